This is an optimization exercise on Yosys and OpenROAD, whose aim is small area, a short achievable clock period and few clock cycles per item, not a production implementation.
RTL that was checked went through simulation tests only; none was proved equivalent to the original.
Runs are listed by start time; runs that overlapped did not see each other's results, and the first one shown may already differ from the original design.
Not every run is shown, and edits may drop behaviour that the tests do not exercise.
Function not checked in runs 1, 3, 4, 13 to 16, 26, 28, 29, 33, 50 and 51: the RTL went through the layout flow alone.
The clock cells of runs 44 to 53 come from the design's own scripts or RTL, not from TritonCTS.
The clock port is modelled as an ideal driver, which makes a skipped or thinned clock tree look cheaper than it is; a real chip needs a root buffer or a tree.

==> flow/design.v <==
module str_rebuild (
  input         clk,
  input         rst,
  input         in_valid,
  output        in_ready,
  input  [31:0] in_data,
  input  [31:0] in_mask,
  output        out_valid,
  input         out_ready,
  output [1:0]  out_n,
  output [4:0]  out_role_a,
  output [31:0] out_data_a,
  output [4:0]  out_role_b,
  output [31:0] out_data_b
);
  function [7:0] gf_mul(input [7:0] a, input [7:0] b);
    integer i;
    reg [7:0] p, t;
    begin
      p = 8'h00;
      t = a;
      for (i = 0; i < 8; i = i + 1) begin
        if (b[i]) p = p ^ t;
        t = {t[6:0], 1'b0} ^ (t[7] ? 8'h1D : 8'h00);
      end
      gf_mul = p;
    end
  endfunction
  function [7:0] alpha_pow(input [4:0] k);
    case (k)
      5'd0: alpha_pow = 8'h01;
      5'd1: alpha_pow = 8'h02;
      5'd2: alpha_pow = 8'h04;
      5'd3: alpha_pow = 8'h08;
      5'd4: alpha_pow = 8'h10;
      5'd5: alpha_pow = 8'h20;
      5'd6: alpha_pow = 8'h40;
      5'd7: alpha_pow = 8'h80;
      5'd8: alpha_pow = 8'h1D;
      5'd9: alpha_pow = 8'h3A;
      5'd10: alpha_pow = 8'h74;
      5'd11: alpha_pow = 8'hE8;
      5'd12: alpha_pow = 8'hCD;
      5'd13: alpha_pow = 8'h87;
      5'd14: alpha_pow = 8'h13;
      5'd15: alpha_pow = 8'h26;
      5'd16: alpha_pow = 8'h4C;
      5'd17: alpha_pow = 8'h98;
      5'd18: alpha_pow = 8'h2D;
      5'd19: alpha_pow = 8'h5A;
      5'd20: alpha_pow = 8'hB4;
      5'd21: alpha_pow = 8'h75;
      5'd22: alpha_pow = 8'hEA;
      5'd23: alpha_pow = 8'hC9;
      5'd24: alpha_pow = 8'h8F;
      5'd25: alpha_pow = 8'h03;
      5'd26: alpha_pow = 8'h06;
      5'd27: alpha_pow = 8'h0C;
      5'd28: alpha_pow = 8'h18;
      5'd29: alpha_pow = 8'h30;
      5'd30: alpha_pow = 8'h60;
      5'd31: alpha_pow = 8'hC0;
      default: alpha_pow = 8'h00;
    endcase
  endfunction
  function [7:0] gf_inv(input [7:0] a);
    case (a)
      8'h00: gf_inv = 8'h00;
      8'h01: gf_inv = 8'h01;
      8'h02: gf_inv = 8'h8E;
      8'h03: gf_inv = 8'hF4;
      8'h04: gf_inv = 8'h47;
      8'h05: gf_inv = 8'hA7;
      8'h06: gf_inv = 8'h7A;
      8'h07: gf_inv = 8'hBA;
      8'h08: gf_inv = 8'hAD;
      8'h09: gf_inv = 8'h9D;
      8'h0A: gf_inv = 8'hDD;
      8'h0B: gf_inv = 8'h98;
      8'h0C: gf_inv = 8'h3D;
      8'h0D: gf_inv = 8'hAA;
      8'h0E: gf_inv = 8'h5D;
      8'h0F: gf_inv = 8'h96;
      8'h10: gf_inv = 8'hD8;
      8'h11: gf_inv = 8'h72;
      8'h12: gf_inv = 8'hC0;
      8'h13: gf_inv = 8'h58;
      8'h14: gf_inv = 8'hE0;
      8'h15: gf_inv = 8'h3E;
      8'h16: gf_inv = 8'h4C;
      8'h17: gf_inv = 8'h66;
      8'h18: gf_inv = 8'h90;
      8'h19: gf_inv = 8'hDE;
      8'h1A: gf_inv = 8'h55;
      8'h1B: gf_inv = 8'h80;
      8'h1C: gf_inv = 8'hA0;
      8'h1D: gf_inv = 8'h83;
      8'h1E: gf_inv = 8'h4B;
      8'h1F: gf_inv = 8'h2A;
      8'h20: gf_inv = 8'h6C;
      8'h21: gf_inv = 8'hED;
      8'h22: gf_inv = 8'h39;
      8'h23: gf_inv = 8'h51;
      8'h24: gf_inv = 8'h60;
      8'h25: gf_inv = 8'h56;
      8'h26: gf_inv = 8'h2C;
      8'h27: gf_inv = 8'h8A;
      8'h28: gf_inv = 8'h70;
      8'h29: gf_inv = 8'hD0;
      8'h2A: gf_inv = 8'h1F;
      8'h2B: gf_inv = 8'h4A;
      8'h2C: gf_inv = 8'h26;
      8'h2D: gf_inv = 8'h8B;
      8'h2E: gf_inv = 8'h33;
      8'h2F: gf_inv = 8'h6E;
      8'h30: gf_inv = 8'h48;
      8'h31: gf_inv = 8'h89;
      8'h32: gf_inv = 8'h6F;
      8'h33: gf_inv = 8'h2E;
      8'h34: gf_inv = 8'hA4;
      8'h35: gf_inv = 8'hC3;
      8'h36: gf_inv = 8'h40;
      8'h37: gf_inv = 8'h5E;
      8'h38: gf_inv = 8'h50;
      8'h39: gf_inv = 8'h22;
      8'h3A: gf_inv = 8'hCF;
      8'h3B: gf_inv = 8'hA9;
      8'h3C: gf_inv = 8'hAB;
      8'h3D: gf_inv = 8'h0C;
      8'h3E: gf_inv = 8'h15;
      8'h3F: gf_inv = 8'hE1;
      8'h40: gf_inv = 8'h36;
      8'h41: gf_inv = 8'h5F;
      8'h42: gf_inv = 8'hF8;
      8'h43: gf_inv = 8'hD5;
      8'h44: gf_inv = 8'h92;
      8'h45: gf_inv = 8'h4E;
      8'h46: gf_inv = 8'hA6;
      8'h47: gf_inv = 8'h04;
      8'h48: gf_inv = 8'h30;
      8'h49: gf_inv = 8'h88;
      8'h4A: gf_inv = 8'h2B;
      8'h4B: gf_inv = 8'h1E;
      8'h4C: gf_inv = 8'h16;
      8'h4D: gf_inv = 8'h67;
      8'h4E: gf_inv = 8'h45;
      8'h4F: gf_inv = 8'h93;
      8'h50: gf_inv = 8'h38;
      8'h51: gf_inv = 8'h23;
      8'h52: gf_inv = 8'h68;
      8'h53: gf_inv = 8'h8C;
      8'h54: gf_inv = 8'h81;
      8'h55: gf_inv = 8'h1A;
      8'h56: gf_inv = 8'h25;
      8'h57: gf_inv = 8'h61;
      8'h58: gf_inv = 8'h13;
      8'h59: gf_inv = 8'hC1;
      8'h5A: gf_inv = 8'hCB;
      8'h5B: gf_inv = 8'h63;
      8'h5C: gf_inv = 8'h97;
      8'h5D: gf_inv = 8'h0E;
      8'h5E: gf_inv = 8'h37;
      8'h5F: gf_inv = 8'h41;
      8'h60: gf_inv = 8'h24;
      8'h61: gf_inv = 8'h57;
      8'h62: gf_inv = 8'hCA;
      8'h63: gf_inv = 8'h5B;
      8'h64: gf_inv = 8'hB9;
      8'h65: gf_inv = 8'hC4;
      8'h66: gf_inv = 8'h17;
      8'h67: gf_inv = 8'h4D;
      8'h68: gf_inv = 8'h52;
      8'h69: gf_inv = 8'h8D;
      8'h6A: gf_inv = 8'hEF;
      8'h6B: gf_inv = 8'hB3;
      8'h6C: gf_inv = 8'h20;
      8'h6D: gf_inv = 8'hEC;
      8'h6E: gf_inv = 8'h2F;
      8'h6F: gf_inv = 8'h32;
      8'h70: gf_inv = 8'h28;
      8'h71: gf_inv = 8'hD1;
      8'h72: gf_inv = 8'h11;
      8'h73: gf_inv = 8'hD9;
      8'h74: gf_inv = 8'hE9;
      8'h75: gf_inv = 8'hFB;
      8'h76: gf_inv = 8'hDA;
      8'h77: gf_inv = 8'h79;
      8'h78: gf_inv = 8'hDB;
      8'h79: gf_inv = 8'h77;
      8'h7A: gf_inv = 8'h06;
      8'h7B: gf_inv = 8'hBB;
      8'h7C: gf_inv = 8'h84;
      8'h7D: gf_inv = 8'hCD;
      8'h7E: gf_inv = 8'hFE;
      8'h7F: gf_inv = 8'hFC;
      8'h80: gf_inv = 8'h1B;
      8'h81: gf_inv = 8'h54;
      8'h82: gf_inv = 8'hA1;
      8'h83: gf_inv = 8'h1D;
      8'h84: gf_inv = 8'h7C;
      8'h85: gf_inv = 8'hCC;
      8'h86: gf_inv = 8'hE4;
      8'h87: gf_inv = 8'hB0;
      8'h88: gf_inv = 8'h49;
      8'h89: gf_inv = 8'h31;
      8'h8A: gf_inv = 8'h27;
      8'h8B: gf_inv = 8'h2D;
      8'h8C: gf_inv = 8'h53;
      8'h8D: gf_inv = 8'h69;
      8'h8E: gf_inv = 8'h02;
      8'h8F: gf_inv = 8'hF5;
      8'h90: gf_inv = 8'h18;
      8'h91: gf_inv = 8'hDF;
      8'h92: gf_inv = 8'h44;
      8'h93: gf_inv = 8'h4F;
      8'h94: gf_inv = 8'h9B;
      8'h95: gf_inv = 8'hBC;
      8'h96: gf_inv = 8'h0F;
      8'h97: gf_inv = 8'h5C;
      8'h98: gf_inv = 8'h0B;
      8'h99: gf_inv = 8'hDC;
      8'h9A: gf_inv = 8'hBD;
      8'h9B: gf_inv = 8'h94;
      8'h9C: gf_inv = 8'hAC;
      8'h9D: gf_inv = 8'h09;
      8'h9E: gf_inv = 8'hC7;
      8'h9F: gf_inv = 8'hA2;
      8'hA0: gf_inv = 8'h1C;
      8'hA1: gf_inv = 8'h82;
      8'hA2: gf_inv = 8'h9F;
      8'hA3: gf_inv = 8'hC6;
      8'hA4: gf_inv = 8'h34;
      8'hA5: gf_inv = 8'hC2;
      8'hA6: gf_inv = 8'h46;
      8'hA7: gf_inv = 8'h05;
      8'hA8: gf_inv = 8'hCE;
      8'hA9: gf_inv = 8'h3B;
      8'hAA: gf_inv = 8'h0D;
      8'hAB: gf_inv = 8'h3C;
      8'hAC: gf_inv = 8'h9C;
      8'hAD: gf_inv = 8'h08;
      8'hAE: gf_inv = 8'hBE;
      8'hAF: gf_inv = 8'hB7;
      8'hB0: gf_inv = 8'h87;
      8'hB1: gf_inv = 8'hE5;
      8'hB2: gf_inv = 8'hEE;
      8'hB3: gf_inv = 8'h6B;
      8'hB4: gf_inv = 8'hEB;
      8'hB5: gf_inv = 8'hF2;
      8'hB6: gf_inv = 8'hBF;
      8'hB7: gf_inv = 8'hAF;
      8'hB8: gf_inv = 8'hC5;
      8'hB9: gf_inv = 8'h64;
      8'hBA: gf_inv = 8'h07;
      8'hBB: gf_inv = 8'h7B;
      8'hBC: gf_inv = 8'h95;
      8'hBD: gf_inv = 8'h9A;
      8'hBE: gf_inv = 8'hAE;
      8'hBF: gf_inv = 8'hB6;
      8'hC0: gf_inv = 8'h12;
      8'hC1: gf_inv = 8'h59;
      8'hC2: gf_inv = 8'hA5;
      8'hC3: gf_inv = 8'h35;
      8'hC4: gf_inv = 8'h65;
      8'hC5: gf_inv = 8'hB8;
      8'hC6: gf_inv = 8'hA3;
      8'hC7: gf_inv = 8'h9E;
      8'hC8: gf_inv = 8'hD2;
      8'hC9: gf_inv = 8'hF7;
      8'hCA: gf_inv = 8'h62;
      8'hCB: gf_inv = 8'h5A;
      8'hCC: gf_inv = 8'h85;
      8'hCD: gf_inv = 8'h7D;
      8'hCE: gf_inv = 8'hA8;
      8'hCF: gf_inv = 8'h3A;
      8'hD0: gf_inv = 8'h29;
      8'hD1: gf_inv = 8'h71;
      8'hD2: gf_inv = 8'hC8;
      8'hD3: gf_inv = 8'hF6;
      8'hD4: gf_inv = 8'hF9;
      8'hD5: gf_inv = 8'h43;
      8'hD6: gf_inv = 8'hD7;
      8'hD7: gf_inv = 8'hD6;
      8'hD8: gf_inv = 8'h10;
      8'hD9: gf_inv = 8'h73;
      8'hDA: gf_inv = 8'h76;
      8'hDB: gf_inv = 8'h78;
      8'hDC: gf_inv = 8'h99;
      8'hDD: gf_inv = 8'h0A;
      8'hDE: gf_inv = 8'h19;
      8'hDF: gf_inv = 8'h91;
      8'hE0: gf_inv = 8'h14;
      8'hE1: gf_inv = 8'h3F;
      8'hE2: gf_inv = 8'hE6;
      8'hE3: gf_inv = 8'hF0;
      8'hE4: gf_inv = 8'h86;
      8'hE5: gf_inv = 8'hB1;
      8'hE6: gf_inv = 8'hE2;
      8'hE7: gf_inv = 8'hF1;
      8'hE8: gf_inv = 8'hFA;
      8'hE9: gf_inv = 8'h74;
      8'hEA: gf_inv = 8'hF3;
      8'hEB: gf_inv = 8'hB4;
      8'hEC: gf_inv = 8'h6D;
      8'hED: gf_inv = 8'h21;
      8'hEE: gf_inv = 8'hB2;
      8'hEF: gf_inv = 8'h6A;
      8'hF0: gf_inv = 8'hE3;
      8'hF1: gf_inv = 8'hE7;
      8'hF2: gf_inv = 8'hB5;
      8'hF3: gf_inv = 8'hEA;
      8'hF4: gf_inv = 8'h03;
      8'hF5: gf_inv = 8'h8F;
      8'hF6: gf_inv = 8'hD3;
      8'hF7: gf_inv = 8'hC9;
      8'hF8: gf_inv = 8'h42;
      8'hF9: gf_inv = 8'hD4;
      8'hFA: gf_inv = 8'hE8;
      8'hFB: gf_inv = 8'h75;
      8'hFC: gf_inv = 8'h7F;
      8'hFD: gf_inv = 8'hFF;
      8'hFE: gf_inv = 8'h7E;
      8'hFF: gf_inv = 8'hFD;
      default: gf_inv = 8'h00;
    endcase
  endfunction
  localparam S_COLLECT = 2'd0;
  localparam S_COEF    = 2'd1;
  localparam S_SOLVE   = 2'd2;
  localparam S_OUT     = 2'd3;
  reg [1:0]  state;
  reg [4:0]  role;
  reg [31:0] mask_r;
  wire       accept    = in_valid && in_ready;
  wire [31:0] cur_mask = (role == 5'd0) ? in_mask : mask_r;
  wire       cur_erased = cur_mask[role];
  assign in_ready  = (state == S_COLLECT);
  assign out_valid = (state == S_OUT);
  always @(posedge clk) begin
    if (rst) begin
      state <= S_COLLECT;
      role  <= 5'd0;
    end else begin
      case (state)
        S_COLLECT: if (accept) begin
          role <= role + 5'd1;
          if (role == 5'd31) state <= S_COEF;
        end
        S_COEF:  state <= S_SOLVE;
        S_SOLVE: state <= S_OUT;
        S_OUT:   if (out_ready) state <= S_COLLECT;
      endcase
    end
  end
  always @(posedge clk) begin
    if (accept && role == 5'd0) mask_r <= in_mask;
  end
  reg [31:0] ps, qs;
  reg [31:0] p_term, q_term;
  integer b;
  always @(*) begin
    for (b = 0; b < 4; b = b + 1) begin
      p_term[8*b +: 8] = 8'h00;
      q_term[8*b +: 8] = 8'h00;
      if (!cur_erased) begin
        if (role < 5'd30) begin
          p_term[8*b +: 8] = in_data[8*b +: 8];
          q_term[8*b +: 8] = gf_mul(alpha_pow(role), in_data[8*b +: 8]);
        end else if (role == 5'd30) begin
          p_term[8*b +: 8] = in_data[8*b +: 8];
        end else begin
          q_term[8*b +: 8] = in_data[8*b +: 8];
        end
      end
    end
  end
  always @(posedge clk) begin
    if (accept) begin
      if (role == 5'd0) begin
        ps <= p_term;
        qs <= q_term;
      end else begin
        ps <= ps ^ p_term;
        qs <= qs ^ q_term;
      end
    end
  end
  reg [1:0] ecount;    
  reg [4:0] pos_x, pos_y;
  always @(posedge clk) begin
    if (accept) begin
      if (role == 5'd0) begin
        ecount <= cur_erased ? 2'd1 : 2'd0;
        pos_x  <= 5'd0;
        pos_y  <= 5'd0;
      end else if (cur_erased) begin
        if (ecount == 2'd0) pos_x <= role;
        if (ecount == 2'd1) pos_y <= role;
        if (ecount != 2'd3) ecount <= ecount + 2'd1;
      end
    end
  end
  reg [1:0] n_r;
  reg [4:0] x_r, y_r;
  reg [7:0] ax_r, ay_r, inv_x_r, inv_xy_r;
  always @(posedge clk) begin
    if (state == S_COEF) begin
      n_r      <= ecount;
      x_r      <= pos_x;
      y_r      <= pos_y;
      ax_r     <= alpha_pow(pos_x);
      ay_r     <= alpha_pow(pos_y);
      inv_x_r  <= gf_inv(alpha_pow(pos_x));
      inv_xy_r <= gf_inv(alpha_pow(pos_x) ^ alpha_pow(pos_y));
    end
  end
  reg [31:0] va, vb;
  reg [7:0]  ps_b, qs_b, dx;
  always @(*) begin
    va = 32'h0;
    vb = 32'h0;
    for (b = 0; b < 4; b = b + 1) begin
      ps_b = ps[8*b +: 8];
      qs_b = qs[8*b +: 8];
      dx   = 8'h00;
      if (n_r == 2'd1) begin
        if (x_r == 5'd31) va[8*b +: 8] = qs_b;
        else              va[8*b +: 8] = ps_b;
      end else if (n_r == 2'd2) begin
        if (x_r == 5'd30) begin
          va[8*b +: 8] = ps_b;
          vb[8*b +: 8] = qs_b;
        end else if (y_r == 5'd31) begin
          dx = ps_b;
          va[8*b +: 8] = dx;
          vb[8*b +: 8] = qs_b ^ gf_mul(ax_r, dx);
        end else if (y_r == 5'd30) begin
          dx = gf_mul(inv_x_r, qs_b);
          va[8*b +: 8] = dx;
          vb[8*b +: 8] = ps_b ^ dx;
        end else begin
          dx = gf_mul(inv_xy_r, qs_b ^ gf_mul(ay_r, ps_b));
          va[8*b +: 8] = dx;
          vb[8*b +: 8] = ps_b ^ dx;
        end
      end
    end
  end
  reg [1:0]  on_r;
  reg [4:0]  ora_r, orb_r;
  reg [31:0] oda_r, odb_r;
  always @(posedge clk) begin
    if (state == S_SOLVE) begin
      on_r  <= n_r;
      ora_r <= (n_r == 2'd1 || n_r == 2'd2) ? x_r : 5'd0;
      orb_r <= (n_r == 2'd2) ? y_r : 5'd0;
      oda_r <= va;
      odb_r <= vb;
    end
  end
  assign out_n      = on_r;
  assign out_role_a = ora_r;
  assign out_data_a = oda_r;
  assign out_role_b = orb_r;
  assign out_data_b = odb_r;
endmodule
==> flow/run.sh <==
#!/bin/bash
# synth_recipe.tcl (not shown) runs the flow's synth.tcl, then flattens the netlist and writes it again
# the make line also repeats each setting of config.mk as NAME=value (left out here)
make -C /OpenROAD-flow-scripts/flow DESIGN_CONFIG=/design/flow/config.mk WORK_HOME=/design/flow/orfs CLKGATE_MAP_FILE= SYNTH_SCRIPT=/design/flow/synth_recipe.tcl finish
==> flow/config.mk <==
export PLATFORM = sky130hd
export DESIGN_NAME = str_rebuild
export DESIGN_NICKNAME = str_rebuild
export VERILOG_FILES = /design/flow/design.v
export SDC_FILE = /design/flow/constraint.sdc
export NUM_CORES = 4
export LEC_CHECK = 0
export CAP_MARGIN = 20
export CORE_MARGIN = 2
export CORE_UTILIZATION = 30
export PLACE_DENSITY = 0.5
export SLEW_MARGIN = 20
==> flow/constraint.sdc <==
create_clock -name core_clock -period 8.0 [get_ports {clk}]
set_input_delay 1.6000 -clock core_clock [delete_from_list [all_inputs] [get_ports {clk}]]
set_output_delay 1.6000 -clock core_clock [all_outputs]
set_load 0.01 [all_outputs]
==> out/qor.yml, run 1 <==
min_path:
  hold_start: "state[0]"
  hold_depth: 2
  hold_path.class: "flip-flop to flip-flop"
  hold_end: "state[0]"
timing:
  finalCriticalPeriod_ns: 5.71
  fin_crit_sh_pct: 71.3
  rsz0062_at_grt: "no"
  slew_headroom_pct: 23.0
  worstMarginPinSlew_ns: 1.15
  finalHoldViolations: 0
  setup_violations: 0
  finClkSkew_ns: 0.0352
  fmax_ghz: 0.175
  timing.final.max_slew_violations: 0
  setup_tns_ns: 0
grt:
  grt_max_degree: 72
  antenna_found_initial: 6
  grt_overflow: 0
  grt_pass1_vias: 39100
  grt_usage_pct: 25.4
  grt_pass1_wl_um: 274000
setup_path:
  cp.required_ns: 8.48
  r2r_start: "role[1]"
  worstSetupPathType: "flip-flop to flip-flop"
  cp.arrival_ns: 6.19
  critical_path_peak_fanout: 16
  worstRegToRegCells: 17
  path_cells: "inv_1 -> ha_1 -> nor3b_2 -> buf_4 -> mux2_2 -> mux4_2 -> mux2_2 -> o22ai_1 -> o31ai_4 -> and3_1 -> o31ai_2 -> inv_1 -> ha_1 -> nand2_1 -> a21boi_0 -> o221a_2 -> nor2_1"
  start_kind: "flip-flop"
  cp-end-kind: "flip-flop"
  critPathMaxStageDelay_ns: 0.72
  r2r_slack_ns: 2.29
  slowest_stage: "o31ai_2"
logic_synthesis:
  synth.avg_cell_area_sq_um: 7.14
  ys_seq_area_share_pct: 18.0
  synth-seq-cells: 259
  synth_cell_type_count: 95
  synth_fp_nets: 5960
  synth_ff_type: "edfxtp_1"
  synth_edf_count: 228
  async_flop_share_pct: 0
  synth.cell_area_sq_um: 41600
  synthCells: 5822
  ys_warn_count: 1
routing:
  drc_errors: 0
  wl_per_cell_um: 25.1
  via_count: 42400
  dr.pass1.iters: 6
  first_iter_violations: 5696
  drt_wl_total_um: 187000
  via_per_inst: 5.71
  ant_nets: 0
finish:
  seq_area_sq_um: 7480
  multi_input_area_sq_um: 31800
  syn_to_final_growth_pct: 9.80
  mostFrequentLayoutCell: "nand2_1"
  num-nets-final: 5738
  drive_above_1_share_pct: 6.82
  n_fill_cell: 14600
  mostFrequentLayoutCells: "nand2_1, xnor2_1, o21ai_0"
  fin_cells: 7424
die:
  die_area_sq_um: 142000
  initial_core_util_pct: 30.2
  core.rowCount: 136
  die_w_um: 376
  coreArea_sq_um: 137000
  pin_count: 146
  die_h_um: 376
clocking:
  cts_root_buf: "clkbuf_16"
  cts_made_buffers: 35
  cts_tree: "built"
  clock_latency_ns: 0.60
  postCtsResizedCells: 0
  cts_hold_buf: 0
  cts_sinks: 259
  clk_pin_slew_ns: 0.07
  clk_path_buf_depth: 3
  postCtsSetupBuffers: 0
  cts_max_level: 2
placed_design:
  hpwl_um: 129000
  portBuffers: 145
  gp_congestion: 0.965
  numPlacedInstances: 7356
outcome:
  outcome: "timing/DRC/antenna clean"
job:
  drv_cap: 0
## area by class of cell
class                           count  area share [%]
Clock buffer                       40            1.96
Antenna cell                        3          0.0164
Clock inverter                     24           0.589
Timing Repair Buffer              308            5.89
Inverter                           75           0.617
Sequential cell                   259            16.4
Tap cell                         1794            4.92
Multi-Input combinational cell   4921            69.6
## kinds of logic after synthesis
kind of cell	share of synthesized area [%]
AOI/OAI and AO/OA	21.1
xor gates and xnor gates	27.9
adders and majority gates	2.11
buffers and inverters	6.13
DFF	18.0
muxes	4.40
and+or+nand+nor	20.3
## cells in the mapped netlist, drive strengths merged, types with 47 or more instances
cell type / count / area, sq um
a211oi: 72 / 546
mux2: 62 / 698
inv: 68 / 255
mux2i: 70 / 704
nor2: 357 / 1350
nand3: 75 / 375
a21oi: 365 / 1830
xnor2: 902 / 7970
o22ai: 59 / 369
clkbuf: 422 / 1590
xor2: 283 / 2530
edfxtp: 228 / 6850
o211ai: 70 / 526
ha: 70 / 876
buf: 145 / 681
nand2b: 63 / 394
a31oi: 47 / 294
nor3: 65 / 325
nand2: 1403 / 5270
a22oi: 99 / 743
o21ai: 398 / 2000
## worst max-delay path by stage
stage          depth (start not counted)        end  startpoint
2_1_floorplan                         12  flip-flop    in_valid
3_3_place_gp                          14  flip-flop  in_mask[1]
3_5_place_dp                          14  flip-flop  in_mask[0]
4_1_cts                               17  flip-flop     role[1]
5_1_grt                               17  flip-flop     role[1]
6_report                              17  flip-flop     role[1]
## worst max-delay path: cells and delay by family (launching register included)
family                   cells  cell delay [ns]
adder cells (fa/ha/maj)      2             0.52
AND/OR/NAND/NOR              4             1.02
AO/OA/AOI/OAI                5             1.51
flip-flops                   1             0.53
multiplexers                 3             1.13
buffers and inverters        3             0.87
## registers in the layout (all words and copies together) (netlist names), 8 cells and up, named ones only
name      flops
ay_r          8
inv_xy_r      8
inv_x_r       8
qs           32
mask_r       32
odb_r        32
ps           32
oda_r        32
ax_r          8
## per-stage QoR
step / area (sq um) / hold slack (ns) / setup slack [ns] / utilization (%)
finish: 45700 / 0.537 / 2.29 / 33.2
detailed placement: 44500 / 0.525 / 2.29 / 32.3
floorplan: 41600 / 0.424 / 1.97 / -
CTS: 45600 / 0.539 / 2.36 / 33.2
global route: 45700 / 0.578 / 1.95 / 33.2
global placement: 44400 / 0.535 / 2.25 / 32.3
## layer usage
metal  global-route usage, %  share of wire (%)
met3                    3.49                8.8
met1                    35.3                 43
met4                    10.9                4.9
met2                    39.3                 44
met5                       0              0.022
Power of run 1 is not shown: the default activity estimate is doubtful for this run.
==> run 2: changes to the inputs <==
==> flow/design.v (replaced) <==
module str_rebuild (
  input         clk,
  input         rst,
  input         in_valid,
  output        in_ready,
  input  [31:0] in_data,
  input  [31:0] in_mask,
  output        out_valid,
  input         out_ready,
  output [1:0]  out_n,
  output [4:0]  out_role_a,
  output [31:0] out_data_a,
  output [4:0]  out_role_b,
  output [31:0] out_data_b
);
  function [7:0] gf_mul(input [7:0] a, input [7:0] b);
    integer i;
    reg [7:0] p, t;
    begin
      p = 8'h00;
      t = a;
      for (i = 0; i < 8; i = i + 1) begin
        if (b[i]) p = p ^ t;
        t = {t[6:0], 1'b0} ^ (t[7] ? 8'h1D : 8'h00);
      end
      gf_mul = p;
    end
  endfunction
  function [7:0] gf_div2(input [7:0] a);
    gf_div2 = {1'b0, a[7:1]} ^ (a[0] ? 8'h8E : 8'h00);
  endfunction
  function [7:0] apow(input [4:0] k);
    case (k)
      5'd0: apow = 8'h01;
      5'd1: apow = 8'h02;
      5'd2: apow = 8'h04;
      5'd3: apow = 8'h08;
      5'd4: apow = 8'h10;
      5'd5: apow = 8'h20;
      5'd6: apow = 8'h40;
      5'd7: apow = 8'h80;
      5'd8: apow = 8'h1D;
      5'd9: apow = 8'h3A;
      5'd10: apow = 8'h74;
      5'd11: apow = 8'hE8;
      5'd12: apow = 8'hCD;
      5'd13: apow = 8'h87;
      5'd14: apow = 8'h13;
      5'd15: apow = 8'h26;
      5'd16: apow = 8'h4C;
      5'd17: apow = 8'h98;
      5'd18: apow = 8'h2D;
      5'd19: apow = 8'h5A;
      5'd20: apow = 8'hB4;
      5'd21: apow = 8'h75;
      5'd22: apow = 8'hEA;
      5'd23: apow = 8'hC9;
      5'd24: apow = 8'h8F;
      5'd25: apow = 8'h03;
      5'd26: apow = 8'h06;
      5'd27: apow = 8'h0C;
      5'd28: apow = 8'h18;
      5'd29: apow = 8'h30;
      5'd30: apow = 8'h60;
      5'd31: apow = 8'hC0;
    endcase
  endfunction
  function [7:0] ainv(input [4:0] k);
    case (k)
      5'd0: ainv = 8'h01;
      5'd1: ainv = 8'h8E;
      5'd2: ainv = 8'h47;
      5'd3: ainv = 8'hAD;
      5'd4: ainv = 8'hD8;
      5'd5: ainv = 8'h6C;
      5'd6: ainv = 8'h36;
      5'd7: ainv = 8'h1B;
      5'd8: ainv = 8'h83;
      5'd9: ainv = 8'hCF;
      5'd10: ainv = 8'hE9;
      5'd11: ainv = 8'hFA;
      5'd12: ainv = 8'h7D;
      5'd13: ainv = 8'hB0;
      5'd14: ainv = 8'h58;
      5'd15: ainv = 8'h2C;
      5'd16: ainv = 8'h16;
      5'd17: ainv = 8'h0B;
      5'd18: ainv = 8'h8B;
      5'd19: ainv = 8'hCB;
      5'd20: ainv = 8'hEB;
      5'd21: ainv = 8'hFB;
      5'd22: ainv = 8'hF3;
      5'd23: ainv = 8'hF7;
      5'd24: ainv = 8'hF5;
      5'd25: ainv = 8'hF4;
      5'd26: ainv = 8'h7A;
      5'd27: ainv = 8'h3D;
      5'd28: ainv = 8'h90;
      5'd29: ainv = 8'h48;
      5'd30: ainv = 8'h24;
      5'd31: ainv = 8'h12;
    endcase
  endfunction
  function [7:0] wtab(input [4:0] k);
    case (k)
      5'd0: wtab = 8'h00;
      5'd1: wtab = 8'hF4;
      5'd2: wtab = 8'hA7;
      5'd3: wtab = 8'h9D;
      5'd4: wtab = 8'h72;
      5'd5: wtab = 8'hED;
      5'd6: wtab = 8'h5F;
      5'd7: wtab = 8'h54;
      5'd8: wtab = 8'hA0;
      5'd9: wtab = 8'hA9;
      5'd10: wtab = 8'hFB;
      5'd11: wtab = 8'h74;
      5'd12: wtab = 8'h85;
      5'd13: wtab = 8'hE4;
      5'd14: wtab = 8'hC0;
      5'd15: wtab = 8'h8A;
      5'd16: wtab = 8'h67;
      5'd17: wtab = 8'hDC;
      5'd18: wtab = 8'h26;
      5'd19: wtab = 8'h63;
      5'd20: wtab = 8'hF2;
      5'd21: wtab = 8'hE9;
      5'd22: wtab = 8'hB4;
      5'd23: wtab = 8'hD2;
      5'd24: wtab = 8'h02;
      5'd25: wtab = 8'h8E;
      5'd26: wtab = 8'hBA;
      5'd27: wtab = 8'hAA;
      5'd28: wtab = 8'hDE;
      5'd29: wtab = 8'h89;
      5'd30: wtab = 8'h57;
      5'd31: wtab = 8'h59;
    endcase
  endfunction
  reg        rdy_r;
  reg [4:0]  role;
  reg [31:1] mask_r;
  reg [1:0]  ecnt;
  reg [4:0]  px, py;
  reg [31:0] ps, h;
  wire        accept = in_valid && rdy_r;
  wire        first  = (role == 5'd0);
  wire [31:0] mm     = {mask_r, in_mask[0]};
  wire        erased = mm[role];
  wire        last   = (role == 5'd31);
  reg [1:0] ecnt_n;
  reg [4:0] px_n, py_n;
  always @(*) begin
    ecnt_n = ecnt;
    px_n   = px;
    py_n   = py;
    if (first) begin
      ecnt_n = {1'b0, erased};
      px_n   = 5'd0;
      py_n   = 5'd0;
    end else if (erased) begin
      if (ecnt == 2'd0) px_n = role;
      if (ecnt == 2'd1) py_n = role;
      if (ecnt != 2'd3) ecnt_n = ecnt + 2'd1;
    end
  end
  always @(posedge clk) begin
    if (accept) begin
      ecnt <= ecnt_n;
      px   <= px_n;
      py   <= py_n;
      if (first) mask_r <= in_mask[31:1];
    end
  end
  wire        keep_p = accept && !erased && !last;
  wire        keep_h = !erased && (role < 5'd30);
  wire [31:0] dp = in_data & {32{keep_p}};
  wire [31:0] dh = in_data & {32{keep_h}};
  wire [31:0] hm = h & {32{!first}};
  integer b;
  always @(posedge clk) begin
    ps <= (ps & {32{!(accept && first)}}) ^ dp;
    if (accept && role < 5'd30)
      for (b = 0; b < 4; b = b + 1)
        h[8*b +: 8] <= gf_div2(hm[8*b +: 8]) ^ dh[8*b +: 8];
  end
  reg [31:0] qs;
  always @(*)
    for (b = 0; b < 4; b = b + 1)
      qs[8*b +: 8] = gf_mul(h[8*b +: 8], 8'h30) ^ (mask_r[31] ? 8'h00 : in_data[8*b +: 8]);
  reg        busy, ov;
  reg [1:0]  sub, lane;
  reg [1:0]  on_r;
  reg [4:0]  ora, orb;
  reg [31:0] ra, rb;
  wire load = accept && last;
  wire two   = (on_r == 2'd2);
  wire c_pq  = two && (ora == 5'd30);
  wire c_xq  = two && (orb == 5'd31) && !c_pq;
  wire c_xp  = two && (orb == 5'd30);
  wire c_xy  = two && (orb < 5'd30);
  wire c_q   = (on_r == 2'd1) && (ora == 5'd31);
  reg [7:0] coef;
  always @(*) begin
    case (sub)
      2'd0:    coef = c_xy ? apow(orb) : (c_xq ? apow(ora) : 8'h00);
      2'd1:    coef = c_xy ? wtab(orb - ora) : 8'h01;
      default: coef = (c_xy || c_xp) ? ainv(ora) : 8'h01;
    endcase
  end
  wire [7:0] a0   = ra[7:0];
  wire [7:0] b0   = rb[7:0];
  wire [7:0] opnd = (sub == 2'd0) ? a0 : b0;
  wire [7:0] mo   = gf_mul(opnd, coef);
  wire       sva  = c_xy || c_xp || c_q;
  wire       svb  = c_xy || c_xp;
  wire [7:0] va   = sva ? mo : a0;
  wire [7:0] vb   = svb ? (a0 ^ va) : (c_q ? 8'h00 : b0);
  wire       e1   = (ecnt_n == 2'd1);
  wire       e2   = (ecnt_n == 2'd2);
  wire       selp = e2 || (e1 && px_n != 5'd31);
  wire       selq = e2 || (e1 && px_n == 5'd31);
  assign in_ready = rdy_r;
  always @(posedge clk) begin
    if (load) begin
      ra   <= ps & {32{selp}};
      rb   <= qs & {32{selq}};
      on_r <= ecnt_n;
      ora  <= (ecnt_n == 2'd3) ? 5'd0 : px_n;
      orb  <= (ecnt_n == 2'd3) ? 5'd0 : py_n;
    end else if (busy) begin
      if (sub == 2'd2) begin
        ra <= {va, ra[31:8]};
        rb <= {vb, rb[31:8]};
      end else begin
        rb[7:0] <= mo ^ ((sub == 2'd0) ? b0 : 8'h00);
      end
    end
  end
  wire ov_n   = (busy && sub == 2'd2 && lane == 2'd3) || (ov && !out_ready);
  wire busy_n = load || (busy && !(sub == 2'd2 && lane == 2'd3));
  wire [4:0] role_n = accept ? role + 5'd1 : role;
  always @(posedge clk) begin
    if (rst) begin
      role  <= 5'd0;
      busy  <= 1'b0;
      ov    <= 1'b0;
      sub   <= 2'd0;
      lane  <= 2'd0;
      rdy_r <= 1'b1;
    end else begin
      role  <= role_n;
      busy  <= busy_n;
      ov    <= ov_n;
      if (load) begin
        sub  <= 2'd0;
        lane <= 2'd0;
      end else if (busy) begin
        sub  <= (sub == 2'd2) ? 2'd0 : sub + 2'd1;
        if (sub == 2'd2) lane <= lane + 2'd1;
      end
      rdy_r <= !((role_n == 5'd31) && (busy_n || ov_n));
    end
  end
  assign out_valid  = ov;
  assign out_n      = on_r;
  assign out_role_a = ora;
  assign out_data_a = ra;
  assign out_role_b = orb;
  assign out_data_b = rb;
endmodule
==> run 2 against run 1 <==
Still clean on timing, DRC and antenna; setup slack gained 0.15 ns; fmax grew 2.7%; synthesized area shrank 65%; flip-flop and latch count shrank 40; synthesized cell count shrank 74%; cell count shrank 70%; die area shrank 64%; wire length shrank 75%; count of clock-buffer cells in the layout shrank 2; first-iteration DRC count shrank 82%; critical path depth shrank 2; register-to-register slack gained 0.15 ns; critical path type unchanged.
==> out/qor.yml, run 2 <==
outcome:
  outcome: "timing/DRC/antenna clean"
job:
  drv_cap: 0  # unchanged
logic_synthesis:
  synth_simple_gate_area_share_pct: 15.8  # -4.5 points
  synth_edf_count: 151  # -34%
  synth_cell_type_count: 93  # -2.1%
  synth-seq-cells: 219  # -15%
  synth_comb_area_leader: "compound AO/OA/AOI/OAI gates"
  synthXorXnorAreaFrac_pct: 16.3  # -12 points
  synthAdderAreaFrac_pct: 3.03  # +0.92 points
  ys_warn_count: 1  # unchanged
  synth.cell_area_sq_um: 14600  # -65%
  yosys.area.top_type: "edfxtp_1"
  synth.avg_cell_area_sq_um: 9.48  # +33%
  synth_top_area_share_pct: 31.0  # +12 points
  synthMuxAreaShare_pct: 3.78  # -0.62 points
  synth_ff_type: "edfxtp_1"
  synthTopCellsByArea: "edfxtp_1, dfxtp_1, xnor2_1, nand2_1, xor2_1"
  async_flop_share_pct: 0  # unchanged
  synth_common_cells: "nand2_1, edfxtp_1, nor2_1, xnor2_1, xor2_1"
  yosysMostFrequentCell: "nand2_1"
  synth_compound_area_share_pct: 16.5  # -4.7 points
  synth_fp_nets: 1644  # -72%
  ys_seq_area_share_pct: 40.3  # +22 points
  synthCells: 1542  # -74%
routing:
  ant_nets: 0  # unchanged
  drc_errors: 0  # unchanged
  via_count: 11800  # -72%
  first_iter_violations: 1009  # -82%
  via_per_inst: 5.21  # -8.7%
  wl_per_cell_um: 20.6  # -18%
  drt_wl_total_um: 46600  # -75%
  dr.pass1.iters: 6  # unchanged
timing:
  setup_tns_ns: 0  # unchanged
  fin_ws_ns: 2.44  # +0.149 ns
  finClkSkew_ns: 0.0136  # -0.0215 ns
  finalCriticalPeriod_ns: 5.56  # -0.149 ns
  timing.final.max_slew_violations: 0  # unchanged
  worstMarginPinSlew_ns: 1.04  # -0.118 ns
  finalHoldViolations: 0  # unchanged
  setup_violations: 0  # unchanged
  slew_headroom_pct: 30.9  # +7.9 points
  rsz0062_at_grt: "no"
  fin_crit_sh_pct: 69.5  # -1.9 points
  fmax_ghz: 0.180  # +2.7%
finish:
  mostFrequentLayoutCells: "nand2_1, edfxtp_1, clkdlybuf4s50_1"
  antennaDiodeCount: 0  # -3
  multi_input_area_sq_um: 8140  # -74%
  num-nets-final: 1731  # -70%
  n_fill_cell: 4891  # -67%
  seq_area_sq_um: 5900  # -21%
  drive_above_1_share_pct: 5.95  # -0.87 points
  syn_to_final_growth_pct: 18.3
  mostFrequentLayoutCell: "nand2_1"
setup_path:
  crit_start: "orb[0]"
  path_common_cell: "inv_1"
  critPathMaxStageDelay_ns: 0.78  # +0.06 ns
  r2r_start: "orb[0]"
  cp-end-kind: "flip-flop"
  worstRegToRegCells: 15  # -2
  path_cells: "inv_1 -> ha_1 -> inv_1 -> fa_1 -> inv_1 -> ha_1 -> or4_1 -> nand4_1 -> and3_1 -> nor2_1 -> xnor3_1 -> xor2_1 -> xor3_1 -> a22oi_1 -> o21ai_1"
  cp.arrival_ns: 5.82  # -0.37 ns
  cp.required_ns: 8.26  # -0.22 ns
  slowest_stage: "fa_1"
  worst-path-buf-inv: 3  # unchanged
  critical_path_peak_fanout: 13  # -3
  worstSetupPathType: "flip-flop to flip-flop"
  start_kind: "flip-flop"
  crit_cells: 15  # -2
  path_delay_family: "adder cells"
min_path:
  hold_start: "ps[10]"
  hold_depth: 2  # unchanged
  hold_path.class: "flip-flop to flip-flop"
die:
  die_area_sq_um: 50500  # -64%
  coreArea_sq_um: 47900  # -65%
  die_w_um: 225  # -40%
  initial_core_util_pct: 30.5  # +0.25 points
  core.rowCount: 80  # -41%
  pin_count: 146  # unchanged
  die_h_um: 225  # -40%
clocking:
  postCtsSetupBuffers: 0  # unchanged
  postCtsResizedCells: 0  # unchanged
  cts_sinks: 219  # -15%
  cts_tree: "built"
  clk_pin_slew_ns: 0.06  # about the same
  cts_made_buffers: 25  # -29%
  cts_max_level: 1  # -1
  cts_hold_buf: 0  # unchanged
  cts_root_buf: "clkbuf_16"
  clock_latency_ns: 0.53  # -0.07 ns
  clk_path_buf_depth: 3  # unchanged
grt:
  use_met1_pct: 26.8  # -8.6 points
  grt_pass1_wl_um: 70400  # -74%
  antenna_found_initial: 0  # -6
  grt_overflow: 0  # unchanged
  grt.met2_usage_pct: 27.9  # -11 points
  grt_usage_pct: 18.1  # -7.4 points
  busiest_layer: "met2"
  grt_max_degree: 93  # +29%
  grt_pass1_vias: 11300  # -71%
  use_met3_pct: 2.50  # -0.99 points
placed_design:
  gp_congestion: 0.892  # -7.6%
  hpwl_um: 34700  # -73%
  portBuffers: 145  # unchanged
  place_ws_ns: 2.31  # +0.0224 ns
## run 2: kinds of logic after synthesis
family                     count (synthesis)
AOI/OAI and AO/OA                        347
xor gates and xnor gates                 246
adders and majority gates                 35
buffers and inverters                    134
DFF                                      219
muxes                                     36
and+or+nand+nor                          525
## run 2: worst min-delay path, stage by stage (launching register included)
cell	delay, ns
dfxtp_1	0.31
nand2_1	0.06
xor2_1	0.05
## run 2: metal layers
| layer | vias to the layer above | part of all wire [%] |
|---|---|---|
| met2 | 399 | 44 |
| met5 | - | 0 |
| li1 | 5626 | - |
| met4 | 0 | 1.6 |
| met3 | 42 | 6.2 |
| met1 | 5729 | 48 |
## run 2: through the flow
| stage | hold WS (ns) | cell area, sq um | cells | utilization (%) |
|---|---|---|---|---|
| floorplan | 0.452 | 14600 | 1542 | - |
| global placement | 0.461 | 16500 | 2217 | 34.4 |
| detailed placement | 0.463 | 16500 | 2217 | 34.4 |
| CTS | 0.474 | 17300 | 2262 | 36.1 |
| global route | 0.492 | 17300 | 2262 | 36.1 |
| finish | 0.470 | 17300 | 2262 | 36.1 |
## run 2: final timing paths
path,endpoint,slack [ns]
worst max-delay path,rb[28],2.44
worst min-delay path,ps[10],0.47
worst max register to register,rb[28],2.44
worst min register to register,ps[10],0.47
## run 2: area by class of cell
cell class              instances  share of cell area, %
multi-input cells            1189                   47.1
flip-flops and latches        219                   34.1
repair buffers                163                   9.17
well taps                     615                   4.45
clock buffers                  38                   4.34
inverters                      31                  0.673
clock inverters                 7                  0.210
Testbench counts for the RTL of run 2, summed over its fixed seeds: cycles 61,544, columns 1,920.
Power of run 2 is not shown: the default activity estimate is doubtful for this run.
==> run 3: changes to the inputs <==
--- a/flow/design.v
+++ b/flow/design.v
@@ -169,8 +169,8 @@
       ecnt <= ecnt_n;
       px   <= px_n;
       py   <= py_n;
-      if (first) mask_r <= in_mask[31:1];
-    end
+    end
+    if (first) mask_r <= in_mask[31:1];
   end
   wire        keep_p = accept && !erased && !last;
   wire        keep_h = !erased && (role < 5'd30);
@@ -189,7 +189,7 @@
     for (b = 0; b < 4; b = b + 1)
       qs[8*b +: 8] = gf_mul(h[8*b +: 8], 8'h30) ^ (mask_r[31] ? 8'h00 : in_data[8*b +: 8]);
   reg        busy, ov;
-  reg [1:0]  sub, lane;
+  reg [1:0]  sub;
   reg [1:0]  on_r;
   reg [4:0]  ora, orb;
   reg [31:0] ra, rb;
@@ -200,12 +200,15 @@
   wire c_xp  = two && (orb == 5'd30);
   wire c_xy  = two && (orb < 5'd30);
   wire c_q   = (on_r == 2'd1) && (ora == 5'd31);
-  reg [7:0] coef;
+  wire c_one = (on_r == 2'd1) && !c_q;
+  reg  [3:0] step;
+  wire [1:0] sub_n = (step == 4'd0) ? 2'd0 : ((sub == 2'd2) ? 2'd0 : sub + 2'd1);
+  reg [7:0] coef_n, coef;
   always @(*) begin
-    case (sub)
-      2'd0:    coef = c_xy ? apow(orb) : (c_xq ? apow(ora) : 8'h00);
-      2'd1:    coef = c_xy ? wtab(orb - ora) : 8'h01;
-      default: coef = (c_xy || c_xp) ? ainv(ora) : 8'h01;
+    case (sub_n)
+      2'd0:    coef_n = c_xy ? apow(orb) : (c_xq ? apow(ora) : 8'h00);
+      2'd1:    coef_n = c_xy ? wtab(orb - ora) : 8'h01;
+      default: coef_n = (c_xy || c_xp) ? ainv(ora) : 8'h01;
     endcase
   end
   wire [7:0] a0   = ra[7:0];
@@ -214,21 +217,19 @@
   wire [7:0] mo   = gf_mul(opnd, coef);
   wire       sva  = c_xy || c_xp || c_q;
   wire       svb  = c_xy || c_xp;
-  wire [7:0] va   = sva ? mo : a0;
-  wire [7:0] vb   = svb ? (a0 ^ va) : (c_q ? 8'h00 : b0);
-  wire       e1   = (ecnt_n == 2'd1);
-  wire       e2   = (ecnt_n == 2'd2);
-  wire       selp = e2 || (e1 && px_n != 5'd31);
-  wire       selq = e2 || (e1 && px_n == 5'd31);
+  wire       keepa = two || c_one;           
+  wire       keepb = two;                    
+  wire [7:0] va   = sva ? mo : (a0 & {8{keepa}});
+  wire [7:0] vb   = svb ? (a0 ^ va) : (b0 & {8{keepb}});
   assign in_ready = rdy_r;
   always @(posedge clk) begin
     if (load) begin
-      ra   <= ps & {32{selp}};
-      rb   <= qs & {32{selq}};
+      ra   <= ps;
+      rb   <= qs;
       on_r <= ecnt_n;
       ora  <= (ecnt_n == 2'd3) ? 5'd0 : px_n;
       orb  <= (ecnt_n == 2'd3) ? 5'd0 : py_n;
-    end else if (busy) begin
+    end else if (busy && step != 4'd0) begin
       if (sub == 2'd2) begin
         ra <= {va, ra[31:8]};
         rb <= {vb, rb[31:8]};
@@ -237,29 +238,31 @@
       end
     end
   end
-  wire ov_n   = (busy && sub == 2'd2 && lane == 2'd3) || (ov && !out_ready);
-  wire busy_n = load || (busy && !(sub == 2'd2 && lane == 2'd3));
+  always @(posedge clk) begin
+    coef <= coef_n;
+  end
+  wire done   = busy && (step == 4'd12);
+  wire ov_n   = done || (ov && !out_ready);
+  wire busy_n = load || (busy && !done);
   wire [4:0] role_n = accept ? role + 5'd1 : role;
   always @(posedge clk) begin
     if (rst) begin
       role  <= 5'd0;
       busy  <= 1'b0;
       ov    <= 1'b0;
-      sub   <= 2'd0;
-      lane  <= 2'd0;
       rdy_r <= 1'b1;
     end else begin
       role  <= role_n;
       busy  <= busy_n;
       ov    <= ov_n;
-      if (load) begin
-        sub  <= 2'd0;
-        lane <= 2'd0;
-      end else if (busy) begin
-        sub  <= (sub == 2'd2) ? 2'd0 : sub + 2'd1;
-        if (sub == 2'd2) lane <= lane + 2'd1;
-      end
       rdy_r <= !((role_n == 5'd31) && (busy_n || ov_n));
+    end
+    if (load) begin
+      step <= 4'd0;
+      sub  <= 2'd0;
+    end else if (busy) begin
+      step <= step + 4'd1;
+      sub  <= sub_n;
     end
   end
   assign out_valid  = ov;
--- a/flow/config.mk
+++ b/flow/config.mk
@@ -5,8 +5,10 @@
 export SDC_FILE = /design/flow/constraint.sdc
 export NUM_CORES = 4
 export LEC_CHECK = 0
+export ABC_CLOCK_PERIOD_IN_PS = 2500
 export CAP_MARGIN = 20
 export CORE_MARGIN = 2
 export CORE_UTILIZATION = 30
 export PLACE_DENSITY = 0.5
+export SETUP_SLACK_MARGIN = 5
 export SLEW_MARGIN = 20
==> run 3 against run 2 <==
Still clean on timing, DRC and antenna; via count up 13%; cell count up 16%; fmax up 43%; global-route usage up 1.8 points.
==> out/qor.yml, run 3 <==
logic_synthesis:
  synth.cell_area_sq_um: 14800  # +1.3%
  yosysMostFrequentCell: "nand2_1"
  async_flop_share_pct: 0  # unchanged
  synth_common_cells: "nand2_1, edfxtp_1, xnor2_1, nor2_1, xor2_1"
  synth_edf_count: 151  # unchanged
  synth_top_area_share_pct: 30.6  # -0.40 points
  synth-seq-cells: 229  # +4.6%
  synthCells: 1591  # +3.2%
  synth_fp_nets: 1694  # +3.0%
  synth.avg_cell_area_sq_um: 9.31  # -1.8%
  ys_seq_area_share_pct: 41.2  # +0.83 points
  synth_ff_type: "edfxtp_1"
  synthTopCellsByArea: "edfxtp_1, dfxtp_1, xnor2_1, nand2_1, xor2_1"
  synth_cell_type_count: 89  # -4.3%
  yosys.area.top_type: "edfxtp_1"
  ys_warn_count: 1  # unchanged
timing:
  worstMarginPinSlew_ns: 0.798  # -0.239 ns
  finalCriticalPeriod_ns: 3.90  # -1.66 ns
  finClkSkew_ns: 0.0279  # +0.0143 ns
  timing.final.max_slew_violations: 0  # unchanged
  fmax_ghz: 0.256  # +43%
  fin_ws_ns: 4.10  # +1.66 ns
  slew_headroom_pct: 46.8  # +16 points
  setup_violations: 0  # unchanged
  rsz0062_at_grt: "yes"
  fin_crit_sh_pct: 48.8  # -21 points
  setup_tns_ns: 0  # unchanged
  finalHoldViolations: 0  # unchanged
setup_path:
  worst-path-buf-inv: 6  # +3
  cp.arrival_ns: 4.34  # -1.48 ns
  worstRegToRegCells: 12  # -3
  worstSetupPathType: "input port to flip-flop"
  start_kind: "input port"
  critPathMaxStageDelay_ns: 0.40  # -0.38 ns
  r2r_slack_ns: 4.22  # +1.78 ns
  critical_path_peak_fanout: 8  # -5
  cp-end-kind: "flip-flop"
  slowest_stage: "nor4b_4"
  r2r_start: "role[1]"
  path_delay_family: "compound AO/OA/AOI/OAI gates"
  crit_start: "in_mask[0]"
  path_common_cell: "buf_6"
  cp.required_ns: 8.44  # +0.18 ns
  path_cells: "buf_6 -> mux4_2 -> nor2_4 -> nor4b_4 -> a211oi_4 -> buf_6 -> buf_6 -> buf_6 -> buf_4 -> o41ai_4 -> a31o_2 -> buf_4 -> nor2_1 -> a21o_1 -> o32a_1"
  crit_cells: 15  # unchanged
finish:
  mostFrequentLayoutCell: "nand2_1"
  antennaDiodeCount: 0  # unchanged
  fin_cells: 2624  # +16%
  drive_above_1_share_pct: 30.7  # +25 points
  syn_to_final_growth_pct: 49.1
  final_core_util_pct: 45.2  # +9.1 points
  n_fill_cell: 4694  # -4.0%
  mostFrequentLayoutCells: "nand2_1, buf_4, edfxtp_1"
  num-nets-final: 2042  # +18%
grt:
  grt_max_degree: 60  # -35%
  use_met1_pct: 28.6  # +1.8 points
  grt_pass1_vias: 12600  # +11%
  grt_overflow: 0  # unchanged
  grt_pass1_wl_um: 78100  # +11%
  antenna_found_initial: 0  # unchanged
  grt.met2_usage_pct: 31.6  # +3.7 points
  busiest_layer: "met2"
  use_met3_pct: 2.06  # -0.44 points
  grt_usage_pct: 19.8  # +1.8 points
die:
  initial_core_util_pct: 30.3  # -0.17 points
  die_h_um: 226  # +0.64%
  core.rowCount: 81  # +1.3%
  die_area_sq_um: 51200  # +1.3%
  coreArea_sq_um: 48800  # +1.9%
  die_w_um: 226  # +0.64%
  pin_count: 146  # unchanged
routing:
  maxUsedRoutingLayer: "met4"
  ant_nets: 0  # unchanged
  drc_errors: 0  # unchanged
  drt_wl_total_um: 53600  # +15%
  dr.pass1.iters: 5  # -1
  first_iter_violations: 939  # -6.9%
  wl_met2_um: 25100  # +21%
  wl_met1_um: 24400  # +9.8%
  wl_per_cell_um: 20.4  # -0.77%
  via_count: 13300  # +13%
  met3_length_um: 2730  # -6.2%
  via_per_inst: 5.07  # -2.8%
placed_design:
  portBuffers: 145  # unchanged
  gp_congestion: 0.857  # -3.9%
  hpwl_um: 33800  # -2.6%
  numPlacedInstances: 2334  # +5.3%
  place_ws_ns: 2.46  # +0.148 ns
min_path:
  hold_path.class: "flip-flop to flip-flop"
  hold_depth: 2  # unchanged
  hold_end: "coef[3]"
outcome:
  outcome: "timing/DRC/antenna clean"
clocking:
  cts_made_buffers: 27  # +8.0%
  clock_latency_ns: 0.57  # +0.04 ns
  cts_hold_buf: 0  # unchanged
  cts_root_buf: "clkbuf_16"
  cts_max_level: 1  # unchanged
  clk_path_buf_depth: 3  # unchanged
  clk_pin_slew_ns: 0.06  # about the same
  cts_sinks: 229  # +4.6%
  cts_tree: "built"
job:
  drv_cap: 0  # unchanged
[run 3: changes by cell type after synthesis, moves of 8 or more]
| cell | before | now |
|---|---|---|
| nand2_1 | 236 | 314 |
| a22o_1 | 28 | 1 |
| a221oi_1 | 8 | 25 |
| o31ai_1 | 22 | 7 |
| o21ai_0 | 73 | 61 |
| a22oi_1 | 16 | 5 |
| buf_2 | 29 | 18 |
| mux2i_1 | 22 | 33 |
| dfxtp_1 | 68 | 78 |
| mux2_2 | 0 | 10 |
| buf_1 | 1 | 9 |
| nor3_1 | 25 | 17 |
[run 3: worst reg2reg max path: stages, from the launching register on]
cell and delay [ns]:
dfxtp_2 0.52, inv_1 0.25, a2111oi_1 0.62, o31ai_2 0.22, a211o_4 0.41, mux2i_2 0.17
o211ai_1 0.26, nand2_2 0.18, ha_2 0.28, inv_1 0.10, nor2_2 0.06, o211a_1 0.22
or3_1 0.37
[run 3: timing repair]
item / 4_1_cts / 5_1_grt
pin swaps: 121 / 101
setup buffers: 152 / 76
cloned: 9 / 3
resized for setup: 371 / 195
setup endpoints to repair: 345 / 197
[run 3: cell type report]
type / count / area [sq um] / share of cell area, %
multi-input combinational: 1234 / 10100 / 45.6
sequential: 229 / 6110 / 27.7
timing repair buffer: 408 / 4010 / 18.2
tap: 664 / 831 / 3.76
clock buffer: 29 / 683 / 3.09
clock inverter: 21 / 201 / 0.912
inverter: 39 / 184 / 0.833
[run 3: metrics by stage]
step	area, sq um	hold slack [ns]
2_1_floorplan	15100	0.420
3_3_place_gp	17100	0.455
3_5_place_dp	17100	0.464
4_1_cts	20500	0.477
5_1_grt	22100	0.491
6_report	22100	0.473
[run 3: cells by family after synthesis]
group | after synthesis | share of synthesized area, %
mux | 48 | 3.57
compound gates | 312 | 14.9
flops | 229 | 41.2
xor+xnor | 250 | 16.2
buf+inv | 129 | 3.84
fa+ha+maj | 36 | 3.10
simple gates | 587 | 17.2
[run 3: how the worst max path moves through the flow]
stage	to	slack (ns)
2_1_floorplan	flip-flop	3.58
3_3_place_gp	flip-flop	2.49
3_5_place_dp	flip-flop	2.46
4_1_cts	flip-flop	4.14
5_1_grt	flip-flop	4.02
6_report	flip-flop	4.10
Power of run 3 is not shown: the default activity estimate is doubtful for this run.
==> run 4: changes to the inputs <==
--- a/flow/config.mk
+++ b/flow/config.mk
@@ -5,7 +5,6 @@
 export SDC_FILE = /design/flow/constraint.sdc
 export NUM_CORES = 4
 export LEC_CHECK = 0
-export ABC_CLOCK_PERIOD_IN_PS = 2500
 export CAP_MARGIN = 20
 export CORE_MARGIN = 2
 export CORE_UTILIZATION = 30
==> run 4 against run 3 <==
Utilization unchanged; largest cell class unchanged; setup slack unchanged; still clean on timing, DRC and antenna; first-iteration DRC count unchanged; critical path depth unchanged; final area unchanged; count of clock-buffer cells in the layout unchanged; global-route usage unchanged; flip-flop and latch count unchanged; wire length unchanged; synthesized area unchanged; cell count unchanged.
==> out/qor.yml, run 4 <==
logic_synthesis:
  ys_seq_area_share_pct: 41.2  # unchanged
  synth-seq-cells: 229  # unchanged
  synth_ff_type: "edfxtp_1"
  yosysMostFrequentCell: "nand2_1"
  synth_top_area_share_pct: 30.6  # unchanged
  synth.cell_area_sq_um: 14800  # unchanged
  synth_cell_type_count: 89  # unchanged
  async_flop_share_pct: 0  # unchanged
  synth_fp_nets: 1694  # unchanged
  synthCells: 1591  # unchanged
  synthTopCellsByArea: "edfxtp_1, dfxtp_1, xnor2_1, nand2_1, xor2_1"
  synth_common_cells: "nand2_1, edfxtp_1, xnor2_1, nor2_1, xor2_1"
  synth.avg_cell_area_sq_um: 9.31  # unchanged
  synth_edf_count: 151  # unchanged
  yosys.area.top_type: "edfxtp_1"
  ys_warn_count: 1  # unchanged
timing:
  finalCriticalPeriod_ns: 3.90  # unchanged
  worstMarginPinSlew_ns: 0.798  # unchanged
  setup_tns_ns: 0  # unchanged
  fmax_ghz: 0.256  # unchanged
  timing.final.max_slew_violations: 0  # unchanged
  finClkSkew_ns: 0.0279  # unchanged
  rsz0062_at_grt: "yes"
  slew_headroom_pct: 46.8  # unchanged
  setup_violations: 0  # unchanged
  fin_crit_sh_pct: 48.8  # unchanged
  finalHoldViolations: 0  # unchanged
setup_path:
  cp.required_ns: 8.44  # about the same
  critical_path_peak_fanout: 8  # unchanged
  start_kind: "input port"
  r2r_start: "role[1]"
  worstSetupPathType: "input port to flip-flop"
  cp.arrival_ns: 4.34  # about the same
  crit_start: "in_mask[0]"
  cp-end-kind: "flip-flop"
clocking:
  cts_hold_buf: 0  # unchanged
  clk_path_buf_depth: 3  # unchanged
  cts_made_buffers: 27  # unchanged
  cts_tree: "built"
  clk_pin_slew_ns: 0.06  # about the same
  clock_latency_ns: 0.57  # about the same
  cts_max_level: 1  # unchanged
  cts_root_buf: "clkbuf_16"
  cts_sinks: 229  # unchanged
die:
  die_area_sq_um: 51200  # unchanged
  die_w_um: 226  # unchanged
  core.rowCount: 81  # unchanged
  pin_count: 146  # unchanged
  initial_core_util_pct: 30.3  # unchanged
  die_h_um: 226  # unchanged
  coreArea_sq_um: 48800  # unchanged
grt:
  grt_usage_pct: 19.8  # unchanged
  grt_max_degree: 60  # unchanged
  antenna_found_initial: 0  # unchanged
  grt_pass1_vias: 12600  # unchanged
  grt_pass1_wl_um: 78100  # unchanged
  grt_overflow: 0  # unchanged
routing:
  ant_nets: 0  # unchanged
  drt_wl_total_um: 53600  # unchanged
  wl_per_cell_um: 20.4  # unchanged
  first_iter_violations: 939  # unchanged
  dr.pass1.iters: 5  # unchanged
  via_count: 13300  # unchanged
  via_per_inst: 5.07  # unchanged
  drc_errors: 0  # unchanged
min_path:
  hold_path.class: "flip-flop to flip-flop"
finish:
  antennaDiodeCount: 0  # unchanged
  mostFrequentLayoutCell: "nand2_1"
  mostFrequentLayoutCells: "nand2_1, buf_4, edfxtp_1"
  num-nets-final: 2042  # unchanged
  drive_above_1_share_pct: 30.7  # unchanged
  syn_to_final_growth_pct: 49.1  # unchanged
outcome:
  outcome: "timing/DRC/antenna clean"
job:
  drv_cap: 0  # unchanged
placed_design:
  hpwl_um: 33800  # unchanged
  gp_congestion: 0.857  # unchanged
  portBuffers: 145  # unchanged
==> run 4: repair_timing <==
item / CTS / global route
gates resized for setup: 371 / 195
gates cloned: 9 / 3
endpoints found under the setup margin: 345 / 197
setup buffers: 152 / 76
pin swaps: 121 / 101
==> run 4: final cells by class <==
cell class              instances  area [sq um]
fillers                      4694         26800
multi-input cells            1234         10100
flip-flops and latches        229          6110
repair buffers                408          4010
well taps                     664           831
clock buffers                  29           683
clock inverters                21           201
inverters                      39           184
==> run 4: path summary, 6_finish.rpt <==
check	endpoint	slack, ns	cells after the start
max reg2reg	flip-flop	4.22	12
min reg2reg	coef[3]	0.47	2
min	coef[3]	0.47	2
max	flip-flop	4.10	15
==> run 4: cell families (layout without fill, tap and decap cells) <==
group	after synthesis	count (layout)	synth area share, %
fa+ha+maj	36	36	3.10
flops	229	229	41.2
buf+inv	129	497	3.84
simple gates	587	587	17.2
compound gates	312	313	14.9
xor+xnor	250	250	16.2
mux	48	48	3.57
==> run 4: metrics by stage <==
| step | area [sq um] | setup slack, ns | std cells | util [%] | hold slack (ns) |
|---|---|---|---|---|---|
| 2_1_floorplan | 15100 | 3.58 | 1591 | - | 0.420 |
| 3_3_place_gp | 17100 | 2.49 | 2334 | 34.9 | 0.455 |
| 3_5_place_dp | 17100 | 2.46 | 2334 | 34.9 | 0.464 |
| 4_1_cts | 20500 | 4.14 | 2545 | 42.0 | 0.477 |
| 5_1_grt | 22100 | 4.02 | 2624 | 45.2 | 0.491 |
| 6_report | 22100 | 4.10 | 2624 | 45.2 | 0.473 |
==> run 4: metal layers <==
layer	share of wire (%)	routed length [um]	vias up	GRT usage, %
met3	5.1	2730	71	2.06
met1	46	24400	6505	28.6
met2	47	25100	423	31.6
li1	-	-	6296	-
met5	0	0	-	0
met4	2.5	1360	0	5.14
==> run 4: critical path: stages <==
cell	delay, ns
buf_6	0.07
mux4_2	0.25
nor2_4	0.04
nor4b_4	0.40
a211oi_4	0.07
buf_6	0.16
buf_6	0.12
buf_6	0.12
buf_4	0.14
o41ai_4	0.40
a31o_2	0.31
buf_4	0.17
nor2_1	0.08
a21o_1	0.21
o32a_1	0.20
Power of run 4 is not shown: the default activity estimate is doubtful for this run.
==> run 5: changes to the inputs <==
--- a/flow/design.v
+++ b/flow/design.v
@@ -139,47 +139,58 @@
   endfunction
   reg        rdy_r;
   reg [4:0]  role;
-  reg [31:1] mask_r;
+  reg [31:0] mask_r;       
+  reg        er_r;
   reg [1:0]  ecnt;
   reg [4:0]  px, py;
   reg [31:0] ps, h;
-  wire        accept = in_valid && rdy_r;
-  wire        first  = (role == 5'd0);
-  wire [31:0] mm     = {mask_r, in_mask[0]};
-  wire        erased = mm[role];
-  wire        last   = (role == 5'd31);
-  reg [1:0] ecnt_n;
-  reg [4:0] px_n, py_n;
+  wire accept = in_valid && rdy_r;
+  wire first  = (role == 5'd0);
+  wire last   = (role == 5'd31);
+  wire drop0  = (role == 5'd1) && mask_r[0];
+  wire [4:0] role_n = accept ? role + 5'd1 : role;
+  always @(posedge clk) begin
+    if (first) begin
+      mask_r <= in_mask;
+      er_r   <= in_mask[1];
+    end else if (accept) begin
+      er_r   <= mask_r[role + 5'd1];
+    end
+  end
+  reg [1:0] ecnt_t;
+  reg [4:0] px_t, py_t;
   always @(*) begin
-    ecnt_n = ecnt;
-    px_n   = px;
-    py_n   = py;
-    if (first) begin
-      ecnt_n = {1'b0, erased};
-      px_n   = 5'd0;
-      py_n   = 5'd0;
-    end else if (erased) begin
-      if (ecnt == 2'd0) px_n = role;
-      if (ecnt == 2'd1) py_n = role;
-      if (ecnt != 2'd3) ecnt_n = ecnt + 2'd1;
+    ecnt_t = ecnt;
+    px_t   = px;
+    py_t   = py;
+    if (er_r) begin
+      if (ecnt == 2'd0) px_t = role;
+      if (ecnt == 2'd1) py_t = role;
+      if (ecnt != 2'd3) ecnt_t = ecnt + 2'd1;
     end
   end
   always @(posedge clk) begin
     if (accept) begin
-      ecnt <= ecnt_n;
-      px   <= px_n;
-      py   <= py_n;
-    end
-    if (first) mask_r <= in_mask[31:1];
-  end
-  wire        keep_p = accept && !erased && !last;
-  wire        keep_h = !erased && (role < 5'd30);
+      if (first) begin
+        ecnt <= {1'b0, in_mask[0]};
+        px   <= 5'd0;
+        py   <= 5'd0;
+      end else begin
+        ecnt <= ecnt_t;
+        px   <= px_t;
+        py   <= py_t;
+      end
+    end
+  end
+  wire        clr    = accept && (first || drop0);
+  wire        keep_p = accept && (first || (!er_r && !last));
+  wire        keep_h = first || !er_r;
   wire [31:0] dp = in_data & {32{keep_p}};
   wire [31:0] dh = in_data & {32{keep_h}};
-  wire [31:0] hm = h & {32{!first}};
+  wire [31:0] hm = h & {32{!(first || drop0)}};
   integer b;
   always @(posedge clk) begin
-    ps <= (ps & {32{!(accept && first)}}) ^ dp;
+    ps <= (ps & {32{!clr}}) ^ dp;
     if (accept && role < 5'd30)
       for (b = 0; b < 4; b = b + 1)
         h[8*b +: 8] <= gf_div2(hm[8*b +: 8]) ^ dh[8*b +: 8];
@@ -187,9 +198,10 @@
   reg [31:0] qs;
   always @(*)
     for (b = 0; b < 4; b = b + 1)
-      qs[8*b +: 8] = gf_mul(h[8*b +: 8], 8'h30) ^ (mask_r[31] ? 8'h00 : in_data[8*b +: 8]);
+      qs[8*b +: 8] = gf_mul(h[8*b +: 8], 8'h30) ^ (er_r ? 8'h00 : in_data[8*b +: 8]);
   reg        busy, ov;
   reg [1:0]  sub;
+  reg [3:0]  step;
   reg [1:0]  on_r;
   reg [4:0]  ora, orb;
   reg [31:0] ra, rb;
@@ -201,7 +213,6 @@
   wire c_xy  = two && (orb < 5'd30);
   wire c_q   = (on_r == 2'd1) && (ora == 5'd31);
   wire c_one = (on_r == 2'd1) && !c_q;
-  reg  [3:0] step;
   wire [1:0] sub_n = (step == 4'd0) ? 2'd0 : ((sub == 2'd2) ? 2'd0 : sub + 2'd1);
   reg [7:0] coef_n, coef;
   always @(*) begin
@@ -211,24 +222,25 @@
       default: coef_n = (c_xy || c_xp) ? ainv(ora) : 8'h01;
     endcase
   end
-  wire [7:0] a0   = ra[7:0];
-  wire [7:0] b0   = rb[7:0];
-  wire [7:0] opnd = (sub == 2'd0) ? a0 : b0;
-  wire [7:0] mo   = gf_mul(opnd, coef);
-  wire       sva  = c_xy || c_xp || c_q;
-  wire       svb  = c_xy || c_xp;
+  wire [7:0] a0    = ra[7:0];
+  wire [7:0] b0    = rb[7:0];
+  wire [7:0] opnd  = (sub == 2'd0) ? a0 : b0;
+  wire [7:0] mo    = gf_mul(opnd, coef);
+  wire       sva   = c_xy || c_xp || c_q;
+  wire       svb   = c_xy || c_xp;
   wire       keepa = two || c_one;           
   wire       keepb = two;                    
-  wire [7:0] va   = sva ? mo : (a0 & {8{keepa}});
-  wire [7:0] vb   = svb ? (a0 ^ va) : (b0 & {8{keepb}});
-  assign in_ready = rdy_r;
+  wire [7:0] va    = sva ? mo : (a0 & {8{keepa}});
+  wire [7:0] vb    = svb ? (a0 ^ va) : (b0 & {8{keepb}});
+  wire [1:0] ecnt_l = ecnt_t;
+  wire       many   = (ecnt_l == 2'd3);
   always @(posedge clk) begin
     if (load) begin
       ra   <= ps;
       rb   <= qs;
-      on_r <= ecnt_n;
-      ora  <= (ecnt_n == 2'd3) ? 5'd0 : px_n;
-      orb  <= (ecnt_n == 2'd3) ? 5'd0 : py_n;
+      on_r <= ecnt_l;
+      ora  <= many ? 5'd0 : px_t;
+      orb  <= many ? 5'd0 : py_t;
     end else if (busy && step != 4'd0) begin
       if (sub == 2'd2) begin
         ra <= {va, ra[31:8]};
@@ -244,7 +256,6 @@
   wire done   = busy && (step == 4'd12);
   wire ov_n   = done || (ov && !out_ready);
   wire busy_n = load || (busy && !done);
-  wire [4:0] role_n = accept ? role + 5'd1 : role;
   always @(posedge clk) begin
     if (rst) begin
       role  <= 5'd0;
@@ -265,6 +276,7 @@
       sub  <= sub_n;
     end
   end
+  assign in_ready   = rdy_r;
   assign out_valid  = ov;
   assign out_n      = on_r;
   assign out_role_a = ora;
==> run 5 against run 4 <==
Still clean on timing, DRC and antenna; worst hold slack improved by 0.0027 ns; synthesized area fell by 1.5%; register-to-register slack improved by 0.67 ns; setup slack improved by 0.79 ns.
==> out/qor.yml, run 5 <==
outcome:
  outcome: "timing/DRC/antenna clean"
timing:
  worstMarginPinSlew_ns: 0.795  # -0.00293 ns
  setup_tns_ns: 0  # unchanged
  fmax_ghz: 0.322  # +26%
  slew_headroom_pct: 46.8  # about the same
  timing.final.max_slew_violations: 0  # unchanged
  rsz0062_at_grt: "yes"
  fin_crit_sh_pct: 38.8  # -9.9 points
  finalCriticalPeriod_ns: 3.11  # -0.793 ns
  finClkSkew_ns: 0.0171  # -0.0108 ns
  finalHoldViolations: 0  # unchanged
  setup_violations: 0  # unchanged
logic_synthesis:
  synth_cell_type_count: 71  # -20%
  ys_seq_area_share_pct: 42.2  # +1.0 points
  synth.cell_area_sq_um: 14600  # -1.5%
  synth_compound_area_share_pct: 12.8  # -2.1 points
  synth_comb_area_leader: "XOR/XNOR gates"
  synth_ff_type: "edfxtp_1"
  synthXorXnorAreaFrac_pct: 17.3  # +1.1 points
  ys_warn_count: 1  # unchanged
  synthCells: 1556  # -2.2%
  synthMuxAreaShare_pct: 4.73  # +1.2 points
  synth_simple_gate_area_share_pct: 16.0  # -1.2 points
  async_flop_share_pct: 0  # unchanged
  synth.avg_cell_area_sq_um: 9.38  # +0.70%
  synth_common_cells: "nand2_1, edfxtp_1, xnor2_1, xor2_1, nor2_1"
  synth_top_area_share_pct: 31.5  # +0.88 points
  synth_edf_count: 153  # +1.3%
  synthAdderAreaFrac_pct: 3.14  # +0.039 points
  yosys.area.top_type: "edfxtp_1"
  synthTopCellsByArea: "edfxtp_1, dfxtp_1, nand2_1, xnor2_1, xor2_1"
  synth_fp_nets: 1660  # -2.0%
  yosysMostFrequentCell: "nand2_1"
  synth-seq-cells: 231  # +0.87%
setup_path:
  r2r_slack_ns: 4.89  # +0.67 ns
  cp.required_ns: 8.24  # -0.20 ns
  worstSetupPathType: "flip-flop to flip-flop"
  path_delay_family: "XOR/XNOR gates"
  start_kind: "flip-flop"
  slowest_stage: "xnor3_1"
  cp-end-kind: "flip-flop"
  path_common_cell: "buf_12"
  cp.arrival_ns: 3.35  # -0.99 ns
  path_cells: "buf_4 -> xnor3_1 -> mux2i_4 -> buf_12 -> buf_12 -> nand2_1 -> xnor2_1 -> xnor3_2 -> xor2_1 -> a221oi_2 -> a21oi_2"
  critical_path_peak_fanout: 5  # -3
  worst-path-buf-inv: 3  # -3
  worstRegToRegCells: 11  # -1
  crit_cells: 11  # -4
  critPathMaxStageDelay_ns: 0.45  # +0.05 ns
routing:
  drc_errors: 0  # unchanged
  ant_nets: 0  # unchanged
  wl_per_cell_um: 19.5  # -4.6%
  via_per_inst: 5.01  # -1.1%
  via_count: 12200  # -8.6%
  first_iter_violations: 822  # -12%
  dr.pass1.iters: 6  # +1
  drt_wl_total_um: 47300  # -12%
finish:
  drive_above_1_share_pct: 19.2  # -12 points
  fin_cells: 2427  # -7.5%
  num-nets-final: 1896  # -7.1%
  syn_to_final_growth_pct: 33.4
  n_fill_cell: 4691  # -0.064%
  mostFrequentLayoutCells: "nand2_1, edfxtp_1, buf_4"
  design_area_sq_um: 19500  # -12%
  antennaDiodeCount: 0  # unchanged
  seq_area_sq_um: 6160  # +0.94%
  mostFrequentLayoutCell: "nand2_1"
  multi_input_area_sq_um: 8540  # -15%
job:
  drv_cap: 0  # unchanged
min_path:
  hold_depth: 2  # unchanged
  hold_path.class: "flip-flop to flip-flop"
placed_design:
  portBuffers: 145  # unchanged
  gp_congestion: 0.817  # -4.7%
  post_dp_cell_area_sq_um: 16700  # -2.2%
  numPlacedInstances: 2234  # -4.3%
  hpwl_um: 31800  # -6.0%
grt:
  grt_usage_pct: 18.2  # -1.6 points
  antenna_found_initial: 0  # unchanged
  grt_pass1_vias: 11700  # -6.8%
  grt_max_degree: 59  # -1.7%
  grt_pass1_wl_um: 71100  # -9.0%
  grt_overflow: 0  # unchanged
clocking:
  cts_root_buf: "clkbuf_16"
  cts_tree: "built"
  cts_max_level: 1  # unchanged
  clk_path_buf_depth: 3  # unchanged
  clk_pin_slew_ns: 0.06  # about the same
  cts_made_buffers: 26  # -3.7%
  cts_sinks: 231  # +0.87%
  cts_hold_buf: 0  # unchanged
  clock_latency_ns: 0.54  # -0.03 ns
die:
  core.rowCount: 80  # -1.2%
  coreArea_sq_um: 47800  # -2.1%
  initial_core_util_pct: 30.5  # +0.17 points
  die_h_um: 225  # -0.75%
  pin_count: 146  # unchanged
  die_area_sq_um: 50400  # -1.5%
  die_w_um: 225  # -0.75%
## run 5: kinds of logic (layout without fill, tap and decap cells)
group | count (synthesis) | after routing
AND/OR/NAND/NOR | 553 | 555
AO/OA/AOI/OAI | 295 | 295
XOR/XNOR | 257 | 257
flip-flops | 231 | 231
buffers and inverters | 133 | 387
multiplexers | 51 | 51
adder cells (fa/ha/maj) | 36 | 36
## run 5: per-layer routing
layer | part of all wire, % | track usage (%) | up-vias
met5 | 0 | 0 | -
met4 | 2.4 | 4.87 | 0
met3 | 5.0 | 2.38 | 67
met2 | 46 | 29.1 | 379
met1 | 47 | 26.0 | 5857
li1 | - | - | 5853
## run 5: what timing repair did
item,4_1_cts,5_1_grt
hold endpoints to repair,0,0
resized for setup,172,74
pin swaps,21,23
endpoints found under the setup margin,247,54
cloned,7,2
setup buffers,97,39
## run 5: stage by stage
stage / hold WS, ns / util [%] / setup slack [ns]
after floorplan: 0.433 / - / 4.68
after global placement: 0.466 / 34.9 / 3.19
after detailed placement: 0.466 / 34.9 / 3.20
after CTS: 0.477 / 39.3 / 4.92
after global routing: 0.489 / 40.7 / 4.80
final: 0.475 / 40.7 / 4.89
## run 5: path summary, 6_finish.rpt
kind                                to    from
worst min register to register  ps[20]  ps[20]
worst max register to register  rb[30]   ra[2]
worst max-delay path            rb[30]   ra[2]
worst min-delay path            ps[20]  ps[20]
## run 5: worst reg2reg max path: stages (launching register included)
cell and delay [ns]:
edfxtp_1 0.39, buf_4 0.20, xnor3_1 0.46, mux2i_4 0.18
buf_12 0.15, buf_12 0.11, nand2_1 0.06, xnor2_1 0.21
xnor3_2 0.45, xor2_1 0.18, a221oi_2 0.34, a21oi_2 0.08
## run 5: cell type report
type / count / share of cell area (%)
timing repair inverter: 3 / 0.154
clock buffer: 40 / 4.22
sequential: 231 / 31.7
tap: 615 / 3.95
multi-input combinational: 1194 / 43.9
clock inverter: 8 / 0.321
inverter: 31 / 0.907
timing repair buffer: 305 / 14.9
Testbench counts for the RTL of run 5, summed over its fixed seeds: cycles 61,552, columns 1,920.
Power of run 5 is not shown: the default activity estimate is doubtful for this run.
==> run 6: changes to the inputs <==
--- a/flow/config.mk
+++ b/flow/config.mk
@@ -5,6 +5,7 @@
 export SDC_FILE = /design/flow/constraint.sdc
 export NUM_CORES = 4
 export LEC_CHECK = 0
+export ABC_AREA = 1
 export CAP_MARGIN = 20
 export CORE_MARGIN = 2
 export CORE_UTILIZATION = 30
==> run 6 against run 5 <==
Sequential share of layout area fell by 0.32 points; synthesized area rose by 1.7%; fmax rose by 4.6%; still clean; clock skew rose by 0.0061 ns; critical path depth rose by 3; count of clock-buffer cells in the layout fell by 3.
==> out/qor.yml, run 6 <==
die:
  core.rowCount: 81  # +1.3%
  coreArea_sq_um: 48800  # +2.1%
  die_area_sq_um: 51200  # +1.7%
  initial_core_util_pct: 30.4  # -0.12 points
  die_w_um: 226  # +0.83%
  pin_count: 146  # unchanged
  die_h_um: 226  # +0.83%
clocking:
  cts_tree: "built"
  cts_hold_buf: 0  # unchanged
  cts_root_buf: "clkbuf_16"
  cts_sinks: 231  # unchanged
  cts_made_buffers: 27  # +3.8%
  cts_max_level: 1  # unchanged
  clock_latency_ns: 0.56  # +0.02 ns
  clk_path_buf_depth: 3  # unchanged
  clk_pin_slew_ns: 0.06  # about the same
timing:
  setup_tns_ns: 0  # unchanged
  fin_ws_ns: 5.03  # +0.136 ns
  finalHoldViolations: 0  # unchanged
  slew_headroom_pct: 26.8  # -20 points
  rsz0062_at_grt: "yes"
  setup_violations: 0  # unchanged
  finalCriticalPeriod_ns: 2.97  # -0.136 ns
  timing.final.max_slew_violations: 0  # unchanged
  fin_crit_sh_pct: 37.1  # -1.7 points
  fmax_ghz: 0.337  # +4.6%
  finClkSkew_ns: 0.0232  # +0.00610 ns
  worstMarginPinSlew_ns: 1.09  # +0.295 ns
grt:
  grt_usage_pct: 18.9  # +0.71 points
  antenna_found_initial: 0  # unchanged
  grt_overflow: 0  # unchanged
  grt_pass1_vias: 12800  # +9.3%
  grt_max_degree: 102  # +73%
  grt_pass1_wl_um: 75200  # +5.8%
routing:
  wl_per_cell_um: 17.7  # -9.1%
  via_count: 13500  # +11%
  drt_wl_total_um: 50300  # +6.2%
  drc_errors: 0  # unchanged
  ant_nets: 0  # unchanged
  first_iter_violations: 959  # +17%
  dr.pass1.iters: 5  # -1
  via_per_inst: 4.77  # -4.8%
min_path:
  hold_depth: 2  # unchanged
  hold_path.class: "flip-flop to flip-flop"
logic_synthesis:
  ys_warn_count: 1  # unchanged
  yosysMostFrequentCell: "nand2_1"
  synthTopCellsByArea: "edfxtp_1, nand2_1, dfxtp_1, xor2_1, xnor2_1"
  synth_ff_type: "edfxtp_1"
  synthCells: 1933  # +24%
  synth_edf_count: 153  # unchanged
  synth_fp_nets: 2037  # +23%
  yosys.area.top_type: "edfxtp_1"
  synth-seq-cells: 231  # unchanged
  ys_seq_area_share_pct: 41.5  # -0.70 points
  async_flop_share_pct: 0  # unchanged
  synth_common_cells: "nand2_1, inv_1, nor2_1, edfxtp_1, xor2_1"
  synth_top_area_share_pct: 31.0  # -0.53 points
  synth.avg_cell_area_sq_um: 7.67  # -18%
  synth_cell_type_count: 56  # -21%
  synth.cell_area_sq_um: 14800  # +1.7%
job:
  drv_cap: 0  # unchanged
setup_path:
  cp.required_ns: 8.42  # +0.18 ns
  worstSetupPathType: "input port to flip-flop"
  start_kind: "input port"
  critical_path_peak_fanout: 9  # +4
  worstRegToRegCells: 24  # +13
  cp.arrival_ns: 3.39  # +0.04 ns
  cp-end-kind: "flip-flop"
finish:
  multi_input_area_sq_um: 8490  # -0.60%
  design_area_sq_um: 19700  # +1.0%
  num-nets-final: 2256  # +19%
  mostFrequentLayoutCells: "nand2_1, inv_1, nor2_1"
  mostFrequentLayoutCell: "nand2_1"
  seq_area_sq_um: 6160  # unchanged
  syn_to_final_growth_pct: 32.5
  antennaDiodeCount: 0  # unchanged
  n_fill_cell: 5146  # +9.7%
  drive_above_1_share_pct: 17.1  # -2.1 points
placed_design:
  hpwl_um: 35800  # +13%
  place_ws_ns: 2.79  # -0.405 ns
  post_dp_cell_area_sq_um: 17100  # +2.6%
  portBuffers: 145  # unchanged
  gp_congestion: 0.888  # +8.7%
outcome:
  outcome: "timing/DRC/antenna clean"
run 6: area by class of cell:
type | count | area share [%]
clock buffers | 37 | 4.00
clock inverters | 13 | 0.878
inverters | 194 | 4.08
multi-input cells | 1432 | 43.2
flip-flops and latches | 231 | 31.4
well taps | 664 | 4.23
repair buffers | 266 | 12.3
run 6: per-stage QoR:
stage	hold slack [ns]	util (%)	std cells
after floorplan	0.412	-	1933
after global placement	0.456	35.1	2671
after detailed placement	0.464	35.1	2671
after CTS	0.470	38.4	2781
after global routing	0.490	40.2	2837
final	0.474	40.2	2837
run 6: cells by family after synthesis:
logic type | share of synthesized area [%]
XOR/XNOR | 12.0
multiplexers | 0.270
buffers and inverters | 7.25
flip-flops | 41.5
adder cells (fa/ha/maj) | 3.09
AO/OA/AOI/OAI | 10.3
AND/OR/NAND/NOR | 25.6
run 6: routing by layer:
layer / routed length (um) / track usage, % / vias to the layer above
met5: 0 / 0 / -
met4: 1110 / 5.01 / 0
met3: 2340 / 2.00 / 60
met2: 23200 / 30.3 / 341
met1: 23600 / 27.1 / 6413
li1: - / - / 6709
run 6: path summary, 6_finish.rpt:
path	slack, ns	startpoint	end
setup / recovery	5.03	in_valid	flip-flop
hold / removal	0.47	flip-flop	coef[3]
setup reg to reg	5.14	sub[1]	rb[30]
hold reg to reg	0.47	flip-flop	coef[3]
run 6: critical path, stage by stage:
cell        delay, ns
buf_4            0.13
nand2_8          0.07
clkinvlp_4       0.15
nand2_8          0.15
inv_12           0.05
buf_16           0.13
or2_4            0.23
o21ai_4          0.16
inv_4            0.12
ha_4             0.19
nand2_2          0.06
o21ai_1          0.07
a211oi_2         0.17
a21oi_1          0.08
run 6: repair_timing:
action                     4_1_cts  5_1_grt
pin swaps                        9       38
setup buffers                   56       53
setup endpoints to repair      286      164
gates cloned                     4        3
resized for setup              152      121
Power of run 6 is not shown: the default activity estimate is doubtful for this run.
==> run 7: changes to the inputs <==
--- a/flow/design.v
+++ b/flow/design.v
@@ -30,112 +30,46 @@
     gf_div2 = {1'b0, a[7:1]} ^ (a[0] ? 8'h8E : 8'h00);
   endfunction
   function [7:0] apow(input [4:0] k);
-    case (k)
-      5'd0: apow = 8'h01;
-      5'd1: apow = 8'h02;
-      5'd2: apow = 8'h04;
-      5'd3: apow = 8'h08;
-      5'd4: apow = 8'h10;
-      5'd5: apow = 8'h20;
-      5'd6: apow = 8'h40;
-      5'd7: apow = 8'h80;
-      5'd8: apow = 8'h1D;
-      5'd9: apow = 8'h3A;
-      5'd10: apow = 8'h74;
-      5'd11: apow = 8'hE8;
-      5'd12: apow = 8'hCD;
-      5'd13: apow = 8'h87;
-      5'd14: apow = 8'h13;
-      5'd15: apow = 8'h26;
-      5'd16: apow = 8'h4C;
-      5'd17: apow = 8'h98;
-      5'd18: apow = 8'h2D;
-      5'd19: apow = 8'h5A;
-      5'd20: apow = 8'hB4;
-      5'd21: apow = 8'h75;
-      5'd22: apow = 8'hEA;
-      5'd23: apow = 8'hC9;
-      5'd24: apow = 8'h8F;
-      5'd25: apow = 8'h03;
-      5'd26: apow = 8'h06;
-      5'd27: apow = 8'h0C;
-      5'd28: apow = 8'h18;
-      5'd29: apow = 8'h30;
-      5'd30: apow = 8'h60;
-      5'd31: apow = 8'hC0;
-    endcase
+    reg [31:0] t0, t1, t2, t3, t4, t5, t6, t7;
+    begin
+      t0 = 32'h03A47101;
+      t1 = 32'h0748E202;
+      t2 = 32'h0D35B504;
+      t3 = 32'h19CF1B08;
+      t4 = 32'h303A4710;
+      t5 = 32'h60748E20;
+      t6 = 32'hC0E91C40;
+      t7 = 32'h81D23880;
+      apow = {t7[k], t6[k], t5[k], t4[k], t3[k], t2[k], t1[k], t0[k]};
+    end
   endfunction
   function [7:0] ainv(input [4:0] k);
-    case (k)
-      5'd0: ainv = 8'h01;
-      5'd1: ainv = 8'h8E;
-      5'd2: ainv = 8'h47;
-      5'd3: ainv = 8'hAD;
-      5'd4: ainv = 8'hD8;
-      5'd5: ainv = 8'h6C;
-      5'd6: ainv = 8'h36;
-      5'd7: ainv = 8'h1B;
-      5'd8: ainv = 8'h83;
-      5'd9: ainv = 8'hCF;
-      5'd10: ainv = 8'hE9;
-      5'd11: ainv = 8'hFA;
-      5'd12: ainv = 8'h7D;
-      5'd13: ainv = 8'hB0;
-      5'd14: ainv = 8'h58;
-      5'd15: ainv = 8'h2C;
-      5'd16: ainv = 8'h16;
-      5'd17: ainv = 8'h0B;
-      5'd18: ainv = 8'h8B;
-      5'd19: ainv = 8'hCB;
-      5'd20: ainv = 8'hEB;
-      5'd21: ainv = 8'hFB;
-      5'd22: ainv = 8'hF3;
-      5'd23: ainv = 8'hF7;
-      5'd24: ainv = 8'hF5;
-      5'd25: ainv = 8'hF4;
-      5'd26: ainv = 8'h7A;
-      5'd27: ainv = 8'h3D;
-      5'd28: ainv = 8'h90;
-      5'd29: ainv = 8'h48;
-      5'd30: ainv = 8'h24;
-      5'd31: ainv = 8'h12;
-    endcase
+    reg [31:0] t0, t1, t2, t3, t4, t5, t6, t7;
+    begin
+      t0 = 32'h09FE178D;
+      t1 = 32'h84FF0BC6;
+      t2 = 32'h4B81926E;
+      t3 = 32'h2C3EDEBA;
+      t4 = 32'h9FE178D0;
+      t5 = 32'h4FF0BC68;
+      t6 = 32'h27F85E34;
+      t7 = 32'h13FC2F1A;
+      ainv = {t7[k], t6[k], t5[k], t4[k], t3[k], t2[k], t1[k], t0[k]};
+    end
   endfunction
   function [7:0] wtab(input [4:0] k);
-    case (k)
-      5'd0: wtab = 8'h00;
-      5'd1: wtab = 8'hF4;
-      5'd2: wtab = 8'hA7;
-      5'd3: wtab = 8'h9D;
-      5'd4: wtab = 8'h72;
-      5'd5: wtab = 8'hED;
-      5'd6: wtab = 8'h5F;
-      5'd7: wtab = 8'h54;
-      5'd8: wtab = 8'hA0;
-      5'd9: wtab = 8'hA9;
-      5'd10: wtab = 8'hFB;
-      5'd11: wtab = 8'h74;
-      5'd12: wtab = 8'h85;
-      5'd13: wtab = 8'hE4;
-      5'd14: wtab = 8'hC0;
-      5'd15: wtab = 8'h8A;
-      5'd16: wtab = 8'h67;
-      5'd17: wtab = 8'hDC;
-      5'd18: wtab = 8'h26;
-      5'd19: wtab = 8'h63;
-      5'd20: wtab = 8'hF2;
-      5'd21: wtab = 8'hE9;
-      5'd22: wtab = 8'hB4;
-      5'd23: wtab = 8'hD2;
-      5'd24: wtab = 8'h02;
-      5'd25: wtab = 8'h8E;
-      5'd26: wtab = 8'hBA;
-      5'd27: wtab = 8'hAA;
-      5'd28: wtab = 8'hDE;
-      5'd29: wtab = 8'h89;
-      5'd30: wtab = 8'h57;
-      5'd31: wtab = 8'h59;
-    endcase
+    reg [31:0] t0, t1, t2, t3, t4, t5, t6, t7;
+    begin
+      t0 = 32'hE029166C;
+      t1 = 32'h5F9D8454;
+      t2 = 32'h524738EE;
+      t3 = 32'hBE228668;
+      t4 = 32'hD4D20CDA;
+      t5 = 32'h0C7D2F36;
+      t6 = 32'hD0BB6CF2;
+      t7 = 32'h3EF2F72E;
+      wtab = {t7[k], t6[k], t5[k], t4[k], t3[k], t2[k], t1[k], t0[k]};
+    end
   endfunction
   reg        rdy_r;
   reg [4:0]  role;
--- a/flow/config.mk
+++ b/flow/config.mk
@@ -10,5 +10,5 @@
 export CORE_MARGIN = 2
 export CORE_UTILIZATION = 30
 export PLACE_DENSITY = 0.5
-export SETUP_SLACK_MARGIN = 5
+export SETUP_SLACK_MARGIN = 4.5
 export SLEW_MARGIN = 20
==> run 7 against run 6 <==
Clock skew is 0.0047 ns higher; critical path depth decreased by 13; sequential share of layout area is 1.8 points higher; worst hold slack better by 0.0068 ns; synthesized area shrank 4.7%; fmax down 13%; non-clock buffer count is 97 lower; critical path type is now flip-flop to output pin; register-to-register slack got worse by 0.42 ns; first-iteration DRC count increased by 3.0%; via count shrank 6.2%; setup slack worse by 0.46 ns.
==> out/qor.yml, run 7 <==
min_path:
  hold_start: "ps[20]"
  hold_path.class: "flip-flop to flip-flop"
setup_path:
  critPathMaxStageDelay_ns: 0.67  # +0.44 ns
  crit_start: "ora[0]"
  cp.required_ns: 6.40  # -2.02 ns
  r2r_start: "orb[0]"
  slowest_stage: "edfxtp_1"
  critical_path_peak_fanout: 10  # +1
  path_delay_family: "flip-flops"
  cp-end-kind: "output pin"
  worst-path-buf-inv: 1  # -4
  cp.arrival_ns: 1.83  # -1.56 ns
  path_cells: "clkdlybuf4s50_1"
  start_kind: "flip-flop"
  worstSetupPathType: "flip-flop to output pin"
routing:
  drt_wl_total_um: 46000  # -8.5%
  via_count: 12700  # -6.2%
  ant_nets: 0  # unchanged
  wl_per_cell_um: 17.4  # -1.6%
  first_iter_violations: 988  # +3.0%
  drc_errors: 0  # unchanged
  via_per_inst: 4.81  # +0.93%
  dr.pass1.iters: 5  # unchanged
clocking:
  cts_hold_buf: 0  # unchanged
  cts_max_level: 1  # unchanged
  cts_tree: "built"
  cts_sinks: 207  # -10%
  cts_root_buf: "clkbuf_16"
  cts_made_buffers: 24  # -11%
  clk_path_buf_depth: 3  # unchanged
  clock_latency_ns: 0.54  # -0.02 ns
  clk_pin_slew_ns: 0.06  # about the same
logic_synthesis:
  synthTopCellsByArea: "edfxtp_1, nand2_1, dfxtp_1, xor2_1, nor2_1"
  synth.cell_area_sq_um: 14100  # -4.7%
  ys_warn_count: 1  # unchanged
  synth_edf_count: 153  # unchanged
  synth_top_area_share_pct: 32.5  # +1.5 points
  synth_ff_type: "edfxtp_1"
  synth.avg_cell_area_sq_um: 7.51  # -2.2%
  synth_cell_type_count: 57  # +1.8%
  synthCells: 1884  # -2.5%
  synth_fp_nets: 1980  # -2.8%
  async_flop_share_pct: 0  # unchanged
  ys_seq_area_share_pct: 40.1  # -1.4 points
  synth-seq-cells: 207  # -10%
  yosys.area.top_type: "edfxtp_1"
  synth_common_cells: "nand2_1, nor2_1, inv_1, edfxtp_1, o21ai_0"
  yosysMostFrequentCell: "nand2_1"
finish:
  mostFrequentLayoutCell: "nand2_1"
  num-nets-final: 2108  # -6.6%
  antennaDiodeCount: 0  # unchanged
  mostFrequentLayoutCells: "nand2_1, nor2_1, inv_1"
  drive_above_1_share_pct: 5.52  # -12 points
  syn_to_final_growth_pct: 21.1
timing:
  fin_ws_ns: 4.57  # -0.458 ns
  worstMarginPinSlew_ns: 0.718  # -0.372 ns
  setup_violations: 0  # unchanged
  finalCriticalPeriod_ns: 3.43  # +0.458 ns
  finClkSkew_ns: 0.0280  # +0.00473 ns
  slew_headroom_pct: 51.5  # +25 points
  timing.final.max_slew_violations: 0  # unchanged
  setup_tns_ns: 0  # unchanged
  fin_crit_sh_pct: 42.9  # +5.7 points
  rsz0062_at_grt: "yes"
  finalHoldViolations: 0  # unchanged
  fmax_ghz: 0.292  # -13%
placed_design:
  hpwl_um: 34900  # -2.5%
  place_ws_ns: 3.48  # +0.684 ns
  portBuffers: 145  # unchanged
  gp_congestion: 0.883  # -0.60%
die:
  coreArea_sq_um: 46600  # -4.7%
  die_area_sq_um: 48900  # -4.6%
  pin_count: 146  # unchanged
  die_h_um: 221  # -2.3%
  initial_core_util_pct: 30.4  # about the same
  die_w_um: 221  # -2.3%
  core.rowCount: 79  # -2.5%
grt:
  grt_pass1_wl_um: 71100  # -5.4%
  grt_pass1_vias: 12100  # -5.4%
  grt_usage_pct: 18.1  # -0.78 points
  grt_max_degree: 103  # +0.98%
  antenna_found_initial: 0  # unchanged
  grt_overflow: 0  # unchanged
job:
  drv_cap: 0  # unchanged
outcome:
  outcome: "timing/DRC/antenna clean"
[run 7: cells by family after synthesis]
kind of cell,after synthesis,synth area share [%]
AOI/OAI and AO/OA,270,11.2
xor gates and xnor gates,192,11.9
adders and majority gates,28,2.53
buffers and inverters,263,7.25
DFF,207,40.1
muxes,6,0.425
and+or+nand+nor,918,26.5
[run 7: path summary, 6_finish.rpt]
kind | depth (start not counted) | end | slack [ns]
setup / recovery | 1 | out_role_a[0] | 4.57
hold / removal | 2 | ps[20] | 0.48
setup reg to reg | 14 | rb[29] | 4.72
hold reg to reg | 2 | ps[20] | 0.48
[run 7: layer usage]
layer	global-route usage [%]	wire (um)
met4	4.01	892
met3	1.70	2310
met2	30.0	21400
met1	25.6	21400
met5	0	0
[run 7: per-stage QoR]
| step | utilization (%) | instances | hold slack (ns) | area, sq um |
|---|---|---|---|---|
| 2_1_floorplan | - | 1884 | 0.459 | 14200 |
| 3_3_place_gp | 34.8 | 2580 | 0.470 | 16200 |
| 3_5_place_dp | 34.8 | 2580 | 0.475 | 16200 |
| 4_1_cts | 36.5 | 2627 | 0.484 | 17000 |
| 5_1_grt | 36.8 | 2637 | 0.504 | 17100 |
| 6_report | 36.8 | 2637 | 0.481 | 17100 |
[run 7: tightest hold or removal path, stage by stage, from the launching register on]
cell and delay [ns]:
dfxtp_1 0.31, nand2_1 0.07, xnor2_1 0.06
[run 7: cell type report]
| type | instances | area (sq um) |
|---|---|---|
| multi-input combinational | 1415 | 7540 |
| clock buffer | 36 | 669 |
| sequential | 207 | 5680 |
| inverter | 195 | 746 |
| clock inverter | 8 | 78.8 |
| timing repair buffer | 169 | 1660 |
| fill | 4900 | 29400 |
| tap | 607 | 759 |
[run 7: repair_timing]
item | 4_1_cts | 5_1_grt
setup buffers | 3 | 9
pin swaps | 0 | 1
cloned | 0 | 1
endpoints found under the setup margin | 162 | 141
gates resized for setup | 9 | 9
Testbench counts for the RTL of run 7, summed over its fixed seeds: cycles 61,552, columns 1,920.
Power of run 7 is not shown: the default activity estimate is doubtful for this run.
==> run 8: changes to the inputs <==
--- a/flow/config.mk
+++ b/flow/config.mk
@@ -10,5 +10,5 @@
 export CORE_MARGIN = 2
 export CORE_UTILIZATION = 30
 export PLACE_DENSITY = 0.5
-export SETUP_SLACK_MARGIN = 4.5
+export SETUP_SLACK_MARGIN = 5
 export SLEW_MARGIN = 20
==> run 8 against run 7 <==
Worst hold slack worse by 0.0014 ns; setup slack better by 0.46 ns; highest routed layer unchanged; utilization is 2.3 points higher; critical endpoint is now out_data_b[2]; via count is 3.1% higher; first-iteration DRC count is 5.8% higher; die area stayed put; cell count is 2.6% higher; count of clock-buffer cells in the layout is 7 lower.
==> out/qor.yml, run 8 <==
outcome:
  outcome: "timing/DRC/antenna clean"
finish:
  num-nets-final: 2176  # +3.2%
  syn_to_final_growth_pct: 28.6
  mostFrequentLayoutCell: "nand2_1"
  mostFrequentLayoutCells: "nand2_1, nor2_1, inv_1"
  design_area_sq_um: 18200  # +6.2%
  drive_above_1_share_pct: 13.0  # +7.4 points
  antennaDiodeCount: 0  # unchanged
  n_fill_cell: 4841  # -1.2%
routing:
  via_per_inst: 4.84  # +0.54%
  dr.pass1.iters: 5  # unchanged
  first_iter_violations: 1045  # +5.8%
  ant_nets: 0  # unchanged
  drc_errors: 0  # unchanged
  drt_wl_total_um: 47900  # +4.2%
  via_count: 13100  # +3.1%
  wl_per_cell_um: 17.7  # +1.5%
die:
  coreArea_sq_um: 46600  # unchanged
  core.rowCount: 79  # unchanged
  die_h_um: 221  # unchanged
  initial_core_util_pct: 30.4  # unchanged
  die_area_sq_um: 48900  # unchanged
  die_w_um: 221  # unchanged
  pin_count: 146  # unchanged
grt:
  grt_pass1_vias: 12600  # +3.6%
  use_met3_pct: 2.08  # +0.39 points
  grt_max_degree: 57  # -45%
  antenna_found_initial: 0  # unchanged
  grt.met2_usage_pct: 31.5  # +1.5 points
  use_met1_pct: 26.2  # +0.51 points
  grt_pass1_wl_um: 73400  # +3.2%
  grt_overflow: 0  # unchanged
  busiest_layer: "met2"
  grt_usage_pct: 18.9  # +0.73 points
clocking:
  cts_made_buffers: 24  # unchanged
  cts_tree: "built"
  cts_sinks: 207  # unchanged
  cts_root_buf: "clkbuf_16"
  cts_max_level: 1  # unchanged
  clk_path_buf_depth: 3  # unchanged
  clock_latency_ns: 0.54  # about the same
  clk_pin_slew_ns: 0.07  # about the same
  cts_hold_buf: 0  # unchanged
setup_path:
  r2r_start: "rb[3]"
  start_kind: "flip-flop"
  critPathMaxStageDelay_ns: 0.47  # -0.20 ns
  critical_path_peak_fanout: 4  # -6
  worst-path-buf-inv: 1  # unchanged
  cp.required_ns: 6.40  # about the same
  r2r_slack_ns: 5.16  # +0.44 ns
  cp-end-kind: "output pin"
  path_cells: "dlygate4sd2_1"
  r2r_end: "rb[24]"
  slowest_stage: "edfxtp_1"
  path_delay_family: "flip-flops"
  cp.arrival_ns: 1.37  # -0.46 ns
  worstSetupPathType: "flip-flop to output pin"
  worstRegToRegCells: 14  # unchanged
timing:
  fmax_ghz: 0.337  # +16%
  fin_crit_sh_pct: 37.1  # -5.8 points
  setup_violations: 0  # unchanged
  finalHoldViolations: 0  # unchanged
  fin_ws_ns: 5.03  # +0.462 ns
  finalCriticalPeriod_ns: 2.97  # -0.462 ns
  finClkSkew_ns: 0.0120  # -0.0160 ns
  slew_headroom_pct: 41.0  # -11 points
  worstMarginPinSlew_ns: 0.882  # +0.164 ns
  timing.final.max_slew_violations: 0  # unchanged
  setup_tns_ns: 0  # unchanged
  rsz0062_at_grt: "yes"
placed_design:
  gp_congestion: 0.887  # +0.52%
  place_ws_ns: 3.27  # -0.212 ns
  post_dp_cell_area_sq_um: 16200  # about the same
  hpwl_um: 34500  # -1.1%
  portBuffers: 145  # unchanged
logic_synthesis:
  ys_warn_count: 1  # unchanged
  synth_edf_count: 153  # unchanged
  synth-seq-cells: 207  # unchanged
  synth_cell_type_count: 57  # unchanged
  yosys.area.top_type: "edfxtp_1"
  synthCells: 1884  # unchanged
  synth.avg_cell_area_sq_um: 7.51  # unchanged
  synth_fp_nets: 1980  # unchanged
  yosysMostFrequentCell: "nand2_1"
  synth_common_cells: "nand2_1, nor2_1, inv_1, edfxtp_1, o21ai_0"
  synth.cell_area_sq_um: 14100  # unchanged
  synthTopCellsByArea: "edfxtp_1, nand2_1, dfxtp_1, xor2_1, nor2_1"
  synth_ff_type: "edfxtp_1"
  synth_top_area_share_pct: 32.5  # unchanged
  ys_seq_area_share_pct: 40.1  # unchanged
  async_flop_share_pct: 0  # unchanged
min_path:
  hold_depth: 2  # unchanged
  hold_start: "ps[17]"
  hold_path.class: "flip-flop to flip-flop"
  hold_end: "ps[17]"
job:
  drv_cap: 0  # unchanged
## run 8: cell counts after synthesis
No cell type changed its count.
## run 8: per-layer routing
layer	wire length (um)	part of all wire (%)	vias to the layer above
li1	-	-	6507
met1	22100	46	6138
met2	22600	47	382
met3	2270	4.7	57
met4	978	2.0	0
met5	0	0	-
## run 8: how the worst max path moves through the flow
stage / cells after the start / end / startpoint
5_1_grt: 23 / rb[28] / sub[0]
4_1_cts: 15 / coef[0] / orb[0]
3_5_place_dp: 9 / rb[5] / in_valid
3_3_place_gp: 9 / rb[5] / in_valid
2_1_floorplan: 6 / ra[0] / in_valid
6_report: 1 / out_data_b[2] / rb[2]
## run 8: cell families after synthesis
kind of cell / synth area share (%)
AO/OA/AOI/OAI: 11.2
XOR/XNOR: 11.9
adder cells (fa/ha/maj): 2.53
buffers and inverters: 7.25
flip-flops: 40.1
multiplexers: 0.425
AND/OR/NAND/NOR: 26.5
## run 8: repair_timing
item,in CTS,in global routing
setup buffers,49,30
resized for setup,111,102
endpoints found under the setup margin,299,70
pin swaps,2,32
gates cloned,3,2
## run 8: cell type report
| type | count | area (sq um) | share of cell area, % |
|---|---|---|---|
| Sequential cell | 207 | 5690 | 31.3 |
| Clock inverter | 15 | 211 | 1.16 |
| Tap cell | 607 | 759 | 4.18 |
| Multi-Input combinational cell | 1417 | 7900 | 43.4 |
| Inverter | 195 | 769 | 4.23 |
| Clock buffer | 29 | 671 | 3.69 |
| Timing Repair Buffer | 235 | 2190 | 12.0 |
## run 8: stage by stage
stage / cells / hold WS [ns] / utilization [%]
final: 2705 / 0.479 / 39.1
after detailed placement: 2577 / 0.473 / 34.8
after global routing: 2705 / 0.497 / 39.1
after CTS: 2673 / 0.483 / 37.8
after floorplan: 1884 / 0.459 / -
after global placement: 2577 / 0.472 / 34.8
Power of run 8 is not shown: the default activity estimate is doubtful for this run.
==> run 9: changes to the inputs <==
--- a/flow/config.mk
+++ b/flow/config.mk
@@ -9,6 +9,8 @@
 export CAP_MARGIN = 20
 export CORE_MARGIN = 2
 export CORE_UTILIZATION = 30
+export CTS_CLUSTER_DIAMETER = 60
+export CTS_CLUSTER_SIZE = 30
 export PLACE_DENSITY = 0.5
 export SETUP_SLACK_MARGIN = 5
 export SLEW_MARGIN = 20
==> run 9 against run 8 <==
Still clean; final area decreased by 1.3%; fmax about the same; die area unchanged; clock skew increased by 0.0040 ns; worst hold slack improved by 0.0051 ns; non-clock buffer count decreased by 2; first-iteration DRC count increased by 6.0%; global-route usage decreased by 0.080 points; critical path type unchanged; critical endpoint is now out_data_b[0]; largest cell class unchanged.
==> out/qor.yml, run 9 <==
placed_design:
  gp_congestion: 0.887  # unchanged
  portBuffers: 145  # unchanged
  numPlacedInstances: 2577  # unchanged
  place_ws_ns: 3.27  # unchanged
  hpwl_um: 34500  # unchanged
routing:
  dr.pass1.iters: 5  # unchanged
  wl_per_cell_um: 17.7  # about the same
  first_iter_violations: 1108  # +6.0%
  ant_nets: 0  # unchanged
  via_count: 13100  # -0.023%
  via_per_inst: 4.86  # +0.39%
  drt_wl_total_um: 47700  # -0.49%
  drc_errors: 0  # unchanged
die:
  initial_core_util_pct: 30.4  # unchanged
  die_h_um: 221  # unchanged
  pin_count: 146  # unchanged
  die_area_sq_um: 48900  # unchanged
  die_w_um: 221  # unchanged
  coreArea_sq_um: 46600  # unchanged
  core.rowCount: 79  # unchanged
finish:
  antennaDiodeCount: 0  # unchanged
  multi_input_area_sq_um: 7830  # -0.87%
  syn_to_final_growth_pct: 27.0
  fin_cells: 2694  # -0.41%
  n_fill_cell: 4839  # -0.041%
  seq_area_sq_um: 5690  # about the same
  final_core_util_pct: 38.6  # -0.49 points
  mostFrequentLayoutCells: "nand2_1, nor2_1, inv_1"
  mostFrequentLayoutCell: "nand2_1"
  num-nets-final: 2169  # -0.32%
  drive_above_1_share_pct: 12.0  # -0.99 points
timing:
  slew_headroom_pct: 39.6  # -1.3 points
  fmax_ghz: 0.337  # about the same
  setup_violations: 0  # unchanged
  worstMarginPinSlew_ns: 0.902  # +0.0200 ns
  timing.final.max_slew_violations: 0  # unchanged
  finalHoldViolations: 0  # unchanged
  setup_tns_ns: 0  # unchanged
  finClkSkew_ns: 0.0160  # +0.00401 ns
  rsz0062_at_grt: "yes"
  fin_crit_sh_pct: 37.0  # about the same
  fin_ws_ns: 5.04  # +0.00250 ns
  finalCriticalPeriod_ns: 2.96  # -0.00250 ns
clocking:
  cts_made_buffers: 20  # -17%
  clock_latency_ns: 0.53  # about the same
  clk_pin_slew_ns: 0.08  # about the same
  cts_tree: "built"
  cts_sinks: 207  # unchanged
  clk_path_buf_depth: 3  # unchanged
  cts_max_level: 1  # unchanged
  cts_hold_buf: 0  # unchanged
  cts_root_buf: "clkbuf_16"
setup_path:
  slowest_stage: "edfxtp_1"
  path_cells: "dlygate4sd2_1"
  worstSetupPathType: "flip-flop to output pin"
  cp-end-kind: "output pin"
  cp.arrival_ns: 1.36  # about the same
  cp.required_ns: 6.40  # about the same
  critical_path_peak_fanout: 4  # unchanged
  start_kind: "flip-flop"
  worst-path-buf-inv: 1  # unchanged
  critPathMaxStageDelay_ns: 0.48  # about the same
  path_delay_family: "flip-flops"
grt:
  grt_usage_pct: 18.8  # -0.080 points
  grt_pass1_vias: 12500  # -0.28%
  grt_pass1_wl_um: 73100  # -0.36%
  grt_max_degree: 57  # unchanged
  grt_overflow: 0  # unchanged
  antenna_found_initial: 1  # +1
logic_synthesis:
  synth_cell_type_count: 57  # unchanged
  synth_top_area_share_pct: 32.5  # unchanged
  ys_seq_area_share_pct: 40.1  # unchanged
  synthCells: 1884  # unchanged
  synth-seq-cells: 207  # unchanged
  synth_fp_nets: 1980  # unchanged
  synth.cell_area_sq_um: 14100  # unchanged
  yosys.area.top_type: "edfxtp_1"
  synth_ff_type: "edfxtp_1"
  synthTopCellsByArea: "edfxtp_1, nand2_1, dfxtp_1, xor2_1, nor2_1"
  synth.avg_cell_area_sq_um: 7.51  # unchanged
  ys_warn_count: 1  # unchanged
  synth_common_cells: "nand2_1, nor2_1, inv_1, edfxtp_1, o21ai_0"
  async_flop_share_pct: 0  # unchanged
  yosysMostFrequentCell: "nand2_1"
  synth_edf_count: 153  # unchanged
job:
  drv_cap: 0  # unchanged
outcome:
  outcome: "timing/DRC/antenna clean"
min_path:
  hold_path.class: "flip-flop to flip-flop"
run 9: cell types whose count changed in the layout (fill, tap and decap cells not counted), sizes merged:
cell | previous run | this run
clkinv | 13 | 10
nand2 | 586 | 585
bufinv | 5 | 0
inv | 185 | 193
clkbuf | 29 | 21
nor2 | 205 | 204
clkinvlp | 7 | 8
buf | 88 | 86
run 9: cell families after synthesis:
| kind of cell | count (synthesis) | share of synthesized area [%] |
|---|---|---|
| simple gates | 918 | 26.5 |
| xor+xnor | 192 | 11.9 |
| fa+ha+maj | 28 | 2.53 |
| flops | 207 | 40.1 |
| mux | 6 | 0.425 |
| compound gates | 270 | 11.2 |
| buf+inv | 263 | 7.25 |
run 9: what timing repair did:
item,in CTS,in global routing
gates cloned,3,1
resized for setup,112,84
setup buffers,51,26
pin swaps,3,26
setup endpoints to repair,299,71
run 9: final cells by class:
cell class / instances / area share, %
clock buffer: 21 / 2.93
clock inverter: 15 / 1.17
inverter: 195 / 4.29
multi-input combinational: 1415 / 43.6
sequential: 207 / 31.7
tap: 607 / 4.23
timing repair buffer: 233 / 12.1
timing repair inverter: 1 / 0.0279
run 9: worst paths after layout:
kind | from | endpoint | slack (ns) | depth (start not counted)
min reg2reg | ps[12] | ps[12] | 0.48 | 2
max | rb[0] | out_data_b[0] | 5.04 | 1
max reg2reg | sub[0] | rb[24] | 5.16 | 19
min | ps[12] | ps[12] | 0.48 | 2
run 9: routing by layer:
layer | up-vias | part of all wire (%) | global-route usage (%)
met5 | - | 0 | 0
li1 | 6489 | - | -
met2 | 345 | 47 | 31.5
met1 | 6187 | 46 | 26.1
met4 | 0 | 2.0 | 4.11
met3 | 60 | 4.7 | 1.95
run 9: per-stage QoR:
| step | area [sq um] | hold slack [ns] |
|---|---|---|
| 5_1_grt | 18000 | 0.501 |
| 3_5_place_dp | 16200 | 0.473 |
| 3_3_place_gp | 16200 | 0.472 |
| 6_report | 18000 | 0.484 |
| 4_1_cts | 17500 | 0.486 |
| 2_1_floorplan | 14200 | 0.459 |
Power of run 9 is not shown: the default activity estimate is doubtful for this run.
==> run 10: changes to the inputs <==
--- a/flow/config.mk
+++ b/flow/config.mk
@@ -8,9 +8,7 @@
 export ABC_AREA = 1
 export CAP_MARGIN = 20
 export CORE_MARGIN = 2
-export CORE_UTILIZATION = 30
-export CTS_CLUSTER_DIAMETER = 60
-export CTS_CLUSTER_SIZE = 30
-export PLACE_DENSITY = 0.5
+export CORE_UTILIZATION = 50
+export PLACE_DENSITY = 0.65
 export SETUP_SLACK_MARGIN = 5
 export SLEW_MARGIN = 20
==> run 10 against run 9 <==
Still clean; flip-flop and latch count unchanged; via count up 2.4%; wire length down 8.6%; highest routed layer unchanged.
==> out/qor.yml, run 10 <==
timing:
  slew_headroom_pct: 31.0  # -8.6 points
  setup_tns_ns: 0  # unchanged
  finalHoldViolations: 0  # unchanged
  finalCriticalPeriod_ns: 2.98  # +0.0172 ns
  worstMarginPinSlew_ns: 1.03  # +0.132 ns
  finClkSkew_ns: 0.0124  # -0.00357 ns
  fin_crit_sh_pct: 37.3  # +0.21 points
  timing.final.max_slew_violations: 0  # unchanged
  fmax_ghz: 0.335  # -0.58%
  rsz0062_at_grt: "yes"
  setup_violations: 0  # unchanged
grt:
  grt.met2_usage_pct: 48.3  # +17 points
  use_met3_pct: 3.11  # +1.2 points
  busiest_layer: "met2"
  grt_pass1_wl_um: 66500  # -9.1%
  antenna_found_initial: 0  # -1
  use_met1_pct: 39.5  # +13 points
  grt_pass1_vias: 12300  # -1.4%
  grt_max_degree: 57  # unchanged
  grt_usage_pct: 28.9  # +10 points
  grt_overflow: 0  # unchanged
setup_path:
  path_cells: "buf_4 -> dlygate4sd2_1"
  cp-end-kind: "output pin"
  cp.required_ns: 6.40  # about the same
  worstSetupPathType: "flip-flop to output pin"
  critPathMaxStageDelay_ns: 0.42  # -0.06 ns
  critical_path_peak_fanout: 2  # -2
  slowest_stage: "edfxtp_1"
  start_kind: "flip-flop"
  cp.arrival_ns: 1.38  # +0.02 ns
logic_synthesis:
  synth.cell_area_sq_um: 14100  # unchanged
  synth_common_cells: "nand2_1, nor2_1, inv_1, edfxtp_1, o21ai_0"
  synth_top_area_share_pct: 32.5  # unchanged
  ys_seq_area_share_pct: 40.1  # unchanged
  yosysMostFrequentCell: "nand2_1"
  yosys.area.top_type: "edfxtp_1"
  synthTopCellsByArea: "edfxtp_1, nand2_1, dfxtp_1, xor2_1, nor2_1"
  synth_ff_type: "edfxtp_1"
  async_flop_share_pct: 0  # unchanged
  synth_cell_type_count: 57  # unchanged
  synth.avg_cell_area_sq_um: 7.51  # unchanged
  synth_fp_nets: 1980  # unchanged
  synthCells: 1884  # unchanged
  synth-seq-cells: 207  # unchanged
  ys_warn_count: 1  # unchanged
  synth_edf_count: 153  # unchanged
outcome:
  outcome: "timing/DRC/antenna clean"
clocking:
  clk_path_buf_depth: 3  # unchanged
  cts_root_buf: "clkbuf_16"
  clk_pin_slew_ns: 0.07  # about the same
  cts_sinks: 207  # unchanged
  clock_latency_ns: 0.52  # about the same
  cts_made_buffers: 24  # +20%
  cts_tree: "built"
  cts_max_level: 1  # unchanged
die:
  die_w_um: 172  # -22%
  initial_core_util_pct: 50.9  # +21 points
  pin_count: 146  # unchanged
  coreArea_sq_um: 27800  # -40%
  die_h_um: 172  # -22%
  core.rowCount: 61  # -23%
  die_area_sq_um: 29600  # -39%
routing:
  first_iter_violations: 1316  # +19%
  dr.pass1.iters: 7  # +2
  drc_errors: 0  # unchanged
  via_per_inst: 5.43  # +12%
  via_count: 13400  # +2.4%
  drt_wl_total_um: 43600  # -8.6%
  wl_per_cell_um: 17.7  # -0.16%
  ant_nets: 0  # unchanged
finish:
  mostFrequentLayoutCells: "nand2_1, nor2_1, inv_1"
  num-nets-final: 2167  # -0.092%
  drive_above_1_share_pct: 10.8  # -1.2 points
  antennaDiodeCount: 0  # unchanged
  mostFrequentLayoutCell: "nand2_1"
  syn_to_final_growth_pct: 24.2
  n_fill_cell: 2571  # -47%
placed_design:
  portBuffers: 145  # unchanged
  hpwl_um: 31200  # -9.8%
  gp_congestion: 0.930  # +4.8%
job:
  drv_cap: 0  # unchanged
min_path:
  hold_path.class: "flip-flop to flip-flop"
-- run 10: area by class of cell --
type	count	area [sq um]	share of cell area, %
clock buffer	28	637	3.63
clock inverter	16	166	0.948
inverter	195	771	4.39
multi-input combinational	1419	7770	44.3
sequential	207	5690	32.4
tap	378	473	2.69
timing repair buffer	224	2050	11.7
-- run 10: layer usage --
| metal | vias to the layer above | part of all wire, % |
|---|---|---|
| met5 | - | 0 |
| met4 | 0 | 3.3 |
| met3 | 99 | 7.4 |
| met2 | 577 | 47 |
| met1 | 6225 | 42 |
| li1 | 6496 | - |
-- run 10: cells by family after synthesis --
| kind of cell | count (synthesis) | share of synthesized area [%] |
|---|---|---|
| xor+xnor | 192 | 11.9 |
| flops | 207 | 40.1 |
| fa+ha+maj | 28 | 2.53 |
| mux | 6 | 0.425 |
| buf+inv | 263 | 7.25 |
| simple gates | 918 | 26.5 |
| compound gates | 270 | 11.2 |
-- run 10: path summary, 6_finish.rpt --
kind	from	endpoint	slack [ns]	depth (start not counted)
worst max-delay path	rb[7]	out_data_b[7]	5.02	2
worst min-delay path	ps[8]	ps[8]	0.48	2
worst max register to register	sub[0]	rb[29]	5.12	23
worst min register to register	ps[8]	ps[8]	0.48	2
-- run 10: critical path: cells and delay by family (launching register included) --
| kind | cells | cell delay (ns) |
|---|---|---|
| buffers and inverters | 2 | 0.45 |
| flip-flops | 1 | 0.42 |
-- run 10: timing repair --
item,CTS,global route
endpoints found under the setup margin,297,90
setup buffers,40,29
pin swaps,2,14
hold buffers,0,0
resized for setup,102,65
gates cloned,4,3
-- run 10: through the flow --
| step | utilization [%] | hold slack [ns] | std cells | area, sq um | worst slack, ns |
|---|---|---|---|---|---|
| after global routing | 63.2 | 0.493 | 2467 | 17600 | 4.90 |
| after CTS | 61.4 | 0.483 | 2435 | 17100 | 5.00 |
| after floorplan | - | 0.459 | 1884 | 14200 | 5.01 |
| after detailed placement | 57.3 | 0.474 | 2347 | 15900 | 3.80 |
| after global placement | 57.3 | 0.471 | 2347 | 15900 | 3.83 |
| final | 63.2 | 0.481 | 2467 | 17600 | 5.02 |
Power of run 10 is not shown: the default activity estimate is doubtful for this run.
==> run 11: changes to the inputs <==
==> flow/flow/run.sh (new file) <==
#!/bin/bash
# Standard ORFS layout (standard.sh) with the port buffers placed as
# buf_2 cells, and repair_timing aiming at a 5.5 ns setup margin.
set -euo pipefail
export BUFFER_PORTS_ARGS="-buffer_cell sky130_fd_sc_hd__buf_2"
bash standard.sh SETUP_SLACK_MARGIN=5.5 finish > standard.log 2>&1
==> flow/standard.sh (new file) <==
#!/bin/bash
# synth_recipe.tcl (not shown) runs the flow's synth.tcl, then flattens the netlist and writes it again
# the make line also repeats each setting of config.mk as NAME=value (left out here)
make -C /OpenROAD-flow-scripts/flow DESIGN_CONFIG=/design/flow/config.mk WORK_HOME=/design/flow/orfs CLKGATE_MAP_FILE= SYNTH_SCRIPT=/design/flow/synth_recipe.tcl "${@:-finish}"
--- a/flow/config.mk
+++ b/flow/config.mk
@@ -9,6 +9,8 @@
 export CAP_MARGIN = 20
 export CORE_MARGIN = 2
 export CORE_UTILIZATION = 50
+export CTS_CLUSTER_DIAMETER = 60
+export CTS_CLUSTER_SIZE = 30
 export PLACE_DENSITY = 0.65
 export SETUP_SLACK_MARGIN = 5
 export SLEW_MARGIN = 20
removed: flow/run.sh
==> run 11 against run 10 <==
Still clean on timing, DRC and antenna; count of clock-buffer cells in the layout down 9; die area unchanged; non-clock buffer count rose by 70; setup slack improved by 0.13 ns; register-to-register slack improved by 0.06 ns; flip-flop and latch count stayed put; worst hold slack better by 0.0062 ns; synthesized cell count did not move; global-route usage grew 1.3 points; sequential share of layout area is 1.8 points lower; cell count increased by 2.6%; final area grew 6.0%; critical endpoint unchanged; largest cell class unchanged; highest routed layer unchanged.
==> out/qor.yml, run 11 <==
logic_synthesis:
  synthTopCellsByArea: "edfxtp_1, nand2_1, dfxtp_1, xor2_1, nor2_1"
  synth-seq-cells: 207  # unchanged
  yosysMostFrequentCell: "nand2_1"
  synth_top_area_share_pct: 32.5  # unchanged
  synth.cell_area_sq_um: 14100  # unchanged
  synth_ff_type: "edfxtp_1"
  synth_common_cells: "nand2_1, nor2_1, inv_1, edfxtp_1, o21ai_0"
  synth_cell_type_count: 57  # unchanged
  async_flop_share_pct: 0  # unchanged
  synth_fp_nets: 1980  # unchanged
  synthCells: 1884  # unchanged
  yosys.area.top_type: "edfxtp_1"
  ys_warn_count: 1  # unchanged
  synth.avg_cell_area_sq_um: 7.51  # unchanged
  synth_edf_count: 153  # unchanged
  ys_seq_area_share_pct: 40.1  # unchanged
timing:
  fin_ws_ns: 5.15  # +0.130 ns
  worstMarginPinSlew_ns: 0.579  # -0.456 ns
  timing.final.max_slew_violations: 0  # unchanged
  setup_violations: 0  # unchanged
  rsz0062_at_grt: "yes"
  finClkSkew_ns: 0.0218  # +0.00939 ns
  finalCriticalPeriod_ns: 2.85  # -0.130 ns
  setup_tns_ns: 0  # unchanged
  finalHoldViolations: 0  # unchanged
  fin_crit_sh_pct: 35.6  # -1.6 points
  slew_headroom_pct: 60.9  # +30 points
  fmax_ghz: 0.351  # +4.5%
grt:
  antenna_found_initial: 0  # unchanged
  grt_pass1_wl_um: 69600  # +4.7%
  grt_pass1_vias: 12800  # +3.4%
  grt_max_degree: 57  # unchanged
  grt_overflow: 0  # unchanged
  grt_usage_pct: 30.2  # +1.3 points
finish:
  syn_to_final_growth_pct: 31.6
  n_fill_cell: 2373  # -7.7%
  num-nets-final: 2236  # +3.2%
  drive_above_1_share_pct: 29.1  # +18 points
  mostFrequentLayoutCells: "nand2_1, nor2_1, inv_1"
  antennaDiodeCount: 0  # unchanged
  fin_cells: 2530  # +2.6%
  mostFrequentLayoutCell: "nand2_1"
setup_path:
  path_common_cell: "buf_6"
  path_delay_family: "flip-flops"
  start_kind: "flip-flop"
  critical_path_peak_fanout: 3  # +1
  critPathMaxStageDelay_ns: 0.47  # +0.05 ns
  cp.required_ns: 6.40  # about the same
  path_cells: "buf_6 -> buf_6"
  worst-path-buf-inv: 2  # unchanged
  slowest_stage: "edfxtp_1"
  cp.arrival_ns: 1.25  # -0.13 ns
  worstSetupPathType: "flip-flop to output pin"
  r2r_slack_ns: 5.18  # +0.06 ns
  cp-end-kind: "output pin"
die:
  core.rowCount: 61  # unchanged
  die_area_sq_um: 29600  # unchanged
  pin_count: 146  # unchanged
  initial_core_util_pct: 50.9  # unchanged
  die_w_um: 172  # unchanged
  die_h_um: 172  # unchanged
  coreArea_sq_um: 27800  # unchanged
clocking:
  clk_pin_slew_ns: 0.08  # about the same
  clock_latency_ns: 0.51  # about the same
  clk_path_buf_depth: 3  # unchanged
  cts_max_level: 1  # unchanged
  cts_made_buffers: 19  # -21%
  cts_tree: "built"
  cts_root_buf: "clkbuf_16"
  cts_sinks: 207  # unchanged
placed_design:
  portBuffers: 145  # unchanged
  place_ws_ns: 3.61  # -0.197 ns
  numPlacedInstances: 2346  # -0.043%
  hpwl_um: 30800  # -1.2%
  gp_congestion: 0.893  # -4.0%
routing:
  ant_nets: 0  # unchanged
  dr.pass1.iters: 6  # -1
  drt_wl_total_um: 46300  # +6.2%
  via_per_inst: 5.47  # +0.68%
  via_count: 13800  # +3.3%
  drc_errors: 0  # unchanged
  first_iter_violations: 1127  # -14%
  wl_per_cell_um: 18.3  # +3.5%
job:
  drv_cap: 0  # unchanged
outcome:
  outcome: "timing/DRC/antenna clean"
min_path:
  hold_path.class: "flip-flop to flip-flop"
==> run 11: what timing repair did <==
item / CTS / global route
hold buffers: 0 / 0
gates cloned: 11 / 1
pin swaps: 57 / 82
setup endpoints to repair: 301 / 189
setup buffers: 108 / 31
resized for setup: 206 / 189
==> run 11: cell families after synthesis <==
group / count (synthesis) / synth area share [%]
muxes: 6 / 0.425
AOI/OAI and AO/OA: 270 / 11.2
adders and majority gates: 28 / 2.53
and+or+nand+nor: 918 / 26.5
xor gates and xnor gates: 192 / 11.9
buffers and inverters: 263 / 7.25
DFF: 207 / 40.1
==> run 11: layer usage <==
layer	GRT usage, %	vias to the layer above	wire, um
met3	3.14	93	3680
met1	41.7	6507	19300
met2	50.6	613	22000
li1	-	6620	-
met5	0	-	0
met4	8.55	0	1310
==> run 11: cell type report <==
cell class	count	area, sq um	share of cell area [%]
clock buffers	19	475	2.56
well taps	378	473	2.54
inverters	195	793	4.26
clock inverters	14	195	1.05
flip-flops and latches	207	5690	30.6
multi-input cells	1420	8800	47.3
repair buffers	294	2150	11.6
repair inverters	3	18.8	0.101
==> run 11: worst paths after layout <==
kind	start	endpoint	depth (start not counted)
setup reg to reg	sub[1]	rb[30]	23
hold / removal	ps[0]	ps[0]	2
setup / recovery	rb[7]	out_data_b[7]	2
hold reg to reg	ps[0]	ps[0]	2
==> run 11: stage by stage <==
| stage | utilization, % | hold WS, ns | area, sq um |
|---|---|---|---|
| floorplan | - | 0.459 | 14300 |
| global placement | 54.7 | 0.468 | 15200 |
| detailed placement | 54.7 | 0.473 | 15200 |
| CTS | 63.3 | 0.486 | 17600 |
| global route | 67.0 | 0.500 | 18600 |
| finish | 67.0 | 0.487 | 18600 |
==> run 11: worst min-delay path, cell delays in order, from the launching register on <==
cell and delay, ns:
dfxtp_1 0.31, nand2_1 0.08, xnor2_1 0.06
Power of run 11 is not shown: the default activity estimate is doubtful for this run.
==> run 12: changes to the inputs <==
==> flow/flow/run.sh (replaced) <==
#!/bin/bash
# Standard ORFS layout (standard.sh) with the port buffers placed as
# buf_2 cells instead of the smallest buffer-like cell.
set -euo pipefail
export BUFFER_PORTS_ARGS="-buffer_cell sky130_fd_sc_hd__buf_2"
bash standard.sh > standard.log 2>&1
==> run 12 against run 11 <==
Wire length is 11% lower; clock skew hardly changed; first-iteration DRC count is 3.4% higher; count of clock-buffer cells in the layout is 2 lower; sequential share of layout area is 4.4 points higher; register-to-register slack worse by 0.05 ns; die area stayed put; cell count is 4.3% lower; worst hold slack worse by 0.0013 ns; critical endpoint is now out_role_b[1]; largest cell class unchanged.
==> out/qor.yml, run 12 <==
outcome:
  outcome: "timing/DRC/antenna clean"
finish:
  fin_cells: 2420  # -4.3%
  seq_area_sq_um: 5690  # -0.13%
  n_fill_cell: 2685  # +13%
  design_area_sq_um: 16300  # -13%
  drive_above_1_share_pct: 14.8  # -14 points
  syn_to_final_growth_pct: 14.9
  num-nets-final: 2127  # -4.9%
  mostFrequentLayoutCells: "nand2_1, nor2_1, inv_1"
  antennaDiodeCount: 0  # unchanged
  mostFrequentLayoutCell: "nand2_1"
  multi_input_area_sq_um: 7630  # -13%
logic_synthesis:
  synthTopCellsByArea: "edfxtp_1, nand2_1, dfxtp_1, xor2_1, nor2_1"
  yosys.area.top_type: "edfxtp_1"
  synth_common_cells: "nand2_1, nor2_1, inv_1, edfxtp_1, o21ai_0"
  synthCells: 1884  # unchanged
  synth.cell_area_sq_um: 14100  # unchanged
  synth-seq-cells: 207  # unchanged
  async_flop_share_pct: 0  # unchanged
  synth_edf_count: 153  # unchanged
  yosysMostFrequentCell: "nand2_1"
  synth_ff_type: "edfxtp_1"
  synth_top_area_share_pct: 32.5  # unchanged
  synth_cell_type_count: 57  # unchanged
  ys_seq_area_share_pct: 40.1  # unchanged
  synth.avg_cell_area_sq_um: 7.51  # unchanged
  synth_fp_nets: 1980  # unchanged
  ys_warn_count: 1  # unchanged
clocking:
  cts_sinks: 207  # unchanged
  cts_tree: "built"
  cts_root_buf: "clkbuf_16"
  clk_path_buf_depth: 3  # unchanged
  clock_latency_ns: 0.51  # about the same
  cts_made_buffers: 17  # -2
  clk_pin_slew_ns: 0.09  # about the same
  cts_max_level: 1  # unchanged
setup_path:
  r2r_end: "ra[27]"
  cp.required_ns: 6.40  # about the same
  worstRegToRegCells: 18  # -22%
  cp.arrival_ns: 1.30  # +0.05 ns
  slowest_stage: "edfxtp_1"
  path_delay_family: "flip-flops"
  critPathMaxStageDelay_ns: 0.49  # +0.02 ns
  critPathCapture: "out_role_b[1]"
  r2r_start: "sub[0]"
  r2r_slack_ns: 5.13  # -0.05 ns
  critical_path_peak_fanout: 6  # +3
  path_cells: "buf_4 -> buf_2"
  start_kind: "flip-flop"
  worstSetupPathType: "flip-flop to output pin"
  crit_start: "orb[1]"
  crit_cells: 2  # unchanged
  cp-end-kind: "output pin"
  worst-path-buf-inv: 2  # unchanged
die:
  die_area_sq_um: 29600  # unchanged
  initial_core_util_pct: 50.9  # unchanged
  core.rowCount: 61  # unchanged
  pin_count: 146  # unchanged
  die_h_um: 172  # unchanged
  coreArea_sq_um: 27800  # unchanged
  die_w_um: 172  # unchanged
timing:
  finalHoldViolations: 0  # unchanged
  setup_violations: 0  # unchanged
  setup_tns_ns: 0  # unchanged
  finClkSkew_ns: 0.0214  # -0.000381 ns
  fin_ws_ns: 5.10  # -0.0535 ns
  fmax_ghz: 0.344  # -1.8%
  finalCriticalPeriod_ns: 2.90  # +0.0535 ns
  fin_crit_sh_pct: 36.3  # +0.67 points
  worstMarginPinSlew_ns: 0.997  # +0.419 ns
  timing.final.max_slew_violations: 0  # unchanged
  slew_headroom_pct: 33.4  # -28 points
  rsz0062_at_grt: "yes"
grt:
  antenna_found_initial: 1  # +1
  grt_overflow: 0  # unchanged
  grt_pass1_vias: 11800  # -7.8%
  grt_usage_pct: 27.4  # -2.8 points
  grt_pass1_wl_um: 63400  # -8.9%
  grt_max_degree: 78  # +37%
routing:
  wl_per_cell_um: 17.0  # -7.0%
  first_iter_violations: 1165  # +3.4%
  ant_nets: 0  # unchanged
  dr.pass1.iters: 5  # -1
  drt_wl_total_um: 41200  # -11%
  drc_errors: 0  # unchanged
  via_count: 13000  # -6.1%
  via_per_inst: 5.37  # -1.8%
placed_design:
  numPlacedInstances: 2348  # +0.085%
  post_dp_cell_area_sq_um: 15200  # about the same
  portBuffers: 145  # unchanged
  place_ws_ns: 4.13  # +0.521 ns
  gp_congestion: 0.921  # +3.1%
  hpwl_um: 31100  # +0.92%
min_path:
  hold_path.class: "flip-flop to flip-flop"
  hold_depth: 2  # unchanged
job:
  drv_cap: 0  # unchanged
## run 12: worst min-delay path by stage
stage	start	end
6_report	ps[1]	ps[1]
5_1_grt	ps[12]	ps[12]
4_1_cts	ps[1]	ps[1]
3_5_place_dp	ps[1]	ps[1]
3_3_place_gp	ps[20]	ps[20]
2_1_floorplan	ps[0]	ps[0]
## run 12: what timing repair did
item | CTS | global route
hold buffers | 0 | 0
pin swaps | 2 | 4
resized for setup | 21 | 30
gates cloned | 1 | 1
setup endpoints to repair | 122 | 91
setup buffers | 11 | 29
## run 12: tightest hold or removal path, delay by kind of cell, from the launching register on
kind / cells / cell delay (ns)
flops: 1 / 0.32
xor+xnor: 1 / 0.06
simple gates: 1 / 0.07
## run 12: cell type report
class,instances,area share (%)
Inverter,195,4.69
Timing Repair inverter,1,0.0308
Clock buffer,17,2.62
Multi-Input combinational cell,1415,47.0
Sequential cell,207,35.0
Tap cell,378,2.91
Clock inverter,13,0.908
Timing Repair Buffer,194,6.88
## run 12: cells by family after synthesis
family,Yosys count,share of synthesized area (%)
buffers and inverters,263,7.25
XOR/XNOR,192,11.9
AO/OA/AOI/OAI,270,11.2
multiplexers,6,0.425
AND/OR/NAND/NOR,918,26.5
adder cells (fa/ha/maj),28,2.53
flip-flops,207,40.1
## run 12: per-layer routing
metal | wire length, um | global-route usage (%) | up-vias
li1 | - | - | 6411
met4 | 919 | 6.54 | 0
met2 | 18900 | 44.2 | 492
met5 | 0 | 0 | -
met3 | 3010 | 3.04 | 67
met1 | 18400 | 39.5 | 6023
## run 12: metrics by stage
step                util, %  hold slack, ns
finish                 58.5           0.485
global route           58.5           0.511
CTS                    57.3           0.487
detailed placement     54.7           0.473
global placement       54.7           0.468
floorplan                 -           0.459
Power of run 12 is not shown: the default activity estimate is doubtful for this run.
==> run 13: changes to the inputs <==
--- a/flow/design.v
+++ b/flow/design.v
@@ -78,9 +78,8 @@
   reg [1:0]  ecnt;
   reg [4:0]  px, py;
   reg [31:0] ps, h;
+  reg  first, last;        
   wire accept = in_valid && rdy_r;
-  wire first  = (role == 5'd0);
-  wire last   = (role == 5'd31);
   wire drop0  = (role == 5'd1) && mask_r[0];
   wire [4:0] role_n = accept ? role + 5'd1 : role;
   always @(posedge clk) begin
@@ -134,11 +133,13 @@
     for (b = 0; b < 4; b = b + 1)
       qs[8*b +: 8] = gf_mul(h[8*b +: 8], 8'h30) ^ (er_r ? 8'h00 : in_data[8*b +: 8]);
   reg        busy, ov;
-  reg [1:0]  sub;
-  reg [3:0]  step;
+  reg [2:0]  sub;
+  reg [4:0]  step;
   reg [1:0]  on_r;
   reg [4:0]  ora, orb;
   reg [31:0] ra, rb;
+  reg [7:0]  mo_r;
+  wire lden = last && rdy_r;
   wire load = accept && last;
   wire two   = (on_r == 2'd2);
   wire c_pq  = two && (ora == 5'd30);
@@ -147,66 +148,72 @@
   wire c_xy  = two && (orb < 5'd30);
   wire c_q   = (on_r == 2'd1) && (ora == 5'd31);
   wire c_one = (on_r == 2'd1) && !c_q;
-  wire [1:0] sub_n = (step == 4'd0) ? 2'd0 : ((sub == 2'd2) ? 2'd0 : sub + 2'd1);
+  wire [2:0] sub_n = (step == 5'd0 || sub == 3'd5) ? 3'd0 : sub + 3'd1;
   reg [7:0] coef_n, coef;
   always @(*) begin
     case (sub_n)
-      2'd0:    coef_n = c_xy ? apow(orb) : (c_xq ? apow(ora) : 8'h00);
-      2'd1:    coef_n = c_xy ? wtab(orb - ora) : 8'h01;
+      3'd0:    coef_n = c_xy ? apow(orb) : (c_xq ? apow(ora) : 8'h00);
+      3'd2:    coef_n = c_xy ? wtab(orb - ora) : 8'h01;
       default: coef_n = (c_xy || c_xp) ? ainv(ora) : 8'h01;
     endcase
   end
   wire [7:0] a0    = ra[7:0];
   wire [7:0] b0    = rb[7:0];
-  wire [7:0] opnd  = (sub == 2'd0) ? a0 : b0;
-  wire [7:0] mo    = gf_mul(opnd, coef);
+  wire [7:0] opnd  = (sub == 3'd0) ? a0 : b0;
   wire       sva   = c_xy || c_xp || c_q;
   wire       svb   = c_xy || c_xp;
   wire       keepa = two || c_one;           
   wire       keepb = two;                    
-  wire [7:0] va    = sva ? mo : (a0 & {8{keepa}});
+  wire [7:0] va    = sva ? mo_r : (a0 & {8{keepa}});
   wire [7:0] vb    = svb ? (a0 ^ va) : (b0 & {8{keepb}});
   wire [1:0] ecnt_l = ecnt_t;
   wire       many   = (ecnt_l == 2'd3);
   always @(posedge clk) begin
-    if (load) begin
+    mo_r <= gf_mul(opnd, coef);
+    coef <= coef_n;
+  end
+  always @(posedge clk) begin
+    if (lden) begin
       ra   <= ps;
       rb   <= qs;
       on_r <= ecnt_l;
       ora  <= many ? 5'd0 : px_t;
       orb  <= many ? 5'd0 : py_t;
-    end else if (busy && step != 4'd0) begin
-      if (sub == 2'd2) begin
+    end else if (busy) begin
+      if (sub == 3'd5) begin
         ra <= {va, ra[31:8]};
         rb <= {vb, rb[31:8]};
-      end else begin
-        rb[7:0] <= mo ^ ((sub == 2'd0) ? b0 : 8'h00);
+      end else if (sub == 3'd1) begin
+        rb[7:0] <= b0 ^ mo_r;
+      end else if (sub == 3'd3) begin
+        rb[7:0] <= mo_r;
       end
     end
   end
-  always @(posedge clk) begin
-    coef <= coef_n;
-  end
-  wire done   = busy && (step == 4'd12);
+  wire done   = busy && (step == 5'd24);
   wire ov_n   = done || (ov && !out_ready);
   wire busy_n = load || (busy && !done);
   always @(posedge clk) begin
     if (rst) begin
       role  <= 5'd0;
+      first <= 1'b1;
+      last  <= 1'b0;
       busy  <= 1'b0;
       ov    <= 1'b0;
       rdy_r <= 1'b1;
     end else begin
       role  <= role_n;
+      first <= (role_n == 5'd0);
+      last  <= (role_n == 5'd31);
       busy  <= busy_n;
       ov    <= ov_n;
       rdy_r <= !((role_n == 5'd31) && (busy_n || ov_n));
     end
     if (load) begin
-      step <= 4'd0;
-      sub  <= 2'd0;
+      step <= 5'd0;
+      sub  <= 3'd0;
     end else if (busy) begin
-      step <= step + 4'd1;
+      step <= step + 5'd1;
       sub  <= sub_n;
     end
   end
==> run 13 against run 12 <==
Final area barely moved; critical endpoint is now out_role_b[0]; die area rose by 0.76%; register-to-register slack improved by 0.06 ns; worst hold slack got worse by 0.0032 ns.
==> out/qor.yml, run 13 <==
timing:
  fin_crit_sh_pct: 36.0  # -0.29 points
  worstMarginPinSlew_ns: 1.06  # +0.0609 ns
  setup_tns_ns: 0  # unchanged
  timing.final.max_slew_violations: 0  # unchanged
  slew_headroom_pct: 29.4  # -4.1 points
  finClkSkew_ns: 0.0334  # +0.0119 ns
  setup_violations: 0  # unchanged
  finalHoldViolations: 0  # unchanged
  finalCriticalPeriod_ns: 2.88  # -0.0233 ns
  fmax_ghz: 0.347  # +0.81%
  rsz0062_at_grt: "no"
logic_synthesis:
  ys_seq_area_share_pct: 41.5  # +1.4 points
  synth.cell_area_sq_um: 14200  # +0.78%
  synthTopCellsByArea: "edfxtp_1, nand2_1, xor2_1, dfxtp_1, nor2_1"
  synth_fp_nets: 1959  # -1.1%
  synth_edf_count: 153  # unchanged
  yosysMostFrequentCell: "nand2_1"
  synthCells: 1861  # -1.2%
  synth.avg_cell_area_sq_um: 7.66  # +2.0%
  yosys.area.top_type: "edfxtp_1"
  synth_ff_type: "edfxtp_1"
  synth_cell_type_count: 55  # -3.5%
  synth_top_area_share_pct: 32.2  # -0.25 points
  ys_warn_count: 1  # unchanged
  synth_common_cells: "nand2_1, nor2_1, inv_1, edfxtp_1, xor2_1"
  synth-seq-cells: 219  # +5.8%
  async_flop_share_pct: 0  # unchanged
setup_path:
  cp.required_ns: 6.40  # about the same
  worst-path-buf-inv: 1  # -1
  critical_path_peak_fanout: 8  # +2
  cp.arrival_ns: 1.28  # -0.02 ns
  worstSetupPathType: "flip-flop to output pin"
  path_delay_family: "flip-flops"
  path_cells: "buf_2"
  critPathMaxStageDelay_ns: 0.57  # +0.08 ns
  start_kind: "flip-flop"
  r2r_slack_ns: 5.19  # +0.06 ns
  slowest_stage: "edfxtp_1"
  cp-end-kind: "output pin"
placed_design:
  portBuffers: 145  # unchanged
  gp_congestion: 0.912  # -0.97%
  hpwl_um: 30300  # -2.4%
finish:
  mostFrequentLayoutCells: "nand2_1, nor2_1, edfxtp_1"
  drive_above_1_share_pct: 12.8  # -2.0 points
  syn_to_final_growth_pct: 14.0
  mostFrequentLayoutCell: "nand2_1"
  num-nets-final: 2081  # -2.2%
  final_core_util_pct: 58.2  # -0.32 points
job:
  drv_cap: 0  # unchanged
clocking:
  clk_path_buf_depth: 3  # unchanged
  cts_hold_buf: 0  # unchanged
  clk_pin_slew_ns: 0.07  # -0.02 ns
  cts_root_buf: "clkbuf_16"
  clock_latency_ns: 0.53  # +0.02 ns
  cts_max_level: 1  # unchanged
  cts_tree: "built"
  cts_made_buffers: 23  # +6
  cts_sinks: 219  # +5.8%
routing:
  via_count: 12800  # -1.7%
  wl_per_cell_um: 17.6  # +3.3%
  ant_nets: 0  # unchanged
  dr.pass1.iters: 8  # +3
  drt_wl_total_um: 41800  # +1.6%
  drc_errors: 0  # unchanged
  first_iter_violations: 1044  # -10%
  via_per_inst: 5.37  # about the same
min_path:
  hold_path.class: "flip-flop to flip-flop"
die:
  pin_count: 146  # unchanged
  die_area_sq_um: 29900  # +0.76%
  core.rowCount: 61  # unchanged
  die_w_um: 173  # +0.38%
  initial_core_util_pct: 51.0  # +0.12 points
  coreArea_sq_um: 27900  # +0.55%
  die_h_um: 173  # +0.38%
grt:
  grt_pass1_vias: 12000  # +1.9%
  grt_pass1_wl_um: 66000  # +4.1%
  grt_usage_pct: 27.4  # +0.062 points
  grt_max_degree: 84  # +7.7%
  antenna_found_initial: 5  # +4
  grt_overflow: 0  # unchanged
outcome:
  outcome: "timing/DRC/antenna clean"
==> run 13: cell type report <==
class	instances	area [sq um]
clock inverter	17	221
sequential	219	5920
tap	378	473
multi-input combinational	1405	7500
clock buffer	24	579
antenna	3	7.51
inverter	163	614
fill	2684	11700
timing repair buffer	171	933
==> run 13: metrics by stage <==
step / area, sq um / instances / hold slack [ns] / setup slack [ns]
floorplan: 14300 / 1861 / 0.452 / 5.08
detailed placement: 15200 / 2317 / 0.471 / 4.49
finish: 16300 / 2380 / 0.482 / 5.12
global placement: 15200 / 2317 / 0.468 / 4.18
CTS: 16100 / 2369 / 0.485 / 5.01
global route: 16200 / 2379 / 0.502 / 5.00
==> run 13: worst paths after layout <==
kind,start,end,depth (start not counted)
setup / recovery,orb[0],out_role_b[0],1
hold / removal,ps[9],ps[9],2
setup reg to reg,role[0],h[25],6
hold reg to reg,ps[9],ps[9],2
==> run 13: cells by family (layout without fill, tap and decap cells) <==
group | count (synthesis) | in the layout | synth area share [%]
compound gates | 275 | 275 | 11.4
mux | 5 | 5 | 0.360
xor+xnor | 202 | 202 | 12.5
buf+inv | 237 | 375 | 6.45
fa+ha+maj | 30 | 30 | 2.69
simple gates | 893 | 893 | 25.1
other cells | 0 | 3 | 0
flops | 219 | 219 | 41.5
==> run 13: timing repair <==
action,CTS,global route
endpoints found under the hold margin,0,0
setup buffers,11,7
pin swaps,0,1
endpoints found under the setup margin,31,80
gates resized for setup,7,12
==> run 13: per-layer routing <==
layer	vias up	wire length [um]	GRT usage (%)
met5	-	28	0
met4	4	1160	7.77
met3	92	3090	4.66
met2	466	19300	44.5
met1	5877	18200	37.9
li1	6333	-	-
Power of run 13 is not shown: the default activity estimate is doubtful for this run.
==> run 14: changes to the inputs <==
==> flow/flow/run.sh (replaced) <==
#!/bin/bash
# Standard ORFS layout (standard.sh) with the port buffers placed as
# buf_2 cells instead of the smallest buffer-like cell.
set -euo pipefail
export BUFFER_PORTS_ARGS="-buffer_cell sky130_fd_sc_hd__buf_2"
bash standard.sh SETUP_SLACK_MARGIN=5.2 finish > standard.log 2>&1
==> run 14 against run 13 <==
Still clean; sequential share of layout area is 0.97 points lower; die area did not move; count of clock-buffer cells in the layout increased by 5; worst hold slack got worse by 0.00066 ns; wire length increased by 2.4%; global-route usage up 0.40 points; utilization grew 1.6 points; synthesized area is the same.
==> out/qor.yml, run 14 <==
routing:
  drc_errors: 0  # unchanged
  first_iter_violations: 1275  # +22%
  via_per_inst: 5.45  # +1.5%
  dr.pass1.iters: 6  # -2
  ant_nets: 0  # unchanged
  drt_wl_total_um: 42800  # +2.4%
  wl_per_cell_um: 17.7  # +0.87%
  via_count: 13200  # +3.0%
logic_synthesis:
  synth_simple_gate_area_share_pct: 25.1  # unchanged
  synth_fp_nets: 1959  # unchanged
  synthMuxAreaShare_pct: 0.360  # unchanged
  synthAdderAreaFrac_pct: 2.69  # unchanged
  synth_ff_type: "edfxtp_1"
  async_flop_share_pct: 0  # unchanged
  ys_seq_area_share_pct: 41.5  # unchanged
  synth_edf_count: 153  # unchanged
  synth_cell_type_count: 55  # unchanged
  synthXorXnorAreaFrac_pct: 12.5  # unchanged
  ys_warn_count: 1  # unchanged
  synth_comb_area_leader: "simple AND/OR/NAND/NOR gates"
  synthCells: 1861  # unchanged
  synth.cell_area_sq_um: 14200  # unchanged
  synth-seq-cells: 219  # unchanged
  yosysMostFrequentCell: "nand2_1"
  yosys.area.top_type: "edfxtp_1"
  synth_common_cells: "nand2_1, nor2_1, inv_1, edfxtp_1, xor2_1"
  synthTopCellsByArea: "edfxtp_1, nand2_1, xor2_1, dfxtp_1, nor2_1"
  synth_compound_area_share_pct: 11.4  # unchanged
  synth.avg_cell_area_sq_um: 7.66  # unchanged
  synth_top_area_share_pct: 32.2  # unchanged
die:
  die_h_um: 173  # unchanged
  pin_count: 146  # unchanged
  initial_core_util_pct: 51.0  # unchanged
  die_area_sq_um: 29900  # unchanged
  core.rowCount: 61  # unchanged
  coreArea_sq_um: 27900  # unchanged
  die_w_um: 173  # unchanged
min_path:
  hold_path.class: "flip-flop to flip-flop"
  hold_depth: 2  # unchanged
setup_path:
  worstRegToRegCells: 13  # +7
  path_delay_family: "flip-flops"
  worstSetupPathType: "flip-flop to output pin"
  cp.arrival_ns: 1.25  # -0.03 ns
  critical_path_peak_fanout: 3  # -5
  slowest_stage: "edfxtp_1"
  critPathMaxStageDelay_ns: 0.50  # -0.07 ns
  path_cells: "buf_2"
  cp.required_ns: 6.40  # about the same
  crit_cells: 1  # unchanged
  cp-end-kind: "output pin"
  worst-path-buf-inv: 1  # unchanged
  start_kind: "flip-flop"
timing:
  setup_tns_ns: 0  # unchanged
  slew_headroom_pct: 41.6  # +12 points
  fmax_ghz: 0.351  # +1.1%
  timing.final.max_slew_violations: 0  # unchanged
  finalCriticalPeriod_ns: 2.85  # -0.0326 ns
  fin_crit_sh_pct: 35.6  # -0.41 points
  rsz0062_at_grt: "yes"
  worstMarginPinSlew_ns: 0.875  # -0.183 ns
  finClkSkew_ns: 0.0360  # +0.00260 ns
  finalHoldViolations: 0  # unchanged
  setup_violations: 0  # unchanged
clocking:
  cts_sinks: 219  # unchanged
  cts_hold_buf: 0  # unchanged
  cts_max_level: 1  # unchanged
  clock_latency_ns: 0.55  # +0.02 ns
  cts_tree: "built"
  cts_made_buffers: 24  # +4.3%
  cts_root_buf: "clkbuf_16"
  clk_pin_slew_ns: 0.08  # about the same
  clk_path_buf_depth: 3  # unchanged
outcome:
  outcome: "timing/DRC/antenna clean"
placed_design:
  portBuffers: 145  # unchanged
  gp_congestion: 0.922  # +1.2%
  post_dp_cell_area_sq_um: 15200  # about the same
  hpwl_um: 30300  # about the same
grt:
  grt_max_degree: 83  # -1.2%
  antenna_found_initial: 7  # +2
  grt_overflow: 0  # unchanged
  grt_usage_pct: 27.8  # +0.40 points
  grt_pass1_wl_um: 67100  # +1.6%
  grt_pass1_vias: 12400  # +3.2%
finish:
  mostFrequentLayoutCell: "nand2_1"
  seq_area_sq_um: 5920  # about the same
  n_fill_cell: 2607  # -2.9%
  design_area_sq_um: 16700  # +2.8%
  drive_above_1_share_pct: 14.8  # +2.0 points
  syn_to_final_growth_pct: 17.2
  multi_input_area_sq_um: 7600  # +1.3%
  mostFrequentLayoutCells: "nand2_1, nor2_1, edfxtp_1"
  num-nets-final: 2110  # +1.4%
job:
  drv_cap: 0  # unchanged
-- run 14: cell counts after synthesis --
No cell type changed its count.
-- run 14: logic make-up (layout without fill, tap and decap cells) --
kind of cell | count (synthesis) | after routing
buf+inv | 237 | 406
flops | 219 | 219
compound gates | 275 | 275
fa+ha+maj | 30 | 30
xor+xnor | 202 | 202
mux | 5 | 5
simple gates | 893 | 893
other cells | 0 | 7
-- run 14: area by class of cell --
cell class,count,share of cell area (%)
clock buffer,29,4.02
tap,378,2.83
antenna,7,0.105
clock inverter,15,1.37
multi-input combinational,1405,45.5
timing repair buffer,198,6.90
sequential,219,35.5
inverter,163,3.79
timing repair inverter,1,0.0449
-- run 14: per-layer routing --
layer  global-route usage (%)  vias to the layer above  routed length, um
li1                         -                     6391                  -
met1                     37.6                     6124              18200
met2                     44.6                      540              19500
met3                     5.47                       95               3560
met4                     9.92                        2               1570
met5                        0                        -                  7
-- run 14: repair_timing --
action | CTS | global route
setup buffers | 32 | 14
gates cloned | 0 | 1
endpoints found under the setup margin | 86 | 101
pin swaps | 0 | 2
gates resized for setup | 15 | 29
-- run 14: per-stage QoR --
step	worst slack (ns)	hold slack, ns	util (%)	instances
after floorplan	5.21	0.452	-	1861
after global routing	5.13	0.499	59.8	2411
after global placement	4.34	0.467	54.5	2317
after CTS	5.16	0.484	58.8	2393
final	5.15	0.482	59.8	2415
after detailed placement	4.57	0.470	54.6	2317
-- run 14: final timing paths --
check	slack [ns]	endpoint	from
setup / recovery	5.15	out_data_a[7]	ra[7]
hold / removal	0.48	ps[12]	ps[12]
setup reg to reg	5.29	rb[26]	ora[0]
hold reg to reg	0.48	ps[12]	ps[12]
Power of run 14 is not shown: the default activity estimate is doubtful for this run.
==> run 15: changes to the inputs <==
==> flow/flow/run.sh (replaced) <==
#!/bin/bash
# Standard ORFS layout (standard.sh) with the port buffers placed as
# buf_2 cells instead of the smallest buffer-like cell.
set -euo pipefail
export BUFFER_PORTS_ARGS="-buffer_cell sky130_fd_sc_hd__buf_2"
bash standard.sh SETUP_SLACK_MARGIN=5.4 finish > standard.log 2>&1
==> run 15 against run 14 <==
Still clean on timing, DRC and antenna; fmax is 1.4% higher; sequential share of layout area decreased by 1.1 points; worst hold slack about the same; non-clock buffer count rose by 52; clock skew fell by 0.016 ns; final area is 3.1% higher; critical path depth stayed put; count of clock-buffer cells in the layout down 1; critical path type unchanged; highest routed layer unchanged.
==> out/qor.yml, run 15 <==
setup_path:
  cp.required_ns: 6.40  # about the same
  cp-end-kind: "output pin"
  start_kind: "flip-flop"
  cp.arrival_ns: 1.21  # -0.04 ns
  path_delay_family: "flip-flops"
  worstSetupPathType: "flip-flop to output pin"
  critical_path_peak_fanout: 2  # -1
  path_cells: "buf_2"
  worst-path-buf-inv: 1  # unchanged
  r2r_slack_ns: 5.47  # +0.18 ns
  critPathMaxStageDelay_ns: 0.49  # about the same
  slowest_stage: "edfxtp_1"
routing:
  via_per_inst: 5.38  # -1.3%
  wl_per_cell_um: 17.4  # -1.8%
  ant_nets: 0  # unchanged
  drc_errors: 0  # unchanged
  drt_wl_total_um: 42900  # +0.19%
  via_count: 13200  # +0.66%
  dr.pass1.iters: 5  # -1
  first_iter_violations: 1160  # -9.0%
logic_synthesis:
  yosysMostFrequentCell: "nand2_1"
  synthMuxAreaShare_pct: 0.360  # unchanged
  synthAdderAreaFrac_pct: 2.69  # unchanged
  synthXorXnorAreaFrac_pct: 12.5  # unchanged
  synth_common_cells: "nand2_1, nor2_1, inv_1, edfxtp_1, xor2_1"
  synth_compound_area_share_pct: 11.4  # unchanged
  yosys.area.top_type: "edfxtp_1"
  synth_top_area_share_pct: 32.2  # unchanged
  ys_seq_area_share_pct: 41.5  # unchanged
  ys_warn_count: 1  # unchanged
  synthCells: 1861  # unchanged
  synth_simple_gate_area_share_pct: 25.1  # unchanged
  synth.cell_area_sq_um: 14200  # unchanged
  synth-seq-cells: 219  # unchanged
  synth.avg_cell_area_sq_um: 7.66  # unchanged
  async_flop_share_pct: 0  # unchanged
  synth_cell_type_count: 55  # unchanged
  synth_comb_area_leader: "simple AND/OR/NAND/NOR gates"
  synthTopCellsByArea: "edfxtp_1, nand2_1, xor2_1, dfxtp_1, nor2_1"
  synth_fp_nets: 1959  # unchanged
  synth_ff_type: "edfxtp_1"
  synth_edf_count: 153  # unchanged
grt:
  grt_overflow: 0  # unchanged
  grt_pass1_wl_um: 67600  # +0.81%
  grt_usage_pct: 28.0  # +0.15 points
  grt_pass1_vias: 12400  # +0.50%
  grt_max_degree: 83  # unchanged
  antenna_found_initial: 3  # -4
die:
  die_h_um: 173  # unchanged
  die_area_sq_um: 29900  # unchanged
  coreArea_sq_um: 27900  # unchanged
  die_w_um: 173  # unchanged
  pin_count: 146  # unchanged
  initial_core_util_pct: 51.0  # unchanged
  core.rowCount: 61  # unchanged
clocking:
  clk_path_buf_depth: 3  # unchanged
  cts_tree: "built"
  cts_made_buffers: 25  # +4.2%
  clk_pin_slew_ns: 0.07  # about the same
  cts_root_buf: "clkbuf_16"
  clock_latency_ns: 0.54  # about the same
  cts_sinks: 219  # unchanged
  cts_max_level: 1  # unchanged
outcome:
  outcome: "timing/DRC/antenna clean"
finish:
  drive_above_1_share_pct: 18.2  # +3.4 points
  syn_to_final_growth_pct: 20.9
  seq_area_sq_um: 5930  # about the same
  multi_input_area_sq_um: 7730  # +1.8%
  mostFrequentLayoutCell: "nand2_1"
  mostFrequentLayoutCells: "nand2_1, edfxtp_1, xor2_1"
  num-nets-final: 2163  # +2.5%
  n_fill_cell: 2542  # -2.5%
  design_area_sq_um: 17200  # +3.1%
timing:
  setup_violations: 0  # unchanged
  finalHoldViolations: 0  # unchanged
  timing.final.max_slew_violations: 0  # unchanged
  worstMarginPinSlew_ns: 0.881  # +0.00555 ns
  finClkSkew_ns: 0.0199  # -0.0160 ns
  slew_headroom_pct: 41.3  # -0.30 points
  fin_crit_sh_pct: 35.1  # -0.48 points
  fmax_ghz: 0.356  # +1.4%
  fin_hold_ws_ns: 0.482  # -0.0000440 ns
  finalCriticalPeriod_ns: 2.81  # -0.0384 ns
  rsz0062_at_grt: "yes"
  setup_tns_ns: 0  # unchanged
job:
  drv_cap: 0  # unchanged
placed_design:
  post_dp_cell_area_sq_um: 15200  # about the same
  gp_congestion: 0.922  # about the same
  portBuffers: 145  # unchanged
  hpwl_um: 30100  # -0.64%
min_path:
  hold_path.class: "flip-flop to flip-flop"
-- run 15: worst paths after layout --
check / startpoint / depth (start not counted) / endpoint
worst min register to register: ps[23] / 2 / ps[23]
worst min-delay path: ps[23] / 2 / ps[23]
worst max register to register: orb[1] / 14 / coef[2]
worst max-delay path: rb[30] / 1 / out_data_b[30]
-- run 15: through the flow --
| step | std cells | utilization [%] | setup slack, ns |
|---|---|---|---|
| floorplan | 1861 | - | 5.24 |
| global placement | 2316 | 54.6 | 4.22 |
| detailed placement | 2316 | 54.6 | 4.21 |
| CTS | 2426 | 59.8 | 5.19 |
| global route | 2463 | 61.7 | 5.17 |
| finish | 2463 | 61.7 | 5.19 |
-- run 15: kinds of logic after synthesis --
family / after synthesis
AND/OR/NAND/NOR: 893
buffers and inverters: 237
adder cells (fa/ha/maj): 30
flip-flops: 219
multiplexers: 5
AO/OA/AOI/OAI: 275
XOR/XNOR: 202
-- run 15: metal layers --
layer  up-vias  track usage (%)  routed length (um)  share of wire, %
met5         -                0                  27             0.063
met4         4             10.0                1430               3.3
met3       104             4.93                3010               7.0
met2       496             45.0               19800                46
met1      6128             38.0               18700                43
li1       6507                -                   -                 -
-- run 15: layout make-up --
type / instances / share of cell area [%]
Clock inverter: 18 / 1.18
Clock buffer: 28 / 3.75
Tap cell: 378 / 2.75
Timing Repair inverter: 1 / 0.0436
Sequential cell: 219 / 34.4
Timing Repair Buffer: 250 / 9.26
Antenna cell: 1 / 0.0145
Multi-Input combinational cell: 1405 / 44.9
Inverter: 163 / 3.70
-- run 15: timing repair --
action | 4_1_cts | 5_1_grt
cloned | 1 | 0
setup buffers | 63 | 36
pin swaps | 2 | 6
hold buffers | 0 | 0
resized for setup | 34 | 60
setup endpoints to repair | 187 | 167
Power of run 15 is not shown: the default activity estimate is doubtful for this run.
==> run 16: changes to the inputs <==
==> flow/flow/run.sh (replaced) <==
#!/bin/bash
# Standard ORFS layout (standard.sh) with the port buffers placed as
# buf_1 cells instead of the smallest buffer-like cell.
set -euo pipefail
export BUFFER_PORTS_ARGS="-buffer_cell sky130_fd_sc_hd__buf_1"
bash standard.sh > standard.log 2>&1
==> run 16 against run 15 <==
Still clean; sequential share of layout area is 2.3 points higher; synthesized area stayed put; die area stayed put; setup slack worse by 0.16 ns; clock skew is 0.012 ns higher; utilization is 4.0 points lower; critical path type unchanged.
==> out/qor.yml, run 16 <==
logic_synthesis:
  synth_ff_type: "edfxtp_1"
  ys_seq_area_share_pct: 41.5  # unchanged
  synth_top_area_share_pct: 32.2  # unchanged
  yosys.area.top_type: "edfxtp_1"
  synth-seq-cells: 219  # unchanged
  synth_cell_type_count: 55  # unchanged
  yosysMostFrequentCell: "nand2_1"
  synth.avg_cell_area_sq_um: 7.66  # unchanged
  synthCells: 1861  # unchanged
  synth.cell_area_sq_um: 14200  # unchanged
  synthTopCellsByArea: "edfxtp_1, nand2_1, xor2_1, dfxtp_1, nor2_1"
  synth_edf_count: 153  # unchanged
  async_flop_share_pct: 0  # unchanged
  ys_warn_count: 1  # unchanged
  synth_fp_nets: 1959  # unchanged
  synth_common_cells: "nand2_1, nor2_1, inv_1, edfxtp_1, xor2_1"
routing:
  drc_errors: 0  # unchanged
  first_iter_violations: 1357  # +17%
  wl_per_cell_um: 17.3  # -0.34%
  ant_nets: 0  # unchanged
  dr.pass1.iters: 10  # +5
  via_per_inst: 5.45  # +1.4%
  drt_wl_total_um: 41300  # -3.8%
  via_count: 13000  # -2.1%
die:
  die_h_um: 173  # unchanged
  coreArea_sq_um: 27900  # unchanged
  initial_core_util_pct: 51.0  # unchanged
  die_w_um: 173  # unchanged
  die_area_sq_um: 29900  # unchanged
  pin_count: 146  # unchanged
  core.rowCount: 61  # unchanged
timing:
  setup_tns_ns: 0  # unchanged
  setup_violations: 0  # unchanged
  fmax_ghz: 0.337  # -5.3%
  fin_crit_sh_pct: 37.1  # +2.0 points
  finalHoldViolations: 0  # unchanged
  finClkSkew_ns: 0.0321  # +0.0121 ns
  worstMarginPinSlew_ns: 0.927  # +0.0458 ns
  slew_headroom_pct: 38.2  # -3.1 points
  finalCriticalPeriod_ns: 2.97  # +0.157 ns
  rsz0062_at_grt: "no"
  timing.final.max_slew_violations: 0  # unchanged
setup_path:
  worst-path-buf-inv: 1  # unchanged
  cp.arrival_ns: 1.37  # +0.16 ns
  start_kind: "flip-flop"
  critPathMaxStageDelay_ns: 0.62  # +0.13 ns
  cp-end-kind: "output pin"
  path_cells: "buf_1"
  critical_path_peak_fanout: 12  # +10
  path_delay_family: "flip-flops"
  slowest_stage: "edfxtp_1"
  cp.required_ns: 6.40  # about the same
  worstSetupPathType: "flip-flop to output pin"
finish:
  syn_to_final_growth_pct: 13.2
  drive_above_1_share_pct: 5.70  # -12 points
  antennaDiodeCount: 0  # -1
  design_area_sq_um: 16100  # -6.4%
  num-nets-final: 2080  # -3.8%
  fin_cells: 2378  # -3.5%
  mostFrequentLayoutCells: "nand2_1, nor2_1, edfxtp_1"
  mostFrequentLayoutCell: "nand2_1"
  final_core_util_pct: 57.7  # -4.0 points
clocking:
  cts_made_buffers: 24  # -4.0%
  cts_hold_buf: 0  # unchanged
  cts_tree: "built"
  cts_root_buf: "clkbuf_16"
  clk_path_buf_depth: 3  # unchanged
  clk_pin_slew_ns: 0.08  # about the same
  clock_latency_ns: 0.55  # about the same
  cts_sinks: 219  # unchanged
  cts_max_level: 1  # unchanged
grt:
  grt_pass1_vias: 12200  # -2.2%
  grt_max_degree: 84  # +1.2%
  antenna_found_initial: 2  # -1
  grt_usage_pct: 26.9  # -1.1 points
  grt_overflow: 0  # unchanged
  grt_pass1_wl_um: 65200  # -3.6%
placed_design:
  gp_congestion: 0.916  # -0.64%
  portBuffers: 145  # unchanged
  numPlacedInstances: 2316  # unchanged
  hpwl_um: 30000  # -0.31%
  post_dp_cell_area_sq_um: 15000  # -1.3%
outcome:
  outcome: "timing/DRC/antenna clean"
job:
  drv_cap: 0  # unchanged
min_path:
  hold_path.class: "flip-flop to flip-flop"
-- run 16: per-layer routing --
metal  GRT usage, %  vias to the layer above  wire (um)  share of wire [%]
li1               -                     6334          -                  -
met1           36.8                     5987      17900                 43
met2           44.0                      543      18700                 45
met3           4.29                       91       3230                7.8
met4           8.23                        4       1340                3.2
met5              0                        -         19              0.046
-- run 16: layout make-up --
cell class	instances	area, sq um
clock buffers	27	632
fillers	2648	11800
clock inverters	17	224
well taps	378	473
multi-input cells	1405	7530
flip-flops and latches	219	5920
inverters	163	617
repair buffers	169	732
-- run 16: cell families after synthesis --
group | Yosys count | share of synthesized area (%)
buffers and inverters | 237 | 6.45
adder cells (fa/ha/maj) | 30 | 2.69
AO/OA/AOI/OAI | 275 | 11.4
flip-flops | 219 | 41.5
AND/OR/NAND/NOR | 893 | 25.1
multiplexers | 5 | 0.360
XOR/XNOR | 202 | 12.5
-- run 16: repair_timing --
action,in CTS,in global routing
setup buffers,8,9
pin swaps,1,1
setup endpoints to repair,59,48
gates resized for setup,11,11
-- run 16: through the flow --
step,setup slack (ns),hold slack (ns)
global route,5.00,0.501
finish,5.03,0.481
CTS,5.00,0.485
global placement,4.13,0.465
floorplan,5.08,0.452
detailed placement,4.19,0.471
-- run 16: worst register-to-register path: cells and delay by family, from the launching register on --
kind	cells	cell delay, ns
compound gates	4	1.35
flops	1	0.54
buf+inv	1	0.21
simple gates	1	0.13
fa+ha+maj	1	0.38
-- run 16: worst paths after layout --
path	endpoint	cells after the start	slack, ns	start
min reg2reg	step[4]	2	0.48	step[4]
min	step[4]	2	0.48	step[4]
max	out_role_a[2]	1	5.03	ora[2]
max reg2reg	coef[1]	7	5.23	ora[0]
Power of run 16 is not shown: the default activity estimate is doubtful for this run.
==> run 17: changes to the inputs <==
--- a/flow/design.v
+++ b/flow/design.v
@@ -29,20 +29,6 @@
   function [7:0] gf_div2(input [7:0] a);
     gf_div2 = {1'b0, a[7:1]} ^ (a[0] ? 8'h8E : 8'h00);
   endfunction
-  function [7:0] apow(input [4:0] k);
-    reg [31:0] t0, t1, t2, t3, t4, t5, t6, t7;
-    begin
-      t0 = 32'h03A47101;
-      t1 = 32'h0748E202;
-      t2 = 32'h0D35B504;
-      t3 = 32'h19CF1B08;
-      t4 = 32'h303A4710;
-      t5 = 32'h60748E20;
-      t6 = 32'hC0E91C40;
-      t7 = 32'h81D23880;
-      apow = {t7[k], t6[k], t5[k], t4[k], t3[k], t2[k], t1[k], t0[k]};
-    end
-  endfunction
   function [7:0] ainv(input [4:0] k);
     reg [31:0] t0, t1, t2, t3, t4, t5, t6, t7;
     begin
@@ -60,7 +46,7 @@
   function [7:0] wtab(input [4:0] k);
     reg [31:0] t0, t1, t2, t3, t4, t5, t6, t7;
     begin
-      t0 = 32'hE029166C;
+      t0 = 32'h1FD6E992;
       t1 = 32'h5F9D8454;
       t2 = 32'h524738EE;
       t3 = 32'hBE228668;
@@ -149,27 +135,30 @@
   wire c_q   = (on_r == 2'd1) && (ora == 5'd31);
   wire c_one = (on_r == 2'd1) && !c_q;
   wire [2:0] sub_n = (step == 5'd0 || sub == 3'd5) ? 3'd0 : sub + 3'd1;
-  reg [7:0] coef_n, coef;
+  wire [4:0] tidx = (sub_n == 3'd0) ? (c_xy ? orb : ora) : ~ora;
+  wire [7:0] tinv = ainv(tidx);
+  reg  [7:0] coef_n, coef;
   always @(*) begin
     case (sub_n)
-      3'd0:    coef_n = c_xy ? apow(orb) : (c_xq ? apow(ora) : 8'h00);
-      3'd2:    coef_n = c_xy ? wtab(orb - ora) : 8'h01;
-      default: coef_n = (c_xy || c_xp) ? ainv(ora) : 8'h01;
+      3'd0:    coef_n = (c_xy || c_xp || c_xq) ? tinv : 8'h01;
+      3'd2:    coef_n = c_xy ? wtab(orb - ora) : (c_xq ? tinv : 8'h01);
+      default: coef_n = c_xq ? 8'hC0 : 8'h01;
     endcase
   end
   wire [7:0] a0    = ra[7:0];
   wire [7:0] b0    = rb[7:0];
-  wire [7:0] opnd  = (sub == 3'd0) ? a0 : b0;
-  wire       sva   = c_xy || c_xp || c_q;
-  wire       svb   = c_xy || c_xp;
+  wire       s1    = c_xy || c_xq;
+  wire       sva   = c_xy || c_xp || c_q;    
+  wire       svb   = c_xy || c_xp;           
+  wire       mvb   = c_xq;                   
   wire       keepa = two || c_one;           
   wire       keepb = two;                    
   wire [7:0] va    = sva ? mo_r : (a0 & {8{keepa}});
-  wire [7:0] vb    = svb ? (a0 ^ va) : (b0 & {8{keepb}});
+  wire [7:0] vb    = svb ? (a0 ^ mo_r) : (mvb ? mo_r : (b0 & {8{keepb}}));
   wire [1:0] ecnt_l = ecnt_t;
   wire       many   = (ecnt_l == 2'd3);
   always @(posedge clk) begin
-    mo_r <= gf_mul(opnd, coef);
+    mo_r <= gf_mul(b0, coef);
     coef <= coef_n;
   end
   always @(posedge clk) begin
@@ -184,7 +173,7 @@
         ra <= {va, ra[31:8]};
         rb <= {vb, rb[31:8]};
       end else if (sub == 3'd1) begin
-        rb[7:0] <= b0 ^ mo_r;
+        rb[7:0] <= mo_r ^ (a0 & {8{s1}});
       end else if (sub == 3'd3) begin
         rb[7:0] <= mo_r;
       end
==> flow/flow/run.sh (replaced) <==
#!/bin/bash
# Standard ORFS layout (standard.sh) with the port buffers placed as
# buf_2 cells instead of the smallest buffer-like cell.
set -euo pipefail
export BUFFER_PORTS_ARGS="-buffer_cell sky130_fd_sc_hd__buf_2"
bash standard.sh > standard.log 2>&1
==> run 17 against run 16 <==
Utilization increased by 0.44 points; sequential share of layout area increased by 2.2 points; global-route usage decreased by 2.5 points; synthesized cell count decreased by 14%; first-iteration DRC count decreased by 28%; via count decreased by 16%; non-clock buffer count decreased by 8; count of clock-buffer cells in the layout decreased by 5; critical path type unchanged; largest cell class unchanged.
==> out/qor.yml, run 17 <==
setup_path:
  r2r_end: "coef[2]"
  critical_path_peak_fanout: 5  # -7
  r2r_start: "step[0]"
  start_kind: "flip-flop"
  r2r_slack_ns: 5.26  # +0.03 ns
  worst-path-buf-inv: 1  # unchanged
  worstRegToRegCells: 16  # +9
  slowest_stage: "edfxtp_1"
  path_cells: "buf_2"
  cp.arrival_ns: 1.29  # -0.08 ns
  worstSetupPathType: "flip-flop to output pin"
  cp-end-kind: "output pin"
  cp.required_ns: 6.40  # about the same
  critPathMaxStageDelay_ns: 0.55  # -0.07 ns
  path_delay_family: "flip-flops"
timing:
  fin_hold_ws_ns: 0.484  # +0.00287 ns
  finClkSkew_ns: 0.0503  # +0.0182 ns
  setup_violations: 0  # unchanged
  finalCriticalPeriod_ns: 2.89  # -0.0791 ns
  finalHoldViolations: 0  # unchanged
  timing.final.max_slew_violations: 0  # unchanged
  fmax_ghz: 0.346  # +2.7%
  fin_crit_sh_pct: 36.1  # -0.99 points
  worstMarginPinSlew_ns: 0.994  # +0.0674 ns
  slew_headroom_pct: 33.7  # -4.6 points
  setup_tns_ns: 0  # unchanged
  rsz0062_at_grt: "no"
die:
  die_area_sq_um: 28000  # -6.2%
  initial_core_util_pct: 51.0  # about the same
  pin_count: 146  # unchanged
  core.rowCount: 59  # -3.3%
  coreArea_sq_um: 26100  # -6.4%
  die_w_um: 167  # -3.2%
  die_h_um: 167  # -3.2%
routing:
  wl_per_cell_um: 16.6  # -4.5%
  ant_nets: 0  # unchanged
  drc_errors: 0  # unchanged
  dr.pass1.iters: 17  # +7
  first_iter_violations: 975  # -28%
  via_count: 10900  # -16%
  drt_wl_total_um: 34200  # -17%
  via_per_inst: 5.28  # -3.2%
logic_synthesis:
  synth_fp_nets: 1686  # -14%
  synthXorXnorAreaFrac_pct: 16.4  # +3.9 points
  ys_warn_count: 1  # unchanged
  synth.cell_area_sq_um: 13300  # -6.4%
  synth_ff_type: "edfxtp_1"
  synth_common_cells: "nand2_1, xor2_1, edfxtp_1, nor2_1, inv_1"
  async_flop_share_pct: 0  # unchanged
  synth_cell_type_count: 51  # -7.3%
  synthTopCellsByArea: "edfxtp_1, nand2_1, xor2_1, dfxtp_1, xnor2_1"
  synth_top_area_share_pct: 34.4  # +2.2 points
  synthAdderAreaFrac_pct: 2.49  # -0.19 points
  synthMuxAreaShare_pct: 0.375  # +0.015 points
  synth.avg_cell_area_sq_um: 8.38  # +9.4%
  synth_comb_area_leader: "simple AND/OR/NAND/NOR gates"
  yosysMostFrequentCell: "nand2_1"
  synth_simple_gate_area_share_pct: 22.6  # -2.5 points
  ys_seq_area_share_pct: 44.3  # +2.8 points
  synth-seq-cells: 219  # unchanged
  synthCells: 1592  # -14%
  yosys.area.top_type: "edfxtp_1"
  synth_compound_area_share_pct: 8.55  # -2.8 points
  synth_edf_count: 153  # unchanged
grt:
  grt_pass1_vias: 10400  # -15%
  grt_max_degree: 90  # +7.1%
  grt_usage_pct: 24.4  # -2.5 points
  grt_pass1_wl_um: 55100  # -15%
  grt_overflow: 0  # unchanged
  antenna_found_initial: 0  # -2
min_path:
  hold_end: "ps[7]"
  hold_path.class: "flip-flop to flip-flop"
  hold_start: "ps[7]"
  hold_depth: 2  # unchanged
clocking:
  clk_path_buf_depth: 3  # unchanged
  cts_made_buffers: 20  # -17%
  cts_hold_buf: 0  # unchanged
  cts_sinks: 219  # unchanged
  clk_pin_slew_ns: 0.08  # about the same
  clock_latency_ns: 0.55  # about the same
  cts_max_level: 1  # unchanged
  cts_tree: "built"
  cts_root_buf: "clkbuf_16"
job:
  drv_cap: 0  # unchanged
finish:
  num-nets-final: 1809  # -13%
  final_core_util_pct: 58.2  # +0.44 points
  mostFrequentLayoutCell: "nand2_1"
  drive_above_1_share_pct: 14.6  # +8.9 points
  syn_to_final_growth_pct: 13.9
  design_area_sq_um: 15200  # -5.7%
  antennaDiodeCount: 0  # unchanged
  mostFrequentLayoutCells: "nand2_1, xor2_1, edfxtp_1"
placed_design:
  post_dp_cell_area_sq_um: 14300  # -5.1%
  portBuffers: 145  # unchanged
  hpwl_um: 25400  # -16%
  gp_congestion: 0.906  # -1.2%
outcome:
  outcome: "timing/DRC/antenna clean"
run 17: worst max-delay path by stage:
stage / startpoint / cells past startpoint / slack (ns) / endpoint
after floorplan: in_valid / 3 / 5.02 / h[0]
after global placement: in_valid / 6 / 4.21 / ps[11]
after detailed placement: in_valid / 6 / 4.13 / ps[0]
after CTS: rdy_r / 6 / 5.02 / rb[31]
after global routing: step[0] / 16 / 5.03 / coef[5]
final: rb[1] / 1 / 5.11 / out_data_b[1]
run 17: metrics by stage:
stage          worst slack (ns)  instances
2_1_floorplan              5.02       1592
3_3_place_gp               4.21       2017
3_5_place_dp               4.13       2017
4_1_cts                    5.02       2056
5_1_grt                    5.03       2064
6_report                   5.11       2064
run 17: what timing repair did:
item / CTS / global route
setup buffers: 3 / 7
endpoints found under the setup margin: 37 / 99
resized for setup: 2 / 5
run 17: cell families after synthesis:
kind of cell / count (synthesis)
DFF: 219
xor gates and xnor gates: 245
AOI/OAI and AO/OA: 193
and+or+nand+nor: 733
buffers and inverters: 171
adders and majority gates: 26
muxes: 5
run 17: cell type report:
type | count | area, sq um
Clock buffer | 22 | 529
Clock inverter | 14 | 259
Fill cell | 2386 | 10900
Inverter | 111 | 423
Multi-Input combinational cell | 1202 | 6790
Sequential cell | 219 | 5920
Tap cell | 335 | 419
Timing Repair Buffer | 161 | 863
run 17: per-layer routing:
metal / part of all wire (%) / track usage [%] / wire, um / vias up
met5: 0 / 0 / 0 / -
met4: 2.4 / 7.15 / 811 / 0
met3: 6.1 / 2.69 / 2100 / 62
met2: 46 / 39.6 / 15700 / 360
met1: 46 / 34.7 / 15600 / 5053
li1: - / - / - / 5417
Testbench counts for the RTL of run 17, summed over its fixed seeds: cycles 61,648, columns 1,920.
Power of run 17 is not shown: the default activity estimate is doubtful for this run.
==> run 18: changes to the inputs <==
--- a/flow/config.mk
+++ b/flow/config.mk
@@ -10,7 +10,7 @@
 export CORE_MARGIN = 2
 export CORE_UTILIZATION = 50
 export CTS_CLUSTER_DIAMETER = 60
-export CTS_CLUSTER_SIZE = 30
+export CTS_CLUSTER_SIZE = 40
 export PLACE_DENSITY = 0.65
 export SETUP_SLACK_MARGIN = 5
 export SLEW_MARGIN = 20
==> run 18 against run 17 <==
Still clean on timing, DRC and antenna; synthesized cell count stayed put; clock skew unchanged; first-iteration DRC count unchanged; global-route usage stayed put; final area did not move; critical endpoint unchanged; largest cell class unchanged.
==> out/qor.yml, run 18 <==
min_path:
  hold_path.class: "flip-flop to flip-flop"
  hold_start: "ps[7]"
finish:
  drive_above_1_share_pct: 14.6  # unchanged
  antennaDiodeCount: 0  # unchanged
  mostFrequentLayoutCells: "nand2_1, xor2_1, edfxtp_1"
  syn_to_final_growth_pct: 13.9  # unchanged
  mostFrequentLayoutCell: "nand2_1"
  final_core_util_pct: 58.2  # unchanged
  num-nets-final: 1809  # unchanged
  design_area_sq_um: 15200  # unchanged
timing:
  worstMarginPinSlew_ns: 0.994  # unchanged
  finalCriticalPeriod_ns: 2.89  # unchanged
  finClkSkew_ns: 0.0503  # unchanged
  fin_crit_sh_pct: 36.1  # unchanged
  slew_headroom_pct: 33.7  # unchanged
  setup_tns_ns: 0  # unchanged
  timing.final.max_slew_violations: 0  # unchanged
  setup_violations: 0  # unchanged
  finalHoldViolations: 0  # unchanged
  rsz0062_at_grt: "no"
  fmax_ghz: 0.346  # unchanged
clocking:
  cts_made_buffers: 20  # unchanged
  cts_root_buf: "clkbuf_16"
  clk_pin_slew_ns: 0.08  # about the same
  cts_sinks: 219  # unchanged
  clk_path_buf_depth: 3  # unchanged
  cts_max_level: 1  # unchanged
  clock_latency_ns: 0.55  # about the same
  cts_tree: "built"
  cts_hold_buf: 0  # unchanged
routing:
  dr.pass1.iters: 17  # unchanged
  drc_errors: 0  # unchanged
  drt_wl_total_um: 34200  # unchanged
  via_count: 10900  # unchanged
  via_per_inst: 5.28  # unchanged
  first_iter_violations: 975  # unchanged
  ant_nets: 0  # unchanged
  wl_per_cell_um: 16.6  # unchanged
placed_design:
  post_dp_cell_area_sq_um: 14300  # unchanged
  gp_congestion: 0.906  # unchanged
  hpwl_um: 25400  # unchanged
  portBuffers: 145  # unchanged
logic_synthesis:
  synthTopCellsByArea: "edfxtp_1, nand2_1, xor2_1, dfxtp_1, xnor2_1"
  yosysMostFrequentCell: "nand2_1"
  synth_ff_type: "edfxtp_1"
  synth-seq-cells: 219  # unchanged
  yosys.area.top_type: "edfxtp_1"
  synth_common_cells: "nand2_1, xor2_1, edfxtp_1, nor2_1, inv_1"
  synthCells: 1592  # unchanged
  synth_cell_type_count: 51  # unchanged
  synth_top_area_share_pct: 34.4  # unchanged
  ys_seq_area_share_pct: 44.3  # unchanged
  synth_fp_nets: 1686  # unchanged
  ys_warn_count: 1  # unchanged
  synth.avg_cell_area_sq_um: 8.38  # unchanged
  synth.cell_area_sq_um: 13300  # unchanged
  async_flop_share_pct: 0  # unchanged
  synth_edf_count: 153  # unchanged
setup_path:
  r2r_start: "step[0]"
  cp-end-kind: "output pin"
  path_cells: "buf_2"
  worstSetupPathType: "flip-flop to output pin"
  critical_path_peak_fanout: 5  # unchanged
  crit_start: "rb[1]"
  cp.arrival_ns: 1.29  # about the same
  critPathMaxStageDelay_ns: 0.55  # about the same
  slowest_stage: "edfxtp_1"
  worst-path-buf-inv: 1  # unchanged
  start_kind: "flip-flop"
  cp.required_ns: 6.40  # about the same
  path_delay_family: "flip-flops"
die:
  core.rowCount: 59  # unchanged
  initial_core_util_pct: 51.0  # unchanged
  die_area_sq_um: 28000  # unchanged
  coreArea_sq_um: 26100  # unchanged
  die_h_um: 167  # unchanged
  die_w_um: 167  # unchanged
  pin_count: 146  # unchanged
grt:
  antenna_found_initial: 0  # unchanged
  grt_overflow: 0  # unchanged
  grt_usage_pct: 24.4  # unchanged
  grt_max_degree: 90  # unchanged
  grt_pass1_vias: 10400  # unchanged
  grt_pass1_wl_um: 55100  # unchanged
job:
  drv_cap: 0  # unchanged
outcome:
  outcome: "timing/DRC/antenna clean"
[run 18: cell counts after synthesis]
No cell type changed its count.
[run 18: metal layers]
| layer | GRT usage (%) | share of wire, % |
|---|---|---|
| met5 | 0 | 0 |
| met3 | 2.69 | 6.1 |
| met1 | 34.7 | 46 |
| met4 | 7.15 | 2.4 |
| met2 | 39.6 | 46 |
[run 18: worst paths after layout]
path,to,slack (ns),depth (start not counted)
setup / recovery,out_data_b[1],5.11,1
hold / removal,ps[7],0.48,2
setup reg to reg,coef[2],5.26,16
hold reg to reg,ps[7],0.48,2
[run 18: kinds of logic after synthesis]
| group | share of synthesized area [%] |
|---|---|
| and+or+nand+nor | 22.6 |
| xor gates and xnor gates | 16.4 |
| DFF | 44.3 |
| AOI/OAI and AO/OA | 8.55 |
| buffers and inverters | 5.21 |
| adders and majority gates | 2.49 |
| muxes | 0.375 |
[run 18: final cells by class]
| type | instances | area [sq um] |
|---|---|---|
| fillers | 2386 | 10900 |
| multi-input cells | 1202 | 6790 |
| flip-flops and latches | 219 | 5920 |
| repair buffers | 161 | 863 |
| clock buffers | 22 | 529 |
| inverters | 111 | 423 |
| well taps | 335 | 419 |
| clock inverters | 14 | 259 |
[run 18: repair_timing]
item	4_1_cts	5_1_grt
hold endpoints to repair	0	0
setup buffers	3	7
gates resized for setup	2	5
setup endpoints to repair	37	99
[run 18: through the flow]
step	cells	hold WS, ns	setup slack [ns]
global placement	2017	0.464	4.21
floorplan	1592	0.451	5.02
CTS	2056	0.485	5.02
detailed placement	2017	0.474	4.13
finish	2064	0.484	5.11
global route	2064	0.518	5.03
Power of run 18 is not shown: the default activity estimate is doubtful for this run.
==> run 19: changes to the inputs <==
--- a/flow/config.mk
+++ b/flow/config.mk
@@ -9,8 +9,8 @@
 export CAP_MARGIN = 20
 export CORE_MARGIN = 2
 export CORE_UTILIZATION = 50
-export CTS_CLUSTER_DIAMETER = 60
-export CTS_CLUSTER_SIZE = 40
+export CTS_CLUSTER_DIAMETER = 40
+export CTS_CLUSTER_SIZE = 20
 export PLACE_DENSITY = 0.65
 export SETUP_SLACK_MARGIN = 5
 export SLEW_MARGIN = 20
==> run 19 against run 18 <==
Still clean on timing, DRC and antenna; clock skew shrank 0.016 ns; synthesized cell count is the same; synthesized area is the same; sequential share of layout area shrank 0.85 points; flip-flop and latch count is the same; via count grew 1.1%; register-to-register slack lost 0.04 ns; setup slack lost 0.043 ns; utilization grew 1.3 points; worst hold slack lost 0.0029 ns; non-clock buffer count grew 1; final area grew 2.2%; critical path type unchanged; highest routed layer unchanged.
==> out/qor.yml, run 19 <==
die:
  die_area_sq_um: 28000  # unchanged
  coreArea_sq_um: 26100  # unchanged
  die_h_um: 167  # unchanged
  initial_core_util_pct: 51.0  # unchanged
  pin_count: 146  # unchanged
  core.rowCount: 59  # unchanged
  die_w_um: 167  # unchanged
routing:
  drt_wl_total_um: 34400  # +0.78%
  wl_per_cell_um: 16.5  # -0.53%
  via_count: 11000  # +1.1%
  dr.pass1.iters: 17  # unchanged
  ant_nets: 0  # unchanged
  first_iter_violations: 779  # -20%
  via_per_inst: 5.26  # -0.24%
  drc_errors: 0  # unchanged
placed_design:
  hpwl_um: 25400  # unchanged
  portBuffers: 145  # unchanged
  gp_congestion: 0.906  # unchanged
timing:
  rsz0062_at_grt: "no"
  worstMarginPinSlew_ns: 1.01  # +0.0158 ns
  timing.final.max_slew_violations: 0  # unchanged
  finClkSkew_ns: 0.0339  # -0.0164 ns
  finalHoldViolations: 0  # unchanged
  slew_headroom_pct: 32.6  # -1.1 points
  setup_tns_ns: 0  # unchanged
  finalCriticalPeriod_ns: 2.93  # +0.0426 ns
  setup_violations: 0  # unchanged
  fin_crit_sh_pct: 36.6  # +0.53 points
  fmax_ghz: 0.341  # -1.5%
finish:
  antennaDiodeCount: 0  # unchanged
  mostFrequentLayoutCells: "nand2_1, xor2_1, edfxtp_1"
  syn_to_final_growth_pct: 16.5
  mostFrequentLayoutCell: "nand2_1"
  drive_above_1_share_pct: 15.6  # +0.97 points
  num-nets-final: 1824  # +0.83%
min_path:
  hold_path.class: "flip-flop to flip-flop"
  hold_end: "ps[7]"
  hold_depth: 2  # unchanged
  hold_start: "ps[7]"
clocking:
  cts_max_level: 2  # +1
  clk_pin_slew_ns: 0.05  # -0.03 ns
  cts_hold_buf: 0  # unchanged
  cts_root_buf: "clkbuf_16"
  cts_sinks: 219  # unchanged
  clk_path_buf_depth: 3  # unchanged
  clock_latency_ns: 0.52  # -0.03 ns
  cts_made_buffers: 34  # +70%
  cts_tree: "built"
setup_path:
  r2r_slack_ns: 5.22  # -0.04 ns
  worst-path-buf-inv: 1  # unchanged
  path_delay_family: "flip-flops"
  r2r_end: "coef[7]"
  path_cells: "buf_2"
  critPathMaxStageDelay_ns: 0.62  # +0.07 ns
  cp.required_ns: 6.40  # about the same
  critical_path_peak_fanout: 11  # +6
  crit_start: "rb[5]"
  cp.arrival_ns: 1.33  # +0.04 ns
  start_kind: "flip-flop"
  r2r_start: "orb[0]"
  worstRegToRegCells: 13  # -3
  worstSetupPathType: "flip-flop to output pin"
  slowest_stage: "edfxtp_1"
  cp-end-kind: "output pin"
logic_synthesis:
  synthAdderAreaFrac_pct: 2.49  # unchanged
  synth.cell_area_sq_um: 13300  # unchanged
  yosysMostFrequentCell: "nand2_1"
  synth_comb_area_leader: "simple AND/OR/NAND/NOR gates"
  async_flop_share_pct: 0  # unchanged
  synth_fp_nets: 1686  # unchanged
  synth_edf_count: 153  # unchanged
  synthCells: 1592  # unchanged
  yosys.area.top_type: "edfxtp_1"
  synth-seq-cells: 219  # unchanged
  synthTopCellsByArea: "edfxtp_1, nand2_1, xor2_1, dfxtp_1, xnor2_1"
  ys_warn_count: 1  # unchanged
  synth_top_area_share_pct: 34.4  # unchanged
  synth_simple_gate_area_share_pct: 22.6  # unchanged
  synth_cell_type_count: 51  # unchanged
  synth_ff_type: "edfxtp_1"
  synth.avg_cell_area_sq_um: 8.38  # unchanged
  ys_seq_area_share_pct: 44.3  # unchanged
  synth_compound_area_share_pct: 8.55  # unchanged
  synth_common_cells: "nand2_1, xor2_1, edfxtp_1, nor2_1, inv_1"
  synthMuxAreaShare_pct: 0.375  # unchanged
  synthXorXnorAreaFrac_pct: 16.4  # unchanged
grt:
  grt_overflow: 0  # unchanged
  antenna_found_initial: 0  # unchanged
  grt_pass1_wl_um: 55600  # +0.93%
  grt_pass1_vias: 10600  # +1.9%
  grt_max_degree: 90  # unchanged
  grt_usage_pct: 24.7  # +0.31 points
outcome:
  outcome: "timing/DRC/antenna clean"
job:
  drv_cap: 0  # unchanged
run 19: changes by cell type in the layout (fill, tap and decap cells not counted), sizes merged:
cell	previous run	this run
bufinv	0	2
clkbuf	23	39
inv	116	117
clkinv	8	10
buf	160	162
clkinvlp	1	5
run 19: worst max-delay path by stage:
stage	end	slack, ns	cells past startpoint
floorplan	h[0]	5.02	3
global placement	ps[11]	4.21	6
detailed placement	ps[0]	4.13	6
CTS	ra[31]	5.01	6
global route	coef[0]	5.00	14
finish	out_data_b[5]	5.07	1
run 19: layer usage:
| metal | vias up | wire length [um] | track usage (%) |
|---|---|---|---|
| li1 | 5462 | - | - |
| met1 | 5111 | 15600 | 34.6 |
| met2 | 374 | 15800 | 39.7 |
| met3 | 61 | 2190 | 3.73 |
| met4 | 0 | 879 | 7.98 |
| met5 | - | 0 | 0 |
run 19: cell families after synthesis:
kind of cell / Yosys count
flops: 219
fa+ha+maj: 26
compound gates: 193
buf+inv: 171
simple gates: 733
mux: 5
xor+xnor: 245
run 19: timing repair:
| item | CTS | global route |
|---|---|---|
| gates resized for setup | 2 | 4 |
| setup buffers | 2 | 9 |
| setup endpoints to repair | 36 | 97 |
run 19: area by class of cell:
cell class	count	area (sq um)
Sequential cell	219	5920
Timing Repair Buffer	162	873
Clock buffer	39	891
Tap cell	335	419
Clock inverter	23	236
Multi-Input combinational cell	1202	6780
Inverter	111	423
Fill cell	2371	10600
run 19: stage by stage:
step	utilization [%]	setup slack, ns	hold WS, ns	cells	cell area, sq um
5_1_grt	59.5	5.00	0.514	2091	15500
3_5_place_dp	54.6	4.13	0.474	2017	14300
4_1_cts	59.0	5.01	0.482	2081	15400
6_report	59.5	5.07	0.481	2091	15500
3_3_place_gp	54.6	4.21	0.464	2017	14300
2_1_floorplan	-	5.02	0.451	1592	13400
Power of run 19 is not shown: the default activity estimate is doubtful for this run.
==> run 20: changes to the inputs <==
==> flow/flow/run.sh (replaced) <==
#!/bin/bash
# Standard ORFS layout (standard.sh) with two changes: the port
# buffers are buf_2 cells instead of the smallest buffer-like cell, and the
# clock tree is built without sink clustering (two clkbuf_16 levels).
set -euo pipefail
export BUFFER_PORTS_ARGS="-buffer_cell sky130_fd_sc_hd__buf_2"
export CTS_ARGS="-repair_clock_nets"
bash standard.sh > standard.log 2>&1
--- a/flow/config.mk
+++ b/flow/config.mk
@@ -9,8 +9,8 @@
 export CAP_MARGIN = 20
 export CORE_MARGIN = 2
 export CORE_UTILIZATION = 50
-export CTS_CLUSTER_DIAMETER = 40
-export CTS_CLUSTER_SIZE = 20
+export CTS_CLUSTER_DIAMETER = 60
+export CTS_CLUSTER_SIZE = 30
 export PLACE_DENSITY = 0.65
 export SETUP_SLACK_MARGIN = 5
 export SLEW_MARGIN = 20
==> run 20 against run 19 <==
Die area unchanged; wire length is 1.6% lower; critical path depth unchanged; synthesized area unchanged; synthesized cell count unchanged; cell count decreased by 1.5%; setup slack gained 0.023 ns; final area is 3.5% lower; clock skew decreased by 0.017 ns; first-iteration DRC count increased by 18%; highest routed layer unchanged.
==> out/qor.yml, run 20 <==
timing:
  fmax_ghz: 0.344  # +0.79%
  finalHoldViolations: 0  # unchanged
  slew_headroom_pct: 33.5  # +0.88 points
  fin_ws_ns: 5.09  # +0.0231 ns
  timing.final.max_slew_violations: 0  # unchanged
  finClkSkew_ns: 0.0173  # -0.0166 ns
  fin_crit_sh_pct: 36.3  # -0.29 points
  setup_violations: 0  # unchanged
  rsz0062_at_grt: "no"
  worstMarginPinSlew_ns: 0.997  # -0.0132 ns
  setup_tns_ns: 0  # unchanged
  finalCriticalPeriod_ns: 2.91  # -0.0231 ns
logic_synthesis:
  synth_fp_nets: 1686  # unchanged
  synth_top_area_share_pct: 34.4  # unchanged
  yosysMostFrequentCell: "nand2_1"
  synth_ff_type: "edfxtp_1"
  ys_warn_count: 1  # unchanged
  ys_seq_area_share_pct: 44.3  # unchanged
  synth_cell_type_count: 51  # unchanged
  synthTopCellsByArea: "edfxtp_1, nand2_1, xor2_1, dfxtp_1, xnor2_1"
  async_flop_share_pct: 0  # unchanged
  synth_common_cells: "nand2_1, xor2_1, edfxtp_1, nor2_1, inv_1"
  synthCells: 1592  # unchanged
  synth.avg_cell_area_sq_um: 8.38  # unchanged
  yosys.area.top_type: "edfxtp_1"
  synth_edf_count: 153  # unchanged
  synth.cell_area_sq_um: 13300  # unchanged
  synth-seq-cells: 219  # unchanged
clocking:
  clk_path_buf_depth: 2  # -1
  clock_latency_ns: 0.44  # -0.08 ns
  cts_made_buffers: 17  # -50%
  cts_max_level: 4  # +2
  cts_sinks: 219  # unchanged
  cts_root_buf: "clkbuf_16"
  clk_pin_slew_ns: 0.07  # +0.02 ns
  cts_tree: "built"
die:
  die_h_um: 167  # unchanged
  die_w_um: 167  # unchanged
  pin_count: 146  # unchanged
  initial_core_util_pct: 51.0  # unchanged
  coreArea_sq_um: 26100  # unchanged
  core.rowCount: 59  # unchanged
  die_area_sq_um: 28000  # unchanged
routing:
  via_per_inst: 5.29  # +0.54%
  ant_nets: 0  # unchanged
  via_count: 10900  # -1.0%
  drt_wl_total_um: 33900  # -1.6%
  first_iter_violations: 917  # +18%
  drc_errors: 0  # unchanged
  dr.pass1.iters: 17  # unchanged
  wl_per_cell_um: 16.5  # about the same
placed_design:
  portBuffers: 145  # unchanged
  gp_congestion: 0.906  # unchanged
  hpwl_um: 25400  # unchanged
  place_ws_ns: 4.13  # unchanged
  post_dp_cell_area_sq_um: 14300  # unchanged
setup_path:
  cp.arrival_ns: 1.31  # -0.02 ns
  cp.required_ns: 6.40  # about the same
  worstSetupPathType: "flip-flop to output pin"
  path_delay_family: "flip-flops"
  critPathMaxStageDelay_ns: 0.65  # +0.03 ns
  crit_start: "rb[6]"
  path_cells: "buf_2"
  worst-path-buf-inv: 1  # unchanged
  cp-end-kind: "output pin"
  critical_path_peak_fanout: 10  # -1
  slowest_stage: "edfxtp_1"
  start_kind: "flip-flop"
  r2r_start: "step[0]"
finish:
  num-nets-final: 1805  # -1.0%
  n_fill_cell: 2435  # +2.7%
  design_area_sq_um: 15000  # -3.5%
  antennaDiodeCount: 0  # unchanged
  syn_to_final_growth_pct: 12.3
  drive_above_1_share_pct: 14.4  # -1.2 points
  mostFrequentLayoutCell: "nand2_1"
  mostFrequentLayoutCells: "nand2_1, xor2_1, edfxtp_1"
  final_core_util_pct: 57.3  # -2.1 points
grt:
  grt_usage_pct: 24.5  # -0.24 points
  grt_pass1_vias: 10300  # -2.4%
  grt_overflow: 0  # unchanged
  grt_max_degree: 90  # unchanged
  grt_pass1_wl_um: 54500  # -1.9%
  antenna_found_initial: 0  # unchanged
outcome:
  outcome: "timing/DRC/antenna clean"
job:
  drv_cap: 0  # unchanged
min_path:
  hold_path.class: "flip-flop to flip-flop"
  hold_start: "ps[7]"
[run 20: cell counts after synthesis]
Identical to the previous run, type by type.
[run 20: repair_timing]
item                                   CTS  global route
gates cloned                             0             0
hold buffers                             0             0
gates resized for setup                  3             4
setup buffers                            0             9
setup endpoints to repair               34            86
endpoints found under the hold margin    0             0
[run 20: final cells by class]
class / count / area (sq um) / share of cell area (%)
Sequential cell: 219 / 5920 / 39.5
Multi-Input combinational cell: 1202 / 6790 / 45.3
Clock inverter: 15 / 155 / 1.04
Inverter: 111 / 423 / 2.82
Clock buffer: 17 / 425 / 2.84
Tap cell: 335 / 419 / 2.80
Timing Repair Buffer: 160 / 858 / 5.73
[run 20: worst paths after layout]
check / endpoint / slack [ns] / cells past startpoint
setup / recovery: out_data_b[6] / 5.09 / 1
hold / removal: ps[7] / 0.48 / 2
setup reg to reg: coef[2] / 5.26 / 16
hold reg to reg: ps[7] / 0.48 / 2
[run 20: stage by stage]
stage	cells	hold slack, ns
2_1_floorplan	1592	0.451
3_3_place_gp	2017	0.464
3_5_place_dp	2017	0.474
4_1_cts	2049	0.485
5_1_grt	2059	0.516
6_report	2059	0.484
[run 20: logic make-up after synthesis]
logic type | Yosys count | share of synthesized area [%]
mux | 5 | 0.375
xor+xnor | 245 | 16.4
compound gates | 193 | 8.55
flops | 219 | 44.3
fa+ha+maj | 26 | 2.49
simple gates | 733 | 22.6
buf+inv | 171 | 5.21
[run 20: metal layers]
layer / track usage [%] / up-vias / routed length (um)
li1: - / 5416 / -
met4: 7.15 / 0 / 716
met5: 0 / - / 0
met1: 34.6 / 5083 / 15500
met2: 39.7 / 347 / 15700
met3: 3.03 / 52 / 1950
Power of run 20 is not shown: the default activity estimate is doubtful for this run.
==> run 21: changes to the inputs <==
--- a/flow/flow/run.sh
+++ b/flow/flow/run.sh
@@ -5,4 +5,4 @@
 set -euo pipefail
 export BUFFER_PORTS_ARGS="-buffer_cell sky130_fd_sc_hd__buf_2"
 export CTS_ARGS="-repair_clock_nets"
-bash standard.sh > standard.log 2>&1
+bash standard.sh SETUP_SLACK_MARGIN=5.15 finish > standard.log 2>&1
==> run 21 against run 20 <==
Worst hold slack barely moved; critical path depth did not move; die area did not move; cell count fell by 0.24%; first-iteration DRC count rose by 6.0%; non-clock buffer count fell by 5; sequential share of layout area rose by 0.088 points; utilization fell by 0.11 points; flip-flop and latch count did not move; clock skew rose by 0.0013 ns; register-to-register slack improved by 0.09 ns; synthesized cell count did not move; critical endpoint is now out_data_b[2]; largest cell class unchanged; highest routed layer unchanged.
==> out/qor.yml, run 21 <==
outcome:
  outcome: "timing/DRC/antenna clean"
clocking:
  cts_tree: "built"
  cts_sinks: 219  # unchanged
  cts_made_buffers: 17  # unchanged
  cts_root_buf: "clkbuf_16"
  clock_latency_ns: 0.45  # about the same
  clk_pin_slew_ns: 0.08  # about the same
  clk_path_buf_depth: 2  # unchanged
  cts_max_level: 4  # unchanged
  cts_hold_buf: 0  # unchanged
logic_synthesis:
  synthAdderAreaFrac_pct: 2.49  # unchanged
  synth_common_cells: "nand2_1, xor2_1, edfxtp_1, nor2_1, inv_1"
  async_flop_share_pct: 0  # unchanged
  synth-seq-cells: 219  # unchanged
  synth_compound_area_share_pct: 8.55  # unchanged
  synth_comb_area_leader: "simple AND/OR/NAND/NOR gates"
  synth_cell_type_count: 51  # unchanged
  ys_seq_area_share_pct: 44.3  # unchanged
  synth.avg_cell_area_sq_um: 8.38  # unchanged
  yosysMostFrequentCell: "nand2_1"
  synth.cell_area_sq_um: 13300  # unchanged
  synth_top_area_share_pct: 34.4  # unchanged
  ys_warn_count: 1  # unchanged
  synth_fp_nets: 1686  # unchanged
  synthTopCellsByArea: "edfxtp_1, nand2_1, xor2_1, dfxtp_1, xnor2_1"
  synth_simple_gate_area_share_pct: 22.6  # unchanged
  yosys.area.top_type: "edfxtp_1"
  synthMuxAreaShare_pct: 0.375  # unchanged
  synth_ff_type: "edfxtp_1"
  synthXorXnorAreaFrac_pct: 16.4  # unchanged
  synthCells: 1592  # unchanged
  synth_edf_count: 153  # unchanged
finish:
  mostFrequentLayoutCells: "nand2_1, xor2_1, edfxtp_1"
  drive_above_1_share_pct: 14.4  # +0.042 points
  mostFrequentLayoutCell: "nand2_1"
  num-nets-final: 1800  # -0.28%
  antennaDiodeCount: 0  # unchanged
  syn_to_final_growth_pct: 12.1
  n_fill_cell: 2427  # -0.33%
timing:
  fmax_ghz: 0.358  # +4.1%
  setup_tns_ns: 0  # unchanged
  worstMarginPinSlew_ns: 0.869  # -0.128 ns
  finClkSkew_ns: 0.0186  # +0.00129 ns
  finalCriticalPeriod_ns: 2.79  # -0.116 ns
  setup_violations: 0  # unchanged
  finalHoldViolations: 0  # unchanged
  rsz0062_at_grt: "yes"
  timing.final.max_slew_violations: 0  # unchanged
  slew_headroom_pct: 42.1  # +8.6 points
  fin_crit_sh_pct: 34.9  # -1.4 points
die:
  die_w_um: 167  # unchanged
  coreArea_sq_um: 26100  # unchanged
  core.rowCount: 59  # unchanged
  die_area_sq_um: 28000  # unchanged
  pin_count: 146  # unchanged
  die_h_um: 167  # unchanged
  initial_core_util_pct: 51.0  # unchanged
setup_path:
  worstSetupPathType: "flip-flop to output pin"
  cp.required_ns: 6.40  # about the same
  path_cells: "buf_2"
  slowest_stage: "edfxtp_1"
  start_kind: "flip-flop"
  cp.arrival_ns: 1.19  # -0.12 ns
  worst-path-buf-inv: 1  # unchanged
  path_delay_family: "flip-flops"
  critical_path_peak_fanout: 5  # -5
  cp-end-kind: "output pin"
  r2r_slack_ns: 5.35  # +0.09 ns
  critPathMaxStageDelay_ns: 0.55  # -0.10 ns
placed_design:
  hpwl_um: 25700  # +1.2%
  portBuffers: 145  # unchanged
  gp_congestion: 0.877  # -3.1%
routing:
  drt_wl_total_um: 34800  # +2.7%
  drc_errors: 0  # unchanged
  first_iter_violations: 972  # +6.0%
  wl_per_cell_um: 17.0  # +2.9%
  ant_nets: 0  # unchanged
  via_count: 10900  # -0.13%
  via_per_inst: 5.30  # +0.11%
  dr.pass1.iters: 17  # unchanged
grt:
  grt_overflow: 0  # unchanged
  grt_pass1_wl_um: 56200  # +3.0%
  grt_pass1_vias: 10400  # +1.3%
  grt_max_degree: 90  # unchanged
  antenna_found_initial: 0  # unchanged
  grt_usage_pct: 25.4  # +0.89 points
min_path:
  hold_path.class: "flip-flop to flip-flop"
job:
  drv_cap: 0  # unchanged
==> run 21: cell counts after synthesis <==
No cell type changed its count.
==> run 21: final timing paths <==
path | from | to | cells past startpoint
setup / recovery | rb[2] | out_data_b[2] | 1
hold / removal | ps[7] | ps[7] | 2
setup reg to reg | sub[0] | coef[2] | 13
hold reg to reg | ps[7] | ps[7] | 2
==> run 21: through the flow <==
| step | cell area, sq um | cells | worst slack, ns | util [%] | hold WS, ns |
|---|---|---|---|---|---|
| final | 15000 | 2054 | 5.21 | 57.2 | 0.484 |
| after global routing | 15000 | 2054 | 5.11 | 57.2 | 0.499 |
| after CTS | 14900 | 2054 | 5.19 | 57.1 | 0.487 |
| after detailed placement | 14300 | 2018 | 4.32 | 54.7 | 0.474 |
| after global placement | 14300 | 2018 | 4.44 | 54.7 | 0.466 |
| after floorplan | 13400 | 1592 | 5.13 | - | 0.451 |
==> run 21: final cells by class <==
class	count	area [sq um]	share of cell area, %
Clock buffer	18	429	2.87
Clock inverter	14	163	1.09
Inverter	111	425	2.84
Multi-Input combinational cell	1202	6800	45.5
Sequential cell	219	5920	39.6
Tap cell	335	419	2.80
Timing Repair Buffer	155	801	5.35
==> run 21: cell families (layout without fill, tap and decap cells) <==
kind of cell | after synthesis | in the layout
compound gates | 193 | 193
xor+xnor | 245 | 245
fa+ha+maj | 26 | 26
buf+inv | 171 | 298
flops | 219 | 219
mux | 5 | 5
simple gates | 733 | 733
==> run 21: worst reg2reg max path, delay by kind of cell, from the launching register on <==
family | cells | cell delay [ns]
adders and majority gates | 2 | 0.61
and+or+nand+nor | 10 | 1.45
DFF | 1 | 0.37
buffers and inverters | 1 | 0.12
==> run 21: what timing repair did <==
| action | in CTS | in global routing |
|---|---|---|
| setup endpoints to repair | 105 | 67 |
| setup buffers | 4 | 0 |
| pin swaps | 0 | 0 |
| gates resized for setup | 4 | 7 |
==> run 21: per-layer routing <==
metal / up-vias / part of all wire [%] / global-route usage, %
li1: 5400 / - / -
met1: 5060 / 45 / 35.2
met2: 367 / 46 / 40.8
met3: 57 / 6.5 / 3.52
met4: 0 / 3.1 / 9.19
met5: - / 0 / 0
Power of run 21 is not shown: the default activity estimate is doubtful for this run.
==> run 22: changes to the inputs <==
--- a/flow/flow/run.sh
+++ b/flow/flow/run.sh
@@ -5,4 +5,4 @@
 set -euo pipefail
 export BUFFER_PORTS_ARGS="-buffer_cell sky130_fd_sc_hd__buf_2"
 export CTS_ARGS="-repair_clock_nets"
-bash standard.sh SETUP_SLACK_MARGIN=5.15 finish > standard.log 2>&1
+bash standard.sh SETUP_SLACK_MARGIN=5.25 finish > standard.log 2>&1
==> run 22 against run 21 <==
Global-route usage up 0.18 points; count of clock-buffer cells in the layout stayed put; non-clock buffer count is 15 higher; critical path depth unchanged; first-iteration DRC count grew 9.2%; setup slack gained 0.051 ns; flip-flop and latch count did not move; clock skew hardly changed.
==> out/qor.yml, run 22 <==
setup_path:
  cp-end-kind: "output pin"
  path_delay_family: "flip-flops"
  start_kind: "flip-flop"
  critPathMaxStageDelay_ns: 0.51  # -0.04 ns
  worstSetupPathType: "flip-flop to output pin"
  slowest_stage: "edfxtp_1"
  cp.arrival_ns: 1.14  # -0.05 ns
  r2r_slack_ns: 5.45  # +0.10 ns
  path_cells: "buf_2"
  critical_path_peak_fanout: 2  # -3
  worst-path-buf-inv: 1  # unchanged
  cp.required_ns: 6.40  # about the same
logic_synthesis:
  synthCells: 1592  # unchanged
  ys_seq_area_share_pct: 44.3  # unchanged
  yosysMostFrequentCell: "nand2_1"
  synth_ff_type: "edfxtp_1"
  synthTopCellsByArea: "edfxtp_1, nand2_1, xor2_1, dfxtp_1, xnor2_1"
  synth_top_area_share_pct: 34.4  # unchanged
  synth_common_cells: "nand2_1, xor2_1, edfxtp_1, nor2_1, inv_1"
  synth.cell_area_sq_um: 13300  # unchanged
  async_flop_share_pct: 0  # unchanged
  ys_warn_count: 1  # unchanged
  synth_fp_nets: 1686  # unchanged
  yosys.area.top_type: "edfxtp_1"
  synth_cell_type_count: 51  # unchanged
  synth.avg_cell_area_sq_um: 8.38  # unchanged
  synth_edf_count: 153  # unchanged
  synth-seq-cells: 219  # unchanged
finish:
  mostFrequentLayoutCells: "nand2_1, xor2_1, edfxtp_1"
  num-nets-final: 1815  # +0.83%
  antennaDiodeCount: 0  # unchanged
  drive_above_1_share_pct: 15.3  # +0.91 points
  syn_to_final_growth_pct: 13.2
  mostFrequentLayoutCell: "nand2_1"
timing:
  setup_tns_ns: 0  # unchanged
  fmax_ghz: 0.365  # +1.9%
  finalCriticalPeriod_ns: 2.74  # -0.0514 ns
  worstMarginPinSlew_ns: 0.870  # +0.00109 ns
  finalHoldViolations: 0  # unchanged
  finClkSkew_ns: 0.0191  # +0.000474 ns
  timing.final.max_slew_violations: 0  # unchanged
  setup_violations: 0  # unchanged
  fin_crit_sh_pct: 34.3  # -0.64 points
  slew_headroom_pct: 42.0  # -0.073 points
  rsz0062_at_grt: "yes"
die:
  die_w_um: 167  # unchanged
  die_h_um: 167  # unchanged
  coreArea_sq_um: 26100  # unchanged
  pin_count: 146  # unchanged
  die_area_sq_um: 28000  # unchanged
  core.rowCount: 59  # unchanged
  initial_core_util_pct: 51.0  # unchanged
routing:
  via_count: 11000  # +1.0%
  via_per_inst: 5.31  # +0.28%
  drc_errors: 0  # unchanged
  first_iter_violations: 1061  # +9.2%
  drt_wl_total_um: 35100  # +0.94%
  ant_nets: 0  # unchanged
  wl_per_cell_um: 17.0  # +0.21%
  dr.pass1.iters: 17  # unchanged
grt:
  grt_pass1_vias: 10500  # +0.66%
  grt_overflow: 0  # unchanged
  grt_usage_pct: 25.5  # +0.18 points
  grt_pass1_wl_um: 56500  # +0.54%
  grt_max_degree: 90  # unchanged
  antenna_found_initial: 2  # +2
clocking:
  cts_root_buf: "clkbuf_16"
  cts_max_level: 4  # unchanged
  cts_tree: "built"
  cts_made_buffers: 17  # unchanged
  clk_pin_slew_ns: 0.08  # about the same
  cts_sinks: 219  # unchanged
  clock_latency_ns: 0.45  # about the same
  clk_path_buf_depth: 2  # unchanged
job:
  drv_cap: 0  # unchanged
placed_design:
  gp_congestion: 0.877  # unchanged
  portBuffers: 145  # unchanged
  hpwl_um: 25700  # unchanged
min_path:
  hold_path.class: "flip-flop to flip-flop"
outcome:
  outcome: "timing/DRC/antenna clean"
## run 22: cell counts after synthesis
Identical to the previous run, type by type.
## run 22: cells by family after synthesis
group / share of synthesized area (%)
simple gates: 22.6
xor+xnor: 16.4
flops: 44.3
compound gates: 8.55
buf+inv: 5.21
fa+ha+maj: 2.49
mux: 0.375
## run 22: path summary, 6_finish.rpt
kind / start / to / depth (start not counted)
worst min-delay path: ps[7] / ps[7] / 2
worst max-delay path: ra[24] / out_data_a[24] / 1
worst min register to register: ps[7] / ps[7] / 2
worst max register to register: role[0] / h[29] / 6
## run 22: metrics by stage
stage | cells | hold slack, ns | cell area (sq um) | utilization [%] | setup WS (ns)
after CTS | 2065 | 0.487 | 15000 | 57.5 | 5.25
after detailed placement | 2018 | 0.474 | 14300 | 54.7 | 4.32
after floorplan | 1592 | 0.451 | 13400 | - | 5.13
after global placement | 2018 | 0.466 | 14300 | 54.7 | 4.44
after global routing | 2069 | 0.499 | 15100 | 57.8 | 5.23
final | 2069 | 0.485 | 15100 | 57.8 | 5.26
## run 22: repair_timing
action	CTS	global route
hold buffers	0	0
setup buffers	15	4
resized for setup	5	13
pin swaps	0	1
setup endpoints to repair	115	127
cloned	0	0
## run 22: layout make-up
cell class,instances,area [sq um]
fillers,2411,11000
multi-input cells,1202,6830
flip-flops and latches,219,5920
repair buffers,170,917
clock buffers,18,429
inverters,111,429
well taps,335,419
clock inverters,14,163
## run 22: per-layer routing
| metal | wire, um | track usage (%) | share of wire, % |
|---|---|---|---|
| met3 | 2280 | 3.85 | 6.5 |
| met5 | 18 | 0 | 0.051 |
| met4 | 1070 | 9.26 | 3.0 |
| met2 | 16100 | 41.0 | 46 |
| met1 | 15600 | 35.3 | 45 |
## run 22: tightest hold or removal path, stage by stage (launching register included)
cell and delay [ns]:
dfxtp_1 0.31, nand2_1 0.07, xor2_1 0.06
Power of run 22 is not shown: the default activity estimate is doubtful for this run.
==> run 23: changes to the inputs <==
--- a/flow/flow/run.sh
+++ b/flow/flow/run.sh
@@ -5,4 +5,4 @@
 set -euo pipefail
 export BUFFER_PORTS_ARGS="-buffer_cell sky130_fd_sc_hd__buf_2"
 export CTS_ARGS="-repair_clock_nets"
-bash standard.sh SETUP_SLACK_MARGIN=5.25 finish > standard.log 2>&1
+bash standard.sh SETUP_SLACK_MARGIN=5.35 finish > standard.log 2>&1
==> run 23 against run 22 <==
Still clean; fmax rose by 0.95%; count of clock-buffer cells in the layout is the same; utilization is 1.6 points higher; critical path depth did not move; setup slack improved by 0.026 ns; cell count rose by 2.2%; synthesized cell count is the same; die area did not move; register-to-register slack gained 0.05 ns; flip-flop and latch count unchanged.
==> out/qor.yml, run 23 <==
routing:
  via_per_inst: 5.33  # +0.29%
  first_iter_violations: 1029  # -3.0%
  via_count: 11300  # +2.5%
  wl_per_cell_um: 16.7  # -1.9%
  dr.pass1.iters: 16  # -1
  drt_wl_total_um: 35200  # +0.24%
  ant_nets: 0  # unchanged
  drc_errors: 0  # unchanged
logic_synthesis:
  synthTopCellsByArea: "edfxtp_1, nand2_1, xor2_1, dfxtp_1, xnor2_1"
  synth.avg_cell_area_sq_um: 8.38  # unchanged
  yosys.area.top_type: "edfxtp_1"
  synth_common_cells: "nand2_1, xor2_1, edfxtp_1, nor2_1, inv_1"
  synth-seq-cells: 219  # unchanged
  synthCells: 1592  # unchanged
  yosysMostFrequentCell: "nand2_1"
  ys_seq_area_share_pct: 44.3  # unchanged
  ys_warn_count: 1  # unchanged
  async_flop_share_pct: 0  # unchanged
  synth_top_area_share_pct: 34.4  # unchanged
  synth_ff_type: "edfxtp_1"
  synth_fp_nets: 1686  # unchanged
  synth_cell_type_count: 51  # unchanged
  synth_edf_count: 153  # unchanged
  synth.cell_area_sq_um: 13300  # unchanged
finish:
  mostFrequentLayoutCell: "nand2_1"
  mostFrequentLayoutCells: "nand2_1, xor2_1, edfxtp_1"
  num-nets-final: 1859  # +2.4%
  drive_above_1_share_pct: 17.9  # +2.5 points
  syn_to_final_growth_pct: 16.4
timing:
  fin_crit_sh_pct: 33.9  # -0.32 points
  rsz0062_at_grt: "yes"
  timing.final.max_slew_violations: 0  # unchanged
  finalCriticalPeriod_ns: 2.72  # -0.0257 ns
  finClkSkew_ns: 0.0241  # +0.00498 ns
  finalHoldViolations: 0  # unchanged
  fmax_ghz: 0.368  # +0.95%
  setup_tns_ns: 0  # unchanged
  slew_headroom_pct: 45.4  # +3.4 points
  worstMarginPinSlew_ns: 0.819  # -0.0509 ns
  setup_violations: 0  # unchanged
die:
  pin_count: 146  # unchanged
  core.rowCount: 59  # unchanged
  die_h_um: 167  # unchanged
  coreArea_sq_um: 26100  # unchanged
  die_w_um: 167  # unchanged
  initial_core_util_pct: 51.0  # unchanged
  die_area_sq_um: 28000  # unchanged
clocking:
  clk_path_buf_depth: 2  # unchanged
  cts_sinks: 219  # unchanged
  cts_hold_buf: 0  # unchanged
  cts_made_buffers: 17  # unchanged
  clk_pin_slew_ns: 0.08  # about the same
  cts_root_buf: "clkbuf_16"
  cts_max_level: 4  # unchanged
  clock_latency_ns: 0.45  # about the same
  cts_tree: "built"
setup_path:
  cp.required_ns: 6.40  # about the same
  r2r_end: "coef[7]"
  path_delay_family: "flip-flops"
  cp-end-kind: "output pin"
  worstSetupPathType: "flip-flop to output pin"
  worstRegToRegCells: 13  # +7
  r2r_start: "orb[0]"
  crit_start: "ra[24]"
  path_cells: "buf_2"
  critPathCapture: "out_data_a[24]"
  start_kind: "flip-flop"
  critical_path_peak_fanout: 2  # unchanged
  slowest_stage: "edfxtp_1"
  r2r_slack_ns: 5.50  # +0.05 ns
  cp.arrival_ns: 1.12  # -0.02 ns
  critPathMaxStageDelay_ns: 0.49  # -0.02 ns
  worst-path-buf-inv: 1  # unchanged
  crit_cells: 1  # unchanged
grt:
  grt_usage_pct: 25.3  # -0.27 points
  grt_max_degree: 90  # unchanged
  grt_pass1_vias: 10600  # +0.78%
  antenna_found_initial: 1  # -1
  grt_overflow: 0  # unchanged
  grt_pass1_wl_um: 56200  # -0.54%
outcome:
  outcome: "timing/DRC/antenna clean"
placed_design:
  gp_congestion: 0.894  # +1.9%
  hpwl_um: 25600  # -0.17%
  portBuffers: 145  # unchanged
job:
  drv_cap: 0  # unchanged
min_path:
  hold_path.class: "flip-flop to flip-flop"
run 23: cell count changes in the layout (fill, tap and decap cells not counted), sizes merged:
cell,change
bufinv,+2
inv,-2
buf,+44
diode,+1
run 23: metrics by stage:
| step | std cells | cell area (sq um) | setup slack, ns | util [%] | hold WS (ns) |
|---|---|---|---|---|---|
| after detailed placement | 2018 | 14300 | 4.41 | 54.7 | 0.476 |
| after global routing | 2113 | 15500 | 5.26 | 59.4 | 0.500 |
| after floorplan | 1592 | 13400 | 5.13 | - | 0.451 |
| after CTS | 2091 | 15300 | 5.28 | 58.4 | 0.488 |
| after global placement | 2018 | 14300 | 4.47 | 54.7 | 0.466 |
| final | 2114 | 15500 | 5.28 | 59.4 | 0.486 |
run 23: area by class of cell:
cell class | count | area (sq um)
Clock buffer | 18 | 429
Clock inverter | 14 | 195
Timing Repair Buffer | 214 | 1260
Multi-Input combinational cell | 1202 | 6880
Inverter | 111 | 428
Fill cell | 2407 | 10600
Antenna cell | 1 | 2.50
Sequential cell | 219 | 5920
Tap cell | 335 | 419
run 23: logic make-up after synthesis:
group / share of synthesized area [%]
AND/OR/NAND/NOR: 22.6
flip-flops: 44.3
multiplexers: 0.375
adder cells (fa/ha/maj): 2.49
buffers and inverters: 5.21
AO/OA/AOI/OAI: 8.55
XOR/XNOR: 16.4
run 23: worst min path at each step:
| stage | startpoint | to | slack, ns | cells after the start |
|---|---|---|---|---|
| after floorplan | step[4] | step[4] | 0.45 | 2 |
| after global placement | step[4] | step[4] | 0.47 | 2 |
| after detailed placement | ps[31] | ps[31] | 0.48 | 2 |
| after CTS | ps[31] | ps[31] | 0.49 | 2 |
| after global routing | ps[5] | ps[5] | 0.50 | 2 |
| final | ps[31] | ps[31] | 0.49 | 2 |
run 23: routing by layer:
| metal | up-vias | share of wire, % | track usage (%) |
|---|---|---|---|
| met1 | 5317 | 44 | 34.7 |
| met3 | 47 | 6.8 | 3.62 |
| met5 | - | 0 | 0 |
| li1 | 5520 | - | - |
| met2 | 382 | 47 | 41.8 |
| met4 | 0 | 2.0 | 7.49 |
run 23: what timing repair did:
| action | in CTS | in global routing |
|---|---|---|
| resized for setup | 7 | 26 |
| pin swaps | 0 | 7 |
| setup endpoints to repair | 103 | 128 |
| setup buffers | 41 | 22 |
Power of run 23 is not shown: the default activity estimate is doubtful for this run.
==> run 24: changes to the inputs <==
--- a/flow/flow/run.sh
+++ b/flow/flow/run.sh
@@ -5,4 +5,4 @@
 set -euo pipefail
 export BUFFER_PORTS_ARGS="-buffer_cell sky130_fd_sc_hd__buf_2"
 export CTS_ARGS="-repair_clock_nets"
-bash standard.sh SETUP_SLACK_MARGIN=5.35 finish > standard.log 2>&1
+bash standard.sh SETUP_SLACK_MARGIN=5.45 finish > standard.log 2>&1
==> run 24 against run 23 <==
Non-clock buffer count increased by 29; global-route usage increased by 0.38 points; die area unchanged; setup slack got worse by 0.0027 ns; synthesized area unchanged; clock skew decreased by 0.0080 ns; sequential share of layout area decreased by 0.51 points; synthesized cell count unchanged; register-to-register slack got worse by 0.03 ns; cell count increased by 1.3%; final area increased by 1.4%.
==> out/qor.yml, run 24 <==
routing:
  drc_errors: 0  # unchanged
  wl_per_cell_um: 16.7  # +0.31%
  via_per_inst: 5.30  # -0.54%
  first_iter_violations: 965  # -6.2%
  drt_wl_total_um: 35800  # +1.6%
  ant_nets: 0  # unchanged
  dr.pass1.iters: 18  # +2
  via_count: 11400  # +0.78%
clocking:
  cts_hold_buf: 0  # unchanged
  clk_pin_slew_ns: 0.08  # about the same
  cts_made_buffers: 17  # unchanged
  cts_max_level: 4  # unchanged
  clk_path_buf_depth: 2  # unchanged
  cts_sinks: 219  # unchanged
  cts_tree: "built"
  clock_latency_ns: 0.45  # about the same
  cts_root_buf: "clkbuf_16"
setup_path:
  critPathMaxStageDelay_ns: 0.49  # about the same
  cp.required_ns: 6.40  # about the same
  worst-path-buf-inv: 1  # unchanged
  slowest_stage: "edfxtp_1"
  worstSetupPathType: "flip-flop to output pin"
  path_cells: "buf_2"
  critical_path_peak_fanout: 2  # unchanged
  path_delay_family: "flip-flops"
  cp.arrival_ns: 1.12  # about the same
  cp-end-kind: "output pin"
  start_kind: "flip-flop"
timing:
  rsz0062_at_grt: "yes"
  worstMarginPinSlew_ns: 0.833  # +0.0136 ns
  finClkSkew_ns: 0.0161  # -0.00795 ns
  setup_violations: 0  # unchanged
  setup_tns_ns: 0  # unchanged
  slew_headroom_pct: 44.5  # -0.90 points
  finalHoldViolations: 0  # unchanged
  timing.final.max_slew_violations: 0  # unchanged
  fin_hold_ws_ns: 0.485  # -0.00146 ns
  fin_crit_sh_pct: 34.0  # about the same
  fmax_ghz: 0.368  # about the same
  finalCriticalPeriod_ns: 2.72  # +0.00267 ns
grt:
  grt_pass1_vias: 10700  # +1.1%
  grt_pass1_wl_um: 56800  # +1.1%
  grt_overflow: 0  # unchanged
  grt_max_degree: 90  # unchanged
  grt_usage_pct: 25.7  # +0.38 points
  antenna_found_initial: 0  # -1
placed_design:
  hpwl_um: 25600  # -0.25%
  portBuffers: 145  # unchanged
  gp_congestion: 0.882  # -1.4%
  numPlacedInstances: 2019  # +0.050%
logic_synthesis:
  ys_seq_area_share_pct: 44.3  # unchanged
  synth_fp_nets: 1686  # unchanged
  synth-seq-cells: 219  # unchanged
  synth_top_area_share_pct: 34.4  # unchanged
  synth_cell_type_count: 51  # unchanged
  synthTopCellsByArea: "edfxtp_1, nand2_1, xor2_1, dfxtp_1, xnor2_1"
  ys_warn_count: 1  # unchanged
  synth_edf_count: 153  # unchanged
  synth.cell_area_sq_um: 13300  # unchanged
  synth_common_cells: "nand2_1, xor2_1, edfxtp_1, nor2_1, inv_1"
  yosysMostFrequentCell: "nand2_1"
  synth.avg_cell_area_sq_um: 8.38  # unchanged
  async_flop_share_pct: 0  # unchanged
  synthCells: 1592  # unchanged
  synth_ff_type: "edfxtp_1"
  yosys.area.top_type: "edfxtp_1"
die:
  die_h_um: 167  # unchanged
  die_area_sq_um: 28000  # unchanged
  initial_core_util_pct: 51.0  # unchanged
  core.rowCount: 59  # unchanged
  coreArea_sq_um: 26100  # unchanged
  die_w_um: 167  # unchanged
  pin_count: 146  # unchanged
finish:
  syn_to_final_growth_pct: 18.0
  antennaDiodeCount: 0  # -1
  mostFrequentLayoutCell: "nand2_1"
  num-nets-final: 1888  # +1.6%
  fin_cells: 2142  # +1.3%
  drive_above_1_share_pct: 19.5  # +1.6 points
  mostFrequentLayoutCells: "nand2_1, xor2_1, edfxtp_1"
min_path:
  hold_path.class: "flip-flop to flip-flop"
job:
  drv_cap: 0  # unchanged
outcome:
  outcome: "timing/DRC/antenna clean"
==> run 24: metrics by stage <==
stage | setup WS [ns] | util, % | area, sq um
2_1_floorplan | 5.13 | - | 13400
3_3_place_gp | 4.44 | 54.7 | 14300
3_5_place_dp | 4.32 | 54.7 | 14300
4_1_cts | 5.29 | 58.8 | 15400
5_1_grt | 5.26 | 60.3 | 15700
6_report | 5.28 | 60.3 | 15700
==> run 24: logic make-up (layout without fill, tap and decap cells) <==
kind of cell / after synthesis / count (layout) / synth area share, %
XOR/XNOR: 245 / 245 / 16.4
flip-flops: 219 / 219 / 44.3
multiplexers: 5 / 5 / 0.375
AO/OA/AOI/OAI: 193 / 193 / 8.55
AND/OR/NAND/NOR: 733 / 733 / 22.6
buffers and inverters: 171 / 386 / 5.21
adder cells (fa/ha/maj): 26 / 26 / 2.49
==> run 24: cell type report <==
cell class / count / area (sq um)
Inverter: 111 / 430
Tap cell: 335 / 419
Clock buffer: 19 / 443
Sequential cell: 219 / 5920
Timing Repair Buffer: 243 / 1510
Multi-Input combinational cell: 1202 / 6890
Clock inverter: 13 / 126
Fill cell: 2387 / 10400
==> run 24: routing by layer <==
layer | vias up | share of wire [%] | GRT usage (%) | wire length [um]
met3 | 50 | 6.7 | 4.63 | 2380
li1 | 5583 | - | - | -
met1 | 5342 | 44 | 35.1 | 15900
met5 | - | 0 | 0 | 0
met2 | 379 | 47 | 41.8 | 16900
met4 | 0 | 1.9 | 7.67 | 672
==> run 24: worst paths after layout <==
path	from	end	slack, ns	cells after the start
worst max-delay path	rb[8]	out_data_b[8]	5.28	1
worst min register to register	ps[21]	ps[21]	0.48	2
worst min-delay path	ps[21]	ps[21]	0.48	2
worst max register to register	ora[0]	coef[0]	5.47	15
==> run 24: what timing repair did <==
action                     in CTS  in global routing
pin swaps                       0                 10
setup buffers                  53                 38
resized for setup              20                 28
setup endpoints to repair     158                200
Power of run 24 is not shown: the default activity estimate is doubtful for this run.
==> run 25: changes to the inputs <==
==> flow/flow/run.sh (replaced) <==
#!/bin/bash
# Standard ORFS layout (standard.sh) with three changes: the port
# buffers are buf_2 cells instead of the smallest buffer-like cell, the clock
# tree is built without sink clustering (two clkbuf_16 levels), and
# repair_timing aims at a 5.25 ns setup margin (a 2.75 ns period).
set -euo pipefail
export BUFFER_PORTS_ARGS="-buffer_cell sky130_fd_sc_hd__buf_2"
export CTS_ARGS="-repair_clock_nets"
bash standard.sh SETUP_SLACK_MARGIN=5.25 finish > standard.log 2>&1
==> run 25 against run 24 <==
Count of clock-buffer cells in the layout decreased by 1; fmax decreased by 0.84%; final area decreased by 4.1%; critical path depth unchanged; non-clock buffer count decreased by 73; die area unchanged; still clean on timing, DRC and antenna; clock skew increased by 0.0030 ns; sequential share of layout area increased by 1.6 points; via count decreased by 3.2%; worst hold slack about the same.
==> out/qor.yml, run 25 <==
outcome:
  outcome: "timing/DRC/antenna clean"
setup_path:
  worstSetupPathType: "flip-flop to output pin"
  slowest_stage: "edfxtp_1"
  worst-path-buf-inv: 1  # unchanged
  critPathMaxStageDelay_ns: 0.51  # +0.02 ns
  r2r_slack_ns: 5.45  # -0.02 ns
  cp-end-kind: "output pin"
  cp.arrival_ns: 1.14  # +0.02 ns
  cp.required_ns: 6.40  # about the same
  start_kind: "flip-flop"
  path_cells: "buf_2"
  critical_path_peak_fanout: 2  # unchanged
  path_delay_family: "flip-flops"
logic_synthesis:
  yosys.area.top_type: "edfxtp_1"
  ys_warn_count: 1  # unchanged
  yosysMostFrequentCell: "nand2_1"
  synth_edf_count: 153  # unchanged
  synth_common_cells: "nand2_1, xor2_1, edfxtp_1, nor2_1, inv_1"
  synth_fp_nets: 1686  # unchanged
  synth.cell_area_sq_um: 13300  # unchanged
  synth_top_area_share_pct: 34.4  # unchanged
  synth_cell_type_count: 51  # unchanged
  synth-seq-cells: 219  # unchanged
  synth.avg_cell_area_sq_um: 8.38  # unchanged
  ys_seq_area_share_pct: 44.3  # unchanged
  synthCells: 1592  # unchanged
  async_flop_share_pct: 0  # unchanged
  synthTopCellsByArea: "edfxtp_1, nand2_1, xor2_1, dfxtp_1, xnor2_1"
  synth_ff_type: "edfxtp_1"
clocking:
  cts_root_buf: "clkbuf_16"
  clk_path_buf_depth: 2  # unchanged
  cts_sinks: 219  # unchanged
  clk_pin_slew_ns: 0.08  # about the same
  cts_max_level: 4  # unchanged
  cts_tree: "built"
  clock_latency_ns: 0.45  # about the same
  cts_hold_buf: 0  # unchanged
  cts_made_buffers: 17  # unchanged
timing:
  fmax_ghz: 0.365  # -0.84%
  finClkSkew_ns: 0.0191  # +0.00297 ns
  slew_headroom_pct: 42.0  # -2.5 points
  finalCriticalPeriod_ns: 2.74  # +0.0231 ns
  setup_tns_ns: 0  # unchanged
  timing.final.max_slew_violations: 0  # unchanged
  rsz0062_at_grt: "yes"
  finalHoldViolations: 0  # unchanged
  setup_violations: 0  # unchanged
  fin_crit_sh_pct: 34.3  # +0.29 points
  fin_hold_ws_ns: 0.485  # +0.0000930 ns
  worstMarginPinSlew_ns: 0.870  # +0.0374 ns
placed_design:
  post_dp_cell_area_sq_um: 14300  # -0.10%
  gp_congestion: 0.877  # -0.50%
  hpwl_um: 25700  # +0.43%
  portBuffers: 145  # unchanged
routing:
  via_per_inst: 5.31  # +0.25%
  first_iter_violations: 1061  # +9.9%
  dr.pass1.iters: 17  # -1
  drc_errors: 0  # unchanged
  wl_per_cell_um: 17.0  # +1.6%
  drt_wl_total_um: 35100  # -1.9%
  ant_nets: 0  # unchanged
  via_count: 11000  # -3.2%
die:
  die_h_um: 167  # unchanged
  pin_count: 146  # unchanged
  initial_core_util_pct: 51.0  # unchanged
  coreArea_sq_um: 26100  # unchanged
  die_w_um: 167  # unchanged
  die_area_sq_um: 28000  # unchanged
  core.rowCount: 59  # unchanged
grt:
  grt_max_degree: 90  # unchanged
  grt_usage_pct: 25.5  # -0.11 points
  antenna_found_initial: 2  # +2
  grt_pass1_wl_um: 56500  # -0.51%
  grt_pass1_vias: 10500  # -1.9%
  grt_overflow: 0  # unchanged
finish:
  mostFrequentLayoutCell: "nand2_1"
  drive_above_1_share_pct: 15.3  # -4.1 points
  mostFrequentLayoutCells: "nand2_1, xor2_1, edfxtp_1"
  antennaDiodeCount: 0  # unchanged
  design_area_sq_um: 15100  # -4.1%
  syn_to_final_growth_pct: 13.2
  num-nets-final: 1815  # -3.9%
job:
  drv_cap: 0  # unchanged
min_path:
  hold_path.class: "flip-flop to flip-flop"
run 25: logic make-up after synthesis:
family,count (synthesis),synth area share [%]
xor gates and xnor gates,245,16.4
adders and majority gates,26,2.49
DFF,219,44.3
buffers and inverters,171,5.21
and+or+nand+nor,733,22.6
AOI/OAI and AO/OA,193,8.55
muxes,5,0.375
run 25: metal layers:
metal  up-vias  GRT usage, %  wire (um)
li1       5431             -          -
met3        64          3.85       2280
met4         2          9.26       1070
met2       393          41.0      16100
met5         -             0         18
met1      5104          35.3      15600
run 25: metrics by stage:
step                      setup WS (ns)  instances  utilization [%]
after detailed placement           4.32       2018             54.7
after CTS                          5.25       2065             57.5
final                              5.26       2069             57.8
after global routing               5.23       2069             57.8
after global placement             4.44       2018             54.7
after floorplan                    5.13       1592                -
run 25: worst paths after layout:
| check | startpoint | endpoint | cells after the start |
|---|---|---|---|
| max | ra[24] | out_data_a[24] | 1 |
| min | ps[7] | ps[7] | 2 |
| max reg2reg | role[0] | h[29] | 6 |
| min reg2reg | ps[7] | ps[7] | 2 |
run 25: final cells by class:
class	count	area, sq um
Tap cell	335	419
Fill cell	2411	11000
Multi-Input combinational cell	1202	6830
Clock buffer	18	429
Inverter	111	429
Timing Repair Buffer	170	917
Sequential cell	219	5920
Clock inverter	14	163
run 25: repair_timing:
action / in CTS / in global routing
pin swaps: 0 / 1
setup buffers: 15 / 4
gates resized for setup: 5 / 13
setup endpoints to repair: 115 / 127
endpoints found under the hold margin: 0 / 0
Power of run 25 is not shown: the default activity estimate is doubtful for this run.
==> run 26: changes to the inputs <==
--- a/flow/design.v
+++ b/flow/design.v
@@ -59,21 +59,24 @@
   endfunction
   reg        rdy_r;
   reg [4:0]  role;
-  reg [31:0] mask_r;       
+  reg [31:2] mask_r;
+  reg        e0;           
   reg        er_r;
   reg [1:0]  ecnt;
   reg [4:0]  px, py;
   reg [31:0] ps, h;
   reg  first, last;        
   wire accept = in_valid && rdy_r;
-  wire drop0  = (role == 5'd1) && mask_r[0];
+  wire drop0  = (role == 5'd1) && e0;
   wire [4:0] role_n = accept ? role + 5'd1 : role;
+  wire [31:0] mm = {mask_r, 2'b00};
   always @(posedge clk) begin
     if (first) begin
-      mask_r <= in_mask;
+      mask_r <= in_mask[31:2];
+      e0     <= in_mask[0];
       er_r   <= in_mask[1];
     end else if (accept) begin
-      er_r   <= mask_r[role + 5'd1];
+      er_r   <= mm[role + 5'd1];
     end
   end
   reg [1:0] ecnt_t;
@@ -102,25 +105,23 @@
     end
   end
   wire        clr    = accept && (first || drop0);
-  wire        keep_p = accept && (first || (!er_r && !last));
-  wire        keep_h = first || !er_r;
-  wire [31:0] dp = in_data & {32{keep_p}};
-  wire [31:0] dh = in_data & {32{keep_h}};
+  wire        keep = accept && (first || !er_r);
+  wire [31:0] dg   = in_data & {32{keep}};
   wire [31:0] hm = h & {32{!(first || drop0)}};
   integer b;
   always @(posedge clk) begin
-    ps <= (ps & {32{!clr}}) ^ dp;
+    ps <= (ps & {32{!clr}}) ^ dg;
     if (accept && role < 5'd30)
       for (b = 0; b < 4; b = b + 1)
-        h[8*b +: 8] <= gf_div2(hm[8*b +: 8]) ^ dh[8*b +: 8];
+        h[8*b +: 8] <= gf_div2(hm[8*b +: 8]) ^ dg[8*b +: 8];
   end
   reg [31:0] qs;
   always @(*)
     for (b = 0; b < 4; b = b + 1)
-      qs[8*b +: 8] = gf_mul(h[8*b +: 8], 8'h30) ^ (er_r ? 8'h00 : in_data[8*b +: 8]);
+      qs[8*b +: 8] = gf_mul(h[8*b +: 8], 8'h30) ^ dg[8*b +: 8];
   reg        busy, ov;
-  reg [2:0]  sub;
-  reg [4:0]  step;
+  reg [2:0]  sub;          
+  reg [1:0]  lane;
   reg [1:0]  on_r;
   reg [4:0]  ora, orb;
   reg [31:0] ra, rb;
@@ -134,7 +135,7 @@
   wire c_xy  = two && (orb < 5'd30);
   wire c_q   = (on_r == 2'd1) && (ora == 5'd31);
   wire c_one = (on_r == 2'd1) && !c_q;
-  wire [2:0] sub_n = (step == 5'd0 || sub == 3'd5) ? 3'd0 : sub + 3'd1;
+  wire [2:0] sub_n = (sub == 3'd6 || sub == 3'd5) ? 3'd0 : sub + 3'd1;
   wire [4:0] tidx = (sub_n == 3'd0) ? (c_xy ? orb : ora) : ~ora;
   wire [7:0] tinv = ainv(tidx);
   reg  [7:0] coef_n, coef;
@@ -179,7 +180,7 @@
       end
     end
   end
-  wire done   = busy && (step == 5'd24);
+  wire done   = busy && (lane == 2'd3) && (sub == 3'd5);
   wire ov_n   = done || (ov && !out_ready);
   wire busy_n = load || (busy && !done);
   always @(posedge clk) begin
@@ -199,11 +200,11 @@
       rdy_r <= !((role_n == 5'd31) && (busy_n || ov_n));
     end
     if (load) begin
-      step <= 5'd0;
-      sub  <= 3'd0;
+      sub  <= 3'd6;
+      lane <= 2'd0;
     end else if (busy) begin
-      step <= step + 5'd1;
       sub  <= sub_n;
+      if (sub == 3'd5) lane <= lane + 2'd1;
     end
   end
   assign in_ready   = rdy_r;
==> run 26 against run 25 <==
Flip-flop and latch count decreased by 4; wire length shrank 1.8%; highest routed layer is now met4; die area fell by 2.9%; synthesized area shrank 3.0%; count of clock-buffer cells in the layout did not move; global-route usage is essentially flat; synthesized cell count shrank 4.7%; still clean on timing, DRC and antenna; cell count shrank 3.2%.
==> out/qor.yml, run 26 <==
outcome:
  outcome: "timing/DRC/antenna clean"
finish:
  num-nets-final: 1754  # -3.4%
  n_fill_cell: 2364  # -1.9%
  drive_above_1_share_pct: 16.4  # +1.1 points
  mostFrequentLayoutCell: "nand2_1"
  seq_area_sq_um: 5830  # -1.5%
  syn_to_final_growth_pct: 15.1
  mostFrequentLayoutCells: "nand2_1, edfxtp_1, buf_2"
  multi_input_area_sq_um: 6640  # -2.7%
  design_area_sq_um: 14900  # -1.3%
  antennaDiodeCount: 0  # unchanged
clocking:
  clock_latency_ns: 0.44  # about the same
  clk_pin_slew_ns: 0.08  # about the same
  cts_sinks: 215  # -1.8%
  cts_tree: "built"
  cts_root_buf: "clkbuf_16"
  cts_made_buffers: 17  # unchanged
  clk_path_buf_depth: 2  # unchanged
  cts_max_level: 4  # unchanged
setup_path:
  start_kind: "input port"
  cp-end-kind: "flip-flop"
  cp.required_ns: 8.15  # +1.75 ns
  path_delay_family: "XOR/XNOR gates"
  cp.arrival_ns: 2.89  # +1.75 ns
  critPathMaxStageDelay_ns: 0.22  # -0.29 ns
  r2r_start: "on_r[0]"
  critical_path_peak_fanout: 17  # +15
  path_cells: "buf_2 -> nand2_8 -> a21oi_4 -> buf_6 -> nand2_1 -> xor2_1 -> xnor2_1 -> a22oi_1"
  r2r_slack_ns: 5.31  # -0.14 ns
  r2r_end: "ra[25]"
  worstSetupPathType: "input port to flip-flop"
  worstRegToRegCells: 8  # +2
  worst-path-buf-inv: 2  # +1
  slowest_stage: "buf_6"
logic_synthesis:
  synth.avg_cell_area_sq_um: 8.53  # +1.8%
  synth_edf_count: 152  # -0.65%
  synth-seq-cells: 215  # -1.8%
  async_flop_share_pct: 0  # unchanged
  ys_warn_count: 1  # unchanged
  synthCells: 1517  # -4.7%
  ys_seq_area_share_pct: 45.0  # +0.67 points
  synth_top_area_share_pct: 35.3  # +0.83 points
  yosys.area.top_type: "edfxtp_1"
  synth_common_cells: "nand2_1, edfxtp_1, xor2_1, nor2_1, xnor2_1"
  synth.cell_area_sq_um: 12900  # -3.0%
  yosysMostFrequentCell: "nand2_1"
  synth_cell_type_count: 49  # -3.9%
  synth_fp_nets: 1612  # -4.4%
  synthTopCellsByArea: "edfxtp_1, nand2_1, dfxtp_1, xor2_1, xnor2_1"
  synth_ff_type: "edfxtp_1"
timing:
  finClkSkew_ns: 0.0141  # -0.00495 ns
  timing.final.max_slew_violations: 0  # unchanged
  finalHoldViolations: 0  # unchanged
  finalCriticalPeriod_ns: 2.74  # +0.00303 ns
  fmax_ghz: 0.364  # -0.11%
  setup_tns_ns: 0  # unchanged
  fin_ws_ns: 5.26  # -0.00303 ns
  slew_headroom_pct: 29.5  # -12 points
  worstMarginPinSlew_ns: 1.06  # +0.186 ns
  rsz0062_at_grt: "yes"
  setup_violations: 0  # unchanged
  fin_crit_sh_pct: 34.3  # +0.038 points
routing:
  wl_per_cell_um: 17.2  # +1.5%
  via_per_inst: 5.27  # -0.84%
  first_iter_violations: 981  # -7.5%
  dr.pass1.iters: 7  # -10
  drc_errors: 0  # unchanged
  via_count: 10500  # -4.0%
  drt_wl_total_um: 34500  # -1.8%
  ant_nets: 0  # unchanged
placed_design:
  gp_congestion: 0.903  # +3.0%
  post_dp_cell_area_sq_um: 14000  # -2.2%
  hpwl_um: 25300  # -1.4%
  place_ws_ns: 4.38  # +0.0644 ns
  portBuffers: 145  # unchanged
grt:
  grt_pass1_wl_um: 53200  # -5.9%
  grt_overflow: 0  # unchanged
  grt_usage_pct: 25.6  # about the same
  grt_max_degree: 88  # -2.2%
  antenna_found_initial: 0  # -2
  grt_pass1_vias: 9906  # -5.7%
min_path:
  hold_end: "ps[1]"
  hold_depth: 2  # unchanged
  hold_path.class: "flip-flop to flip-flop"
  hold_start: "ps[1]"
die:
  die_area_sq_um: 27200  # -2.9%
  initial_core_util_pct: 51.1  # +0.053 points
  pin_count: 146  # unchanged
  die_w_um: 165  # -1.5%
  coreArea_sq_um: 25300  # -3.1%
  die_h_um: 165  # -1.5%
  core.rowCount: 58  # -1.7%
job:
  drv_cap: 0  # unchanged
[run 26: cell type report]
type / count / share of cell area [%]
multi-input cells: 1136 / 44.5
flip-flops and latches: 215 / 39.1
repair buffers: 173 / 6.36
inverters: 116 / 2.97
clock buffers: 18 / 2.88
well taps: 330 / 2.77
clock inverters: 14 / 1.34
[run 26: cell families (layout without fill, tap and decap cells)]
group	after synthesis	in the layout	share of synthesized area, %
DFF	215	215	45.0
and+or+nand+nor	675	675	21.1
buffers and inverters	166	321	5.24
xor gates and xnor gates	256	256	17.8
AOI/OAI and AO/OA	176	176	8.01
muxes	2	2	0.155
adders and majority gates	27	27	2.67
[run 26: metal layers]
layer | part of all wire [%] | global-route usage [%] | vias up
li1 | - | - | 5201
met1 | 45 | 36.4 | 4940
met2 | 46 | 40.4 | 367
met3 | 6.5 | 4.39 | 41
met4 | 1.8 | 6.80 | 0
met5 | 0 | 0 | -
[run 26: through the flow]
step | util, % | instances | hold slack [ns]
floorplan | - | 1517 | 0.458
global placement | 55.2 | 1947 | 0.472
detailed placement | 55.2 | 1947 | 0.473
CTS | 58.1 | 1991 | 0.485
global route | 58.8 | 2002 | 0.520
finish | 58.8 | 2002 | 0.483
[run 26: worst max-delay path by stage]
stage	startpoint	to	depth (start not counted)
floorplan	in_valid	h[0]	3
global placement	in_valid	rb[30]	8
detailed placement	in_valid	rb[13]	7
CTS	in_valid	rb[30]	8
global route	sub[1]	coef[0]	16
finish	in_valid	rb[27]	8
[run 26: timing repair]
| action | CTS | global route |
|---|---|---|
| pin swaps | 1 | 3 |
| gates resized for setup | 5 | 28 |
| setup buffers | 12 | 11 |
| endpoints found under the setup margin | 64 | 75 |
| hold buffers | 0 | 0 |
[run 26: worst min-delay path, stage by stage, from the launching register on]
cell and delay (ns):
dfxtp_1 0.31, nand2_1 0.07, xor2_1 0.06
Power of run 26 is not shown: the default activity estimate is doubtful for this run.
==> run 27: changes to the inputs <==
--- a/flow/design.v
+++ b/flow/design.v
@@ -118,7 +118,7 @@
   reg [31:0] qs;
   always @(*)
     for (b = 0; b < 4; b = b + 1)
-      qs[8*b +: 8] = gf_mul(h[8*b +: 8], 8'h30) ^ dg[8*b +: 8];
+      qs[8*b +: 8] = gf_mul(h[8*b +: 8], 8'h30) ^ (er_r ? 8'h00 : in_data[8*b +: 8]);
   reg        busy, ov;
   reg [2:0]  sub;          
   reg [1:0]  lane;
@@ -173,10 +173,8 @@
       if (sub == 3'd5) begin
         ra <= {va, ra[31:8]};
         rb <= {vb, rb[31:8]};
-      end else if (sub == 3'd1) begin
-        rb[7:0] <= mo_r ^ (a0 & {8{s1}});
-      end else if (sub == 3'd3) begin
-        rb[7:0] <= mo_r;
+      end else if (sub == 3'd1 || sub == 3'd3) begin
+        rb[7:0] <= mo_r ^ (a0 & {8{s1 && !sub[1]}});
       end
     end
   end
==> run 27 against run 26 <==
Utilization shrank 0.39 points; register-to-register slack improved by 0.06 ns; synthesized cell count rose by 3.5%; fmax increased by 0.55%; die area grew 1.0%; sequential share of layout area fell by 0.52 points; via count is 3.4% higher; first-iteration DRC count up 7.5%; critical path depth down 7; worst hold slack improved by 0.0063 ns; non-clock buffer count grew 16; count of clock-buffer cells in the layout decreased by 1.
==> out/qor.yml, run 27 <==
outcome:
  outcome: "timing/DRC/antenna clean"
grt:
  grt_usage_pct: 25.3  # -0.30 points
  antenna_found_initial: 0  # unchanged
  grt_overflow: 0  # unchanged
  grt_max_degree: 87  # -1.1%
  grt_pass1_vias: 10200  # +2.6%
  grt_pass1_wl_um: 54900  # +3.3%
logic_synthesis:
  synthCells: 1570  # +3.5%
  synth.cell_area_sq_um: 13100  # +1.1%
  yosysMostFrequentCell: "nand2_1"
  async_flop_share_pct: 0  # unchanged
  synth_edf_count: 152  # unchanged
  synth_common_cells: "nand2_1, edfxtp_1, nor2_1, xnor2_1, inv_1"
  synth_fp_nets: 1665  # +3.3%
  yosys.area.top_type: "edfxtp_1"
  synth_top_area_share_pct: 34.9  # -0.37 points
  synth_cell_type_count: 52  # +6.1%
  ys_warn_count: 1  # unchanged
  ys_seq_area_share_pct: 44.5  # -0.47 points
  synth_ff_type: "edfxtp_1"
  synthTopCellsByArea: "edfxtp_1, nand2_1, dfxtp_1, xnor2_1, xor2_1"
  synth.avg_cell_area_sq_um: 8.33  # -2.3%
  synth-seq-cells: 215  # unchanged
finish:
  syn_to_final_growth_pct: 15.4
  mostFrequentLayoutCells: "nand2_1, edfxtp_1, buf_2"
  design_area_sq_um: 15100  # +1.3%
  num-nets-final: 1816  # +3.5%
  drive_above_1_share_pct: 16.7  # +0.28 points
  antennaDiodeCount: 0  # unchanged
  final_core_util_pct: 58.4  # -0.39 points
  mostFrequentLayoutCell: "nand2_1"
routing:
  first_iter_violations: 1055  # +7.5%
  via_count: 10900  # +3.4%
  via_per_inst: 5.27  # about the same
  ant_nets: 0  # unchanged
  drc_errors: 0  # unchanged
  wl_per_cell_um: 17.3  # +0.22%
  drt_wl_total_um: 35700  # +3.6%
  dr.pass1.iters: 5  # -2
setup_path:
  cp-end-kind: "output pin"
  start_kind: "flip-flop"
  critical_path_peak_fanout: 2  # -15
  path_delay_family: "flip-flops"
  worstRegToRegCells: 6  # -2
  critPathMaxStageDelay_ns: 0.50  # +0.28 ns
  path_cells: "buf_2"
  r2r_slack_ns: 5.37  # +0.06 ns
  r2r_start: "role[0]"
  cp.required_ns: 6.40  # -1.75 ns
  cp.arrival_ns: 1.13  # -1.76 ns
  r2r_end: "h[17]"
  worstSetupPathType: "flip-flop to output pin"
  slowest_stage: "edfxtp_1"
  worst-path-buf-inv: 1  # -1
clocking:
  cts_hold_buf: 0  # unchanged
  clock_latency_ns: 0.45  # about the same
  cts_sinks: 215  # unchanged
  clk_path_buf_depth: 2  # unchanged
  cts_made_buffers: 17  # unchanged
  cts_max_level: 4  # unchanged
  cts_root_buf: "clkbuf_16"
  cts_tree: "built"
  clk_pin_slew_ns: 0.08  # about the same
timing:
  fmax_ghz: 0.366  # +0.55%
  setup_violations: 0  # unchanged
  finalHoldViolations: 0  # unchanged
  slew_headroom_pct: 26.4  # -3.2 points
  fin_crit_sh_pct: 34.1  # -0.19 points
  setup_tns_ns: 0  # unchanged
  finClkSkew_ns: 0.0172  # +0.00303 ns
  worstMarginPinSlew_ns: 1.10  # +0.0395 ns
  finalCriticalPeriod_ns: 2.73  # -0.0151 ns
  rsz0062_at_grt: "yes"
  timing.final.max_slew_violations: 0  # unchanged
die:
  pin_count: 146  # unchanged
  die_h_um: 166  # +0.52%
  initial_core_util_pct: 50.6  # -0.48 points
  core.rowCount: 59  # +1.7%
  die_area_sq_um: 27500  # +1.0%
  coreArea_sq_um: 25800  # +2.0%
  die_w_um: 166  # +0.52%
min_path:
  hold_end: "ps[8]"
  hold_path.class: "flip-flop to flip-flop"
  hold_start: "ps[8]"
  hold_depth: 2  # unchanged
placed_design:
  post_dp_cell_area_sq_um: 14100  # +0.64%
  portBuffers: 145  # unchanged
  gp_congestion: 0.920  # +1.9%
  hpwl_um: 25900  # +2.2%
job:
  drv_cap: 0  # unchanged
==> run 27: worst max path at each step <==
stage                         from             end  cells past startpoint
after floorplan           in_valid            h[0]                      2
after global placement    in_valid           h[13]                      6
after detailed placement  in_valid           h[15]                      6
after CTS                 in_valid           h[15]                      6
after global routing        orb[0]         coef[0]                     16
final                       rb[27]  out_data_b[27]                      1
==> run 27: metal layers <==
layer | wire [um] | global-route usage [%] | share of wire, %
met2 | 16700 | 41.2 | 47
met4 | 750 | 6.84 | 2.1
met5 | 0 | 0 | 0
met3 | 1880 | 3.24 | 5.3
met1 | 16500 | 35.7 | 46
==> run 27: repair_timing <==
| action | in CTS | in global routing |
|---|---|---|
| setup buffers | 12 | 25 |
| pin swaps | 1 | 7 |
| endpoints found under the setup margin | 47 | 61 |
| resized for setup | 5 | 25 |
| cloned | 1 | 0 |
| hold endpoints to repair | 0 | 0 |
==> run 27: area by class of cell <==
class / count / area [sq um]
Clock buffer: 17 / 425
Clock inverter: 15 / 199
Fill cell: 2391 / 10700
Inverter: 133 / 512
Multi-Input combinational cell: 1165 / 6640
Sequential cell: 215 / 5830
Tap cell: 335 / 419
Timing Repair Buffer: 189 / 1070
==> run 27: worst min-delay path: stages (launching register included) <==
cell	delay, ns
dfxtp_1	0.32
nand2_1	0.08
xnor2_1	0.06
==> run 27: cell families (layout without fill, tap and decap cells) <==
| family | after synthesis | count (layout) | share of synthesized area [%] |
|---|---|---|---|
| simple gates | 705 | 705 | 21.9 |
| mux | 5 | 5 | 0.383 |
| buf+inv | 191 | 354 | 5.94 |
| fa+ha+maj | 27 | 27 | 2.64 |
| flops | 215 | 215 | 44.5 |
| xor+xnor | 248 | 248 | 16.7 |
| compound gates | 179 | 180 | 7.93 |
==> run 27: through the flow <==
stage          setup slack, ns  hold slack (ns)  instances
3_5_place_dp              4.66            0.476       1999
5_1_grt                   5.20            0.516       2069
3_3_place_gp              4.70            0.471       1999
6_report                  5.27            0.489       2069
4_1_cts                   5.19            0.488       2044
2_1_floorplan             5.24            0.458       1570
Testbench counts for the RTL of run 27, summed over its fixed seeds: cycles 61,648, columns 1,920.
Power of run 27 is not shown: the default activity estimate is doubtful for this run.
==> run 28: changes to the inputs <==
--- a/flow/design.v
+++ b/flow/design.v
@@ -136,15 +136,18 @@
   wire c_q   = (on_r == 2'd1) && (ora == 5'd31);
   wire c_one = (on_r == 2'd1) && !c_q;
   wire [2:0] sub_n = (sub == 3'd6 || sub == 3'd5) ? 3'd0 : sub + 3'd1;
-  wire [4:0] tidx = (sub_n == 3'd0) ? (c_xy ? orb : ora) : ~ora;
-  wire [7:0] tinv = ainv(tidx);
+  wire       sel_k2 = (sub == 3'd1);
+  wire       sel_k3 = (sub == 3'd3);
+  wire [4:0] tidx   = sel_k2 ? ~ora : (c_xy ? orb : ora);
+  wire [7:0] tinv   = ainv(tidx);
   reg  [7:0] coef_n, coef;
   always @(*) begin
-    case (sub_n)
-      3'd0:    coef_n = (c_xy || c_xp || c_xq) ? tinv : 8'h01;
-      3'd2:    coef_n = c_xy ? wtab(orb - ora) : (c_xq ? tinv : 8'h01);
-      default: coef_n = c_xq ? 8'hC0 : 8'h01;
-    endcase
+    if (sel_k3)
+      coef_n = c_xq ? 8'hC0 : 8'h01;
+    else if (sel_k2)
+      coef_n = c_xy ? wtab(orb - ora) : (c_xq ? tinv : 8'h01);
+    else
+      coef_n = (c_xy || c_xp || c_xq) ? tinv : 8'h01;
   end
   wire [7:0] a0    = ra[7:0];
   wire [7:0] b0    = rb[7:0];
==> run 28 against run 27 <==
Fmax up 0.15%; via count increased by 2.9%; worst hold slack lost 0.0090 ns; synthesized cell count is 4.3% higher; critical path type unchanged.
==> out/qor.yml, run 28 <==
die:
  die_h_um: 167  # +0.81%
  die_w_um: 167  # +0.81%
  die_area_sq_um: 27900  # +1.6%
  initial_core_util_pct: 51.0  # +0.41 points
  core.rowCount: 59  # unchanged
  pin_count: 146  # unchanged
  coreArea_sq_um: 26100  # +0.86%
timing:
  slew_headroom_pct: 39.8  # +13 points
  worstMarginPinSlew_ns: 0.903  # -0.192 ns
  fin_hold_ws_ns: 0.480  # -0.00904 ns
  finalCriticalPeriod_ns: 2.72  # -0.00404 ns
  finalHoldViolations: 0  # unchanged
  setup_violations: 0  # unchanged
  fmax_ghz: 0.367  # +0.15%
  rsz0062_at_grt: "yes"
  fin_crit_sh_pct: 34.1  # -0.050 points
  finClkSkew_ns: 0.0157  # -0.00150 ns
  setup_tns_ns: 0  # unchanged
  timing.final.max_slew_violations: 0  # unchanged
clocking:
  clk_pin_slew_ns: 0.08  # about the same
  cts_sinks: 215  # unchanged
  clock_latency_ns: 0.45  # about the same
  cts_hold_buf: 0  # unchanged
  cts_root_buf: "clkbuf_16"
  cts_tree: "built"
  cts_made_buffers: 17  # unchanged
  cts_max_level: 4  # unchanged
  clk_path_buf_depth: 2  # unchanged
finish:
  num-nets-final: 1877  # +3.4%
  multi_input_area_sq_um: 6680  # +0.64%
  seq_area_sq_um: 5830  # about the same
  fin_cells: 2138  # +3.3%
  drive_above_1_share_pct: 15.9  # -0.81 points
  antennaDiodeCount: 0  # unchanged
  mostFrequentLayoutCell: "nand2_1"
  mostFrequentLayoutCells: "nand2_1, edfxtp_1, nor2_1"
  syn_to_final_growth_pct: 14.7
  n_fill_cell: 2383  # -0.33%
setup_path:
  worstSetupPathType: "flip-flop to output pin"
  r2r_end: "coef[2]"
  critPathMaxStageDelay_ns: 0.50  # about the same
  slowest_stage: "edfxtp_1"
  worst-path-buf-inv: 1  # unchanged
  path_cells: "buf_2"
  critical_path_peak_fanout: 2  # unchanged
  r2r_start: "sub[1]"
  start_kind: "flip-flop"
  cp.arrival_ns: 1.12  # about the same
  r2r_slack_ns: 5.44  # +0.07 ns
  path_delay_family: "flip-flops"
  cp-end-kind: "output pin"
  crit_cells: 1  # unchanged
  cp.required_ns: 6.40  # about the same
  worstRegToRegCells: 15  # +9
min_path:
  hold_end: "lane[0]"
  hold_path.class: "flip-flop to flip-flop"
  hold_start: "lane[0]"
  hold_depth: 2  # unchanged
grt:
  grt_max_degree: 89  # +2.3%
  antenna_found_initial: 0  # unchanged
  grt_pass1_vias: 10700  # +5.0%
  grt_overflow: 0  # unchanged
  grt_pass1_wl_um: 57500  # +4.7%
  grt_usage_pct: 26.1  # +0.87 points
routing:
  drc_errors: 0  # unchanged
  drt_wl_total_um: 36800  # +3.1%
  via_count: 11200  # +2.9%
  ant_nets: 0  # unchanged
  first_iter_violations: 1264  # +20%
  via_per_inst: 5.25  # -0.41%
  dr.pass1.iters: 6  # +1
  wl_per_cell_um: 17.2  # -0.23%
placed_design:
  portBuffers: 145  # unchanged
  numPlacedInstances: 2066  # +3.4%
  gp_congestion: 0.908  # -1.3%
  hpwl_um: 26100  # +1.1%
outcome:
  outcome: "timing/DRC/antenna clean"
logic_synthesis:
  synth_cell_type_count: 54  # +3.8%
  synth-seq-cells: 215  # unchanged
  synthTopCellsByArea: "edfxtp_1, nand2_1, dfxtp_1, xnor2_1, xor2_1"
  synth.avg_cell_area_sq_um: 8.12  # -2.6%
  synthCells: 1638  # +4.3%
  ys_warn_count: 1  # unchanged
  yosysMostFrequentCell: "nand2_1"
  synth.cell_area_sq_um: 13300  # +1.7%
  async_flop_share_pct: 0  # unchanged
  synth_ff_type: "edfxtp_1"
  synth_fp_nets: 1725  # +3.6%
  synth_top_area_share_pct: 34.3  # -0.57 points
  ys_seq_area_share_pct: 43.8  # -0.73 points
  synth_edf_count: 152  # unchanged
  yosys.area.top_type: "edfxtp_1"
  synth_common_cells: "nand2_1, edfxtp_1, nor2_1, inv_1, xnor2_1"
job:
  drv_cap: 0  # unchanged
==> run 28: cell types whose count changed after synthesis, moves of 6 or more <==
cell and delta:
a21oi_1 -16, a311oi_1 +6, buf_2 +8, ha_1 -8, inv_1 +27, nand2_1 +45
nand2_2 -6, nand2_4 +7, nand3_1 +20, o21ai_0 +17, o22ai_1 +10, xnor2_1 -6
xor2_1 -21
==> run 28: per-stage QoR <==
| step | setup slack [ns] | instance area (sq um) | utilization [%] |
|---|---|---|---|
| 2_1_floorplan | 5.24 | 13400 | - |
| 6_report | 5.28 | 15300 | 58.6 |
| 5_1_grt | 5.24 | 15300 | 58.6 |
| 3_3_place_gp | 4.69 | 14300 | 54.8 |
| 3_5_place_dp | 4.63 | 14300 | 54.8 |
| 4_1_cts | 5.24 | 15100 | 57.8 |
==> run 28: worst max path at each step <==
stage / to / startpoint
floorplan: h[0] / in_valid
CTS: out_n[0] / on_r[0]
detailed placement: h[4] / in_valid
global placement: h[13] / in_valid
global route: coef[2] / sub[1]
finish: out_data_b[9] / rb[9]
==> run 28: cell type report <==
class	count	share of cell area [%]
clock inverters	14	1.23
flip-flops and latches	215	38.2
inverters	159	3.99
well taps	335	2.75
multi-input cells	1206	43.8
repair inverters	1	0.0492
repair buffers	190	7.12
clock buffers	18	2.88
==> run 28: cells by family after synthesis <==
logic type / count (synthesis) / synth area share (%)
compound gates: 194 / 8.76
buf+inv: 218 / 6.53
fa+ha+maj: 19 / 1.84
flops: 215 / 43.8
simple gates: 765 / 23.7
mux: 2 / 0.151
xor+xnor: 225 / 15.2
==> run 28: metal layers <==
layer	part of all wire [%]	wire length (um)	global-route usage [%]	vias up
li1	-	-	-	5556
met1	44	16000	35.8	5237
met2	48	17600	43.6	378
met3	6.3	2330	3.30	51
met4	2.2	822	7.68	0
met5	0	0	0	-
==> run 28: what timing repair did <==
action,4_1_cts,5_1_grt
resized for setup,1,9
pin swaps,0,3
setup buffers,14,24
gates cloned,1,1
endpoints found under the setup margin,44,35
Power of run 28 is not shown: the default activity estimate is doubtful for this run.
==> run 29: changes to the inputs <==
--- a/flow/design.v
+++ b/flow/design.v
@@ -65,9 +65,9 @@
   reg [1:0]  ecnt;
   reg [4:0]  px, py;
   reg [31:0] ps, h;
-  reg  first, last;        
+  reg  first, last, r1;    
   wire accept = in_valid && rdy_r;
-  wire drop0  = (role == 5'd1) && e0;
+  wire drop0  = r1 && e0;
   wire [4:0] role_n = accept ? role + 5'd1 : role;
   wire [31:0] mm = {mask_r, 2'b00};
   always @(posedge clk) begin
@@ -189,6 +189,7 @@
       role  <= 5'd0;
       first <= 1'b1;
       last  <= 1'b0;
+      r1    <= 1'b0;
       busy  <= 1'b0;
       ov    <= 1'b0;
       rdy_r <= 1'b1;
@@ -196,6 +197,7 @@
       role  <= role_n;
       first <= (role_n == 5'd0);
       last  <= (role_n == 5'd31);
+      r1    <= (role_n == 5'd1);
       busy  <= busy_n;
       ov    <= ov_n;
       rdy_r <= !((role_n == 5'd31) && (busy_n || ov_n));
==> run 29 against run 28 <==
Clock skew decreased by 0.00059 ns; flip-flop and latch count increased by 1; critical path type unchanged; critical endpoint is now out_data_b[25]; wire length shrank 2.0%; non-clock buffer count shrank 17; via count decreased by 1.3%; worst hold slack gained 0.0043 ns.
==> out/qor.yml, run 29 <==
setup_path:
  cp-end-kind: "output pin"
  cp.required_ns: 6.40  # about the same
  r2r_end: "coef[0]"
  worst-path-buf-inv: 1  # unchanged
  start_kind: "flip-flop"
  worstSetupPathType: "flip-flop to output pin"
  critical_path_peak_fanout: 2  # unchanged
  critPathMaxStageDelay_ns: 0.52  # +0.02 ns
  path_delay_family: "flip-flops"
  cp.arrival_ns: 1.14  # +0.02 ns
  worstRegToRegCells: 15  # unchanged
  path_cells: "buf_2"
  r2r_start: "orb[0]"
  slowest_stage: "edfxtp_1"
  r2r_slack_ns: 5.47  # +0.03 ns
  crit_cells: 1  # unchanged
logic_synthesis:
  async_flop_share_pct: 0  # unchanged
  ys_seq_area_share_pct: 43.9  # +0.076 points
  yosysMostFrequentCell: "nand2_1"
  yosys.area.top_type: "edfxtp_1"
  synth_ff_type: "edfxtp_1"
  synth.avg_cell_area_sq_um: 8.20  # +1.0%
  synth_edf_count: 152  # unchanged
  synth.cell_area_sq_um: 13300  # +0.17%
  synth_common_cells: "nand2_1, edfxtp_1, inv_1, nor2_1, xor2_1"
  synth-seq-cells: 216  # +0.47%
  synthTopCellsByArea: "edfxtp_1, nand2_1, dfxtp_1, xor2_1, xnor2_1"
  synth_cell_type_count: 55  # +1.9%
  synthCells: 1624  # -0.85%
  synth_fp_nets: 1710  # -0.87%
  synth_top_area_share_pct: 34.3  # -0.058 points
  ys_warn_count: 1  # unchanged
finish:
  num-nets-final: 1848  # -1.5%
  drive_above_1_share_pct: 15.4  # -0.54 points
  syn_to_final_growth_pct: 13.4
  n_fill_cell: 2430  # +2.0%
  mostFrequentLayoutCells: "nand2_1, edfxtp_1, buf_2"
  antennaDiodeCount: 0  # unchanged
  design_area_sq_um: 15100  # -1.0%
  mostFrequentLayoutCell: "nand2_1"
grt:
  grt_max_degree: 91  # +2.2%
  grt_pass1_vias: 10700  # -0.056%
  antenna_found_initial: 0  # unchanged
  grt_overflow: 0  # unchanged
  grt_usage_pct: 25.8  # -0.33 points
  grt_pass1_wl_um: 56500  # -1.6%
timing:
  slew_headroom_pct: 47.8  # +8.0 points
  finClkSkew_ns: 0.0151  # -0.000594 ns
  finalHoldViolations: 0  # unchanged
  setup_violations: 0  # unchanged
  worstMarginPinSlew_ns: 0.782  # -0.121 ns
  fmax_ghz: 0.364  # -0.71%
  fin_hold_ws_ns: 0.484  # +0.00425 ns
  rsz0062_at_grt: "yes"
  timing.final.max_slew_violations: 0  # unchanged
  fin_ws_ns: 5.26  # -0.0194 ns
  fin_crit_sh_pct: 34.3  # +0.24 points
  finalCriticalPeriod_ns: 2.74  # +0.0194 ns
  setup_tns_ns: 0  # unchanged
placed_design:
  post_dp_cell_area_sq_um: 14300  # unchanged
  gp_congestion: 0.901  # -0.75%
  hpwl_um: 26400  # +0.96%
  portBuffers: 145  # unchanged
  place_ws_ns: 4.68  # +0.0498 ns
routing:
  ant_nets: 0  # unchanged
  dr.pass1.iters: 16  # +10
  via_count: 11100  # -1.3%
  wl_per_cell_um: 17.1  # -0.75%
  via_per_inst: 5.25  # about the same
  drt_wl_total_um: 36100  # -2.0%
  first_iter_violations: 928  # -27%
  drc_errors: 0  # unchanged
outcome:
  outcome: "timing/DRC/antenna clean"
clocking:
  cts_made_buffers: 17  # unchanged
  cts_hold_buf: 0  # unchanged
  cts_max_level: 4  # unchanged
  cts_sinks: 216  # +0.47%
  clock_latency_ns: 0.44  # about the same
  clk_path_buf_depth: 2  # unchanged
  cts_tree: "built"
  cts_root_buf: "clkbuf_16"
  clk_pin_slew_ns: 0.07  # about the same
die:
  coreArea_sq_um: 26100  # +0.28%
  initial_core_util_pct: 51.0  # -0.058 points
  core.rowCount: 59  # unchanged
  die_h_um: 167  # about the same
  die_area_sq_um: 28000  # +0.17%
  pin_count: 146  # unchanged
  die_w_um: 167  # about the same
min_path:
  hold_start: "lane[0]"
  hold_depth: 2  # unchanged
  hold_end: "lane[0]"
  hold_path.class: "flip-flop to flip-flop"
job:
  drv_cap: 0  # unchanged
[run 29: cell count changes after synthesis, moves of 5 or more]
cell      before  now
o211ai_1      14    7
nand3_1       81   93
xnor2_1      122  103
xor2_1        98  125
nor2_1       149  131
o21ai_1        7    2
[run 29: per-stage QoR]
stage / utilization (%) / instances
2_1_floorplan: - / 1624
3_3_place_gp: 54.6 / 2055
3_5_place_dp: 54.6 / 2055
4_1_cts: 57.3 / 2099
5_1_grt: 57.8 / 2110
6_report: 57.8 / 2110
[run 29: layer usage]
| metal | vias to the layer above | global-route usage, % | part of all wire (%) |
|---|---|---|---|
| li1 | 5492 | - | - |
| met1 | 5150 | 34.6 | 43 |
| met2 | 378 | 43.4 | 48 |
| met3 | 51 | 3.78 | 6.4 |
| met4 | 0 | 7.98 | 2.5 |
| met5 | - | 0 | 0 |
[run 29: what timing repair did]
item | in CTS | in global routing
endpoints found under the setup margin | 65 | 35
resized for setup | 4 | 12
cloned | 0 | 1
setup buffers | 12 | 10
pin swaps | 0 | 2
[run 29: cell type report]
| type | count | area (sq um) | share of cell area [%] |
|---|---|---|---|
| Multi-Input combinational cell | 1193 | 6680 | 44.2 |
| Timing Repair Buffer | 173 | 941 | 6.23 |
| Sequential cell | 216 | 5850 | 38.7 |
| Inverter | 161 | 616 | 4.08 |
| Tap cell | 335 | 419 | 2.78 |
| Clock buffer | 18 | 429 | 2.84 |
| Clock inverter | 14 | 173 | 1.14 |
[run 29: cells by family after synthesis]
logic type / share of synthesized area (%)
AND/OR/NAND/NOR: 23.2
XOR/XNOR: 15.9
flip-flops: 43.9
buffers and inverters: 6.47
AO/OA/AOI/OAI: 8.66
adder cells (fa/ha/maj): 1.75
multiplexers: 0.150
[run 29: worst max path at each step]
stage / startpoint / endpoint / slack [ns]
floorplan: in_valid / h[0] / 5.15
global placement: in_valid / ps[18] / 4.38
detailed placement: in_valid / ps[28] / 4.68
CTS: ora[0] / out_role_a[0] / 5.26
global route: rb[26] / out_data_b[26] / 5.23
finish: rb[25] / out_data_b[25] / 5.26
Power of run 29 is not shown: the default activity estimate is doubtful for this run.
==> run 30: changes to the inputs <==
--- a/flow/design.v
+++ b/flow/design.v
@@ -65,9 +65,9 @@
   reg [1:0]  ecnt;
   reg [4:0]  px, py;
   reg [31:0] ps, h;
-  reg  first, last, r1;    
+  reg  first, last;        
   wire accept = in_valid && rdy_r;
-  wire drop0  = r1 && e0;
+  wire drop0  = (role == 5'd1) && e0;
   wire [4:0] role_n = accept ? role + 5'd1 : role;
   wire [31:0] mm = {mask_r, 2'b00};
   always @(posedge clk) begin
@@ -136,18 +136,15 @@
   wire c_q   = (on_r == 2'd1) && (ora == 5'd31);
   wire c_one = (on_r == 2'd1) && !c_q;
   wire [2:0] sub_n = (sub == 3'd6 || sub == 3'd5) ? 3'd0 : sub + 3'd1;
-  wire       sel_k2 = (sub == 3'd1);
-  wire       sel_k3 = (sub == 3'd3);
-  wire [4:0] tidx   = sel_k2 ? ~ora : (c_xy ? orb : ora);
-  wire [7:0] tinv   = ainv(tidx);
+  wire [4:0] tidx = (sub_n == 3'd0) ? (c_xy ? orb : ora) : ~ora;
+  wire [7:0] tinv = ainv(tidx);
   reg  [7:0] coef_n, coef;
   always @(*) begin
-    if (sel_k3)
-      coef_n = c_xq ? 8'hC0 : 8'h01;
-    else if (sel_k2)
-      coef_n = c_xy ? wtab(orb - ora) : (c_xq ? tinv : 8'h01);
-    else
-      coef_n = (c_xy || c_xp || c_xq) ? tinv : 8'h01;
+    case (sub_n)
+      3'd0:    coef_n = (c_xy || c_xp || c_xq) ? tinv : 8'h01;
+      3'd2:    coef_n = c_xy ? wtab(orb - ora) : (c_xq ? tinv : 8'h01);
+      default: coef_n = c_xq ? 8'hC0 : 8'h01;
+    endcase
   end
   wire [7:0] a0    = ra[7:0];
   wire [7:0] b0    = rb[7:0];
@@ -189,7 +186,6 @@
       role  <= 5'd0;
       first <= 1'b1;
       last  <= 1'b0;
-      r1    <= 1'b0;
       busy  <= 1'b0;
       ov    <= 1'b0;
       rdy_r <= 1'b1;
@@ -197,7 +193,6 @@
       role  <= role_n;
       first <= (role_n == 5'd0);
       last  <= (role_n == 5'd31);
-      r1    <= (role_n == 5'd1);
       busy  <= busy_n;
       ov    <= ov_n;
       rdy_r <= !((role_n == 5'd31) && (busy_n || ov_n));
--- a/flow/flow/run.sh
+++ b/flow/flow/run.sh
@@ -6,4 +6,4 @@
 set -euo pipefail
 export BUFFER_PORTS_ARGS="-buffer_cell sky130_fd_sc_hd__buf_2"
 export CTS_ARGS="-repair_clock_nets"
-bash standard.sh SETUP_SLACK_MARGIN=5.25 finish > standard.log 2>&1
+bash standard.sh SETUP_SLACK_MARGIN=5.3 finish > standard.log 2>&1
--- a/flow/config.mk
+++ b/flow/config.mk
@@ -8,9 +8,7 @@
 export ABC_AREA = 1
 export CAP_MARGIN = 20
 export CORE_MARGIN = 2
-export CORE_UTILIZATION = 50
-export CTS_CLUSTER_DIAMETER = 60
-export CTS_CLUSTER_SIZE = 30
-export PLACE_DENSITY = 0.65
+export CORE_UTILIZATION = 60
+export PLACE_DENSITY = 0.75
 export SETUP_SLACK_MARGIN = 5
 export SLEW_MARGIN = 20
==> run 30 against run 29 <==
Die area fell by 18%; critical path depth did not move; first-iteration DRC count rose by 8.2%; via count rose by 0.86%; cell count fell by 4.0%; critical path type unchanged.
==> out/qor.yml, run 30 <==
logic_synthesis:
  async_flop_share_pct: 0  # unchanged
  synth_cell_type_count: 52  # -5.5%
  synth.cell_area_sq_um: 13100  # -1.8%
  synth-seq-cells: 215  # -0.46%
  synth_edf_count: 152  # unchanged
  yosysMostFrequentCell: "nand2_1"
  yosys.area.top_type: "edfxtp_1"
  synth_common_cells: "nand2_1, edfxtp_1, nor2_1, xnor2_1, inv_1"
  synth_top_area_share_pct: 34.9  # +0.63 points
  synthCells: 1570  # -3.3%
  synthTopCellsByArea: "edfxtp_1, nand2_1, dfxtp_1, xnor2_1, xor2_1"
  synth_ff_type: "edfxtp_1"
  ys_warn_count: 1  # unchanged
  synth_fp_nets: 1665  # -2.6%
  synth.avg_cell_area_sq_um: 8.33  # +1.6%
  ys_seq_area_share_pct: 44.5  # +0.65 points
setup_path:
  crit_start: "rb[13]"
  slowest_stage: "edfxtp_1"
  r2r_start: "sub[0]"
  critPathMaxStageDelay_ns: 0.48  # -0.04 ns
  cp.required_ns: 6.40  # about the same
  path_cells: "buf_2"
  cp.arrival_ns: 1.11  # -0.03 ns
  worstSetupPathType: "flip-flop to output pin"
  path_delay_family: "flip-flops"
  critical_path_peak_fanout: 2  # unchanged
  worst-path-buf-inv: 1  # unchanged
  start_kind: "flip-flop"
  cp-end-kind: "output pin"
clocking:
  cts_max_level: 4  # unchanged
  clock_latency_ns: 0.45  # about the same
  cts_sinks: 215  # -0.46%
  cts_tree: "built"
  clk_path_buf_depth: 2  # unchanged
  cts_root_buf: "clkbuf_16"
  cts_hold_buf: 0  # unchanged
  cts_made_buffers: 17  # unchanged
  clk_pin_slew_ns: 0.08  # about the same
timing:
  setup_violations: 0  # unchanged
  rsz0062_at_grt: "yes"
  slew_headroom_pct: 48.4  # +0.54 points
  worstMarginPinSlew_ns: 0.774  # -0.00806 ns
  setup_tns_ns: 0  # unchanged
  finalHoldViolations: 0  # unchanged
  fin_crit_sh_pct: 33.9  # -0.41 points
  fmax_ghz: 0.369  # +1.2%
  finClkSkew_ns: 0.0161  # +0.000976 ns
  timing.final.max_slew_violations: 0  # unchanged
  finalCriticalPeriod_ns: 2.71  # -0.0328 ns
  fin_ws_ns: 5.29  # +0.0328 ns
routing:
  wl_per_cell_um: 17.1  # -0.14%
  via_per_inst: 5.51  # +5.1%
  drt_wl_total_um: 34600  # -4.2%
  first_iter_violations: 1004  # +8.2%
  via_count: 11200  # +0.86%
  ant_nets: 0  # unchanged
  drc_errors: 0  # unchanged
  dr.pass1.iters: 5  # -11
finish:
  mostFrequentLayoutCells: "nand2_1, edfxtp_1, buf_2"
  drive_above_1_share_pct: 18.2  # +2.8 points
  syn_to_final_growth_pct: 15.9
  antennaDiodeCount: 0  # unchanged
  mostFrequentLayoutCell: "nand2_1"
  num-nets-final: 1827  # -1.1%
job:
  drv_cap: 0  # unchanged
grt:
  grt_pass1_wl_um: 53200  # -6.0%
  grt_usage_pct: 30.1  # +4.3 points
  grt_pass1_vias: 10300  # -3.2%
  grt_max_degree: 87  # -4.4%
  grt_overflow: 0  # unchanged
  antenna_found_initial: 0  # unchanged
die:
  initial_core_util_pct: 60.5  # +9.5 points
  die_w_um: 152  # -9.3%
  pin_count: 146  # unchanged
  core.rowCount: 54  # -8.5%
  die_area_sq_um: 23000  # -18%
  die_h_um: 152  # -9.3%
  coreArea_sq_um: 21600  # -17%
placed_design:
  hpwl_um: 25000  # -5.4%
  place_ws_ns: 4.64  # -0.0469 ns
  gp_congestion: 0.950  # +5.4%
  portBuffers: 145  # unchanged
min_path:
  hold_start: "ps[7]"
  hold_path.class: "flip-flop to flip-flop"
outcome:
  outcome: "timing/DRC/antenna clean"
run 30: metal layers:
layer	up-vias	part of all wire, %	global-route usage, %
met2	497	47	48.4
met3	75	7.1	4.61
li1	5389	-	-
met5	-	0	0
met4	0	3.3	10.8
met1	5205	42	41.6
run 30: final cells by class:
class,count,area [sq um]
Multi-Input combinational cell,1164,6680
Clock inverter,15,195
Tap cell,280,350
Fill cell,1767,6460
Timing Repair Buffer,200,1150
Clock buffer,17,425
Sequential cell,215,5840
Timing Repair inverter,1,7.51
Inverter,133,515
run 30: kinds of logic after synthesis:
kind of cell | share of synthesized area (%)
AND/OR/NAND/NOR | 21.9
XOR/XNOR | 16.7
flip-flops | 44.5
buffers and inverters | 5.94
AO/OA/AOI/OAI | 7.93
adder cells (fa/ha/maj) | 2.64
multiplexers | 0.383
run 30: worst register-to-register path: stages (launching register included):
cell	delay [ns]
dfxtp_4	0.37
ha_2	0.20
ha_4	0.23
nand2_2	0.09
nor2_4	0.04
buf_4	0.13
nor2_4	0.16
nand2_2	0.09
nand2_4	0.09
inv_2	0.07
ha_2	0.19
nand3b_1	0.25
nand3_1	0.14
nand3_1	0.09
o21ai_2	0.09
a21oi_1	0.09
and2_1	0.20
run 30: final timing paths:
check	endpoint	cells past startpoint	slack [ns]
max	out_data_b[13]	1	5.29
min	ps[7]	2	0.48
max reg2reg	coef[4]	16	5.41
min reg2reg	ps[7]	2	0.48
run 30: per-stage QoR:
stage	hold WS (ns)	cell area, sq um	utilization, %	cells
2_1_floorplan	0.458	13200	-	1570
3_3_place_gp	0.470	14000	64.9	1944
3_5_place_dp	0.474	14000	65.0	1944
4_1_cts	0.486	14900	68.8	1998
5_1_grt	0.511	15200	70.1	2025
6_report	0.481	15200	70.1	2025
run 30: repair_timing:
item / 4_1_cts / 5_1_grt
setup buffers: 22 / 26
gates resized for setup: 12 / 23
pin swaps: 2 / 9
cloned: 0 / 1
setup endpoints to repair: 91 / 56
Testbench counts for the RTL of run 30, summed over its fixed seeds: cycles 61,648, columns 1,920.
Power of run 30 is not shown: the default activity estimate is doubtful for this run.
==> run 31: changes to the inputs <==
--- a/flow/flow/run.sh
+++ b/flow/flow/run.sh
@@ -6,4 +6,4 @@
 set -euo pipefail
 export BUFFER_PORTS_ARGS="-buffer_cell sky130_fd_sc_hd__buf_2"
 export CTS_ARGS="-repair_clock_nets"
-bash standard.sh SETUP_SLACK_MARGIN=5.3 finish > standard.log 2>&1
+bash standard.sh SETUP_SLACK_MARGIN=5.25 finish > standard.log 2>&1
--- a/flow/config.mk
+++ b/flow/config.mk
@@ -8,7 +8,7 @@
 export ABC_AREA = 1
 export CAP_MARGIN = 20
 export CORE_MARGIN = 2
-export CORE_UTILIZATION = 60
-export PLACE_DENSITY = 0.75
+export CORE_UTILIZATION = 70
+export PLACE_DENSITY = 0.85
 export SETUP_SLACK_MARGIN = 5
 export SLEW_MARGIN = 20
==> run 31 against run 30 <==
Setup slack worse by 0.045 ns; clock skew is essentially flat; cell count fell by 4.2%; global-route usage increased by 5.8 points; critical path type is now input port to flip-flop; via count rose by 2.1%; flip-flop and latch count unchanged; fmax is 1.6% lower.
==> out/qor.yml, run 31 <==
outcome:
  outcome: "timing/DRC/antenna clean"
logic_synthesis:
  synth-seq-cells: 215  # unchanged
  ys_seq_area_share_pct: 44.5  # unchanged
  synth_fp_nets: 1665  # unchanged
  synth.avg_cell_area_sq_um: 8.33  # unchanged
  yosys.area.top_type: "edfxtp_1"
  synth.cell_area_sq_um: 13100  # unchanged
  synth_common_cells: "nand2_1, edfxtp_1, nor2_1, xnor2_1, inv_1"
  synth_top_area_share_pct: 34.9  # unchanged
  async_flop_share_pct: 0  # unchanged
  synthTopCellsByArea: "edfxtp_1, nand2_1, dfxtp_1, xnor2_1, xor2_1"
  synthCells: 1570  # unchanged
  synth_edf_count: 152  # unchanged
  synth_ff_type: "edfxtp_1"
  synth_cell_type_count: 52  # unchanged
  yosysMostFrequentCell: "nand2_1"
  ys_warn_count: 1  # unchanged
timing:
  slew_headroom_pct: 20.4  # -28 points
  finalCriticalPeriod_ns: 2.76  # +0.0449 ns
  fin_crit_sh_pct: 34.5  # +0.56 points
  setup_tns_ns: 0  # unchanged
  timing.final.max_slew_violations: 0  # unchanged
  fmax_ghz: 0.363  # -1.6%
  rsz0062_at_grt: "yes"
  finalHoldViolations: 0  # unchanged
  worstMarginPinSlew_ns: 1.18  # +0.409 ns
  finClkSkew_ns: 0.0158  # -0.000228 ns
  setup_violations: 0  # unchanged
routing:
  wl_per_cell_um: 18.4  # +7.5%
  drt_wl_total_um: 35600  # +2.9%
  drc_errors: 0  # unchanged
  via_count: 11400  # +2.1%
  ant_nets: 0  # unchanged
  dr.pass1.iters: 7  # +2
  via_per_inst: 5.88  # +6.6%
  first_iter_violations: 1231  # +23%
grt:
  grt_overflow: 0  # unchanged
  grt_pass1_vias: 10700  # +3.5%
  grt_usage_pct: 35.9  # +5.8 points
  grt_pass1_wl_um: 55300  # +4.0%
  grt_max_degree: 87  # unchanged
  antenna_found_initial: 0  # unchanged
setup_path:
  start_kind: "input port"
  critical_path_peak_fanout: 32  # +30
  slowest_stage: "nand2_4"
  worstSetupPathType: "input port to flip-flop"
  cp-end-kind: "flip-flop"
  cp.arrival_ns: 3.09  # +1.98 ns
  critPathMaxStageDelay_ns: 0.49  # about the same
  cp.required_ns: 8.34  # +1.94 ns
  path_cells: "buf_2 -> nand2_8 -> clkinvlp_4 -> nand2_4 -> nand2_1 -> xnor2_1"
clocking:
  clock_latency_ns: 0.46  # about the same
  cts_tree: "built"
  cts_made_buffers: 17  # unchanged
  clk_pin_slew_ns: 0.08  # about the same
  cts_sinks: 215  # unchanged
  cts_hold_buf: 0  # unchanged
  cts_root_buf: "clkbuf_16"
  cts_max_level: 4  # unchanged
  clk_path_buf_depth: 2  # unchanged
min_path:
  hold_path.class: "flip-flop to flip-flop"
finish:
  antennaDiodeCount: 0  # unchanged
  mostFrequentLayoutCell: "nand2_1"
  num-nets-final: 1792  # -1.9%
  mostFrequentLayoutCells: "nand2_1, edfxtp_1, nor2_1, buf_2, xnor2_1"
  syn_to_final_growth_pct: 13.2
  drive_above_1_share_pct: 15.4  # -2.7 points
placed_design:
  portBuffers: 145  # unchanged
  gp_congestion: 0.953  # +0.37%
  hpwl_um: 24800  # -0.66%
die:
  core.rowCount: 49  # -9.3%
  die_area_sq_um: 19800  # -14%
  die_w_um: 141  # -7.2%
  coreArea_sq_um: 18100  # -16%
  initial_core_util_pct: 72.1  # +12 points
  pin_count: 146  # unchanged
  die_h_um: 141  # -7.2%
job:
  drv_cap: 0  # unchanged
run 31: cell counts after synthesis:
Identical to the previous run, type by type.
run 31: layout make-up:
class                      instances  area [sq um]
clock inverter                    14           191
multi-input combinational       1165          6640
fill                            1109          3340
clock buffer                      18           439
inverter                         133           514
sequential                       215          5830
tap                              229           287
timing repair buffer             165           901
run 31: layer usage:
layer	vias up	track usage (%)	part of all wire [%]
met3	128	6.32	10
met4	0	16.4	4.3
li1	5320	-	-
met5	-	0	0
met1	5250	46.8	38
met2	704	59.3	48
run 31: cells by family (layout without fill, tap and decap cells):
logic type / Yosys count / count (layout) / synth area share [%]
AO/OA/AOI/OAI: 179 / 180 / 7.93
XOR/XNOR: 248 / 248 / 16.7
adder cells (fa/ha/maj): 27 / 27 / 2.64
buffers and inverters: 191 / 330 / 5.94
flip-flops: 215 / 215 / 44.5
multiplexers: 5 / 5 / 0.383
AND/OR/NAND/NOR: 705 / 705 / 21.9
run 31: through the flow:
stage	util [%]	std cells	setup slack, ns	area (sq um)	hold slack (ns)
after CTS	81.0	1934	5.27	14700	0.494
after floorplan	-	1570	5.24	13200	0.458
after global placement	76.6	1890	4.45	13900	0.469
final	81.6	1939	5.24	14800	0.497
after global routing	81.6	1939	5.16	14800	0.507
after detailed placement	76.6	1890	4.34	13900	0.479
run 31: final timing paths:
path,startpoint,to,slack (ns),cells after the start
min reg2reg,ps[12],ps[12],0.50,2
max,in_valid,ps[16],5.24,6
min,ps[12],ps[12],0.50,2
max reg2reg,role[0],h[16],5.26,6
run 31: timing repair:
item                                    in CTS  in global routing
endpoints found under the setup margin      77                 60
endpoints found under the hold margin        0                  0
setup buffers                               11                  5
gates resized for setup                      9                 19
gates cloned                                 1                  0
pin swaps                                    1                  5
run 31: critical path: cells and delay by family:
family                    cells  cell delay [ns]
and+or+nand+nor               3             0.78
buffers and inverters         2             0.53
xor gates and xnor gates      1             0.17
Power of run 31 is not shown: the default activity estimate is doubtful for this run.
==> run 32: changes to the inputs <==
--- a/flow/config.mk
+++ b/flow/config.mk
@@ -8,7 +8,9 @@
 export ABC_AREA = 1
 export CAP_MARGIN = 20
 export CORE_MARGIN = 2
-export CORE_UTILIZATION = 70
-export PLACE_DENSITY = 0.85
+export CORE_UTILIZATION = 60
+export CTS_CLUSTER_DIAMETER = 60
+export CTS_CLUSTER_SIZE = 30
+export PLACE_DENSITY = 0.75
 export SETUP_SLACK_MARGIN = 5
 export SLEW_MARGIN = 20
==> run 32 against run 31 <==
Setup slack better by 0.038 ns; non-clock buffer count up 21; synthesized cell count unchanged; fmax up 1.4%; largest cell class unchanged; worst hold slack worse by 0.0030 ns; die area up 16%; cell count up 3.8%; still clean; flip-flop and latch count unchanged.
==> out/qor.yml, run 32 <==
grt:
  grt_overflow: 0  # unchanged
  grt_pass1_wl_um: 53500  # -3.2%
  grt_max_degree: 87  # unchanged
  antenna_found_initial: 0  # unchanged
  grt_usage_pct: 30.2  # -5.7 points
  grt_pass1_vias: 10300  # -3.8%
die:
  pin_count: 146  # unchanged
  core.rowCount: 54  # +10%
  die_h_um: 152  # +7.8%
  initial_core_util_pct: 60.5  # -12 points
  die_area_sq_um: 23000  # +16%
  coreArea_sq_um: 21600  # +19%
  die_w_um: 152  # +7.8%
logic_synthesis:
  ys_seq_area_share_pct: 44.5  # unchanged
  synth_ff_type: "edfxtp_1"
  synth_edf_count: 152  # unchanged
  synthTopCellsByArea: "edfxtp_1, nand2_1, dfxtp_1, xnor2_1, xor2_1"
  synth.avg_cell_area_sq_um: 8.33  # unchanged
  synth_common_cells: "nand2_1, edfxtp_1, nor2_1, xnor2_1, inv_1"
  synth_fp_nets: 1665  # unchanged
  synth-seq-cells: 215  # unchanged
  yosys.area.top_type: "edfxtp_1"
  async_flop_share_pct: 0  # unchanged
  yosysMostFrequentCell: "nand2_1"
  synth_cell_type_count: 52  # unchanged
  synth_top_area_share_pct: 34.9  # unchanged
  ys_warn_count: 1  # unchanged
  synthCells: 1570  # unchanged
  synth.cell_area_sq_um: 13100  # unchanged
setup_path:
  start_kind: "flip-flop"
  cp-end-kind: "output pin"
  worstRegToRegCells: 6  # unchanged
  critPathMaxStageDelay_ns: 0.50  # about the same
  r2r_end: "h[3]"
  crit_start: "orb[1]"
  cp.arrival_ns: 1.12  # -1.97 ns
  r2r_start: "role[0]"
  worst-path-buf-inv: 1  # -1
  path_cells: "buf_2"
  critical_path_peak_fanout: 5  # -84%
  path_delay_family: "flip-flops"
  r2r_slack_ns: 5.40  # +0.14 ns
  worstSetupPathType: "flip-flop to output pin"
  slowest_stage: "edfxtp_1"
  cp.required_ns: 6.40  # -1.94 ns
timing:
  timing.final.max_slew_violations: 0  # unchanged
  rsz0062_at_grt: "yes"
  setup_violations: 0  # unchanged
  worstMarginPinSlew_ns: 1.09  # -0.0888 ns
  finalHoldViolations: 0  # unchanged
  finalCriticalPeriod_ns: 2.72  # -0.0384 ns
  fin_ws_ns: 5.28  # +0.0384 ns
  fin_crit_sh_pct: 34.0  # -0.48 points
  fmax_ghz: 0.368  # +1.4%
  finClkSkew_ns: 0.0137  # -0.00213 ns
  slew_headroom_pct: 26.4  # +6.0 points
  setup_tns_ns: 0  # unchanged
clocking:
  clock_latency_ns: 0.44  # -0.02 ns
  cts_root_buf: "clkbuf_16"
  clk_path_buf_depth: 2  # unchanged
  cts_made_buffers: 17  # unchanged
  cts_tree: "built"
  cts_sinks: 215  # unchanged
  cts_max_level: 4  # unchanged
  clk_pin_slew_ns: 0.08  # about the same
outcome:
  outcome: "timing/DRC/antenna clean"
routing:
  ant_nets: 0  # unchanged
  first_iter_violations: 943  # -23%
  drc_errors: 0  # unchanged
  drt_wl_total_um: 34700  # -2.7%
  via_count: 11100  # -3.0%
  dr.pass1.iters: 7  # unchanged
  wl_per_cell_um: 17.2  # -6.2%
  via_per_inst: 5.50  # -6.5%
min_path:
  hold_end: "ps[24]"
  hold_depth: 2  # unchanged
  hold_start: "ps[24]"
  hold_path.class: "flip-flop to flip-flop"
placed_design:
  portBuffers: 145  # unchanged
  place_ws_ns: 4.68  # +0.342 ns
  post_dp_cell_area_sq_um: 14000  # +0.62%
  gp_congestion: 0.913  # -4.2%
  hpwl_um: 25000  # +0.80%
finish:
  num-nets-final: 1813  # +1.2%
  design_area_sq_um: 15000  # +1.5%
  mostFrequentLayoutCell: "nand2_1"
  drive_above_1_share_pct: 16.6  # +1.1 points
  syn_to_final_growth_pct: 14.9
  mostFrequentLayoutCells: "nand2_1, edfxtp_1, buf_2"
  n_fill_cell: 1717  # +55%
  seq_area_sq_um: 5830  # unchanged
  final_core_util_pct: 69.5  # -12 points
  multi_input_area_sq_um: 6640  # about the same
job:
  drv_cap: 0  # unchanged
==> run 32: repair_timing <==
action                                  4_1_cts  5_1_grt
setup buffers                                11       23
hold buffers                                  0        0
gates cloned                                  1        0
pin swaps                                     1        6
endpoints found under the setup margin       46       50
endpoints found under the hold margin         0        0
resized for setup                             5       27
==> run 32: cells by family (layout without fill, tap and decap cells) <==
| family | after synthesis | after routing | share of synthesized area (%) |
|---|---|---|---|
| AOI/OAI and AO/OA | 179 | 180 | 7.93 |
| xor gates and xnor gates | 248 | 248 | 16.7 |
| adders and majority gates | 27 | 27 | 2.64 |
| buffers and inverters | 191 | 351 | 5.94 |
| DFF | 215 | 215 | 44.5 |
| muxes | 5 | 5 | 0.383 |
| other | 0 | 1 | 0 |
| and+or+nand+nor | 705 | 705 | 21.9 |
==> run 32: layout make-up <==
type	count	share of cell area, %
clock buffers	17	2.83
diodes	1	0.0167
flip-flops and latches	215	38.8
multi-input cells	1165	44.2
clock inverters	15	1.40
inverters	133	3.41
repair buffers	186	6.99
well taps	280	2.33
==> run 32: worst max path at each step <==
stage / to / depth (start not counted)
floorplan: h[0] / 2
global placement: h[13] / 6
detailed placement: h[22] / 6
CTS: ps[6] / 7
global route: h[8] / 6
finish: out_role_b[1] / 1
==> run 32: per-layer routing <==
metal  share of wire, %  track usage, %
met1                 42            41.9
met2                 47            48.9
met3                7.7            4.97
met4                2.4            9.17
met5                  0               0
==> run 32: stage by stage <==
step	hold slack (ns)	cells
2_1_floorplan	0.458	1570
3_3_place_gp	0.470	1944
3_5_place_dp	0.477	1944
4_1_cts	0.492	1988
5_1_grt	0.508	2011
6_report	0.494	2012
Power of run 32 is not shown: the default activity estimate is doubtful for this run.
==> run 33: changes to the inputs <==
--- a/flow/design.v
+++ b/flow/design.v
@@ -125,7 +125,6 @@
   reg [1:0]  on_r;
   reg [4:0]  ora, orb;
   reg [31:0] ra, rb;
-  reg [7:0]  mo_r;
   wire lden = last && rdy_r;
   wire load = accept && last;
   wire two   = (on_r == 2'd2);
@@ -135,31 +134,30 @@
   wire c_xy  = two && (orb < 5'd30);
   wire c_q   = (on_r == 2'd1) && (ora == 5'd31);
   wire c_one = (on_r == 2'd1) && !c_q;
-  wire [2:0] sub_n = (sub == 3'd6 || sub == 3'd5) ? 3'd0 : sub + 3'd1;
+  wire [2:0] sub_n = (sub == 3'd4 || sub == 3'd3) ? 3'd0 : sub + 3'd1;
   wire [4:0] tidx = (sub_n == 3'd0) ? (c_xy ? orb : ora) : ~ora;
   wire [7:0] tinv = ainv(tidx);
   reg  [7:0] coef_n, coef;
   always @(*) begin
     case (sub_n)
       3'd0:    coef_n = (c_xy || c_xp || c_xq) ? tinv : 8'h01;
-      3'd2:    coef_n = c_xy ? wtab(orb - ora) : (c_xq ? tinv : 8'h01);
+      3'd1:    coef_n = c_xy ? wtab(orb - ora) : (c_xq ? tinv : 8'h01);
       default: coef_n = c_xq ? 8'hC0 : 8'h01;
     endcase
   end
   wire [7:0] a0    = ra[7:0];
   wire [7:0] b0    = rb[7:0];
+  wire [7:0] mo    = gf_mul(b0, coef);
   wire       s1    = c_xy || c_xq;
   wire       sva   = c_xy || c_xp || c_q;    
   wire       svb   = c_xy || c_xp;           
-  wire       mvb   = c_xq;                   
   wire       keepa = two || c_one;           
   wire       keepb = two;                    
-  wire [7:0] va    = sva ? mo_r : (a0 & {8{keepa}});
-  wire [7:0] vb    = svb ? (a0 ^ mo_r) : (mvb ? mo_r : (b0 & {8{keepb}}));
+  wire [7:0] va    = sva ? b0 : (a0 & {8{keepa}});
+  wire [7:0] vb    = svb ? (a0 ^ b0) : (b0 & {8{keepb}});
   wire [1:0] ecnt_l = ecnt_t;
   wire       many   = (ecnt_l == 2'd3);
   always @(posedge clk) begin
-    mo_r <= gf_mul(b0, coef);
     coef <= coef_n;
   end
   always @(posedge clk) begin
@@ -170,15 +168,15 @@
       ora  <= many ? 5'd0 : px_t;
       orb  <= many ? 5'd0 : py_t;
     end else if (busy) begin
-      if (sub == 3'd5) begin
+      if (sub == 3'd3) begin
         ra <= {va, ra[31:8]};
         rb <= {vb, rb[31:8]};
-      end else if (sub == 3'd1 || sub == 3'd3) begin
-        rb[7:0] <= mo_r ^ (a0 & {8{s1 && !sub[1]}});
+      end else if (sub != 3'd4) begin
+        rb[7:0] <= mo ^ (a0 & {8{s1 && sub == 3'd0}});
       end
     end
   end
-  wire done   = busy && (lane == 2'd3) && (sub == 3'd5);
+  wire done   = busy && (lane == 2'd3) && (sub == 3'd3);
   wire ov_n   = done || (ov && !out_ready);
   wire busy_n = load || (busy && !done);
   always @(posedge clk) begin
@@ -198,11 +196,11 @@
       rdy_r <= !((role_n == 5'd31) && (busy_n || ov_n));
     end
     if (load) begin
-      sub  <= 3'd6;
+      sub  <= 3'd4;
       lane <= 2'd0;
     end else if (busy) begin
       sub  <= sub_n;
-      if (sub == 3'd5) lane <= lane + 2'd1;
+      if (sub == 3'd3) lane <= lane + 2'd1;
     end
   end
   assign in_ready   = rdy_r;
==> run 33 against run 32 <==
Wire length increased by 3.0%; register-to-register slack got worse by 0.11 ns; count of clock-buffer cells in the layout increased by 1; highest routed layer unchanged; non-clock buffer count decreased by 4; clock skew increased by 0.0035 ns; synthesized area decreased by 0.46%; synthesized cell count increased by 5.1%; flip-flop and latch count decreased by 8; sequential share of layout area decreased by 0.84 points; via count increased by 4.4%.
==> out/qor.yml, run 33 <==
logic_synthesis:
  synth_common_cells: "nand2_1, nor2_1, inv_1, edfxtp_1, xnor2_1"
  yosys.area.top_type: "edfxtp_1"
  yosysMostFrequentCell: "nand2_1"
  synthCells: 1650  # +5.1%
  synth_edf_count: 152  # unchanged
  synth_top_area_share_pct: 35.1  # +0.16 points
  synth-seq-cells: 207  # -3.7%
  synth_fp_nets: 1737  # +4.3%
  synthTopCellsByArea: "edfxtp_1, nand2_1, dfxtp_1, xnor2_1, xor2_1"
  ys_warn_count: 1  # unchanged
  synth_cell_type_count: 50  # -3.8%
  synth.cell_area_sq_um: 13000  # -0.46%
  async_flop_share_pct: 0  # unchanged
  synth.avg_cell_area_sq_um: 7.89  # -5.3%
  ys_seq_area_share_pct: 43.5  # -1.0 points
  synth_ff_type: "edfxtp_1"
routing:
  drc_errors: 0  # unchanged
  via_count: 11600  # +4.4%
  drt_wl_total_um: 35700  # +3.0%
  wl_per_cell_um: 17.1  # -0.51%
  dr.pass1.iters: 5  # -2
  first_iter_violations: 1044  # +11%
  via_per_inst: 5.54  # +0.80%
  ant_nets: 0  # unchanged
setup_path:
  critical_path_peak_fanout: 4  # -1
  cp.arrival_ns: 1.16  # +0.04 ns
  r2r_start: "orb[0]"
  worstRegToRegCells: 13  # +7
  r2r_slack_ns: 5.29  # -0.11 ns
  worst-path-buf-inv: 1  # unchanged
  slowest_stage: "edfxtp_1"
  path_cells: "buf_2"
  critPathMaxStageDelay_ns: 0.53  # +0.03 ns
  path_delay_family: "flip-flops"
  cp.required_ns: 6.40  # about the same
  r2r_end: "coef[3]"
  worstSetupPathType: "flip-flop to output pin"
  cp-end-kind: "output pin"
  start_kind: "flip-flop"
die:
  coreArea_sq_um: 21200  # -2.2%
  pin_count: 146  # unchanged
  initial_core_util_pct: 61.5  # +1.1 points
  core.rowCount: 53  # -1.9%
  die_area_sq_um: 22900  # -0.45%
  die_h_um: 151  # -0.22%
  die_w_um: 151  # -0.22%
finish:
  n_fill_cell: 1687  # -1.7%
  num-nets-final: 1882  # +3.8%
  final_core_util_pct: 70.5  # +1.0 points
  design_area_sq_um: 14900  # -0.72%
  syn_to_final_growth_pct: 14.6
  mostFrequentLayoutCell: "nand2_1"
  mostFrequentLayoutCells: "nand2_1, nor2_1, inv_1"
  drive_above_1_share_pct: 14.6  # -2.0 points
timing:
  fmax_ghz: 0.363  # -1.5%
  timing.final.max_slew_violations: 0  # unchanged
  fin_hold_ws_ns: 0.491  # -0.00266 ns
  finClkSkew_ns: 0.0171  # +0.00346 ns
  finalHoldViolations: 0  # unchanged
  finalCriticalPeriod_ns: 2.76  # +0.0404 ns
  setup_violations: 0  # unchanged
  fin_crit_sh_pct: 34.5  # +0.51 points
  setup_tns_ns: 0  # unchanged
  rsz0062_at_grt: "yes"
  worstMarginPinSlew_ns: 1.05  # -0.0453 ns
  slew_headroom_pct: 30.0  # +3.6 points
grt:
  grt_pass1_wl_um: 55300  # +3.2%
  grt_max_degree: 78  # -10%
  antenna_found_initial: 1  # +1
  grt_overflow: 0  # unchanged
  grt_pass1_vias: 10800  # +4.7%
  grt_usage_pct: 31.5  # +1.3 points
placed_design:
  hpwl_um: 25600  # +2.6%
  post_dp_cell_area_sq_um: 13900  # -0.37%
  gp_congestion: 0.903  # -1.1%
  portBuffers: 145  # unchanged
clocking:
  cts_sinks: 207  # -3.7%
  clk_path_buf_depth: 2  # unchanged
  cts_tree: "built"
  cts_root_buf: "clkbuf_16"
  clock_latency_ns: 0.44  # about the same
  cts_made_buffers: 17  # unchanged
  clk_pin_slew_ns: 0.08  # about the same
  cts_max_level: 4  # unchanged
min_path:
  hold_start: "ps[11]"
  hold_depth: 2  # unchanged
  hold_end: "ps[11]"
  hold_path.class: "flip-flop to flip-flop"
job:
  drv_cap: 0  # unchanged
outcome:
  outcome: "timing/DRC/antenna clean"
-- run 33: cell types whose count changed after synthesis, moves of 13 or more --
cell     previous run  this run
nor2_1            147       170
xor2_1            119        88
nand3_1            61        91
nand2_1           455       488
o21ai_0            77        90
inv_1             121       162
-- run 33: metrics by stage --
step	cells	setup WS, ns
global placement	2019	4.70
CTS	2067	5.12
finish	2084	5.24
global route	2084	5.17
floorplan	1650	5.24
detailed placement	2019	4.65
-- run 33: final cells by class --
type / count / area (sq um) / area share, %
multi-input cells: 1216 / 6590 / 44.2
inverters: 171 / 656 / 4.39
flip-flops and latches: 207 / 5670 / 38.0
well taps: 275 / 344 / 2.31
clock buffers: 18 / 429 / 2.88
diodes: 1 / 2.50 / 0.0168
clock inverters: 14 / 161 / 1.08
repair buffers: 182 / 1060 / 7.14
-- run 33: what timing repair did --
item                                    CTS  global route
hold buffers                              0             0
gates resized for setup                  10            13
pin swaps                                 0             4
gates cloned                              1             0
setup buffers                            15            15
endpoints found under the hold margin     0             0
endpoints found under the setup margin   55            22
-- run 33: how the worst max path moves through the flow --
stage / start / endpoint / cells after the start
4_1_cts: orb[0] / coef[3] / 12
3_5_place_dp: in_valid / h[0] / 6
5_1_grt: orb[0] / coef[4] / 18
6_report: ra[0] / out_data_a[0] / 1
3_3_place_gp: in_valid / h[13] / 6
2_1_floorplan: in_valid / h[0] / 2
-- run 33: logic make-up (layout without fill, tap and decap cells) --
logic type | count (synthesis) | after routing | synth area share [%]
simple gates | 792 | 792 | 25.0
buf+inv | 228 | 385 | 6.87
xor+xnor | 211 | 211 | 14.4
flops | 207 | 207 | 43.5
compound gates | 191 | 192 | 8.20
fa+ha+maj | 19 | 19 | 1.88
mux | 2 | 2 | 0.154
other cells | 0 | 1 | 0
-- run 33: per-layer routing --
| layer | track usage [%] | wire length [um] | part of all wire (%) | up-vias |
|---|---|---|---|---|
| met5 | 0 | 0 | 0 | - |
| li1 | - | - | - | 5584 |
| met3 | 4.34 | 2880 | 8.1 | 76 |
| met1 | 41.9 | 14600 | 41 | 5367 |
| met2 | 52.7 | 17100 | 48 | 524 |
| met4 | 12.0 | 1180 | 3.3 | 0 |
Power of run 33 is not shown: the default activity estimate is doubtful for this run.
==> run 34: changes to the inputs <==
==> flow/design.v: back to that of run 27 <==
--- a/flow/config.mk
+++ b/flow/config.mk
@@ -6,11 +6,9 @@
 export NUM_CORES = 4
 export LEC_CHECK = 0
 export ABC_AREA = 1
-export CAP_MARGIN = 20
+export CAP_MARGIN = 10
 export CORE_MARGIN = 2
 export CORE_UTILIZATION = 60
-export CTS_CLUSTER_DIAMETER = 60
-export CTS_CLUSTER_SIZE = 30
 export PLACE_DENSITY = 0.75
 export SETUP_SLACK_MARGIN = 5
-export SLEW_MARGIN = 20
+export SLEW_MARGIN = 10
==> run 34 against run 33 <==
Via count down 4.2%; setup slack gained 0.040 ns; wire length down 3.0%; fmax increased by 1.5%; clock skew fell by 0.0035 ns; utilization shrank 1.0 points; sequential share of layout area up 0.84 points; flip-flop and latch count increased by 8; non-clock buffer count grew 4; critical endpoint is now out_role_b[1]; worst hold slack gained 0.0027 ns; synthesized area up 0.46%; critical path depth did not move.
==> out/qor.yml, run 34 <==
logic_synthesis:
  yosys.area.top_type: "edfxtp_1"
  synth.cell_area_sq_um: 13100  # +0.46%
  synthTopCellsByArea: "edfxtp_1, nand2_1, dfxtp_1, xnor2_1, xor2_1"
  ys_warn_count: 1  # unchanged
  synth_common_cells: "nand2_1, edfxtp_1, nor2_1, xnor2_1, inv_1"
  synth_ff_type: "edfxtp_1"
  yosysMostFrequentCell: "nand2_1"
  synth_edf_count: 152  # unchanged
  ys_seq_area_share_pct: 44.5  # +1.0 points
  synth_top_area_share_pct: 34.9  # -0.16 points
  async_flop_share_pct: 0  # unchanged
  synth-seq-cells: 215  # +3.9%
  synth_fp_nets: 1665  # -4.1%
  synthCells: 1570  # -4.8%
  synth_cell_type_count: 52  # +4.0%
  synth.avg_cell_area_sq_um: 8.33  # +5.6%
die:
  die_w_um: 152  # +0.22%
  core.rowCount: 54  # +1.9%
  die_area_sq_um: 23000  # +0.45%
  pin_count: 146  # unchanged
  coreArea_sq_um: 21600  # +2.2%
  die_h_um: 152  # +0.22%
  initial_core_util_pct: 60.5  # -1.1 points
finish:
  syn_to_final_growth_pct: 14.9
  mostFrequentLayoutCells: "nand2_1, edfxtp_1, buf_2"
  mostFrequentLayoutCell: "nand2_1"
  drive_above_1_share_pct: 16.6  # +2.0 points
  fin_cells: 2012  # -3.5%
  num-nets-final: 1813  # -3.7%
clocking:
  clk_path_buf_depth: 2  # unchanged
  cts_root_buf: "clkbuf_16"
  clock_latency_ns: 0.44  # about the same
  cts_hold_buf: 0  # unchanged
  cts_sinks: 215  # +3.9%
  clk_pin_slew_ns: 0.08  # about the same
  cts_max_level: 4  # unchanged
  cts_tree: "built"
  cts_made_buffers: 17  # unchanged
setup_path:
  slowest_stage: "edfxtp_1"
  cp-end-kind: "output pin"
  cp.required_ns: 6.40  # about the same
  path_cells: "buf_2"
  critical_path_peak_fanout: 5  # +1
  worstRegToRegCells: 6  # -7
  critPathMaxStageDelay_ns: 0.50  # -0.03 ns
  r2r_start: "role[0]"
  cp.arrival_ns: 1.12  # -0.04 ns
  r2r_end: "h[3]"
  start_kind: "flip-flop"
  r2r_slack_ns: 5.40  # +0.11 ns
  worst-path-buf-inv: 1  # unchanged
  worstSetupPathType: "flip-flop to output pin"
  path_delay_family: "flip-flops"
min_path:
  hold_start: "ps[24]"
  hold_depth: 2  # unchanged
  hold_end: "ps[24]"
  hold_path.class: "flip-flop to flip-flop"
grt:
  antenna_found_initial: 0  # -1
  grt_overflow: 0  # unchanged
  grt_pass1_vias: 10300  # -4.4%
  grt_max_degree: 87  # +12%
  grt_pass1_wl_um: 53500  # -3.1%
  grt_usage_pct: 30.2  # -1.3 points
timing:
  finalHoldViolations: 0  # unchanged
  worstMarginPinSlew_ns: 1.09  # +0.0453 ns
  fmax_ghz: 0.368  # +1.5%
  slew_headroom_pct: 26.4  # -3.6 points
  finClkSkew_ns: 0.0137  # -0.00346 ns
  timing.final.max_slew_violations: 0  # unchanged
  setup_tns_ns: 0  # unchanged
  finalCriticalPeriod_ns: 2.72  # -0.0404 ns
  rsz0062_at_grt: "yes"
  fin_hold_ws_ns: 0.494  # +0.00266 ns
  setup_violations: 0  # unchanged
  fin_crit_sh_pct: 34.0  # -0.51 points
routing:
  first_iter_violations: 943  # -9.7%
  dr.pass1.iters: 7  # +2
  via_count: 11100  # -4.2%
  ant_nets: 0  # unchanged
  via_per_inst: 5.50  # -0.80%
  drc_errors: 0  # unchanged
  wl_per_cell_um: 17.2  # +0.52%
  drt_wl_total_um: 34700  # -3.0%
placed_design:
  portBuffers: 145  # unchanged
  gp_congestion: 0.913  # +1.1%
  numPlacedInstances: 1944  # -3.7%
  hpwl_um: 25000  # -2.5%
job:
  drv_cap: 0  # unchanged
outcome:
  outcome: "timing/DRC/antenna clean"
[run 34: how the worst max path moves through the flow]
stage,startpoint,endpoint,slack [ns],cells past startpoint
floorplan,in_valid,h[0],5.24,2
finish,orb[1],out_role_b[1],5.28,1
detailed placement,in_valid,h[22],4.68,6
CTS,in_valid,ps[6],5.22,7
global placement,in_valid,h[13],4.73,6
global route,role[0],h[8],5.20,6
[run 34: kinds of logic (layout without fill, tap and decap cells)]
kind of cell	Yosys count	in the layout	synth area share (%)
AND/OR/NAND/NOR	705	705	21.9
flip-flops	215	215	44.5
other	0	1	0
AO/OA/AOI/OAI	179	180	7.93
adder cells (fa/ha/maj)	27	27	2.64
XOR/XNOR	248	248	16.7
multiplexers	5	5	0.383
buffers and inverters	191	351	5.94
[run 34: area by class of cell]
cell class                      count  area [sq um]
Clock inverter                     15           210
Multi-Input combinational cell   1165          6640
Timing Repair Buffer              186          1050
Inverter                          133           512
Antenna cell                        1          2.50
Fill cell                        1717          6590
Tap cell                          280           350
Sequential cell                   215          5830
Clock buffer                       17           425
[run 34: per-stage QoR]
step / instance area (sq um) / setup slack, ns / util, %
2_1_floorplan: 13200 / 5.24 / -
3_3_place_gp: 14000 / 4.73 / 64.7
3_5_place_dp: 14000 / 4.68 / 64.7
4_1_cts: 14800 / 5.22 / 68.3
5_1_grt: 15000 / 5.20 / 69.5
6_report: 15000 / 5.28 / 69.5
[run 34: timing repair]
action / in CTS / in global routing
gates resized for setup: 5 / 27
pin swaps: 1 / 6
endpoints found under the setup margin: 46 / 50
cloned: 1 / 0
setup buffers: 11 / 23
[run 34: per-layer routing]
| metal | GRT usage [%] | part of all wire [%] |
|---|---|---|
| met5 | 0 | 0 |
| met4 | 9.17 | 2.4 |
| met3 | 4.97 | 7.7 |
| met2 | 48.9 | 47 |
| met1 | 41.9 | 42 |
Testbench counts for the RTL of run 34, summed over its fixed seeds: cycles 61,648, columns 1,920.
Power of run 34 is not shown: the default activity estimate is doubtful for this run.
==> run 35: changes to the inputs <==
--- a/flow/config.mk
+++ b/flow/config.mk
@@ -6,9 +6,10 @@
 export NUM_CORES = 4
 export LEC_CHECK = 0
 export ABC_AREA = 1
-export CAP_MARGIN = 10
+export CAP_MARGIN = 20
 export CORE_MARGIN = 2
 export CORE_UTILIZATION = 60
 export PLACE_DENSITY = 0.75
 export SETUP_SLACK_MARGIN = 5
-export SLEW_MARGIN = 10
+export SLEW_MARGIN = 20
+export TNS_END_PERCENT = 30
==> run 35 against run 34 <==
Die area unchanged; utilization is 0.81 points lower; register-to-register slack got worse by 0.10 ns; count of clock-buffer cells in the layout did not move; critical path depth unchanged; sequential share of layout area grew 0.42 points; non-clock buffer count decreased by 16; synthesized cell count stayed put; critical endpoint is now out_n[0]; largest cell class unchanged.
==> out/qor.yml, run 35 <==
die:
  die_w_um: 152  # unchanged
  initial_core_util_pct: 60.5  # unchanged
  die_area_sq_um: 23000  # unchanged
  die_h_um: 152  # unchanged
  core.rowCount: 54  # unchanged
  pin_count: 146  # unchanged
  coreArea_sq_um: 21600  # unchanged
routing:
  met3_length_um: 2780  # +4.4%
  via_count: 11100  # +0.054%
  drc_errors: 0  # unchanged
  wl_met2_um: 16300  # -0.55%
  via_per_inst: 5.54  # +0.81%
  wl_met1_um: 14600  # -0.54%
  drt_wl_total_um: 34800  # +0.29%
  ant_nets: 0  # unchanged
  wl_per_cell_um: 17.4  # +1.0%
  first_iter_violations: 1086  # +15%
  dr.pass1.iters: 5  # -2
  maxUsedRoutingLayer: "met4"
logic_synthesis:
  synth-seq-cells: 215  # unchanged
  synth_common_cells: "nand2_1, edfxtp_1, nor2_1, xnor2_1, inv_1"
  synth_top_area_share_pct: 34.9  # unchanged
  synthTopCellsByArea: "edfxtp_1, nand2_1, dfxtp_1, xnor2_1, xor2_1"
  ys_warn_count: 1  # unchanged
  synth.cell_area_sq_um: 13100  # unchanged
  synth_cell_type_count: 52  # unchanged
  synth_ff_type: "edfxtp_1"
  synth.avg_cell_area_sq_um: 8.33  # unchanged
  ys_seq_area_share_pct: 44.5  # unchanged
  yosys.area.top_type: "edfxtp_1"
  yosysMostFrequentCell: "nand2_1"
  async_flop_share_pct: 0  # unchanged
  synthCells: 1570  # unchanged
  synth_edf_count: 152  # unchanged
  synth_fp_nets: 1665  # unchanged
setup_path:
  cp.arrival_ns: 1.18  # +0.06 ns
  cp.required_ns: 6.40  # about the same
  critical_path_peak_fanout: 4  # -1
  r2r_slack_ns: 5.30  # -0.10 ns
  r2r_end: "coef[0]"
  path_cells: "buf_2"
  cp-end-kind: "output pin"
  critPathMaxStageDelay_ns: 0.52  # +0.02 ns
  critPathCapture: "out_n[0]"
  r2r_start: "orb[0]"
  slowest_stage: "edfxtp_1"
  crit_cells: 1  # unchanged
  worstRegToRegCells: 16  # +10
  start_kind: "flip-flop"
  worst-path-buf-inv: 1  # unchanged
  path_delay_family: "flip-flops"
  crit_start: "on_r[0]"
  worstSetupPathType: "flip-flop to output pin"
finish:
  seq_area_sq_um: 5830  # about the same
  multi_input_area_sq_um: 6610  # -0.55%
  mostFrequentLayoutCell: "nand2_1"
  drive_above_1_share_pct: 15.4  # -1.2 points
  num-nets-final: 1798  # -0.83%
  mostFrequentLayoutCells: "nand2_1, edfxtp_1, nor2_1"
  syn_to_final_growth_pct: 13.5
  n_fill_cell: 1759  # +2.4%
grt:
  grt.met2_usage_pct: 47.8  # -1.1 points
  grt_max_degree: 87  # unchanged
  antenna_found_initial: 0  # unchanged
  use_met1_pct: 42.0  # +0.055 points
  grt_overflow: 0  # unchanged
  grt_usage_pct: 30.1  # -0.14 points
  grt_pass1_vias: 10200  # -1.2%
  busiest_layer: "met2"
  grt_pass1_wl_um: 53400  # -0.31%
  use_met3_pct: 5.09  # +0.12 points
clocking:
  cts_max_level: 4  # unchanged
  cts_sinks: 215  # unchanged
  clk_path_buf_depth: 2  # unchanged
  cts_root_buf: "clkbuf_16"
  cts_hold_buf: 0  # unchanged
  clk_pin_slew_ns: 0.09  # about the same
  clock_latency_ns: 0.46  # +0.02 ns
  cts_made_buffers: 17  # unchanged
  cts_tree: "built"
timing:
  fin_crit_sh_pct: 34.7  # +0.77 points
  finClkSkew_ns: 0.0168  # +0.00314 ns
  slew_headroom_pct: 29.1  # +2.7 points
  timing.final.max_slew_violations: 0  # unchanged
  setup_violations: 0  # unchanged
  worstMarginPinSlew_ns: 1.05  # -0.0401 ns
  finalHoldViolations: 0  # unchanged
  setup_tns_ns: 0  # unchanged
  finalCriticalPeriod_ns: 2.78  # +0.0618 ns
  fmax_ghz: 0.360  # -2.2%
  rsz0062_at_grt: "yes"
job:
  drv_cap: 0  # unchanged
placed_design:
  portBuffers: 145  # unchanged
  gp_congestion: 0.932  # +2.0%
  hpwl_um: 24900  # -0.33%
outcome:
  outcome: "timing/DRC/antenna clean"
min_path:
  hold_path.class: "flip-flop to flip-flop"
==> run 35: cell count changes in the layout (fill, tap and decap cells not counted), moves of 2 or more <==
cell | previous run | this run
buf_4 | 39 | 24
nor2_1 | 143 | 146
nor2_4 | 7 | 4
clkinvlp_4 | 2 | 4
dfxtp_2 | 1 | 3
dfxtp_4 | 2 | 0
inv_2 | 12 | 10
==> run 35: what timing repair did <==
| item | in CTS | in global routing |
|---|---|---|
| setup buffers | 6 | 13 |
| resized for setup | 4 | 14 |
| endpoints found under the setup margin | 46 | 95 |
| pin swaps | 1 | 5 |
| gates cloned | 0 | 2 |
==> run 35: worst min-delay path by stage <==
| stage | start | end | cells past startpoint |
|---|---|---|---|
| after CTS | ps[7] | ps[7] | 2 |
| final | ps[8] | ps[8] | 2 |
| after detailed placement | ps[7] | ps[7] | 2 |
| after floorplan | ps[0] | ps[0] | 2 |
| after global routing | ps[7] | ps[7] | 2 |
| after global placement | ps[8] | ps[8] | 2 |
==> run 35: kinds of logic (layout without fill, tap and decap cells) <==
kind of cell / Yosys count / in the layout / synth area share [%]
DFF: 215 / 215 / 44.5
xor gates and xnor gates: 248 / 248 / 16.7
and+or+nand+nor: 705 / 705 / 21.9
other: 0 / 1 / 0
adders and majority gates: 27 / 27 / 2.64
AOI/OAI and AO/OA: 179 / 180 / 7.93
muxes: 5 / 5 / 0.383
buffers and inverters: 191 / 336 / 5.94
==> run 35: layout make-up <==
cell class / instances / share of cell area, %
diodes: 1 / 0.0168
clock buffers: 17 / 2.86
clock inverters: 15 / 1.27
inverters: 133 / 3.47
multi-input cells: 1165 / 44.5
flip-flops and latches: 215 / 39.3
well taps: 280 / 2.36
repair buffers: 170 / 6.23
repair inverters: 1 / 0.0505
==> run 35: metrics by stage <==
step           utilization, %  std cells  cell area [sq um]  setup WS [ns]  hold slack, ns
2_1_floorplan               -       1570              13100           5.24           0.459
3_3_place_gp             64.7       1943              14000           4.73           0.470
3_5_place_dp             64.7       1943              14000           4.67           0.481
4_1_cts                  67.9       1981              14700           5.16           0.492
5_1_grt                  68.7       1996              14800           5.13           0.514
6_report                 68.7       1997              14900           5.22           0.493
Power of run 35 is not shown: the default activity estimate is doubtful for this run.
==> run 36: changes to the inputs <==
--- a/flow/config.mk
+++ b/flow/config.mk
@@ -5,11 +5,9 @@
 export SDC_FILE = /design/flow/constraint.sdc
 export NUM_CORES = 4
 export LEC_CHECK = 0
-export ABC_AREA = 1
 export CAP_MARGIN = 20
 export CORE_MARGIN = 2
 export CORE_UTILIZATION = 60
 export PLACE_DENSITY = 0.75
 export SETUP_SLACK_MARGIN = 5
 export SLEW_MARGIN = 20
-export TNS_END_PERCENT = 30
==> run 36 against run 35 <==
Still clean; via count decreased by 2.2%; synthesized cell count decreased by 16%; fmax decreased by 2.4%; non-clock buffer count increased by 61; cell count decreased by 11%; global-route usage increased by 0.26 points; clock skew decreased by 0.0017 ns; die area about the same; wire length increased by 4.2%; final area increased by 5.7%; flip-flop and latch count unchanged; critical endpoint is now out_role_b[0].
==> out/qor.yml, run 36 <==
min_path:
  hold_depth: 2  # unchanged
  hold_path.class: "flip-flop to flip-flop"
placed_design:
  numPlacedInstances: 1673  # -14%
  place_ws_ns: 4.82  # +0.145 ns
  hpwl_um: 24100  # -3.3%
  gp_congestion: 0.936  # +0.42%
  portBuffers: 145  # unchanged
logic_synthesis:
  synth_ff_type: "edfxtp_1"
  synthCells: 1316  # -16%
  yosys.area.top_type: "edfxtp_1"
  synth-seq-cells: 215  # unchanged
  ys_warn_count: 1  # unchanged
  async_flop_share_pct: 0  # unchanged
  synth_fp_nets: 1411  # -15%
  yosysMostFrequentCell: "nand2_1"
  synth_top_area_share_pct: 34.9  # about the same
  synth_common_cells: "nand2_1, edfxtp_1, xnor2_1, xor2_1, nor2_1"
  synth_edf_count: 152  # unchanged
  synth.avg_cell_area_sq_um: 9.94  # +19%
  synthTopCellsByArea: "edfxtp_1, xnor2_1, dfxtp_1, nand2_1, xor2_1"
  synth.cell_area_sq_um: 13100  # about the same
  ys_seq_area_share_pct: 44.5  # about the same
  synth_cell_type_count: 77  # +48%
clocking:
  cts_max_level: 4  # unchanged
  cts_made_buffers: 17  # unchanged
  cts_root_buf: "clkbuf_16"
  cts_tree: "built"
  clock_latency_ns: 0.46  # about the same
  clk_path_buf_depth: 2  # unchanged
  cts_sinks: 215  # unchanged
  clk_pin_slew_ns: 0.08  # about the same
timing:
  finClkSkew_ns: 0.0151  # -0.00173 ns
  rsz0062_at_grt: "yes"
  setup_tns_ns: 0  # unchanged
  fin_crit_sh_pct: 35.6  # +0.84 points
  finalCriticalPeriod_ns: 2.85  # +0.0674 ns
  setup_violations: 0  # unchanged
  fmax_ghz: 0.351  # -2.4%
  slew_headroom_pct: 28.5  # -0.62 points
  timing.final.max_slew_violations: 0  # unchanged
  fin_ws_ns: 5.15  # -0.0674 ns
  finalHoldViolations: 0  # unchanged
  worstMarginPinSlew_ns: 1.07  # +0.0150 ns
finish:
  drive_above_1_share_pct: 25.8  # +10 points
  fin_cells: 1785  # -11%
  n_fill_cell: 1508  # -14%
  antennaDiodeCount: 0  # -1
  mostFrequentLayoutCells: "nand2_1, edfxtp_1, xnor2_1"
  mostFrequentLayoutCell: "nand2_1"
  num-nets-final: 1587  # -12%
  syn_to_final_growth_pct: 19.9
routing:
  ant_nets: 0  # unchanged
  wl_per_cell_um: 20.3  # +17%
  drt_wl_total_um: 36200  # +4.2%
  via_per_inst: 6.06  # +9.4%
  via_count: 10800  # -2.2%
  first_iter_violations: 921  # -15%
  dr.pass1.iters: 6  # +1
  drc_errors: 0  # unchanged
die:
  die_area_sq_um: 23000  # about the same
  pin_count: 146  # unchanged
  coreArea_sq_um: 21600  # unchanged
  core.rowCount: 54  # unchanged
  die_w_um: 152  # about the same
  die_h_um: 152  # about the same
  initial_core_util_pct: 60.5  # about the same
grt:
  grt_max_degree: 69  # -21%
  grt_overflow: 0  # unchanged
  grt_pass1_wl_um: 53000  # -0.68%
  grt_usage_pct: 30.3  # +0.26 points
  antenna_found_initial: 0  # unchanged
  grt_pass1_vias: 9667  # -4.8%
setup_path:
  cp-end-kind: "output pin"
  critical_path_peak_fanout: 2  # -2
  path_common_cell: "buf_6"
  cp.arrival_ns: 1.25  # +0.07 ns
  worstRegToRegCells: 12  # -4
  worstSetupPathType: "flip-flop to output pin"
  slowest_stage: "edfxtp_1"
  critPathMaxStageDelay_ns: 0.43  # -0.09 ns
  start_kind: "flip-flop"
  path_cells: "buf_4 -> buf_6 -> buf_6"
  cp.required_ns: 6.40  # about the same
job:
  drv_cap: 0  # unchanged
outcome:
  outcome: "timing/DRC/antenna clean"
[run 36: path summary, 6_finish.rpt]
check,slack [ns],start,endpoint
worst max-delay path,5.15,orb[0],out_role_b[0]
worst min register to register,0.47,ps[18],ps[18]
worst min-delay path,0.47,ps[18],ps[18]
worst max register to register,5.24,sub[0],coef[2]
[run 36: critical path, delay by kind of cell, from the launching register on]
kind / cells / cell delay (ns)
DFF: 1 / 0.43
buffers and inverters: 3 / 0.38
[run 36: cell families after synthesis]
kind of cell	count (synthesis)	synth area share (%)
and+or+nand+nor	434	14.5
xor gates and xnor gates	254	17.1
AOI/OAI and AO/OA	222	12.0
DFF	215	44.5
buffers and inverters	101	3.23
muxes	63	5.97
adders and majority gates	27	2.64
[run 36: final cells by class]
type | instances | area, sq um | share of cell area [%]
tap | 280 | 350 | 2.23
inverter | 25 | 109 | 0.694
timing repair inverter | 1 | 5.00 | 0.0319
timing repair buffer | 231 | 1420 | 9.06
clock inverter | 15 | 230 | 1.47
clock buffer | 17 | 425 | 2.71
multi-input combinational | 1001 | 7310 | 46.6
sequential | 215 | 5840 | 37.2
[run 36: routing by layer]
layer / share of wire, % / wire, um / vias up / global-route usage [%]
li1: - / - / 4963 / -
met1: 41 / 14700 / 5175 / 41.9
met2: 48 / 17300 / 585 / 47.9
met3: 8.5 / 3060 / 101 / 6.41
met4: 3.2 / 1140 / 0 / 10.1
met5: 0 / 0 / - / 0
[run 36: through the flow]
stage / hold slack, ns / cell area (sq um) / util, %
6_report: 0.474 / 15700 / 72.6
4_1_cts: 0.478 / 15100 / 69.9
2_1_floorplan: 0.448 / 13200 / -
5_1_grt: 0.495 / 15700 / 72.6
3_5_place_dp: 0.464 / 14000 / 64.6
3_3_place_gp: 0.457 / 14000 / 64.6
[run 36: repair_timing]
action | in CTS | in global routing
resized for setup | 27 | 64
pin swaps | 9 | 22
hold buffers | 0 | 0
setup buffers | 47 | 31
setup endpoints to repair | 76 | 23
gates cloned | 0 | 2
Power of run 36 is not shown: the default activity estimate is doubtful for this run.
==> run 37: changes to the inputs <==
==> flow/flow/run.sh (replaced) <==
#!/bin/bash
# Standard ORFS layout (standard.sh) with three changes: the port
# buffers are buf_4 cells instead of the smallest buffer-like cell, the clock
# tree is built without sink clustering (two clkbuf_16 levels), and
# repair_timing aims at a 5.25 ns setup margin (a 2.75 ns period).
set -euo pipefail
export BUFFER_PORTS_ARGS="-buffer_cell sky130_fd_sc_hd__buf_4"
export CTS_ARGS="-repair_clock_nets"
bash standard.sh SETUP_SLACK_MARGIN=5.25 finish > standard.log 2>&1
--- a/flow/config.mk
+++ b/flow/config.mk
@@ -5,9 +5,12 @@
 export SDC_FILE = /design/flow/constraint.sdc
 export NUM_CORES = 4
 export LEC_CHECK = 0
+export ABC_AREA = 1
 export CAP_MARGIN = 20
 export CORE_MARGIN = 2
 export CORE_UTILIZATION = 60
+export CTS_CLUSTER_DIAMETER = 60
+export CTS_CLUSTER_SIZE = 30
 export PLACE_DENSITY = 0.75
 export SETUP_SLACK_MARGIN = 5
 export SLEW_MARGIN = 20
==> run 37 against run 36 <==
Still clean; sequential share of layout area rose by 0.50 points; count of clock-buffer cells in the layout is the same; first-iteration DRC count up 2.7%; flip-flop and latch count did not move; fmax increased by 3.9%; critical path depth is 2 lower; final area fell by 1.4%; die area about the same; via count grew 3.0%; clock skew up 0.0068 ns; register-to-register slack better by 0.10 ns; synthesized cell count is 19% higher; critical path type unchanged.
==> out/qor.yml, run 37 <==
finish:
  seq_area_sq_um: 5830  # about the same
  mostFrequentLayoutCell: "nand2_1"
  drive_above_1_share_pct: 17.2  # -8.6 points
  mostFrequentLayoutCells: "nand2_1, buf_4, edfxtp_1"
  antennaDiodeCount: 0  # unchanged
  num-nets-final: 1824  # +15%
  fin_cells: 2022  # +13%
  syn_to_final_growth_pct: 18.3
  multi_input_area_sq_um: 6650  # -9.1%
  n_fill_cell: 1693  # +12%
routing:
  via_per_inst: 5.51  # -9.1%
  wl_per_cell_um: 17.8  # -12%
  ant_nets: 0  # unchanged
  dr.pass1.iters: 6  # unchanged
  first_iter_violations: 946  # +2.7%
  via_count: 11100  # +3.0%
  drc_errors: 0  # unchanged
  drt_wl_total_um: 35900  # -0.84%
grt:
  grt_pass1_wl_um: 54600  # +3.0%
  grt_usage_pct: 31.1  # +0.80 points
  grt_max_degree: 87  # +26%
  grt_pass1_vias: 10400  # +7.1%
  antenna_found_initial: 0  # unchanged
  grt_overflow: 0  # unchanged
logic_synthesis:
  synthTopCellsByArea: "edfxtp_1, nand2_1, dfxtp_1, xnor2_1, xor2_1"
  yosysMostFrequentCell: "nand2_1"
  ys_seq_area_share_pct: 44.5  # about the same
  synth_ff_type: "edfxtp_1"
  synth.avg_cell_area_sq_um: 8.33  # -16%
  synth_cell_type_count: 52  # -32%
  synth-seq-cells: 215  # unchanged
  synth_top_area_share_pct: 34.9  # about the same
  synth.cell_area_sq_um: 13100  # about the same
  synthCells: 1570  # +19%
  yosys.area.top_type: "edfxtp_1"
  ys_warn_count: 1  # unchanged
  synth_edf_count: 152  # unchanged
  async_flop_share_pct: 0  # unchanged
  synth_common_cells: "nand2_1, edfxtp_1, nor2_1, xnor2_1, inv_1"
  synth_fp_nets: 1665  # +18%
clocking:
  clk_path_buf_depth: 2  # unchanged
  cts_made_buffers: 17  # unchanged
  cts_root_buf: "clkbuf_16"
  clk_pin_slew_ns: 0.09  # about the same
  cts_tree: "built"
  cts_max_level: 4  # unchanged
  cts_sinks: 215  # unchanged
  clock_latency_ns: 0.46  # about the same
die:
  core.rowCount: 54  # unchanged
  die_area_sq_um: 23000  # about the same
  die_h_um: 152  # about the same
  initial_core_util_pct: 60.5  # about the same
  coreArea_sq_um: 21600  # unchanged
  pin_count: 146  # unchanged
  die_w_um: 152  # about the same
job:
  drv_cap: 0  # unchanged
setup_path:
  cp.arrival_ns: 1.14  # -0.11 ns
  r2r_slack_ns: 5.34  # +0.10 ns
  worst-path-buf-inv: 1  # -2
  cp.required_ns: 6.40  # about the same
  worstSetupPathType: "flip-flop to output pin"
  path_delay_family: "flip-flops"
  cp-end-kind: "output pin"
  critPathMaxStageDelay_ns: 0.50  # +0.07 ns
  start_kind: "flip-flop"
  slowest_stage: "edfxtp_1"
  path_cells: "buf_4"
  critical_path_peak_fanout: 4  # +2
min_path:
  hold_path.class: "flip-flop to flip-flop"
placed_design:
  gp_congestion: 0.891  # -4.8%
  hpwl_um: 25700  # +6.8%
  portBuffers: 145  # unchanged
  numPlacedInstances: 1944  # +16%
timing:
  setup_tns_ns: 0  # unchanged
  finalHoldViolations: 0  # unchanged
  slew_headroom_pct: 31.8  # +3.3 points
  finalCriticalPeriod_ns: 2.74  # -0.108 ns
  timing.final.max_slew_violations: 0  # unchanged
  rsz0062_at_grt: "yes"
  setup_violations: 0  # unchanged
  worstMarginPinSlew_ns: 1.02  # -0.0479 ns
  fin_crit_sh_pct: 34.2  # -1.3 points
  fmax_ghz: 0.365  # +3.9%
  finClkSkew_ns: 0.0219  # +0.00684 ns
outcome:
  outcome: "timing/DRC/antenna clean"
[run 37: cell types whose count changed after synthesis, moves of 14 or more]
cell / change
a221oi_1: -19
clkbuf_1: -17
inv_1: +100
mux2_2: -26
mux2i_1: -22
nand2_1: +185
nand3_1: +44
nor2_1: +79
nor2b_1: -19
o21ai_0: +27
xnor2_1: -19
xor2_1: +14
[run 37: routing by layer]
metal / track usage, % / share of wire (%)
met1: 42.6 / 43
met2: 51.0 / 48
met3: 3.95 / 6.6
met4: 11.3 / 2.8
met5: 0 / 0
[run 37: repair_timing]
item / 4_1_cts / 5_1_grt
gates resized for setup: 7 / 23
setup buffers: 10 / 34
hold buffers: 0 / 0
setup endpoints to repair: 48 / 79
gates cloned: 1 / 1
pin swaps: 1 / 7
[run 37: worst paths after layout]
check / from / endpoint / depth (start not counted)
hold reg to reg: ps[24] / ps[24] / 2
setup reg to reg: orb[0] / coef[2] / 12
setup / recovery: rb[3] / out_data_b[3] / 1
hold / removal: ps[24] / ps[24] / 2
[run 37: final cells by class]
| class | instances | area share, % |
|---|---|---|
| multi-input cells | 1165 | 43.0 |
| flip-flops and latches | 215 | 37.7 |
| repair buffers | 196 | 9.61 |
| inverters | 133 | 3.31 |
| clock buffers | 17 | 2.75 |
| well taps | 280 | 2.26 |
| clock inverters | 15 | 1.36 |
| repair inverters | 1 | 0.0485 |
[run 37: cell families (layout without fill, tap and decap cells)]
logic type | count (synthesis) | after routing | share of synthesized area, %
adder cells (fa/ha/maj) | 27 | 27 | 2.64
AND/OR/NAND/NOR | 705 | 705 | 21.9
buffers and inverters | 191 | 362 | 5.94
multiplexers | 5 | 5 | 0.383
AO/OA/AOI/OAI | 179 | 180 | 7.93
XOR/XNOR | 248 | 248 | 16.7
flip-flops | 215 | 215 | 44.5
[run 37: per-stage QoR]
stage / setup WS (ns) / instance area (sq um) / util, % / hold slack (ns)
finish: 5.26 / 15500 / 71.6 / 0.495
global route: 5.17 / 15500 / 71.6 / 0.517
floorplan: 5.24 / 13200 / - / 0.458
global placement: 4.73 / 14400 / 66.4 / 0.472
detailed placement: 4.69 / 14400 / 66.4 / 0.477
CTS: 5.18 / 15100 / 69.9 / 0.492
Power of run 37 is not shown: the default activity estimate is doubtful for this run.
==> run 38: changes to the inputs <==
--- a/flow/design.v
+++ b/flow/design.v
@@ -136,30 +136,32 @@
   wire c_q   = (on_r == 2'd1) && (ora == 5'd31);
   wire c_one = (on_r == 2'd1) && !c_q;
   wire [2:0] sub_n = (sub == 3'd6 || sub == 3'd5) ? 3'd0 : sub + 3'd1;
-  wire [4:0] tidx = (sub_n == 3'd0) ? (c_xy ? orb : ora) : ~ora;
-  wire [7:0] tinv = ainv(tidx);
+  wire       sel_k2 = (sub == 3'd2 || sub == 3'd3);
+  wire [4:0] tidx   = sel_k2 ? ~ora : (c_xy ? orb : ora);
+  wire [7:0] tinv   = ainv(tidx);
   reg  [7:0] coef_n, coef;
   always @(*) begin
-    case (sub_n)
-      3'd0:    coef_n = (c_xy || c_xp || c_xq) ? tinv : 8'h01;
-      3'd2:    coef_n = c_xy ? wtab(orb - ora) : (c_xq ? tinv : 8'h01);
-      default: coef_n = c_xq ? 8'hC0 : 8'h01;
-    endcase
+    if (sel_k2)
+      coef_n = c_xy ? wtab(orb - ora) : (c_xq ? tinv : 8'h01);
+    else
+      coef_n = (c_xy || c_xp || c_xq) ? tinv : 8'h01;
   end
   wire [7:0] a0    = ra[7:0];
   wire [7:0] b0    = rb[7:0];
+  wire       lo    = (sub == 3'd1 || sub == 3'd4);
+  wire [3:0] nib   = lo ? coef[3:0] : coef[7:4];
+  wire [7:0] m     = c_xq ? gf_mul(mo_r, 8'hC0) : mo_r;
   wire       s1    = c_xy || c_xq;
   wire       sva   = c_xy || c_xp || c_q;    
   wire       svb   = c_xy || c_xp;           
-  wire       mvb   = c_xq;                   
   wire       keepa = two || c_one;           
   wire       keepb = two;                    
-  wire [7:0] va    = sva ? mo_r : (a0 & {8{keepa}});
-  wire [7:0] vb    = svb ? (a0 ^ mo_r) : (mvb ? mo_r : (b0 & {8{keepb}}));
+  wire [7:0] va    = sva ? m : (a0 & {8{keepa}});
+  wire [7:0] vb    = svb ? (a0 ^ m) : (m & {8{keepb}});
   wire [1:0] ecnt_l = ecnt_t;
   wire       many   = (ecnt_l == 2'd3);
   always @(posedge clk) begin
-    mo_r <= gf_mul(b0, coef);
+    mo_r <= gf_mul(mo_r & {8{lo}}, 8'h10) ^ gf_mul(b0, {4'd0, nib});
     coef <= coef_n;
   end
   always @(posedge clk) begin
@@ -173,8 +175,8 @@
       if (sub == 3'd5) begin
         ra <= {va, ra[31:8]};
         rb <= {vb, rb[31:8]};
-      end else if (sub == 3'd1 || sub == 3'd3) begin
-        rb[7:0] <= mo_r ^ (a0 & {8{s1 && !sub[1]}});
+      end else if (sub == 3'd2) begin
+        rb[7:0] <= mo_r ^ (a0 & {8{s1}});
       end
     end
   end
==> flow/flow/run.sh (replaced) <==
#!/bin/bash
# Standard ORFS layout (standard.sh) with three changes: the port
# buffers are buf_2 cells instead of the smallest buffer-like cell, the clock
# tree is built without sink clustering (two clkbuf_16 levels), and
# repair_timing aims at a 5.25 ns setup margin (a 2.75 ns period).
set -euo pipefail
export BUFFER_PORTS_ARGS="-buffer_cell sky130_fd_sc_hd__buf_2"
export CTS_ARGS="-repair_clock_nets"
bash standard.sh SETUP_SLACK_MARGIN=5.25 finish > standard.log 2>&1
==> run 38 against run 37 <==
Cell count up 1.8%; via count down 0.26%; sequential share of layout area up 1.7 points; non-clock buffer count down 21; global-route usage down 0.30 points; flip-flop and latch count unchanged; utilization down 1.7 points; setup slack better by 0.018 ns.
==> out/qor.yml, run 38 <==
outcome:
  outcome: "timing/DRC/antenna clean"
timing:
  fin_hold_ws_ns: 0.483  # -0.0114 ns
  timing.final.max_slew_violations: 0  # unchanged
  finalHoldViolations: 0  # unchanged
  slew_headroom_pct: 31.6  # -0.18 points
  fin_crit_sh_pct: 34.0  # -0.22 points
  finalCriticalPeriod_ns: 2.72  # -0.0178 ns
  setup_tns_ns: 0  # unchanged
  finClkSkew_ns: 0.0127  # -0.00926 ns
  fmax_ghz: 0.367  # +0.66%
  worstMarginPinSlew_ns: 1.02  # -0.000677 ns
  rsz0062_at_grt: "no"
  setup_violations: 0  # unchanged
logic_synthesis:
  yosysMostFrequentCell: "nand2_1"
  ys_seq_area_share_pct: 44.9  # +0.36 points
  synth_edf_count: 152  # unchanged
  ys_warn_count: 1  # unchanged
  synth_compound_area_share_pct: 6.92  # -1.0 points
  synthCells: 1631  # +3.9%
  synthXorXnorAreaFrac_pct: 14.7  # -1.9 points
  synthAdderAreaFrac_pct: 2.08  # -0.56 points
  synthTopCellsByArea: "edfxtp_1, nand2_1, dfxtp_1, xnor2_1, xor2_1"
  synth_cell_type_count: 44  # -15%
  async_flop_share_pct: 0  # unchanged
  synthMuxAreaShare_pct: 0.154  # -0.23 points
  synth_ff_type: "edfxtp_1"
  synth_top_area_share_pct: 35.2  # +0.28 points
  synth.cell_area_sq_um: 13000  # -0.80%
  synth-seq-cells: 215  # unchanged
  synth_common_cells: "nand2_1, nor2_1, inv_1, edfxtp_1, xnor2_1"
  yosys.area.top_type: "edfxtp_1"
  synth.avg_cell_area_sq_um: 7.96  # -4.5%
  synth_comb_area_leader: "simple AND/OR/NAND/NOR gates"
  synth_fp_nets: 1720  # +3.3%
  synth_simple_gate_area_share_pct: 24.7  # +2.8 points
clocking:
  cts_max_level: 4  # unchanged
  cts_sinks: 215  # unchanged
  clock_latency_ns: 0.44  # -0.02 ns
  cts_made_buffers: 17  # unchanged
  clk_pin_slew_ns: 0.08  # about the same
  clk_path_buf_depth: 2  # unchanged
  cts_root_buf: "clkbuf_16"
  cts_tree: "built"
grt:
  grt_overflow: 0  # unchanged
  grt_usage_pct: 30.8  # -0.30 points
  grt_max_degree: 77  # -11%
  grt_pass1_wl_um: 54000  # -1.1%
  grt_pass1_vias: 10400  # +0.077%
  antenna_found_initial: 0  # unchanged
routing:
  maxUsedRoutingLayer: "met4"
  first_iter_violations: 998  # +5.5%
  dr.pass1.iters: 5  # -1
  ant_nets: 0  # unchanged
  via_count: 11100  # -0.26%
  via_per_inst: 5.40  # -2.1%
  drc_errors: 0  # unchanged
  drt_wl_total_um: 34300  # -4.4%
  wl_met1_um: 14500  # -5.8%
  wl_met2_um: 16400  # -4.2%
  met3_length_um: 2570  # +7.8%
  wl_per_cell_um: 16.7  # -6.1%
die:
  pin_count: 146  # unchanged
  die_area_sq_um: 22800  # -0.78%
  coreArea_sq_um: 21200  # -2.2%
  die_w_um: 151  # -0.39%
  die_h_um: 151  # -0.39%
  core.rowCount: 53  # -1.9%
  initial_core_util_pct: 61.3  # +0.84 points
setup_path:
  critical_path_peak_fanout: 6  # +2
  cp.arrival_ns: 1.12  # -0.02 ns
  critPathMaxStageDelay_ns: 0.49  # about the same
  slowest_stage: "edfxtp_1"
  path_delay_family: "flip-flops"
  worstSetupPathType: "flip-flop to output pin"
  cp-end-kind: "output pin"
  cp.required_ns: 6.40  # about the same
  worst-path-buf-inv: 1  # unchanged
  path_cells: "buf_2"
  start_kind: "flip-flop"
finish:
  mostFrequentLayoutCell: "nand2_1"
  fin_cells: 2059  # +1.8%
  n_fill_cell: 1785  # +5.4%
  num-nets-final: 1860  # +2.0%
  mostFrequentLayoutCells: "nand2_1, nor2_1, inv_1"
  seq_area_sq_um: 5830  # -0.13%
  antennaDiodeCount: 0  # unchanged
  syn_to_final_growth_pct: 13.9
  final_core_util_pct: 69.9  # -1.7 points
  drive_above_1_share_pct: 13.9  # -3.3 points
  multi_input_area_sq_um: 6400  # -3.7%
placed_design:
  gp_congestion: 0.909  # +2.1%
  numPlacedInstances: 2003  # +3.0%
  portBuffers: 145  # unchanged
  hpwl_um: 24500  # -4.7%
job:
  drv_cap: 0  # unchanged
min_path:
  hold_path.class: "flip-flop to flip-flop"
-- run 38: cell count changes after synthesis, sizes merged, moves of 23 or more --
cell / change
o21ai: +23
inv: +30
nand2: +28
nand3: +39
xor2: -27
nor2: +32
-- run 38: logic make-up (layout without fill, tap and decap cells) --
logic type | after synthesis | count (layout)
XOR/XNOR | 215 | 215
flip-flops | 215 | 215
AND/OR/NAND/NOR | 799 | 799
adder cells (fa/ha/maj) | 21 | 21
multiplexers | 2 | 2
buffers and inverters | 218 | 370
AO/OA/AOI/OAI | 161 | 162
-- run 38: per-stage QoR --
stage                     setup WS [ns]  instance area (sq um)
after floorplan                    5.24                  13000
after global placement             4.69                  13900
after detailed placement           4.62                  13900
after CTS                          5.25                  14700
after global routing               5.24                  14800
final                              5.28                  14800
-- run 38: layout make-up --
class / instances / share of cell area [%]
inverters: 163 / 4.16
flip-flops and latches: 215 / 39.4
clock buffers: 17 / 2.88
well taps: 275 / 2.33
clock inverters: 15 / 1.31
repair buffers: 175 / 6.57
multi-input cells: 1199 / 43.3
-- run 38: worst paths after layout --
path	startpoint	to	slack, ns	cells past startpoint
setup reg to reg	orb[0]	coef[0]	5.46	14
hold reg to reg	lane[0]	lane[0]	0.48	2
setup / recovery	ora[4]	out_role_a[4]	5.28	1
hold / removal	lane[0]	lane[0]	0.48	2
-- run 38: timing repair --
item	CTS	global route
cloned	1	0
hold buffers	0	0
endpoints found under the setup margin	47	65
hold endpoints to repair	0	0
pin swaps	0	1
setup buffers	14	9
gates resized for setup	3	7
-- run 38: per-layer routing --
| metal | vias up | GRT usage, % |
|---|---|---|
| li1 | 5472 | - |
| met4 | 0 | 9.21 |
| met5 | - | 0 |
| met1 | 5169 | 42.7 |
| met2 | 418 | 50.9 |
| met3 | 58 | 4.07 |
Testbench counts for the RTL of run 38, summed over its fixed seeds: cycles 61,648, columns 1,920.
Power of run 38 is not shown: the default activity estimate is doubtful for this run.
==> run 39: changes to the inputs <==
--- a/flow/flow/run.sh
+++ b/flow/flow/run.sh
@@ -6,4 +6,4 @@
 set -euo pipefail
 export BUFFER_PORTS_ARGS="-buffer_cell sky130_fd_sc_hd__buf_2"
 export CTS_ARGS="-repair_clock_nets"
-bash standard.sh SETUP_SLACK_MARGIN=5.25 finish > standard.log 2>&1
+bash standard.sh SETUP_SLACK_MARGIN=5.35 finish > standard.log 2>&1
==> run 39 against run 38 <==
Still clean on timing, DRC and antenna; die area unchanged; count of clock-buffer cells in the layout unchanged; sequential share of layout area is 1.0 points lower; register-to-register slack better by 0.07 ns; via count increased by 2.1%; global-route usage is 0.28 points lower; synthesized cell count did not move; critical path depth is the same; first-iteration DRC count decreased by 14%; critical path type unchanged; largest cell class unchanged.
==> out/qor.yml, run 39 <==
routing:
  dr.pass1.iters: 5  # unchanged
  first_iter_violations: 860  # -14%
  drt_wl_total_um: 34500  # +0.48%
  ant_nets: 0  # unchanged
  wl_per_cell_um: 16.5  # -1.3%
  via_count: 11400  # +2.1%
  drc_errors: 0  # unchanged
  via_per_inst: 5.42  # +0.33%
die:
  core.rowCount: 53  # unchanged
  die_area_sq_um: 22800  # unchanged
  die_h_um: 151  # unchanged
  initial_core_util_pct: 61.3  # unchanged
  pin_count: 146  # unchanged
  coreArea_sq_um: 21200  # unchanged
  die_w_um: 151  # unchanged
logic_synthesis:
  synth.avg_cell_area_sq_um: 7.96  # unchanged
  synth-seq-cells: 215  # unchanged
  synth_ff_type: "edfxtp_1"
  ys_warn_count: 1  # unchanged
  synth_fp_nets: 1720  # unchanged
  yosysMostFrequentCell: "nand2_1"
  synthTopCellsByArea: "edfxtp_1, nand2_1, dfxtp_1, xnor2_1, xor2_1"
  synth_common_cells: "nand2_1, nor2_1, inv_1, edfxtp_1, xnor2_1"
  ys_seq_area_share_pct: 44.9  # unchanged
  async_flop_share_pct: 0  # unchanged
  synth_cell_type_count: 44  # unchanged
  yosys.area.top_type: "edfxtp_1"
  synth_edf_count: 152  # unchanged
  synth_top_area_share_pct: 35.2  # unchanged
  synth.cell_area_sq_um: 13000  # unchanged
  synthCells: 1631  # unchanged
finish:
  syn_to_final_growth_pct: 16.9
  antennaDiodeCount: 0  # unchanged
  drive_above_1_share_pct: 16.3  # +2.4 points
  num-nets-final: 1897  # +2.0%
  n_fill_cell: 1653  # -7.4%
  mostFrequentLayoutCell: "nand2_1"
  mostFrequentLayoutCells: "nand2_1, nor2_1, inv_1"
setup_path:
  cp.required_ns: 6.40  # about the same
  r2r_end: "ra[21]"
  worstSetupPathType: "flip-flop to output pin"
  worstRegToRegCells: 7  # -7
  path_cells: "buf_6"
  start_kind: "flip-flop"
  r2r_slack_ns: 5.53  # +0.07 ns
  crit_cells: 1  # unchanged
  worst-path-buf-inv: 1  # unchanged
  slowest_stage: "edfxtp_1"
  path_delay_family: "flip-flops"
  cp-end-kind: "output pin"
  cp.arrival_ns: 1.11  # about the same
  critical_path_peak_fanout: 2  # -4
  r2r_start: "sub[1]"
  critPathMaxStageDelay_ns: 0.50  # about the same
timing:
  setup_tns_ns: 0  # unchanged
  timing.final.max_slew_violations: 0  # unchanged
  finalCriticalPeriod_ns: 2.71  # -0.0147 ns
  fin_crit_sh_pct: 33.8  # -0.18 points
  setup_violations: 0  # unchanged
  rsz0062_at_grt: "yes"
  fmax_ghz: 0.369  # +0.54%
  slew_headroom_pct: 33.6  # +1.9 points
  finalHoldViolations: 0  # unchanged
  worstMarginPinSlew_ns: 0.992  # -0.0287 ns
  finClkSkew_ns: 0.0150  # +0.00228 ns
grt:
  grt_max_degree: 77  # unchanged
  antenna_found_initial: 0  # unchanged
  grt_overflow: 0  # unchanged
  grt_pass1_wl_um: 53700  # -0.50%
  grt_pass1_vias: 10700  # +2.8%
  grt_usage_pct: 30.6  # -0.28 points
min_path:
  hold_depth: 2  # unchanged
  hold_path.class: "flip-flop to flip-flop"
  hold_end: "lane[0]"
  hold_start: "lane[0]"
clocking:
  cts_tree: "built"
  clk_path_buf_depth: 2  # unchanged
  cts_made_buffers: 17  # unchanged
  cts_root_buf: "clkbuf_16"
  clock_latency_ns: 0.44  # about the same
  clk_pin_slew_ns: 0.08  # about the same
  cts_max_level: 4  # unchanged
  cts_sinks: 215  # unchanged
job:
  drv_cap: 0  # unchanged
placed_design:
  hpwl_um: 24500  # +0.17%
  gp_congestion: 0.927  # +2.0%
  portBuffers: 145  # unchanged
outcome:
  outcome: "timing/DRC/antenna clean"
-- run 39: cells by family after synthesis --
| family | count (synthesis) | synth area share, % |
|---|---|---|
| and+or+nand+nor | 799 | 24.7 |
| xor gates and xnor gates | 215 | 14.7 |
| buffers and inverters | 218 | 6.48 |
| AOI/OAI and AO/OA | 161 | 6.92 |
| DFF | 215 | 44.9 |
| muxes | 2 | 0.154 |
| adders and majority gates | 21 | 2.08 |
-- run 39: repair_timing --
item	CTS	global route
setup buffers	36	25
pin swaps	0	2
resized for setup	4	16
setup endpoints to repair	113	124
hold buffers	0	0
endpoints found under the hold margin	0	0
-- run 39: area by class of cell --
class | count | area [sq um] | area share (%)
clock buffers | 17 | 425 | 2.80
clock inverters | 15 | 203 | 1.34
inverters | 163 | 616 | 4.06
multi-input cells | 1198 | 6460 | 42.6
flip-flops and latches | 215 | 5830 | 38.4
well taps | 275 | 344 | 2.27
repair buffers | 213 | 1290 | 8.51
-- run 39: metal layers --
| layer | vias to the layer above | track usage (%) | wire length [um] |
|---|---|---|---|
| li1 | 5547 | - | - |
| met1 | 5290 | 41.6 | 14900 |
| met2 | 446 | 49.5 | 16300 |
| met3 | 71 | 5.51 | 2310 |
| met4 | 0 | 10.5 | 1010 |
| met5 | - | 0 | 0 |
-- run 39: per-stage QoR --
| step | setup slack, ns | area [sq um] | util [%] | instances | hold slack, ns |
|---|---|---|---|---|---|
| floorplan | 5.24 | 13100 | - | 1631 | 0.443 |
| global placement | 4.59 | 14000 | 66.0 | 2002 | 0.459 |
| detailed placement | 4.67 | 14000 | 66.1 | 2003 | 0.470 |
| CTS | 5.28 | 14900 | 70.5 | 2071 | 0.480 |
| global route | 5.26 | 15200 | 71.7 | 2096 | 0.504 |
| finish | 5.29 | 15200 | 71.7 | 2096 | 0.480 |
-- run 39: how the worst max path moves through the flow --
stage,start,to,slack (ns)
after detailed placement,in_valid,h[13],4.67
after global placement,in_valid,h[12],4.59
after global routing,ra[6],out_data_a[6],5.26
after CTS,ra[6],out_data_a[6],5.28
final,ra[4],out_data_a[4],5.29
after floorplan,in_valid,h[0],5.24
-- run 39: worst register-to-register path, delay by kind of cell, from the launching register on --
family,cells,cell delay [ns]
buffers and inverters,3,0.70
and+or+nand+nor,3,0.85
adders and majority gates,1,0.20
DFF,1,0.33
Power of run 39 is not shown: the default activity estimate is doubtful for this run.
==> run 40: changes to the inputs <==
--- a/flow/design.v
+++ b/flow/design.v
@@ -137,9 +137,11 @@
   wire c_one = (on_r == 2'd1) && !c_q;
   wire [2:0] sub_n = (sub == 3'd6 || sub == 3'd5) ? 3'd0 : sub + 3'd1;
   wire       sel_k2 = (sub == 3'd2 || sub == 3'd3);
+  wire       sel_lo = (sub == 3'd0 || sub == 3'd3);
   wire [4:0] tidx   = sel_k2 ? ~ora : (c_xy ? orb : ora);
   wire [7:0] tinv   = ainv(tidx);
-  reg  [7:0] coef_n, coef;
+  reg  [7:0] coef_n;
+  reg  [3:0] nib;
   always @(*) begin
     if (sel_k2)
       coef_n = c_xy ? wtab(orb - ora) : (c_xq ? tinv : 8'h01);
@@ -149,7 +151,6 @@
   wire [7:0] a0    = ra[7:0];
   wire [7:0] b0    = rb[7:0];
   wire       lo    = (sub == 3'd1 || sub == 3'd4);
-  wire [3:0] nib   = lo ? coef[3:0] : coef[7:4];
   wire [7:0] m     = c_xq ? gf_mul(mo_r, 8'hC0) : mo_r;
   wire       s1    = c_xy || c_xq;
   wire       sva   = c_xy || c_xp || c_q;    
@@ -162,7 +163,7 @@
   wire       many   = (ecnt_l == 2'd3);
   always @(posedge clk) begin
     mo_r <= gf_mul(mo_r & {8{lo}}, 8'h10) ^ gf_mul(b0, {4'd0, nib});
-    coef <= coef_n;
+    nib  <= sel_lo ? coef_n[3:0] : coef_n[7:4];
   end
   always @(posedge clk) begin
     if (lden) begin
--- a/flow/flow/run.sh
+++ b/flow/flow/run.sh
@@ -6,4 +6,4 @@
 set -euo pipefail
 export BUFFER_PORTS_ARGS="-buffer_cell sky130_fd_sc_hd__buf_2"
 export CTS_ARGS="-repair_clock_nets"
-bash standard.sh SETUP_SLACK_MARGIN=5.35 finish > standard.log 2>&1
+bash standard.sh SETUP_SLACK_MARGIN=5.25 finish > standard.log 2>&1
==> run 40 against run 39 <==
Register-to-register slack got worse by 0.12 ns; cell count fell by 7.0%; global-route usage barely moved; die area fell by 2.0%; critical path depth did not move; utilization fell by 2.6 points; setup slack got worse by 0.052 ns; worst hold slack got worse by 0.0097 ns; via count fell by 6.6%; flip-flop and latch count fell by 4; wire length fell by 3.0%; synthesized area fell by 2.1%.
==> out/qor.yml, run 40 <==
finish:
  n_fill_cell: 1697  # +2.7%
  antennaDiodeCount: 0  # unchanged
  drive_above_1_share_pct: 14.9  # -1.4 points
  mostFrequentLayoutCell: "nand2_1"
  syn_to_final_growth_pct: 13.5
  multi_input_area_sq_um: 6260  # -3.0%
  num-nets-final: 1750  # -7.7%
  seq_area_sq_um: 5750  # -1.3%
  mostFrequentLayoutCells: "nand2_1, nor2_1, edfxtp_1"
setup_path:
  cp-end-kind: "output pin"
  worstSetupPathType: "flip-flop to output pin"
  r2r_start: "er_r"
  critPathMaxStageDelay_ns: 0.51  # about the same
  slowest_stage: "edfxtp_1"
  critical_path_peak_fanout: 2  # unchanged
  path_delay_family: "flip-flops"
  cp.arrival_ns: 1.16  # +0.05 ns
  crit_start: "ra[24]"
  start_kind: "flip-flop"
  worst-path-buf-inv: 1  # unchanged
  path_cells: "buf_2"
  cp.required_ns: 6.40  # about the same
die:
  core.rowCount: 53  # unchanged
  initial_core_util_pct: 60.8  # -0.50 points
  pin_count: 146  # unchanged
  die_w_um: 150  # -1.0%
  die_area_sq_um: 22400  # -2.0%
  coreArea_sq_um: 20900  # -1.3%
  die_h_um: 150  # -1.0%
logic_synthesis:
  synth_common_cells: "nand2_1, nor2_1, edfxtp_1, inv_1, xnor2_1"
  synth_top_area_share_pct: 35.9  # +0.74 points
  synthCells: 1529  # -6.3%
  synth.avg_cell_area_sq_um: 8.31  # +4.5%
  synth.cell_area_sq_um: 12700  # -2.1%
  yosysMostFrequentCell: "nand2_1"
  async_flop_share_pct: 0  # unchanged
  synth-seq-cells: 211  # -1.9%
  synthTopCellsByArea: "edfxtp_1, nand2_1, dfxtp_1, xnor2_1, xor2_1"
  synth_fp_nets: 1618  # -5.9%
  synth_ff_type: "edfxtp_1"
  ys_seq_area_share_pct: 45.2  # +0.31 points
  synth_edf_count: 152  # unchanged
  ys_warn_count: 1  # unchanged
  synth_cell_type_count: 49  # +11%
  yosys.area.top_type: "edfxtp_1"
grt:
  antenna_found_initial: 0  # unchanged
  grt_max_degree: 84  # +9.1%
  grt_usage_pct: 30.5  # about the same
  grt_pass1_wl_um: 52600  # -2.1%
  grt_pass1_vias: 10000  # -5.7%
  grt_overflow: 0  # unchanged
clocking:
  cts_max_level: 4  # unchanged
  cts_made_buffers: 17  # unchanged
  cts_root_buf: "clkbuf_16"
  cts_tree: "built"
  clock_latency_ns: 0.45  # about the same
  clk_pin_slew_ns: 0.08  # about the same
  cts_sinks: 211  # -1.9%
  clk_path_buf_depth: 2  # unchanged
  cts_hold_buf: 0  # unchanged
min_path:
  hold_path.class: "flip-flop to flip-flop"
  hold_start: "lane[0]"
timing:
  worstMarginPinSlew_ns: 0.879  # -0.113 ns
  timing.final.max_slew_violations: 0  # unchanged
  rsz0062_at_grt: "yes"
  finalCriticalPeriod_ns: 2.76  # +0.0524 ns
  fin_crit_sh_pct: 34.5  # +0.66 points
  fin_ws_ns: 5.24  # -0.0524 ns
  setup_violations: 0  # unchanged
  finalHoldViolations: 0  # unchanged
  fmax_ghz: 0.362  # -1.9%
  slew_headroom_pct: 41.4  # +7.8 points
  setup_tns_ns: 0  # unchanged
  finClkSkew_ns: 0.0142  # -0.000796 ns
routing:
  dr.pass1.iters: 5  # unchanged
  ant_nets: 0  # unchanged
  drc_errors: 0  # unchanged
  drt_wl_total_um: 33500  # -3.0%
  first_iter_violations: 1054  # +23%
  via_count: 10600  # -6.6%
  wl_per_cell_um: 17.2  # +4.4%
  via_per_inst: 5.44  # +0.48%
placed_design:
  gp_congestion: 0.884  # -4.7%
  place_ws_ns: 4.57  # -0.0926 ns
  hpwl_um: 23700  # -3.6%
  portBuffers: 145  # unchanged
job:
  drv_cap: 0  # unchanged
outcome:
  outcome: "timing/DRC/antenna clean"
==> run 40: cell types whose count changed in the layout (fill, tap and decap cells not counted), sizes merged, moves of 3 or more <==
cell / before / now
nand3: 103 / 76
inv: 169 / 147
nand3b: 5 / 2
o22ai: 3 / 7
dfxtp: 63 / 59
a21oi: 26 / 48
buf: 213 / 167
nor2: 186 / 160
nand2: 495 / 439
xor2: 92 / 116
o21ai: 110 / 92
==> run 40: timing repair <==
item | 4_1_cts | 5_1_grt
gates resized for setup | 3 | 5
setup endpoints to repair | 79 | 25
cloned | 1 | 0
setup buffers | 16 | 2
==> run 40: cell families (layout without fill, tap and decap cells) <==
family | after synthesis | after routing | share of synthesized area [%]
xor gates and xnor gates | 238 | 238 | 16.5
AOI/OAI and AO/OA | 170 | 171 | 7.58
buffers and inverters | 197 | 341 | 6.17
and+or+nand+nor | 688 | 688 | 22.1
adders and majority gates | 21 | 21 | 2.13
DFF | 211 | 211 | 45.2
muxes | 4 | 4 | 0.315
==> run 40: final timing paths <==
check | slack (ns) | endpoint | cells after the start
worst max-delay path | 5.24 | out_data_a[24] | 1
worst min-delay path | 0.47 | lane[0] | 2
worst max register to register | 5.41 | rb[15] | 5
worst min register to register | 0.47 | lane[0] | 2
==> run 40: layer usage <==
layer | routed length [um] | global-route usage [%]
met1 | 14400 | 42.6
met2 | 15600 | 48.8
met3 | 2780 | 5.79
met4 | 749 | 8.71
met5 | 0 | 0
==> run 40: per-stage QoR <==
stage	cell area, sq um	std cells	util [%]	hold WS [ns]
4_1_cts	14400	1947	68.9	0.473
6_report	14400	1949	69.1	0.471
3_5_place_dp	13600	1898	65.2	0.462
2_1_floorplan	12800	1529	-	0.443
5_1_grt	14400	1949	69.1	0.501
3_3_place_gp	13600	1898	65.2	0.457
==> run 40: cell type report <==
class | count | share of cell area, %
tap | 275 | 2.38
timing repair buffer | 167 | 6.35
clock buffer | 17 | 2.95
clock inverter | 15 | 1.31
inverter | 142 | 3.74
multi-input combinational | 1122 | 43.4
sequential | 211 | 39.9
==> run 40: tightest hold or removal path, stage by stage (launching register included) <==
cell and delay [ns]:
dfxtp_1 0.32, inv_1 0.06, a21oi_1 0.05
Testbench counts for the RTL of run 40, summed over its fixed seeds: cycles 61,648, columns 1,920.
Power of run 40 is not shown: the default activity estimate is doubtful for this run.
==> run 41: changes to the inputs <==
--- a/flow/flow/run.sh
+++ b/flow/flow/run.sh
@@ -6,4 +6,4 @@
 set -euo pipefail
 export BUFFER_PORTS_ARGS="-buffer_cell sky130_fd_sc_hd__buf_2"
 export CTS_ARGS="-repair_clock_nets"
-bash standard.sh SETUP_SLACK_MARGIN=5.25 finish > standard.log 2>&1
+bash standard.sh SETUP_SLACK_MARGIN=5.3 finish > standard.log 2>&1
==> run 41 against run 40 <==
Synthesized cell count is the same; register-to-register slack is essentially flat; worst hold slack improved by 0.0082 ns; sequential share of layout area fell by 0.59 points; still clean; wire length is 0.15% higher; final area rose by 1.5%; fmax rose by 0.93%.
==> out/qor.yml, run 41 <==
outcome:
  outcome: "timing/DRC/antenna clean"
logic_synthesis:
  synth_ff_type: "edfxtp_1"
  ys_seq_area_share_pct: 45.2  # unchanged
  synthTopCellsByArea: "edfxtp_1, nand2_1, dfxtp_1, xnor2_1, xor2_1"
  synth_cell_type_count: 49  # unchanged
  yosysMostFrequentCell: "nand2_1"
  synth.avg_cell_area_sq_um: 8.31  # unchanged
  synthCells: 1529  # unchanged
  synth_common_cells: "nand2_1, nor2_1, edfxtp_1, inv_1, xnor2_1"
  synth-seq-cells: 211  # unchanged
  ys_warn_count: 1  # unchanged
  yosys.area.top_type: "edfxtp_1"
  synth_fp_nets: 1618  # unchanged
  synth_edf_count: 152  # unchanged
  async_flop_share_pct: 0  # unchanged
  synth.cell_area_sq_um: 12700  # unchanged
  synth_top_area_share_pct: 35.9  # unchanged
routing:
  dr.pass1.iters: 6  # +1
  first_iter_violations: 1081  # +2.6%
  via_per_inst: 5.44  # about the same
  drc_errors: 0  # unchanged
  wl_per_cell_um: 17.0  # -0.77%
  drt_wl_total_um: 33500  # +0.15%
  via_count: 10700  # +0.94%
  ant_nets: 0  # unchanged
die:
  initial_core_util_pct: 60.8  # unchanged
  die_w_um: 150  # unchanged
  core.rowCount: 53  # unchanged
  pin_count: 146  # unchanged
  die_h_um: 150  # unchanged
  die_area_sq_um: 22400  # unchanged
  coreArea_sq_um: 20900  # unchanged
timing:
  setup_violations: 0  # unchanged
  fmax_ghz: 0.366  # +0.93%
  finalCriticalPeriod_ns: 2.73  # -0.0253 ns
  slew_headroom_pct: 42.9  # +1.5 points
  setup_tns_ns: 0  # unchanged
  finClkSkew_ns: 0.0286  # +0.0144 ns
  worstMarginPinSlew_ns: 0.852  # -0.0271 ns
  fin_crit_sh_pct: 34.2  # -0.32 points
  finalHoldViolations: 0  # unchanged
  rsz0062_at_grt: "yes"
  timing.final.max_slew_violations: 0  # unchanged
clocking:
  cts_tree: "built"
  cts_hold_buf: 0  # unchanged
  cts_max_level: 4  # unchanged
  clk_path_buf_depth: 2  # unchanged
  cts_sinks: 211  # unchanged
  cts_made_buffers: 17  # unchanged
  cts_root_buf: "clkbuf_16"
  clock_latency_ns: 0.46  # about the same
  clk_pin_slew_ns: 0.08  # about the same
placed_design:
  portBuffers: 145  # unchanged
  hpwl_um: 23300  # -1.5%
  gp_congestion: 0.907  # +2.6%
setup_path:
  cp.arrival_ns: 1.13  # -0.03 ns
  worstRegToRegCells: 5  # unchanged
  cp-end-kind: "output pin"
  critical_path_peak_fanout: 2  # unchanged
  worstSetupPathType: "flip-flop to output pin"
  path_delay_family: "flip-flops"
  start_kind: "flip-flop"
  cp.required_ns: 6.40  # about the same
  critPathMaxStageDelay_ns: 0.50  # about the same
  path_cells: "buf_2"
  worst-path-buf-inv: 1  # unchanged
  crit_start: "ra[7]"
  crit_cells: 1  # unchanged
  critPathCapture: "out_data_a[7]"
  slowest_stage: "edfxtp_1"
  r2r_slack_ns: 5.40  # about the same
  r2r_end: "rb[14]"
  r2r_start: "er_r"
finish:
  antennaDiodeCount: 0  # unchanged
  mostFrequentLayoutCells: "nand2_1, edfxtp_1, nor2_1"
  syn_to_final_growth_pct: 15.3
  n_fill_cell: 1634  # -3.7%
  seq_area_sq_um: 5750  # about the same
  num-nets-final: 1768  # +1.0%
  mostFrequentLayoutCell: "nand2_1"
  multi_input_area_sq_um: 6310  # +0.70%
  drive_above_1_share_pct: 16.5  # +1.6 points
job:
  drv_cap: 0  # unchanged
min_path:
  hold_path.class: "flip-flop to flip-flop"
grt:
  grt_max_degree: 84  # unchanged
  grt_pass1_vias: 9954  # -0.90%
  grt_overflow: 0  # unchanged
  grt_pass1_wl_um: 52500  # -0.18%
  grt_usage_pct: 30.3  # -0.25 points
  antenna_found_initial: 0  # unchanged
run 41: routing by layer:
layer	routed length, um	vias to the layer above	part of all wire (%)	GRT usage (%)
li1	-	5195	-	-
met1	14200	4949	42	43.9
met2	15300	495	46	47.2
met3	3120	69	9.3	4.12
met4	850	0	2.5	9.76
met5	0	-	0	0
run 41: logic make-up after synthesis:
| family | synth area share (%) |
|---|---|
| and+or+nand+nor | 22.1 |
| xor gates and xnor gates | 16.5 |
| DFF | 45.2 |
| buffers and inverters | 6.17 |
| AOI/OAI and AO/OA | 7.58 |
| adders and majority gates | 2.13 |
| muxes | 0.315 |
run 41: timing repair:
item,in CTS,in global routing
resized for setup,3,14
pin swaps,0,0
setup buffers,29,7
setup endpoints to repair,88,53
cloned,1,0
run 41: layout make-up:
| cell class | instances | area share (%) |
|---|---|---|
| multi-input cells | 1122 | 43.1 |
| flip-flops and latches | 211 | 39.3 |
| repair buffers | 185 | 7.28 |
| inverters | 142 | 3.71 |
| clock buffers | 17 | 2.90 |
| well taps | 275 | 2.35 |
| clock inverters | 15 | 1.43 |
run 41: worst min-delay path by stage:
stage	depth (start not counted)	startpoint	to	slack [ns]
after floorplan	2	lane[0]	lane[0]	0.44
after global placement	2	lane[0]	lane[0]	0.46
after detailed placement	2	lane[0]	lane[0]	0.47
after CTS	2	lane[0]	lane[0]	0.48
after global routing	2	ps[19]	ps[19]	0.50
final	2	lane[0]	lane[0]	0.48
run 41: per-stage QoR:
stage               cell area, sq um  util (%)  instances  setup WS, ns  hold slack [ns]
finish                         14700      70.1       1967          5.27            0.479
global route                   14700      70.1       1967          5.23            0.504
CTS                            14500      69.6       1960          5.27            0.480
detailed placement             13600      65.3       1898          4.51            0.468
global placement               13600      65.3       1898          4.61            0.456
floorplan                      12800         -       1529          5.24            0.443
Power of run 41 is not shown: the default activity estimate is doubtful for this run.
==> run 42: changes to the inputs <==
--- a/flow/flow/run.sh
+++ b/flow/flow/run.sh
@@ -6,4 +6,4 @@
 set -euo pipefail
 export BUFFER_PORTS_ARGS="-buffer_cell sky130_fd_sc_hd__buf_2"
 export CTS_ARGS="-repair_clock_nets"
-bash standard.sh SETUP_SLACK_MARGIN=5.3 finish > standard.log 2>&1
+bash standard.sh SETUP_SLACK_MARGIN=5.25 finish > standard.log 2>&1
--- a/flow/config.mk
+++ b/flow/config.mk
@@ -9,8 +9,6 @@
 export CAP_MARGIN = 20
 export CORE_MARGIN = 2
 export CORE_UTILIZATION = 60
-export CTS_CLUSTER_DIAMETER = 60
-export CTS_CLUSTER_SIZE = 30
-export PLACE_DENSITY = 0.75
+export PLACE_DENSITY = 0.85
 export SETUP_SLACK_MARGIN = 5
 export SLEW_MARGIN = 20
==> run 42 against run 41 <==
Still clean on timing, DRC and antenna; clock skew down 0.011 ns; final area down 0.85%; first-iteration DRC count shrank 1.8%; fmax down 0.73%; setup slack lost 0.020 ns; synthesized cell count did not move; die area did not move; count of clock-buffer cells in the layout increased by 1; via count increased by 3.8%; wire length is 4.9% higher; register-to-register slack about the same; synthesized area did not move.
==> out/qor.yml, run 42 <==
outcome:
  outcome: "timing/DRC/antenna clean"
setup_path:
  r2r_start: "orb[0]"
  start_kind: "flip-flop"
  worst-path-buf-inv: 1  # unchanged
  crit_cells: 1  # unchanged
  path_cells: "buf_2"
  crit_start: "ra[2]"
  worstRegToRegCells: 15  # +10
  r2r_slack_ns: 5.40  # about the same
  cp-end-kind: "output pin"
  cp.arrival_ns: 1.15  # +0.02 ns
  critPathMaxStageDelay_ns: 0.52  # +0.02 ns
  cp.required_ns: 6.40  # about the same
  critPathCapture: "out_data_a[2]"
  r2r_end: "nib[0]"
  critical_path_peak_fanout: 4  # +2
  worstSetupPathType: "flip-flop to output pin"
  path_delay_family: "flip-flops"
  slowest_stage: "edfxtp_1"
finish:
  num-nets-final: 1763  # -0.28%
  mostFrequentLayoutCell: "nand2_1"
  drive_above_1_share_pct: 15.7  # -0.78 points
  seq_area_sq_um: 5750  # about the same
  syn_to_final_growth_pct: 14.3
  antennaDiodeCount: 0  # unchanged
  multi_input_area_sq_um: 6270  # -0.60%
  n_fill_cell: 1577  # -3.5%
  mostFrequentLayoutCells: "nand2_1, nor2_1, edfxtp_1"
logic_synthesis:
  synthTopCellsByArea: "edfxtp_1, nand2_1, dfxtp_1, xnor2_1, xor2_1"
  synthXorXnorAreaFrac_pct: 16.5  # unchanged
  synth_compound_area_share_pct: 7.58  # unchanged
  yosysMostFrequentCell: "nand2_1"
  synth.avg_cell_area_sq_um: 8.31  # unchanged
  ys_warn_count: 1  # unchanged
  synthCells: 1529  # unchanged
  synth_top_area_share_pct: 35.9  # unchanged
  synth_ff_type: "edfxtp_1"
  synth_cell_type_count: 49  # unchanged
  synth.cell_area_sq_um: 12700  # unchanged
  synth_common_cells: "nand2_1, nor2_1, edfxtp_1, inv_1, xnor2_1"
  synth_fp_nets: 1618  # unchanged
  synthMuxAreaShare_pct: 0.315  # unchanged
  synthAdderAreaFrac_pct: 2.13  # unchanged
  synth_edf_count: 152  # unchanged
  synth-seq-cells: 211  # unchanged
  async_flop_share_pct: 0  # unchanged
  yosys.area.top_type: "edfxtp_1"
  synth_comb_area_leader: "simple AND/OR/NAND/NOR gates"
  synth_simple_gate_area_share_pct: 22.1  # unchanged
  ys_seq_area_share_pct: 45.2  # unchanged
grt:
  antenna_found_initial: 3  # +3
  grt_overflow: 0  # unchanged
  grt_pass1_wl_um: 54500  # +3.9%
  grt_usage_pct: 31.5  # +1.3 points
  grt_max_degree: 84  # unchanged
  grt_pass1_vias: 10400  # +4.5%
timing:
  fin_hold_ws_ns: 0.490  # +0.0108 ns
  finalCriticalPeriod_ns: 2.75  # +0.0200 ns
  setup_tns_ns: 0  # unchanged
  fmax_ghz: 0.363  # -0.73%
  slew_headroom_pct: 41.1  # -1.8 points
  setup_violations: 0  # unchanged
  finalHoldViolations: 0  # unchanged
  worstMarginPinSlew_ns: 0.880  # +0.0280 ns
  fin_ws_ns: 5.25  # -0.0200 ns
  timing.final.max_slew_violations: 0  # unchanged
  fin_crit_sh_pct: 34.4  # +0.25 points
  finClkSkew_ns: 0.0175  # -0.0111 ns
  rsz0062_at_grt: "yes"
clocking:
  clock_latency_ns: 0.45  # about the same
  clk_path_buf_depth: 2  # unchanged
  cts_tree: "built"
  cts_made_buffers: 17  # unchanged
  cts_sinks: 211  # unchanged
  cts_max_level: 4  # unchanged
  clk_pin_slew_ns: 0.08  # about the same
  cts_root_buf: "clkbuf_16"
  cts_hold_buf: 0  # unchanged
die:
  core.rowCount: 53  # unchanged
  pin_count: 146  # unchanged
  die_w_um: 150  # unchanged
  coreArea_sq_um: 20900  # unchanged
  die_area_sq_um: 22400  # unchanged
  initial_core_util_pct: 60.8  # unchanged
  die_h_um: 150  # unchanged
placed_design:
  portBuffers: 145  # unchanged
  gp_congestion: 0.941  # +3.7%
  place_ws_ns: 4.59  # +0.0791 ns
  hpwl_um: 24200  # +3.7%
routing:
  wl_met1_um: 13600  # -4.3%
  via_count: 11100  # +3.8%
  wl_met2_um: 17000  # +11%
  via_per_inst: 5.67  # +4.1%
  drc_errors: 0  # unchanged
  drt_wl_total_um: 35200  # +4.9%
  ant_nets: 0  # unchanged
  maxUsedRoutingLayer: "met5"
  first_iter_violations: 1062  # -1.8%
  dr.pass1.iters: 8  # +2
  wl_per_cell_um: 17.9  # +5.2%
  met3_length_um: 3190  # +2.2%
min_path:
  hold_start: "ps[25]"
  hold_path.class: "flip-flop to flip-flop"
job:
  drv_cap: 0  # unchanged
[run 42: metal layers]
layer  up-vias  GRT usage, %
met4         6          13.3
met3       126          5.15
met2       643          52.1
met5         -             0
li1       5184             -
met1      5157          41.3
[run 42: area by class of cell]
cell class	count	share of cell area, %
clock buffer	18	2.95
clock inverter	14	1.22
inverter	142	3.72
multi-input combinational	1122	43.2
sequential	211	39.6
tap	275	2.37
timing repair buffer	180	6.98
[run 42: worst register-to-register path: cells and delay by family (launching register included)]
family                     cells  cell delay [ns]
AOI/OAI and AO/OA              1             0.27
DFF                            1             0.43
adders and majority gates      2             0.52
and+or+nand+nor                8             0.93
buffers and inverters          4             0.41
[run 42: how the worst min path moves through the flow]
stage | end | slack [ns] | cells after the start
after global placement | lane[0] | 0.45 | 2
final | ps[25] | 0.49 | 2
after global routing | ps[20] | 0.51 | 2
after floorplan | lane[0] | 0.44 | 2
after CTS | ps[25] | 0.49 | 2
after detailed placement | ps[2] | 0.47 | 2
[run 42: logic make-up (layout without fill, tap and decap cells)]
logic type,count (synthesis),after routing
AO/OA/AOI/OAI,170,171
XOR/XNOR,238,238
adder cells (fa/ha/maj),21,21
buffers and inverters,197,354
flip-flops,211,211
multiplexers,4,4
AND/OR/NAND/NOR,688,688
[run 42: repair_timing]
action	in CTS	in global routing
setup endpoints to repair	52	17
setup buffers	14	16
resized for setup	2	7
cloned	1	0
pin swaps	0	0
[run 42: metrics by stage]
stage	std cells	util (%)	cell area [sq um]
floorplan	1529	-	12800
global placement	1899	65.2	13600
detailed placement	1899	65.2	13600
CTS	1946	68.8	14400
global route	1962	69.5	14500
finish	1962	69.5	14500
Power of run 42 is not shown: the default activity estimate is doubtful for this run.
==> run 43: changes to the inputs <==
--- a/flow/config.mk
+++ b/flow/config.mk
@@ -8,7 +8,7 @@
 export ABC_AREA = 1
 export CAP_MARGIN = 20
 export CORE_MARGIN = 2
-export CORE_UTILIZATION = 60
-export PLACE_DENSITY = 0.85
+export CORE_UTILIZATION = 55
+export PLACE_DENSITY = 0.7
 export SETUP_SLACK_MARGIN = 5
 export SLEW_MARGIN = 20
==> run 43 against run 42 <==
Cell count is 0.46% higher; flip-flop and latch count stayed put; setup slack better by 0.013 ns; via count is 5.1% lower; non-clock buffer count is 2 lower; wire length is 4.5% lower; largest cell class unchanged; utilization is 5.0 points lower; clock skew is 0.00070 ns higher; count of clock-buffer cells in the layout is 1 lower; first-iteration DRC count is 2.5% lower; synthesized area stayed put.
==> out/qor.yml, run 43 <==
grt:
  grt_pass1_wl_um: 52800  # -3.0%
  antenna_found_initial: 1  # -2
  grt_usage_pct: 28.1  # -3.4 points
  grt_overflow: 0  # unchanged
  grt_pass1_vias: 9928  # -4.5%
  grt_max_degree: 84  # unchanged
logic_synthesis:
  synth_cell_type_count: 49  # unchanged
  synth_fp_nets: 1618  # unchanged
  ys_warn_count: 1  # unchanged
  synth.cell_area_sq_um: 12700  # unchanged
  yosys.area.top_type: "edfxtp_1"
  synth-seq-cells: 211  # unchanged
  synth_ff_type: "edfxtp_1"
  synth.avg_cell_area_sq_um: 8.31  # unchanged
  ys_seq_area_share_pct: 45.2  # unchanged
  synth_common_cells: "nand2_1, nor2_1, edfxtp_1, inv_1, xnor2_1"
  synthTopCellsByArea: "edfxtp_1, nand2_1, dfxtp_1, xnor2_1, xor2_1"
  async_flop_share_pct: 0  # unchanged
  synth_edf_count: 152  # unchanged
  yosysMostFrequentCell: "nand2_1"
  synth_top_area_share_pct: 35.9  # unchanged
  synthCells: 1529  # unchanged
clocking:
  cts_made_buffers: 17  # unchanged
  clk_pin_slew_ns: 0.09  # about the same
  cts_sinks: 211  # unchanged
  cts_hold_buf: 0  # unchanged
  cts_root_buf: "clkbuf_16"
  cts_tree: "built"
  clk_path_buf_depth: 2  # unchanged
  cts_max_level: 4  # unchanged
  clock_latency_ns: 0.45  # about the same
setup_path:
  path_delay_family: "flip-flops"
  worst-path-buf-inv: 1  # unchanged
  start_kind: "flip-flop"
  path_cells: "buf_2"
  cp-end-kind: "output pin"
  r2r_slack_ns: 5.42  # +0.02 ns
  critical_path_peak_fanout: 3  # -1
  slowest_stage: "edfxtp_1"
  cp.required_ns: 6.40  # about the same
  critPathMaxStageDelay_ns: 0.50  # -0.02 ns
  cp.arrival_ns: 1.14  # about the same
  worstSetupPathType: "flip-flop to output pin"
timing:
  timing.final.max_slew_violations: 0  # unchanged
  finalCriticalPeriod_ns: 2.74  # -0.0129 ns
  worstMarginPinSlew_ns: 0.877  # -0.00298 ns
  rsz0062_at_grt: "yes"
  finClkSkew_ns: 0.0182  # +0.000700 ns
  setup_tns_ns: 0  # unchanged
  setup_violations: 0  # unchanged
  fin_hold_ws_ns: 0.475  # -0.0148 ns
  slew_headroom_pct: 41.5  # +0.46 points
  fin_crit_sh_pct: 34.3  # -0.16 points
  fmax_ghz: 0.365  # +0.47%
  finalHoldViolations: 0  # unchanged
finish:
  design_area_sq_um: 14600  # +0.56%
  syn_to_final_growth_pct: 14.9
  multi_input_area_sq_um: 6280  # +0.14%
  final_core_util_pct: 64.5  # -5.0 points
  mostFrequentLayoutCells: "nand2_1, nor2_1, edfxtp_1"
  seq_area_sq_um: 5750  # unchanged
  num-nets-final: 1761  # -0.11%
  drive_above_1_share_pct: 15.7  # -0.041 points
  mostFrequentLayoutCell: "nand2_1"
  n_fill_cell: 1881  # +19%
placed_design:
  hpwl_um: 23700  # -1.8%
  gp_congestion: 0.875  # -7.1%
  post_dp_cell_area_sq_um: 13600  # about the same
  portBuffers: 145  # unchanged
routing:
  via_per_inst: 5.35  # -5.5%
  wl_met1_um: 14700  # +8.1%
  wl_per_cell_um: 17.0  # -4.9%
  wl_met2_um: 15600  # -8.1%
  via_count: 10500  # -5.1%
  first_iter_violations: 1035  # -2.5%
  drc_errors: 0  # unchanged
  maxUsedRoutingLayer: "met4"
  drt_wl_total_um: 33600  # -4.5%
  dr.pass1.iters: 6  # -2
  ant_nets: 0  # unchanged
  met3_length_um: 2830  # -11%
die:
  die_h_um: 156  # +4.3%
  initial_core_util_pct: 56.1  # -4.7 points
  die_area_sq_um: 24300  # +8.8%
  core.rowCount: 55  # +3.8%
  pin_count: 146  # unchanged
  coreArea_sq_um: 22600  # +8.4%
  die_w_um: 156  # +4.3%
job:
  drv_cap: 0  # unchanged
outcome:
  outcome: "timing/DRC/antenna clean"
min_path:
  hold_path.class: "flip-flop to flip-flop"
run 43: cell counts after synthesis:
Identical to the previous run, type by type.
run 43: timing repair:
item | in CTS | in global routing
gates cloned | 1 | 0
setup buffers | 16 | 13
endpoints found under the setup margin | 81 | 39
resized for setup | 4 | 8
endpoints found under the hold margin | 0 | 0
run 43: logic make-up (layout without fill, tap and decap cells):
logic type | after synthesis | after routing | share of synthesized area (%)
and+or+nand+nor | 688 | 688 | 22.1
adders and majority gates | 21 | 21 | 2.13
DFF | 211 | 211 | 45.2
other | 0 | 1 | 0
muxes | 4 | 4 | 0.315
AOI/OAI and AO/OA | 170 | 171 | 7.58
xor gates and xnor gates | 238 | 238 | 16.5
buffers and inverters | 197 | 352 | 6.17
run 43: final cells by class:
cell class	instances	area share, %
diodes	1	0.0171
clock buffers	17	2.91
clock inverters	15	1.58
inverters	142	3.69
multi-input cells	1122	43.0
flip-flops and latches	211	39.4
well taps	285	2.44
repair buffers	178	7.01
run 43: stage by stage:
step	std cells	setup WS, ns
after floorplan	1529	5.24
after global placement	1908	4.62
after detailed placement	1908	4.59
after CTS	1957	5.25
after global routing	1970	5.17
final	1971	5.26
run 43: final timing paths:
kind	startpoint	to	cells after the start
worst max-delay path	ra[7]	out_data_a[7]	1
worst min-delay path	lane[0]	lane[0]	2
worst max register to register	rdy_r	rb[27]	6
worst min register to register	lane[0]	lane[0]	2
run 43: metal layers:
layer	up-vias	track usage, %
met5	-	0
met3	41	5.03
li1	5178	-
met4	0	5.29
met1	4898	40.2
met2	432	45.3
Power of run 43 is not shown: the default activity estimate is doubtful for this run.
==> run 44: changes to the inputs <==
==> flow/flow/run.sh (replaced) <==
#!/bin/bash
# Standard ORFS layout (standard.sh) with three changes:
#  - the port buffers are buf_2 cells instead of the smallest buffer-like cell;
#  - the clock tree is built by flow/mtree.tcl (hooked in as PRE_CTS_TCL) in
#    place of TritonCTS: the clock port drives four clkbuf_16, one per
#    quadrant of the flip-flops, each driving four clkbuf_16, one per
#    sub-quadrant (every flip-flop is two equal buffers from the port);
#  - repair_timing aims at a 5.25 ns setup margin (a 2.75 ns period).
set -euo pipefail
export BUFFER_PORTS_ARGS="-buffer_cell sky130_fd_sc_hd__buf_2"
export PRE_CTS_TCL="$PWD/flow/mtree.tcl"
bash standard.sh SETUP_SLACK_MARGIN=5.25 finish > standard.log 2>&1
==> flow/flow/mtree.tcl (new file) <==
# Two-level clock tree: the clock port drives 4 clkbuf_16 (one per quadrant
# of the flip-flops), each of which drives 4 clkbuf_16 (one per sub-quadrant).
proc split2 {lst idx} {
  set s [lsort -integer -index $idx $lst]
  set n [llength $s]
  return [list [lrange $s 0 [expr {$n/2-1}]] [lrange $s [expr {$n/2}] end]]
}
proc quads {lst} {
  set out {}
  foreach h [split2 $lst 0] { foreach q [split2 $h 1] { lappend out $q } }
  return $out
}
proc centroid {lst} {
  set sx 0; set sy 0
  foreach e $lst { incr sx [lindex $e 0]; incr sy [lindex $e 1] }
  set n [llength $lst]
  return [list [expr {$sx/$n}] [expr {$sy/$n}]]
}
proc build_mtree {} {
  set block [ord::get_db_block]
  set clknet [$block findNet clk]
  set master [[ord::get_db] findMaster sky130_fd_sc_hd__clkbuf_16]
  set lst {}
  foreach it [$clknet getITerms] {
    if {[$it isInputSignal]} {
      set loc [[$it getInst] getLocation]
      lappend lst [list [lindex $loc 0] [lindex $loc 1] $it]
    }
  }
  puts "mtree: [llength $lst] clock sinks"
  set g 0
  foreach q [quads $lst] {
    set n1 [odb::dbNet_create $block "clknet_q$g"]
    $n1 setSigType CLOCK
    set b1 [odb::dbInst_create $block $master "clkbuf_q$g"]
    set l2locs {}
    set k 0
    foreach sq [quads $q] {
      set n2 [odb::dbNet_create $block "clknet_q${g}_$k"]
      $n2 setSigType CLOCK
      set b2 [odb::dbInst_create $block $master "clkbuf_q${g}_$k"]
      foreach e $sq { set it [lindex $e 2]; $it disconnect; $it connect $n2 }
      set c [centroid $sq]
      $b2 setLocation [lindex $c 0] [lindex $c 1]
      $b2 setPlacementStatus PLACED
      [$b2 findITerm A] connect $n1
      [$b2 findITerm X] connect $n2
      lappend l2locs [list [lindex $c 0] [lindex $c 1]]
      incr k
    }
    set c [centroid $l2locs]
    $b1 setLocation [lindex $c 0] [lindex $c 1]
    $b1 setPlacementStatus PLACED
    [$b1 findITerm A] connect $clknet
    [$b1 findITerm X] connect $n1
    incr g
  }
}

# Used as ORFS's PRE_CTS_TCL hook: build the tree above, then make the CTS
# step's clock_tree_synthesis call a no-op so the rest of the step (placement
# legalization, timing repair) runs on this tree.
build_mtree
proc clock_tree_synthesis {args} {
  puts "clock_tree_synthesis skipped: two-level clock tree built by mtree.tcl"
}
--- a/flow/config.mk
+++ b/flow/config.mk
@@ -8,7 +8,9 @@
 export ABC_AREA = 1
 export CAP_MARGIN = 20
 export CORE_MARGIN = 2
-export CORE_UTILIZATION = 55
-export PLACE_DENSITY = 0.7
+export CORE_UTILIZATION = 60
+export CTS_CLUSTER_DIAMETER = 60
+export CTS_CLUSTER_SIZE = 30
+export PLACE_DENSITY = 0.75
 export SETUP_SLACK_MARGIN = 5
 export SLEW_MARGIN = 20
==> run 44 against run 43 <==
Critical endpoint is now in_ready; still clean; cell count shrank 1.8%; wire length up 1.4%; synthesized area is the same; via count up 0.82%; synthesized cell count unchanged; flip-flop and latch count unchanged.
==> out/qor.yml, run 44 <==
finish:
  syn_to_final_growth_pct: 14.3
  drive_above_1_share_pct: 16.3  # +0.67 points
  num-nets-final: 1750  # -0.62%
  n_fill_cell: 1694  # -9.9%
  seq_area_sq_um: 5750  # about the same
  final_core_util_pct: 69.6  # +5.0 points
  multi_input_area_sq_um: 6420  # +2.3%
  mostFrequentLayoutCells: "nand2_1, edfxtp_1, buf_2"
  design_area_sq_um: 14500  # -0.52%
  mostFrequentLayoutCell: "nand2_1"
logic_synthesis:
  yosys.area.top_type: "edfxtp_1"
  synth.avg_cell_area_sq_um: 8.31  # unchanged
  synth_cell_type_count: 49  # unchanged
  synth.cell_area_sq_um: 12700  # unchanged
  synth_edf_count: 152  # unchanged
  synth_top_area_share_pct: 35.9  # unchanged
  synthTopCellsByArea: "edfxtp_1, nand2_1, dfxtp_1, xnor2_1, xor2_1"
  synthCells: 1529  # unchanged
  synth-seq-cells: 211  # unchanged
  yosysMostFrequentCell: "nand2_1"
  synth_common_cells: "nand2_1, nor2_1, edfxtp_1, inv_1, xnor2_1"
  ys_warn_count: 1  # unchanged
  async_flop_share_pct: 0  # unchanged
  synth_ff_type: "edfxtp_1"
  synth_fp_nets: 1618  # unchanged
  ys_seq_area_share_pct: 45.2  # unchanged
placed_design:
  gp_congestion: 0.884  # +1.1%
  hpwl_um: 23700  # -0.30%
  post_dp_cell_area_sq_um: 13600  # about the same
  place_ws_ns: 4.57  # -0.0128 ns
  portBuffers: 145  # unchanged
die:
  initial_core_util_pct: 60.8  # +4.7 points
  pin_count: 146  # unchanged
  die_w_um: 150  # -4.1%
  core.rowCount: 53  # -3.6%
  coreArea_sq_um: 20900  # -7.7%
  die_area_sq_um: 22400  # -8.1%
  die_h_um: 150  # -4.1%
timing:
  finClkSkew_ns: 0.0243  # +0.00612 ns
  fin_ws_ns: 5.31  # +0.0471 ns
  rsz0062_at_grt: "yes"
  setup_violations: 0  # unchanged
  timing.final.max_slew_violations: 0  # unchanged
  fin_crit_sh_pct: 33.7  # -0.59 points
  finalCriticalPeriod_ns: 2.69  # -0.0471 ns
  worstMarginPinSlew_ns: 0.790  # -0.0876 ns
  finalHoldViolations: 0  # unchanged
  slew_headroom_pct: 47.4  # +5.8 points
  fmax_ghz: 0.371  # +1.7%
  setup_tns_ns: 0  # unchanged
grt:
  antenna_found_initial: 0  # -1
  grt_pass1_vias: 10100  # +2.1%
  grt_usage_pct: 30.3  # +2.2 points
  grt_overflow: 0  # unchanged
  grt_max_degree: 84  # unchanged
  grt_pass1_wl_um: 53500  # +1.3%
routing:
  ant_nets: 0  # unchanged
  drc_errors: 0  # unchanged
  first_iter_violations: 912  # -12%
  via_count: 10600  # +0.82%
  dr.pass1.iters: 8  # +2
  drt_wl_total_um: 34100  # +1.4%
  via_per_inst: 5.50  # +2.7%
  wl_per_cell_um: 17.6  # +3.3%
setup_path:
  cp-end-kind: "output pin"
  r2r_end: "nib[3]"
  worstRegToRegCells: 14  # +8
  worstSetupPathType: "flip-flop to output pin"
  r2r_slack_ns: 5.44  # +0.02 ns
  cp.required_ns: 6.40  # about the same
  slowest_stage: "dfxtp_1"
  path_cells: "buf_2"
  critical_path_peak_fanout: 3  # unchanged
  path_delay_family: "flip-flops"
  cp.arrival_ns: 1.09  # -0.05 ns
  worst-path-buf-inv: 1  # unchanged
  start_kind: "flip-flop"
  critPathMaxStageDelay_ns: 0.57  # +0.07 ns
  crit_start: "rdy_r"
  r2r_start: "ora[2]"
  crit_cells: 1  # unchanged
  critPathCapture: "in_ready"
min_path:
  hold_path.class: "flip-flop to flip-flop"
clocking:
  clock_latency_ns: 0.30  # -0.15 ns
  cts_hold_buf: 0  # unchanged
  clk_pin_slew_ns: 0.07  # -0.02 ns
outcome:
  outcome: "timing/DRC/antenna clean"
job:
  drv_cap: 0  # unchanged
## run 44: cell types whose count changed in the layout (fill, tap and decap cells not counted), sizes merged
cell	before	now
buf	178	164
bufinv	1	0
inv	149	140
clkinv	6	1
clkbuf	17	20
## run 44: cell type report
class / count / area share, %
Antenna cell: 1 / 0.0172
Buffer: 20 / 3.44
Inverter: 142 / 3.71
Multi-Input combinational cell: 1122 / 44.2
Sequential cell: 211 / 39.6
Tap cell: 275 / 2.37
Timing Repair Buffer: 164 / 6.71
## run 44: metrics by stage
step	hold slack [ns]	cells
floorplan	0.443	1529
CTS	0.461	1934
global route	0.499	1934
detailed placement	0.462	1898
finish	0.470	1935
global placement	0.457	1898
## run 44: layer usage
metal  part of all wire (%)  vias to the layer above  global-route usage (%)
li1                       -                     5145                       -
met3                    8.5                       67                    3.96
met5                      0                        -                       0
met4                    2.6                        0                    7.19
met1                     43                     4988                    43.7
met2                     46                      436                    48.8
## run 44: worst min path at each step
| stage | slack, ns | cells past startpoint | endpoint | startpoint |
|---|---|---|---|---|
| after floorplan | 0.44 | 2 | lane[0] | lane[0] |
| after global placement | 0.46 | 2 | lane[0] | lane[0] |
| after detailed placement | 0.46 | 2 | lane[0] | lane[0] |
| after CTS | 0.46 | 2 | lane[0] | lane[0] |
| after global routing | 0.50 | 2 | ps[18] | ps[18] |
| final | 0.47 | 2 | lane[0] | lane[0] |
## run 44: cell families (layout without fill, tap and decap cells)
family,count (synthesis),after routing,share of synthesized area [%]
AND/OR/NAND/NOR,688,688,22.1
AO/OA/AOI/OAI,170,171,7.58
buffers and inverters,197,326,6.17
adder cells (fa/ha/maj),21,21,2.13
flip-flops,211,211,45.2
XOR/XNOR,238,238,16.5
other,0,1,0
multiplexers,4,4,0.315
## run 44: what timing repair did
action | 4_1_cts | 5_1_grt
gates resized for setup | 65 | 8
cloned | 3 | 0
setup buffers | 13 | 0
setup endpoints to repair | 111 | 18
pin swaps | 9 | 0
Power of run 44 is not shown: the default activity estimate is doubtful for this run.
==> run 45: changes to the inputs <==
--- a/flow/flow/run.sh
+++ b/flow/flow/run.sh
@@ -9,4 +9,4 @@
 set -euo pipefail
 export BUFFER_PORTS_ARGS="-buffer_cell sky130_fd_sc_hd__buf_2"
 export PRE_CTS_TCL="$PWD/flow/mtree.tcl"
-bash standard.sh SETUP_SLACK_MARGIN=5.25 finish > standard.log 2>&1
+bash standard.sh SETUP_SLACK_MARGIN=5.35 finish > standard.log 2>&1
==> run 45 against run 44 <==
Wire length shrank 1.6%; utilization grew 0.59 points; final area increased by 0.85%; register-to-register slack improved by 0.06 ns; global-route usage is 0.69 points lower; critical path depth unchanged; sequential share of layout area fell by 0.32 points.
==> out/qor.yml, run 45 <==
clocking:
  clk_pin_slew_ns: 0.07  # about the same
  clock_latency_ns: 0.30  # about the same
  cts_hold_buf: 0  # unchanged
grt:
  grt_pass1_vias: 9990  # -1.5%
  grt_max_degree: 84  # unchanged
  antenna_found_initial: 0  # unchanged
  grt_usage_pct: 29.6  # -0.69 points
  grt_overflow: 0  # unchanged
  grt_pass1_wl_um: 52500  # -1.9%
setup_path:
  cp.arrival_ns: 1.03  # -0.06 ns
  critical_path_peak_fanout: 5  # +2
  cp-end-kind: "output pin"
  start_kind: "flip-flop"
  path_cells: "buf_2"
  worst-path-buf-inv: 1  # unchanged
  critPathMaxStageDelay_ns: 0.53  # -0.04 ns
  slowest_stage: "edfxtp_1"
  worstSetupPathType: "flip-flop to output pin"
  cp.required_ns: 6.40  # about the same
  r2r_slack_ns: 5.50  # +0.06 ns
  path_delay_family: "flip-flops"
finish:
  mostFrequentLayoutCell: "nand2_1"
  drive_above_1_share_pct: 17.5  # +1.2 points
  design_area_sq_um: 14700  # +0.85%
  mostFrequentLayoutCells: "nand2_1, edfxtp_1, buf_2"
  n_fill_cell: 1636  # -3.4%
  antennaDiodeCount: 0  # -1
  syn_to_final_growth_pct: 15.3
  num-nets-final: 1761  # +0.63%
logic_synthesis:
  ys_warn_count: 1  # unchanged
  async_flop_share_pct: 0  # unchanged
  synth.cell_area_sq_um: 12700  # unchanged
  synth_common_cells: "nand2_1, nor2_1, edfxtp_1, inv_1, xnor2_1"
  synthTopCellsByArea: "edfxtp_1, nand2_1, dfxtp_1, xnor2_1, xor2_1"
  synth_ff_type: "edfxtp_1"
  yosys.area.top_type: "edfxtp_1"
  synth_top_area_share_pct: 35.9  # unchanged
  yosysMostFrequentCell: "nand2_1"
  ys_seq_area_share_pct: 45.2  # unchanged
  synth_edf_count: 152  # unchanged
  synthCells: 1529  # unchanged
  synth.avg_cell_area_sq_um: 8.31  # unchanged
  synth_fp_nets: 1618  # unchanged
  synth_cell_type_count: 49  # unchanged
  synth-seq-cells: 211  # unchanged
routing:
  via_count: 10600  # -0.047%
  drt_wl_total_um: 33500  # -1.6%
  drc_errors: 0  # unchanged
  via_per_inst: 5.47  # -0.56%
  ant_nets: 0  # unchanged
  wl_per_cell_um: 17.2  # -2.1%
  dr.pass1.iters: 7  # -1
  first_iter_violations: 953  # +4.5%
timing:
  fin_ws_ns: 5.37  # +0.0673 ns
  finalCriticalPeriod_ns: 2.63  # -0.0673 ns
  slew_headroom_pct: 45.5  # -1.9 points
  finalHoldViolations: 0  # unchanged
  setup_tns_ns: 0  # unchanged
  fin_hold_ws_ns: 0.478  # +0.00801 ns
  setup_violations: 0  # unchanged
  rsz0062_at_grt: "yes"
  worstMarginPinSlew_ns: 0.812  # +0.0230 ns
  timing.final.max_slew_violations: 0  # unchanged
  fin_crit_sh_pct: 32.8  # -0.84 points
  finClkSkew_ns: 0.0229  # -0.00139 ns
  fmax_ghz: 0.381  # +2.6%
die:
  die_h_um: 150  # unchanged
  die_area_sq_um: 22400  # unchanged
  die_w_um: 150  # unchanged
  coreArea_sq_um: 20900  # unchanged
  core.rowCount: 53  # unchanged
  pin_count: 146  # unchanged
  initial_core_util_pct: 60.8  # unchanged
placed_design:
  hpwl_um: 23300  # -1.5%
  post_dp_cell_area_sq_um: 13600  # +0.15%
  gp_congestion: 0.907  # +2.6%
  portBuffers: 145  # unchanged
  place_ws_ns: 4.51  # -0.0634 ns
outcome:
  outcome: "timing/DRC/antenna clean"
job:
  drv_cap: 0  # unchanged
min_path:
  hold_path.class: "flip-flop to flip-flop"
==> run 45: cells by family after synthesis <==
family,Yosys count,share of synthesized area (%)
xor gates and xnor gates,238,16.5
buffers and inverters,197,6.17
muxes,4,0.315
DFF,211,45.2
and+or+nand+nor,688,22.1
adders and majority gates,21,2.13
AOI/OAI and AO/OA,170,7.58
==> run 45: final timing paths <==
check,startpoint,endpoint,cells after the start
max,ra[7],out_data_a[7],1
max reg2reg,orb[0],nib[3],15
min,lane[0],lane[0],2
min reg2reg,lane[0],lane[0],2
==> run 45: timing repair <==
item	CTS	global route
setup buffers	15	11
setup endpoints to repair	113	53
resized for setup	72	18
pin swaps	10	0
cloned	1	0
==> run 45: metal layers <==
metal / track usage [%] / share of wire (%) / vias up / routed length (um)
li1: - / - / 5160 / -
met1: 43.1 / 43 / 4940 / 14400
met2: 48.1 / 46 / 471 / 15500
met3: 2.99 / 8.4 / 60 / 2820
met4: 6.76 / 2.3 / 0 / 780
met5: 0 / 0 / - / 0
==> run 45: area by class of cell <==
cell class	count	area, sq um	share of cell area, %
multi-input cells	1122	6450	44.0
inverters	142	548	3.74
flip-flops and latches	211	5750	39.3
repair buffers	175	1060	7.26
plain buffers	20	500	3.42
well taps	275	344	2.35
==> run 45: through the flow <==
step / instances / utilization (%)
5_1_grt: 1945 / 70.2
3_5_place_dp: 1898 / 65.3
3_3_place_gp: 1898 / 65.3
6_report: 1945 / 70.2
2_1_floorplan: 1529 / -
4_1_cts: 1934 / 69.5
Power of run 45 is not shown: the default activity estimate is doubtful for this run.
==> run 46: changes to the inputs <==
--- a/flow/flow/run.sh
+++ b/flow/flow/run.sh
@@ -5,7 +5,7 @@
 #    place of TritonCTS: the clock port drives four clkbuf_16, one per
 #    quadrant of the flip-flops, each driving four clkbuf_16, one per
 #    sub-quadrant (every flip-flop is two equal buffers from the port);
-#  - repair_timing aims at a 5.25 ns setup margin (a 2.75 ns period).
+#  - repair_timing aims at a 5.35 ns setup margin (a 2.65 ns period).
 set -euo pipefail
 export BUFFER_PORTS_ARGS="-buffer_cell sky130_fd_sc_hd__buf_2"
 export PRE_CTS_TCL="$PWD/flow/mtree.tcl"
--- a/flow/flow/mtree.tcl
+++ b/flow/flow/mtree.tcl
@@ -1,5 +1,5 @@
 # Two-level clock tree: the clock port drives 4 clkbuf_16 (one per quadrant
-# of the flip-flops), each of which drives 4 clkbuf_16 (one per sub-quadrant).
+# of the flip-flops), each of which drives 4 clkbuf_8 (one per sub-quadrant).
 proc split2 {lst idx} {
   set s [lsort -integer -index $idx $lst]
   set n [llength $s]
@@ -20,6 +20,7 @@
   set block [ord::get_db_block]
   set clknet [$block findNet clk]
   set master [[ord::get_db] findMaster sky130_fd_sc_hd__clkbuf_16]
+  set master2 [[ord::get_db] findMaster sky130_fd_sc_hd__clkbuf_8]
   set lst {}
   foreach it [$clknet getITerms] {
     if {[$it isInputSignal]} {
@@ -38,7 +39,7 @@
     foreach sq [quads $q] {
       set n2 [odb::dbNet_create $block "clknet_q${g}_$k"]
       $n2 setSigType CLOCK
-      set b2 [odb::dbInst_create $block $master "clkbuf_q${g}_$k"]
+      set b2 [odb::dbInst_create $block $master2 "clkbuf_q${g}_$k"]
       foreach e $sq { set it [lindex $e 2]; $it disconnect; $it connect $n2 }
       set c [centroid $sq]
       $b2 setLocation [lindex $c 0] [lindex $c 1]
==> run 46 against run 45 <==
Fmax fell by 0.41%; via count barely moved; flip-flop and latch count did not move; wire length fell by 0.48%; sequential share of layout area rose by 0.45 points; synthesized area did not move; first-iteration DRC count fell by 1.4%; register-to-register slack barely moved; setup slack got worse by 0.011 ns; cell count rose by 0.15%; critical path depth did not move; critical path type unchanged.
==> out/qor.yml, run 46 <==
grt:
  grt_pass1_vias: 9873  # -1.2%
  grt_overflow: 0  # unchanged
  grt_usage_pct: 29.3  # -0.24 points
  grt.met2_usage_pct: 47.1  # -0.96 points
  antenna_found_initial: 0  # unchanged
  grt_max_degree: 84  # unchanged
  use_met1_pct: 43.0  # -0.13 points
  grt_pass1_wl_um: 52100  # -0.76%
  busiest_layer: "met2"
  use_met3_pct: 2.96  # -0.030 points
logic_synthesis:
  synthCells: 1529  # unchanged
  synth.cell_area_sq_um: 12700  # unchanged
  synthTopCellsByArea: "edfxtp_1, nand2_1, dfxtp_1, xnor2_1, xor2_1"
  synth_top_area_share_pct: 35.9  # unchanged
  ys_warn_count: 1  # unchanged
  synth_edf_count: 152  # unchanged
  ys_seq_area_share_pct: 45.2  # unchanged
  yosys.area.top_type: "edfxtp_1"
  synth-seq-cells: 211  # unchanged
  synth_common_cells: "nand2_1, nor2_1, edfxtp_1, inv_1, xnor2_1"
  synth_cell_type_count: 49  # unchanged
  synth_ff_type: "edfxtp_1"
  synth.avg_cell_area_sq_um: 8.31  # unchanged
  synth_fp_nets: 1618  # unchanged
  async_flop_share_pct: 0  # unchanged
  yosysMostFrequentCell: "nand2_1"
die:
  coreArea_sq_um: 20900  # unchanged
  initial_core_util_pct: 60.8  # unchanged
  die_area_sq_um: 22400  # unchanged
  die_w_um: 150  # unchanged
  die_h_um: 150  # unchanged
  core.rowCount: 53  # unchanged
  pin_count: 146  # unchanged
timing:
  slew_headroom_pct: 45.5  # about the same
  finalCriticalPeriod_ns: 2.64  # +0.0109 ns
  setup_violations: 0  # unchanged
  timing.final.max_slew_violations: 0  # unchanged
  fmax_ghz: 0.379  # -0.41%
  fin_crit_sh_pct: 33.0  # +0.14 points
  worstMarginPinSlew_ns: 0.813  # +0.0000101 ns
  finalHoldViolations: 0  # unchanged
  setup_tns_ns: 0  # unchanged
  fin_hold_ws_ns: 0.482  # +0.00391 ns
  rsz0062_at_grt: "yes"
  finClkSkew_ns: 0.0275  # +0.00463 ns
placed_design:
  hpwl_um: 23300  # unchanged
  portBuffers: 145  # unchanged
  gp_congestion: 0.907  # unchanged
min_path:
  hold_path.class: "flip-flop to flip-flop"
  hold_depth: 2  # unchanged
routing:
  via_count: 10600  # +0.066%
  dr.pass1.iters: 5  # -2
  drt_wl_total_um: 33400  # -0.48%
  first_iter_violations: 940  # -1.4%
  wl_per_cell_um: 17.1  # -0.64%
  via_per_inst: 5.46  # about the same
  drc_errors: 0  # unchanged
  ant_nets: 0  # unchanged
setup_path:
  critical_path_peak_fanout: 5  # unchanged
  cp.required_ns: 6.40  # about the same
  worstRegToRegCells: 15  # unchanged
  cp.arrival_ns: 1.04  # about the same
  r2r_slack_ns: 5.50  # about the same
  r2r_start: "orb[0]"
  start_kind: "flip-flop"
  slowest_stage: "edfxtp_1"
  path_delay_family: "flip-flops"
  critPathCapture: "out_data_a[7]"
  crit_start: "ra[7]"
  worstSetupPathType: "flip-flop to output pin"
  path_cells: "buf_2"
  critPathMaxStageDelay_ns: 0.54  # about the same
  crit_cells: 1  # unchanged
  r2r_end: "nib[3]"
  cp-end-kind: "output pin"
  worst-path-buf-inv: 1  # unchanged
finish:
  mostFrequentLayoutCell: "nand2_1"
  drive_above_1_share_pct: 17.5  # -0.021 points
  num-nets-final: 1763  # +0.11%
  mostFrequentLayoutCells: "nand2_1, edfxtp_1, buf_2"
  syn_to_final_growth_pct: 14.0
job:
  drv_cap: 0  # unchanged
outcome:
  outcome: "timing/DRC/antenna clean"
clocking:
  clock_latency_ns: 0.31  # about the same
  cts_hold_buf: 0  # unchanged
  clk_pin_slew_ns: 0.10  # +0.03 ns
run 46: cell counts after synthesis:
No cell type changed its count.
run 46: kinds of logic after synthesis:
group,share of synthesized area [%]
xor gates and xnor gates,16.5
DFF,45.2
AOI/OAI and AO/OA,7.58
and+or+nand+nor,22.1
muxes,0.315
adders and majority gates,2.13
buffers and inverters,6.17
run 46: timing repair:
action | 4_1_cts | 5_1_grt
pin swaps | 10 | 0
gates resized for setup | 69 | 19
gates cloned | 1 | 0
endpoints found under the setup margin | 113 | 54
setup buffers | 15 | 13
run 46: per-layer routing:
layer / vias up / part of all wire, %
met5: - / 0
met4: 0 / 2.4
met2: 493 / 46
met1: 4916 / 43
li1: 5167 / -
met3: 62 / 8.8
run 46: worst min-delay path by stage:
| stage | from | endpoint | slack (ns) |
|---|---|---|---|
| floorplan | lane[0] | lane[0] | 0.44 |
| global placement | lane[0] | lane[0] | 0.46 |
| detailed placement | lane[0] | lane[0] | 0.47 |
| CTS | lane[0] | lane[0] | 0.47 |
| global route | ps[19] | ps[19] | 0.50 |
| finish | lane[0] | lane[0] | 0.48 |
run 46: final cells by class:
cell class              instances  area [sq um]
diodes                          1          2.50
plain buffers                  20           320
fillers                      1674          6400
inverters                     142           548
multi-input cells            1122          6440
flip-flops and latches        211          5750
well taps                     275           344
repair buffers                177          1080
run 46: stage by stage:
stage	area (sq um)	std cells	utilization (%)	setup slack (ns)
after floorplan	12800	1529	-	5.24
after global placement	13600	1898	65.3	4.61
after detailed placement	13600	1898	65.3	4.51
after CTS	14300	1934	68.5	5.18
after global routing	14500	1947	69.3	5.28
final	14500	1948	69.4	5.36
Power of run 46 is not shown: the default activity estimate is doubtful for this run.
==> run 47: changes to the inputs <==
==> flow/flow/run.sh (replaced) <==
#!/bin/bash
# Standard ORFS layout (standard.sh) with three changes:
#  - the port buffers are buf_2 cells instead of the smallest buffer-like cell;
#  - the clock tree is built by flow/mtree.tcl (hooked in as PRE_CTS_TCL) in
#    place of TritonCTS: the clock port drives four clkbuf_16, one per
#    quadrant of the flip-flops, each driving four clkbuf_8, one per
#    sub-quadrant (every flip-flop is two equal buffers from the port);
#  - repair_timing aims at a 5.35 ns setup margin (a 2.65 ns period).
set -euo pipefail
export BUFFER_PORTS_ARGS="-buffer_cell sky130_fd_sc_hd__buf_2"
export PRE_CTS_TCL="$PWD/flow/mtree.tcl"
bash standard.sh SETUP_SLACK_MARGIN=5.40 finish > standard.log 2>&1
==> run 47 against run 46 <==
Still clean; critical path depth did not move; clock skew is 0.0086 ns lower; fmax increased by 1.2%; wire length up 2.7%; first-iteration DRC count grew 3.9%; global-route usage increased by 0.47 points; utilization increased by 1.9 points.
==> out/qor.yml, run 47 <==
die:
  initial_core_util_pct: 60.8  # unchanged
  die_area_sq_um: 22400  # unchanged
  die_w_um: 150  # unchanged
  core.rowCount: 53  # unchanged
  coreArea_sq_um: 20900  # unchanged
  die_h_um: 150  # unchanged
  pin_count: 146  # unchanged
clocking:
  clock_latency_ns: 0.30  # about the same
  clk_pin_slew_ns: 0.09  # about the same
min_path:
  hold_path.class: "flip-flop to flip-flop"
logic_synthesis:
  synth_fp_nets: 1618  # unchanged
  synth_top_area_share_pct: 35.9  # unchanged
  synth.avg_cell_area_sq_um: 8.31  # unchanged
  async_flop_share_pct: 0  # unchanged
  synth-seq-cells: 211  # unchanged
  yosys.area.top_type: "edfxtp_1"
  ys_seq_area_share_pct: 45.2  # unchanged
  yosysMostFrequentCell: "nand2_1"
  synthCells: 1529  # unchanged
  synth_cell_type_count: 49  # unchanged
  synth_common_cells: "nand2_1, nor2_1, edfxtp_1, inv_1, xnor2_1"
  ys_warn_count: 1  # unchanged
  synthTopCellsByArea: "edfxtp_1, nand2_1, dfxtp_1, xnor2_1, xor2_1"
  synth_edf_count: 152  # unchanged
  synth.cell_area_sq_um: 12700  # unchanged
  synth_ff_type: "edfxtp_1"
finish:
  drive_above_1_share_pct: 19.3  # +1.8 points
  num-nets-final: 1780  # +0.96%
  syn_to_final_growth_pct: 17.1
  mostFrequentLayoutCell: "nand2_1"
  antennaDiodeCount: 0  # -1
  final_core_util_pct: 71.2  # +1.9 points
  mostFrequentLayoutCells: "nand2_1, edfxtp_1, buf_2"
timing:
  finalHoldViolations: 0  # unchanged
  fmax_ghz: 0.384  # +1.2%
  setup_violations: 0  # unchanged
  setup_tns_ns: 0  # unchanged
  worstMarginPinSlew_ns: 0.797  # -0.0151 ns
  finClkSkew_ns: 0.0189  # -0.00865 ns
  rsz0062_at_grt: "yes"
  slew_headroom_pct: 46.5  # +1.0 points
  finalCriticalPeriod_ns: 2.61  # -0.0322 ns
  timing.final.max_slew_violations: 0  # unchanged
  fin_crit_sh_pct: 32.6  # -0.40 points
setup_path:
  path_cells: "buf_2"
  critical_path_peak_fanout: 4  # -1
  slowest_stage: "edfxtp_1"
  cp.arrival_ns: 1.01  # -0.03 ns
  start_kind: "flip-flop"
  critPathMaxStageDelay_ns: 0.52  # -0.02 ns
  path_delay_family: "flip-flops"
  cp-end-kind: "output pin"
  cp.required_ns: 6.40  # about the same
  worst-path-buf-inv: 1  # unchanged
  worstSetupPathType: "flip-flop to output pin"
placed_design:
  hpwl_um: 23500  # +1.0%
  gp_congestion: 0.899  # -0.98%
  portBuffers: 145  # unchanged
grt:
  grt_usage_pct: 29.8  # +0.47 points
  grt_pass1_vias: 10000  # +1.3%
  grt_pass1_wl_um: 52600  # +0.93%
  grt_max_degree: 84  # unchanged
  grt_overflow: 0  # unchanged
  antenna_found_initial: 2  # +2
routing:
  via_per_inst: 5.49  # +0.59%
  via_count: 10800  # +1.4%
  drt_wl_total_um: 34200  # +2.7%
  first_iter_violations: 977  # +3.9%
  dr.pass1.iters: 5  # unchanged
  ant_nets: 0  # unchanged
  drc_errors: 0  # unchanged
  wl_per_cell_um: 17.4  # +1.8%
outcome:
  outcome: "timing/DRC/antenna clean"
job:
  drv_cap: 0  # unchanged
==> run 47: layout make-up <==
type | instances | area [sq um]
Inverter | 142 | 551
Buffer | 20 | 320
Fill cell | 1642 | 6010
Tap cell | 275 | 344
Sequential cell | 211 | 5750
Timing Repair Buffer | 194 | 1300
Multi-Input combinational cell | 1122 | 6620
==> run 47: path summary, 6_finish.rpt <==
check	start	end	slack, ns	cells after the start
worst min register to register	lane[0]	lane[0]	0.48	2
worst max register to register	sub[0]	nib[0]	5.54	15
worst min-delay path	lane[0]	lane[0]	0.48	2
worst max-delay path	ra[7]	out_data_a[7]	5.39	1
==> run 47: cells by family after synthesis <==
kind of cell             Yosys count  share of synthesized area, %
AO/OA/AOI/OAI                    170                          7.58
XOR/XNOR                         238                          16.5
adder cells (fa/ha/maj)           21                          2.13
buffers and inverters            197                          6.17
flip-flops                       211                          45.2
multiplexers                       4                         0.315
AND/OR/NAND/NOR                  688                          22.1
==> run 47: routing by layer <==
metal,vias to the layer above,share of wire (%),global-route usage [%]
li1,5202,-,-
met1,5029,42,42.0
met2,484,47,49.2
met3,72,8.8,3.38
met4,2,2.7,8.00
met5,-,0.038,0
==> run 47: timing repair <==
action	4_1_cts	5_1_grt
pin swaps	34	2
endpoints found under the setup margin	120	105
cloned	4	0
endpoints found under the hold margin	0	0
hold buffers	0	0
setup buffers	18	24
resized for setup	116	24
==> run 47: stage by stage <==
stage / setup WS (ns) / instance area, sq um / hold slack [ns] / std cells
global placement: 4.59 / 13600 / 0.457 / 1898
finish: 5.39 / 14900 / 0.477 / 1964
detailed placement: 4.49 / 13600 / 0.458 / 1898
global route: 5.37 / 14900 / 0.502 / 1964
floorplan: 5.24 / 12800 / 0.443 / 1529
CTS: 5.22 / 14600 / 0.461 / 1940
Power of run 47 is not shown: the default activity estimate is doubtful for this run.
==> run 48: changes to the inputs <==
--- a/flow/flow/run.sh
+++ b/flow/flow/run.sh
@@ -9,4 +9,4 @@
 set -euo pipefail
 export BUFFER_PORTS_ARGS="-buffer_cell sky130_fd_sc_hd__buf_2"
 export PRE_CTS_TCL="$PWD/flow/mtree.tcl"
-bash standard.sh SETUP_SLACK_MARGIN=5.40 finish > standard.log 2>&1
+bash standard.sh SETUP_SLACK_MARGIN=5.50 finish > standard.log 2>&1
==> run 48 against run 47 <==
Still clean; worst hold slack better by 0.012 ns; setup slack worse by 0.052 ns; cell count up 3.1%; critical path depth up 1; flip-flop and latch count unchanged; final area up 5.5%; wire length up 7.6%; synthesized area unchanged; largest cell class unchanged.
==> out/qor.yml, run 48 <==
logic_synthesis:
  async_flop_share_pct: 0  # unchanged
  ys_warn_count: 1  # unchanged
  ys_seq_area_share_pct: 45.2  # unchanged
  synth_common_cells: "nand2_1, nor2_1, edfxtp_1, inv_1, xnor2_1"
  synth_fp_nets: 1618  # unchanged
  synth_top_area_share_pct: 35.9  # unchanged
  synth_cell_type_count: 49  # unchanged
  yosysMostFrequentCell: "nand2_1"
  synth_ff_type: "edfxtp_1"
  yosys.area.top_type: "edfxtp_1"
  synth_edf_count: 152  # unchanged
  synthCells: 1529  # unchanged
  synthTopCellsByArea: "edfxtp_1, nand2_1, dfxtp_1, xnor2_1, xor2_1"
  synth.cell_area_sq_um: 12700  # unchanged
  synth.avg_cell_area_sq_um: 8.31  # unchanged
  synth-seq-cells: 211  # unchanged
placed_design:
  portBuffers: 145  # unchanged
  hpwl_um: 23600  # +0.11%
  post_dp_cell_area_sq_um: 13700  # +0.20%
  gp_congestion: 0.895  # -0.39%
setup_path:
  worstSetupPathType: "flip-flop to output pin"
  cp.required_ns: 6.40  # about the same
  cp.arrival_ns: 1.06  # +0.05 ns
  worst-path-buf-inv: 2  # +1
  critPathMaxStageDelay_ns: 0.49  # -0.03 ns
  r2r_slack_ns: 5.51  # -0.03 ns
  cp-end-kind: "output pin"
  path_delay_family: "flip-flops"
  slowest_stage: "edfxtp_1"
  path_cells: "buf_6 -> buf_6"
  critical_path_peak_fanout: 3  # -1
  start_kind: "flip-flop"
  path_common_cell: "buf_6"
timing:
  fin_crit_sh_pct: 33.2  # +0.66 points
  timing.final.max_slew_violations: 0  # unchanged
  setup_tns_ns: 0  # unchanged
  slew_headroom_pct: 41.0  # -5.6 points
  setup_violations: 0  # unchanged
  rsz0062_at_grt: "yes"
  finClkSkew_ns: 0.0280  # +0.00913 ns
  worstMarginPinSlew_ns: 0.886  # +0.0883 ns
  finalCriticalPeriod_ns: 2.66  # +0.0525 ns
  fin_hold_ws_ns: 0.488  # +0.0116 ns
  finalHoldViolations: 0  # unchanged
  fmax_ghz: 0.376  # -2.0%
routing:
  dr.pass1.iters: 5  # unchanged
  via_count: 11300  # +4.5%
  maxUsedRoutingLayer: "met4"
  met3_length_um: 3290  # +9.5%
  drt_wl_total_um: 36900  # +7.6%
  wl_per_cell_um: 18.2  # +4.4%
  wl_met2_um: 17500  # +9.3%
  first_iter_violations: 1007  # +3.1%
  via_per_inst: 5.57  # +1.4%
  drc_errors: 0  # unchanged
  ant_nets: 0  # unchanged
  wl_met1_um: 15000  # +4.9%
finish:
  mostFrequentLayoutCell: "nand2_1"
  drive_above_1_share_pct: 24.5  # +5.2 points
  seq_area_sq_um: 5760  # about the same
  num-nets-final: 1840  # +3.4%
  mostFrequentLayoutCells: "nand2_1, edfxtp_1, buf_2"
  n_fill_cell: 1492  # -9.1%
  syn_to_final_growth_pct: 23.6
  design_area_sq_um: 15700  # +5.5%
  multi_input_area_sq_um: 6780  # +2.5%
  antennaDiodeCount: 0  # unchanged
grt:
  grt_pass1_wl_um: 54200  # +3.1%
  antenna_found_initial: 0  # -2
  grt_max_degree: 84  # unchanged
  grt_overflow: 0  # unchanged
  grt_pass1_vias: 10300  # +3.2%
  grt_usage_pct: 30.7  # +0.90 points
min_path:
  hold_path.class: "flip-flop to flip-flop"
job:
  drv_cap: 0  # unchanged
die:
  initial_core_util_pct: 60.8  # unchanged
  coreArea_sq_um: 20900  # unchanged
  die_w_um: 150  # unchanged
  core.rowCount: 53  # unchanged
  pin_count: 146  # unchanged
  die_area_sq_um: 22400  # unchanged
  die_h_um: 150  # unchanged
clocking:
  clock_latency_ns: 0.31  # about the same
  clk_pin_slew_ns: 0.09  # about the same
outcome:
  outcome: "timing/DRC/antenna clean"
run 48: logic make-up (layout without fill, tap and decap cells):
| kind of cell | after synthesis | after routing | share of synthesized area, % |
|---|---|---|---|
| fa+ha+maj | 21 | 21 | 2.13 |
| xor+xnor | 238 | 238 | 16.5 |
| simple gates | 688 | 689 | 22.1 |
| flops | 211 | 211 | 45.2 |
| compound gates | 170 | 171 | 7.58 |
| buf+inv | 197 | 415 | 6.17 |
| mux | 4 | 4 | 0.315 |
run 48: path summary, 6_finish.rpt:
kind                            startpoint       endpoint  depth (start not counted)
worst max-delay path                orb[0]  out_role_b[0]                          2
worst min-delay path                ps[22]         ps[22]                          2
worst max register to register      orb[0]         nib[1]                         16
worst min register to register      ps[22]         ps[22]                          2
run 48: cell type report:
| cell class | instances | area share, % |
|---|---|---|
| timing repair buffer | 252 | 12.2 |
| multi-input combinational | 1123 | 43.2 |
| timing repair inverter | 1 | 0.0319 |
| tap | 275 | 2.19 |
| buffer | 20 | 2.04 |
| sequential | 211 | 36.7 |
| inverter | 142 | 3.67 |
run 48: per-layer routing:
metal  track usage (%)  vias to the layer above
met5                 0                        -
met4              7.71                        0
met3              4.45                       91
met2              50.4                      575
met1              43.2                     5287
li1                  -                     5320
run 48: tightest hold or removal path: stages, from the launching register on:
cell	delay (ns)
dfxtp_1	0.32
nand2_1	0.07
xnor2_1	0.06
run 48: stage by stage:
| stage | worst slack [ns] | cells | utilization, % |
|---|---|---|---|
| 6_report | 5.34 | 2024 | 75.2 |
| 5_1_grt | 5.32 | 2024 | 75.2 |
| 4_1_cts | 5.22 | 1952 | 71.3 |
| 3_5_place_dp | 4.48 | 1899 | 65.4 |
| 3_3_place_gp | 4.57 | 1899 | 65.4 |
| 2_1_floorplan | 5.24 | 1529 | - |
run 48: timing repair:
item                       CTS  global route
gates resized for setup    174            65
setup endpoints to repair  152           149
pin swaps                   54            17
hold buffers                 0             0
setup buffers               28            68
gates cloned                 5             4
Power of run 48 is not shown: the default activity estimate is doubtful for this run.
==> run 49: changes to the inputs <==
--- a/flow/flow/run.sh
+++ b/flow/flow/run.sh
@@ -9,4 +9,4 @@
 set -euo pipefail
 export BUFFER_PORTS_ARGS="-buffer_cell sky130_fd_sc_hd__buf_2"
 export PRE_CTS_TCL="$PWD/flow/mtree.tcl"
-bash standard.sh SETUP_SLACK_MARGIN=5.50 finish > standard.log 2>&1
+bash standard.sh SETUP_SLACK_MARGIN=5.35 finish > standard.log 2>&1
==> run 49 against run 48 <==
Critical path depth decreased by 1; flip-flop and latch count unchanged; first-iteration DRC count decreased by 6.7%; wire length decreased by 9.5%; via count decreased by 5.6%; utilization decreased by 5.8 points; synthesized area unchanged; worst hold slack got worse by 0.0064 ns; register-to-register slack about the same; die area unchanged; synthesized cell count unchanged.
==> out/qor.yml, run 49 <==
logic_synthesis:
  yosysMostFrequentCell: "nand2_1"
  synth.cell_area_sq_um: 12700  # unchanged
  synth_common_cells: "nand2_1, nor2_1, edfxtp_1, inv_1, xnor2_1"
  synthTopCellsByArea: "edfxtp_1, nand2_1, dfxtp_1, xnor2_1, xor2_1"
  ys_warn_count: 1  # unchanged
  synth_edf_count: 152  # unchanged
  synth_top_area_share_pct: 35.9  # unchanged
  synth_fp_nets: 1618  # unchanged
  synth_cell_type_count: 49  # unchanged
  synth-seq-cells: 211  # unchanged
  yosys.area.top_type: "edfxtp_1"
  async_flop_share_pct: 0  # unchanged
  ys_seq_area_share_pct: 45.2  # unchanged
  synthCells: 1529  # unchanged
  synth.avg_cell_area_sq_um: 8.31  # unchanged
  synth_ff_type: "edfxtp_1"
placed_design:
  gp_congestion: 0.907  # +1.4%
  numPlacedInstances: 1898  # -0.053%
  portBuffers: 145  # unchanged
  hpwl_um: 23300  # -1.1%
setup_path:
  cp-end-kind: "output pin"
  worst-path-buf-inv: 1  # -1
  crit_cells: 1  # -1
  path_cells: "buf_2"
  critical_path_peak_fanout: 5  # +2
  r2r_start: "orb[0]"
  cp.arrival_ns: 1.04  # -0.02 ns
  cp.required_ns: 6.40  # about the same
  slowest_stage: "edfxtp_1"
  start_kind: "flip-flop"
  critPathMaxStageDelay_ns: 0.54  # +0.05 ns
  worstSetupPathType: "flip-flop to output pin"
  r2r_end: "nib[3]"
  r2r_slack_ns: 5.50  # about the same
  worstRegToRegCells: 15  # -1
  path_delay_family: "flip-flops"
die:
  coreArea_sq_um: 20900  # unchanged
  die_h_um: 150  # unchanged
  pin_count: 146  # unchanged
  die_area_sq_um: 22400  # unchanged
  die_w_um: 150  # unchanged
  initial_core_util_pct: 60.8  # unchanged
  core.rowCount: 53  # unchanged
timing:
  worstMarginPinSlew_ns: 0.813  # -0.0732 ns
  finClkSkew_ns: 0.0275  # -0.000484 ns
  finalHoldViolations: 0  # unchanged
  setup_violations: 0  # unchanged
  fmax_ghz: 0.379  # +0.77%
  fin_crit_sh_pct: 33.0  # -0.25 points
  slew_headroom_pct: 45.5  # +4.6 points
  setup_tns_ns: 0  # unchanged
  rsz0062_at_grt: "yes"
  finalCriticalPeriod_ns: 2.64  # -0.0203 ns
  timing.final.max_slew_violations: 0  # unchanged
min_path:
  hold_depth: 2  # unchanged
  hold_path.class: "flip-flop to flip-flop"
  hold_end: "lane[0]"
  hold_start: "lane[0]"
job:
  drv_cap: 0  # unchanged
grt:
  grt_max_degree: 84  # unchanged
  grt_overflow: 0  # unchanged
  antenna_found_initial: 0  # unchanged
  grt_pass1_vias: 9873  # -4.4%
  grt_usage_pct: 29.3  # -1.4 points
  grt_pass1_wl_um: 52100  # -3.9%
clocking:
  clk_pin_slew_ns: 0.10  # about the same
  clock_latency_ns: 0.31  # about the same
routing:
  ant_nets: 0  # unchanged
  via_per_inst: 5.46  # -2.0%
  drt_wl_total_um: 33400  # -9.5%
  via_count: 10600  # -5.6%
  wl_per_cell_um: 17.1  # -6.0%
  first_iter_violations: 940  # -6.7%
  dr.pass1.iters: 5  # unchanged
  drc_errors: 0  # unchanged
finish:
  mostFrequentLayoutCell: "nand2_1"
  fin_cells: 1948  # -3.8%
  syn_to_final_growth_pct: 14.0
  mostFrequentLayoutCells: "nand2_1, edfxtp_1, buf_2"
  drive_above_1_share_pct: 17.5  # -6.9 points
  num-nets-final: 1763  # -4.2%
outcome:
  outcome: "timing/DRC/antenna clean"
[run 49: cell types whose count changed in the layout (fill, tap and decap cells not counted), sizes merged]
cell	change
buf	-73
clkbuf	-2
clkinvlp	-1
diode	+1
nand2	-1
[run 49: timing repair]
item / in CTS / in global routing
setup buffers: 15 / 13
pin swaps: 10 / 0
hold buffers: 0 / 0
endpoints found under the setup margin: 113 / 54
cloned: 1 / 0
endpoints found under the hold margin: 0 / 0
resized for setup: 69 / 19
[run 49: worst max path at each step]
stage	end	startpoint
2_1_floorplan	h[21]	in_valid
6_report	out_data_a[7]	ra[7]
3_5_place_dp	h[4]	in_valid
3_3_place_gp	h[13]	in_valid
5_1_grt	nib[0]	ora[0]
4_1_cts	h[13]	in_valid
[run 49: through the flow]
step	setup slack [ns]	hold slack, ns	cell area [sq um]	utilization, %
2_1_floorplan	5.24	0.443	12800	-
3_3_place_gp	4.61	0.456	13600	65.3
3_5_place_dp	4.51	0.468	13600	65.3
4_1_cts	5.18	0.469	14300	68.5
5_1_grt	5.28	0.502	14500	69.3
6_report	5.36	0.482	14500	69.4
[run 49: area by class of cell]
class,instances,area (sq um)
well taps,275,344
repair buffers,177,1080
diodes,1,2.50
inverters,142,548
flip-flops and latches,211,5750
plain buffers,20,320
multi-input cells,1122,6440
fillers,1674,6400
[run 49: worst register-to-register path: stages (launching register included)]
cell,delay (ns)
edfxtp_1,0.44
inv_1,0.10
ha_1,0.15
inv_1,0.06
fa_1,0.38
nand2_1,0.14
nand2_1,0.11
a21oi_4,0.19
xor2_2,0.30
o211ai_1,0.14
nand3_1,0.13
nand2_1,0.05
inv_1,0.06
nand2_1,0.05
nand2_1,0.06
inv_1,0.05
[run 49: cell families after synthesis]
logic type | share of synthesized area, %
simple gates | 22.1
flops | 45.2
fa+ha+maj | 2.13
xor+xnor | 16.5
compound gates | 7.58
buf+inv | 6.17
mux | 0.315
[run 49: layer usage]
metal	GRT usage (%)	wire [um]
met1	43.0	14200
met2	47.1	15400
met3	2.96	2930
met4	7.33	800
met5	0	0
Power of run 49 is not shown: the default activity estimate is doubtful for this run.
==> run 50: changes to the inputs <==
--- a/flow/design.v
+++ b/flow/design.v
@@ -128,13 +128,7 @@
   reg [7:0]  mo_r;
   wire lden = last && rdy_r;
   wire load = accept && last;
-  wire two   = (on_r == 2'd2);
-  wire c_pq  = two && (ora == 5'd30);
-  wire c_xq  = two && (orb == 5'd31) && !c_pq;
-  wire c_xp  = two && (orb == 5'd30);
-  wire c_xy  = two && (orb < 5'd30);
-  wire c_q   = (on_r == 2'd1) && (ora == 5'd31);
-  wire c_one = (on_r == 2'd1) && !c_q;
+  reg  two, c_xq, c_xp, c_xy, c_q, c_one;
   wire [2:0] sub_n = (sub == 3'd6 || sub == 3'd5) ? 3'd0 : sub + 3'd1;
   wire       sel_k2 = (sub == 3'd2 || sub == 3'd3);
   wire       sel_lo = (sub == 3'd0 || sub == 3'd3);
@@ -172,6 +166,12 @@
       on_r <= ecnt_l;
       ora  <= many ? 5'd0 : px_t;
       orb  <= many ? 5'd0 : py_t;
+      two  <= (ecnt_l == 2'd2);
+      c_xq <= (ecnt_l == 2'd2) && (py_t == 5'd31) && (px_t != 5'd30);
+      c_xp <= (ecnt_l == 2'd2) && (py_t == 5'd30);
+      c_xy <= (ecnt_l == 2'd2) && (py_t < 5'd30);
+      c_q  <= (ecnt_l == 2'd1) && (px_t == 5'd31);
+      c_one <= (ecnt_l == 2'd1) && (px_t != 5'd31);
     end else if (busy) begin
       if (sub == 3'd5) begin
         ra <= {va, ra[31:8]};
==> run 50 against run 49 <==
Still clean on timing, DRC and antenna; worst hold slack got worse by 0.0017 ns; wire length up 5.6%; synthesized cell count is 5.9% higher; clock skew is 0.0030 ns lower.
==> out/qor.yml, run 50 <==
placed_design:
  hpwl_um: 24900  # +6.9%
  portBuffers: 145  # unchanged
  gp_congestion: 0.911  # +0.35%
logic_synthesis:
  synthAdderAreaFrac_pct: 2.07  # -0.056 points
  synth_top_area_share_pct: 36.3  # +0.43 points
  synth_ff_type: "edfxtp_1"
  synth_edf_count: 158  # +3.9%
  synth.avg_cell_area_sq_um: 8.06  # -3.0%
  synth_compound_area_share_pct: 6.91  # -0.67 points
  ys_warn_count: 1  # unchanged
  yosys.area.top_type: "edfxtp_1"
  yosysMostFrequentCell: "nand2_1"
  ys_seq_area_share_pct: 45.4  # +0.19 points
  synth_cell_type_count: 44  # -10%
  synth_comb_area_leader: "simple AND/OR/NAND/NOR gates"
  synthXorXnorAreaFrac_pct: 14.4  # -2.1 points
  async_flop_share_pct: 0  # unchanged
  synthMuxAreaShare_pct: 0  # -0.32 points
  synth-seq-cells: 217  # +2.8%
  synth_simple_gate_area_share_pct: 24.7  # +2.7 points
  synth_common_cells: "nand2_1, edfxtp_1, nor2_1, inv_1, xnor2_1"
  synthTopCellsByArea: "edfxtp_1, nand2_1, dfxtp_1, xnor2_1, xor2_1"
  synth.cell_area_sq_um: 13100  # +2.7%
  synth_fp_nets: 1708  # +5.6%
  synthCells: 1619  # +5.9%
timing:
  finClkSkew_ns: 0.0245  # -0.00301 ns
  finalCriticalPeriod_ns: 2.63  # -0.00804 ns
  worstMarginPinSlew_ns: 0.925  # +0.112 ns
  setup_violations: 0  # unchanged
  setup_tns_ns: 0  # unchanged
  rsz0062_at_grt: "yes"
  fmax_ghz: 0.380  # +0.31%
  fin_crit_sh_pct: 32.9  # -0.10 points
  finalHoldViolations: 0  # unchanged
  slew_headroom_pct: 38.1  # -7.4 points
  timing.final.max_slew_violations: 0  # unchanged
grt:
  grt_usage_pct: 30.0  # +0.69 points
  grt_overflow: 0  # unchanged
  antenna_found_initial: 0  # unchanged
  grt_max_degree: 84  # unchanged
  grt_pass1_vias: 10300  # +4.8%
  grt_pass1_wl_um: 54000  # +3.5%
setup_path:
  path_cells: "buf_2"
  cp.arrival_ns: 1.03  # about the same
  critPathMaxStageDelay_ns: 0.53  # about the same
  worst-path-buf-inv: 1  # unchanged
  start_kind: "flip-flop"
  path_delay_family: "flip-flops"
  slowest_stage: "edfxtp_1"
  cp-end-kind: "output pin"
  cp.required_ns: 6.40  # about the same
  critical_path_peak_fanout: 2  # -3
  worstSetupPathType: "flip-flop to output pin"
clocking:
  clk_pin_slew_ns: 0.09  # about the same
  clock_latency_ns: 0.30  # about the same
min_path:
  hold_path.class: "flip-flop to flip-flop"
routing:
  drc_errors: 0  # unchanged
  first_iter_violations: 953  # +1.4%
  wl_per_cell_um: 17.4  # +1.7%
  via_count: 11200  # +5.7%
  via_per_inst: 5.56  # +1.8%
  dr.pass1.iters: 6  # +1
  ant_nets: 0  # unchanged
  drt_wl_total_um: 35200  # +5.6%
finish:
  num-nets-final: 1839  # +4.3%
  syn_to_final_growth_pct: 13.8
  mostFrequentLayoutCells: "nand2_1, edfxtp_1, buf_2"
  mostFrequentLayoutCell: "nand2_1"
  seq_area_sq_um: 5930  # +3.1%
  n_fill_cell: 1721  # +2.8%
  multi_input_area_sq_um: 6610  # +2.6%
  drive_above_1_share_pct: 15.6  # -1.9 points
  antennaDiodeCount: 0  # -1
die:
  die_area_sq_um: 23000  # +2.6%
  core.rowCount: 53  # unchanged
  pin_count: 146  # unchanged
  die_h_um: 151  # +1.3%
  initial_core_util_pct: 61.7  # +0.86 points
  die_w_um: 151  # +1.3%
  coreArea_sq_um: 21200  # +1.3%
outcome:
  outcome: "timing/DRC/antenna clean"
job:
  drv_cap: 0  # unchanged
==> run 50: through the flow <==
| stage | instances | area (sq um) | util [%] | setup WS (ns) | hold slack [ns] |
|---|---|---|---|---|---|
| after floorplan | 1619 | 13200 | - | 5.24 | 0.443 |
| after global placement | 1981 | 14000 | 66.2 | 4.62 | 0.457 |
| after detailed placement | 1981 | 14000 | 66.2 | 4.55 | 0.466 |
| after CTS | 2014 | 14700 | 69.6 | 5.18 | 0.468 |
| after global routing | 2023 | 14800 | 70.2 | 5.30 | 0.507 |
| final | 2023 | 14800 | 70.2 | 5.37 | 0.480 |
==> run 50: worst min-delay path, stage by stage (launching register included) <==
cell     delay, ns
dfxtp_1       0.32
inv_1         0.06
a21oi_1       0.05
==> run 50: cells by family after synthesis <==
group	after synthesis
xor+xnor	215
flops	217
buf+inv	212
compound gates	156
fa+ha+maj	21
simple gates	798
==> run 50: final cells by class <==
cell class,instances,area share [%]
inverter,148,3.79
buffer,20,2.16
multi-input combinational,1190,44.5
tap,275,2.32
sequential,217,39.9
timing repair buffer,173,7.26
==> run 50: path summary, 6_finish.rpt <==
kind,startpoint,end,slack [ns],cells after the start
max,ra[27],out_data_a[27],5.37,1
min,lane[0],lane[0],0.48,2
max reg2reg,role[0],h[17],5.45,6
min reg2reg,lane[0],lane[0],0.48,2
==> run 50: metal layers <==
| layer | up-vias | global-route usage, % | wire [um] |
|---|---|---|---|
| li1 | 5434 | - | - |
| met1 | 5244 | 42.7 | 14600 |
| met2 | 481 | 48.0 | 16100 |
| met3 | 86 | 3.98 | 3200 |
| met4 | 0 | 9.86 | 1360 |
| met5 | - | 0 | 0 |
==> run 50: what timing repair did <==
item | CTS | global route
gates cloned | 4 | 0
endpoints found under the setup margin | 107 | 98
gates resized for setup | 71 | 14
hold buffers | 0 | 0
hold endpoints to repair | 0 | 0
setup buffers | 9 | 8
pin swaps | 15 | 2
Power of run 50 is not shown: the default activity estimate is doubtful for this run.
==> run 51: changes to the inputs <==
--- a/flow/flow/run.sh
+++ b/flow/flow/run.sh
@@ -9,4 +9,4 @@
 set -euo pipefail
 export BUFFER_PORTS_ARGS="-buffer_cell sky130_fd_sc_hd__buf_2"
 export PRE_CTS_TCL="$PWD/flow/mtree.tcl"
-bash standard.sh SETUP_SLACK_MARGIN=5.35 finish > standard.log 2>&1
+bash standard.sh SETUP_SLACK_MARGIN=5.45 finish > standard.log 2>&1
==> run 51 against run 50 <==
First-iteration DRC count rose by 10%; critical path depth stayed put; setup slack improved by 0.038 ns; cell count increased by 1.2%; register-to-register slack gained 0.14 ns; final area is 2.7% higher; clock skew is essentially flat; synthesized cell count is the same; synthesized area did not move; die area is the same; utilization rose by 1.9 points; critical path type unchanged.
==> out/qor.yml, run 51 <==
routing:
  wl_per_cell_um: 17.6  # +1.2%
  dr.pass1.iters: 6  # unchanged
  via_per_inst: 5.60  # +0.69%
  first_iter_violations: 1051  # +10%
  via_count: 11500  # +1.9%
  drt_wl_total_um: 36100  # +2.4%
  drc_errors: 0  # unchanged
  ant_nets: 0  # unchanged
setup_path:
  slowest_stage: "edfxtp_1"
  critPathMaxStageDelay_ns: 0.50  # -0.03 ns
  crit_start: "rb[25]"
  start_kind: "flip-flop"
  path_cells: "buf_2"
  r2r_start: "er_r"
  worst-path-buf-inv: 1  # unchanged
  cp-end-kind: "output pin"
  worstSetupPathType: "flip-flop to output pin"
  path_delay_family: "flip-flops"
  critical_path_peak_fanout: 2  # unchanged
  cp.arrival_ns: 0.99  # -0.04 ns
  cp.required_ns: 6.40  # about the same
logic_synthesis:
  synthTopCellsByArea: "edfxtp_1, nand2_1, dfxtp_1, xnor2_1, xor2_1"
  synth_top_area_share_pct: 36.3  # unchanged
  synth_comb_area_leader: "simple AND/OR/NAND/NOR gates"
  synth_simple_gate_area_share_pct: 24.7  # unchanged
  synth_ff_type: "edfxtp_1"
  ys_warn_count: 1  # unchanged
  synthCells: 1619  # unchanged
  synthAdderAreaFrac_pct: 2.07  # unchanged
  yosysMostFrequentCell: "nand2_1"
  synth_compound_area_share_pct: 6.91  # unchanged
  async_flop_share_pct: 0  # unchanged
  synth_common_cells: "nand2_1, edfxtp_1, nor2_1, inv_1, xnor2_1"
  synth.cell_area_sq_um: 13100  # unchanged
  synth_cell_type_count: 44  # unchanged
  synth-seq-cells: 217  # unchanged
  yosys.area.top_type: "edfxtp_1"
  synth_fp_nets: 1708  # unchanged
  synthXorXnorAreaFrac_pct: 14.4  # unchanged
  ys_seq_area_share_pct: 45.4  # unchanged
  synth.avg_cell_area_sq_um: 8.06  # unchanged
  synthMuxAreaShare_pct: 0  # unchanged
  synth_edf_count: 158  # unchanged
min_path:
  hold_path.class: "flip-flop to flip-flop"
  hold_start: "ps[23]"
timing:
  finClkSkew_ns: 0.0246  # +0.0000724 ns
  slew_headroom_pct: 44.1  # +6.0 points
  setup_tns_ns: 0  # unchanged
  setup_violations: 0  # unchanged
  finalHoldViolations: 0  # unchanged
  rsz0062_at_grt: "yes"
  timing.final.max_slew_violations: 0  # unchanged
  worstMarginPinSlew_ns: 0.834  # -0.0903 ns
  finalCriticalPeriod_ns: 2.59  # -0.0383 ns
  fmax_ghz: 0.386  # +1.5%
  fin_crit_sh_pct: 32.4  # -0.48 points
finish:
  mostFrequentLayoutCell: "nand2_1"
  drive_above_1_share_pct: 18.0  # +2.4 points
  num-nets-final: 1864  # +1.4%
  mostFrequentLayoutCells: "nand2_1, edfxtp_1, inv_1"
  syn_to_final_growth_pct: 16.9
  antennaDiodeCount: 0  # unchanged
  fin_cells: 2048  # +1.2%
die:
  die_area_sq_um: 23000  # unchanged
  die_w_um: 151  # unchanged
  pin_count: 146  # unchanged
  core.rowCount: 53  # unchanged
  die_h_um: 151  # unchanged
  coreArea_sq_um: 21200  # unchanged
  initial_core_util_pct: 61.7  # unchanged
placed_design:
  numPlacedInstances: 1982  # +0.050%
  hpwl_um: 25000  # +0.57%
  portBuffers: 145  # unchanged
  gp_congestion: 0.921  # +1.2%
grt:
  grt_pass1_vias: 10500  # +1.2%
  grt_max_degree: 84  # unchanged
  grt_overflow: 0  # unchanged
  antenna_found_initial: 0  # unchanged
  grt_pass1_wl_um: 54700  # +1.3%
  grt_usage_pct: 30.7  # +0.66 points
clocking:
  clock_latency_ns: 0.31  # about the same
  cts_hold_buf: 0  # unchanged
  clk_pin_slew_ns: 0.10  # about the same
outcome:
  outcome: "timing/DRC/antenna clean"
job:
  drv_cap: 0  # unchanged
[run 51: cell counts after synthesis]
No cell type changed its count.
[run 51: kinds of logic after synthesis]
logic type,Yosys count
simple gates,798
compound gates,156
fa+ha+maj,21
buf+inv,212
xor+xnor,215
flops,217
[run 51: cell type report]
cell class              instances  area (sq um)
multi-input cells            1190          6700
flip-flops and latches        217          5930
inverters                     148           561
fillers                      1625          5900
plain buffers                  20           320
repair buffers                198          1400
well taps                     275           344
[run 51: final timing paths]
path,cells past startpoint,slack (ns),to
worst max-delay path,1,5.41,out_data_b[25]
worst min-delay path,2,0.48,ps[23]
worst max register to register,5,5.59,rb[9]
worst min register to register,2,0.48,ps[23]
[run 51: per-stage QoR]
stage               util, %  worst slack (ns)  hold WS (ns)  instance area [sq um]
finish                 72.1              5.41         0.485                  15300
global route           72.1              5.41         0.507                  15300
CTS                    70.8              5.21         0.474                  15000
detailed placement     66.2              4.57         0.466                  14000
global placement       66.2              4.63         0.457                  14000
floorplan                 -              5.24         0.443                  13200
[run 51: tightest hold or removal path, delay by kind of cell, from the launching register on]
family / cells / cell delay, ns
flops: 1 / 0.31
simple gates: 1 / 0.07
xor+xnor: 1 / 0.06
[run 51: what timing repair did]
item                                    in CTS  in global routing
endpoints found under the setup margin     121                127
gates resized for setup                    108                 24
pin swaps                                   31                  2
setup buffers                               14                 26
cloned                                       6                  0
[run 51: metal layers]
| metal | wire length [um] | global-route usage, % | vias up |
|---|---|---|---|
| met4 | 1130 | 9.63 | 0 |
| met3 | 3420 | 3.77 | 85 |
| met5 | 0 | 0 | - |
| met2 | 16700 | 49.3 | 562 |
| li1 | - | - | 5470 |
| met1 | 14800 | 43.8 | 5346 |
Power of run 51 is not shown: the default activity estimate is doubtful for this run.
==> run 52: changes to the inputs <==
--- a/flow/design.v
+++ b/flow/design.v
@@ -128,7 +128,13 @@
   reg [7:0]  mo_r;
   wire lden = last && rdy_r;
   wire load = accept && last;
-  reg  two, c_xq, c_xp, c_xy, c_q, c_one;
+  wire two   = (on_r == 2'd2);
+  wire c_pq  = two && (ora == 5'd30);
+  wire c_xq  = two && (orb == 5'd31) && !c_pq;
+  wire c_xp  = two && (orb == 5'd30);
+  wire c_xy  = two && (orb < 5'd30);
+  wire c_q   = (on_r == 2'd1) && (ora == 5'd31);
+  wire c_one = (on_r == 2'd1) && !c_q;
   wire [2:0] sub_n = (sub == 3'd6 || sub == 3'd5) ? 3'd0 : sub + 3'd1;
   wire       sel_k2 = (sub == 3'd2 || sub == 3'd3);
   wire       sel_lo = (sub == 3'd0 || sub == 3'd3);
@@ -166,12 +172,6 @@
       on_r <= ecnt_l;
       ora  <= many ? 5'd0 : px_t;
       orb  <= many ? 5'd0 : py_t;
-      two  <= (ecnt_l == 2'd2);
-      c_xq <= (ecnt_l == 2'd2) && (py_t == 5'd31) && (px_t != 5'd30);
-      c_xp <= (ecnt_l == 2'd2) && (py_t == 5'd30);
-      c_xy <= (ecnt_l == 2'd2) && (py_t < 5'd30);
-      c_q  <= (ecnt_l == 2'd1) && (px_t == 5'd31);
-      c_one <= (ecnt_l == 2'd1) && (px_t != 5'd31);
     end else if (busy) begin
       if (sub == 3'd5) begin
         ra <= {va, ra[31:8]};
--- a/flow/flow/run.sh
+++ b/flow/flow/run.sh
@@ -9,4 +9,4 @@
 set -euo pipefail
 export BUFFER_PORTS_ARGS="-buffer_cell sky130_fd_sc_hd__buf_2"
 export PRE_CTS_TCL="$PWD/flow/mtree.tcl"
-bash standard.sh SETUP_SLACK_MARGIN=5.45 finish > standard.log 2>&1
+bash standard.sh SETUP_SLACK_MARGIN=5.35 finish > standard.log 2>&1
--- a/flow/config.mk
+++ b/flow/config.mk
@@ -8,9 +8,7 @@
 export ABC_AREA = 1
 export CAP_MARGIN = 20
 export CORE_MARGIN = 2
-export CORE_UTILIZATION = 60
-export CTS_CLUSTER_DIAMETER = 60
-export CTS_CLUSTER_SIZE = 30
-export PLACE_DENSITY = 0.75
+export CORE_UTILIZATION = 55
+export PLACE_DENSITY = 0.7
 export SETUP_SLACK_MARGIN = 5
 export SLEW_MARGIN = 20
==> run 52 against run 51 <==
Largest cell class unchanged; setup slack worse by 0.036 ns; synthesized area down 2.6%; still clean; cell count fell by 4.6%; sequential share of layout area rose by 0.54 points; global-route usage is 3.0 points lower.
==> out/qor.yml, run 52 <==
die:
  coreArea_sq_um: 22600  # +7.0%
  pin_count: 146  # unchanged
  die_w_um: 156  # +3.0%
  core.rowCount: 55  # +3.8%
  die_area_sq_um: 24300  # +6.0%
  initial_core_util_pct: 56.1  # -5.6 points
  die_h_um: 156  # +3.0%
finish:
  antennaDiodeCount: 0  # unchanged
  mostFrequentLayoutCells: "nand2_1, edfxtp_1, buf_2"
  syn_to_final_growth_pct: 14.7
  mostFrequentLayoutCell: "nand2_1"
  fin_cells: 1953  # -4.6%
  num-nets-final: 1759  # -5.6%
  drive_above_1_share_pct: 17.7  # -0.31 points
logic_synthesis:
  ys_seq_area_share_pct: 45.2  # -0.19 points
  synth-seq-cells: 211  # -2.8%
  synthAdderAreaFrac_pct: 2.13  # +0.056 points
  synthTopCellsByArea: "edfxtp_1, nand2_1, dfxtp_1, xnor2_1, xor2_1"
  synth_compound_area_share_pct: 7.58  # +0.67 points
  synth_top_area_share_pct: 35.9  # -0.43 points
  synth_ff_type: "edfxtp_1"
  synthXorXnorAreaFrac_pct: 16.5  # +2.1 points
  synth_comb_area_leader: "simple AND/OR/NAND/NOR gates"
  synth_fp_nets: 1618  # -5.3%
  synth_edf_count: 152  # -3.8%
  synthMuxAreaShare_pct: 0.315  # +0.32 points
  yosys.area.top_type: "edfxtp_1"
  async_flop_share_pct: 0  # unchanged
  yosysMostFrequentCell: "nand2_1"
  synth_simple_gate_area_share_pct: 22.1  # -2.7 points
  synth_cell_type_count: 49  # +11%
  synth_common_cells: "nand2_1, nor2_1, edfxtp_1, inv_1, xnor2_1"
  synthCells: 1529  # -5.6%
  ys_warn_count: 1  # unchanged
  synth.avg_cell_area_sq_um: 8.31  # +3.1%
  synth.cell_area_sq_um: 12700  # -2.6%
grt:
  grt_max_degree: 84  # unchanged
  grt_overflow: 0  # unchanged
  antenna_found_initial: 0  # unchanged
  grt_pass1_vias: 10200  # -2.9%
  grt_usage_pct: 27.7  # -3.0 points
  grt_pass1_wl_um: 53500  # -2.2%
clocking:
  clk_pin_slew_ns: 0.10  # about the same
  clock_latency_ns: 0.31  # about the same
routing:
  wl_per_cell_um: 17.5  # -0.73%
  drc_errors: 0  # unchanged
  ant_nets: 0  # unchanged
  via_count: 10600  # -7.7%
  via_per_inst: 5.42  # -3.2%
  dr.pass1.iters: 5  # -1
  first_iter_violations: 955  # -9.1%
  drt_wl_total_um: 34200  # -5.3%
timing:
  fin_crit_sh_pct: 32.8  # +0.46 points
  fmax_ghz: 0.381  # -1.4%
  slew_headroom_pct: 43.5  # -0.67 points
  setup_violations: 0  # unchanged
  setup_tns_ns: 0  # unchanged
  timing.final.max_slew_violations: 0  # unchanged
  rsz0062_at_grt: "yes"
  finClkSkew_ns: 0.0279  # +0.00332 ns
  finalHoldViolations: 0  # unchanged
  worstMarginPinSlew_ns: 0.844  # +0.0100 ns
  finalCriticalPeriod_ns: 2.63  # +0.0364 ns
setup_path:
  critical_path_peak_fanout: 4  # +2
  cp-end-kind: "output pin"
  worst-path-buf-inv: 1  # unchanged
  path_cells: "buf_2"
  worstSetupPathType: "flip-flop to output pin"
  path_delay_family: "flip-flops"
  cp.arrival_ns: 1.03  # +0.04 ns
  critPathMaxStageDelay_ns: 0.53  # +0.03 ns
  r2r_slack_ns: 5.47  # -0.12 ns
  cp.required_ns: 6.40  # about the same
  slowest_stage: "edfxtp_1"
  start_kind: "flip-flop"
placed_design:
  gp_congestion: 0.878  # -4.7%
  portBuffers: 145  # unchanged
  hpwl_um: 24000  # -4.3%
  numPlacedInstances: 1908  # -3.7%
outcome:
  outcome: "timing/DRC/antenna clean"
job:
  drv_cap: 0  # unchanged
min_path:
  hold_path.class: "flip-flop to flip-flop"
-- run 52: worst reg2reg max path, delay by kind of cell, from the launching register on --
family                 cells  cell delay [ns]
AND/OR/NAND/NOR            6             0.88
flip-flops                 1             0.46
AO/OA/AOI/OAI              1             0.22
buffers and inverters      3             0.42
XOR/XNOR                   1             0.29
-- run 52: final timing paths --
path / start / endpoint / cells past startpoint
worst min register to register: lane[0] / lane[0] / 2
worst max register to register: orb[1] / rb[29] / 11
worst max-delay path: ra[2] / out_data_a[2] / 1
worst min-delay path: lane[0] / lane[0] / 2
-- run 52: per-stage QoR --
step / instance area, sq um / worst slack [ns] / util (%) / hold slack (ns)
finish: 14600 / 5.37 / 64.4 / 0.484
global route: 14600 / 5.28 / 64.4 / 0.508
CTS: 14400 / 5.17 / 63.8 / 0.466
detailed placement: 13700 / 4.55 / 60.3 / 0.465
global placement: 13700 / 4.59 / 60.3 / 0.458
floorplan: 12800 / 5.24 / - / 0.443
-- run 52: kinds of logic (layout without fill, tap and decap cells) --
group,Yosys count,after routing
multiplexers,4,4
AO/OA/AOI/OAI,170,171
buffers and inverters,197,335
AND/OR/NAND/NOR,688,688
adder cells (fa/ha/maj),21,21
XOR/XNOR,238,238
flip-flops,211,211
-- run 52: layout make-up --
class                           instances  area (sq um)
Sequential cell                       211          5750
Buffer                                 20           320
Inverter                              142           546
Fill cell                            1903          8060
Tap cell                              285           357
Multi-Input combinational cell       1122          6530
Timing Repair Buffer                  173          1080
-- run 52: per-layer routing --
layer	GRT usage (%)	part of all wire, %	vias up	routed length [um]
li1	-	-	5165	-
met1	40.3	44	4961	14900
met2	45.7	47	396	15900
met3	2.89	7.7	55	2640
met4	5.02	2.2	0	749
met5	0	0	-	0
-- run 52: timing repair --
action | in CTS | in global routing
resized for setup | 92 | 22
hold buffers | 0 | 0
setup endpoints to repair | 119 | 18
pin swaps | 25 | 0
gates cloned | 2 | 0
setup buffers | 16 | 7
hold endpoints to repair | 0 | 0
Testbench counts for the RTL of run 52, summed over its fixed seeds: cycles 61,648, columns 1,920.
Power of run 52 is not shown: the default activity estimate is doubtful for this run.
==> run 53: changes to the inputs <==
--- a/flow/flow/run.sh
+++ b/flow/flow/run.sh
@@ -9,4 +9,4 @@
 set -euo pipefail
 export BUFFER_PORTS_ARGS="-buffer_cell sky130_fd_sc_hd__buf_2"
 export PRE_CTS_TCL="$PWD/flow/mtree.tcl"
-bash standard.sh SETUP_SLACK_MARGIN=5.35 finish > standard.log 2>&1
+bash standard.sh SETUP_SLACK_MARGIN=5.3 finish > standard.log 2>&1
--- a/flow/config.mk
+++ b/flow/config.mk
@@ -8,7 +8,9 @@
 export ABC_AREA = 1
 export CAP_MARGIN = 20
 export CORE_MARGIN = 2
-export CORE_UTILIZATION = 55
-export PLACE_DENSITY = 0.7
+export CORE_UTILIZATION = 60
+export CTS_CLUSTER_DIAMETER = 60
+export CTS_CLUSTER_SIZE = 30
+export PLACE_DENSITY = 0.75
 export SETUP_SLACK_MARGIN = 5
 export SLEW_MARGIN = 20
==> run 53 against run 52 <==
Fmax fell by 2.5%; still clean on timing, DRC and antenna; synthesized cell count is the same; critical path depth did not move; clock skew is 0.00080 ns higher; utilization is 4.3 points higher; via count is 0.52% higher.
==> out/qor.yml, run 53 <==
logic_synthesis:
  async_flop_share_pct: 0  # unchanged
  synth_ff_type: "edfxtp_1"
  ys_seq_area_share_pct: 45.2  # unchanged
  synth_fp_nets: 1618  # unchanged
  ys_warn_count: 1  # unchanged
  synth_cell_type_count: 49  # unchanged
  synth-seq-cells: 211  # unchanged
  synthTopCellsByArea: "edfxtp_1, nand2_1, dfxtp_1, xnor2_1, xor2_1"
  yosys.area.top_type: "edfxtp_1"
  synth.cell_area_sq_um: 12700  # unchanged
  synth_common_cells: "nand2_1, nor2_1, edfxtp_1, inv_1, xnor2_1"
  synth_edf_count: 152  # unchanged
  synth_top_area_share_pct: 35.9  # unchanged
  synthCells: 1529  # unchanged
  yosysMostFrequentCell: "nand2_1"
  synth.avg_cell_area_sq_um: 8.31  # unchanged
die:
  initial_core_util_pct: 60.8  # +4.7 points
  pin_count: 146  # unchanged
  core.rowCount: 53  # -3.6%
  die_area_sq_um: 22400  # -8.1%
  die_h_um: 150  # -4.1%
  coreArea_sq_um: 20900  # -7.7%
  die_w_um: 150  # -4.1%
timing:
  fin_crit_sh_pct: 33.7  # +0.83 points
  finalCriticalPeriod_ns: 2.69  # +0.0664 ns
  finClkSkew_ns: 0.0287  # +0.000804 ns
  rsz0062_at_grt: "yes"
  worstMarginPinSlew_ns: 0.827  # -0.0175 ns
  setup_violations: 0  # unchanged
  finalHoldViolations: 0  # unchanged
  slew_headroom_pct: 44.5  # +1.1 points
  timing.final.max_slew_violations: 0  # unchanged
  fmax_ghz: 0.371  # -2.5%
  setup_tns_ns: 0  # unchanged
placed_design:
  hpwl_um: 23300  # -2.8%
  portBuffers: 145  # unchanged
  gp_congestion: 0.907  # +3.3%
setup_path:
  path_delay_family: "flip-flops"
  start_kind: "flip-flop"
  critPathMaxStageDelay_ns: 0.59  # +0.06 ns
  critical_path_peak_fanout: 5  # +1
  worst-path-buf-inv: 1  # unchanged
  slowest_stage: "edfxtp_1"
  cp-end-kind: "output pin"
  r2r_start: "orb[1]"
  cp.required_ns: 6.40  # about the same
  cp.arrival_ns: 1.09  # +0.06 ns
  path_cells: "buf_2"
  crit_start: "ra[7]"
  worstSetupPathType: "flip-flop to output pin"
finish:
  antennaDiodeCount: 0  # unchanged
  drive_above_1_share_pct: 16.6  # -1.1 points
  syn_to_final_growth_pct: 12.9
  num-nets-final: 1751  # -0.45%
  mostFrequentLayoutCell: "nand2_1"
  mostFrequentLayoutCells: "nand2_1, edfxtp_1, buf_2"
clocking:
  cts_hold_buf: 0  # unchanged
  clock_latency_ns: 0.31  # about the same
  clk_pin_slew_ns: 0.10  # about the same
grt:
  grt_max_degree: 84  # unchanged
  use_met1_pct: 43.4  # +3.1 points
  use_met3_pct: 2.13  # -0.75 points
  grt.met2_usage_pct: 47.0  # +1.3 points
  busiest_layer: "met2"
  antenna_found_initial: 0  # unchanged
  grt_overflow: 0  # unchanged
  grt_pass1_vias: 9859  # -3.0%
  grt_pass1_wl_um: 52100  # -2.6%
  grt_usage_pct: 29.3  # +1.6 points
routing:
  dr.pass1.iters: 7  # +2
  wl_per_cell_um: 17.2  # -1.7%
  via_per_inst: 5.49  # +1.5%
  drt_wl_total_um: 33200  # -2.7%
  drc_errors: 0  # unchanged
  first_iter_violations: 877  # -8.2%
  via_count: 10600  # +0.52%
  ant_nets: 0  # unchanged
job:
  drv_cap: 0  # unchanged
min_path:
  hold_path.class: "flip-flop to flip-flop"
  hold_start: "lane[0]"
outcome:
  outcome: "timing/DRC/antenna clean"
## run 53: changes by cell type in the layout (fill, tap and decap cells not counted), sizes merged
cell,before,now
buf,173,165
## run 53: final cells by class
type,count,area (sq um)
well taps,275,344
repair buffers,165,966
inverters,142,543
plain buffers,20,320
flip-flops and latches,211,5750
fillers,1676,6540
multi-input cells,1122,6430
## run 53: through the flow
stage	setup WS, ns	instances	area, sq um	util (%)	hold slack, ns
after detailed placement	4.51	1898	13600	65.3	0.468
after global routing	5.26	1935	14400	68.7	0.503
after floorplan	5.24	1529	12800	-	0.443
after global placement	4.61	1898	13600	65.3	0.456
after CTS	5.16	1933	14300	68.4	0.469
final	5.31	1935	14400	68.7	0.482
## run 53: per-layer routing
metal | wire length (um) | vias to the layer above
met5 | 0 | -
met3 | 2680 | 59
met4 | 810 | 0
li1 | - | 5147
met1 | 14400 | 4967
met2 | 15300 | 459
## run 53: logic make-up after synthesis
group           share of synthesized area [%]
simple gates                             22.1
xor+xnor                                 16.5
flops                                    45.2
buf+inv                                  6.17
compound gates                           7.58
fa+ha+maj                                2.13
mux                                     0.315
## run 53: final timing paths
| check | end | slack (ns) | cells past startpoint |
|---|---|---|---|
| worst max-delay path | out_data_a[7] | 5.31 | 1 |
| worst min-delay path | lane[0] | 0.48 | 2 |
| worst max register to register | rb[29] | 5.44 | 11 |
| worst min register to register | lane[0] | 0.48 | 2 |
## run 53: timing repair
action	4_1_cts	5_1_grt
setup endpoints to repair	112	42
endpoints found under the hold margin	0	0
pin swaps	11	0
cloned	1	0
resized for setup	61	12
setup buffers	14	2
Power of run 53 is not shown: the default activity estimate is doubtful for this run.

-- what the ideal ports hide --
The results above use ideal ports. As a check the final layouts listed here were re-extracted and re-timed, cells and wires unchanged.
Step 1 sets driving cells, clkbuf_16 on the clock port and buf_2 on the other inputs (assumed; they add their load-dependent delay and slew).
Step 2 also shifts input and output timing later by t, the mid clock arrival at the registers, as if the neighbouring blocks saw the same clock.
Three values: no drivers, after step 1, after step 2; two values: the first two.
run	shift t [ns]	slack for setup (ns)	worst hold slack (ns)
run 1	0.659	2.292 / 2.292 / 2.234	0.537 / 0.537 / 0.537
run 2	0.587	2.442 / 2.442 / 2.301	0.470 / 0.470 / 0.470
run 3	0.609	4.100 / 4.112 / 3.503	0.473 / 0.473 / 0.473
run 4	0.609	4.100 / 4.112 / 3.503	0.473 / 0.473 / 0.473
run 5	0.591	4.893 / 4.893 / 4.353	0.475 / 0.475 / 0.475
run 6	0.603	5.029 / 4.977 / 4.459	0.474 / 0.474 / 0.474
run 7	0.583	4.572 / 4.517 / 4.080	0.481 / 0.481 / 0.481
run 8	0.587	5.034 / 4.977 / 4.586	0.479 / 0.479 / 0.479
run 9	0.574	5.036 / 4.981 / 4.580	0.484 / 0.484 / 0.484
run 10	0.567	5.019 / 4.968 / 4.572	0.481 / 0.481 / 0.481
run 11	0.552	5.149 / 5.097 / 5.000	0.487 / 0.487 / 0.487
run 12	0.548	5.095 / 5.046 / 4.649	0.485 / 0.485 / 0.485
run 13	0.570	5.118 / 5.066 / 4.743	0.482 / 0.482 / 0.482
run 14	0.585	5.151 / 5.101 / 4.850	0.482 / 0.482 / 0.482
run 15	0.573	5.189 / 5.140 / 4.990	0.482 / 0.482 / 0.482
run 16	0.587	5.033 / 4.981 / 4.636	0.481 / 0.481 / 0.481
run 17	0.570	5.112 / 5.064 / 4.874	0.484 / 0.484 / 0.484
run 18	0.570	5.112 / 5.064 / 4.874	0.484 / 0.484 / 0.484
run 19	0.553	5.069 / 5.019 / 4.843	0.481 / 0.481 / 0.481
run 20	0.482	5.092 / 5.044 / 4.848	0.484 / 0.484 / 0.484
run 21	0.489	5.208 / 5.159 / 4.910	0.484 / 0.484 / 0.484
run 22	0.490	5.259 / 5.210 / 5.014	0.485 / 0.485 / 0.485
run 23	0.483	5.285 / 5.239 / 4.962	0.486 / 0.486 / 0.486
run 24	0.491	5.282 / 5.233 / 5.173	0.485 / 0.485 / 0.485
run 25	0.490	5.259 / 5.210 / 5.014	0.485 / 0.485 / 0.485
run 26	0.488	5.256 / 5.222 / 4.783	0.483 / 0.483 / 0.483
run 27	0.489	5.271 / 5.220 / 4.951	0.489 / 0.489 / 0.489
run 28	0.486	5.275 / 5.225 / 5.049	0.480 / 0.480 / 0.480
run 29	0.487	5.256 / 5.204 / 4.886	0.484 / 0.484 / 0.484
run 30	0.489	5.289 / 5.239 / 4.966	0.481 / 0.481 / 0.481
run 31	0.497	5.244 / 5.200 / 4.764	0.497 / 0.497 / 0.497
run 32	0.480	5.282 / 5.235 / 5.011	0.494 / 0.494 / 0.494
run 33	0.477	5.242 / 5.195 / 5.069	0.491 / 0.491 / 0.491
run 34	0.480	5.282 / 5.235 / 5.011	0.494 / 0.494 / 0.494
run 35	0.504	5.220 / 5.173 / 4.930	0.493 / 0.493 / 0.493
run 36	0.497	5.153 / 5.105 / 4.934	0.474 / 0.474 / 0.474
run 37	0.496	5.261 / 5.210 / 4.904	0.495 / 0.495 / 0.495
run 38	0.486	5.279 / 5.230 / 5.023	0.483 / 0.483 / 0.483
run 39	0.484	5.293 / 5.245 / 5.056	0.480 / 0.480 / 0.480
run 40	0.488	5.241 / 5.191 / 4.983	0.471 / 0.471 / 0.471
run 41	0.490	5.266 / 5.220 / 5.044	0.479 / 0.479 / 0.479
run 42	0.495	5.246 / 5.197 / 4.986	0.490 / 0.490 / 0.490
run 43	0.493	5.259 / 5.211 / 5.037	0.475 / 0.475 / 0.475
run 44	0.390	5.306 / 5.208 / 5.091	0.470 / 0.470 / 0.470
run 45	0.387	5.373 / 5.278 / 5.122	0.478 / 0.478 / 0.478
run 46	0.389	5.362 / 5.266 / 5.102	0.482 / 0.482 / 0.482
run 47	0.384	5.395 / 5.299 / 5.161	0.477 / 0.477 / 0.477
run 48	0.385	5.342 / 5.248 / 5.117	0.488 / 0.488 / 0.488
run 49	0.389	5.362 / 5.266 / 5.102	0.482 / 0.482 / 0.482
run 50	0.390	5.371 / 5.270 / 5.144	0.480 / 0.480 / 0.480
run 51	0.389	5.409 / 5.312 / 5.145	0.485 / 0.485 / 0.485
run 52	0.393	5.372 / 5.273 / 5.124	0.484 / 0.484 / 0.484
run 53	0.388	5.306 / 5.212 / 5.083	0.482 / 0.482 / 0.482
After both steps every run listed still meets setup and hold.
